From an optimization exercise on the open Yosys and OpenROAD flow, aimed at small area, a short achievable clock period and few clock cycles; shortcuts taken in it are not production practice. Function was checked by simulation only, so behaviour that the tests miss may differ from the original. Order is by start time. A run may have started before the one above it ended, and the first run may already hold edits. Some runs may be left out. An edit can pass the tests and still lose a function that they never use. Power is estimated from default activity; no workload was simulated.

## flow/config.mk

```make
export PLATFORM = sky130hd
export DESIGN_NAME = stats_reducer
export DESIGN_NICKNAME = stats_reducer
export VERILOG_FILES = /design/flow/design.v
export SDC_FILE = /design/flow/constraint.sdc
export NUM_CORES = 4
export LEC_CHECK = 0
export CAP_MARGIN = 20
export CORE_MARGIN = 2
export CORE_UTILIZATION = 40
export PLACE_DENSITY = 0.6
export SLEW_MARGIN = 20
```

## flow/constraint.sdc

```tcl
create_clock -name core_clock -period 13.5 [get_ports {clk}]
set_input_delay 2.7000 -clock core_clock [delete_from_list [all_inputs] [get_ports {clk}]]
set_output_delay 2.7000 -clock core_clock [all_outputs]
set_load 0.01 [all_outputs]
```

## flow/design.v

```verilog
module stats_div #(
    parameter NW = 32,
    parameter DW = 16
) (
    input  wire          clk,
    input  wire          rst,
    input  wire          start,
    input  wire [NW-1:0] num,
    input  wire [DW-1:0] den,
    output reg           done,
    output wire [NW-1:0] quo,
    output wire [DW-1:0] rmd
);
    localparam CW = $clog2(NW + 1);
    reg [NW-1:0] q;
    reg [DW:0]   rem;
    reg [DW-1:0] d;
    reg [CW-1:0] cnt;
    reg          busy;
    wire [DW+1:0] shifted = {rem, q[NW-1]};
    wire          ge      = shifted >= {2'b00, d};
    wire [DW+1:0] diff    = shifted - {2'b00, d};
    assign quo = q;
    assign rmd = rem[DW-1:0];
    always @(posedge clk) begin
        if (rst) begin
            busy <= 1'b0;
            done <= 1'b0;
            cnt  <= {CW{1'b0}};
        end else if (start) begin
            q    <= num;
            d    <= den;
            rem  <= {(DW+1){1'b0}};
            cnt  <= NW[CW-1:0];
            busy <= 1'b1;
            done <= 1'b0;
        end else if (busy) begin
            rem <= ge ? diff[DW:0] : shifted[DW:0];
            q   <= {q[NW-2:0], ge};
            cnt <= cnt - 1'b1;
            if (cnt == 1) begin
                busy <= 1'b0;
                done <= 1'b1;
            end
        end else begin
            done <= 1'b0;
        end
    end
endmodule
module stats_isqrt #(
    parameter XW = 90
) (
    input  wire            clk,
    input  wire            rst,
    input  wire            start,
    input  wire [XW-1:0]   x,
    output reg             done,
    output wire [XW/2-1:0] root
);
    localparam RW = XW / 2;
    localparam CW = $clog2(RW + 1);
    reg [XW-1:0] xs;
    reg [RW-1:0] r;
    reg [RW+1:0] rem;
    reg [CW-1:0] cnt;
    reg          busy;
    wire [RW+3:0] cur   = {rem, xs[XW-1:XW-2]};
    wire [RW+3:0] trial = {2'b00, r, 2'b01};
    wire          ge    = cur >= trial;
    wire [RW+3:0] diff  = cur - trial;
    assign root = r;
    always @(posedge clk) begin
        if (rst) begin
            busy <= 1'b0;
            done <= 1'b0;
            cnt  <= {CW{1'b0}};
        end else if (start) begin
            xs   <= x;
            r    <= {RW{1'b0}};
            rem  <= {(RW+2){1'b0}};
            cnt  <= RW[CW-1:0];
            busy <= 1'b1;
            done <= 1'b0;
        end else if (busy) begin
            rem <= ge ? diff[RW+1:0] : cur[RW+1:0];
            r   <= {r[RW-2:0], ge};
            xs  <= {xs[XW-3:0], 2'b00};
            cnt <= cnt - 1'b1;
            if (cnt == 1) begin
                busy <= 1'b0;
                done <= 1'b1;
            end
        end else begin
            done <= 1'b0;
        end
    end
endmodule
module stats_reducer (
    input  wire         clk,
    input  wire         rst,           
    input  wire         in_valid,
    output wire         in_ready,
    input  wire         in_commit,     
    input  wire [39:0]  in_word,
    input  wire [31:0]  in_idx,        
    input  wire [31:0]  in_tick,       
    input  wire         cfg_en,        
    input  wire         cfg_align,     
    input  wire         cfg_tap,       
    input  wire [8:0]   cfg_ch,        
    input  wire [23:0]  cfg_w_m1,      
    output wire         out_valid,
    input  wire         out_ready,
    output wire [359:0] out_pkt
);
    localparam B_OVR = 38, B_BLK = 37, B_RTR = 36, B_OPN = 35;
    localparam B_MRK = 32;
    reg        c_en, c_align, c_tap;
    reg [8:0]  c_ch;
    reg [23:0] c_wm1;
    wire [24:0] c_w = {1'b0, c_wm1} + 25'd1;
    reg               win_open;
    reg        [33:0] win_end;       
    reg        [24:0] win_pos;
    reg        [24:0] win_used;
    reg        [24:0] win_ovr;
    reg signed [31:0] win_mn, win_mx;
    reg signed [55:0] win_s;
    reg        [87:0] win_s2;
    reg        [5:0]  win_fl;        
    reg        [31:0] win_tick;
    reg        done_valid;
    reg [33:0] done_end;
    wire [33:0] idx34 = {2'b00, in_idx};
    reg         dv_start;
    reg         dv_have;
    wire        dv_done;
    wire [31:0] dv_quo;
    wire [24:0] dv_rmd;
    stats_div #(.NW(32), .DW(25)) u_idxdiv (
        .clk(clk), .rst(rst), .start(dv_start),
        .num(in_idx), .den(c_w), .done(dv_done), .quo(dv_quo), .rmd(dv_rmd)
    );
    reg  [24:0] dv_r;
    reg         dv_busy;
    wire [33:0] dv_base = idx34 - {9'd0, dv_r};
    reg eng_busy;
    wire        is_mrk  = in_word[B_MRK];
    wire [3:0]  mtype   = in_word[31:28];
    wire        closer  = (mtype == 4'h8 && in_word[12:11] == 2'b00) ||
                          (mtype == 4'h3 && in_word[27] && in_word[17:16] != 2'b10);
    wire signed [31:0] v = in_word[31:0];
    wire        excl    = in_word[B_BLK] | in_word[B_RTR] | in_word[B_OPN];
    wire        slot_free = !eng_busy;
    wire        use_done  = done_valid && (idx34 <= done_end);
    wire [33:0] open_end  = use_done ? done_end + {9'd0, c_w}
                                     : dv_base + {10'd0, c_wm1};
    wire        open_ok   = !c_align || use_done || dv_have;
    wire        fresh     = !win_open;
    wire [33:0] nx_end    = fresh ? open_end : win_end;
    wire [24:0] nx_pos    = (fresh ? 25'd0 : win_pos) + 25'd1;
    wire [24:0] base_used = fresh ? 25'd0 : win_used;
    wire [24:0] nx_used   = excl ? base_used : base_used + 25'd1;
    wire [24:0] base_ovr  = fresh ? 25'd0 : win_ovr;
    wire [24:0] nx_ovr    = (!excl && in_word[B_OVR]) ? base_ovr + 25'd1 : base_ovr;
    wire        first_use = (base_used == 25'd0);
    wire signed [31:0] nx_mn = excl ? win_mn : ((first_use || v < win_mn) ? v : win_mn);
    wire signed [31:0] nx_mx = excl ? win_mx : ((first_use || v > win_mx) ? v : win_mx);
    wire signed [63:0] sq    = v * v;
    wire signed [55:0] base_s  = fresh ? 56'sd0 : win_s;
    wire        [87:0] base_s2 = fresh ? 88'd0 : win_s2;
    wire signed [55:0] nx_s  = excl ? base_s  : base_s + {{24{v[31]}}, v};
    wire        [87:0] nx_s2 = excl ? base_s2 : base_s2 + {24'd0, sq};
    wire        [5:0]  base_fl = fresh ? 6'd0 : win_fl;
    wire        [5:0]  nx_fl = excl ? base_fl : (base_fl | in_word[38:33]);
    wire        closes_after = c_align ? (idx34 >= nx_end) : (nx_pos == c_w);
    reg accept;
    reg do_close;        
    reg close_cur;       
    reg close_short;
    reg add_word;        
    reg set_done;        
    reg clr_done;
    reg want_div;
    always @(*) begin
        accept      = 1'b0;
        do_close    = 1'b0;
        close_cur   = 1'b1;
        close_short = 1'b0;
        add_word    = 1'b0;
        set_done    = 1'b0;
        clr_done    = 1'b0;
        want_div    = 1'b0;
        if (in_valid) begin
            if (in_commit) begin
                accept      = !win_open || slot_free;
                do_close    = win_open && slot_free;
                close_short = 1'b1;
                clr_done    = accept;
            end else if (!c_en) begin
                accept = 1'b1;
            end else if (is_mrk) begin
                accept      = !(closer && win_open) || slot_free;
                do_close    = closer && win_open && slot_free;
                close_short = 1'b1;
            end else if (win_open && c_align && idx34 > win_end) begin
                do_close = slot_free;
                set_done = slot_free;
            end else if (fresh && !open_ok) begin
                want_div = 1'b1;
            end else begin
                accept   = !closes_after || slot_free;
                add_word = accept;
                if (closes_after && slot_free) begin
                    do_close  = 1'b1;
                    close_cur = 1'b0;
                    set_done  = c_align;
                end
            end
        end
    end
    assign in_ready = accept;
    always @(posedge clk) begin
        if (rst) begin
            c_en       <= 1'b0;
            c_align    <= 1'b1;
            c_tap      <= 1'b0;
            c_ch       <= 9'd0;
            c_wm1      <= 24'd999;
            win_open   <= 1'b0;
            done_valid <= 1'b0;
            dv_start   <= 1'b0;
            dv_busy    <= 1'b0;
            dv_have    <= 1'b0;
        end else begin
            dv_start <= 1'b0;
            if (want_div && !dv_busy && !dv_have) begin
                dv_start <= 1'b1;
                dv_busy  <= 1'b1;
            end
            if (dv_done) begin
                dv_busy <= 1'b0;
                dv_have <= 1'b1;
                dv_r    <= dv_rmd;
            end
            if (accept)
                dv_have <= 1'b0;
            if (accept && in_commit) begin
                c_en    <= cfg_en;
                c_align <= cfg_align;
                c_tap   <= cfg_tap;
                c_ch    <= cfg_ch;
                c_wm1   <= cfg_w_m1;
            end
            if (do_close)
                win_open <= 1'b0;
            else if (add_word)
                win_open <= 1'b1;
            if (add_word) begin
                win_end  <= nx_end;
                win_pos  <= nx_pos;
                win_used <= nx_used;
                win_ovr  <= nx_ovr;
                win_mn   <= nx_mn;
                win_mx   <= nx_mx;
                win_s    <= nx_s;
                win_s2   <= nx_s2;
                win_fl   <= nx_fl;
                win_tick <= in_tick;
            end
            if (clr_done)
                done_valid <= 1'b0;
            else if (set_done) begin
                done_valid <= 1'b1;
                done_end   <= close_cur ? win_end : nx_end;
            end
        end
    end
    reg               e_short;
    reg        [8:0]  e_ch;
    reg               e_tap;
    reg        [31:0] e_tick;
    reg        [24:0] e_pos, e_used, e_ovr;
    reg signed [31:0] e_mn, e_mx;
    reg signed [55:0] e_s;
    reg        [87:0] e_s2;
    reg        [5:0]  e_fl;
    localparam E_IDLE = 3'd0, E_START = 3'd1, E_DIV = 3'd2, E_SQRT = 3'd3, E_OUT = 3'd4;
    reg [2:0] e_state;
    wire      e_start = (e_state == E_START);
    reg       mean_have, rms_have, sqrt_start;
    reg signed [31:0] e_mean;
    reg        [31:0] e_rms;
    reg               e_rms_sat;
    wire signed [57:0] mnum    = {e_s[55], e_s, 1'b0} + {33'd0, e_used};
    wire               mneg    = mnum[57];
    wire        [25:0] mden    = {e_used, 1'b0};
    wire        [57:0] mabs    = mneg ? (-mnum + {32'd0, mden} - 58'd1) : mnum;
    wire               mdiv_done;
    wire        [57:0] mdiv_q;
    stats_div #(.NW(58), .DW(26)) u_meandiv (
        .clk(clk), .rst(rst), .start(e_start),
        .num(mabs), .den(mden), .done(mdiv_done), .quo(mdiv_q), .rmd()
    );
    wire        rdiv_done;
    wire [89:0] rdiv_q;
    stats_div #(.NW(90), .DW(25)) u_rmsdiv (
        .clk(clk), .rst(rst), .start(e_start),
        .num({e_s2, 2'b00}), .den(e_used), .done(rdiv_done), .quo(rdiv_q), .rmd()
    );
    reg  [89:0] rq;
    wire        sqrt_done;
    wire [44:0] sqrt_r;
    stats_isqrt #(.XW(90)) u_sqrt (
        .clk(clk), .rst(rst), .start(sqrt_start),
        .x(rq), .done(sqrt_done), .root(sqrt_r)
    );
    wire [45:0] rms_full = ({1'b0, sqrt_r} + 46'd1) >> 1;
    always @(posedge clk) begin
        if (rst) begin
            eng_busy   <= 1'b0;
            e_state    <= E_IDLE;
            sqrt_start <= 1'b0;
            mean_have  <= 1'b0;
            rms_have   <= 1'b0;
        end else begin
            sqrt_start <= 1'b0;
            case (e_state)
                E_IDLE: begin
                    if (do_close) begin
                        eng_busy <= 1'b1;
                        e_short  <= close_short;
                        e_ch     <= c_ch;
                        e_tap    <= c_tap;
                        if (close_cur) begin
                            e_tick <= win_tick;
                            e_pos  <= win_pos;
                            e_used <= win_used;
                            e_ovr  <= win_ovr;
                            e_mn   <= win_mn;
                            e_mx   <= win_mx;
                            e_s    <= win_s;
                            e_s2   <= win_s2;
                            e_fl   <= win_fl;
                        end else begin
                            e_tick <= in_tick;
                            e_pos  <= nx_pos;
                            e_used <= nx_used;
                            e_ovr  <= nx_ovr;
                            e_mn   <= nx_mn;
                            e_mx   <= nx_mx;
                            e_s    <= nx_s;
                            e_s2   <= nx_s2;
                            e_fl   <= nx_fl;
                        end
                        mean_have <= 1'b0;
                        rms_have  <= 1'b0;
                        e_state   <= E_START;
                    end
                end
                E_START: e_state <= E_DIV;
                E_DIV: begin
                    if (e_used == 25'd0) begin
                        e_mean    <= 32'sd0;
                        e_rms     <= 32'd0;
                        e_rms_sat <= 1'b0;
                        e_state   <= E_OUT;
                    end else begin
                        if (mdiv_done) begin
                            mean_have <= 1'b1;
                            e_mean    <= mneg ? -mdiv_q[31:0] : mdiv_q[31:0];
                        end
                        if (rdiv_done) begin
                            rms_have   <= 1'b1;
                            rq         <= rdiv_q;
                            sqrt_start <= 1'b1;
                        end
                        if (mean_have && rms_have)
                            e_state <= E_SQRT;
                    end
                end
                E_SQRT: begin
                    if (sqrt_done) begin
                        if (rms_full[45:31] != 15'd0) begin
                            e_rms     <= 32'h7FFF_FFFF;
                            e_rms_sat <= 1'b1;
                        end else begin
                            e_rms     <= rms_full[31:0];
                            e_rms_sat <= 1'b0;
                        end
                        e_state <= E_OUT;
                    end
                end
                E_OUT: begin
                    if (out_ready) begin
                        eng_busy <= 1'b0;
                        e_state  <= E_IDLE;
                    end
                end
                default: e_state <= E_IDLE;
            endcase
        end
    end
    wire [5:0]  rfl   = (e_used == 25'd0) ? 6'd0 : (e_fl & 6'b101011);
    wire [5:0]  rflr  = rfl | {e_rms_sat, 5'd0};
    wire [31:0] o_mn  = (e_used == 25'd0) ? 32'd0 : e_mn;
    wire [31:0] o_mx  = (e_used == 25'd0) ? 32'd0 : e_mx;
    assign out_valid = (e_state == E_OUT);
    assign out_pkt = {
        {1'b1, rflr, 1'b0, e_rms},                                     
        {1'b1, rfl,  1'b0, e_mean},                                    
        {1'b1, rfl,  1'b0, o_mx},                                      
        {1'b1, rfl,  1'b0, o_mn},                                      
        {8'h80, 7'd0, e_ovr},                                          
        {8'h80, 7'd0, e_used},                                         
        {8'h80, 7'd0, e_pos},                                          
        {8'h80, e_tick},                                               
        {8'h80, e_ch, e_tap, e_short, 21'd0}                           
    };
endmodule
```

## flow/run.sh

```bash
#!/bin/bash
# synth_recipe.tcl (not shown) runs the flow's synth.tcl, then flattens the netlist and writes it again
# the make line also repeats each setting of config.mk as NAME=value (left out here)
make -C /OpenROAD-flow-scripts/flow DESIGN_CONFIG=/design/flow/config.mk WORK_HOME=/design/flow/orfs CLKGATE_MAP_FILE= SYNTH_SCRIPT=/design/flow/synth_recipe.tcl finish
```

==> results of run 1 <==
## flip-flops by register name, summed over array words and instances, names as in the netlist, 34 cells and up
name	flops
u_sqrt.xs	90
rq	90
u_sqrt.r	45
win_s2	88
u_sqrt.rem	47
done_end	34
win_end	34
u_meandiv.q	58
e_s2	88
e_s	56
u_rmsdiv.q	90
win_s	56
## layer usage
layer | part of all wire | vias up | global-route usage
met4 | 0.029 | 8 | 0.06003
met5 | 0.00014 | - | 0
met3 | 0.058 | 442 | 0.03234
met2 | 0.45 | 2239 | 0.3390
li1 | - | 42580 | -
met1 | 0.46 | 43290 | 0.3039
## placed cells by master, fill, tap and decap left out, drive strengths merged, types with 162 or more instances in the layout
master,synthesis,final
clkbuf,348,217
edfxtp,1388,1388
o21ai,481,481
mux2,446,446
fa,1025,1025
xor2,252,252
a21oi,590,590
ha,730,730
clkdlybuf4s50,0,385
xnor2,396,396
nand2,1259,1259
nor2,754,754
a21o,240,240
buf,192,809
inv,1671,1677
nand3,169,169
and2,305,305
mux2i,162,162
## worst paths after layout
path         endpoint  startpoint  cells after the start  slack (ps)
max          in_ready  in_idx[30]                     25         320
min          dv_start     dv_busy                      1         420
max reg2reg  e_s2[26]    c_wm1[1]                     30        4390
min reg2reg  dv_start     dv_busy                      1         420
## through the flow
step,instances,utilization,setup TNS (ps),hold slack [ps]
2_1_floorplan,12120,-,-22.61,398.7
4_1_cts,17190,0.4647,0,414.7
3_3_place_gp,16870,0.4456,-24630,402.4
3_5_place_dp,16870,0.4456,-31190,406.6
6_report,17200,0.4653,0,416.3
5_1_grt,17200,0.4652,-155.1,428.4
## final cells by class
type                       instances  area [sq um]
antenna                            9         22.52
multi-input combinational       8429         70940
tap                             4100          5130
fill                           28880        163300
clock buffer                     217          4609
sequential                      1469         43310
inverter                        1680          6321
clock inverter                   100          1242
timing repair buffer            1195         10470
## cells by family (layout without fill, tap and decap cells)
family / count (synthesis) / count (layout) / share of synthesized area
xor+xnor: 648 / 648 / 0.04636
mux: 608 / 608 / 0.05427
compound gates: 1962 / 1962 / 0.1009
simple gates: 3356 / 3356 / 0.1293
fa+ha+maj: 1755 / 1755 / 0.2422
flops: 1469 / 1469 / 0.3537
buf+inv: 2220 / 3192 / 0.07315
other cells: 2 / 109 / 0.00006134
## timing repair
action,CTS,global route
endpoints found under the setup margin,0,52
setup buffers,0,2
gates resized for setup,0,28
==> reports/results.ini, run 1 <==
[routing]
wl_um = 334700
drt_iter0_drc = 6362
route.detailed.drc = 0
avgViaCountPerCell = 5.149
wire_per_inst_um = 19.46
num_vias = 88560
ant_nets = 0
first_pass_iters = 6

[hold_path]
min_path_type = reg2reg

[sta]
finalMaxSlewViolations = 0
rsz0062_at_grt = yes
max_freq_ghz = 0.07590
clock-skew-final_ps = 83.73
fin_ws_ps = 324.6
hold_viol = 0
period_minus_slack_ps = 13180
worst_pin_slew_ps = 1094
layout_worst_path_cycle_share = 0.9760
setup_viol = 0
max_slew_margin = 0.2684

[critical_path]
crit_top_cell = nand2_1
crit_family = compound AO/OA/AOI/OAI gates
critPathCaptureType = output port
required_ps = 10800
criticalPathCategory = in2out
crit_fanout = 19
cp.arrival_ps = 10480
crit_buf_inv = 4
crit_slowest_cell = o41ai_1
max_stage_delay_ps = 710
worstSetupStartpointType = input port

[logic_synthesis]
ys_seq_area_frac = 0.3537
synth_top_cells_by_count = 1671 x inv_1, 1388 x edfxtp_1, 1259 x nand2_1
synth_edf_count = 1388
ys.flop_type = edfxtp_1
yosysMostFrequentCell = inv_1
yosysWarnings = 5
synth_top_cell_by_area = edfxtp_1
synth_top_area_share = 0.3404
syn-cell-area_sq_mm = 0.1224
synthTopCellsByArea = edfxtp_1 34%, fa_1 17%, ha_1 7.5%
synth-seq-cells = 1469
synth_cell_types = 101
netlist_instances = 12020
synthArstFlopShare = 0
avgSynthCellArea_sq_um = 10.19

[global_route]
grt_pass1_vias = 88170
grt_first_pass_wirelength_um = 519500
grt_usage = 0.2142
grt_max_degree = 107
antenna_found_initial = 13
overflow = 0

[floorplan]
fp.dieH_um = 557.2
start_util = 0.4010
die-area_sq_mm = 0.3105
fp-row-count = 203
core_area_sq_mm = 0.3053
die_x_um = 557.2
pin_count = 507

[placement]
numPortBuffers = 407
gp_congestion = 0.9233
dpl_worst_slack_ps = -862.7
dp_hpwl_um = 256900
place_area_sq_mm = 0.1360

[flow_run]
max_cap_viol_count = 0

[finish]
syn2layout_area_growth_pct = 16.02
nNetsFinal = 14850
layout-drive-gt1-share = 0.1248
finalInstanceArea_sq_mm = 0.1420

[clock_tree]
cts_sinks = 1469
cts.root.buffer_cell = clkbuf_16
cts_hold_buf = 0
tritoncts = built
cts_max_level = 4
clk_pin_slew_ps = 60
clkLatencyLatePin_ps = 880
cts_made_buffers = 175
cts_buffer_depth = 4

[outcome]
run_status = complete, no violations

Testbench counts, summed over its fixed seeds: cycles 2,364,369.
Power of run 1 is not shown: default switching activity piles up to over one toggle a cycle in this logic, so the estimate is an artifact.
==> run 2, diff against run 1 <==
==> flow/design.v (replaced) <==
module stats_div (
    input  wire        clk,
    input  wire        start,
    input  wire [31:0] num,
    input  wire [24:0] den,
    output reg         done,
    output wire [24:0] rmd
);
    reg [31:0] x;
    reg [24:0] rem;
    reg [3:0]  cnt;
    reg        busy;
    wire [25:0] sh1 = {rem, x[31]};
    wire [26:0] d1  = {1'b0, sh1} - {2'b00, den};
    wire [24:0] r1  = d1[26] ? sh1[24:0] : d1[24:0];
    wire [25:0] sh2 = {r1, x[30]};
    wire [26:0] d2  = {1'b0, sh2} - {2'b00, den};
    wire [24:0] r2  = d2[26] ? sh2[24:0] : d2[24:0];
    assign rmd = rem;
    always @(posedge clk) begin
        done <= 1'b0;
        if (start) begin
            x    <= num;
            rem  <= 25'd0;
            cnt  <= 4'd0;
            busy <= 1'b1;
        end else if (busy) begin
            rem <= r2;
            x   <= {x[29:0], 2'b00};
            cnt <= cnt + 4'd1;
            if (cnt == 4'd15) begin
                busy <= 1'b0;
                done <= 1'b1;
            end
        end
    end
endmodule
module stats_engine #(
    parameter K = 2
) (
    input  wire               clk,
    input  wire               rst,
    input  wire               load,
    output wire               free,
    input  wire               short_,
    input  wire [8:0]         ch,
    input  wire               tap,
    input  wire [31:0]        tick,
    input  wire [24:0]        pos,
    input  wire [24:0]        used,
    input  wire [24:0]        ovr,
    input  wire [31:0]        mn,
    input  wire [31:0]        mx,
    input  wire [1:0]         fl,       
    input  wire [57:0]        n2,       
    input  wire [87:0]        q,        
    output wire               out_valid,
    input  wire               out_ready,
    output wire [359:0]       out_pkt
);
    localparam NC = 32 / K;             
    reg        busy, done;
    reg [4:0]  cnt;
    assign free      = !busy || (done && out_ready);
    assign out_valid = done;
    reg        o_short, o_tap;
    reg [8:0]  o_ch;
    reg [31:0] o_tick;
    reg [24:0] o_pos, o_used, o_ovr;
    reg [31:0] o_mn, o_mx;
    reg [1:0]  o_fl;
    reg        o_sat;
    reg [25:0] m_rem;
    reg [31:0] m_x;
    reg        m_neg;
    reg [56:0] r_rem;
    reg [61:0] r_y;
    reg [58:0] r_t;
    reg [24:0] r_n;
    reg [26:0] r_n3;
    reg [31:0] r_r;
    reg [25:0] mr [0:K];
    reg [31:0] mq [0:K];
    reg [56:0] rr [0:K];
    reg [61:0] ry [0:K];
    reg [58:0] rt [0:K];
    reg [K-1:0] rb;
    reg [26:0] msh;
    reg [27:0] mdf;
    reg [58:0] rem4;
    reg [59:0] rdf;
    integer j;
    always @(*) begin
        mr[0] = m_rem; mq[0] = m_x;
        rr[0] = r_rem; ry[0] = r_y; rt[0] = r_t;
        for (j = 0; j < K; j = j + 1) begin
            msh = {mr[j], mq[j][31]};
            mdf = {1'b0, msh} - {1'b0, r_n, 1'b0};
            mr[j+1] = mdf[27] ? msh[25:0] : mdf[25:0];
            mq[j+1] = {mq[j][30:0], !mdf[27]};
            rem4 = {rr[j], ry[j][61:60]};
            rdf  = {1'b0, rem4} - {1'b0, rt[j]};
            rb[K-1-j] = !rdf[59];
            rr[j+1] = rdf[59] ? rem4[56:0] : rdf[56:0];
            ry[j+1] = {ry[j][59:0], 2'b00};
            rt[j+1] = rdf[59] ? ({rt[j][57:0], 1'b0} - {34'd0, r_n})
                              : ({rt[j][57:0], 1'b0} + {32'd0, r_n3});
        end
    end
    wire [31-K:0] base     = r_r[31-K:0];
    wire [31-K:0] base_inc = base + 1'b1;
    wire [30:0]   hi       = {base, rb[K-1:1]};
    wire          lo_ones  = &rb[K-1:1];
    wire [30:0]   hi_inc   = lo_ones ? {base_inc, {(K-1){1'b0}}}
                                     : {base, rb[K-1:1] + 1'b1};
    wire          b0       = rb[0];
    wire          hi_ones  = &hi;
    wire          last     = (cnt == NC - 1);
    wire [31:0] s1     = n2[32:1];
    wire [31:0] s1_abs = s1[31] ? (~s1 + 32'd1) : s1;
    wire [57:0] mabs   = n2[57] ? ~n2 : n2;
    always @(posedge clk) begin
        if (rst) begin
            busy <= 1'b0;
            done <= 1'b0;
        end else if (load) begin
            busy    <= 1'b1;
            done    <= (used[24:1] == 24'd0);
            cnt     <= 5'd0;
            o_short <= short_;
            o_tap   <= tap;
            o_ch    <= ch;
            o_tick  <= tick;
            o_pos   <= pos;
            o_used  <= used;
            o_ovr   <= ovr;
            o_mn    <= mn;
            o_mx    <= mx;
            o_fl    <= fl;
            m_rem   <= mabs[57:32];
            m_neg   <= n2[57];
            r_rem   <= {31'd0, q[87:62]};
            r_y     <= q[61:0];
            r_t     <= {34'd0, used};
            r_n     <= used;
            r_n3    <= {2'b00, used} + {1'b0, used, 1'b0};
            if (used[24:1] != 24'd0) begin
                m_x   <= mabs[31:0];
                r_r   <= 32'd0;
                o_sat <= 1'b0;
            end else if (used[0]) begin
                m_x   <= s1;
                r_r   <= (s1 == 32'h8000_0000) ? 32'h7FFF_FFFF : s1_abs;
                o_sat <= (s1 == 32'h8000_0000);
            end else begin
                m_x   <= 32'd0;
                r_r   <= 32'd0;
                o_sat <= 1'b0;
            end
        end else if (busy && !done) begin
            cnt   <= cnt + 5'd1;
            m_rem <= mr[K];
            r_rem <= rr[K];
            r_y   <= ry[K];
            r_t   <= rt[K];
            if (last) begin
                done  <= 1'b1;
                m_x   <= m_neg ? ~mq[K] : mq[K];
                r_r   <= {1'b0, (b0 && !hi_ones) ? hi_inc : hi};
                o_sat <= b0 && hi_ones;
            end else begin
                m_x   <= mq[K];
                r_r   <= {r_r[31-K:0], rb};
            end
        end else if (done && out_ready) begin
            busy <= 1'b0;
            done <= 1'b0;
        end
    end
    wire       f_ovr = (o_ovr != 25'd0);
    wire [5:0] rfl   = {f_ovr, 3'b000, o_fl};
    wire [5:0] rflr  = {f_ovr | o_sat, 3'b000, o_fl};
    assign out_pkt = {
        {1'b1, rflr, 1'b0, r_r},                                       
        {1'b1, rfl,  1'b0, m_x},                                       
        {1'b1, rfl,  1'b0, o_mx},                                      
        {1'b1, rfl,  1'b0, o_mn},                                      
        {8'h80, 7'd0, o_ovr},                                          
        {8'h80, 7'd0, o_used},                                         
        {8'h80, 7'd0, o_pos},                                          
        {8'h80, o_tick},                                               
        {8'h80, o_ch, o_tap, o_short, 21'd0}                           
    };
endmodule
module stats_reducer (
    input  wire         clk,
    input  wire         rst,           
    input  wire         in_valid,
    output wire         in_ready,
    input  wire         in_commit,     
    input  wire [39:0]  in_word,
    input  wire [31:0]  in_idx,        
    input  wire [31:0]  in_tick,       
    input  wire         cfg_en,        
    input  wire         cfg_align,     
    input  wire         cfg_tap,       
    input  wire [8:0]   cfg_ch,        
    input  wire [23:0]  cfg_w_m1,      
    output wire         out_valid,
    input  wire         out_ready,
    output wire [359:0] out_pkt
);
    localparam IW = 1 + 32 + 32 + 38;
    wire [3:0] in_mtype  = in_word[31:28];
    wire       in_closer = (in_mtype == 4'h8 && in_word[12:11] == 2'b00) ||
                           (in_mtype == 4'h3 && in_word[27] && in_word[17:16] != 2'b10);
    wire       in_excl   = in_word[37] | in_word[36] | in_word[35];
    wire [37:0] in_d = in_commit ? {2'b00, cfg_en, cfg_align, cfg_tap, cfg_ch, cfg_w_m1}
                                 : {in_word[32], in_closer, in_excl, in_word[38],
                                    in_word[34], in_word[33], in_word[31:0]};
    wire [IW-1:0] in_item = {in_commit, in_tick, in_idx, in_d};
    reg           i_valid, s_valid;
    reg  [IW-1:0] i_item, s_item;
    wire          consume;
    assign in_ready = !s_valid;
    wire   take = in_valid && !s_valid;
    always @(posedge clk) begin
        if (rst) begin
            i_valid <= 1'b0;
            s_valid <= 1'b0;
        end else if (!i_valid || consume) begin
            if (s_valid) begin
                i_item  <= s_item;
                i_valid <= 1'b1;
                s_valid <= 1'b0;
            end else begin
                i_item  <= in_item;
                i_valid <= take;
            end
        end else if (take) begin
            s_item  <= in_item;
            s_valid <= 1'b1;
        end
    end
    wire        it_cm    = i_item[IW-1];
    wire [31:0] it_tick  = i_item[IW-2 -: 32];
    wire [31:0] it_idx   = i_item[IW-34 -: 32];
    wire        it_mrk   = i_item[37];
    wire        it_close = i_item[36];
    wire        it_excl  = i_item[35];
    wire        it_ovr   = i_item[34];
    wire        it_cals  = i_item[33];
    wire        it_sub   = i_item[32];
    wire signed [31:0] v = i_item[31:0];
    wire [33:0] i34 = {2'b00, it_idx};
    wire signed [63:0] vsq = v * v;
    reg        c_en, c_align, c_tap;
    reg [8:0]  c_ch;
    reg [24:0] c_w;                     
    wire [33:0] w34 = {9'd0, c_w};
    reg               w_open;           
    reg               w_pend;           
    reg               w_short;          
    reg        [33:0] w_end;            
    reg        [33:0] w_endw;           
    reg        [24:0] w_pos, w_used, w_ovr;
    reg signed [31:0] w_mn, w_mx;
    reg signed [57:0] w_n2;             
    reg        [87:0] w_q;              
    reg        [63:0] sq;               
    reg        [1:0]  w_fl;             
    reg        [31:0] w_tick;
    reg        rec_valid;
    reg [33:0] dn;
    reg        srch;
    reg [2:0]  scnt;
    reg        dv_busy;
    reg        dv_start;
    wire       dv_done;
    wire [24:0] dv_rmd;
    stats_div u_div (
        .clk(clk), .start(dv_start), .num(it_idx), .den(c_w),
        .done(dv_done), .rmd(dv_rmd)
    );
    wire        eng_free;
    reg         xfer;
    reg         xfer_short;
    wire [87:0] q_tot = w_q + {24'd0, sq};
    stats_engine u_eng (
        .clk(clk), .rst(rst), .load(xfer), .free(eng_free),
        .short_(xfer_short), .ch(c_ch), .tap(c_tap),
        .tick(w_tick), .pos(w_pos), .used(w_used), .ovr(w_ovr),
        .mn(w_mn), .mx(w_mx), .fl(w_fl), .n2(w_n2), .q(q_tot),
        .out_valid(out_valid), .out_ready(out_ready), .out_pkt(out_pkt)
    );
    wire w_free    = !w_open && (!w_pend || eng_free);
    wire cl_before = w_open && c_align && (i34 > w_end);
    wire        rec_e = cl_before ? 1'b1   : rec_valid;
    wire [33:0] dn_e  = cl_before ? w_endw : dn;
    wire        hit   = srch ? (i34 <= w_end) : (rec_e && (i34 <= dn_e));
    wire [33:0] e_new = srch ? w_end : dn_e;
    wire [33:0] ew_new = e_new + w34;
    reg accept, add, fresh, to_pend, pend_short, set_rec, clr_rec;
    reg [33:0] rec_val;
    reg cfg_ld, s_begin, s_step, d_begin;
    always @(*) begin
        accept = 1'b0; add = 1'b0; fresh = 1'b0;
        to_pend = 1'b0; pend_short = 1'b0;
        set_rec = 1'b0; clr_rec = 1'b0; rec_val = w_endw;
        cfg_ld = 1'b0; s_begin = 1'b0; s_step = 1'b0; d_begin = 1'b0;
        xfer = w_pend && eng_free;
        xfer_short = w_short;
        if (i_valid) begin
            if (it_cm) begin
                if (w_open) begin
                    if (eng_free) begin
                        xfer = 1'b1; xfer_short = 1'b1; accept = 1'b1;
                    end
                end else begin
                    accept = !w_pend || eng_free;
                end
                cfg_ld  = accept;
                clr_rec = accept;
            end else if (!c_en) begin
                accept = 1'b1;
            end else if (it_mrk) begin
                accept = 1'b1;
                if (it_close && w_open) begin
                    to_pend = 1'b1; pend_short = 1'b1;
                end
            end else if (c_align) begin
                if (cl_before) begin
                    set_rec = 1'b1; rec_val = w_endw;
                    if (eng_free) begin
                        xfer = 1'b1; xfer_short = 1'b0;
                    end else begin
                        to_pend = 1'b1;
                    end
                end
                if (w_open && !cl_before) begin
                    add = 1'b1;
                end else if (w_free || (cl_before && eng_free)) begin
                    if (hit) begin
                        add = 1'b1; fresh = 1'b1;
                    end else if (srch) begin
                        s_step = 1'b1;
                    end else if (!dv_busy) begin
                        if (rec_e) s_begin = 1'b1;
                        else       d_begin = 1'b1;
                    end
                end
                accept = add;
            end else begin
                if (w_open) begin
                    add = 1'b1;
                end else if (w_free) begin
                    add = 1'b1; fresh = 1'b1;
                end
                accept = add;
            end
        end
    end
    assign consume = accept;
    wire [33:0] a_end  = fresh ? e_new  : w_end;
    wire [33:0] a_endw = fresh ? ew_new : w_endw;
    wire [24:0] a_pos  = (fresh ? 25'd0 : w_pos) + 25'd1;
    wire [24:0] b_used = fresh ? 25'd0 : w_used;
    wire        first  = (b_used == 25'd0);
    wire        closes = c_align ? (i34 >= a_end) : (a_pos == c_w);
    always @(posedge clk) begin
        if (rst) begin
            c_en      <= 1'b0;
            c_align   <= 1'b1;
            c_tap     <= 1'b0;
            c_ch      <= 9'd0;
            c_w       <= 25'd1000;
            w_open    <= 1'b0;
            w_pend    <= 1'b0;
            rec_valid <= 1'b0;
            srch      <= 1'b0;
            dv_busy   <= 1'b0;
            dv_start  <= 1'b0;
            w_q       <= 88'd0;
            sq        <= 64'd0;
        end else begin
            if (cfg_ld) begin
                c_en    <= i_item[35];
                c_align <= i_item[34];
                c_tap   <= i_item[33];
                c_ch    <= i_item[32:24];
                c_w     <= {1'b0, i_item[23:0]} + 25'd1;
            end
            w_q <= xfer ? 88'd0 : q_tot;
            sq  <= (add && !it_excl) ? vsq : 64'd0;
            if (xfer) begin
                w_open <= 1'b0;
                w_pend <= 1'b0;
            end
            if (to_pend) begin
                w_open  <= 1'b0;
                w_pend  <= 1'b1;
                w_short <= pend_short;
            end
            if (clr_rec)
                rec_valid <= 1'b0;
            else if (set_rec) begin
                rec_valid <= 1'b1;
                dn        <= rec_val;
            end
            dv_start <= 1'b0;
            if (s_begin) begin
                srch  <= 1'b1;
                scnt  <= 3'd0;
                w_end <= dn_e + w34;
            end
            if (s_step) begin
                w_end <= w_end + w34;
                scnt  <= scnt + 3'd1;
                if (scnt == 3'd7) begin
                    srch     <= 1'b0;
                    dv_busy  <= 1'b1;
                    dv_start <= 1'b1;
                end
            end
            if (d_begin) begin
                dv_busy  <= 1'b1;
                dv_start <= 1'b1;
            end
            if (dv_done && dv_busy) begin
                dv_busy <= 1'b0;
                srch    <= 1'b1;
                scnt    <= 3'd0;
                w_end   <= i34 - {9'd0, dv_rmd} + w34 - 34'd1;
            end
            if (add) begin
                srch   <= 1'b0;
                w_open <= !closes;
                w_pend <= closes;
                w_short <= 1'b0;
                w_end  <= a_end;
                w_endw <= a_endw;
                w_pos  <= a_pos;
                w_used <= b_used + {24'd0, !it_excl};
                w_ovr  <= (fresh ? 25'd0 : w_ovr) + {24'd0, !it_excl && it_ovr};
                if (!it_excl) begin
                    w_mn   <= (first || v < w_mn) ? v : w_mn;
                    w_mx   <= (first || v > w_mx) ? v : w_mx;
                    w_n2   <= (fresh ? 58'sd0 : w_n2) + {{25{v[31]}}, v, 1'b1};
                    w_fl   <= (fresh ? 2'b00 : w_fl) | {it_cals, it_sub};
                end else if (fresh) begin
                    w_mn   <= 32'sd0;
                    w_mx   <= 32'sd0;
                    w_n2   <= 58'sd0;
                    w_fl   <= 2'b00;
                end
                w_tick <= it_tick;
                if (closes && c_align) begin
                    rec_valid <= 1'b1;
                    dn        <= a_endw;
                end
            end
        end
    end
endmodule
==> reports/results.ini, run 2 <==
[outcome]
run_status = complete, no violations

[floorplan]
core_area_sq_mm = 0.3081
die-area_sq_mm = 0.3132
fp-row-count = 204
pin_count = 507
die_x_um = 559.6
fp.dieH_um = 559.6
start_util = 0.4008

[critical_path]
crit_slowest_cell = o41ai_2
required_ps = 14050
worstSetupStartpointType = flip-flop
r2r-end = w_n2[50]
max_stage_delay_ps = 850
crit_fanout = 32
cp.arrival_ps = 12420
criticalPathCategory = reg2reg
r2r_cells = 36
r2r_slack_ps = 1640
crit-reg2reg-launch = i_item[55]
critPathCaptureType = flip-flop

[logic_synthesis]
synth_edf_count = 1060
yosysMostFrequentCell = inv_1
netlist_instances = 13070
avgSynthCellArea_sq_um = 9.446
synth_top_cells_by_count = 1750 x inv_1, 1082 x nand2_1, 1060 x edfxtp_1
syn-cell-area_sq_mm = 0.1235
synth_top_cell_by_area = edfxtp_1
synth_top_area_share = 0.2578
yosysWarnings = 8
synth_cell_types = 123
ys_seq_area_frac = 0.2949
synth-seq-cells = 1289
synthTopCellsByArea = edfxtp_1 26%, fa_1 17%, ha_1 9.8%
ys.flop_type = edfxtp_1
synthArstFlopShare = 0

[routing]
first_pass_iters = 6
avgViaCountPerCell = 5.398
highest_layer = met5
met3_length_um = 24650
wl_um = 379300
wire_per_inst_um = 21.57
ant_nets = 0
wl_met1_um = 163600
num_vias = 94900
dr_wl_met2_um = 175200
drt_iter0_drc = 7432
route.detailed.drc = 0

[placement]
dp_hpwl_um = 292500
gp_congestion = 0.9345
numPortBuffers = 403
place_area_sq_mm = 0.1318
dp_cells = 17280

[finish]
top_regs = i_item (103), s_item (103), w_q (88)
final_cell_mix = 1748 x inv_1, 1079 x nand2_1, 1060 x edfxtp_1
n_fill_cell = 29750
register_area_sq_mm = 0.03642
nNetsFinal = 15460
final_common_cell = inv_1
layoutNonFillerInstCount = 17580
syn2layout_area_growth_pct = 11.16
layout-drive-gt1-share = 0.05686
multiInputGateArea_sq_mm = 0.07834
finalInstanceArea_sq_mm = 0.1373
fin_util = 0.4456

[clock_tree]
clkLatencyLatePin_ps = 870
cts_max_level = 4
clk_pin_slew_ps = 60
cts_made_buffers = 163
postCtsSetupBuffers = 0
cts.root.buffer_cell = clkbuf_16
tritoncts = built
cts_buffer_depth = 4
cts_sinks = 1289
cts_hold_buf = 0
cts-resized-gates = 0

[hold_path]
min_path_type = reg2reg
holdCritStartpoint = w_tick[19]
hold_depth = 0
min_to = u_eng.o_tick[19]

[sta]
hold_viol = 0
setup_viol = 0
period_minus_slack_ps = 11860
finalMaxSlewViolations = 0
clock-skew-final_ps = 82.25
rsz0062_at_grt = no
max_freq_ghz = 0.08428
fin_tns_setup_ps = 0
worst_pin_slew_ps = 1196
max_slew_margin = 0.2019
layout_worst_path_cycle_share = 0.8789

[flow_run]
max_cap_viol_count = 0

[global_route]
grt_first_pass_wirelength_um = 574100
grt_usage = 0.2378
overflow = 0
grt_max_degree = 146
grt_pass1_vias = 93700
antenna_found_initial = 22

==> run 2: how the worst max path moves through the flow <==
stage               depth (start not counted)  startpoint          end
floorplan                                   7   out_ready  u_eng.m_neg
CTS                                        36  i_item[54]     w_n2[50]
global placement                           36  i_item[54]       dn[27]
detailed placement                         36  i_item[54]     w_n2[50]
global route                               36  i_item[55]     w_n2[50]
finish                                     36  i_item[55]     w_n2[50]
==> run 2: per-layer routing <==
layer,track usage,vias to the layer above
li1,-,45060
met1,0.3154,46580
met2,0.3899,2705
met3,0.03852,549
met4,0.08832,6
met5,0,-
==> run 2: cells by family after synthesis <==
| family | Yosys count | synth area share |
|---|---|---|
| buf+inv | 2342 | 0.07532 |
| flops | 1289 | 0.2949 |
| compound gates | 2658 | 0.1388 |
| simple gates | 3628 | 0.1390 |
| mux | 328 | 0.02888 |
| fa+ha+maj | 1988 | 0.2636 |
| other cells | 2 | 0.00006081 |
| xor+xnor | 839 | 0.05950 |
==> run 2: stage by stage <==
step	hold slack (ps)	setup slack, ps
2_1_floorplan	400.3	287.0
3_3_place_gp	400.2	1999
3_5_place_dp	404.5	2013
4_1_cts	411.5	1879
5_1_grt	417.2	991.7
6_report	411.7	1635
==> run 2: cell type report <==
type,instances,share of cell area
multi-input cells,9544,0.5707
flip-flops and latches,1289,0.2653
inverters,1770,0.04842
repair buffers,556,0.03828
well taps,4120,0.03755
clock buffers,193,0.03159
clock inverters,103,0.008003
diodes,6,0.0001094
==> run 2: critical path: cells and delay by family (launching register included) <==
kind | cells | cell delay, ps
mux | 1 | 390
fa+ha+maj | 3 | 1060
buf+inv | 1 | 320
compound gates | 20 | 6110
flops | 1 | 530
simple gates | 11 | 3030
Testbench counts for the RTL of run 2, summed over its fixed seeds: cycles 290,970.
Power of run 2 is left out for the same reason.
==> run 3, diff against run 2 <==
--- a/flow/design.v
+++ b/flow/design.v
@@ -253,7 +253,17 @@
     wire        it_sub   = i_item[32];
     wire signed [31:0] v = i_item[31:0];
     wire [33:0] i34 = {2'b00, it_idx};
-    wire signed [63:0] vsq = v * v;
+    wire [30:0] sq_u = v[30:0];
+    wire        sq_s = v[31];
+    reg  [63:0] vsq;
+    integer k;
+    always @(*) begin
+        vsq = {{32{1'b0}}, ({32{sq_s}} & ~{1'b0, sq_u})} << 32;
+        for (k = 0; k < 31; k = k + 1)
+            vsq = vsq + ({33'd0, sq_u[k] ? (sq_u >> (k + 1)) : 31'd0} << (2 * k + 2))
+                      + ({63'd0, sq_u[k]} << (2 * k));
+        vsq = vsq + {31'd0, sq_s, 32'd0} + {1'b0, sq_s, 62'd0};
+    end
     reg        c_en, c_align, c_tap;
     reg [8:0]  c_ch;
     reg [24:0] c_w;                     
==> reports/results.ini, run 3 <==
[outcome]
run_status = complete, no violations

[logic_synthesis]
ys_seq_area_frac = 0.3409
syn-cell-area_sq_mm = 0.1068
synthTopCellsByArea = edfxtp_1 30%, ha_1 12%, fa_1 7.8%
netlist_instances = 11410
synth_top_cells_by_count = 1108 x nand2_1, 1060 x edfxtp_1, 995 x ha_1
yosysMostFrequentCell = nand2_1
yosysWarnings = 8
ys.flop_type = edfxtp_1
synth-seq-cells = 1289
synth_top_area_share = 0.2980
synth_top_cell_by_area = edfxtp_1
synth_cell_types = 104
avgSynthCellArea_sq_um = 9.363
synthArstFlopShare = 0
synth_edf_count = 1060

[finish]
layoutNonFillerInstCount = 15310
layout-drive-gt1-share = 0.05947
final_common_cell = nand2_1
top_regs = i_item (103), s_item (103), w_q (88)
n_fill_cell = 25120
final_cell_mix = 1103 x nand2_1, 1060 x edfxtp_1, 994 x ha_1
syn2layout_area_growth_pct = 12.12
nNetsFinal = 13210
finalInstanceArea_sq_mm = 0.1198

[clock_tree]
postCtsSetupBuffers = 0
cts_buffer_depth = 4
cts_max_level = 4
cts_sinks = 1289
clk_pin_slew_ps = 60
cts_made_buffers = 160
cts_hold_buf = 0
clkLatencyLatePin_ps = 860
cts.root.buffer_cell = clkbuf_16
cts-resized-gates = 0
tritoncts = built

[sta]
layout_worst_path_cycle_share = 0.8994
rsz0062_at_grt = no
worst_pin_slew_ps = 1159
setup_viol = 0
finalMaxSlewViolations = 0
period_minus_slack_ps = 12140
max_freq_ghz = 0.08236
fin_ws_ps = 1358
max_slew_margin = 0.2200
hold_viol = 0
clock-skew-final_ps = 82.32
fin_tns_setup_ps = 0

[critical_path]
crit_top_cell = a31oi_1
max_stage_delay_ps = 1040
crit-reg2reg-launch = i_item[68]
worstSetupStartpointType = flip-flop
criticalPathCategory = reg2reg
cp.arrival_ps = 12710
crit_fanout = 21
startpoint = i_item[68]
critPathCaptureType = flip-flop
r2r_cells = 36
crit_slowest_cell = nor4_1
required_ps = 14060

[global_route]
gr-usage-met1 = 0.3184
grt_usage = 0.2421
overflow = 0
grt_max_degree = 159
grt_use_met3 = 0.03756
grt_pass1_vias = 85130
grt_use_met2 = 0.3925
antenna_found_initial = 6
grt_first_pass_wirelength_um = 510600
grt_busiest_layer = met2

[routing]
first_pass_iters = 6
avgViaCountPerCell = 5.635
num_vias = 86260
route.detailed.drc = 0
drt_iter0_drc = 7263
wire_per_inst_um = 22.17
wl_um = 339300
ant_nets = 0

[placement]
gp_congestion = 0.9339
numPortBuffers = 403
place_area_sq_mm = 0.1144
dpl_worst_slack_ps = 1666
dp_hpwl_um = 252200
dp_cells = 15020

[pwr]
ir_worst_vdd_mv = 0.2963
p_leak_nw = 49.99
power_per_cell_area_mw_per_mm2 = 145.2

[floorplan]
start_util = 0.4026
fp-row-count = 189
die_x_um = 520.8
fp.dieH_um = 520.8
pin_count = 507
core_area_sq_mm = 0.2653
die-area_sq_mm = 0.2712

[hold_path]
min_path_type = reg2reg
holdCritStartpoint = i_item[86]
hold_depth = 0

[flow_run]
max_cap_viol_count = 0

[run 3: layer usage]
| layer | part of all wire | vias up |
|---|---|---|
| met3 | 0.068 | 560 |
| met1 | 0.43 | 42240 |
| met2 | 0.46 | 2945 |
| met4 | 0.049 | 0 |
| met5 | 0 | - |
| li1 | - | 40510 |
[run 3: cell type report]
type	instances	area [sq um]	area share
clock inverter	82	824.5	0.006885
clock buffer	202	4559	0.03807
multi-input combinational	8713	64850	0.5415
inverter	946	3560	0.02972
timing repair buffer	539	5120	0.04275
antenna	3	7.507	0.00006268
sequential	1289	36420	0.3041
tap	3533	4420	0.03691
[run 3: through the flow]
step,utilization,hold WS (ps),power (W)
after floorplan,-,400.3,0.01091
after global placement,0.4310,400.1,0.01272
after detailed placement,0.4310,404.5,0.01284
after CTS,0.4513,417.7,0.01744
after global routing,0.4514,423.7,0.01869
final,0.4514,415.2,0.01739
[run 3: kinds of logic after synthesis]
| logic type | share of synthesized area |
|---|---|
| other | 0.00007030 |
| AOI/OAI and AO/OA | 0.1474 |
| DFF | 0.3409 |
| xor gates and xnor gates | 0.06762 |
| buffers and inverters | 0.05723 |
| adders and majority gates | 0.1949 |
| and+or+nand+nor | 0.1546 |
| muxes | 0.03735 |
[run 3: worst max-delay path: cells and delay by family, from the launching register on]
| family | cells | cell delay (ps) |
|---|---|---|
| flip-flops | 1 | 580 |
| AO/OA/AOI/OAI | 18 | 4880 |
| multiplexers | 2 | 570 |
| adder cells (fa/ha/maj) | 3 | 1100 |
| AND/OR/NAND/NOR | 10 | 3680 |
| buffers and inverters | 2 | 860 |
| XOR/XNOR | 1 | 160 |
[run 3: path summary, 6_finish.rpt]
path                endpoint  slack, ps
setup / recovery    w_n2[56]       1360
setup reg to reg    w_n2[56]       1360
hold reg to reg   w_tick[16]        420
hold / removal    w_tick[16]        420
[run 3: power by group]
part           internal, W  switching [W]  leakage (nW)
Sequential         0.00433      0.0000607          11.5
Combinational      0.00365        0.00485          35.9
Clock              0.00268        0.00182          2.63
Total               0.0107        0.00673          50.0
Testbench counts for the RTL of run 3, summed over its fixed seeds: cycles 290,970.
==> run 4, diff against run 3 <==
--- a/flow/config.mk
+++ b/flow/config.mk
@@ -5,8 +5,10 @@
 export SDC_FILE = /design/flow/constraint.sdc
 export NUM_CORES = 4
 export LEC_CHECK = 0
+export ABC_CLOCK_PERIOD_IN_PS = 5000
 export CAP_MARGIN = 20
 export CORE_MARGIN = 2
 export CORE_UTILIZATION = 40
 export PLACE_DENSITY = 0.6
+export SETUP_SLACK_MARGIN = 5
 export SLEW_MARGIN = 20
==> reports/results.ini, run 4 <==
[outcome]
run_status = complete, no violations

[floorplan]
pin_count = 507
fp-row-count = 189
die-area_sq_mm = 0.2712
start_util = 0.4026
fp.dieH_um = 520.8
die_x_um = 520.8
core_area_sq_mm = 0.2653

[finish]
final_cell_mix = 1097 x nand2_1, 1060 x edfxtp_1, 962 x ha_1
syn2layout_area_growth_pct = 15.97
nNetsFinal = 13400
layout-drive-gt1-share = 0.09603
finalInstanceArea_sq_mm = 0.1239
top_regs = i_item (103), s_item (103), w_q (88)
final_common_cell = nand2_1

[clock_tree]
clkLatencyLatePin_ps = 870
cts_made_buffers = 161
cts_hold_buf = 0
clk_pin_slew_ps = 60
cts_buffer_depth = 4
tritoncts = built
cts_max_level = 4
cts.root.buffer_cell = clkbuf_16
cts_sinks = 1289

[sta]
setup_viol = 0
hold_viol = 0
layout_worst_path_cycle_share = 0.6403
fin_tns_setup_ps = 0
fin_ws_ps = 4856
finalMaxSlewViolations = 0
whs_ps = 412.3
period_minus_slack_ps = 8644
max_slew_margin = 0.2041
worst_pin_slew_ps = 1185
rsz0062_at_grt = yes
clock-skew-final_ps = 91.55
max_freq_ghz = 0.1157

[critical_path]
worstSetupStartpointType = flip-flop
criticalPathCategory = reg2reg
cp.arrival_ps = 9330
max_stage_delay_ps = 500
required_ps = 14190
critPathCaptureType = flip-flop
crit_fanout = 8
crit_slowest_cell = edfxtp_1
crit_top_cell = a21o_1

[placement]
gp_congestion = 0.9345
dpl_worst_slack_ps = 2078
numPortBuffers = 403
place_area_sq_mm = 0.1143
dp_hpwl_um = 251300

[global_route]
grt_usage = 0.2465
antenna_found_initial = 6
grt_first_pass_wirelength_um = 518100
grt_pass1_vias = 85620
overflow = 0
grt_max_degree = 137

[pwr]
total_power_w = 0.01743
p_leak_nw = 51.38
power_per_cell_area_mw_per_mm2 = 140.7
ir_worst_vdd_mv = 0.2501

[logic_synthesis]
synth_edf_count = 1060
synth_top_cell_by_area = edfxtp_1
synth_cell_types = 104
netlist_instances = 11410
synth_top_area_share = 0.2980
syn-cell-area_sq_mm = 0.1068
ys_seq_area_frac = 0.3409
synthTopCellsByArea = edfxtp_1 30%, ha_1 12%, fa_1 7.8%
yosysMostFrequentCell = nand2_1
avgSynthCellArea_sq_um = 9.363
ys.flop_type = edfxtp_1
yosysWarnings = 8
synthArstFlopShare = 0
synth-seq-cells = 1289
synth_top_cells_by_count = 1108 x nand2_1, 1060 x edfxtp_1, 995 x ha_1

[routing]
wl_um = 350200
num_vias = 87440
first_pass_iters = 8
avgViaCountPerCell = 5.640
wire_per_inst_um = 22.59
drt_iter0_drc = 7409
route.detailed.drc = 0
ant_nets = 0

[flow_run]
max_cap_viol_count = 0

[hold_path]
min_path_type = reg2reg

## run 4: cell counts after synthesis
No cell type changed its count.
## run 4: cells by family (layout without fill, tap and decap cells)
kind of cell	Yosys count	count (layout)	synth area share
adder cells (fa/ha/maj)	1413	1413	0.1949
multiplexers	371	371	0.03735
AND/OR/NAND/NOR	3523	3526	0.1546
other	2	107	0.00007030
flip-flops	1289	1289	0.3409
AO/OA/AOI/OAI	2481	2481	0.1474
buffers and inverters	1507	1960	0.05723
XOR/XNOR	823	823	0.06762
## run 4: per-stage QoR
step                      utilization  std cells
after CTS                      0.4590      15410
after floorplan                     -      11510
after global placement         0.4309      15020
after global routing           0.4669      15500
after detailed placement       0.4310      15020
final                          0.4669      15500
## run 4: area by class of cell
class,count,area (sq um)
timing repair buffer,731,7283
fill,24760,141400
inverter,946,3567
clock buffer,213,4537
clock inverter,70,611.8
multi-input combinational,8716,67040
antenna,5,12.51
tap,3533,4420
sequential,1289,36420
## run 4: layer usage
metal	up-vias	GRT usage	wire length [um]
met4	2	0.1116	17460
met2	3186	0.3945	158500
li1	40980	-	-
met5	-	0	13
met3	633	0.04052	25280
met1	42640	0.3268	148900
## run 4: power breakdown
| part | switching [W] | total (W) | internal (W) |
|---|---|---|---|
| Clock | 0.00182 | 0.00435 | 0.00253 |
| Combinational | 0.00496 | 0.00870 | 0.00374 |
| Sequential | 0.0000555 | 0.00439 | 0.00433 |
| Total | 0.00683 | 0.0174 | 0.0106 |
## run 4: worst paths after layout
| kind | startpoint | endpoint | slack [ps] | depth (start not counted) |
|---|---|---|---|---|
| worst max-delay path | i_item[65] | dn[25] | 4860 | 41 |
| worst min-delay path | i_item[85] | w_tick[15] | 410 | 0 |
| worst max register to register | i_item[65] | dn[25] | 4860 | 41 |
| worst min register to register | i_item[85] | w_tick[15] | 410 | 0 |
## run 4: repair_timing
| action | in CTS | in global routing |
|---|---|---|
| hold endpoints to repair | 0 | 0 |
| setup buffers | 101 | 71 |
| cloned | 12 | 14 |
| pin swaps | 82 | 135 |
| resized for setup | 246 | 270 |
| endpoints found under the setup margin | 696 | 219 |
## run 4: worst max-delay path, delay by kind of cell (launching register included)
kind	cells	cell delay, ps
AO/OA/AOI/OAI	19	3680
adder cells (fa/ha/maj)	3	800
buffers and inverters	7	1080
flip-flops	1	500
multiplexers	4	990
AND/OR/NAND/NOR	8	1370
==> run 5, diff against run 4 <==
--- a/flow/design.v
+++ b/flow/design.v
@@ -1,5 +1,6 @@
 module stats_div (
     input  wire        clk,
+    input  wire        rst,
     input  wire        start,
     input  wire [31:0] num,
     input  wire [24:0] den,
@@ -19,7 +20,9 @@
     assign rmd = rem;
     always @(posedge clk) begin
         done <= 1'b0;
-        if (start) begin
+        if (rst) begin
+            busy <= 1'b0;
+        end else if (start) begin
             x    <= num;
             rem  <= 25'd0;
             cnt  <= 4'd0;
@@ -66,7 +69,7 @@
     reg        o_short, o_tap;
     reg [8:0]  o_ch;
     reg [31:0] o_tick;
-    reg [24:0] o_pos, o_used, o_ovr;
+    reg [24:0] o_pos, o_ovr;
     reg [31:0] o_mn, o_mx;
     reg [1:0]  o_fl;
     reg        o_sat;
@@ -132,7 +135,6 @@
             o_ch    <= ch;
             o_tick  <= tick;
             o_pos   <= pos;
-            o_used  <= used;
             o_ovr   <= ovr;
             o_mn    <= mn;
             o_mx    <= mx;
@@ -186,7 +188,7 @@
         {1'b1, rfl,  1'b0, o_mx},                                      
         {1'b1, rfl,  1'b0, o_mn},                                      
         {8'h80, 7'd0, o_ovr},                                          
-        {8'h80, 7'd0, o_used},                                         
+        {8'h80, 7'd0, r_n},                                            
         {8'h80, 7'd0, o_pos},                                          
         {8'h80, o_tick},                                               
         {8'h80, o_ch, o_tap, o_short, 21'd0}                           
@@ -289,7 +291,7 @@
     wire       dv_done;
     wire [24:0] dv_rmd;
     stats_div u_div (
-        .clk(clk), .start(dv_start), .num(it_idx), .den(c_w),
+        .clk(clk), .rst(rst), .start(dv_start), .num(it_idx), .den(c_w),
         .done(dv_done), .rmd(dv_rmd)
     );
     wire        eng_free;
@@ -303,20 +305,27 @@
         .mn(w_mn), .mx(w_mx), .fl(w_fl), .n2(w_n2), .q(q_tot),
         .out_valid(out_valid), .out_ready(out_ready), .out_pkt(out_pkt)
     );
+    wire gt_end  = i34 >  w_end;
+    wire ge_end  = i34 >= w_end;
+    wire le_endw = i34 <= w_endw;
+    wire ge_endw = i34 >= w_endw;
+    wire le_dn   = i34 <= dn;
+    wire ge_dn   = i34 >= dn;
     wire w_free    = !w_open && (!w_pend || eng_free);
-    wire cl_before = w_open && c_align && (i34 > w_end);
-    wire        rec_e = cl_before ? 1'b1   : rec_valid;
-    wire [33:0] dn_e  = cl_before ? w_endw : dn;
-    wire        hit   = srch ? (i34 <= w_end) : (rec_e && (i34 <= dn_e));
-    wire [33:0] e_new = srch ? w_end : dn_e;
+    wire cl_before = w_open && c_align && gt_end;
+    wire        rec_e  = w_open || rec_valid;
+    wire        hit    = srch ? !gt_end : (w_open ? le_endw : (rec_valid && le_dn));
+    wire [33:0] e_new  = srch ? w_end  : (w_open ? w_endw  : dn);
+    wire        cl_new = srch ? ge_end : (w_open ? ge_endw : ge_dn);
     wire [33:0] ew_new = e_new + w34;
+    wire        pos_last = (w_pos + 25'd1 == c_w);
+    wire        w_is1    = (c_w == 25'd1);
     reg accept, add, fresh, to_pend, pend_short, set_rec, clr_rec;
-    reg [33:0] rec_val;
     reg cfg_ld, s_begin, s_step, d_begin;
     always @(*) begin
         accept = 1'b0; add = 1'b0; fresh = 1'b0;
         to_pend = 1'b0; pend_short = 1'b0;
-        set_rec = 1'b0; clr_rec = 1'b0; rec_val = w_endw;
+        set_rec = 1'b0; clr_rec = 1'b0;
         cfg_ld = 1'b0; s_begin = 1'b0; s_step = 1'b0; d_begin = 1'b0;
         xfer = w_pend && eng_free;
         xfer_short = w_short;
@@ -340,7 +349,7 @@
                 end
             end else if (c_align) begin
                 if (cl_before) begin
-                    set_rec = 1'b1; rec_val = w_endw;
+                    set_rec = 1'b1;
                     if (eng_free) begin
                         xfer = 1'b1; xfer_short = 1'b0;
                     end else begin
@@ -371,12 +380,17 @@
         end
     end
     assign consume = accept;
-    wire [33:0] a_end  = fresh ? e_new  : w_end;
-    wire [33:0] a_endw = fresh ? ew_new : w_endw;
-    wire [24:0] a_pos  = (fresh ? 25'd0 : w_pos) + 25'd1;
-    wire [24:0] b_used = fresh ? 25'd0 : w_used;
-    wire        first  = (b_used == 25'd0);
-    wire        closes = c_align ? (i34 >= a_end) : (a_pos == c_w);
+    wire        closes = c_align ? (fresh ? cl_new : ge_end)
+                                 : (fresh ? w_is1  : pos_last);
+    wire        inc_u  = !it_excl;
+    wire        inc_o  = !it_excl && it_ovr;
+    wire [24:0] pos_c  = w_pos  + 25'd1;
+    wire [24:0] used_c = w_used + {24'd0, inc_u};
+    wire [24:0] ovr_c  = w_ovr  + {24'd0, inc_o};
+    wire [57:0] x2     = {{25{v[31]}}, v, 1'b1};
+    wire [57:0] n2_c   = w_n2 + x2;
+    wire        mn_c   = (w_used == 25'd0) || (v < w_mn);
+    wire        mx_c   = (w_used == 25'd0) || (v > w_mx);
     always @(posedge clk) begin
         if (rst) begin
             c_en      <= 1'b0;
@@ -415,13 +429,13 @@
                 rec_valid <= 1'b0;
             else if (set_rec) begin
                 rec_valid <= 1'b1;
-                dn        <= rec_val;
+                dn        <= w_endw;
             end
             dv_start <= 1'b0;
             if (s_begin) begin
                 srch  <= 1'b1;
                 scnt  <= 3'd0;
-                w_end <= dn_e + w34;
+                w_end <= ew_new;
             end
             if (s_step) begin
                 w_end <= w_end + w34;
@@ -447,15 +461,15 @@
                 w_open <= !closes;
                 w_pend <= closes;
                 w_short <= 1'b0;
-                w_end  <= a_end;
-                w_endw <= a_endw;
-                w_pos  <= a_pos;
-                w_used <= b_used + {24'd0, !it_excl};
-                w_ovr  <= (fresh ? 25'd0 : w_ovr) + {24'd0, !it_excl && it_ovr};
+                w_end  <= fresh ? e_new  : w_end;
+                w_endw <= fresh ? ew_new : w_endw;
+                w_pos  <= fresh ? 25'd1 : pos_c;
+                w_used <= fresh ? {24'd0, inc_u} : used_c;
+                w_ovr  <= fresh ? {24'd0, inc_o} : ovr_c;
                 if (!it_excl) begin
-                    w_mn   <= (first || v < w_mn) ? v : w_mn;
-                    w_mx   <= (first || v > w_mx) ? v : w_mx;
-                    w_n2   <= (fresh ? 58'sd0 : w_n2) + {{25{v[31]}}, v, 1'b1};
+                    w_mn   <= (fresh || mn_c) ? v : w_mn;
+                    w_mx   <= (fresh || mx_c) ? v : w_mx;
+                    w_n2   <= fresh ? x2 : n2_c;
                     w_fl   <= (fresh ? 2'b00 : w_fl) | {it_cals, it_sub};
                 end else if (fresh) begin
                     w_mn   <= 32'sd0;
@@ -466,7 +480,7 @@
                 w_tick <= it_tick;
                 if (closes && c_align) begin
                     rec_valid <= 1'b1;
-                    dn        <= a_endw;
+                    dn        <= fresh ? ew_new : w_endw;
                 end
             end
         end
==> flow/flow/run.sh (new file) <==
#!/bin/bash
# Own layout flow: the standard synthesis unchanged, then the standard layout
# steps with timing repair aimed at a larger setup margin, so that the period
# the layout achieves is shorter than the clock period. Each step's output is
# kept in a log file of its own in this folder.
set -euo pipefail
MARGIN=$(cat flow/margin.txt)
bash standard.sh synth > synth.log 2>&1
bash standard.sh SETUP_SLACK_MARGIN=$MARGIN finish > layout.log 2>&1
==> flow/flow/margin.txt (new file) <==
8
==> flow/standard.sh (new file) <==
#!/bin/bash
# synth_recipe.tcl (not shown) runs the flow's synth.tcl, then flattens the netlist and writes it again
# the make line also repeats each setting of config.mk as NAME=value (left out here)
make -C /OpenROAD-flow-scripts/flow DESIGN_CONFIG=/design/flow/config.mk WORK_HOME=/design/flow/orfs CLKGATE_MAP_FILE= SYNTH_SCRIPT=/design/flow/synth_recipe.tcl "${@:-finish}"
--- a/flow/config.mk
+++ b/flow/config.mk
@@ -5,10 +5,9 @@
 export SDC_FILE = /design/flow/constraint.sdc
 export NUM_CORES = 4
 export LEC_CHECK = 0
-export ABC_CLOCK_PERIOD_IN_PS = 5000
+export ABC_CLOCK_PERIOD_IN_PS = 4000
 export CAP_MARGIN = 20
 export CORE_MARGIN = 2
 export CORE_UTILIZATION = 40
 export PLACE_DENSITY = 0.6
-export SETUP_SLACK_MARGIN = 5
 export SLEW_MARGIN = 20
removed: flow/run.sh
==> reports/results.ini, run 5 <==
[pwr]
p_comb_frac = 0.595
p_leak_nw = 55.59
ir_worst_vdd_mv = 0.5253
power_per_cell_area_mw_per_mm2 = 160.8
pwr-share-seq = 0.200
power_switching_w = 0.008675
p_int_w = 0.01316
clkPwrFrac = 0.205
p_sw_frac = 0.3973

[sta]
whs_ps = 416.5
period_minus_slack_ps = 7069
layout_worst_path_cycle_share = 0.5236
finalMaxSlewViolations = 0
setup_viol = 0
max_freq_ghz = 0.1415
fin_tns_setup_ps = 0
rsz0062_at_grt = yes
worst_pin_slew_ps = 1186
max_slew_margin = 0.2039
hold_viol = 0
clock-skew-final_ps = 98.35

[logic_synthesis]
avgSynthCellArea_sq_um = 9.363
muxShareOfSynthArea = 0.02967
ys_seq_area_frac = 0.3411
synth_top_area_share = 0.3039
synthXorXnorAreaFrac = 0.06810
synth_top_cells_by_count = 1115 x nand2_1, 1089 x edfxtp_1, 1007 x ha_1
synth_adder_area_share = 0.1948
synth_top_cell_by_area = edfxtp_1
synthTopCellsByArea = edfxtp_1 30%, ha_1 12%, fa_1 7.8%
yosysWarnings = 8
netlist_instances = 11490
synth-seq-cells = 1289
yosysMostFrequentCell = nand2_1
synth_simple_gate_area_frac = 0.1503
synthArstFlopShare = 0
synth_compound_area_frac = 0.1583
syn-cell-area_sq_mm = 0.1076
synth_cell_types = 106
ys.flop_type = edfxtp_1
synth_comb_area_leader = adder cells
synth_edf_count = 1089

[clock_tree]
clk_pin_slew_ps = 60
tritoncts = built
cts_made_buffers = 157
cts_sinks = 1289
cts_buffer_depth = 3
clkLatencyLatePin_ps = 880
cts.root.buffer_cell = clkbuf_16
cts_max_level = 4

[finish]
multiInputGateArea_sq_mm = 0.07192
register_area_sq_mm = 0.03673
n_fill_cell = 23900
final_common_cell = edfxtp_1
nNetsFinal = 13980
final_cell_mix = 1089 x edfxtp_1, 1032 x nand2_1, 877 x inv_1
top_regs = i_item (103), s_item (103), w_q (88)
layout-drive-gt1-share = 0.1881
syn2layout_area_growth_pct = 26.18

[critical_path]
required_ps = 14030
criticalPathCategory = reg2reg
worstSetupStartpointType = flip-flop
crit_fanout = 6
crit_top_cell = buf_6
cp.arrival_ps = 7600
max_stage_delay_ps = 460
critPathCaptureType = flip-flop
crit_slowest_cell = or3_4

[routing]
wire_per_inst_um = 24.22
met3_length_um = 33530
num_vias = 92910
avgViaCountPerCell = 5.769
wl_met1_um = 154300
first_pass_iters = 8
route.detailed.drc = 0
drt_iter0_drc = 8533
highest_layer = met5
wl_um = 390000
ant_nets = 0
dr_wl_met2_um = 178100

[global_route]
antenna_found_initial = 21
grt_usage = 0.2718
grt_max_degree = 85
grt_pass1_vias = 90800
grt_first_pass_wirelength_um = 566100
overflow = 0

[flow_run]
max_cap_viol_count = 0

[floorplan]
start_util = 0.4020
core_area_sq_mm = 0.2677
fp.dieH_um = 522.7
die-area_sq_mm = 0.2732
die_x_um = 522.7
pin_count = 507
fp-row-count = 190

[outcome]
run_status = complete, no violations

[placement]
dp_hpwl_um = 256400
gp_congestion = 0.9655
numPortBuffers = 403

[hold_path]
min_path_type = reg2reg

==> run 5: cell count changes after synthesis, moves of 20 or more <==
cell	previous run	this run
a21o_1	251	319
edfxtp_1	1060	1089
and2_1	204	248
xor2_1	300	320
dfxtp_1	229	200
nor2_1	979	917
o21ai_0	544	644
a211oi_1	161	114
o211ai_1	53	81
mux2i_1	159	94
a21oi_1	735	780
nor2b_1	192	139
a21boi_0	51	30
==> run 5: metrics by stage <==
stage	instances	setup WS, ps	area, sq um	total power, W	util
2_1_floorplan	11590	4779	108100	0.01023	-
3_3_place_gp	15130	3426	115200	0.01207	0.4302
3_5_place_dp	15130	3511	115200	0.01215	0.4302
4_1_cts	15870	6533	131100	0.01982	0.4896
5_1_grt	16100	6262	135800	0.02291	0.5072
6_report	16110	6431	135800	0.02183	0.5073
==> run 5: worst paths after layout <==
check,from,endpoint,cells past startpoint,slack (ps)
setup / recovery,u_eng.r_n[1],u_eng.r_t[52],29,6430
hold / removal,w_tick[31],u_eng.o_tick[31],0,420
setup reg to reg,u_eng.r_n[1],u_eng.r_t[52],29,6430
hold reg to reg,w_tick[31],u_eng.o_tick[31],0,420
==> run 5: cells by family after synthesis <==
logic type / after synthesis
mux: 293
other cells: 2
buf+inv: 1526
xor+xnor: 835
compound gates: 2686
flops: 1289
simple gates: 3437
fa+ha+maj: 1425
==> run 5: area by class of cell <==
type,count,area share
well taps,3552,0.03273
clock buffers,207,0.03167
repair buffers,1205,0.09858
clock inverters,78,0.008339
flip-flops and latches,1289,0.2705
repair inverters,6,0.0007740
multi-input cells,8782,0.5297
diodes,20,0.0003686
inverters,966,0.02738
==> run 5: worst max-delay path: cells and delay by family, from the launching register on <==
family	cells	cell delay (ps)
AOI/OAI and AO/OA	15	3520
buffers and inverters	8	1120
and+or+nand+nor	3	870
adders and majority gates	2	690
DFF	1	390
xor gates and xnor gates	1	190
==> run 5: what timing repair did <==
action                                  in CTS  in global routing
hold buffers                                 0                  0
gates cloned                                72                 15
pin swaps                                  441                397
endpoints found under the hold margin        0                  0
endpoints found under the setup margin    1217                777
gates resized for setup                   1208                607
setup buffers                              381                199
==> run 5: metal layers <==
layer | vias to the layer above | global-route usage
li1 | 42380 | -
met1 | 45660 | 0.3410
met2 | 3912 | 0.4413
met3 | 945 | 0.05644
met4 | 14 | 0.1391
met5 | - | 0
==> run 5: power by group through the flow <==
stage	Clock [W]	Combinational, W	Sequential, W
final	0.00446	0.0130	0.00437
after global routing	0.00468	0.0139	0.00437
after CTS	0.00454	0.0109	0.00437
after detailed placement	0	0.00770	0.00445
after global placement	0	0.00763	0.00445
after floorplan	0	0.00579	0.00444
Testbench counts for the RTL of run 5, summed over its fixed seeds: cycles 290,970.
==> run 6, diff against run 5 <==
--- a/flow/design.v
+++ b/flow/design.v
@@ -9,14 +9,16 @@
 );
     reg [31:0] x;
     reg [24:0] rem;
-    reg [3:0]  cnt;
+    reg [5:0]  cnt;
     reg        busy;
-    wire [25:0] sh1 = {rem, x[31]};
-    wire [26:0] d1  = {1'b0, sh1} - {2'b00, den};
-    wire [24:0] r1  = d1[26] ? sh1[24:0] : d1[24:0];
-    wire [25:0] sh2 = {r1, x[30]};
-    wire [26:0] d2  = {1'b0, sh2} - {2'b00, den};
-    wire [24:0] r2  = d2[26] ? sh2[24:0] : d2[24:0];
+    wire [25:0] sh = {rem, x[31]};
+    wire [25:0] df;
+    wire        ge;
+    stats_add #(.W(26)) u_s (.a(sh), .b(~{1'b0, den}), .ci(1'b1), .s(df), .co(ge));
+    wire [24:0] nr = ge ? df[24:0] : sh[24:0];
+    wire [24:0] cm;
+    wire        cc;
+    stats_add #(.W(25)) u_c (.a(den), .b(~rem), .ci(1'b0), .s(cm), .co(cc));
     assign rmd = rem;
     always @(posedge clk) begin
         done <= 1'b0;
@@ -25,26 +27,938 @@
         end else if (start) begin
             x    <= num;
             rem  <= 25'd0;
-            cnt  <= 4'd0;
+            cnt  <= 6'd0;
             busy <= 1'b1;
         end else if (busy) begin
-            rem <= r2;
-            x   <= {x[29:0], 2'b00};
-            cnt <= cnt + 4'd1;
-            if (cnt == 4'd15) begin
+            cnt <= cnt + 6'd1;
+            if (cnt == 6'd32) begin
+                rem  <= cm;
                 busy <= 1'b0;
                 done <= 1'b1;
+            end else begin
+                rem <= nr;
+                x   <= {x[30:0], 1'b0};
             end
         end
     end
 endmodule
+module stats_add #(
+    parameter W = 8
+) (
+    input  wire [W-1:0] a,
+    input  wire [W-1:0] b,
+    input  wire         ci,
+    output reg  [W-1:0] s,
+    output reg          co
+);
+    reg [W-1:0] p, g, pp, gg;
+    integer i, l, j;
+    always @(*) begin
+        p  = a ^ b;
+        g  = a & b;
+        gg = g;
+        pp = p;
+        gg[0] = g[0] | (p[0] & ci);
+        for (l = 0; (1 << l) < W; l = l + 1)
+            for (i = 0; i < W; i = i + 1)
+                if (i & (1 << l)) begin
+                    j = ((i >> l) << l) - 1;
+                    gg[i] = gg[i] | (pp[i] & gg[j]);
+                    pp[i] = pp[i] & pp[j];
+                end
+        s  = p ^ {gg[W-2:0], ci};
+        co = gg[W-1];
+    end
+endmodule
+module stats_sq (
+    input  wire [31:0] v,
+    output wire [63:0] sq
+);
+    wire [30:0] u = v[30:0];
+    wire        s = v[31];
+    wire s1 = (u[0] & u[25]) ^ (u[1] & u[24]);
+    wire c2 = (u[0] & u[25]) & (u[1] & u[24]);
+    wire s3 = (u[0] & u[26]) ^ (u[1] & u[25]);
+    wire c4 = (u[0] & u[26]) & (u[1] & u[25]);
+    wire s5 = (u[0] & u[27]) ^ (u[1] & u[26]) ^ (u[2] & u[25]);
+    wire c6 = ((u[0] & u[27]) & (u[1] & u[26])) | ((u[0] & u[27]) & (u[2] & u[25])) | ((u[1] & u[26]) & (u[2] & u[25]));
+    wire s7 = (u[3] & u[24]) ^ (u[4] & u[23]);
+    wire c8 = (u[3] & u[24]) & (u[4] & u[23]);
+    wire s9 = (u[0] & u[28]) ^ (u[1] & u[27]) ^ (u[2] & u[26]);
+    wire c10 = ((u[0] & u[28]) & (u[1] & u[27])) | ((u[0] & u[28]) & (u[2] & u[26])) | ((u[1] & u[27]) & (u[2] & u[26]));
+    wire s11 = (u[3] & u[25]) ^ (u[4] & u[24]);
+    wire c12 = (u[3] & u[25]) & (u[4] & u[24]);
+    wire s13 = (u[0] & u[29]) ^ (u[1] & u[28]) ^ (u[2] & u[27]);
+    wire c14 = ((u[0] & u[29]) & (u[1] & u[28])) | ((u[0] & u[29]) & (u[2] & u[27])) | ((u[1] & u[28]) & (u[2] & u[27]));
+    wire s15 = (u[3] & u[26]) ^ (u[4] & u[25]) ^ (u[5] & u[24]);
+    wire c16 = ((u[3] & u[26]) & (u[4] & u[25])) | ((u[3] & u[26]) & (u[5] & u[24])) | ((u[4] & u[25]) & (u[5] & u[24]));
+    wire s17 = (u[6] & u[23]) ^ (u[7] & u[22]);
+    wire c18 = (u[6] & u[23]) & (u[7] & u[22]);
+    wire s19 = (u[0] & u[30]) ^ (u[1] & u[29]) ^ (u[2] & u[28]);
+    wire c20 = ((u[0] & u[30]) & (u[1] & u[29])) | ((u[0] & u[30]) & (u[2] & u[28])) | ((u[1] & u[29]) & (u[2] & u[28]));
+    wire s21 = (u[3] & u[27]) ^ (u[4] & u[26]) ^ (u[5] & u[25]);
+    wire c22 = ((u[3] & u[27]) & (u[4] & u[26])) | ((u[3] & u[27]) & (u[5] & u[25])) | ((u[4] & u[26]) & (u[5] & u[25]));
+    wire s23 = (u[6] & u[24]) ^ (u[7] & u[23]);
+    wire c24 = (u[6] & u[24]) & (u[7] & u[23]);
+    wire s25 = (s & ~u[0]) ^ (u[1] & u[30]) ^ (u[2] & u[29]);
+    wire c26 = ((s & ~u[0]) & (u[1] & u[30])) | ((s & ~u[0]) & (u[2] & u[29])) | ((u[1] & u[30]) & (u[2] & u[29]));
+    wire s27 = (u[3] & u[28]) ^ (u[4] & u[27]) ^ (u[5] & u[26]);
+    wire c28 = ((u[3] & u[28]) & (u[4] & u[27])) | ((u[3] & u[28]) & (u[5] & u[26])) | ((u[4] & u[27]) & (u[5] & u[26]));
+    wire s29 = (u[6] & u[25]) ^ (u[7] & u[24]) ^ (u[8] & u[23]);
+    wire c30 = ((u[6] & u[25]) & (u[7] & u[24])) | ((u[6] & u[25]) & (u[8] & u[23])) | ((u[7] & u[24]) & (u[8] & u[23]));
+    wire s31 = (u[9] & u[22]) ^ (u[10] & u[21]) ^ (u[11] & u[20]);
+    wire c32 = ((u[9] & u[22]) & (u[10] & u[21])) | ((u[9] & u[22]) & (u[11] & u[20])) | ((u[10] & u[21]) & (u[11] & u[20]));
+    wire s33 = (s & ~u[1]) ^ (u[2] & u[30]) ^ (u[3] & u[29]);
+    wire c34 = ((s & ~u[1]) & (u[2] & u[30])) | ((s & ~u[1]) & (u[3] & u[29])) | ((u[2] & u[30]) & (u[3] & u[29]));
+    wire s35 = (u[4] & u[28]) ^ (u[5] & u[27]) ^ (u[6] & u[26]);
+    wire c36 = ((u[4] & u[28]) & (u[5] & u[27])) | ((u[4] & u[28]) & (u[6] & u[26])) | ((u[5] & u[27]) & (u[6] & u[26]));
+    wire s37 = (u[7] & u[25]) ^ (u[8] & u[24]) ^ (u[9] & u[23]);
+    wire c38 = ((u[7] & u[25]) & (u[8] & u[24])) | ((u[7] & u[25]) & (u[9] & u[23])) | ((u[8] & u[24]) & (u[9] & u[23]));
+    wire s39 = (s & ~u[2]) ^ (u[3] & u[30]) ^ (u[4] & u[29]);
+    wire c40 = ((s & ~u[2]) & (u[3] & u[30])) | ((s & ~u[2]) & (u[4] & u[29])) | ((u[3] & u[30]) & (u[4] & u[29]));
+    wire s41 = (u[5] & u[28]) ^ (u[6] & u[27]) ^ (u[7] & u[26]);
+    wire c42 = ((u[5] & u[28]) & (u[6] & u[27])) | ((u[5] & u[28]) & (u[7] & u[26])) | ((u[6] & u[27]) & (u[7] & u[26]));
+    wire s43 = (u[8] & u[25]) ^ (u[9] & u[24]) ^ (u[10] & u[23]);
+    wire c44 = ((u[8] & u[25]) & (u[9] & u[24])) | ((u[8] & u[25]) & (u[10] & u[23])) | ((u[9] & u[24]) & (u[10] & u[23]));
+    wire s45 = (s & ~u[3]) ^ (u[4] & u[30]) ^ (u[5] & u[29]);
+    wire c46 = ((s & ~u[3]) & (u[4] & u[30])) | ((s & ~u[3]) & (u[5] & u[29])) | ((u[4] & u[30]) & (u[5] & u[29]));
+    wire s47 = (u[6] & u[28]) ^ (u[7] & u[27]) ^ (u[8] & u[26]);
+    wire c48 = ((u[6] & u[28]) & (u[7] & u[27])) | ((u[6] & u[28]) & (u[8] & u[26])) | ((u[7] & u[27]) & (u[8] & u[26]));
+    wire s49 = (s & ~u[4]) ^ (u[5] & u[30]) ^ (u[6] & u[29]);
+    wire c50 = ((s & ~u[4]) & (u[5] & u[30])) | ((s & ~u[4]) & (u[6] & u[29])) | ((u[5] & u[30]) & (u[6] & u[29]));
+    wire s51 = (u[7] & u[28]) ^ (u[8] & u[27]) ^ (u[9] & u[26]);
+    wire c52 = ((u[7] & u[28]) & (u[8] & u[27])) | ((u[7] & u[28]) & (u[9] & u[26])) | ((u[8] & u[27]) & (u[9] & u[26]));
+    wire s53 = (s & ~u[5]) ^ (u[6] & u[30]) ^ (u[7] & u[29]);
+    wire c54 = ((s & ~u[5]) & (u[6] & u[30])) | ((s & ~u[5]) & (u[7] & u[29])) | ((u[6] & u[30]) & (u[7] & u[29]));
+    wire s55 = (s & ~u[6]) ^ (u[7] & u[30]) ^ (u[8] & u[29]);
+    wire c56 = ((s & ~u[6]) & (u[7] & u[30])) | ((s & ~u[6]) & (u[8] & u[29])) | ((u[7] & u[30]) & (u[8] & u[29]));
+    wire s57 = (u[0] & u[17]) ^ (u[1] & u[16]);
+    wire c58 = (u[0] & u[17]) & (u[1] & u[16]);
+    wire s59 = (u[0] & u[18]) ^ (u[1] & u[17]);
+    wire c60 = (u[0] & u[18]) & (u[1] & u[17]);
+    wire s61 = (u[0] & u[19]) ^ (u[1] & u[18]) ^ (u[2] & u[17]);
+    wire c62 = ((u[0] & u[19]) & (u[1] & u[18])) | ((u[0] & u[19]) & (u[2] & u[17])) | ((u[1] & u[18]) & (u[2] & u[17]));
+    wire s63 = (u[3] & u[16]) ^ (u[4] & u[15]);
+    wire c64 = (u[3] & u[16]) & (u[4] & u[15]);
+    wire s65 = (u[0] & u[20]) ^ (u[1] & u[19]) ^ (u[2] & u[18]);
+    wire c66 = ((u[0] & u[20]) & (u[1] & u[19])) | ((u[0] & u[20]) & (u[2] & u[18])) | ((u[1] & u[19]) & (u[2] & u[18]));
+    wire s67 = (u[3] & u[17]) ^ (u[4] & u[16]);
+    wire c68 = (u[3] & u[17]) & (u[4] & u[16]);
+    wire s69 = (u[0] & u[21]) ^ (u[1] & u[20]) ^ (u[2] & u[19]);
+    wire c70 = ((u[0] & u[21]) & (u[1] & u[20])) | ((u[0] & u[21]) & (u[2] & u[19])) | ((u[1] & u[20]) & (u[2] & u[19]));
+    wire s71 = (u[3] & u[18]) ^ (u[4] & u[17]) ^ (u[5] & u[16]);
+    wire c72 = ((u[3] & u[18]) & (u[4] & u[17])) | ((u[3] & u[18]) & (u[5] & u[16])) | ((u[4] & u[17]) & (u[5] & u[16]));
+    wire s73 = (u[6] & u[15]) ^ (u[7] & u[14]);
+    wire c74 = (u[6] & u[15]) & (u[7] & u[14]);
+    wire s75 = (u[0] & u[22]) ^ (u[1] & u[21]) ^ (u[2] & u[20]);
+    wire c76 = ((u[0] & u[22]) & (u[1] & u[21])) | ((u[0] & u[22]) & (u[2] & u[20])) | ((u[1] & u[21]) & (u[2] & u[20]));
+    wire s77 = (u[3] & u[19]) ^ (u[4] & u[18]) ^ (u[5] & u[17]);
+    wire c78 = ((u[3] & u[19]) & (u[4] & u[18])) | ((u[3] & u[19]) & (u[5] & u[17])) | ((u[4] & u[18]) & (u[5] & u[17]));
+    wire s79 = (u[6] & u[16]) ^ (u[7] & u[15]);
+    wire c80 = (u[6] & u[16]) & (u[7] & u[15]);
+    wire s81 = (u[0] & u[23]) ^ (u[1] & u[22]) ^ (u[2] & u[21]);
+    wire c82 = ((u[0] & u[23]) & (u[1] & u[22])) | ((u[0] & u[23]) & (u[2] & u[21])) | ((u[1] & u[22]) & (u[2] & u[21]));
+    wire s83 = (u[3] & u[20]) ^ (u[4] & u[19]) ^ (u[5] & u[18]);
+    wire c84 = ((u[3] & u[20]) & (u[4] & u[19])) | ((u[3] & u[20]) & (u[5] & u[18])) | ((u[4] & u[19]) & (u[5] & u[18]));
+    wire s85 = (u[6] & u[17]) ^ (u[7] & u[16]) ^ (u[8] & u[15]);
+    wire c86 = ((u[6] & u[17]) & (u[7] & u[16])) | ((u[6] & u[17]) & (u[8] & u[15])) | ((u[7] & u[16]) & (u[8] & u[15]));
+    wire s87 = (u[9] & u[14]) ^ (u[10] & u[13]);
+    wire c88 = (u[9] & u[14]) & (u[10] & u[13]);
+    wire s89 = (u[0] & u[24]) ^ (u[1] & u[23]) ^ (u[2] & u[22]);
+    wire c90 = ((u[0] & u[24]) & (u[1] & u[23])) | ((u[0] & u[24]) & (u[2] & u[22])) | ((u[1] & u[23]) & (u[2] & u[22]));
+    wire s91 = (u[3] & u[21]) ^ (u[4] & u[20]) ^ (u[5] & u[19]);
+    wire c92 = ((u[3] & u[21]) & (u[4] & u[20])) | ((u[3] & u[21]) & (u[5] & u[19])) | ((u[4] & u[20]) & (u[5] & u[19]));
+    wire s93 = (u[6] & u[18]) ^ (u[7] & u[17]) ^ (u[8] & u[16]);
+    wire c94 = ((u[6] & u[18]) & (u[7] & u[17])) | ((u[6] & u[18]) & (u[8] & u[16])) | ((u[7] & u[17]) & (u[8] & u[16]));
+    wire s95 = (u[9] & u[15]) ^ (u[10] & u[14]);
+    wire c96 = (u[9] & u[15]) & (u[10] & u[14]);
+    wire s97 = s1 ^ (u[2] & u[23]) ^ (u[3] & u[22]);
+    wire c98 = (s1 & (u[2] & u[23])) | (s1 & (u[3] & u[22])) | ((u[2] & u[23]) & (u[3] & u[22]));
+    wire s99 = (u[4] & u[21]) ^ (u[5] & u[20]) ^ (u[6] & u[19]);
+    wire c100 = ((u[4] & u[21]) & (u[5] & u[20])) | ((u[4] & u[21]) & (u[6] & u[19])) | ((u[5] & u[20]) & (u[6] & u[19]));
+    wire s101 = (u[7] & u[18]) ^ (u[8] & u[17]) ^ (u[9] & u[16]);
+    wire c102 = ((u[7] & u[18]) & (u[8] & u[17])) | ((u[7] & u[18]) & (u[9] & u[16])) | ((u[8] & u[17]) & (u[9] & u[16]));
+    wire s103 = (u[10] & u[15]) ^ (u[11] & u[14]) ^ (u[12] & u[13]);
+    wire c104 = ((u[10] & u[15]) & (u[11] & u[14])) | ((u[10] & u[15]) & (u[12] & u[13])) | ((u[11] & u[14]) & (u[12] & u[13]));
+    wire s105 = c2 ^ s3 ^ (u[2] & u[24]);
+    wire c106 = (c2 & s3) | (c2 & (u[2] & u[24])) | (s3 & (u[2] & u[24]));
+    wire s107 = (u[3] & u[23]) ^ (u[4] & u[22]) ^ (u[5] & u[21]);
+    wire c108 = ((u[3] & u[23]) & (u[4] & u[22])) | ((u[3] & u[23]) & (u[5] & u[21])) | ((u[4] & u[22]) & (u[5] & u[21]));
+    wire s109 = (u[6] & u[20]) ^ (u[7] & u[19]) ^ (u[8] & u[18]);
+    wire c110 = ((u[6] & u[20]) & (u[7] & u[19])) | ((u[6] & u[20]) & (u[8] & u[18])) | ((u[7] & u[19]) & (u[8] & u[18]));
+    wire s111 = (u[9] & u[17]) ^ (u[10] & u[16]) ^ (u[11] & u[15]);
+    wire c112 = ((u[9] & u[17]) & (u[10] & u[16])) | ((u[9] & u[17]) & (u[11] & u[15])) | ((u[10] & u[16]) & (u[11] & u[15]));
+    wire s113 = c4 ^ s5 ^ s7;
+    wire c114 = (c4 & s5) | (c4 & s7) | (s5 & s7);
+    wire s115 = (u[5] & u[22]) ^ (u[6] & u[21]) ^ (u[7] & u[20]);
+    wire c116 = ((u[5] & u[22]) & (u[6] & u[21])) | ((u[5] & u[22]) & (u[7] & u[20])) | ((u[6] & u[21]) & (u[7] & u[20]));
+    wire s117 = (u[8] & u[19]) ^ (u[9] & u[18]) ^ (u[10] & u[17]);
+    wire c118 = ((u[8] & u[19]) & (u[9] & u[18])) | ((u[8] & u[19]) & (u[10] & u[17])) | ((u[9] & u[18]) & (u[10] & u[17]));
+    wire s119 = (u[11] & u[16]) ^ (u[12] & u[15]) ^ (u[13] & u[14]);
+    wire c120 = ((u[11] & u[16]) & (u[12] & u[15])) | ((u[11] & u[16]) & (u[13] & u[14])) | ((u[12] & u[15]) & (u[13] & u[14]));
+    wire s121 = c6 ^ c8 ^ s9;
+    wire c122 = (c6 & c8) | (c6 & s9) | (c8 & s9);
+    wire s123 = s11 ^ (u[5] & u[23]) ^ (u[6] & u[22]);
+    wire c124 = (s11 & (u[5] & u[23])) | (s11 & (u[6] & u[22])) | ((u[5] & u[23]) & (u[6] & u[22]));
+    wire s125 = (u[7] & u[21]) ^ (u[8] & u[20]) ^ (u[9] & u[19]);
+    wire c126 = ((u[7] & u[21]) & (u[8] & u[20])) | ((u[7] & u[21]) & (u[9] & u[19])) | ((u[8] & u[20]) & (u[9] & u[19]));
+    wire s127 = (u[10] & u[18]) ^ (u[11] & u[17]) ^ (u[12] & u[16]);
+    wire c128 = ((u[10] & u[18]) & (u[11] & u[17])) | ((u[10] & u[18]) & (u[12] & u[16])) | ((u[11] & u[17]) & (u[12] & u[16]));
+    wire s129 = c10 ^ c12 ^ s13;
+    wire c130 = (c10 & c12) | (c10 & s13) | (c12 & s13);
+    wire s131 = s15 ^ s17 ^ (u[8] & u[21]);
+    wire c132 = (s15 & s17) | (s15 & (u[8] & u[21])) | (s17 & (u[8] & u[21]));
+    wire s133 = (u[9] & u[20]) ^ (u[10] & u[19]) ^ (u[11] & u[18]);
+    wire c134 = ((u[9] & u[20]) & (u[10] & u[19])) | ((u[9] & u[20]) & (u[11] & u[18])) | ((u[10] & u[19]) & (u[11] & u[18]));
+    wire s135 = (u[12] & u[17]) ^ (u[13] & u[16]) ^ (u[14] & u[15]);
+    wire c136 = ((u[12] & u[17]) & (u[13] & u[16])) | ((u[12] & u[17]) & (u[14] & u[15])) | ((u[13] & u[16]) & (u[14] & u[15]));
+    wire s137 = c14 ^ c16 ^ c18;
+    wire c138 = (c14 & c16) | (c14 & c18) | (c16 & c18);
+    wire s139 = s19 ^ s21 ^ s23;
+    wire c140 = (s19 & s21) | (s19 & s23) | (s21 & s23);
+    wire s141 = (u[8] & u[22]) ^ (u[9] & u[21]) ^ (u[10] & u[20]);
+    wire c142 = ((u[8] & u[22]) & (u[9] & u[21])) | ((u[8] & u[22]) & (u[10] & u[20])) | ((u[9] & u[21]) & (u[10] & u[20]));
+    wire s143 = (u[11] & u[19]) ^ (u[12] & u[18]) ^ (u[13] & u[17]);
+    wire c144 = ((u[11] & u[19]) & (u[12] & u[18])) | ((u[11] & u[19]) & (u[13] & u[17])) | ((u[12] & u[18]) & (u[13] & u[17]));
+    wire s145 = c20 ^ c22 ^ c24;
+    wire c146 = (c20 & c22) | (c20 & c24) | (c22 & c24);
+    wire s147 = s25 ^ s27 ^ s29;
+    wire c148 = (s25 & s27) | (s25 & s29) | (s27 & s29);
+    wire s149 = s31 ^ (u[12] & u[19]) ^ (u[13] & u[18]);
+    wire c150 = (s31 & (u[12] & u[19])) | (s31 & (u[13] & u[18])) | ((u[12] & u[19]) & (u[13] & u[18]));
+    wire s151 = (u[14] & u[17]) ^ (u[15] & u[16]) ^ u[16];
+    wire c152 = ((u[14] & u[17]) & (u[15] & u[16])) | ((u[14] & u[17]) & u[16]) | ((u[15] & u[16]) & u[16]);
+    wire s153 = c26 ^ c28 ^ c30;
+    wire c154 = (c26 & c28) | (c26 & c30) | (c28 & c30);
+    wire s155 = c32 ^ s33 ^ s35;
+    wire c156 = (c32 & s33) | (c32 & s35) | (s33 & s35);
+    wire s157 = s37 ^ (u[10] & u[22]) ^ (u[11] & u[21]);
+    wire c158 = (s37 & (u[10] & u[22])) | (s37 & (u[11] & u[21])) | ((u[10] & u[22]) & (u[11] & u[21]));
+    wire s159 = (u[12] & u[20]) ^ (u[13] & u[19]) ^ (u[14] & u[18]);
+    wire c160 = ((u[12] & u[20]) & (u[13] & u[19])) | ((u[12] & u[20]) & (u[14] & u[18])) | ((u[13] & u[19]) & (u[14] & u[18]));
+    wire s161 = c34 ^ c36 ^ c38;
+    wire c162 = (c34 & c36) | (c34 & c38) | (c36 & c38);
+    wire s163 = s39 ^ s41 ^ s43;
+    wire c164 = (s39 & s41) | (s39 & s43) | (s41 & s43);
+    wire s165 = (u[11] & u[22]) ^ (u[12] & u[21]) ^ (u[13] & u[20]);
+    wire c166 = ((u[11] & u[22]) & (u[12] & u[21])) | ((u[11] & u[22]) & (u[13] & u[20])) | ((u[12] & u[21]) & (u[13] & u[20]));
+    wire s167 = (u[14] & u[19]) ^ (u[15] & u[18]) ^ (u[16] & u[17]);
+    wire c168 = ((u[14] & u[19]) & (u[15] & u[18])) | ((u[14] & u[19]) & (u[16] & u[17])) | ((u[15] & u[18]) & (u[16] & u[17]));
+    wire s169 = c40 ^ c42 ^ c44;
+    wire c170 = (c40 & c42) | (c40 & c44) | (c42 & c44);
+    wire s171 = s45 ^ s47 ^ (u[9] & u[25]);
+    wire c172 = (s45 & s47) | (s45 & (u[9] & u[25])) | (s47 & (u[9] & u[25]));
+    wire s173 = (u[10] & u[24]) ^ (u[11] & u[23]) ^ (u[12] & u[22]);
+    wire c174 = ((u[10] & u[24]) & (u[11] & u[23])) | ((u[10] & u[24]) & (u[12] & u[22])) | ((u[11] & u[23]) & (u[12] & u[22]));
+    wire s175 = (u[13] & u[21]) ^ (u[14] & u[20]) ^ (u[15] & u[19]);
+    wire c176 = ((u[13] & u[21]) & (u[14] & u[20])) | ((u[13] & u[21]) & (u[15] & u[19])) | ((u[14] & u[20]) & (u[15] & u[19]));
+    wire s177 = c46 ^ c48 ^ s49;
+    wire c178 = (c46 & c48) | (c46 & s49) | (c48 & s49);
+    wire s179 = s51 ^ (u[10] & u[25]) ^ (u[11] & u[24]);
+    wire c180 = (s51 & (u[10] & u[25])) | (s51 & (u[11] & u[24])) | ((u[10] & u[25]) & (u[11] & u[24]));
+    wire s181 = (u[12] & u[23]) ^ (u[13] & u[22]) ^ (u[14] & u[21]);
+    wire c182 = ((u[12] & u[23]) & (u[13] & u[22])) | ((u[12] & u[23]) & (u[14] & u[21])) | ((u[13] & u[22]) & (u[14] & u[21]));
+    wire s183 = (u[15] & u[20]) ^ (u[16] & u[19]) ^ (u[17] & u[18]);
+    wire c184 = ((u[15] & u[20]) & (u[16] & u[19])) | ((u[15] & u[20]) & (u[17] & u[18])) | ((u[16] & u[19]) & (u[17] & u[18]));
+    wire s185 = c50 ^ c52 ^ s53;
+    wire c186 = (c50 & c52) | (c50 & s53) | (c52 & s53);
+    wire s187 = (u[8] & u[28]) ^ (u[9] & u[27]) ^ (u[10] & u[26]);
+    wire c188 = ((u[8] & u[28]) & (u[9] & u[27])) | ((u[8] & u[28]) & (u[10] & u[26])) | ((u[9] & u[27]) & (u[10] & u[26]));
+    wire s189 = (u[11] & u[25]) ^ (u[12] & u[24]) ^ (u[13] & u[23]);
+    wire c190 = ((u[11] & u[25]) & (u[12] & u[24])) | ((u[11] & u[25]) & (u[13] & u[23])) | ((u[12] & u[24]) & (u[13] & u[23]));
+    wire s191 = (u[14] & u[22]) ^ (u[15] & u[21]) ^ (u[16] & u[20]);
+    wire c192 = ((u[14] & u[22]) & (u[15] & u[21])) | ((u[14] & u[22]) & (u[16] & u[20])) | ((u[15] & u[21]) & (u[16] & u[20]));
+    wire s193 = c54 ^ s55 ^ (u[9] & u[28]);
+    wire c194 = (c54 & s55) | (c54 & (u[9] & u[28])) | (s55 & (u[9] & u[28]));
+    wire s195 = (u[10] & u[27]) ^ (u[11] & u[26]) ^ (u[12] & u[25]);
+    wire c196 = ((u[10] & u[27]) & (u[11] & u[26])) | ((u[10] & u[27]) & (u[12] & u[25])) | ((u[11] & u[26]) & (u[12] & u[25]));
+    wire s197 = (u[13] & u[24]) ^ (u[14] & u[23]) ^ (u[15] & u[22]);
+    wire c198 = ((u[13] & u[24]) & (u[14] & u[23])) | ((u[13] & u[24]) & (u[15] & u[22])) | ((u[14] & u[23]) & (u[15] & u[22]));
+    wire s199 = (u[16] & u[21]) ^ (u[17] & u[20]) ^ (u[18] & u[19]);
+    wire c200 = ((u[16] & u[21]) & (u[17] & u[20])) | ((u[16] & u[21]) & (u[18] & u[19])) | ((u[17] & u[20]) & (u[18] & u[19]));
+    wire s201 = c56 ^ (s & ~u[7]) ^ (u[8] & u[30]);
+    wire c202 = (c56 & (s & ~u[7])) | (c56 & (u[8] & u[30])) | ((s & ~u[7]) & (u[8] & u[30]));
+    wire s203 = (u[9] & u[29]) ^ (u[10] & u[28]) ^ (u[11] & u[27]);
+    wire c204 = ((u[9] & u[29]) & (u[10] & u[28])) | ((u[9] & u[29]) & (u[11] & u[27])) | ((u[10] & u[28]) & (u[11] & u[27]));
+    wire s205 = (u[12] & u[26]) ^ (u[13] & u[25]) ^ (u[14] & u[24]);
+    wire c206 = ((u[12] & u[26]) & (u[13] & u[25])) | ((u[12] & u[26]) & (u[14] & u[24])) | ((u[13] & u[25]) & (u[14] & u[24]));
+    wire s207 = (u[15] & u[23]) ^ (u[16] & u[22]) ^ (u[17] & u[21]);
+    wire c208 = ((u[15] & u[23]) & (u[16] & u[22])) | ((u[15] & u[23]) & (u[17] & u[21])) | ((u[16] & u[22]) & (u[17] & u[21]));
+    wire s209 = (s & ~u[8]) ^ (u[9] & u[30]) ^ (u[10] & u[29]);
+    wire c210 = ((s & ~u[8]) & (u[9] & u[30])) | ((s & ~u[8]) & (u[10] & u[29])) | ((u[9] & u[30]) & (u[10] & u[29]));
+    wire s211 = (u[11] & u[28]) ^ (u[12] & u[27]) ^ (u[13] & u[26]);
+    wire c212 = ((u[11] & u[28]) & (u[12] & u[27])) | ((u[11] & u[28]) & (u[13] & u[26])) | ((u[12] & u[27]) & (u[13] & u[26]));
+    wire s213 = (u[14] & u[25]) ^ (u[15] & u[24]) ^ (u[16] & u[23]);
+    wire c214 = ((u[14] & u[25]) & (u[15] & u[24])) | ((u[14] & u[25]) & (u[16] & u[23])) | ((u[15] & u[24]) & (u[16] & u[23]));
+    wire s215 = (u[17] & u[22]) ^ (u[18] & u[21]) ^ (u[19] & u[20]);
+    wire c216 = ((u[17] & u[22]) & (u[18] & u[21])) | ((u[17] & u[22]) & (u[19] & u[20])) | ((u[18] & u[21]) & (u[19] & u[20]));
+    wire s217 = (s & ~u[9]) ^ (u[10] & u[30]) ^ (u[11] & u[29]);
+    wire c218 = ((s & ~u[9]) & (u[10] & u[30])) | ((s & ~u[9]) & (u[11] & u[29])) | ((u[10] & u[30]) & (u[11] & u[29]));
+    wire s219 = (u[12] & u[28]) ^ (u[13] & u[27]) ^ (u[14] & u[26]);
+    wire c220 = ((u[12] & u[28]) & (u[13] & u[27])) | ((u[12] & u[28]) & (u[14] & u[26])) | ((u[13] & u[27]) & (u[14] & u[26]));
+    wire s221 = (u[15] & u[25]) ^ (u[16] & u[24]) ^ (u[17] & u[23]);
+    wire c222 = ((u[15] & u[25]) & (u[16] & u[24])) | ((u[15] & u[25]) & (u[17] & u[23])) | ((u[16] & u[24]) & (u[17] & u[23]));
+    wire s223 = (s & ~u[10]) ^ (u[11] & u[30]) ^ (u[12] & u[29]);
+    wire c224 = ((s & ~u[10]) & (u[11] & u[30])) | ((s & ~u[10]) & (u[12] & u[29])) | ((u[11] & u[30]) & (u[12] & u[29]));
+    wire s225 = (u[13] & u[28]) ^ (u[14] & u[27]) ^ (u[15] & u[26]);
+    wire c226 = ((u[13] & u[28]) & (u[14] & u[27])) | ((u[13] & u[28]) & (u[15] & u[26])) | ((u[14] & u[27]) & (u[15] & u[26]));
+    wire s227 = (u[16] & u[25]) ^ (u[17] & u[24]) ^ (u[18] & u[23]);
+    wire c228 = ((u[16] & u[25]) & (u[17] & u[24])) | ((u[16] & u[25]) & (u[18] & u[23])) | ((u[17] & u[24]) & (u[18] & u[23]));
+    wire s229 = (s & ~u[11]) ^ (u[12] & u[30]) ^ (u[13] & u[29]);
+    wire c230 = ((s & ~u[11]) & (u[12] & u[30])) | ((s & ~u[11]) & (u[13] & u[29])) | ((u[12] & u[30]) & (u[13] & u[29]));
+    wire s231 = (u[14] & u[28]) ^ (u[15] & u[27]) ^ (u[16] & u[26]);
+    wire c232 = ((u[14] & u[28]) & (u[15] & u[27])) | ((u[14] & u[28]) & (u[16] & u[26])) | ((u[15] & u[27]) & (u[16] & u[26]));
+    wire s233 = (s & ~u[12]) ^ (u[13] & u[30]) ^ (u[14] & u[29]);
+    wire c234 = ((s & ~u[12]) & (u[13] & u[30])) | ((s & ~u[12]) & (u[14] & u[29])) | ((u[13] & u[30]) & (u[14] & u[29]));
+    wire s235 = (u[15] & u[28]) ^ (u[16] & u[27]) ^ (u[17] & u[26]);
+    wire c236 = ((u[15] & u[28]) & (u[16] & u[27])) | ((u[15] & u[28]) & (u[17] & u[26])) | ((u[16] & u[27]) & (u[17] & u[26]));
+    wire s237 = (s & ~u[13]) ^ (u[14] & u[30]) ^ (u[15] & u[29]);
+    wire c238 = ((s & ~u[13]) & (u[14] & u[30])) | ((s & ~u[13]) & (u[15] & u[29])) | ((u[14] & u[30]) & (u[15] & u[29]));
+    wire s239 = (s & ~u[14]) ^ (u[15] & u[30]) ^ (u[16] & u[29]);
+    wire c240 = ((s & ~u[14]) & (u[15] & u[30])) | ((s & ~u[14]) & (u[16] & u[29])) | ((u[15] & u[30]) & (u[16] & u[29]));
+    wire s241 = (u[0] & u[11]) ^ (u[1] & u[10]);
+    wire c242 = (u[0] & u[11]) & (u[1] & u[10]);
+    wire s243 = (u[0] & u[12]) ^ (u[1] & u[11]);
+    wire c244 = (u[0] & u[12]) & (u[1] & u[11]);
+    wire s245 = (u[0] & u[13]) ^ (u[1] & u[12]) ^ (u[2] & u[11]);
+    wire c246 = ((u[0] & u[13]) & (u[1] & u[12])) | ((u[0] & u[13]) & (u[2] & u[11])) | ((u[1] & u[12]) & (u[2] & u[11]));
+    wire s247 = (u[3] & u[10]) ^ (u[4] & u[9]);
+    wire c248 = (u[3] & u[10]) & (u[4] & u[9]);
+    wire s249 = (u[0] & u[14]) ^ (u[1] & u[13]) ^ (u[2] & u[12]);
+    wire c250 = ((u[0] & u[14]) & (u[1] & u[13])) | ((u[0] & u[14]) & (u[2] & u[12])) | ((u[1] & u[13]) & (u[2] & u[12]));
+    wire s251 = (u[3] & u[11]) ^ (u[4] & u[10]);
+    wire c252 = (u[3] & u[11]) & (u[4] & u[10]);
+    wire s253 = (u[0] & u[15]) ^ (u[1] & u[14]) ^ (u[2] & u[13]);
+    wire c254 = ((u[0] & u[15]) & (u[1] & u[14])) | ((u[0] & u[15]) & (u[2] & u[13])) | ((u[1] & u[14]) & (u[2] & u[13]));
+    wire s255 = (u[3] & u[12]) ^ (u[4] & u[11]) ^ (u[5] & u[10]);
+    wire c256 = ((u[3] & u[12]) & (u[4] & u[11])) | ((u[3] & u[12]) & (u[5] & u[10])) | ((u[4] & u[11]) & (u[5] & u[10]));
+    wire s257 = (u[6] & u[9]) ^ (u[7] & u[8]);
+    wire c258 = (u[6] & u[9]) & (u[7] & u[8]);
+    wire s259 = (u[0] & u[16]) ^ (u[1] & u[15]) ^ (u[2] & u[14]);
+    wire c260 = ((u[0] & u[16]) & (u[1] & u[15])) | ((u[0] & u[16]) & (u[2] & u[14])) | ((u[1] & u[15]) & (u[2] & u[14]));
+    wire s261 = (u[3] & u[13]) ^ (u[4] & u[12]) ^ (u[5] & u[11]);
+    wire c262 = ((u[3] & u[13]) & (u[4] & u[12])) | ((u[3] & u[13]) & (u[5] & u[11])) | ((u[4] & u[12]) & (u[5] & u[11]));
+    wire s263 = (u[6] & u[10]) ^ (u[7] & u[9]);
+    wire c264 = (u[6] & u[10]) & (u[7] & u[9]);
+    wire s265 = s57 ^ (u[2] & u[15]) ^ (u[3] & u[14]);
+    wire c266 = (s57 & (u[2] & u[15])) | (s57 & (u[3] & u[14])) | ((u[2] & u[15]) & (u[3] & u[14]));
+    wire s267 = (u[4] & u[13]) ^ (u[5] & u[12]) ^ (u[6] & u[11]);
+    wire c268 = ((u[4] & u[13]) & (u[5] & u[12])) | ((u[4] & u[13]) & (u[6] & u[11])) | ((u[5] & u[12]) & (u[6] & u[11]));
+    wire s269 = (u[7] & u[10]) ^ (u[8] & u[9]) ^ u[9];
+    wire c270 = ((u[7] & u[10]) & (u[8] & u[9])) | ((u[7] & u[10]) & u[9]) | ((u[8] & u[9]) & u[9]);
+    wire s271 = c58 ^ s59 ^ (u[2] & u[16]);
+    wire c272 = (c58 & s59) | (c58 & (u[2] & u[16])) | (s59 & (u[2] & u[16]));
+    wire s273 = (u[3] & u[15]) ^ (u[4] & u[14]) ^ (u[5] & u[13]);
+    wire c274 = ((u[3] & u[15]) & (u[4] & u[14])) | ((u[3] & u[15]) & (u[5] & u[13])) | ((u[4] & u[14]) & (u[5] & u[13]));
+    wire s275 = (u[6] & u[12]) ^ (u[7] & u[11]) ^ (u[8] & u[10]);
+    wire c276 = ((u[6] & u[12]) & (u[7] & u[11])) | ((u[6] & u[12]) & (u[8] & u[10])) | ((u[7] & u[11]) & (u[8] & u[10]));
+    wire s277 = c60 ^ s61 ^ s63;
+    wire c278 = (c60 & s61) | (c60 & s63) | (s61 & s63);
+    wire s279 = (u[5] & u[14]) ^ (u[6] & u[13]) ^ (u[7] & u[12]);
+    wire c280 = ((u[5] & u[14]) & (u[6] & u[13])) | ((u[5] & u[14]) & (u[7] & u[12])) | ((u[6] & u[13]) & (u[7] & u[12]));
+    wire s281 = (u[8] & u[11]) ^ (u[9] & u[10]) ^ u[10];
+    wire c282 = ((u[8] & u[11]) & (u[9] & u[10])) | ((u[8] & u[11]) & u[10]) | ((u[9] & u[10]) & u[10]);
+    wire s283 = c62 ^ c64 ^ s65;
+    wire c284 = (c62 & c64) | (c62 & s65) | (c64 & s65);
+    wire s285 = s67 ^ (u[5] & u[15]) ^ (u[6] & u[14]);
+    wire c286 = (s67 & (u[5] & u[15])) | (s67 & (u[6] & u[14])) | ((u[5] & u[15]) & (u[6] & u[14]));
+    wire s287 = (u[7] & u[13]) ^ (u[8] & u[12]) ^ (u[9] & u[11]);
+    wire c288 = ((u[7] & u[13]) & (u[8] & u[12])) | ((u[7] & u[13]) & (u[9] & u[11])) | ((u[8] & u[12]) & (u[9] & u[11]));
+    wire s289 = c66 ^ c68 ^ s69;
+    wire c290 = (c66 & c68) | (c66 & s69) | (c68 & s69);
+    wire s291 = s71 ^ s73 ^ (u[8] & u[13]);
+    wire c292 = (s71 & s73) | (s71 & (u[8] & u[13])) | (s73 & (u[8] & u[13]));
+    wire s293 = (u[9] & u[12]) ^ (u[10] & u[11]) ^ u[11];
+    wire c294 = ((u[9] & u[12]) & (u[10] & u[11])) | ((u[9] & u[12]) & u[11]) | ((u[10] & u[11]) & u[11]);
+    wire s295 = c70 ^ c72 ^ c74;
+    wire c296 = (c70 & c72) | (c70 & c74) | (c72 & c74);
+    wire s297 = s75 ^ s77 ^ s79;
+    wire c298 = (s75 & s77) | (s75 & s79) | (s77 & s79);
+    wire s299 = (u[8] & u[14]) ^ (u[9] & u[13]) ^ (u[10] & u[12]);
+    wire c300 = ((u[8] & u[14]) & (u[9] & u[13])) | ((u[8] & u[14]) & (u[10] & u[12])) | ((u[9] & u[13]) & (u[10] & u[12]));
+    wire s301 = c76 ^ c78 ^ c80;
+    wire c302 = (c76 & c78) | (c76 & c80) | (c78 & c80);
+    wire s303 = s81 ^ s83 ^ s85;
+    wire c304 = (s81 & s83) | (s81 & s85) | (s83 & s85);
+    wire s305 = s87 ^ (u[11] & u[12]) ^ u[12];
+    wire c306 = (s87 & (u[11] & u[12])) | (s87 & u[12]) | ((u[11] & u[12]) & u[12]);
+    wire s307 = c82 ^ c84 ^ c86;
+    wire c308 = (c82 & c84) | (c82 & c86) | (c84 & c86);
+    wire s309 = c88 ^ s89 ^ s91;
+    wire c310 = (c88 & s89) | (c88 & s91) | (s89 & s91);
+    wire s311 = s93 ^ s95 ^ (u[11] & u[13]);
+    wire c312 = (s93 & s95) | (s93 & (u[11] & u[13])) | (s95 & (u[11] & u[13]));
+    wire s313 = c90 ^ c92 ^ c94;
+    wire c314 = (c90 & c92) | (c90 & c94) | (c92 & c94);
+    wire s315 = c96 ^ s97 ^ s99;
+    wire c316 = (c96 & s97) | (c96 & s99) | (s97 & s99);
+    wire s317 = s101 ^ s103 ^ u[13];
+    wire c318 = (s101 & s103) | (s101 & u[13]) | (s103 & u[13]);
+    wire s319 = c98 ^ c100 ^ c102;
+    wire c320 = (c98 & c100) | (c98 & c102) | (c100 & c102);
+    wire s321 = c104 ^ s105 ^ s107;
+    wire c322 = (c104 & s105) | (c104 & s107) | (s105 & s107);
+    wire s323 = s109 ^ s111 ^ (u[12] & u[14]);
+    wire c324 = (s109 & s111) | (s109 & (u[12] & u[14])) | (s111 & (u[12] & u[14]));
+    wire s325 = c106 ^ c108 ^ c110;
+    wire c326 = (c106 & c108) | (c106 & c110) | (c108 & c110);
+    wire s327 = c112 ^ s113 ^ s115;
+    wire c328 = (c112 & s113) | (c112 & s115) | (s113 & s115);
+    wire s329 = s117 ^ s119 ^ u[14];
+    wire c330 = (s117 & s119) | (s117 & u[14]) | (s119 & u[14]);
+    wire s331 = c114 ^ c116 ^ c118;
+    wire c332 = (c114 & c116) | (c114 & c118) | (c116 & c118);
+    wire s333 = c120 ^ s121 ^ s123;
+    wire c334 = (c120 & s121) | (c120 & s123) | (s121 & s123);
+    wire s335 = s125 ^ s127 ^ (u[13] & u[15]);
+    wire c336 = (s125 & s127) | (s125 & (u[13] & u[15])) | (s127 & (u[13] & u[15]));
+    wire s337 = c122 ^ c124 ^ c126;
+    wire c338 = (c122 & c124) | (c122 & c126) | (c124 & c126);
+    wire s339 = c128 ^ s129 ^ s131;
+    wire c340 = (c128 & s129) | (c128 & s131) | (s129 & s131);
+    wire s341 = s133 ^ s135 ^ u[15];
+    wire c342 = (s133 & s135) | (s133 & u[15]) | (s135 & u[15]);
+    wire s343 = c130 ^ c132 ^ c134;
+    wire c344 = (c130 & c132) | (c130 & c134) | (c132 & c134);
+    wire s345 = c136 ^ s137 ^ s139;
+    wire c346 = (c136 & s137) | (c136 & s139) | (s137 & s139);
+    wire s347 = s141 ^ s143 ^ (u[14] & u[16]);
+    wire c348 = (s141 & s143) | (s141 & (u[14] & u[16])) | (s143 & (u[14] & u[16]));
+    wire s349 = c138 ^ c140 ^ c142;
+    wire c350 = (c138 & c140) | (c138 & c142) | (c140 & c142);
+    wire s351 = c144 ^ s145 ^ s147;
+    wire c352 = (c144 & s145) | (c144 & s147) | (s145 & s147);
+    wire s353 = s149 ^ s151 ^ s;
+    wire c354 = (s149 & s151) | (s149 & s) | (s151 & s);
+    wire s355 = c146 ^ c148 ^ c150;
+    wire c356 = (c146 & c148) | (c146 & c150) | (c148 & c150);
+    wire s357 = c152 ^ s153 ^ s155;
+    wire c358 = (c152 & s153) | (c152 & s155) | (s153 & s155);
+    wire s359 = s157 ^ s159 ^ (u[15] & u[17]);
+    wire c360 = (s157 & s159) | (s157 & (u[15] & u[17])) | (s159 & (u[15] & u[17]));
+    wire s361 = c154 ^ c156 ^ c158;
+    wire c362 = (c154 & c156) | (c154 & c158) | (c156 & c158);
+    wire s363 = c160 ^ s161 ^ s163;
+    wire c364 = (c160 & s161) | (c160 & s163) | (s161 & s163);
+    wire s365 = s165 ^ s167 ^ u[17];
+    wire c366 = (s165 & s167) | (s165 & u[17]) | (s167 & u[17]);
+    wire s367 = c162 ^ c164 ^ c166;
+    wire c368 = (c162 & c164) | (c162 & c166) | (c164 & c166);
+    wire s369 = c168 ^ s169 ^ s171;
+    wire c370 = (c168 & s169) | (c168 & s171) | (s169 & s171);
+    wire s371 = s173 ^ s175 ^ (u[16] & u[18]);
+    wire c372 = (s173 & s175) | (s173 & (u[16] & u[18])) | (s175 & (u[16] & u[18]));
+    wire s373 = c170 ^ c172 ^ c174;
+    wire c374 = (c170 & c172) | (c170 & c174) | (c172 & c174);
+    wire s375 = c176 ^ s177 ^ s179;
+    wire c376 = (c176 & s177) | (c176 & s179) | (s177 & s179);
+    wire s377 = s181 ^ s183 ^ u[18];
+    wire c378 = (s181 & s183) | (s181 & u[18]) | (s183 & u[18]);
+    wire s379 = c178 ^ c180 ^ c182;
+    wire c380 = (c178 & c180) | (c178 & c182) | (c180 & c182);
+    wire s381 = c184 ^ s185 ^ s187;
+    wire c382 = (c184 & s185) | (c184 & s187) | (s185 & s187);
+    wire s383 = s189 ^ s191 ^ (u[17] & u[19]);
+    wire c384 = (s189 & s191) | (s189 & (u[17] & u[19])) | (s191 & (u[17] & u[19]));
+    wire s385 = c186 ^ c188 ^ c190;
+    wire c386 = (c186 & c188) | (c186 & c190) | (c188 & c190);
+    wire s387 = c192 ^ s193 ^ s195;
+    wire c388 = (c192 & s193) | (c192 & s195) | (s193 & s195);
+    wire s389 = s197 ^ s199 ^ u[19];
+    wire c390 = (s197 & s199) | (s197 & u[19]) | (s199 & u[19]);
+    wire s391 = c194 ^ c196 ^ c198;
+    wire c392 = (c194 & c196) | (c194 & c198) | (c196 & c198);
+    wire s393 = c200 ^ s201 ^ s203;
+    wire c394 = (c200 & s201) | (c200 & s203) | (s201 & s203);
+    wire s395 = s205 ^ s207 ^ (u[18] & u[20]);
+    wire c396 = (s205 & s207) | (s205 & (u[18] & u[20])) | (s207 & (u[18] & u[20]));
+    wire s397 = c202 ^ c204 ^ c206;
+    wire c398 = (c202 & c204) | (c202 & c206) | (c204 & c206);
+    wire s399 = c208 ^ s209 ^ s211;
+    wire c400 = (c208 & s209) | (c208 & s211) | (s209 & s211);
+    wire s401 = s213 ^ s215 ^ u[20];
+    wire c402 = (s213 & s215) | (s213 & u[20]) | (s215 & u[20]);
+    wire s403 = c210 ^ c212 ^ c214;
+    wire c404 = (c210 & c212) | (c210 & c214) | (c212 & c214);
+    wire s405 = c216 ^ s217 ^ s219;
+    wire c406 = (c216 & s217) | (c216 & s219) | (s217 & s219);
+    wire s407 = s221 ^ (u[18] & u[22]) ^ (u[19] & u[21]);
+    wire c408 = (s221 & (u[18] & u[22])) | (s221 & (u[19] & u[21])) | ((u[18] & u[22]) & (u[19] & u[21]));
+    wire s409 = c218 ^ c220 ^ c222;
+    wire c410 = (c218 & c220) | (c218 & c222) | (c220 & c222);
+    wire s411 = s223 ^ s225 ^ s227;
+    wire c412 = (s223 & s225) | (s223 & s227) | (s225 & s227);
+    wire s413 = (u[19] & u[22]) ^ (u[20] & u[21]) ^ u[21];
+    wire c414 = ((u[19] & u[22]) & (u[20] & u[21])) | ((u[19] & u[22]) & u[21]) | ((u[20] & u[21]) & u[21]);
+    wire s415 = c224 ^ c226 ^ c228;
+    wire c416 = (c224 & c226) | (c224 & c228) | (c226 & c228);
+    wire s417 = s229 ^ s231 ^ (u[17] & u[25]);
+    wire c418 = (s229 & s231) | (s229 & (u[17] & u[25])) | (s231 & (u[17] & u[25]));
+    wire s419 = (u[18] & u[24]) ^ (u[19] & u[23]) ^ (u[20] & u[22]);
+    wire c420 = ((u[18] & u[24]) & (u[19] & u[23])) | ((u[18] & u[24]) & (u[20] & u[22])) | ((u[19] & u[23]) & (u[20] & u[22]));
+    wire s421 = c230 ^ c232 ^ s233;
+    wire c422 = (c230 & c232) | (c230 & s233) | (c232 & s233);
+    wire s423 = s235 ^ (u[18] & u[25]) ^ (u[19] & u[24]);
+    wire c424 = (s235 & (u[18] & u[25])) | (s235 & (u[19] & u[24])) | ((u[18] & u[25]) & (u[19] & u[24]));
+    wire s425 = (u[20] & u[23]) ^ (u[21] & u[22]) ^ u[22];
+    wire c426 = ((u[20] & u[23]) & (u[21] & u[22])) | ((u[20] & u[23]) & u[22]) | ((u[21] & u[22]) & u[22]);
+    wire s427 = c234 ^ c236 ^ s237;
+    wire c428 = (c234 & c236) | (c234 & s237) | (c236 & s237);
+    wire s429 = (u[16] & u[28]) ^ (u[17] & u[27]) ^ (u[18] & u[26]);
+    wire c430 = ((u[16] & u[28]) & (u[17] & u[27])) | ((u[16] & u[28]) & (u[18] & u[26])) | ((u[17] & u[27]) & (u[18] & u[26]));
+    wire s431 = (u[19] & u[25]) ^ (u[20] & u[24]) ^ (u[21] & u[23]);
+    wire c432 = ((u[19] & u[25]) & (u[20] & u[24])) | ((u[19] & u[25]) & (u[21] & u[23])) | ((u[20] & u[24]) & (u[21] & u[23]));
+    wire s433 = c238 ^ s239 ^ (u[17] & u[28]);
+    wire c434 = (c238 & s239) | (c238 & (u[17] & u[28])) | (s239 & (u[17] & u[28]));
+    wire s435 = (u[18] & u[27]) ^ (u[19] & u[26]) ^ (u[20] & u[25]);
+    wire c436 = ((u[18] & u[27]) & (u[19] & u[26])) | ((u[18] & u[27]) & (u[20] & u[25])) | ((u[19] & u[26]) & (u[20] & u[25]));
+    wire s437 = (u[21] & u[24]) ^ (u[22] & u[23]) ^ u[23];
+    wire c438 = ((u[21] & u[24]) & (u[22] & u[23])) | ((u[21] & u[24]) & u[23]) | ((u[22] & u[23]) & u[23]);
+    wire s439 = c240 ^ (s & ~u[15]) ^ (u[16] & u[30]);
+    wire c440 = (c240 & (s & ~u[15])) | (c240 & (u[16] & u[30])) | ((s & ~u[15]) & (u[16] & u[30]));
+    wire s441 = (u[17] & u[29]) ^ (u[18] & u[28]) ^ (u[19] & u[27]);
+    wire c442 = ((u[17] & u[29]) & (u[18] & u[28])) | ((u[17] & u[29]) & (u[19] & u[27])) | ((u[18] & u[28]) & (u[19] & u[27]));
+    wire s443 = (u[20] & u[26]) ^ (u[21] & u[25]) ^ (u[22] & u[24]);
+    wire c444 = ((u[20] & u[26]) & (u[21] & u[25])) | ((u[20] & u[26]) & (u[22] & u[24])) | ((u[21] & u[25]) & (u[22] & u[24]));
+    wire s445 = (s & ~u[16]) ^ (u[17] & u[30]) ^ (u[18] & u[29]);
+    wire c446 = ((s & ~u[16]) & (u[17] & u[30])) | ((s & ~u[16]) & (u[18] & u[29])) | ((u[17] & u[30]) & (u[18] & u[29]));
+    wire s447 = (u[19] & u[28]) ^ (u[20] & u[27]) ^ (u[21] & u[26]);
+    wire c448 = ((u[19] & u[28]) & (u[20] & u[27])) | ((u[19] & u[28]) & (u[21] & u[26])) | ((u[20] & u[27]) & (u[21] & u[26]));
+    wire s449 = (u[22] & u[25]) ^ (u[23] & u[24]) ^ u[24];
+    wire c450 = ((u[22] & u[25]) & (u[23] & u[24])) | ((u[22] & u[25]) & u[24]) | ((u[23] & u[24]) & u[24]);
+    wire s451 = (s & ~u[17]) ^ (u[18] & u[30]) ^ (u[19] & u[29]);
+    wire c452 = ((s & ~u[17]) & (u[18] & u[30])) | ((s & ~u[17]) & (u[19] & u[29])) | ((u[18] & u[30]) & (u[19] & u[29]));
+    wire s453 = (u[20] & u[28]) ^ (u[21] & u[27]) ^ (u[22] & u[26]);
+    wire c454 = ((u[20] & u[28]) & (u[21] & u[27])) | ((u[20] & u[28]) & (u[22] & u[26])) | ((u[21] & u[27]) & (u[22] & u[26]));
+    wire s455 = (s & ~u[18]) ^ (u[19] & u[30]) ^ (u[20] & u[29]);
+    wire c456 = ((s & ~u[18]) & (u[19] & u[30])) | ((s & ~u[18]) & (u[20] & u[29])) | ((u[19] & u[30]) & (u[20] & u[29]));
+    wire s457 = (u[21] & u[28]) ^ (u[22] & u[27]) ^ (u[23] & u[26]);
+    wire c458 = ((u[21] & u[28]) & (u[22] & u[27])) | ((u[21] & u[28]) & (u[23] & u[26])) | ((u[22] & u[27]) & (u[23] & u[26]));
+    wire s459 = (s & ~u[19]) ^ (u[20] & u[30]) ^ (u[21] & u[29]);
+    wire c460 = ((s & ~u[19]) & (u[20] & u[30])) | ((s & ~u[19]) & (u[21] & u[29])) | ((u[20] & u[30]) & (u[21] & u[29]));
+    wire s461 = (s & ~u[20]) ^ (u[21] & u[30]) ^ (u[22] & u[29]);
+    wire c462 = ((s & ~u[20]) & (u[21] & u[30])) | ((s & ~u[20]) & (u[22] & u[29])) | ((u[21] & u[30]) & (u[22] & u[29]));
+    wire s463 = (u[0] & u[7]) ^ (u[1] & u[6]);
+    wire c464 = (u[0] & u[7]) & (u[1] & u[6]);
+    wire s465 = (u[0] & u[8]) ^ (u[1] & u[7]);
+    wire c466 = (u[0] & u[8]) & (u[1] & u[7]);
+    wire s467 = (u[0] & u[9]) ^ (u[1] & u[8]) ^ (u[2] & u[7]);
+    wire c468 = ((u[0] & u[9]) & (u[1] & u[8])) | ((u[0] & u[9]) & (u[2] & u[7])) | ((u[1] & u[8]) & (u[2] & u[7]));
+    wire s469 = (u[3] & u[6]) ^ (u[4] & u[5]);
+    wire c470 = (u[3] & u[6]) & (u[4] & u[5]);
+    wire s471 = (u[0] & u[10]) ^ (u[1] & u[9]) ^ (u[2] & u[8]);
+    wire c472 = ((u[0] & u[10]) & (u[1] & u[9])) | ((u[0] & u[10]) & (u[2] & u[8])) | ((u[1] & u[9]) & (u[2] & u[8]));
+    wire s473 = (u[3] & u[7]) ^ (u[4] & u[6]);
+    wire c474 = (u[3] & u[7]) & (u[4] & u[6]);
+    wire s475 = s241 ^ (u[2] & u[9]) ^ (u[3] & u[8]);
+    wire c476 = (s241 & (u[2] & u[9])) | (s241 & (u[3] & u[8])) | ((u[2] & u[9]) & (u[3] & u[8]));
+    wire s477 = (u[4] & u[7]) ^ (u[5] & u[6]) ^ u[6];
+    wire c478 = ((u[4] & u[7]) & (u[5] & u[6])) | ((u[4] & u[7]) & u[6]) | ((u[5] & u[6]) & u[6]);
+    wire s479 = c242 ^ s243 ^ (u[2] & u[10]);
+    wire c480 = (c242 & s243) | (c242 & (u[2] & u[10])) | (s243 & (u[2] & u[10]));
+    wire s481 = (u[3] & u[9]) ^ (u[4] & u[8]) ^ (u[5] & u[7]);
+    wire c482 = ((u[3] & u[9]) & (u[4] & u[8])) | ((u[3] & u[9]) & (u[5] & u[7])) | ((u[4] & u[8]) & (u[5] & u[7]));
+    wire s483 = c244 ^ s245 ^ s247;
+    wire c484 = (c244 & s245) | (c244 & s247) | (s245 & s247);
+    wire s485 = (u[5] & u[8]) ^ (u[6] & u[7]) ^ u[7];
+    wire c486 = ((u[5] & u[8]) & (u[6] & u[7])) | ((u[5] & u[8]) & u[7]) | ((u[6] & u[7]) & u[7]);
+    wire s487 = c246 ^ c248 ^ s249;
+    wire c488 = (c246 & c248) | (c246 & s249) | (c248 & s249);
+    wire s489 = s251 ^ (u[5] & u[9]) ^ (u[6] & u[8]);
+    wire c490 = (s251 & (u[5] & u[9])) | (s251 & (u[6] & u[8])) | ((u[5] & u[9]) & (u[6] & u[8]));
+    wire s491 = c250 ^ c252 ^ s253;
+    wire c492 = (c250 & c252) | (c250 & s253) | (c252 & s253);
+    wire s493 = s255 ^ s257 ^ u[8];
+    wire c494 = (s255 & s257) | (s255 & u[8]) | (s257 & u[8]);
+    wire s495 = c254 ^ c256 ^ c258;
+    wire c496 = (c254 & c256) | (c254 & c258) | (c256 & c258);
+    wire s497 = s259 ^ s261 ^ s263;
+    wire c498 = (s259 & s261) | (s259 & s263) | (s261 & s263);
+    wire s499 = c260 ^ c262 ^ c264;
+    wire c500 = (c260 & c262) | (c260 & c264) | (c262 & c264);
+    wire s501 = s265 ^ s267 ^ s269;
+    wire c502 = (s265 & s267) | (s265 & s269) | (s267 & s269);
+    wire s503 = c266 ^ c268 ^ c270;
+    wire c504 = (c266 & c268) | (c266 & c270) | (c268 & c270);
+    wire s505 = s271 ^ s273 ^ s275;
+    wire c506 = (s271 & s273) | (s271 & s275) | (s273 & s275);
+    wire s507 = c272 ^ c274 ^ c276;
+    wire c508 = (c272 & c274) | (c272 & c276) | (c274 & c276);
+    wire s509 = s277 ^ s279 ^ s281;
+    wire c510 = (s277 & s279) | (s277 & s281) | (s279 & s281);
+    wire s511 = c278 ^ c280 ^ c282;
+    wire c512 = (c278 & c280) | (c278 & c282) | (c280 & c282);
+    wire s513 = s283 ^ s285 ^ s287;
+    wire c514 = (s283 & s285) | (s283 & s287) | (s285 & s287);
+    wire s515 = c284 ^ c286 ^ c288;
+    wire c516 = (c284 & c286) | (c284 & c288) | (c286 & c288);
+    wire s517 = s289 ^ s291 ^ s293;
+    wire c518 = (s289 & s291) | (s289 & s293) | (s291 & s293);
+    wire s519 = c290 ^ c292 ^ c294;
+    wire c520 = (c290 & c292) | (c290 & c294) | (c292 & c294);
+    wire s521 = s295 ^ s297 ^ s299;
+    wire c522 = (s295 & s297) | (s295 & s299) | (s297 & s299);
+    wire s523 = c296 ^ c298 ^ c300;
+    wire c524 = (c296 & c298) | (c296 & c300) | (c298 & c300);
+    wire s525 = s301 ^ s303 ^ s305;
+    wire c526 = (s301 & s303) | (s301 & s305) | (s303 & s305);
+    wire s527 = c302 ^ c304 ^ c306;
+    wire c528 = (c302 & c304) | (c302 & c306) | (c304 & c306);
+    wire s529 = s307 ^ s309 ^ s311;
+    wire c530 = (s307 & s309) | (s307 & s311) | (s309 & s311);
+    wire s531 = c308 ^ c310 ^ c312;
+    wire c532 = (c308 & c310) | (c308 & c312) | (c310 & c312);
+    wire s533 = s313 ^ s315 ^ s317;
+    wire c534 = (s313 & s315) | (s313 & s317) | (s315 & s317);
+    wire s535 = c314 ^ c316 ^ c318;
+    wire c536 = (c314 & c316) | (c314 & c318) | (c316 & c318);
+    wire s537 = s319 ^ s321 ^ s323;
+    wire c538 = (s319 & s321) | (s319 & s323) | (s321 & s323);
+    wire s539 = c320 ^ c322 ^ c324;
+    wire c540 = (c320 & c322) | (c320 & c324) | (c322 & c324);
+    wire s541 = s325 ^ s327 ^ s329;
+    wire c542 = (s325 & s327) | (s325 & s329) | (s327 & s329);
+    wire s543 = c326 ^ c328 ^ c330;
+    wire c544 = (c326 & c328) | (c326 & c330) | (c328 & c330);
+    wire s545 = s331 ^ s333 ^ s335;
+    wire c546 = (s331 & s333) | (s331 & s335) | (s333 & s335);
+    wire s547 = c332 ^ c334 ^ c336;
+    wire c548 = (c332 & c334) | (c332 & c336) | (c334 & c336);
+    wire s549 = s337 ^ s339 ^ s341;
+    wire c550 = (s337 & s339) | (s337 & s341) | (s339 & s341);
+    wire s551 = c338 ^ c340 ^ c342;
+    wire c552 = (c338 & c340) | (c338 & c342) | (c340 & c342);
+    wire s553 = s343 ^ s345 ^ s347;
+    wire c554 = (s343 & s345) | (s343 & s347) | (s345 & s347);
+    wire s555 = c344 ^ c346 ^ c348;
+    wire c556 = (c344 & c346) | (c344 & c348) | (c346 & c348);
+    wire s557 = s349 ^ s351 ^ s353;
+    wire c558 = (s349 & s351) | (s349 & s353) | (s351 & s353);
+    wire s559 = c350 ^ c352 ^ c354;
+    wire c560 = (c350 & c352) | (c350 & c354) | (c352 & c354);
+    wire s561 = s355 ^ s357 ^ s359;
+    wire c562 = (s355 & s357) | (s355 & s359) | (s357 & s359);
+    wire s563 = c356 ^ c358 ^ c360;
+    wire c564 = (c356 & c358) | (c356 & c360) | (c358 & c360);
+    wire s565 = s361 ^ s363 ^ s365;
+    wire c566 = (s361 & s363) | (s361 & s365) | (s363 & s365);
+    wire s567 = c362 ^ c364 ^ c366;
+    wire c568 = (c362 & c364) | (c362 & c366) | (c364 & c366);
+    wire s569 = s367 ^ s369 ^ s371;
+    wire c570 = (s367 & s369) | (s367 & s371) | (s369 & s371);
+    wire s571 = c368 ^ c370 ^ c372;
+    wire c572 = (c368 & c370) | (c368 & c372) | (c370 & c372);
+    wire s573 = s373 ^ s375 ^ s377;
+    wire c574 = (s373 & s375) | (s373 & s377) | (s375 & s377);
+    wire s575 = c374 ^ c376 ^ c378;
+    wire c576 = (c374 & c376) | (c374 & c378) | (c376 & c378);
+    wire s577 = s379 ^ s381 ^ s383;
+    wire c578 = (s379 & s381) | (s379 & s383) | (s381 & s383);
+    wire s579 = c380 ^ c382 ^ c384;
+    wire c580 = (c380 & c382) | (c380 & c384) | (c382 & c384);
+    wire s581 = s385 ^ s387 ^ s389;
+    wire c582 = (s385 & s387) | (s385 & s389) | (s387 & s389);
+    wire s583 = c386 ^ c388 ^ c390;
+    wire c584 = (c386 & c388) | (c386 & c390) | (c388 & c390);
+    wire s585 = s391 ^ s393 ^ s395;
+    wire c586 = (s391 & s393) | (s391 & s395) | (s393 & s395);
+    wire s587 = c392 ^ c394 ^ c396;
+    wire c588 = (c392 & c394) | (c392 & c396) | (c394 & c396);
+    wire s589 = s397 ^ s399 ^ s401;
+    wire c590 = (s397 & s399) | (s397 & s401) | (s399 & s401);
+    wire s591 = c398 ^ c400 ^ c402;
+    wire c592 = (c398 & c400) | (c398 & c402) | (c400 & c402);
+    wire s593 = s403 ^ s405 ^ s407;
+    wire c594 = (s403 & s405) | (s403 & s407) | (s405 & s407);
+    wire s595 = c404 ^ c406 ^ c408;
+    wire c596 = (c404 & c406) | (c404 & c408) | (c406 & c408);
+    wire s597 = s409 ^ s411 ^ s413;
+    wire c598 = (s409 & s411) | (s409 & s413) | (s411 & s413);
+    wire s599 = c410 ^ c412 ^ c414;
+    wire c600 = (c410 & c412) | (c410 & c414) | (c412 & c414);
+    wire s601 = s415 ^ s417 ^ s419;
+    wire c602 = (s415 & s417) | (s415 & s419) | (s417 & s419);
+    wire s603 = c416 ^ c418 ^ c420;
+    wire c604 = (c416 & c418) | (c416 & c420) | (c418 & c420);
+    wire s605 = s421 ^ s423 ^ s425;
+    wire c606 = (s421 & s423) | (s421 & s425) | (s423 & s425);
+    wire s607 = c422 ^ c424 ^ c426;
+    wire c608 = (c422 & c424) | (c422 & c426) | (c424 & c426);
+    wire s609 = s427 ^ s429 ^ s431;
+    wire c610 = (s427 & s429) | (s427 & s431) | (s429 & s431);
+    wire s611 = c428 ^ c430 ^ c432;
+    wire c612 = (c428 & c430) | (c428 & c432) | (c430 & c432);
+    wire s613 = s433 ^ s435 ^ s437;
+    wire c614 = (s433 & s435) | (s433 & s437) | (s435 & s437);
+    wire s615 = c434 ^ c436 ^ c438;
+    wire c616 = (c434 & c436) | (c434 & c438) | (c436 & c438);
+    wire s617 = s439 ^ s441 ^ s443;
+    wire c618 = (s439 & s441) | (s439 & s443) | (s441 & s443);
+    wire s619 = c440 ^ c442 ^ c444;
+    wire c620 = (c440 & c442) | (c440 & c444) | (c442 & c444);
+    wire s621 = s445 ^ s447 ^ s449;
+    wire c622 = (s445 & s447) | (s445 & s449) | (s447 & s449);
+    wire s623 = c446 ^ c448 ^ c450;
+    wire c624 = (c446 & c448) | (c446 & c450) | (c448 & c450);
+    wire s625 = s451 ^ s453 ^ (u[23] & u[25]);
+    wire c626 = (s451 & s453) | (s451 & (u[23] & u[25])) | (s453 & (u[23] & u[25]));
+    wire s627 = c452 ^ c454 ^ s455;
+    wire c628 = (c452 & c454) | (c452 & s455) | (c454 & s455);
+    wire s629 = s457 ^ (u[24] & u[25]) ^ u[25];
+    wire c630 = (s457 & (u[24] & u[25])) | (s457 & u[25]) | ((u[24] & u[25]) & u[25]);
+    wire s631 = c456 ^ c458 ^ s459;
+    wire c632 = (c456 & c458) | (c456 & s459) | (c458 & s459);
+    wire s633 = (u[22] & u[28]) ^ (u[23] & u[27]) ^ (u[24] & u[26]);
+    wire c634 = ((u[22] & u[28]) & (u[23] & u[27])) | ((u[22] & u[28]) & (u[24] & u[26])) | ((u[23] & u[27]) & (u[24] & u[26]));
+    wire s635 = c460 ^ s461 ^ (u[23] & u[28]);
+    wire c636 = (c460 & s461) | (c460 & (u[23] & u[28])) | (s461 & (u[23] & u[28]));
+    wire s637 = (u[24] & u[27]) ^ (u[25] & u[26]) ^ u[26];
+    wire c638 = ((u[24] & u[27]) & (u[25] & u[26])) | ((u[24] & u[27]) & u[26]) | ((u[25] & u[26]) & u[26]);
+    wire s639 = c462 ^ (s & ~u[21]) ^ (u[22] & u[30]);
+    wire c640 = (c462 & (s & ~u[21])) | (c462 & (u[22] & u[30])) | ((s & ~u[21]) & (u[22] & u[30]));
+    wire s641 = (u[23] & u[29]) ^ (u[24] & u[28]) ^ (u[25] & u[27]);
+    wire c642 = ((u[23] & u[29]) & (u[24] & u[28])) | ((u[23] & u[29]) & (u[25] & u[27])) | ((u[24] & u[28]) & (u[25] & u[27]));
+    wire s643 = (s & ~u[22]) ^ (u[23] & u[30]) ^ (u[24] & u[29]);
+    wire c644 = ((s & ~u[22]) & (u[23] & u[30])) | ((s & ~u[22]) & (u[24] & u[29])) | ((u[23] & u[30]) & (u[24] & u[29]));
+    wire s645 = (u[25] & u[28]) ^ (u[26] & u[27]) ^ u[27];
+    wire c646 = ((u[25] & u[28]) & (u[26] & u[27])) | ((u[25] & u[28]) & u[27]) | ((u[26] & u[27]) & u[27]);
+    wire s647 = (s & ~u[23]) ^ (u[24] & u[30]) ^ (u[25] & u[29]);
+    wire c648 = ((s & ~u[23]) & (u[24] & u[30])) | ((s & ~u[23]) & (u[25] & u[29])) | ((u[24] & u[30]) & (u[25] & u[29]));
+    wire s649 = (s & ~u[24]) ^ (u[25] & u[30]) ^ (u[26] & u[29]);
+    wire c650 = ((s & ~u[24]) & (u[25] & u[30])) | ((s & ~u[24]) & (u[26] & u[29])) | ((u[25] & u[30]) & (u[26] & u[29]));
+    wire s651 = (u[0] & u[5]) ^ (u[1] & u[4]);
+    wire c652 = (u[0] & u[5]) & (u[1] & u[4]);
+    wire s653 = (u[0] & u[6]) ^ (u[1] & u[5]);
+    wire c654 = (u[0] & u[6]) & (u[1] & u[5]);
+    wire s655 = s463 ^ (u[2] & u[5]) ^ (u[3] & u[4]);
+    wire c656 = (s463 & (u[2] & u[5])) | (s463 & (u[3] & u[4])) | ((u[2] & u[5]) & (u[3] & u[4]));
+    wire s657 = c464 ^ s465 ^ (u[2] & u[6]);
+    wire c658 = (c464 & s465) | (c464 & (u[2] & u[6])) | (s465 & (u[2] & u[6]));
+    wire s659 = c466 ^ s467 ^ s469;
+    wire c660 = (c466 & s467) | (c466 & s469) | (s467 & s469);
+    wire s661 = c468 ^ c470 ^ s471;
+    wire c662 = (c468 & c470) | (c468 & s471) | (c470 & s471);
+    wire s663 = c472 ^ c474 ^ s475;
+    wire c664 = (c472 & c474) | (c472 & s475) | (c474 & s475);
+    wire s665 = c476 ^ c478 ^ s479;
+    wire c666 = (c476 & c478) | (c476 & s479) | (c478 & s479);
+    wire s667 = c480 ^ c482 ^ s483;
+    wire c668 = (c480 & c482) | (c480 & s483) | (c482 & s483);
+    wire s669 = c484 ^ c486 ^ s487;
+    wire c670 = (c484 & c486) | (c484 & s487) | (c486 & s487);
+    wire s671 = c488 ^ c490 ^ s491;
+    wire c672 = (c488 & c490) | (c488 & s491) | (c490 & s491);
+    wire s673 = c492 ^ c494 ^ s495;
+    wire c674 = (c492 & c494) | (c492 & s495) | (c494 & s495);
+    wire s675 = c496 ^ c498 ^ s499;
+    wire c676 = (c496 & c498) | (c496 & s499) | (c498 & s499);
+    wire s677 = c500 ^ c502 ^ s503;
+    wire c678 = (c500 & c502) | (c500 & s503) | (c502 & s503);
+    wire s679 = c504 ^ c506 ^ s507;
+    wire c680 = (c504 & c506) | (c504 & s507) | (c506 & s507);
+    wire s681 = c508 ^ c510 ^ s511;
+    wire c682 = (c508 & c510) | (c508 & s511) | (c510 & s511);
+    wire s683 = c512 ^ c514 ^ s515;
+    wire c684 = (c512 & c514) | (c512 & s515) | (c514 & s515);
+    wire s685 = c516 ^ c518 ^ s519;
+    wire c686 = (c516 & c518) | (c516 & s519) | (c518 & s519);
+    wire s687 = c520 ^ c522 ^ s523;
+    wire c688 = (c520 & c522) | (c520 & s523) | (c522 & s523);
+    wire s689 = c524 ^ c526 ^ s527;
+    wire c690 = (c524 & c526) | (c524 & s527) | (c526 & s527);
+    wire s691 = c528 ^ c530 ^ s531;
+    wire c692 = (c528 & c530) | (c528 & s531) | (c530 & s531);
+    wire s693 = c532 ^ c534 ^ s535;
+    wire c694 = (c532 & c534) | (c532 & s535) | (c534 & s535);
+    wire s695 = c536 ^ c538 ^ s539;
+    wire c696 = (c536 & c538) | (c536 & s539) | (c538 & s539);
+    wire s697 = c540 ^ c542 ^ s543;
+    wire c698 = (c540 & c542) | (c540 & s543) | (c542 & s543);
+    wire s699 = c544 ^ c546 ^ s547;
+    wire c700 = (c544 & c546) | (c544 & s547) | (c546 & s547);
+    wire s701 = c548 ^ c550 ^ s551;
+    wire c702 = (c548 & c550) | (c548 & s551) | (c550 & s551);
+    wire s703 = c552 ^ c554 ^ s555;
+    wire c704 = (c552 & c554) | (c552 & s555) | (c554 & s555);
+    wire s705 = c556 ^ c558 ^ s559;
+    wire c706 = (c556 & c558) | (c556 & s559) | (c558 & s559);
+    wire s707 = c560 ^ c562 ^ s563;
+    wire c708 = (c560 & c562) | (c560 & s563) | (c562 & s563);
+    wire s709 = c564 ^ c566 ^ s567;
+    wire c710 = (c564 & c566) | (c564 & s567) | (c566 & s567);
+    wire s711 = c568 ^ c570 ^ s571;
+    wire c712 = (c568 & c570) | (c568 & s571) | (c570 & s571);
+    wire s713 = c572 ^ c574 ^ s575;
+    wire c714 = (c572 & c574) | (c572 & s575) | (c574 & s575);
+    wire s715 = c576 ^ c578 ^ s579;
+    wire c716 = (c576 & c578) | (c576 & s579) | (c578 & s579);
+    wire s717 = c580 ^ c582 ^ s583;
+    wire c718 = (c580 & c582) | (c580 & s583) | (c582 & s583);
+    wire s719 = c584 ^ c586 ^ s587;
+    wire c720 = (c584 & c586) | (c584 & s587) | (c586 & s587);
+    wire s721 = c588 ^ c590 ^ s591;
+    wire c722 = (c588 & c590) | (c588 & s591) | (c590 & s591);
+    wire s723 = c592 ^ c594 ^ s595;
+    wire c724 = (c592 & c594) | (c592 & s595) | (c594 & s595);
+    wire s725 = c596 ^ c598 ^ s599;
+    wire c726 = (c596 & c598) | (c596 & s599) | (c598 & s599);
+    wire s727 = c600 ^ c602 ^ s603;
+    wire c728 = (c600 & c602) | (c600 & s603) | (c602 & s603);
+    wire s729 = c604 ^ c606 ^ s607;
+    wire c730 = (c604 & c606) | (c604 & s607) | (c606 & s607);
+    wire s731 = c608 ^ c610 ^ s611;
+    wire c732 = (c608 & c610) | (c608 & s611) | (c610 & s611);
+    wire s733 = c612 ^ c614 ^ s615;
+    wire c734 = (c612 & c614) | (c612 & s615) | (c614 & s615);
+    wire s735 = c616 ^ c618 ^ s619;
+    wire c736 = (c616 & c618) | (c616 & s619) | (c618 & s619);
+    wire s737 = c620 ^ c622 ^ s623;
+    wire c738 = (c620 & c622) | (c620 & s623) | (c622 & s623);
+    wire s739 = c624 ^ c626 ^ s627;
+    wire c740 = (c624 & c626) | (c624 & s627) | (c626 & s627);
+    wire s741 = c628 ^ c630 ^ s631;
+    wire c742 = (c628 & c630) | (c628 & s631) | (c630 & s631);
+    wire s743 = c632 ^ c634 ^ s635;
+    wire c744 = (c632 & c634) | (c632 & s635) | (c634 & s635);
+    wire s745 = c636 ^ c638 ^ s639;
+    wire c746 = (c636 & c638) | (c636 & s639) | (c638 & s639);
+    wire s747 = c640 ^ c642 ^ s643;
+    wire c748 = (c640 & c642) | (c640 & s643) | (c642 & s643);
+    wire s749 = c644 ^ c646 ^ s647;
+    wire c750 = (c644 & c646) | (c644 & s647) | (c646 & s647);
+    wire s751 = c648 ^ s649 ^ (u[27] & u[28]);
+    wire c752 = (c648 & s649) | (c648 & (u[27] & u[28])) | (s649 & (u[27] & u[28]));
+    wire s753 = c650 ^ (s & ~u[25]) ^ (u[26] & u[30]);
+    wire c754 = (c650 & (s & ~u[25])) | (c650 & (u[26] & u[30])) | ((s & ~u[25]) & (u[26] & u[30]));
+    wire s755 = (s & ~u[26]) ^ (u[27] & u[30]) ^ (u[28] & u[29]);
+    wire c756 = ((s & ~u[26]) & (u[27] & u[30])) | ((s & ~u[26]) & (u[28] & u[29])) | ((u[27] & u[30]) & (u[28] & u[29]));
+    wire s757 = (u[0] & u[3]) ^ (u[1] & u[2]);
+    wire c758 = (u[0] & u[3]) & (u[1] & u[2]);
+    wire s759 = (u[0] & u[4]) ^ (u[1] & u[3]);
+    wire c760 = (u[0] & u[4]) & (u[1] & u[3]);
+    wire s761 = s651 ^ (u[2] & u[3]) ^ u[3];
+    wire c762 = (s651 & (u[2] & u[3])) | (s651 & u[3]) | ((u[2] & u[3]) & u[3]);
+    wire s763 = c652 ^ s653 ^ (u[2] & u[4]);
+    wire c764 = (c652 & s653) | (c652 & (u[2] & u[4])) | (s653 & (u[2] & u[4]));
+    wire s765 = c654 ^ s655 ^ u[4];
+    wire c766 = (c654 & s655) | (c654 & u[4]) | (s655 & u[4]);
+    wire s767 = c656 ^ s657 ^ (u[3] & u[5]);
+    wire c768 = (c656 & s657) | (c656 & (u[3] & u[5])) | (s657 & (u[3] & u[5]));
+    wire s769 = c658 ^ s659 ^ u[5];
+    wire c770 = (c658 & s659) | (c658 & u[5]) | (s659 & u[5]);
+    wire s771 = c660 ^ s661 ^ s473;
+    wire c772 = (c660 & s661) | (c660 & s473) | (s661 & s473);
+    wire s773 = c662 ^ s663 ^ s477;
+    wire c774 = (c662 & s663) | (c662 & s477) | (s663 & s477);
+    wire s775 = c664 ^ s665 ^ s481;
+    wire c776 = (c664 & s665) | (c664 & s481) | (s665 & s481);
+    wire s777 = c666 ^ s667 ^ s485;
+    wire c778 = (c666 & s667) | (c666 & s485) | (s667 & s485);
+    wire s779 = c668 ^ s669 ^ s489;
+    wire c780 = (c668 & s669) | (c668 & s489) | (s669 & s489);
+    wire s781 = c670 ^ s671 ^ s493;
+    wire c782 = (c670 & s671) | (c670 & s493) | (s671 & s493);
+    wire s783 = c672 ^ s673 ^ s497;
+    wire c784 = (c672 & s673) | (c672 & s497) | (s673 & s497);
+    wire s785 = c674 ^ s675 ^ s501;
+    wire c786 = (c674 & s675) | (c674 & s501) | (s675 & s501);
+    wire s787 = c676 ^ s677 ^ s505;
+    wire c788 = (c676 & s677) | (c676 & s505) | (s677 & s505);
+    wire s789 = c678 ^ s679 ^ s509;
+    wire c790 = (c678 & s679) | (c678 & s509) | (s679 & s509);
+    wire s791 = c680 ^ s681 ^ s513;
+    wire c792 = (c680 & s681) | (c680 & s513) | (s681 & s513);
+    wire s793 = c682 ^ s683 ^ s517;
+    wire c794 = (c682 & s683) | (c682 & s517) | (s683 & s517);
+    wire s795 = c684 ^ s685 ^ s521;
+    wire c796 = (c684 & s685) | (c684 & s521) | (s685 & s521);
+    wire s797 = c686 ^ s687 ^ s525;
+    wire c798 = (c686 & s687) | (c686 & s525) | (s687 & s525);
+    wire s799 = c688 ^ s689 ^ s529;
+    wire c800 = (c688 & s689) | (c688 & s529) | (s689 & s529);
+    wire s801 = c690 ^ s691 ^ s533;
+    wire c802 = (c690 & s691) | (c690 & s533) | (s691 & s533);
+    wire s803 = c692 ^ s693 ^ s537;
+    wire c804 = (c692 & s693) | (c692 & s537) | (s693 & s537);
+    wire s805 = c694 ^ s695 ^ s541;
+    wire c806 = (c694 & s695) | (c694 & s541) | (s695 & s541);
+    wire s807 = c696 ^ s697 ^ s545;
+    wire c808 = (c696 & s697) | (c696 & s545) | (s697 & s545);
+    wire s809 = c698 ^ s699 ^ s549;
+    wire c810 = (c698 & s699) | (c698 & s549) | (s699 & s549);
+    wire s811 = c700 ^ s701 ^ s553;
+    wire c812 = (c700 & s701) | (c700 & s553) | (s701 & s553);
+    wire s813 = c702 ^ s703 ^ s557;
+    wire c814 = (c702 & s703) | (c702 & s557) | (s703 & s557);
+    wire s815 = c704 ^ s705 ^ s561;
+    wire c816 = (c704 & s705) | (c704 & s561) | (s705 & s561);
+    wire s817 = c706 ^ s707 ^ s565;
+    wire c818 = (c706 & s707) | (c706 & s565) | (s707 & s565);
+    wire s819 = c708 ^ s709 ^ s569;
+    wire c820 = (c708 & s709) | (c708 & s569) | (s709 & s569);
+    wire s821 = c710 ^ s711 ^ s573;
+    wire c822 = (c710 & s711) | (c710 & s573) | (s711 & s573);
+    wire s823 = c712 ^ s713 ^ s577;
+    wire c824 = (c712 & s713) | (c712 & s577) | (s713 & s577);
+    wire s825 = c714 ^ s715 ^ s581;
+    wire c826 = (c714 & s715) | (c714 & s581) | (s715 & s581);
+    wire s827 = c716 ^ s717 ^ s585;
+    wire c828 = (c716 & s717) | (c716 & s585) | (s717 & s585);
+    wire s829 = c718 ^ s719 ^ s589;
+    wire c830 = (c718 & s719) | (c718 & s589) | (s719 & s589);
+    wire s831 = c720 ^ s721 ^ s593;
+    wire c832 = (c720 & s721) | (c720 & s593) | (s721 & s593);
+    wire s833 = c722 ^ s723 ^ s597;
+    wire c834 = (c722 & s723) | (c722 & s597) | (s723 & s597);
+    wire s835 = c724 ^ s725 ^ s601;
+    wire c836 = (c724 & s725) | (c724 & s601) | (s725 & s601);
+    wire s837 = c726 ^ s727 ^ s605;
+    wire c838 = (c726 & s727) | (c726 & s605) | (s727 & s605);
+    wire s839 = c728 ^ s729 ^ s609;
+    wire c840 = (c728 & s729) | (c728 & s609) | (s729 & s609);
+    wire s841 = c730 ^ s731 ^ s613;
+    wire c842 = (c730 & s731) | (c730 & s613) | (s731 & s613);
+    wire s843 = c732 ^ s733 ^ s617;
+    wire c844 = (c732 & s733) | (c732 & s617) | (s733 & s617);
+    wire s845 = c734 ^ s735 ^ s621;
+    wire c846 = (c734 & s735) | (c734 & s621) | (s735 & s621);
+    wire s847 = c736 ^ s737 ^ s625;
+    wire c848 = (c736 & s737) | (c736 & s625) | (s737 & s625);
+    wire s849 = c738 ^ s739 ^ s629;
+    wire c850 = (c738 & s739) | (c738 & s629) | (s739 & s629);
+    wire s851 = c740 ^ s741 ^ s633;
+    wire c852 = (c740 & s741) | (c740 & s633) | (s741 & s633);
+    wire s853 = c742 ^ s743 ^ s637;
+    wire c854 = (c742 & s743) | (c742 & s637) | (s743 & s637);
+    wire s855 = c744 ^ s745 ^ s641;
+    wire c856 = (c744 & s745) | (c744 & s641) | (s745 & s641);
+    wire s857 = c746 ^ s747 ^ s645;
+    wire c858 = (c746 & s747) | (c746 & s645) | (s747 & s645);
+    wire s859 = c748 ^ s749 ^ (u[26] & u[28]);
+    wire c860 = (c748 & s749) | (c748 & (u[26] & u[28])) | (s749 & (u[26] & u[28]));
+    wire s861 = c750 ^ s751 ^ u[28];
+    wire c862 = (c750 & s751) | (c750 & u[28]) | (s751 & u[28]);
+    wire s863 = c752 ^ s753 ^ (u[27] & u[29]);
+    wire c864 = (c752 & s753) | (c752 & (u[27] & u[29])) | (s753 & (u[27] & u[29]));
+    wire s865 = c754 ^ s755 ^ u[29];
+    wire c866 = (c754 & s755) | (c754 & u[29]) | (s755 & u[29]);
+    wire s867 = c756 ^ (s & ~u[27]) ^ (u[28] & u[30]);
+    wire c868 = (c756 & (s & ~u[27])) | (c756 & (u[28] & u[30])) | ((s & ~u[27]) & (u[28] & u[30]));
+    wire s869 = (s & ~u[28]) ^ (u[29] & u[30]) ^ u[30];
+    wire c870 = ((s & ~u[28]) & (u[29] & u[30])) | ((s & ~u[28]) & u[30]) | ((u[29] & u[30]) & u[30]);
+    wire [63:0] ra = {s, (s & ~u[30]), c870, c868, c866, c864, c862, c860, c858, c856, c854, c852, c850, c848, c846, c844, c842, c840, c838, c836, c834, c832, c830, c828, c826, c824, c822, c820, c818, c816, c814, c812, c810, c808, c806, c804, c802, c800, c798, c796, c794, c792, c790, c788, c786, c784, c782, c780, c778, c776, c774, c772, c770, c768, c766, c764, c762, c760, c758, s757, (u[0] & u[2]), (u[0] & u[1]), 1'b0, u[0]};
+    wire [63:0] rb = {1'b0, s, (s & ~u[29]), s869, s867, s865, s863, s861, s859, s857, s855, s853, s851, s849, s847, s845, s843, s841, s839, s837, s835, s833, s831, s829, s827, s825, s823, s821, s819, s817, s815, s813, s811, s809, s807, s805, s803, s801, s799, s797, s795, s793, s791, s789, s787, s785, s783, s781, s779, s777, s775, s773, s771, s769, s767, s765, s763, s761, s759, u[2], 1'b0, u[1], 1'b0, 1'b0};
+    wire        co;
+    stats_add #(.W(64)) u_cpa (.a(ra), .b(rb), .ci(1'b0), .s(sq), .co(co));
+endmodule
 module stats_engine #(
-    parameter K = 2
+    parameter K = 2                     
 ) (
     input  wire               clk,
     input  wire               rst,
     input  wire               load,
     output wire               free,
+    output wire               idle,
     input  wire               short_,
     input  wire [8:0]         ch,
     input  wire               tap,
@@ -65,6 +979,7 @@
     reg        busy, done;
     reg [4:0]  cnt;
     assign free      = !busy || (done && out_ready);
+    assign idle      = !busy;
     assign out_valid = done;
     reg        o_short, o_tap;
     reg [8:0]  o_ch;
@@ -82,33 +997,86 @@
     reg [24:0] r_n;
     reg [26:0] r_n3;
     reg [31:0] r_r;
-    reg [25:0] mr [0:K];
-    reg [31:0] mq [0:K];
-    reg [56:0] rr [0:K];
-    reg [61:0] ry [0:K];
-    reg [58:0] rt [0:K];
-    reg [K-1:0] rb;
-    reg [26:0] msh;
-    reg [27:0] mdf;
-    reg [58:0] rem4;
-    reg [59:0] rdf;
-    integer j;
+    wire [26:0] msh1 = {m_rem, m_x[31]};              
+    wire [27:0] msh2 = {msh1, m_x[30]};               
+    wire [26:0] md1;
+    wire [27:0] md20, md21;
+    wire        mc1, mc20, mc21;
+    stats_add #(.W(27)) u_m1 (
+        .a(msh1), .b(~{1'b0, r_n, 1'b0}), .ci(1'b1), .s(md1), .co(mc1));
+    stats_add #(.W(28)) u_m20 (
+        .a(msh2), .b(~{2'b00, r_n, 1'b0}), .ci(1'b1), .s(md20), .co(mc20));
+    stats_add #(.W(28)) u_m21 (                       
+        .a(msh2), .b(~{r_n3, 1'b0}), .ci(1'b1), .s(md21), .co(mc21));
+    wire        mb0 = mc1;
+    wire        mb1 = mb0 ? mc21 : mc20;
+    reg  [25:0] mr_k;
     always @(*) begin
-        mr[0] = m_rem; mq[0] = m_x;
-        rr[0] = r_rem; ry[0] = r_y; rt[0] = r_t;
-        for (j = 0; j < K; j = j + 1) begin
-            msh = {mr[j], mq[j][31]};
-            mdf = {1'b0, msh} - {1'b0, r_n, 1'b0};
-            mr[j+1] = mdf[27] ? msh[25:0] : mdf[25:0];
-            mq[j+1] = {mq[j][30:0], !mdf[27]};
-            rem4 = {rr[j], ry[j][61:60]};
-            rdf  = {1'b0, rem4} - {1'b0, rt[j]};
-            rb[K-1-j] = !rdf[59];
-            rr[j+1] = rdf[59] ? rem4[56:0] : rdf[56:0];
-            ry[j+1] = {ry[j][59:0], 2'b00};
-            rt[j+1] = rdf[59] ? ({rt[j][57:0], 1'b0} - {34'd0, r_n})
-                              : ({rt[j][57:0], 1'b0} + {32'd0, r_n3});
-        end
+        case ({mb0, mb1})
+            2'b00:   mr_k = msh2[25:0];
+            2'b01:   mr_k = md20[25:0];
+            2'b10:   mr_k = {md1[24:0], m_x[30]};
+            default: mr_k = md21[25:0];
+        endcase
+    end
+    wire [31:0] mq_k = {m_x[29:0], mb0, mb1};
+    wire [58:0] ra = {r_rem, r_y[61:60]};
+    wire [62:0] rbb = {2'b00, ra, r_y[59:58]};
+    wire [58:0] rd1;
+    wire        rc1;
+    stats_add #(.W(59)) u_r1 (.a(ra), .b(~r_t), .ci(1'b1), .s(rd1), .co(rc1));
+    wire [62:0] x0a = rbb;
+    wire [62:0] x0b = ~{3'b000, r_t, 1'b0};
+    wire [62:0] x0c = {38'd0, r_n};
+    wire [62:0] s20 = x0a ^ x0b ^ x0c;
+    wire [62:0] c20 = {((x0a & x0b) | (x0a & x0c) | (x0b & x0c)), 1'b1};
+    wire [62:0] rd20;
+    wire        rc20;
+    stats_add #(.W(63)) u_r20 (.a(s20), .b(c20[62:0]), .ci(1'b0), .s(rd20), .co(rc20));
+    wire [62:0] y0b = ~{2'b00, r_t, 2'b00};
+    wire [62:0] y0c = ~{3'b000, r_t, 1'b0};
+    wire [62:0] s1a = rbb ^ y0b ^ y0c;
+    wire [62:0] c1a = {((rbb & y0b) | (rbb & y0c) | (y0b & y0c)), 1'b1};
+    wire [62:0] y1c = ~{36'd0, r_n3};
+    wire [62:0] s21 = s1a ^ c1a[62:0] ^ y1c;
+    wire [62:0] c21 = {((s1a & c1a[62:0]) | (s1a & y1c) | (c1a[62:0] & y1c)), 1'b1};
+    wire [62:0] rd21;
+    wire        rc21;
+    stats_add #(.W(63)) u_r21 (.a(s21), .b(c21[62:0]), .ci(1'b1), .s(rd21), .co(rc21));
+    wire        rb0 = rc1;
+    wire        rb1 = rb0 ? !rd21[62] : !rd20[62];
+    wire [1:0]  rb  = {rb0, rb1};
+    reg  [56:0] rr_k;
+    always @(*) begin
+        case ({rb0, rb1})
+            2'b00:   rr_k = rbb[56:0];
+            2'b01:   rr_k = rd20[56:0];
+            2'b10:   rr_k = {rd1[54:0], r_y[59:58]};
+            default: rr_k = rd21[56:0];
+        endcase
+    end
+    wire [61:0] ry_k = {r_y[57:0], 4'b0000};
+    wire [58:0] t4 = {r_t[56:0], 2'b00};
+    wire [58:0] tq0, tq1, tq2, tq3;
+    wire        tc0, tc1, tc2, tc3;
+    stats_add #(.W(59)) u_t0 (.a(t4), .b(~{32'd0, r_n3}), .ci(1'b1), .s(tq0), .co(tc0));
+    stats_add #(.W(59)) u_t1 (.a(t4), .b({34'd0, r_n}), .ci(1'b0), .s(tq1), .co(tc1));
+    wire [58:0] t5a = t4 ^ {32'd0, r_n, 2'b00} ^ {34'd0, r_n};
+    wire [58:0] t5b = {((t4[57:0] & {31'd0, r_n, 2'b00}) | (t4[57:0] & {33'd0, r_n}) |
+                        ({31'd0, r_n, 2'b00} & {33'd0, r_n})), 1'b0};
+    stats_add #(.W(59)) u_t2 (.a(t5a), .b(t5b), .ci(1'b0), .s(tq2), .co(tc2));
+    wire [58:0] t9a = t4 ^ {31'd0, r_n, 3'b000} ^ {34'd0, r_n};
+    wire [58:0] t9b = {((t4[57:0] & {30'd0, r_n, 3'b000}) | (t4[57:0] & {33'd0, r_n}) |
+                        ({30'd0, r_n, 3'b000} & {33'd0, r_n})), 1'b0};
+    stats_add #(.W(59)) u_t3 (.a(t9a), .b(t9b), .ci(1'b0), .s(tq3), .co(tc3));
+    reg  [58:0] rt_k;
+    always @(*) begin
+        case ({rb0, rb1})
+            2'b00:   rt_k = tq0;
+            2'b01:   rt_k = tq1;
+            2'b10:   rt_k = tq2;
+            default: rt_k = tq3;
+        endcase
     end
     wire [31-K:0] base     = r_r[31-K:0];
     wire [31-K:0] base_inc = base + 1'b1;
@@ -161,17 +1129,17 @@
             end
         end else if (busy && !done) begin
             cnt   <= cnt + 5'd1;
-            m_rem <= mr[K];
-            r_rem <= rr[K];
-            r_y   <= ry[K];
-            r_t   <= rt[K];
+            m_rem <= mr_k;
+            r_rem <= rr_k;
+            r_y   <= ry_k;
+            r_t   <= rt_k;
             if (last) begin
                 done  <= 1'b1;
-                m_x   <= m_neg ? ~mq[K] : mq[K];
+                m_x   <= m_neg ? ~mq_k : mq_k;
                 r_r   <= {1'b0, (b0 && !hi_ones) ? hi_inc : hi};
                 o_sat <= b0 && hi_ones;
             end else begin
-                m_x   <= mq[K];
+                m_x   <= mq_k;
                 r_r   <= {r_r[31-K:0], rb};
             end
         end else if (done && out_ready) begin
@@ -255,17 +1223,8 @@
     wire        it_sub   = i_item[32];
     wire signed [31:0] v = i_item[31:0];
     wire [33:0] i34 = {2'b00, it_idx};
-    wire [30:0] sq_u = v[30:0];
-    wire        sq_s = v[31];
-    reg  [63:0] vsq;
-    integer k;
-    always @(*) begin
-        vsq = {{32{1'b0}}, ({32{sq_s}} & ~{1'b0, sq_u})} << 32;
-        for (k = 0; k < 31; k = k + 1)
-            vsq = vsq + ({33'd0, sq_u[k] ? (sq_u >> (k + 1)) : 31'd0} << (2 * k + 2))
-                      + ({63'd0, sq_u[k]} << (2 * k));
-        vsq = vsq + {31'd0, sq_s, 32'd0} + {1'b0, sq_s, 62'd0};
-    end
+    wire [63:0] vsq;
+    stats_sq u_sq (.v(v), .sq(vsq));
     reg        c_en, c_align, c_tap;
     reg [8:0]  c_ch;
     reg [24:0] c_w;                     
@@ -294,12 +1253,13 @@
         .clk(clk), .rst(rst), .start(dv_start), .num(it_idx), .den(c_w),
         .done(dv_done), .rmd(dv_rmd)
     );
-    wire        eng_free;
+    wire        eng_free;            
+    wire        eng_idle;            
     reg         xfer;
     reg         xfer_short;
     wire [87:0] q_tot = w_q + {24'd0, sq};
     stats_engine u_eng (
-        .clk(clk), .rst(rst), .load(xfer), .free(eng_free),
+        .clk(clk), .rst(rst), .load(xfer), .free(eng_free), .idle(eng_idle),
         .short_(xfer_short), .ch(c_ch), .tap(c_tap),
         .tick(w_tick), .pos(w_pos), .used(w_used), .ovr(w_ovr),
         .mn(w_mn), .mx(w_mx), .fl(w_fl), .n2(w_n2), .q(q_tot),
@@ -311,7 +1271,7 @@
     wire ge_endw = i34 >= w_endw;
     wire le_dn   = i34 <= dn;
     wire ge_dn   = i34 >= dn;
-    wire w_free    = !w_open && (!w_pend || eng_free);
+    wire w_free    = !w_open && (!w_pend || eng_idle);
     wire cl_before = w_open && c_align && gt_end;
     wire        rec_e  = w_open || rec_valid;
     wire        hit    = srch ? !gt_end : (w_open ? le_endw : (rec_valid && le_dn));
@@ -332,11 +1292,11 @@
         if (i_valid) begin
             if (it_cm) begin
                 if (w_open) begin
-                    if (eng_free) begin
+                    if (eng_idle) begin
                         xfer = 1'b1; xfer_short = 1'b1; accept = 1'b1;
                     end
                 end else begin
-                    accept = !w_pend || eng_free;
+                    accept = !w_pend || eng_idle;
                 end
                 cfg_ld  = accept;
                 clr_rec = accept;
@@ -350,7 +1310,7 @@
             end else if (c_align) begin
                 if (cl_before) begin
                     set_rec = 1'b1;
-                    if (eng_free) begin
+                    if (eng_idle) begin
                         xfer = 1'b1; xfer_short = 1'b0;
                     end else begin
                         to_pend = 1'b1;
@@ -358,7 +1318,7 @@
                 end
                 if (w_open && !cl_before) begin
                     add = 1'b1;
-                end else if (w_free || (cl_before && eng_free)) begin
+                end else if (w_free || (cl_before && eng_idle)) begin
                     if (hit) begin
                         add = 1'b1; fresh = 1'b1;
                     end else if (srch) begin
@@ -454,7 +1414,7 @@
                 dv_busy <= 1'b0;
                 srch    <= 1'b1;
                 scnt    <= 3'd0;
-                w_end   <= i34 - {9'd0, dv_rmd} + w34 - 34'd1;
+                w_end   <= i34 + {9'd0, dv_rmd};
             end
             if (add) begin
                 srch   <= 1'b0;
==> reports/results.ini, run 6 <==
[outcome]
run_status = complete, no violations

[routing]
route.detailed.drc = 0
avgViaCountPerCell = 5.730
drt_iter0_drc = 7308
num_vias = 89960
wl_um = 376400
wire_per_inst_um = 23.97
first_pass_iters = 6
ant_nets = 0

[floorplan]
fp.dieH_um = 528.3
fp-row-count = 192
die-area_sq_mm = 0.2791
start_util = 0.4019
core_area_sq_mm = 0.2736
pin_count = 507
die_x_um = 528.3

[clock_tree]
cts_sinks = 1291
cts_buffer_depth = 4
cts_made_buffers = 164
clkLatencyLatePin_ps = 900
tritoncts = built
cts.root.buffer_cell = clkbuf_16
cts_max_level = 4
clk_pin_slew_ps = 60

[logic_synthesis]
synth_cell_types = 100
netlist_instances = 11380
synthTopCellsByArea = edfxtp_1 30%, ha_1 11%, fa_1 11%
synthArstFlopShare = 0
ys.flop_type = edfxtp_1
synth_top_area_share = 0.2980
synth_top_cell_by_area = edfxtp_1
avgSynthCellArea_sq_um = 9.660
syn-cell-area_sq_mm = 0.1100
synth-seq-cells = 1291
synth_edf_count = 1091
synth_top_cells_by_count = 1144 x inv_1, 1091 x edfxtp_1, 1006 x ha_1
ys_seq_area_frac = 0.3344
yosysMostFrequentCell = inv_1
yosysWarnings = 10

[placement]
dp_hpwl_um = 249100
gp_congestion = 0.9328
numPortBuffers = 403

[sta]
layout_worst_path_cycle_share = 0.4784
rsz0062_at_grt = yes
max_slew_margin = 0.04025
finalMaxSlewViolations = 0
hold_viol = 0
max_freq_ghz = 0.1548
fin_tns_setup_ps = 0
clock-skew-final_ps = 122.2
setup_viol = 0
period_minus_slack_ps = 6459
worst_pin_slew_ps = 1440

[hold_path]
min_to = w_tick[7]
min_path_type = reg2reg
hold_depth = 0
holdCritStartpoint = i_item[77]

[finish]
fin_util = 0.4807
final_cell_mix = 1109 x inv_1, 1091 x edfxtp_1, 983 x ha_1
final_common_cell = inv_1
layout-drive-gt1-share = 0.1275
syn2layout_area_growth_pct = 19.61
nNetsFinal = 13730
top_regs = i_item (103), s_item (103), w_q (88)

[global_route]
antenna_found_initial = 19
grt_first_pass_wirelength_um = 555400
overflow = 0
grt_usage = 0.2591
grt_pass1_vias = 90590
grt_max_degree = 144

[critical_path]
cp.arrival_ps = 7160
r2r_cells = 26
worstSetupStartpointType = flip-flop
startpoint = i_item[5]
r2r_slack_ps = 7040
critPathCaptureType = flip-flop
r2r-end = sq[57]
required_ps = 14200
crit_fanout = 5
criticalPathCategory = reg2reg
crit-reg2reg-launch = i_item[5]

[pwr]
p_leak_nw = 54.00
power_per_cell_area_mw_per_mm2 = 120.9
ir_worst_vdd_mv = 0.2657

[flow_run]
max_cap_viol_count = 0

run 6: worst max-delay path by stage:
stage / endpoint / cells after the start
after floorplan: u_eng.o_sat / 7
after global placement: u_eng.r_r[8] / 19
after detailed placement: u_eng.r_r[8] / 18
after CTS: sq[57] / 26
after global routing: sq[57] / 25
final: sq[57] / 26
run 6: cell families (layout without fill, tap and decap cells):
group | count (synthesis) | count (layout) | share of synthesized area
AOI/OAI and AO/OA | 2542 | 2545 | 0.1486
xor gates and xnor gates | 818 | 818 | 0.06516
adders and majority gates | 1612 | 1612 | 0.2248
buffers and inverters | 1735 | 2345 | 0.06335
DFF | 1291 | 1291 | 0.3344
muxes | 255 | 255 | 0.02525
other | 2 | 117 | 0.00006830
and+or+nand+nor | 3127 | 3128 | 0.1384
run 6: area by class of cell:
class	count	area [sq um]
sequential	1291	36780
multi-input combinational	8460	70000
timing repair buffer	910	10640
tap	3589	4491
clock buffer	216	4561
fill	24850	142100
inverter	1146	4322
clock inverter	73	695.7
antenna	15	37.54
run 6: what timing repair did:
action	in CTS	in global routing
hold buffers	0	0
setup buffers	210	105
gates resized for setup	527	501
gates cloned	52	14
pin swaps	164	272
setup endpoints to repair	706	657
run 6: through the flow:
stage | worst slack (ps) | cells | total power (W) | hold slack, ps | instance area, sq um
2_1_floorplan | 4974 | 11480 | 0.008425 | 400.3 | 110600
5_1_grt | 6906 | 15690 | 0.01679 | 337.0 | 131500
3_5_place_dp | 5699 | 15020 | 0.009523 | 404.5 | 117600
3_3_place_gp | 5190 | 15010 | 0.009426 | 400.6 | 117600
6_report | 7041 | 15700 | 0.01591 | 329.5 | 131500
4_1_cts | 7096 | 15570 | 0.01518 | 317.2 | 128200
run 6: worst max-delay path: stages (launching register included):
cell	delay [ps]
edfxtp_1	440
buf_12	170
buf_12	120
buf_8	120
and2_4	150
fa_1	490
inv_2	40
fa_2	340
fa_1	500
fa_1	510
inv_2	40
fa_1	580
ha_4	220
a21o_1	170
a21o_1	170
a21o_1	200
a21o_1	160
a21o_1	200
a31oi_4	240
o21ai_4	100
a22o_4	310
a21bo_4	230
and3_4	170
a31o_4	230
a21oi_2	150
xor2_1	150
nor2_1	50
run 6: layer usage:
| layer | wire (um) | vias to the layer above | share of wire | global-route usage |
|---|---|---|---|---|
| li1 | - | 40960 | - | - |
| met1 | 150900 | 44700 | 0.40 | 0.3273 |
| met2 | 173700 | 3491 | 0.46 | 0.4234 |
| met3 | 30760 | 789 | 0.082 | 0.05165 |
| met4 | 20880 | 14 | 0.055 | 0.1243 |
| met5 | 91 | - | 0.00024 | 0 |
run 6: where the power goes:
group / switching (W) / total, W / internal (W)
Sequential: 0.0000509 / 0.00438 / 0.00433
Combinational: 0.00359 / 0.00710 / 0.00352
Clock: 0.00187 / 0.00442 / 0.00255
Testbench counts for the RTL of run 6, summed over its fixed seeds: cycles 299,069.
==> run 7, diff against run 6 <==
--- a/flow/design.v
+++ b/flow/design.v
@@ -1090,6 +1090,8 @@
     wire [31:0] s1     = n2[32:1];
     wire [31:0] s1_abs = s1[31] ? (~s1 + 32'd1) : s1;
     wire [57:0] mabs   = n2[57] ? ~n2 : n2;
+    wire        lowmag = (mx[31] || mx[31:15] == 17'd0) &&
+                         (!mn[31] || (&mn[31:15] && mn[14:0] != 15'd0));
     always @(posedge clk) begin
         if (rst) begin
             busy <= 1'b0;
@@ -1107,15 +1109,22 @@
             o_mn    <= mn;
             o_mx    <= mx;
             o_fl    <= fl;
-            m_rem   <= mabs[57:32];
             m_neg   <= n2[57];
-            r_rem   <= {31'd0, q[87:62]};
-            r_y     <= q[61:0];
+            if (lowmag) begin
+                cnt   <= 5'd8;
+                m_rem <= mabs[41:16];
+                r_rem <= {27'd0, q[59:30]};
+                r_y   <= {q[29:0], 32'd0};
+            end else begin
+                m_rem <= mabs[57:32];
+                r_rem <= {31'd0, q[87:62]};
+                r_y   <= q[61:0];
+            end
             r_t     <= {34'd0, used};
             r_n     <= used;
             r_n3    <= {2'b00, used} + {1'b0, used, 1'b0};
             if (used[24:1] != 24'd0) begin
-                m_x   <= mabs[31:0];
+                m_x   <= lowmag ? {mabs[15:0], 16'd0} : mabs[31:0];
                 r_r   <= 32'd0;
                 o_sat <= 1'b0;
             end else if (used[0]) begin
==> reports/results.ini, run 7 <==
[logic_synthesis]
muxShareOfSynthArea = 0.02851
synth_edf_count = 1091
avgSynthCellArea_sq_um = 9.619
synth_top_cells_by_count = 1151 x inv_1, 1091 x edfxtp_1, 1006 x ha_1
synth_top_area_share = 0.2947
synthTopCellsByArea = edfxtp_1 29%, ha_1 11%, fa_1 11%
synth_simple_gate_area_frac = 0.1406
yosysWarnings = 10
syn-cell-area_sq_mm = 0.1112
synth_adder_area_share = 0.2224
synth-seq-cells = 1291
synthArstFlopShare = 0
ys_seq_area_frac = 0.3307
synth_cell_types = 117
ys.flop_type = edfxtp_1
synth_compound_area_frac = 0.1508
netlist_instances = 11560
yosysMostFrequentCell = inv_1
synth_comb_area_leader = adder cells
synth_top_cell_by_area = edfxtp_1
synthXorXnorAreaFrac = 0.06311

[outcome]
run_status = complete, no violations

[placement]
dp_hpwl_um = 270500
gp_congestion = 0.9474
numPortBuffers = 403
place_area_sq_mm = 0.1189
dpl_worst_slack_ps = 5659

[pwr]
p_leak_nw = 54.23
ir_worst_vdd_mv = 0.4180
p_comb_frac = 0.455
p_int_w = 0.01074
power_per_cell_area_mw_per_mm2 = 124.6
p_sw_frac = 0.3449
power_switching_w = 0.005652
pwr-share-seq = 0.267
clkPwrFrac = 0.278

[sta]
rsz0062_at_grt = yes
max_slew_margin = 0.2008
worst_pin_slew_ps = 1190
max_freq_ghz = 0.1534
clock-skew-final_ps = 115.3
hold_viol = 0
period_minus_slack_ps = 6521
fin_tns_setup_ps = 0
layout_worst_path_cycle_share = 0.4830
fin_ws_ps = 6979
setup_viol = 0
finalMaxSlewViolations = 0

[routing]
route.detailed.drc = 0
ant_nets = 0
num_vias = 91800
wl_um = 397300
wire_per_inst_um = 24.85
avgViaCountPerCell = 5.741
drt_iter0_drc = 8356
first_pass_iters = 6

[floorplan]
die_x_um = 531.2
pin_count = 507
die-area_sq_mm = 0.2822
start_util = 0.4021
fp-row-count = 193
core_area_sq_mm = 0.2765
fp.dieH_um = 531.2

[critical_path]
required_ps = 14180
criticalPathCategory = reg2reg
critPathCaptureType = flip-flop
worstSetupStartpointType = flip-flop
crit_top_cell = fa_1
startpoint = i_item[13]
crit-reg2reg-launch = i_item[13]
cp.arrival_ps = 7200
crit_slowest_cell = fa_1
crit_family = adder cells
crit_fanout = 39
max_stage_delay_ps = 600
crit_buf_inv = 6

[finish]
final_common_cell = inv_1
layout-drive-gt1-share = 0.1132
finalInstanceArea_sq_mm = 0.1315
top_regs = i_item (103), s_item (103), w_q (88)
final_cell_mix = 1117 x inv_1, 1091 x edfxtp_1, 975 x ha_1
syn2layout_area_growth_pct = 18.33
nNetsFinal = 13890

[global_route]
grt_pass1_vias = 90440
antenna_found_initial = 26
grt_usage = 0.2699
overflow = 0
grt_first_pass_wirelength_um = 575000
grt_max_degree = 135

[clock_tree]
cts_made_buffers = 159
clk_pin_slew_ps = 60
tritoncts = built
cts_max_level = 4
cts_buffer_depth = 3
cts.root.buffer_cell = clkbuf_16
clkLatencyLatePin_ps = 880
cts_hold_buf = 0
cts_sinks = 1291

[hold_path]
holdCritStartpoint = i_item[90]
min_path_type = reg2reg

[flow_run]
max_cap_viol_count = 0

[run 7: cell count changes after synthesis, moves of 20 or more]
cell / change
xor2_1: -26
and3_1: +22
buf_2: +59
a311oi_1: -37
clkbuf_1: -65
mux2i_1: +28
nor3_1: +29
nand4_1: -21
o211ai_1: +44
nand2_1: +45
o21ai_1: +20
[run 7: power groups by stage]
stage,clock [W],sequential (W),combinational (W)
after floorplan,0,0.00445,0.00415
after global placement,0,0.00446,0.00517
after detailed placement,0,0.00446,0.00527
after CTS,0.00461,0.00438,0.00662
after global routing,0.00477,0.00438,0.00812
final,0.00455,0.00438,0.00745
[run 7: timing repair]
action | in CTS | in global routing
gates resized for setup | 362 | 312
cloned | 37 | 17
setup buffers | 202 | 121
pin swaps | 115 | 160
endpoints found under the setup margin | 881 | 764
[run 7: logic make-up (layout without fill, tap and decap cells)]
group                      after synthesis  in the layout
other                                    2            126
adders and majority gates             1612           1612
DFF                                   1291           1291
muxes                                  292            292
xor gates and xnor gates               801            801
AOI/OAI and AO/OA                     2593           2593
and+or+nand+nor                       3218           3222
buffers and inverters                 1748           2347
[run 7: worst paths after layout]
path	to	slack, ps	depth (start not counted)
worst min register to register	w_tick[20]	420	0
worst max register to register	sq[50]	6980	25
worst min-delay path	w_tick[20]	420	0
worst max-delay path	sq[50]	6980	25
[run 7: worst register-to-register path, stage by stage (launching register included)]
cell and delay (ps):
edfxtp_1 340, buf_6 420, nand2_1 330, fa_1 600, inv_1 60, fa_1 350, inv_1 70, fa_1 430
fa_1 490, inv_1 50, fa_1 520, ha_4 230, a21o_1 200, a21o_1 170, a21o_1 210, a221oi_2 270
a2bb2oi_2 250, a211oi_4 110, o2111ai_4 310, a31oi_4 150, buf_12 170, buf_6 120, o21a_1 190, nor2_1 130
xor2_1 150, nor2_1 50
[run 7: stage by stage]
| step | total power, W | cells | util | hold slack, ps |
|---|---|---|---|---|
| after floorplan | 0.008595 | 11660 | - | 400.3 |
| after global placement | 0.009634 | 15300 | 0.4300 | 400.8 |
| after CTS | 0.01561 | 15830 | 0.4658 | 404.3 |
| after global routing | 0.01727 | 15980 | 0.4757 | 420.7 |
| final | 0.01639 | 15990 | 0.4758 | 415.1 |
| after detailed placement | 0.009730 | 15300 | 0.4300 | 404.5 |
[run 7: cell type report]
class	count	area (sq um)
tap	3705	4636
clock inverter	102	1414
fill	25470	144900
timing repair buffer	897	9991
inverter	1157	4404
antenna	24	60.06
multi-input combinational	8622	70150
clock buffer	191	4119
sequential	1291	36780
[run 7: routing by layer]
layer	GRT usage	vias up	part of all wire	wire, um
met4	0.1113	20	0.050	19950
met1	0.3563	45600	0.41	163000
met3	0.05177	763	0.088	34770
li1	-	41510	-	-
met2	0.4326	3904	0.45	179400
met5	0	-	0.00033	132
Testbench counts for the RTL of run 7, summed over its fixed seeds: cycles 281,670.
==> run 8, diff against run 7 <==
==> flow/design.v (replaced) <==
module stats_div (
    input  wire        clk,
    input  wire        rst,
    input  wire        start,
    input  wire [31:0] num,
    input  wire [24:0] den,
    output reg         done,
    output wire [24:0] rmd
);
    reg [31:0] x;
    reg [24:0] rem;
    reg [5:0]  cnt;
    reg        busy;
    wire [25:0] sh = {rem, x[31]};
    wire [25:0] df;
    wire        ge;
    stats_add #(.W(26)) u_s (.a(sh), .b(~{1'b0, den}), .ci(1'b1), .s(df), .co(ge));
    wire [24:0] nr = ge ? df[24:0] : sh[24:0];
    wire [24:0] cm;
    wire        cc;
    stats_add #(.W(25)) u_c (.a(den), .b(~rem), .ci(1'b0), .s(cm), .co(cc));
    assign rmd = rem;
    always @(posedge clk) begin
        done <= 1'b0;
        if (rst) begin
            busy <= 1'b0;
        end else if (start) begin
            x    <= num;
            rem  <= 25'd0;
            cnt  <= 6'd0;
            busy <= 1'b1;
        end else if (busy) begin
            cnt <= cnt + 6'd1;
            if (cnt == 6'd32) begin
                rem  <= cm;
                busy <= 1'b0;
                done <= 1'b1;
            end else begin
                rem <= nr;
                x   <= {x[30:0], 1'b0};
            end
        end
    end
endmodule
module stats_add #(
    parameter W = 8
) (
    input  wire [W-1:0] a,
    input  wire [W-1:0] b,
    input  wire         ci,
    output reg  [W-1:0] s,
    output reg          co
);
    reg [W-1:0] p, g, pp, gg;
    integer i, l, j;
    always @(*) begin
        p  = a ^ b;
        g  = a & b;
        gg = g;
        pp = p;
        gg[0] = g[0] | (p[0] & ci);
        for (l = 0; (1 << l) < W; l = l + 1)
            for (i = 0; i < W; i = i + 1)
                if (i & (1 << l)) begin
                    j = ((i >> l) << l) - 1;
                    gg[i] = gg[i] | (pp[i] & gg[j]);
                    pp[i] = pp[i] & pp[j];
                end
        s  = p ^ {gg[W-2:0], ci};
        co = gg[W-1];
    end
endmodule
module stats_sq (
    input  wire [31:0] v,
    output wire [63:0] sa,
    output wire [63:0] sb
);
    wire        s = v[31];
    wire [30:0] x = v[30:0] ^ {31{s}};
    wire s1 = (x[0] & x[23]) ^ (x[1] & x[22]);
    wire c2 = (x[0] & x[23]) & (x[1] & x[22]);
    wire s3 = (x[0] & x[24]) ^ (x[1] & x[23]);
    wire c4 = (x[0] & x[24]) & (x[1] & x[23]);
    wire s5 = (x[0] & x[25]) ^ (x[1] & x[24]) ^ (x[2] & x[23]);
    wire c6 = ((x[0] & x[25]) & (x[1] & x[24])) | ((x[0] & x[25]) & (x[2] & x[23])) | ((x[1] & x[24]) & (x[2] & x[23]));
    wire s7 = (x[3] & x[22]) ^ (x[4] & x[21]);
    wire c8 = (x[3] & x[22]) & (x[4] & x[21]);
    wire s9 = (x[0] & x[26]) ^ (x[1] & x[25]) ^ (x[2] & x[24]);
    wire c10 = ((x[0] & x[26]) & (x[1] & x[25])) | ((x[0] & x[26]) & (x[2] & x[24])) | ((x[1] & x[25]) & (x[2] & x[24]));
    wire s11 = (x[3] & x[23]) ^ (x[4] & x[22]);
    wire c12 = (x[3] & x[23]) & (x[4] & x[22]);
    wire s13 = (x[0] & x[27]) ^ (x[1] & x[26]) ^ (x[2] & x[25]);
    wire c14 = ((x[0] & x[27]) & (x[1] & x[26])) | ((x[0] & x[27]) & (x[2] & x[25])) | ((x[1] & x[26]) & (x[2] & x[25]));
    wire s15 = (x[3] & x[24]) ^ (x[4] & x[23]) ^ (x[5] & x[22]);
    wire c16 = ((x[3] & x[24]) & (x[4] & x[23])) | ((x[3] & x[24]) & (x[5] & x[22])) | ((x[4] & x[23]) & (x[5] & x[22]));
    wire s17 = (x[6] & x[21]) ^ (x[7] & x[20]);
    wire c18 = (x[6] & x[21]) & (x[7] & x[20]);
    wire s19 = (x[0] & x[28]) ^ (x[1] & x[27]) ^ (x[2] & x[26]);
    wire c20 = ((x[0] & x[28]) & (x[1] & x[27])) | ((x[0] & x[28]) & (x[2] & x[26])) | ((x[1] & x[27]) & (x[2] & x[26]));
    wire s21 = (x[3] & x[25]) ^ (x[4] & x[24]) ^ (x[5] & x[23]);
    wire c22 = ((x[3] & x[25]) & (x[4] & x[24])) | ((x[3] & x[25]) & (x[5] & x[23])) | ((x[4] & x[24]) & (x[5] & x[23]));
    wire s23 = (x[6] & x[22]) ^ (x[7] & x[21]);
    wire c24 = (x[6] & x[22]) & (x[7] & x[21]);
    wire s25 = (x[0] & x[29]) ^ (x[1] & x[28]) ^ (x[2] & x[27]);
    wire c26 = ((x[0] & x[29]) & (x[1] & x[28])) | ((x[0] & x[29]) & (x[2] & x[27])) | ((x[1] & x[28]) & (x[2] & x[27]));
    wire s27 = (x[3] & x[26]) ^ (x[4] & x[25]) ^ (x[5] & x[24]);
    wire c28 = ((x[3] & x[26]) & (x[4] & x[25])) | ((x[3] & x[26]) & (x[5] & x[24])) | ((x[4] & x[25]) & (x[5] & x[24]));
    wire s29 = (x[6] & x[23]) ^ (x[7] & x[22]) ^ (x[8] & x[21]);
    wire c30 = ((x[6] & x[23]) & (x[7] & x[22])) | ((x[6] & x[23]) & (x[8] & x[21])) | ((x[7] & x[22]) & (x[8] & x[21]));
    wire s31 = (x[9] & x[20]) ^ (x[10] & x[19]);
    wire c32 = (x[9] & x[20]) & (x[10] & x[19]);
    wire s33 = (x[0] & x[30]) ^ (x[1] & x[29]) ^ (x[2] & x[28]);
    wire c34 = ((x[0] & x[30]) & (x[1] & x[29])) | ((x[0] & x[30]) & (x[2] & x[28])) | ((x[1] & x[29]) & (x[2] & x[28]));
    wire s35 = (x[3] & x[27]) ^ (x[4] & x[26]) ^ (x[5] & x[25]);
    wire c36 = ((x[3] & x[27]) & (x[4] & x[26])) | ((x[3] & x[27]) & (x[5] & x[25])) | ((x[4] & x[26]) & (x[5] & x[25]));
    wire s37 = (x[6] & x[24]) ^ (x[7] & x[23]) ^ (x[8] & x[22]);
    wire c38 = ((x[6] & x[24]) & (x[7] & x[23])) | ((x[6] & x[24]) & (x[8] & x[22])) | ((x[7] & x[23]) & (x[8] & x[22]));
    wire s39 = (x[9] & x[21]) ^ (x[10] & x[20]);
    wire c40 = (x[9] & x[21]) & (x[10] & x[20]);
    wire s41 = (x[1] & x[30]) ^ (x[2] & x[29]) ^ (x[3] & x[28]);
    wire c42 = ((x[1] & x[30]) & (x[2] & x[29])) | ((x[1] & x[30]) & (x[3] & x[28])) | ((x[2] & x[29]) & (x[3] & x[28]));
    wire s43 = (x[4] & x[27]) ^ (x[5] & x[26]) ^ (x[6] & x[25]);
    wire c44 = ((x[4] & x[27]) & (x[5] & x[26])) | ((x[4] & x[27]) & (x[6] & x[25])) | ((x[5] & x[26]) & (x[6] & x[25]));
    wire s45 = (x[7] & x[24]) ^ (x[8] & x[23]) ^ (x[9] & x[22]);
    wire c46 = ((x[7] & x[24]) & (x[8] & x[23])) | ((x[7] & x[24]) & (x[9] & x[22])) | ((x[8] & x[23]) & (x[9] & x[22]));
    wire s47 = (x[10] & x[21]) ^ (x[11] & x[20]);
    wire c48 = (x[10] & x[21]) & (x[11] & x[20]);
    wire s49 = (x[2] & x[30]) ^ (x[3] & x[29]) ^ (x[4] & x[28]);
    wire c50 = ((x[2] & x[30]) & (x[3] & x[29])) | ((x[2] & x[30]) & (x[4] & x[28])) | ((x[3] & x[29]) & (x[4] & x[28]));
    wire s51 = (x[5] & x[27]) ^ (x[6] & x[26]) ^ (x[7] & x[25]);
    wire c52 = ((x[5] & x[27]) & (x[6] & x[26])) | ((x[5] & x[27]) & (x[7] & x[25])) | ((x[6] & x[26]) & (x[7] & x[25]));
    wire s53 = (x[8] & x[24]) ^ (x[9] & x[23]);
    wire c54 = (x[8] & x[24]) & (x[9] & x[23]);
    wire s55 = (x[3] & x[30]) ^ (x[4] & x[29]) ^ (x[5] & x[28]);
    wire c56 = ((x[3] & x[30]) & (x[4] & x[29])) | ((x[3] & x[30]) & (x[5] & x[28])) | ((x[4] & x[29]) & (x[5] & x[28]));
    wire s57 = (x[6] & x[27]) ^ (x[7] & x[26]) ^ (x[8] & x[25]);
    wire c58 = ((x[6] & x[27]) & (x[7] & x[26])) | ((x[6] & x[27]) & (x[8] & x[25])) | ((x[7] & x[26]) & (x[8] & x[25]));
    wire s59 = (x[9] & x[24]) ^ (x[10] & x[23]);
    wire c60 = (x[9] & x[24]) & (x[10] & x[23]);
    wire s61 = (x[4] & x[30]) ^ (x[5] & x[29]) ^ (x[6] & x[28]);
    wire c62 = ((x[4] & x[30]) & (x[5] & x[29])) | ((x[4] & x[30]) & (x[6] & x[28])) | ((x[5] & x[29]) & (x[6] & x[28]));
    wire s63 = (x[7] & x[27]) ^ (x[8] & x[26]);
    wire c64 = (x[7] & x[27]) & (x[8] & x[26]);
    wire s65 = (x[5] & x[30]) ^ (x[6] & x[29]) ^ (x[7] & x[28]);
    wire c66 = ((x[5] & x[30]) & (x[6] & x[29])) | ((x[5] & x[30]) & (x[7] & x[28])) | ((x[6] & x[29]) & (x[7] & x[28]));
    wire s67 = (x[8] & x[27]) ^ (x[9] & x[26]);
    wire c68 = (x[8] & x[27]) & (x[9] & x[26]);
    wire s69 = (x[6] & x[30]) ^ (x[7] & x[29]);
    wire c70 = (x[6] & x[30]) & (x[7] & x[29]);
    wire s71 = (x[7] & x[30]) ^ (x[8] & x[29]);
    wire c72 = (x[7] & x[30]) & (x[8] & x[29]);
    wire s73 = (x[0] & x[15]) ^ (x[1] & x[14]);
    wire c74 = (x[0] & x[15]) & (x[1] & x[14]);
    wire s75 = (x[0] & x[16]) ^ (x[1] & x[15]);
    wire c76 = (x[0] & x[16]) & (x[1] & x[15]);
    wire s77 = (x[0] & x[17]) ^ (x[1] & x[16]) ^ (x[2] & x[15]);
    wire c78 = ((x[0] & x[17]) & (x[1] & x[16])) | ((x[0] & x[17]) & (x[2] & x[15])) | ((x[1] & x[16]) & (x[2] & x[15]));
    wire s79 = (x[3] & x[14]) ^ (x[4] & x[13]);
    wire c80 = (x[3] & x[14]) & (x[4] & x[13]);
    wire s81 = (x[0] & x[18]) ^ (x[1] & x[17]) ^ (x[2] & x[16]);
    wire c82 = ((x[0] & x[18]) & (x[1] & x[17])) | ((x[0] & x[18]) & (x[2] & x[16])) | ((x[1] & x[17]) & (x[2] & x[16]));
    wire s83 = (x[3] & x[15]) ^ (x[4] & x[14]);
    wire c84 = (x[3] & x[15]) & (x[4] & x[14]);
    wire s85 = (x[0] & x[19]) ^ (x[1] & x[18]) ^ (x[2] & x[17]);
    wire c86 = ((x[0] & x[19]) & (x[1] & x[18])) | ((x[0] & x[19]) & (x[2] & x[17])) | ((x[1] & x[18]) & (x[2] & x[17]));
    wire s87 = (x[3] & x[16]) ^ (x[4] & x[15]) ^ (x[5] & x[14]);
    wire c88 = ((x[3] & x[16]) & (x[4] & x[15])) | ((x[3] & x[16]) & (x[5] & x[14])) | ((x[4] & x[15]) & (x[5] & x[14]));
    wire s89 = (x[6] & x[13]) ^ (x[7] & x[12]);
    wire c90 = (x[6] & x[13]) & (x[7] & x[12]);
    wire s91 = (x[0] & x[20]) ^ (x[1] & x[19]) ^ (x[2] & x[18]);
    wire c92 = ((x[0] & x[20]) & (x[1] & x[19])) | ((x[0] & x[20]) & (x[2] & x[18])) | ((x[1] & x[19]) & (x[2] & x[18]));
    wire s93 = (x[3] & x[17]) ^ (x[4] & x[16]) ^ (x[5] & x[15]);
    wire c94 = ((x[3] & x[17]) & (x[4] & x[16])) | ((x[3] & x[17]) & (x[5] & x[15])) | ((x[4] & x[16]) & (x[5] & x[15]));
    wire s95 = (x[6] & x[14]) ^ (x[7] & x[13]);
    wire c96 = (x[6] & x[14]) & (x[7] & x[13]);
    wire s97 = (x[0] & x[21]) ^ (x[1] & x[20]) ^ (x[2] & x[19]);
    wire c98 = ((x[0] & x[21]) & (x[1] & x[20])) | ((x[0] & x[21]) & (x[2] & x[19])) | ((x[1] & x[20]) & (x[2] & x[19]));
    wire s99 = (x[3] & x[18]) ^ (x[4] & x[17]) ^ (x[5] & x[16]);
    wire c100 = ((x[3] & x[18]) & (x[4] & x[17])) | ((x[3] & x[18]) & (x[5] & x[16])) | ((x[4] & x[17]) & (x[5] & x[16]));
    wire s101 = (x[6] & x[15]) ^ (x[7] & x[14]) ^ (x[8] & x[13]);
    wire c102 = ((x[6] & x[15]) & (x[7] & x[14])) | ((x[6] & x[15]) & (x[8] & x[13])) | ((x[7] & x[14]) & (x[8] & x[13]));
    wire s103 = (x[9] & x[12]) ^ (x[10] & x[11]);
    wire c104 = (x[9] & x[12]) & (x[10] & x[11]);
    wire s105 = (x[0] & x[22]) ^ (x[1] & x[21]) ^ (x[2] & x[20]);
    wire c106 = ((x[0] & x[22]) & (x[1] & x[21])) | ((x[0] & x[22]) & (x[2] & x[20])) | ((x[1] & x[21]) & (x[2] & x[20]));
    wire s107 = (x[3] & x[19]) ^ (x[4] & x[18]) ^ (x[5] & x[17]);
    wire c108 = ((x[3] & x[19]) & (x[4] & x[18])) | ((x[3] & x[19]) & (x[5] & x[17])) | ((x[4] & x[18]) & (x[5] & x[17]));
    wire s109 = (x[6] & x[16]) ^ (x[7] & x[15]) ^ (x[8] & x[14]);
    wire c110 = ((x[6] & x[16]) & (x[7] & x[15])) | ((x[6] & x[16]) & (x[8] & x[14])) | ((x[7] & x[15]) & (x[8] & x[14]));
    wire s111 = (x[9] & x[13]) ^ (x[10] & x[12]);
    wire c112 = (x[9] & x[13]) & (x[10] & x[12]);
    wire s113 = s1 ^ (x[2] & x[21]) ^ (x[3] & x[20]);
    wire c114 = (s1 & (x[2] & x[21])) | (s1 & (x[3] & x[20])) | ((x[2] & x[21]) & (x[3] & x[20]));
    wire s115 = (x[4] & x[19]) ^ (x[5] & x[18]) ^ (x[6] & x[17]);
    wire c116 = ((x[4] & x[19]) & (x[5] & x[18])) | ((x[4] & x[19]) & (x[6] & x[17])) | ((x[5] & x[18]) & (x[6] & x[17]));
    wire s117 = (x[7] & x[16]) ^ (x[8] & x[15]) ^ (x[9] & x[14]);
    wire c118 = ((x[7] & x[16]) & (x[8] & x[15])) | ((x[7] & x[16]) & (x[9] & x[14])) | ((x[8] & x[15]) & (x[9] & x[14]));
    wire s119 = (x[10] & x[13]) ^ (x[11] & x[12]) ^ x[12];
    wire c120 = ((x[10] & x[13]) & (x[11] & x[12])) | ((x[10] & x[13]) & x[12]) | ((x[11] & x[12]) & x[12]);
    wire s121 = c2 ^ s3 ^ (x[2] & x[22]);
    wire c122 = (c2 & s3) | (c2 & (x[2] & x[22])) | (s3 & (x[2] & x[22]));
    wire s123 = (x[3] & x[21]) ^ (x[4] & x[20]) ^ (x[5] & x[19]);
    wire c124 = ((x[3] & x[21]) & (x[4] & x[20])) | ((x[3] & x[21]) & (x[5] & x[19])) | ((x[4] & x[20]) & (x[5] & x[19]));
    wire s125 = (x[6] & x[18]) ^ (x[7] & x[17]) ^ (x[8] & x[16]);
    wire c126 = ((x[6] & x[18]) & (x[7] & x[17])) | ((x[6] & x[18]) & (x[8] & x[16])) | ((x[7] & x[17]) & (x[8] & x[16]));
    wire s127 = (x[9] & x[15]) ^ (x[10] & x[14]) ^ (x[11] & x[13]);
    wire c128 = ((x[9] & x[15]) & (x[10] & x[14])) | ((x[9] & x[15]) & (x[11] & x[13])) | ((x[10] & x[14]) & (x[11] & x[13]));
    wire s129 = c4 ^ s5 ^ s7;
    wire c130 = (c4 & s5) | (c4 & s7) | (s5 & s7);
    wire s131 = (x[5] & x[20]) ^ (x[6] & x[19]) ^ (x[7] & x[18]);
    wire c132 = ((x[5] & x[20]) & (x[6] & x[19])) | ((x[5] & x[20]) & (x[7] & x[18])) | ((x[6] & x[19]) & (x[7] & x[18]));
    wire s133 = (x[8] & x[17]) ^ (x[9] & x[16]) ^ (x[10] & x[15]);
    wire c134 = ((x[8] & x[17]) & (x[9] & x[16])) | ((x[8] & x[17]) & (x[10] & x[15])) | ((x[9] & x[16]) & (x[10] & x[15]));
    wire s135 = (x[11] & x[14]) ^ (x[12] & x[13]) ^ x[13];
    wire c136 = ((x[11] & x[14]) & (x[12] & x[13])) | ((x[11] & x[14]) & x[13]) | ((x[12] & x[13]) & x[13]);
    wire s137 = c6 ^ c8 ^ s9;
    wire c138 = (c6 & c8) | (c6 & s9) | (c8 & s9);
    wire s139 = s11 ^ (x[5] & x[21]) ^ (x[6] & x[20]);
    wire c140 = (s11 & (x[5] & x[21])) | (s11 & (x[6] & x[20])) | ((x[5] & x[21]) & (x[6] & x[20]));
    wire s141 = (x[7] & x[19]) ^ (x[8] & x[18]) ^ (x[9] & x[17]);
    wire c142 = ((x[7] & x[19]) & (x[8] & x[18])) | ((x[7] & x[19]) & (x[9] & x[17])) | ((x[8] & x[18]) & (x[9] & x[17]));
    wire s143 = (x[10] & x[16]) ^ (x[11] & x[15]) ^ (x[12] & x[14]);
    wire c144 = ((x[10] & x[16]) & (x[11] & x[15])) | ((x[10] & x[16]) & (x[12] & x[14])) | ((x[11] & x[15]) & (x[12] & x[14]));
    wire s145 = c10 ^ c12 ^ s13;
    wire c146 = (c10 & c12) | (c10 & s13) | (c12 & s13);
    wire s147 = s15 ^ s17 ^ (x[8] & x[19]);
    wire c148 = (s15 & s17) | (s15 & (x[8] & x[19])) | (s17 & (x[8] & x[19]));
    wire s149 = (x[9] & x[18]) ^ (x[10] & x[17]) ^ (x[11] & x[16]);
    wire c150 = ((x[9] & x[18]) & (x[10] & x[17])) | ((x[9] & x[18]) & (x[11] & x[16])) | ((x[10] & x[17]) & (x[11] & x[16]));
    wire s151 = (x[12] & x[15]) ^ (x[13] & x[14]) ^ x[14];
    wire c152 = ((x[12] & x[15]) & (x[13] & x[14])) | ((x[12] & x[15]) & x[14]) | ((x[13] & x[14]) & x[14]);
    wire s153 = c14 ^ c16 ^ c18;
    wire c154 = (c14 & c16) | (c14 & c18) | (c16 & c18);
    wire s155 = s19 ^ s21 ^ s23;
    wire c156 = (s19 & s21) | (s19 & s23) | (s21 & s23);
    wire s157 = (x[8] & x[20]) ^ (x[9] & x[19]) ^ (x[10] & x[18]);
    wire c158 = ((x[8] & x[20]) & (x[9] & x[19])) | ((x[8] & x[20]) & (x[10] & x[18])) | ((x[9] & x[19]) & (x[10] & x[18]));
    wire s159 = (x[11] & x[17]) ^ (x[12] & x[16]) ^ (x[13] & x[15]);
    wire c160 = ((x[11] & x[17]) & (x[12] & x[16])) | ((x[11] & x[17]) & (x[13] & x[15])) | ((x[12] & x[16]) & (x[13] & x[15]));
    wire s161 = c20 ^ c22 ^ c24;
    wire c162 = (c20 & c22) | (c20 & c24) | (c22 & c24);
    wire s163 = s25 ^ s27 ^ s29;
    wire c164 = (s25 & s27) | (s25 & s29) | (s27 & s29);
    wire s165 = s31 ^ (x[11] & x[18]) ^ (x[12] & x[17]);
    wire c166 = (s31 & (x[11] & x[18])) | (s31 & (x[12] & x[17])) | ((x[11] & x[18]) & (x[12] & x[17]));
    wire s167 = (x[13] & x[16]) ^ (x[14] & x[15]) ^ x[15];
    wire c168 = ((x[13] & x[16]) & (x[14] & x[15])) | ((x[13] & x[16]) & x[15]) | ((x[14] & x[15]) & x[15]);
    wire s169 = c26 ^ c28 ^ c30;
    wire c170 = (c26 & c28) | (c26 & c30) | (c28 & c30);
    wire s171 = c32 ^ s33 ^ s35;
    wire c172 = (c32 & s33) | (c32 & s35) | (s33 & s35);
    wire s173 = s37 ^ s39 ^ (x[11] & x[19]);
    wire c174 = (s37 & s39) | (s37 & (x[11] & x[19])) | (s39 & (x[11] & x[19]));
    wire s175 = (x[12] & x[18]) ^ (x[13] & x[17]) ^ (x[14] & x[16]);
    wire c176 = ((x[12] & x[18]) & (x[13] & x[17])) | ((x[12] & x[18]) & (x[14] & x[16])) | ((x[13] & x[17]) & (x[14] & x[16]));
    wire s177 = c34 ^ c36 ^ c38;
    wire c178 = (c34 & c36) | (c34 & c38) | (c36 & c38);
    wire s179 = c40 ^ s41 ^ s43;
    wire c180 = (c40 & s41) | (c40 & s43) | (s41 & s43);
    wire s181 = s45 ^ s47 ^ (x[12] & x[19]);
    wire c182 = (s45 & s47) | (s45 & (x[12] & x[19])) | (s47 & (x[12] & x[19]));
    wire s183 = (x[13] & x[18]) ^ (x[14] & x[17]) ^ (x[15] & x[16]);
    wire c184 = ((x[13] & x[18]) & (x[14] & x[17])) | ((x[13] & x[18]) & (x[15] & x[16])) | ((x[14] & x[17]) & (x[15] & x[16]));
    wire s185 = c42 ^ c44 ^ c46;
    wire c186 = (c42 & c44) | (c42 & c46) | (c44 & c46);
    wire s187 = c48 ^ s49 ^ s51;
    wire c188 = (c48 & s49) | (c48 & s51) | (s49 & s51);
    wire s189 = s53 ^ (x[10] & x[22]) ^ (x[11] & x[21]);
    wire c190 = (s53 & (x[10] & x[22])) | (s53 & (x[11] & x[21])) | ((x[10] & x[22]) & (x[11] & x[21]));
    wire s191 = (x[12] & x[20]) ^ (x[13] & x[19]) ^ (x[14] & x[18]);
    wire c192 = ((x[12] & x[20]) & (x[13] & x[19])) | ((x[12] & x[20]) & (x[14] & x[18])) | ((x[13] & x[19]) & (x[14] & x[18]));
    wire s193 = c50 ^ c52 ^ c54;
    wire c194 = (c50 & c52) | (c50 & c54) | (c52 & c54);
    wire s195 = s55 ^ s57 ^ s59;
    wire c196 = (s55 & s57) | (s55 & s59) | (s57 & s59);
    wire s197 = (x[11] & x[22]) ^ (x[12] & x[21]) ^ (x[13] & x[20]);
    wire c198 = ((x[11] & x[22]) & (x[12] & x[21])) | ((x[11] & x[22]) & (x[13] & x[20])) | ((x[12] & x[21]) & (x[13] & x[20]));
    wire s199 = (x[14] & x[19]) ^ (x[15] & x[18]) ^ (x[16] & x[17]);
    wire c200 = ((x[14] & x[19]) & (x[15] & x[18])) | ((x[14] & x[19]) & (x[16] & x[17])) | ((x[15] & x[18]) & (x[16] & x[17]));
    wire s201 = c56 ^ c58 ^ c60;
    wire c202 = (c56 & c58) | (c56 & c60) | (c58 & c60);
    wire s203 = s61 ^ s63 ^ (x[9] & x[25]);
    wire c204 = (s61 & s63) | (s61 & (x[9] & x[25])) | (s63 & (x[9] & x[25]));
    wire s205 = (x[10] & x[24]) ^ (x[11] & x[23]) ^ (x[12] & x[22]);
    wire c206 = ((x[10] & x[24]) & (x[11] & x[23])) | ((x[10] & x[24]) & (x[12] & x[22])) | ((x[11] & x[23]) & (x[12] & x[22]));
    wire s207 = (x[13] & x[21]) ^ (x[14] & x[20]) ^ (x[15] & x[19]);
    wire c208 = ((x[13] & x[21]) & (x[14] & x[20])) | ((x[13] & x[21]) & (x[15] & x[19])) | ((x[14] & x[20]) & (x[15] & x[19]));
    wire s209 = c62 ^ c64 ^ s65;
    wire c210 = (c62 & c64) | (c62 & s65) | (c64 & s65);
    wire s211 = s67 ^ (x[10] & x[25]) ^ (x[11] & x[24]);
    wire c212 = (s67 & (x[10] & x[25])) | (s67 & (x[11] & x[24])) | ((x[10] & x[25]) & (x[11] & x[24]));
    wire s213 = (x[12] & x[23]) ^ (x[13] & x[22]) ^ (x[14] & x[21]);
    wire c214 = ((x[12] & x[23]) & (x[13] & x[22])) | ((x[12] & x[23]) & (x[14] & x[21])) | ((x[13] & x[22]) & (x[14] & x[21]));
    wire s215 = (x[15] & x[20]) ^ (x[16] & x[19]) ^ (x[17] & x[18]);
    wire c216 = ((x[15] & x[20]) & (x[16] & x[19])) | ((x[15] & x[20]) & (x[17] & x[18])) | ((x[16] & x[19]) & (x[17] & x[18]));
    wire s217 = c66 ^ c68 ^ s69;
    wire c218 = (c66 & c68) | (c66 & s69) | (c68 & s69);
    wire s219 = (x[8] & x[28]) ^ (x[9] & x[27]) ^ (x[10] & x[26]);
    wire c220 = ((x[8] & x[28]) & (x[9] & x[27])) | ((x[8] & x[28]) & (x[10] & x[26])) | ((x[9] & x[27]) & (x[10] & x[26]));
    wire s221 = (x[11] & x[25]) ^ (x[12] & x[24]) ^ (x[13] & x[23]);
    wire c222 = ((x[11] & x[25]) & (x[12] & x[24])) | ((x[11] & x[25]) & (x[13] & x[23])) | ((x[12] & x[24]) & (x[13] & x[23]));
    wire s223 = (x[14] & x[22]) ^ (x[15] & x[21]) ^ (x[16] & x[20]);
    wire c224 = ((x[14] & x[22]) & (x[15] & x[21])) | ((x[14] & x[22]) & (x[16] & x[20])) | ((x[15] & x[21]) & (x[16] & x[20]));
    wire s225 = c70 ^ s71 ^ (x[9] & x[28]);
    wire c226 = (c70 & s71) | (c70 & (x[9] & x[28])) | (s71 & (x[9] & x[28]));
    wire s227 = (x[10] & x[27]) ^ (x[11] & x[26]) ^ (x[12] & x[25]);
    wire c228 = ((x[10] & x[27]) & (x[11] & x[26])) | ((x[10] & x[27]) & (x[12] & x[25])) | ((x[11] & x[26]) & (x[12] & x[25]));
    wire s229 = (x[13] & x[24]) ^ (x[14] & x[23]) ^ (x[15] & x[22]);
    wire c230 = ((x[13] & x[24]) & (x[14] & x[23])) | ((x[13] & x[24]) & (x[15] & x[22])) | ((x[14] & x[23]) & (x[15] & x[22]));
    wire s231 = (x[16] & x[21]) ^ (x[17] & x[20]) ^ (x[18] & x[19]);
    wire c232 = ((x[16] & x[21]) & (x[17] & x[20])) | ((x[16] & x[21]) & (x[18] & x[19])) | ((x[17] & x[20]) & (x[18] & x[19]));
    wire s233 = c72 ^ (x[8] & x[30]) ^ (x[9] & x[29]);
    wire c234 = (c72 & (x[8] & x[30])) | (c72 & (x[9] & x[29])) | ((x[8] & x[30]) & (x[9] & x[29]));
    wire s235 = (x[10] & x[28]) ^ (x[11] & x[27]) ^ (x[12] & x[26]);
    wire c236 = ((x[10] & x[28]) & (x[11] & x[27])) | ((x[10] & x[28]) & (x[12] & x[26])) | ((x[11] & x[27]) & (x[12] & x[26]));
    wire s237 = (x[13] & x[25]) ^ (x[14] & x[24]) ^ (x[15] & x[23]);
    wire c238 = ((x[13] & x[25]) & (x[14] & x[24])) | ((x[13] & x[25]) & (x[15] & x[23])) | ((x[14] & x[24]) & (x[15] & x[23]));
    wire s239 = (x[16] & x[22]) ^ (x[17] & x[21]);
    wire c240 = (x[16] & x[22]) & (x[17] & x[21]);
    wire s241 = (x[9] & x[30]) ^ (x[10] & x[29]) ^ (x[11] & x[28]);
    wire c242 = ((x[9] & x[30]) & (x[10] & x[29])) | ((x[9] & x[30]) & (x[11] & x[28])) | ((x[10] & x[29]) & (x[11] & x[28]));
    wire s243 = (x[12] & x[27]) ^ (x[13] & x[26]) ^ (x[14] & x[25]);
    wire c244 = ((x[12] & x[27]) & (x[13] & x[26])) | ((x[12] & x[27]) & (x[14] & x[25])) | ((x[13] & x[26]) & (x[14] & x[25]));
    wire s245 = (x[15] & x[24]) ^ (x[16] & x[23]) ^ (x[17] & x[22]);
    wire c246 = ((x[15] & x[24]) & (x[16] & x[23])) | ((x[15] & x[24]) & (x[17] & x[22])) | ((x[16] & x[23]) & (x[17] & x[22]));
    wire s247 = (x[18] & x[21]) ^ (x[19] & x[20]);
    wire c248 = (x[18] & x[21]) & (x[19] & x[20]);
    wire s249 = (x[10] & x[30]) ^ (x[11] & x[29]) ^ (x[12] & x[28]);
    wire c250 = ((x[10] & x[30]) & (x[11] & x[29])) | ((x[10] & x[30]) & (x[12] & x[28])) | ((x[11] & x[29]) & (x[12] & x[28]));
    wire s251 = (x[13] & x[27]) ^ (x[14] & x[26]) ^ (x[15] & x[25]);
    wire c252 = ((x[13] & x[27]) & (x[14] & x[26])) | ((x[13] & x[27]) & (x[15] & x[25])) | ((x[14] & x[26]) & (x[15] & x[25]));
    wire s253 = (x[16] & x[24]) ^ (x[17] & x[23]);
    wire c254 = (x[16] & x[24]) & (x[17] & x[23]);
    wire s255 = (x[11] & x[30]) ^ (x[12] & x[29]) ^ (x[13] & x[28]);
    wire c256 = ((x[11] & x[30]) & (x[12] & x[29])) | ((x[11] & x[30]) & (x[13] & x[28])) | ((x[12] & x[29]) & (x[13] & x[28]));
    wire s257 = (x[14] & x[27]) ^ (x[15] & x[26]) ^ (x[16] & x[25]);
    wire c258 = ((x[14] & x[27]) & (x[15] & x[26])) | ((x[14] & x[27]) & (x[16] & x[25])) | ((x[15] & x[26]) & (x[16] & x[25]));
    wire s259 = (x[17] & x[24]) ^ (x[18] & x[23]);
    wire c260 = (x[17] & x[24]) & (x[18] & x[23]);
    wire s261 = (x[12] & x[30]) ^ (x[13] & x[29]) ^ (x[14] & x[28]);
    wire c262 = ((x[12] & x[30]) & (x[13] & x[29])) | ((x[12] & x[30]) & (x[14] & x[28])) | ((x[13] & x[29]) & (x[14] & x[28]));
    wire s263 = (x[15] & x[27]) ^ (x[16] & x[26]);
    wire c264 = (x[15] & x[27]) & (x[16] & x[26]);
    wire s265 = (x[13] & x[30]) ^ (x[14] & x[29]) ^ (x[15] & x[28]);
    wire c266 = ((x[13] & x[30]) & (x[14] & x[29])) | ((x[13] & x[30]) & (x[15] & x[28])) | ((x[14] & x[29]) & (x[15] & x[28]));
    wire s267 = (x[16] & x[27]) ^ (x[17] & x[26]);
    wire c268 = (x[16] & x[27]) & (x[17] & x[26]);
    wire s269 = (x[14] & x[30]) ^ (x[15] & x[29]);
    wire c270 = (x[14] & x[30]) & (x[15] & x[29]);
    wire s271 = (x[15] & x[30]) ^ (x[16] & x[29]);
    wire c272 = (x[15] & x[30]) & (x[16] & x[29]);
    wire s273 = (x[0] & x[9]) ^ (x[1] & x[8]);
    wire c274 = (x[0] & x[9]) & (x[1] & x[8]);
    wire s275 = (x[0] & x[10]) ^ (x[1] & x[9]);
    wire c276 = (x[0] & x[10]) & (x[1] & x[9]);
    wire s277 = (x[0] & x[11]) ^ (x[1] & x[10]) ^ (x[2] & x[9]);
    wire c278 = ((x[0] & x[11]) & (x[1] & x[10])) | ((x[0] & x[11]) & (x[2] & x[9])) | ((x[1] & x[10]) & (x[2] & x[9]));
    wire s279 = (x[3] & x[8]) ^ (x[4] & x[7]);
    wire c280 = (x[3] & x[8]) & (x[4] & x[7]);
    wire s281 = (x[0] & x[12]) ^ (x[1] & x[11]) ^ (x[2] & x[10]);
    wire c282 = ((x[0] & x[12]) & (x[1] & x[11])) | ((x[0] & x[12]) & (x[2] & x[10])) | ((x[1] & x[11]) & (x[2] & x[10]));
    wire s283 = (x[3] & x[9]) ^ (x[4] & x[8]);
    wire c284 = (x[3] & x[9]) & (x[4] & x[8]);
    wire s285 = (x[0] & x[13]) ^ (x[1] & x[12]) ^ (x[2] & x[11]);
    wire c286 = ((x[0] & x[13]) & (x[1] & x[12])) | ((x[0] & x[13]) & (x[2] & x[11])) | ((x[1] & x[12]) & (x[2] & x[11]));
    wire s287 = (x[3] & x[10]) ^ (x[4] & x[9]) ^ (x[5] & x[8]);
    wire c288 = ((x[3] & x[10]) & (x[4] & x[9])) | ((x[3] & x[10]) & (x[5] & x[8])) | ((x[4] & x[9]) & (x[5] & x[8]));
    wire s289 = (x[6] & x[7]) ^ x[7];
    wire c290 = (x[6] & x[7]) & x[7];
    wire s291 = (x[0] & x[14]) ^ (x[1] & x[13]) ^ (x[2] & x[12]);
    wire c292 = ((x[0] & x[14]) & (x[1] & x[13])) | ((x[0] & x[14]) & (x[2] & x[12])) | ((x[1] & x[13]) & (x[2] & x[12]));
    wire s293 = (x[3] & x[11]) ^ (x[4] & x[10]) ^ (x[5] & x[9]);
    wire c294 = ((x[3] & x[11]) & (x[4] & x[10])) | ((x[3] & x[11]) & (x[5] & x[9])) | ((x[4] & x[10]) & (x[5] & x[9]));
    wire s295 = (x[6] & x[8]) ^ (s & x[14]);
    wire c296 = (x[6] & x[8]) & (s & x[14]);
    wire s297 = s73 ^ (x[2] & x[13]) ^ (x[3] & x[12]);
    wire c298 = (s73 & (x[2] & x[13])) | (s73 & (x[3] & x[12])) | ((x[2] & x[13]) & (x[3] & x[12]));
    wire s299 = (x[4] & x[11]) ^ (x[5] & x[10]) ^ (x[6] & x[9]);
    wire c300 = ((x[4] & x[11]) & (x[5] & x[10])) | ((x[4] & x[11]) & (x[6] & x[9])) | ((x[5] & x[10]) & (x[6] & x[9]));
    wire s301 = (x[7] & x[8]) ^ x[8] ^ (s & x[15]);
    wire c302 = ((x[7] & x[8]) & x[8]) | ((x[7] & x[8]) & (s & x[15])) | (x[8] & (s & x[15]));
    wire s303 = c74 ^ s75 ^ (x[2] & x[14]);
    wire c304 = (c74 & s75) | (c74 & (x[2] & x[14])) | (s75 & (x[2] & x[14]));
    wire s305 = (x[3] & x[13]) ^ (x[4] & x[12]) ^ (x[5] & x[11]);
    wire c306 = ((x[3] & x[13]) & (x[4] & x[12])) | ((x[3] & x[13]) & (x[5] & x[11])) | ((x[4] & x[12]) & (x[5] & x[11]));
    wire s307 = (x[6] & x[10]) ^ (x[7] & x[9]) ^ (s & x[16]);
    wire c308 = ((x[6] & x[10]) & (x[7] & x[9])) | ((x[6] & x[10]) & (s & x[16])) | ((x[7] & x[9]) & (s & x[16]));
    wire s309 = c76 ^ s77 ^ s79;
    wire c310 = (c76 & s77) | (c76 & s79) | (s77 & s79);
    wire s311 = (x[5] & x[12]) ^ (x[6] & x[11]) ^ (x[7] & x[10]);
    wire c312 = ((x[5] & x[12]) & (x[6] & x[11])) | ((x[5] & x[12]) & (x[7] & x[10])) | ((x[6] & x[11]) & (x[7] & x[10]));
    wire s313 = (x[8] & x[9]) ^ x[9] ^ (s & x[17]);
    wire c314 = ((x[8] & x[9]) & x[9]) | ((x[8] & x[9]) & (s & x[17])) | (x[9] & (s & x[17]));
    wire s315 = c78 ^ c80 ^ s81;
    wire c316 = (c78 & c80) | (c78 & s81) | (c80 & s81);
    wire s317 = s83 ^ (x[5] & x[13]) ^ (x[6] & x[12]);
    wire c318 = (s83 & (x[5] & x[13])) | (s83 & (x[6] & x[12])) | ((x[5] & x[13]) & (x[6] & x[12]));
    wire s319 = (x[7] & x[11]) ^ (x[8] & x[10]) ^ (s & x[18]);
    wire c320 = ((x[7] & x[11]) & (x[8] & x[10])) | ((x[7] & x[11]) & (s & x[18])) | ((x[8] & x[10]) & (s & x[18]));
    wire s321 = c82 ^ c84 ^ s85;
    wire c322 = (c82 & c84) | (c82 & s85) | (c84 & s85);
    wire s323 = s87 ^ s89 ^ (x[8] & x[11]);
    wire c324 = (s87 & s89) | (s87 & (x[8] & x[11])) | (s89 & (x[8] & x[11]));
    wire s325 = (x[9] & x[10]) ^ x[10] ^ (s & x[19]);
    wire c326 = ((x[9] & x[10]) & x[10]) | ((x[9] & x[10]) & (s & x[19])) | (x[10] & (s & x[19]));
    wire s327 = c86 ^ c88 ^ c90;
    wire c328 = (c86 & c88) | (c86 & c90) | (c88 & c90);
    wire s329 = s91 ^ s93 ^ s95;
    wire c330 = (s91 & s93) | (s91 & s95) | (s93 & s95);
    wire s331 = (x[8] & x[12]) ^ (x[9] & x[11]) ^ (s & x[20]);
    wire c332 = ((x[8] & x[12]) & (x[9] & x[11])) | ((x[8] & x[12]) & (s & x[20])) | ((x[9] & x[11]) & (s & x[20]));
    wire s333 = c92 ^ c94 ^ c96;
    wire c334 = (c92 & c94) | (c92 & c96) | (c94 & c96);
    wire s335 = s97 ^ s99 ^ s101;
    wire c336 = (s97 & s99) | (s97 & s101) | (s99 & s101);
    wire s337 = s103 ^ x[11] ^ (s & x[21]);
    wire c338 = (s103 & x[11]) | (s103 & (s & x[21])) | (x[11] & (s & x[21]));
    wire s339 = c98 ^ c100 ^ c102;
    wire c340 = (c98 & c100) | (c98 & c102) | (c100 & c102);
    wire s341 = c104 ^ s105 ^ s107;
    wire c342 = (c104 & s105) | (c104 & s107) | (s105 & s107);
    wire s343 = s109 ^ s111 ^ (s & x[22]);
    wire c344 = (s109 & s111) | (s109 & (s & x[22])) | (s111 & (s & x[22]));
    wire s345 = c106 ^ c108 ^ c110;
    wire c346 = (c106 & c108) | (c106 & c110) | (c108 & c110);
    wire s347 = c112 ^ s113 ^ s115;
    wire c348 = (c112 & s113) | (c112 & s115) | (s113 & s115);
    wire s349 = s117 ^ s119 ^ (s & x[23]);
    wire c350 = (s117 & s119) | (s117 & (s & x[23])) | (s119 & (s & x[23]));
    wire s351 = c114 ^ c116 ^ c118;
    wire c352 = (c114 & c116) | (c114 & c118) | (c116 & c118);
    wire s353 = c120 ^ s121 ^ s123;
    wire c354 = (c120 & s121) | (c120 & s123) | (s121 & s123);
    wire s355 = s125 ^ s127 ^ (s & x[24]);
    wire c356 = (s125 & s127) | (s125 & (s & x[24])) | (s127 & (s & x[24]));
    wire s357 = c122 ^ c124 ^ c126;
    wire c358 = (c122 & c124) | (c122 & c126) | (c124 & c126);
    wire s359 = c128 ^ s129 ^ s131;
    wire c360 = (c128 & s129) | (c128 & s131) | (s129 & s131);
    wire s361 = s133 ^ s135 ^ (s & x[25]);
    wire c362 = (s133 & s135) | (s133 & (s & x[25])) | (s135 & (s & x[25]));
    wire s363 = c130 ^ c132 ^ c134;
    wire c364 = (c130 & c132) | (c130 & c134) | (c132 & c134);
    wire s365 = c136 ^ s137 ^ s139;
    wire c366 = (c136 & s137) | (c136 & s139) | (s137 & s139);
    wire s367 = s141 ^ s143 ^ (s & x[26]);
    wire c368 = (s141 & s143) | (s141 & (s & x[26])) | (s143 & (s & x[26]));
    wire s369 = c138 ^ c140 ^ c142;
    wire c370 = (c138 & c140) | (c138 & c142) | (c140 & c142);
    wire s371 = c144 ^ s145 ^ s147;
    wire c372 = (c144 & s145) | (c144 & s147) | (s145 & s147);
    wire s373 = s149 ^ s151 ^ (s & x[27]);
    wire c374 = (s149 & s151) | (s149 & (s & x[27])) | (s151 & (s & x[27]));
    wire s375 = c146 ^ c148 ^ c150;
    wire c376 = (c146 & c148) | (c146 & c150) | (c148 & c150);
    wire s377 = c152 ^ s153 ^ s155;
    wire c378 = (c152 & s153) | (c152 & s155) | (s153 & s155);
    wire s379 = s157 ^ s159 ^ (s & x[28]);
    wire c380 = (s157 & s159) | (s157 & (s & x[28])) | (s159 & (s & x[28]));
    wire s381 = c154 ^ c156 ^ c158;
    wire c382 = (c154 & c156) | (c154 & c158) | (c156 & c158);
    wire s383 = c160 ^ s161 ^ s163;
    wire c384 = (c160 & s161) | (c160 & s163) | (s161 & s163);
    wire s385 = s165 ^ s167 ^ (s & x[29]);
    wire c386 = (s165 & s167) | (s165 & (s & x[29])) | (s167 & (s & x[29]));
    wire s387 = c162 ^ c164 ^ c166;
    wire c388 = (c162 & c164) | (c162 & c166) | (c164 & c166);
    wire s389 = c168 ^ s169 ^ s171;
    wire c390 = (c168 & s169) | (c168 & s171) | (s169 & s171);
    wire s391 = s173 ^ s175 ^ (s & x[30]);
    wire c392 = (s173 & s175) | (s173 & (s & x[30])) | (s175 & (s & x[30]));
    wire s393 = c170 ^ c172 ^ c174;
    wire c394 = (c170 & c172) | (c170 & c174) | (c172 & c174);
    wire s395 = c176 ^ s177 ^ s179;
    wire c396 = (c176 & s177) | (c176 & s179) | (s177 & s179);
    wire s397 = s181 ^ s183 ^ x[16];
    wire c398 = (s181 & s183) | (s181 & x[16]) | (s183 & x[16]);
    wire s399 = c178 ^ c180 ^ c182;
    wire c400 = (c178 & c180) | (c178 & c182) | (c180 & c182);
    wire s401 = c184 ^ s185 ^ s187;
    wire c402 = (c184 & s185) | (c184 & s187) | (s185 & s187);
    wire s403 = s189 ^ s191 ^ (x[15] & x[17]);
    wire c404 = (s189 & s191) | (s189 & (x[15] & x[17])) | (s191 & (x[15] & x[17]));
    wire s405 = c186 ^ c188 ^ c190;
    wire c406 = (c186 & c188) | (c186 & c190) | (c188 & c190);
    wire s407 = c192 ^ s193 ^ s195;
    wire c408 = (c192 & s193) | (c192 & s195) | (s193 & s195);
    wire s409 = s197 ^ s199 ^ x[17];
    wire c410 = (s197 & s199) | (s197 & x[17]) | (s199 & x[17]);
    wire s411 = c194 ^ c196 ^ c198;
    wire c412 = (c194 & c196) | (c194 & c198) | (c196 & c198);
    wire s413 = c200 ^ s201 ^ s203;
    wire c414 = (c200 & s201) | (c200 & s203) | (s201 & s203);
    wire s415 = s205 ^ s207 ^ (x[16] & x[18]);
    wire c416 = (s205 & s207) | (s205 & (x[16] & x[18])) | (s207 & (x[16] & x[18]));
    wire s417 = c202 ^ c204 ^ c206;
    wire c418 = (c202 & c204) | (c202 & c206) | (c204 & c206);
    wire s419 = c208 ^ s209 ^ s211;
    wire c420 = (c208 & s209) | (c208 & s211) | (s209 & s211);
    wire s421 = s213 ^ s215 ^ x[18];
    wire c422 = (s213 & s215) | (s213 & x[18]) | (s215 & x[18]);
    wire s423 = c210 ^ c212 ^ c214;
    wire c424 = (c210 & c212) | (c210 & c214) | (c212 & c214);
    wire s425 = c216 ^ s217 ^ s219;
    wire c426 = (c216 & s217) | (c216 & s219) | (s217 & s219);
    wire s427 = s221 ^ s223 ^ (x[17] & x[19]);
    wire c428 = (s221 & s223) | (s221 & (x[17] & x[19])) | (s223 & (x[17] & x[19]));
    wire s429 = c218 ^ c220 ^ c222;
    wire c430 = (c218 & c220) | (c218 & c222) | (c220 & c222);
    wire s431 = c224 ^ s225 ^ s227;
    wire c432 = (c224 & s225) | (c224 & s227) | (s225 & s227);
    wire s433 = s229 ^ s231 ^ x[19];
    wire c434 = (s229 & s231) | (s229 & x[19]) | (s231 & x[19]);
    wire s435 = c226 ^ c228 ^ c230;
    wire c436 = (c226 & c228) | (c226 & c230) | (c228 & c230);
    wire s437 = c232 ^ s233 ^ s235;
    wire c438 = (c232 & s233) | (c232 & s235) | (s233 & s235);
    wire s439 = s237 ^ s239 ^ (x[18] & x[20]);
    wire c440 = (s237 & s239) | (s237 & (x[18] & x[20])) | (s239 & (x[18] & x[20]));
    wire s441 = c234 ^ c236 ^ c238;
    wire c442 = (c234 & c236) | (c234 & c238) | (c236 & c238);
    wire s443 = c240 ^ s241 ^ s243;
    wire c444 = (c240 & s241) | (c240 & s243) | (s241 & s243);
    wire s445 = s245 ^ s247 ^ x[20];
    wire c446 = (s245 & s247) | (s245 & x[20]) | (s247 & x[20]);
    wire s447 = c242 ^ c244 ^ c246;
    wire c448 = (c242 & c244) | (c242 & c246) | (c244 & c246);
    wire s449 = c248 ^ s249 ^ s251;
    wire c450 = (c248 & s249) | (c248 & s251) | (s249 & s251);
    wire s451 = s253 ^ (x[18] & x[22]) ^ (x[19] & x[21]);
    wire c452 = (s253 & (x[18] & x[22])) | (s253 & (x[19] & x[21])) | ((x[18] & x[22]) & (x[19] & x[21]));
    wire s453 = c250 ^ c252 ^ c254;
    wire c454 = (c250 & c252) | (c250 & c254) | (c252 & c254);
    wire s455 = s255 ^ s257 ^ s259;
    wire c456 = (s255 & s257) | (s255 & s259) | (s257 & s259);
    wire s457 = (x[19] & x[22]) ^ (x[20] & x[21]) ^ x[21];
    wire c458 = ((x[19] & x[22]) & (x[20] & x[21])) | ((x[19] & x[22]) & x[21]) | ((x[20] & x[21]) & x[21]);
    wire s459 = c256 ^ c258 ^ c260;
    wire c460 = (c256 & c258) | (c256 & c260) | (c258 & c260);
    wire s461 = s261 ^ s263 ^ (x[17] & x[25]);
    wire c462 = (s261 & s263) | (s261 & (x[17] & x[25])) | (s263 & (x[17] & x[25]));
    wire s463 = (x[18] & x[24]) ^ (x[19] & x[23]) ^ (x[20] & x[22]);
    wire c464 = ((x[18] & x[24]) & (x[19] & x[23])) | ((x[18] & x[24]) & (x[20] & x[22])) | ((x[19] & x[23]) & (x[20] & x[22]));
    wire s465 = c262 ^ c264 ^ s265;
    wire c466 = (c262 & c264) | (c262 & s265) | (c264 & s265);
    wire s467 = s267 ^ (x[18] & x[25]) ^ (x[19] & x[24]);
    wire c468 = (s267 & (x[18] & x[25])) | (s267 & (x[19] & x[24])) | ((x[18] & x[25]) & (x[19] & x[24]));
    wire s469 = (x[20] & x[23]) ^ (x[21] & x[22]) ^ x[22];
    wire c470 = ((x[20] & x[23]) & (x[21] & x[22])) | ((x[20] & x[23]) & x[22]) | ((x[21] & x[22]) & x[22]);
    wire s471 = c266 ^ c268 ^ s269;
    wire c472 = (c266 & c268) | (c266 & s269) | (c268 & s269);
    wire s473 = (x[16] & x[28]) ^ (x[17] & x[27]) ^ (x[18] & x[26]);
    wire c474 = ((x[16] & x[28]) & (x[17] & x[27])) | ((x[16] & x[28]) & (x[18] & x[26])) | ((x[17] & x[27]) & (x[18] & x[26]));
    wire s475 = (x[19] & x[25]) ^ (x[20] & x[24]) ^ (x[21] & x[23]);
    wire c476 = ((x[19] & x[25]) & (x[20] & x[24])) | ((x[19] & x[25]) & (x[21] & x[23])) | ((x[20] & x[24]) & (x[21] & x[23]));
    wire s477 = c270 ^ s271 ^ (x[17] & x[28]);
    wire c478 = (c270 & s271) | (c270 & (x[17] & x[28])) | (s271 & (x[17] & x[28]));
    wire s479 = (x[18] & x[27]) ^ (x[19] & x[26]) ^ (x[20] & x[25]);
    wire c480 = ((x[18] & x[27]) & (x[19] & x[26])) | ((x[18] & x[27]) & (x[20] & x[25])) | ((x[19] & x[26]) & (x[20] & x[25]));
    wire s481 = (x[21] & x[24]) ^ (x[22] & x[23]) ^ x[23];
    wire c482 = ((x[21] & x[24]) & (x[22] & x[23])) | ((x[21] & x[24]) & x[23]) | ((x[22] & x[23]) & x[23]);
    wire s483 = c272 ^ (x[16] & x[30]) ^ (x[17] & x[29]);
    wire c484 = (c272 & (x[16] & x[30])) | (c272 & (x[17] & x[29])) | ((x[16] & x[30]) & (x[17] & x[29]));
    wire s485 = (x[18] & x[28]) ^ (x[19] & x[27]) ^ (x[20] & x[26]);
    wire c486 = ((x[18] & x[28]) & (x[19] & x[27])) | ((x[18] & x[28]) & (x[20] & x[26])) | ((x[19] & x[27]) & (x[20] & x[26]));
    wire s487 = (x[21] & x[25]) ^ (x[22] & x[24]);
    wire c488 = (x[21] & x[25]) & (x[22] & x[24]);
    wire s489 = (x[17] & x[30]) ^ (x[18] & x[29]) ^ (x[19] & x[28]);
    wire c490 = ((x[17] & x[30]) & (x[18] & x[29])) | ((x[17] & x[30]) & (x[19] & x[28])) | ((x[18] & x[29]) & (x[19] & x[28]));
    wire s491 = (x[20] & x[27]) ^ (x[21] & x[26]) ^ (x[22] & x[25]);
    wire c492 = ((x[20] & x[27]) & (x[21] & x[26])) | ((x[20] & x[27]) & (x[22] & x[25])) | ((x[21] & x[26]) & (x[22] & x[25]));
    wire s493 = (x[23] & x[24]) ^ x[24];
    wire c494 = (x[23] & x[24]) & x[24];
    wire s495 = (x[18] & x[30]) ^ (x[19] & x[29]) ^ (x[20] & x[28]);
    wire c496 = ((x[18] & x[30]) & (x[19] & x[29])) | ((x[18] & x[30]) & (x[20] & x[28])) | ((x[19] & x[29]) & (x[20] & x[28]));
    wire s497 = (x[21] & x[27]) ^ (x[22] & x[26]);
    wire c498 = (x[21] & x[27]) & (x[22] & x[26]);
    wire s499 = (x[19] & x[30]) ^ (x[20] & x[29]) ^ (x[21] & x[28]);
    wire c500 = ((x[19] & x[30]) & (x[20] & x[29])) | ((x[19] & x[30]) & (x[21] & x[28])) | ((x[20] & x[29]) & (x[21] & x[28]));
    wire s501 = (x[22] & x[27]) ^ (x[23] & x[26]);
    wire c502 = (x[22] & x[27]) & (x[23] & x[26]);
    wire s503 = (x[20] & x[30]) ^ (x[21] & x[29]);
    wire c504 = (x[20] & x[30]) & (x[21] & x[29]);
    wire s505 = (x[21] & x[30]) ^ (x[22] & x[29]);
    wire c506 = (x[21] & x[30]) & (x[22] & x[29]);
    wire s507 = (x[0] & x[5]) ^ (x[1] & x[4]);
    wire c508 = (x[0] & x[5]) & (x[1] & x[4]);
    wire s509 = (x[0] & x[6]) ^ (x[1] & x[5]);
    wire c510 = (x[0] & x[6]) & (x[1] & x[5]);
    wire s511 = (x[0] & x[7]) ^ (x[1] & x[6]) ^ (x[2] & x[5]);
    wire c512 = ((x[0] & x[7]) & (x[1] & x[6])) | ((x[0] & x[7]) & (x[2] & x[5])) | ((x[1] & x[6]) & (x[2] & x[5]));
    wire s513 = (x[3] & x[4]) ^ x[4];
    wire c514 = (x[3] & x[4]) & x[4];
    wire s515 = (x[0] & x[8]) ^ (x[1] & x[7]) ^ (x[2] & x[6]);
    wire c516 = ((x[0] & x[8]) & (x[1] & x[7])) | ((x[0] & x[8]) & (x[2] & x[6])) | ((x[1] & x[7]) & (x[2] & x[6]));
    wire s517 = (x[3] & x[5]) ^ (s & x[8]);
    wire c518 = (x[3] & x[5]) & (s & x[8]);
    wire s519 = s273 ^ (x[2] & x[7]) ^ (x[3] & x[6]);
    wire c520 = (s273 & (x[2] & x[7])) | (s273 & (x[3] & x[6])) | ((x[2] & x[7]) & (x[3] & x[6]));
    wire s521 = (x[4] & x[5]) ^ x[5] ^ (s & x[9]);
    wire c522 = ((x[4] & x[5]) & x[5]) | ((x[4] & x[5]) & (s & x[9])) | (x[5] & (s & x[9]));
    wire s523 = c274 ^ s275 ^ (x[2] & x[8]);
    wire c524 = (c274 & s275) | (c274 & (x[2] & x[8])) | (s275 & (x[2] & x[8]));
    wire s525 = (x[3] & x[7]) ^ (x[4] & x[6]) ^ (s & x[10]);
    wire c526 = ((x[3] & x[7]) & (x[4] & x[6])) | ((x[3] & x[7]) & (s & x[10])) | ((x[4] & x[6]) & (s & x[10]));
    wire s527 = c276 ^ s277 ^ s279;
    wire c528 = (c276 & s277) | (c276 & s279) | (s277 & s279);
    wire s529 = (x[5] & x[6]) ^ x[6] ^ (s & x[11]);
    wire c530 = ((x[5] & x[6]) & x[6]) | ((x[5] & x[6]) & (s & x[11])) | (x[6] & (s & x[11]));
    wire s531 = c278 ^ c280 ^ s281;
    wire c532 = (c278 & c280) | (c278 & s281) | (c280 & s281);
    wire s533 = s283 ^ (x[5] & x[7]) ^ (s & x[12]);
    wire c534 = (s283 & (x[5] & x[7])) | (s283 & (s & x[12])) | ((x[5] & x[7]) & (s & x[12]));
    wire s535 = c282 ^ c284 ^ s285;
    wire c536 = (c282 & c284) | (c282 & s285) | (c284 & s285);
    wire s537 = s287 ^ s289 ^ (s & x[13]);
    wire c538 = (s287 & s289) | (s287 & (s & x[13])) | (s289 & (s & x[13]));
    wire s539 = c286 ^ c288 ^ c290;
    wire c540 = (c286 & c288) | (c286 & c290) | (c288 & c290);
    wire s541 = s291 ^ s293 ^ s295;
    wire c542 = (s291 & s293) | (s291 & s295) | (s293 & s295);
    wire s543 = c292 ^ c294 ^ c296;
    wire c544 = (c292 & c294) | (c292 & c296) | (c294 & c296);
    wire s545 = s297 ^ s299 ^ s301;
    wire c546 = (s297 & s299) | (s297 & s301) | (s299 & s301);
    wire s547 = c298 ^ c300 ^ c302;
    wire c548 = (c298 & c300) | (c298 & c302) | (c300 & c302);
    wire s549 = s303 ^ s305 ^ s307;
    wire c550 = (s303 & s305) | (s303 & s307) | (s305 & s307);
    wire s551 = c304 ^ c306 ^ c308;
    wire c552 = (c304 & c306) | (c304 & c308) | (c306 & c308);
    wire s553 = s309 ^ s311 ^ s313;
    wire c554 = (s309 & s311) | (s309 & s313) | (s311 & s313);
    wire s555 = c310 ^ c312 ^ c314;
    wire c556 = (c310 & c312) | (c310 & c314) | (c312 & c314);
    wire s557 = s315 ^ s317 ^ s319;
    wire c558 = (s315 & s317) | (s315 & s319) | (s317 & s319);
    wire s559 = c316 ^ c318 ^ c320;
    wire c560 = (c316 & c318) | (c316 & c320) | (c318 & c320);
    wire s561 = s321 ^ s323 ^ s325;
    wire c562 = (s321 & s323) | (s321 & s325) | (s323 & s325);
    wire s563 = c322 ^ c324 ^ c326;
    wire c564 = (c322 & c324) | (c322 & c326) | (c324 & c326);
    wire s565 = s327 ^ s329 ^ s331;
    wire c566 = (s327 & s329) | (s327 & s331) | (s329 & s331);
    wire s567 = c328 ^ c330 ^ c332;
    wire c568 = (c328 & c330) | (c328 & c332) | (c330 & c332);
    wire s569 = s333 ^ s335 ^ s337;
    wire c570 = (s333 & s335) | (s333 & s337) | (s335 & s337);
    wire s571 = c334 ^ c336 ^ c338;
    wire c572 = (c334 & c336) | (c334 & c338) | (c336 & c338);
    wire s573 = s339 ^ s341 ^ s343;
    wire c574 = (s339 & s341) | (s339 & s343) | (s341 & s343);
    wire s575 = c340 ^ c342 ^ c344;
    wire c576 = (c340 & c342) | (c340 & c344) | (c342 & c344);
    wire s577 = s345 ^ s347 ^ s349;
    wire c578 = (s345 & s347) | (s345 & s349) | (s347 & s349);
    wire s579 = c346 ^ c348 ^ c350;
    wire c580 = (c346 & c348) | (c346 & c350) | (c348 & c350);
    wire s581 = s351 ^ s353 ^ s355;
    wire c582 = (s351 & s353) | (s351 & s355) | (s353 & s355);
    wire s583 = c352 ^ c354 ^ c356;
    wire c584 = (c352 & c354) | (c352 & c356) | (c354 & c356);
    wire s585 = s357 ^ s359 ^ s361;
    wire c586 = (s357 & s359) | (s357 & s361) | (s359 & s361);
    wire s587 = c358 ^ c360 ^ c362;
    wire c588 = (c358 & c360) | (c358 & c362) | (c360 & c362);
    wire s589 = s363 ^ s365 ^ s367;
    wire c590 = (s363 & s365) | (s363 & s367) | (s365 & s367);
    wire s591 = c364 ^ c366 ^ c368;
    wire c592 = (c364 & c366) | (c364 & c368) | (c366 & c368);
    wire s593 = s369 ^ s371 ^ s373;
    wire c594 = (s369 & s371) | (s369 & s373) | (s371 & s373);
    wire s595 = c370 ^ c372 ^ c374;
    wire c596 = (c370 & c372) | (c370 & c374) | (c372 & c374);
    wire s597 = s375 ^ s377 ^ s379;
    wire c598 = (s375 & s377) | (s375 & s379) | (s377 & s379);
    wire s599 = c376 ^ c378 ^ c380;
    wire c600 = (c376 & c378) | (c376 & c380) | (c378 & c380);
    wire s601 = s381 ^ s383 ^ s385;
    wire c602 = (s381 & s383) | (s381 & s385) | (s383 & s385);
    wire s603 = c382 ^ c384 ^ c386;
    wire c604 = (c382 & c384) | (c382 & c386) | (c384 & c386);
    wire s605 = s387 ^ s389 ^ s391;
    wire c606 = (s387 & s389) | (s387 & s391) | (s389 & s391);
    wire s607 = c388 ^ c390 ^ c392;
    wire c608 = (c388 & c390) | (c388 & c392) | (c390 & c392);
    wire s609 = s393 ^ s395 ^ s397;
    wire c610 = (s393 & s395) | (s393 & s397) | (s395 & s397);
    wire s611 = c394 ^ c396 ^ c398;
    wire c612 = (c394 & c396) | (c394 & c398) | (c396 & c398);
    wire s613 = s399 ^ s401 ^ s403;
    wire c614 = (s399 & s401) | (s399 & s403) | (s401 & s403);
    wire s615 = c400 ^ c402 ^ c404;
    wire c616 = (c400 & c402) | (c400 & c404) | (c402 & c404);
    wire s617 = s405 ^ s407 ^ s409;
    wire c618 = (s405 & s407) | (s405 & s409) | (s407 & s409);
    wire s619 = c406 ^ c408 ^ c410;
    wire c620 = (c406 & c408) | (c406 & c410) | (c408 & c410);
    wire s621 = s411 ^ s413 ^ s415;
    wire c622 = (s411 & s413) | (s411 & s415) | (s413 & s415);
    wire s623 = c412 ^ c414 ^ c416;
    wire c624 = (c412 & c414) | (c412 & c416) | (c414 & c416);
    wire s625 = s417 ^ s419 ^ s421;
    wire c626 = (s417 & s419) | (s417 & s421) | (s419 & s421);
    wire s627 = c418 ^ c420 ^ c422;
    wire c628 = (c418 & c420) | (c418 & c422) | (c420 & c422);
    wire s629 = s423 ^ s425 ^ s427;
    wire c630 = (s423 & s425) | (s423 & s427) | (s425 & s427);
    wire s631 = c424 ^ c426 ^ c428;
    wire c632 = (c424 & c426) | (c424 & c428) | (c426 & c428);
    wire s633 = s429 ^ s431 ^ s433;
    wire c634 = (s429 & s431) | (s429 & s433) | (s431 & s433);
    wire s635 = c430 ^ c432 ^ c434;
    wire c636 = (c430 & c432) | (c430 & c434) | (c432 & c434);
    wire s637 = s435 ^ s437 ^ s439;
    wire c638 = (s435 & s437) | (s435 & s439) | (s437 & s439);
    wire s639 = c436 ^ c438 ^ c440;
    wire c640 = (c436 & c438) | (c436 & c440) | (c438 & c440);
    wire s641 = s441 ^ s443 ^ s445;
    wire c642 = (s441 & s443) | (s441 & s445) | (s443 & s445);
    wire s643 = c442 ^ c444 ^ c446;
    wire c644 = (c442 & c444) | (c442 & c446) | (c444 & c446);
    wire s645 = s447 ^ s449 ^ s451;
    wire c646 = (s447 & s449) | (s447 & s451) | (s449 & s451);
    wire s647 = c448 ^ c450 ^ c452;
    wire c648 = (c448 & c450) | (c448 & c452) | (c450 & c452);
    wire s649 = s453 ^ s455 ^ s457;
    wire c650 = (s453 & s455) | (s453 & s457) | (s455 & s457);
    wire s651 = c454 ^ c456 ^ c458;
    wire c652 = (c454 & c456) | (c454 & c458) | (c456 & c458);
    wire s653 = s459 ^ s461 ^ s463;
    wire c654 = (s459 & s461) | (s459 & s463) | (s461 & s463);
    wire s655 = c460 ^ c462 ^ c464;
    wire c656 = (c460 & c462) | (c460 & c464) | (c462 & c464);
    wire s657 = s465 ^ s467 ^ s469;
    wire c658 = (s465 & s467) | (s465 & s469) | (s467 & s469);
    wire s659 = c466 ^ c468 ^ c470;
    wire c660 = (c466 & c468) | (c466 & c470) | (c468 & c470);
    wire s661 = s471 ^ s473 ^ s475;
    wire c662 = (s471 & s473) | (s471 & s475) | (s473 & s475);
    wire s663 = c472 ^ c474 ^ c476;
    wire c664 = (c472 & c474) | (c472 & c476) | (c474 & c476);
    wire s665 = s477 ^ s479 ^ s481;
    wire c666 = (s477 & s479) | (s477 & s481) | (s479 & s481);
    wire s667 = c478 ^ c480 ^ c482;
    wire c668 = (c478 & c480) | (c478 & c482) | (c480 & c482);
    wire s669 = s483 ^ s485 ^ s487;
    wire c670 = (s483 & s485) | (s483 & s487) | (s485 & s487);
    wire s671 = c484 ^ c486 ^ c488;
    wire c672 = (c484 & c486) | (c484 & c488) | (c486 & c488);
    wire s673 = s489 ^ s491 ^ s493;
    wire c674 = (s489 & s491) | (s489 & s493) | (s491 & s493);
    wire s675 = c490 ^ c492 ^ c494;
    wire c676 = (c490 & c492) | (c490 & c494) | (c492 & c494);
    wire s677 = s495 ^ s497 ^ (x[23] & x[25]);
    wire c678 = (s495 & s497) | (s495 & (x[23] & x[25])) | (s497 & (x[23] & x[25]));
    wire s679 = c496 ^ c498 ^ s499;
    wire c680 = (c496 & c498) | (c496 & s499) | (c498 & s499);
    wire s681 = s501 ^ (x[24] & x[25]) ^ x[25];
    wire c682 = (s501 & (x[24] & x[25])) | (s501 & x[25]) | ((x[24] & x[25]) & x[25]);
    wire s683 = c500 ^ c502 ^ s503;
    wire c684 = (c500 & c502) | (c500 & s503) | (c502 & s503);
    wire s685 = (x[22] & x[28]) ^ (x[23] & x[27]) ^ (x[24] & x[26]);
    wire c686 = ((x[22] & x[28]) & (x[23] & x[27])) | ((x[22] & x[28]) & (x[24] & x[26])) | ((x[23] & x[27]) & (x[24] & x[26]));
    wire s687 = c504 ^ s505 ^ (x[23] & x[28]);
    wire c688 = (c504 & s505) | (c504 & (x[23] & x[28])) | (s505 & (x[23] & x[28]));
    wire s689 = (x[24] & x[27]) ^ (x[25] & x[26]) ^ x[26];
    wire c690 = ((x[24] & x[27]) & (x[25] & x[26])) | ((x[24] & x[27]) & x[26]) | ((x[25] & x[26]) & x[26]);
    wire s691 = c506 ^ (x[22] & x[30]) ^ (x[23] & x[29]);
    wire c692 = (c506 & (x[22] & x[30])) | (c506 & (x[23] & x[29])) | ((x[22] & x[30]) & (x[23] & x[29]));
    wire s693 = (x[24] & x[28]) ^ (x[25] & x[27]);
    wire c694 = (x[24] & x[28]) & (x[25] & x[27]);
    wire s695 = (x[23] & x[30]) ^ (x[24] & x[29]) ^ (x[25] & x[28]);
    wire c696 = ((x[23] & x[30]) & (x[24] & x[29])) | ((x[23] & x[30]) & (x[25] & x[28])) | ((x[24] & x[29]) & (x[25] & x[28]));
    wire s697 = (x[26] & x[27]) ^ x[27];
    wire c698 = (x[26] & x[27]) & x[27];
    wire s699 = (x[24] & x[30]) ^ (x[25] & x[29]);
    wire c700 = (x[24] & x[30]) & (x[25] & x[29]);
    wire s701 = (x[25] & x[30]) ^ (x[26] & x[29]);
    wire c702 = (x[25] & x[30]) & (x[26] & x[29]);
    wire s703 = (x[0] & x[3]) ^ (x[1] & x[2]);
    wire c704 = (x[0] & x[3]) & (x[1] & x[2]);
    wire s705 = (x[0] & x[4]) ^ (x[1] & x[3]);
    wire c706 = (x[0] & x[4]) & (x[1] & x[3]);
    wire s707 = s507 ^ (x[2] & x[3]) ^ x[3];
    wire c708 = (s507 & (x[2] & x[3])) | (s507 & x[3]) | ((x[2] & x[3]) & x[3]);
    wire s709 = c508 ^ s509 ^ (x[2] & x[4]);
    wire c710 = (c508 & s509) | (c508 & (x[2] & x[4])) | (s509 & (x[2] & x[4]));
    wire s711 = c510 ^ s511 ^ s513;
    wire c712 = (c510 & s511) | (c510 & s513) | (s511 & s513);
    wire s713 = c512 ^ c514 ^ s515;
    wire c714 = (c512 & c514) | (c512 & s515) | (c514 & s515);
    wire s715 = c516 ^ c518 ^ s519;
    wire c716 = (c516 & c518) | (c516 & s519) | (c518 & s519);
    wire s717 = c520 ^ c522 ^ s523;
    wire c718 = (c520 & c522) | (c520 & s523) | (c522 & s523);
    wire s719 = c524 ^ c526 ^ s527;
    wire c720 = (c524 & c526) | (c524 & s527) | (c526 & s527);
    wire s721 = c528 ^ c530 ^ s531;
    wire c722 = (c528 & c530) | (c528 & s531) | (c530 & s531);
    wire s723 = c532 ^ c534 ^ s535;
    wire c724 = (c532 & c534) | (c532 & s535) | (c534 & s535);
    wire s725 = c536 ^ c538 ^ s539;
    wire c726 = (c536 & c538) | (c536 & s539) | (c538 & s539);
    wire s727 = c540 ^ c542 ^ s543;
    wire c728 = (c540 & c542) | (c540 & s543) | (c542 & s543);
    wire s729 = c544 ^ c546 ^ s547;
    wire c730 = (c544 & c546) | (c544 & s547) | (c546 & s547);
    wire s731 = c548 ^ c550 ^ s551;
    wire c732 = (c548 & c550) | (c548 & s551) | (c550 & s551);
    wire s733 = c552 ^ c554 ^ s555;
    wire c734 = (c552 & c554) | (c552 & s555) | (c554 & s555);
    wire s735 = c556 ^ c558 ^ s559;
    wire c736 = (c556 & c558) | (c556 & s559) | (c558 & s559);
    wire s737 = c560 ^ c562 ^ s563;
    wire c738 = (c560 & c562) | (c560 & s563) | (c562 & s563);
    wire s739 = c564 ^ c566 ^ s567;
    wire c740 = (c564 & c566) | (c564 & s567) | (c566 & s567);
    wire s741 = c568 ^ c570 ^ s571;
    wire c742 = (c568 & c570) | (c568 & s571) | (c570 & s571);
    wire s743 = c572 ^ c574 ^ s575;
    wire c744 = (c572 & c574) | (c572 & s575) | (c574 & s575);
    wire s745 = c576 ^ c578 ^ s579;
    wire c746 = (c576 & c578) | (c576 & s579) | (c578 & s579);
    wire s747 = c580 ^ c582 ^ s583;
    wire c748 = (c580 & c582) | (c580 & s583) | (c582 & s583);
    wire s749 = c584 ^ c586 ^ s587;
    wire c750 = (c584 & c586) | (c584 & s587) | (c586 & s587);
    wire s751 = c588 ^ c590 ^ s591;
    wire c752 = (c588 & c590) | (c588 & s591) | (c590 & s591);
    wire s753 = c592 ^ c594 ^ s595;
    wire c754 = (c592 & c594) | (c592 & s595) | (c594 & s595);
    wire s755 = c596 ^ c598 ^ s599;
    wire c756 = (c596 & c598) | (c596 & s599) | (c598 & s599);
    wire s757 = c600 ^ c602 ^ s603;
    wire c758 = (c600 & c602) | (c600 & s603) | (c602 & s603);
    wire s759 = c604 ^ c606 ^ s607;
    wire c760 = (c604 & c606) | (c604 & s607) | (c606 & s607);
    wire s761 = c608 ^ c610 ^ s611;
    wire c762 = (c608 & c610) | (c608 & s611) | (c610 & s611);
    wire s763 = c612 ^ c614 ^ s615;
    wire c764 = (c612 & c614) | (c612 & s615) | (c614 & s615);
    wire s765 = c616 ^ c618 ^ s619;
    wire c766 = (c616 & c618) | (c616 & s619) | (c618 & s619);
    wire s767 = c620 ^ c622 ^ s623;
    wire c768 = (c620 & c622) | (c620 & s623) | (c622 & s623);
    wire s769 = c624 ^ c626 ^ s627;
    wire c770 = (c624 & c626) | (c624 & s627) | (c626 & s627);
    wire s771 = c628 ^ c630 ^ s631;
    wire c772 = (c628 & c630) | (c628 & s631) | (c630 & s631);
    wire s773 = c632 ^ c634 ^ s635;
    wire c774 = (c632 & c634) | (c632 & s635) | (c634 & s635);
    wire s775 = c636 ^ c638 ^ s639;
    wire c776 = (c636 & c638) | (c636 & s639) | (c638 & s639);
    wire s777 = c640 ^ c642 ^ s643;
    wire c778 = (c640 & c642) | (c640 & s643) | (c642 & s643);
    wire s779 = c644 ^ c646 ^ s647;
    wire c780 = (c644 & c646) | (c644 & s647) | (c646 & s647);
    wire s781 = c648 ^ c650 ^ s651;
    wire c782 = (c648 & c650) | (c648 & s651) | (c650 & s651);
    wire s783 = c652 ^ c654 ^ s655;
    wire c784 = (c652 & c654) | (c652 & s655) | (c654 & s655);
    wire s785 = c656 ^ c658 ^ s659;
    wire c786 = (c656 & c658) | (c656 & s659) | (c658 & s659);
    wire s787 = c660 ^ c662 ^ s663;
    wire c788 = (c660 & c662) | (c660 & s663) | (c662 & s663);
    wire s789 = c664 ^ c666 ^ s667;
    wire c790 = (c664 & c666) | (c664 & s667) | (c666 & s667);
    wire s791 = c668 ^ c670 ^ s671;
    wire c792 = (c668 & c670) | (c668 & s671) | (c670 & s671);
    wire s793 = c672 ^ c674 ^ s675;
    wire c794 = (c672 & c674) | (c672 & s675) | (c674 & s675);
    wire s795 = c676 ^ c678 ^ s679;
    wire c796 = (c676 & c678) | (c676 & s679) | (c678 & s679);
    wire s797 = c680 ^ c682 ^ s683;
    wire c798 = (c680 & c682) | (c680 & s683) | (c682 & s683);
    wire s799 = c684 ^ c686 ^ s687;
    wire c800 = (c684 & c686) | (c684 & s687) | (c686 & s687);
    wire s801 = c688 ^ c690 ^ s691;
    wire c802 = (c688 & c690) | (c688 & s691) | (c690 & s691);
    wire s803 = c692 ^ c694 ^ s695;
    wire c804 = (c692 & c694) | (c692 & s695) | (c694 & s695);
    wire s805 = c696 ^ c698 ^ s699;
    wire c806 = (c696 & c698) | (c696 & s699) | (c698 & s699);
    wire s807 = c700 ^ s701 ^ (x[27] & x[28]);
    wire c808 = (c700 & s701) | (c700 & (x[27] & x[28])) | (s701 & (x[27] & x[28]));
    wire s809 = c702 ^ (x[26] & x[30]);
    wire c810 = c702 & (x[26] & x[30]);
    wire s811 = (x[27] & x[30]) ^ (x[28] & x[29]);
    wire c812 = (x[27] & x[30]) & (x[28] & x[29]);
    wire s813 = (x[0] & x[1]) ^ x[1];
    wire c814 = (x[0] & x[1]) & x[1];
    wire s815 = (x[0] & x[2]) ^ (s & x[2]);
    wire c816 = (x[0] & x[2]) & (s & x[2]);
    wire s817 = s703 ^ x[2] ^ (s & x[3]);
    wire c818 = (s703 & x[2]) | (s703 & (s & x[3])) | (x[2] & (s & x[3]));
    wire s819 = c704 ^ s705 ^ (s & x[4]);
    wire c820 = (c704 & s705) | (c704 & (s & x[4])) | (s705 & (s & x[4]));
    wire s821 = c706 ^ s707 ^ (s & x[5]);
    wire c822 = (c706 & s707) | (c706 & (s & x[5])) | (s707 & (s & x[5]));
    wire s823 = c708 ^ s709 ^ (s & x[6]);
    wire c824 = (c708 & s709) | (c708 & (s & x[6])) | (s709 & (s & x[6]));
    wire s825 = c710 ^ s711 ^ (s & x[7]);
    wire c826 = (c710 & s711) | (c710 & (s & x[7])) | (s711 & (s & x[7]));
    wire s827 = c712 ^ s713 ^ s517;
    wire c828 = (c712 & s713) | (c712 & s517) | (s713 & s517);
    wire s829 = c714 ^ s715 ^ s521;
    wire c830 = (c714 & s715) | (c714 & s521) | (s715 & s521);
    wire s831 = c716 ^ s717 ^ s525;
    wire c832 = (c716 & s717) | (c716 & s525) | (s717 & s525);
    wire s833 = c718 ^ s719 ^ s529;
    wire c834 = (c718 & s719) | (c718 & s529) | (s719 & s529);
    wire s835 = c720 ^ s721 ^ s533;
    wire c836 = (c720 & s721) | (c720 & s533) | (s721 & s533);
    wire s837 = c722 ^ s723 ^ s537;
    wire c838 = (c722 & s723) | (c722 & s537) | (s723 & s537);
    wire s839 = c724 ^ s725 ^ s541;
    wire c840 = (c724 & s725) | (c724 & s541) | (s725 & s541);
    wire s841 = c726 ^ s727 ^ s545;
    wire c842 = (c726 & s727) | (c726 & s545) | (s727 & s545);
    wire s843 = c728 ^ s729 ^ s549;
    wire c844 = (c728 & s729) | (c728 & s549) | (s729 & s549);
    wire s845 = c730 ^ s731 ^ s553;
    wire c846 = (c730 & s731) | (c730 & s553) | (s731 & s553);
    wire s847 = c732 ^ s733 ^ s557;
    wire c848 = (c732 & s733) | (c732 & s557) | (s733 & s557);
    wire s849 = c734 ^ s735 ^ s561;
    wire c850 = (c734 & s735) | (c734 & s561) | (s735 & s561);
    wire s851 = c736 ^ s737 ^ s565;
    wire c852 = (c736 & s737) | (c736 & s565) | (s737 & s565);
    wire s853 = c738 ^ s739 ^ s569;
    wire c854 = (c738 & s739) | (c738 & s569) | (s739 & s569);
    wire s855 = c740 ^ s741 ^ s573;
    wire c856 = (c740 & s741) | (c740 & s573) | (s741 & s573);
    wire s857 = c742 ^ s743 ^ s577;
    wire c858 = (c742 & s743) | (c742 & s577) | (s743 & s577);
    wire s859 = c744 ^ s745 ^ s581;
    wire c860 = (c744 & s745) | (c744 & s581) | (s745 & s581);
    wire s861 = c746 ^ s747 ^ s585;
    wire c862 = (c746 & s747) | (c746 & s585) | (s747 & s585);
    wire s863 = c748 ^ s749 ^ s589;
    wire c864 = (c748 & s749) | (c748 & s589) | (s749 & s589);
    wire s865 = c750 ^ s751 ^ s593;
    wire c866 = (c750 & s751) | (c750 & s593) | (s751 & s593);
    wire s867 = c752 ^ s753 ^ s597;
    wire c868 = (c752 & s753) | (c752 & s597) | (s753 & s597);
    wire s869 = c754 ^ s755 ^ s601;
    wire c870 = (c754 & s755) | (c754 & s601) | (s755 & s601);
    wire s871 = c756 ^ s757 ^ s605;
    wire c872 = (c756 & s757) | (c756 & s605) | (s757 & s605);
    wire s873 = c758 ^ s759 ^ s609;
    wire c874 = (c758 & s759) | (c758 & s609) | (s759 & s609);
    wire s875 = c760 ^ s761 ^ s613;
    wire c876 = (c760 & s761) | (c760 & s613) | (s761 & s613);
    wire s877 = c762 ^ s763 ^ s617;
    wire c878 = (c762 & s763) | (c762 & s617) | (s763 & s617);
    wire s879 = c764 ^ s765 ^ s621;
    wire c880 = (c764 & s765) | (c764 & s621) | (s765 & s621);
    wire s881 = c766 ^ s767 ^ s625;
    wire c882 = (c766 & s767) | (c766 & s625) | (s767 & s625);
    wire s883 = c768 ^ s769 ^ s629;
    wire c884 = (c768 & s769) | (c768 & s629) | (s769 & s629);
    wire s885 = c770 ^ s771 ^ s633;
    wire c886 = (c770 & s771) | (c770 & s633) | (s771 & s633);
    wire s887 = c772 ^ s773 ^ s637;
    wire c888 = (c772 & s773) | (c772 & s637) | (s773 & s637);
    wire s889 = c774 ^ s775 ^ s641;
    wire c890 = (c774 & s775) | (c774 & s641) | (s775 & s641);
    wire s891 = c776 ^ s777 ^ s645;
    wire c892 = (c776 & s777) | (c776 & s645) | (s777 & s645);
    wire s893 = c778 ^ s779 ^ s649;
    wire c894 = (c778 & s779) | (c778 & s649) | (s779 & s649);
    wire s895 = c780 ^ s781 ^ s653;
    wire c896 = (c780 & s781) | (c780 & s653) | (s781 & s653);
    wire s897 = c782 ^ s783 ^ s657;
    wire c898 = (c782 & s783) | (c782 & s657) | (s783 & s657);
    wire s899 = c784 ^ s785 ^ s661;
    wire c900 = (c784 & s785) | (c784 & s661) | (s785 & s661);
    wire s901 = c786 ^ s787 ^ s665;
    wire c902 = (c786 & s787) | (c786 & s665) | (s787 & s665);
    wire s903 = c788 ^ s789 ^ s669;
    wire c904 = (c788 & s789) | (c788 & s669) | (s789 & s669);
    wire s905 = c790 ^ s791 ^ s673;
    wire c906 = (c790 & s791) | (c790 & s673) | (s791 & s673);
    wire s907 = c792 ^ s793 ^ s677;
    wire c908 = (c792 & s793) | (c792 & s677) | (s793 & s677);
    wire s909 = c794 ^ s795 ^ s681;
    wire c910 = (c794 & s795) | (c794 & s681) | (s795 & s681);
    wire s911 = c796 ^ s797 ^ s685;
    wire c912 = (c796 & s797) | (c796 & s685) | (s797 & s685);
    wire s913 = c798 ^ s799 ^ s689;
    wire c914 = (c798 & s799) | (c798 & s689) | (s799 & s689);
    wire s915 = c800 ^ s801 ^ s693;
    wire c916 = (c800 & s801) | (c800 & s693) | (s801 & s693);
    wire s917 = c802 ^ s803 ^ s697;
    wire c918 = (c802 & s803) | (c802 & s697) | (s803 & s697);
    wire s919 = c804 ^ s805 ^ (x[26] & x[28]);
    wire c920 = (c804 & s805) | (c804 & (x[26] & x[28])) | (s805 & (x[26] & x[28]));
    wire s921 = c806 ^ s807 ^ x[28];
    wire c922 = (c806 & s807) | (c806 & x[28]) | (s807 & x[28]);
    wire s923 = c808 ^ s809 ^ (x[27] & x[29]);
    wire c924 = (c808 & s809) | (c808 & (x[27] & x[29])) | (s809 & (x[27] & x[29]));
    wire s925 = c810 ^ s811 ^ x[29];
    wire c926 = (c810 & s811) | (c810 & x[29]) | (s811 & x[29]);
    wire s927 = c812 ^ (x[28] & x[30]);
    wire c928 = c812 & (x[28] & x[30]);
    wire s929 = (x[29] & x[30]) ^ x[30];
    wire c930 = (x[29] & x[30]) & x[30];
    assign sa = {1'b0, 1'b0, c930, c928, c926, c924, c922, c920, c918, c916, c914, c912, c910, c908, c906, c904, c902, c900, c898, c896, c894, c892, c890, c888, c886, c884, c882, c880, c878, c876, c874, c872, c870, c868, c866, c864, c862, c860, c858, c856, c854, c852, c850, c848, c846, c844, c842, c840, c838, c836, c834, c832, c830, c828, c826, c824, c822, c820, c818, c816, c814, s813, (s & x[0]), x[0]};
    assign sb = {1'b0, 1'b0, 1'b0, s929, s927, s925, s923, s921, s919, s917, s915, s913, s911, s909, s907, s905, s903, s901, s899, s897, s895, s893, s891, s889, s887, s885, s883, s881, s879, s877, s875, s873, s871, s869, s867, s865, s863, s861, s859, s857, s855, s853, s851, s849, s847, s845, s843, s841, s839, s837, s835, s833, s831, s829, s827, s825, s823, s821, s819, s817, s815, (s & x[1]), 1'b0, s};
endmodule
module stats_engine #(
    parameter K = 2                     
) (
    input  wire               clk,
    input  wire               rst,
    input  wire               load,
    output wire               free,
    output wire               idle,
    input  wire               short_,
    input  wire [8:0]         ch,
    input  wire               tap,
    input  wire [31:0]        tick,
    input  wire [24:0]        pos,
    input  wire [24:0]        used,
    input  wire [24:0]        ovr,
    input  wire [31:0]        mn,
    input  wire [31:0]        mx,
    input  wire [1:0]         fl,       
    input  wire [57:0]        n2,       
    input  wire [87:0]        q,        
    output wire               out_valid,
    input  wire               out_ready,
    output wire [359:0]       out_pkt
);
    localparam NC = 32 / K;             
    reg        busy, done;
    reg [4:0]  cnt;
    assign free      = !busy || (done && out_ready);
    assign idle      = !busy;
    assign out_valid = done;
    reg        o_short, o_tap;
    reg [8:0]  o_ch;
    reg [31:0] o_tick;
    reg [24:0] o_pos, o_ovr;
    reg [31:0] o_mn, o_mx;
    reg [1:0]  o_fl;
    reg        o_sat;
    reg        o_fovr;                 
    reg [25:0] m_rem;
    reg [31:0] m_x;
    reg        m_neg;
    reg [56:0] r_rem;
    reg [61:0] r_y;
    reg [58:0] r_t;
    reg [24:0] r_n;
    reg [26:0] r_n3;
    reg [31:0] r_r;
    wire [26:0] msh1 = {m_rem, m_x[31]};              
    wire [27:0] msh2 = {msh1, m_x[30]};               
    wire [26:0] md1;
    wire [27:0] md20, md21;
    wire        mc1, mc20, mc21;
    stats_add #(.W(27)) u_m1 (
        .a(msh1), .b(~{1'b0, r_n, 1'b0}), .ci(1'b1), .s(md1), .co(mc1));
    stats_add #(.W(28)) u_m20 (
        .a(msh2), .b(~{2'b00, r_n, 1'b0}), .ci(1'b1), .s(md20), .co(mc20));
    stats_add #(.W(28)) u_m21 (                       
        .a(msh2), .b(~{r_n3, 1'b0}), .ci(1'b1), .s(md21), .co(mc21));
    wire        mb0 = mc1;
    wire        mb1 = mb0 ? mc21 : mc20;
    reg  [25:0] mr_k;
    always @(*) begin
        case ({mb0, mb1})
            2'b00:   mr_k = msh2[25:0];
            2'b01:   mr_k = md20[25:0];
            2'b10:   mr_k = {md1[24:0], m_x[30]};
            default: mr_k = md21[25:0];
        endcase
    end
    wire [31:0] mq_k = {m_x[29:0], mb0, mb1};
    wire [58:0] ra = {r_rem, r_y[61:60]};
    wire [62:0] rbb = {2'b00, ra, r_y[59:58]};
    wire [58:0] rd1;
    wire        rc1;
    stats_add #(.W(59)) u_r1 (.a(ra), .b(~r_t), .ci(1'b1), .s(rd1), .co(rc1));
    wire [62:0] x0a = rbb;
    wire [62:0] x0b = ~{3'b000, r_t, 1'b0};
    wire [62:0] x0c = {38'd0, r_n};
    wire [62:0] s20 = x0a ^ x0b ^ x0c;
    wire [62:0] c20 = {((x0a & x0b) | (x0a & x0c) | (x0b & x0c)), 1'b1};
    wire [62:0] rd20;
    wire        rc20;
    stats_add #(.W(63)) u_r20 (.a(s20), .b(c20[62:0]), .ci(1'b0), .s(rd20), .co(rc20));
    wire [62:0] y0b = ~{2'b00, r_t, 2'b00};
    wire [62:0] y0c = ~{3'b000, r_t, 1'b0};
    wire [62:0] s1a = rbb ^ y0b ^ y0c;
    wire [62:0] c1a = {((rbb & y0b) | (rbb & y0c) | (y0b & y0c)), 1'b1};
    wire [62:0] y1c = ~{36'd0, r_n3};
    wire [62:0] s21 = s1a ^ c1a[62:0] ^ y1c;
    wire [62:0] c21 = {((s1a & c1a[62:0]) | (s1a & y1c) | (c1a[62:0] & y1c)), 1'b1};
    wire [62:0] rd21;
    wire        rc21;
    stats_add #(.W(63)) u_r21 (.a(s21), .b(c21[62:0]), .ci(1'b1), .s(rd21), .co(rc21));
    wire        rb0 = rc1;
    wire        rb1 = rb0 ? !rd21[62] : !rd20[62];
    wire [1:0]  rb  = {rb0, rb1};
    reg  [56:0] rr_k;
    always @(*) begin
        case ({rb0, rb1})
            2'b00:   rr_k = rbb[56:0];
            2'b01:   rr_k = rd20[56:0];
            2'b10:   rr_k = {rd1[54:0], r_y[59:58]};
            default: rr_k = rd21[56:0];
        endcase
    end
    wire [61:0] ry_k = {r_y[57:0], 4'b0000};
    wire [58:0] t4 = {r_t[56:0], 2'b00};
    wire [58:0] tq0, tq1, tq2, tq3;
    wire        tc0, tc1, tc2, tc3;
    stats_add #(.W(59)) u_t0 (.a(t4), .b(~{32'd0, r_n3}), .ci(1'b1), .s(tq0), .co(tc0));
    stats_add #(.W(59)) u_t1 (.a(t4), .b({34'd0, r_n}), .ci(1'b0), .s(tq1), .co(tc1));
    wire [58:0] t5a = t4 ^ {32'd0, r_n, 2'b00} ^ {34'd0, r_n};
    wire [58:0] t5b = {((t4[57:0] & {31'd0, r_n, 2'b00}) | (t4[57:0] & {33'd0, r_n}) |
                        ({31'd0, r_n, 2'b00} & {33'd0, r_n})), 1'b0};
    stats_add #(.W(59)) u_t2 (.a(t5a), .b(t5b), .ci(1'b0), .s(tq2), .co(tc2));
    wire [58:0] t9a = t4 ^ {31'd0, r_n, 3'b000} ^ {34'd0, r_n};
    wire [58:0] t9b = {((t4[57:0] & {30'd0, r_n, 3'b000}) | (t4[57:0] & {33'd0, r_n}) |
                        ({30'd0, r_n, 3'b000} & {33'd0, r_n})), 1'b0};
    stats_add #(.W(59)) u_t3 (.a(t9a), .b(t9b), .ci(1'b0), .s(tq3), .co(tc3));
    reg  [58:0] rt_k;
    always @(*) begin
        case ({rb0, rb1})
            2'b00:   rt_k = tq0;
            2'b01:   rt_k = tq1;
            2'b10:   rt_k = tq2;
            default: rt_k = tq3;
        endcase
    end
    wire [31-K:0] base     = r_r[31-K:0];
    wire [31-K:0] base_inc = base + 1'b1;
    wire [30:0]   hi       = {base, rb[K-1:1]};
    wire          lo_ones  = &rb[K-1:1];
    wire [30:0]   hi_inc   = lo_ones ? {base_inc, {(K-1){1'b0}}}
                                     : {base, rb[K-1:1] + 1'b1};
    wire          b0       = rb[0];
    wire          hi_ones  = &hi;
    wire          last     = (cnt == NC - 1);
    wire [31:0] s1     = n2[32:1];
    wire [31:0] s1_abs = s1[31] ? (~s1 + 32'd1) : s1;
    wire [57:0] mabs   = n2[57] ? ~n2 : n2;
    wire        lowmag = (mx[31] || mx[31:15] == 17'd0) &&
                         (!mn[31] || (&mn[31:15] && mn[14:0] != 15'd0));
    always @(posedge clk) begin
        if (rst) begin
            busy <= 1'b0;
            done <= 1'b0;
        end else if (load) begin
            busy    <= 1'b1;
            done    <= (used[24:1] == 24'd0);
            cnt     <= 5'd0;
            o_short <= short_;
            o_tap   <= tap;
            o_ch    <= ch;
            o_tick  <= tick;
            o_pos   <= pos;
            o_ovr   <= ovr;
            o_fovr  <= (ovr != 25'd0);
            o_mn    <= mn;
            o_mx    <= mx;
            o_fl    <= fl;
            m_neg   <= n2[57];
            if (lowmag) begin
                cnt   <= 5'd8;
                m_rem <= mabs[41:16];
                r_rem <= {27'd0, q[59:30]};
                r_y   <= {q[29:0], 32'd0};
            end else begin
                m_rem <= mabs[57:32];
                r_rem <= {31'd0, q[87:62]};
                r_y   <= q[61:0];
            end
            r_t     <= {34'd0, used};
            r_n     <= used;
            r_n3    <= {2'b00, used} + {1'b0, used, 1'b0};
            if (used[24:1] != 24'd0) begin
                m_x   <= lowmag ? {mabs[15:0], 16'd0} : mabs[31:0];
                r_r   <= 32'd0;
                o_sat <= 1'b0;
            end else if (used[0]) begin
                m_x   <= s1;
                r_r   <= (s1 == 32'h8000_0000) ? 32'h7FFF_FFFF : s1_abs;
                o_sat <= (s1 == 32'h8000_0000);
            end else begin
                m_x   <= 32'd0;
                r_r   <= 32'd0;
                o_sat <= 1'b0;
            end
        end else if (busy && !done) begin
            cnt   <= cnt + 5'd1;
            m_rem <= mr_k;
            r_rem <= rr_k;
            r_y   <= ry_k;
            r_t   <= rt_k;
            if (last) begin
                done  <= 1'b1;
                m_x   <= m_neg ? ~mq_k : mq_k;
                r_r   <= {1'b0, (b0 && !hi_ones) ? hi_inc : hi};
                o_sat <= b0 && hi_ones;
            end else begin
                m_x   <= mq_k;
                r_r   <= {r_r[31-K:0], rb};
            end
        end else if (done && out_ready) begin
            busy <= 1'b0;
            done <= 1'b0;
        end
    end
    wire       f_ovr = o_fovr;
    wire [5:0] rfl   = {f_ovr, 3'b000, o_fl};
    wire [5:0] rflr  = {f_ovr | o_sat, 3'b000, o_fl};
    assign out_pkt = {
        {1'b1, rflr, 1'b0, r_r},                                       
        {1'b1, rfl,  1'b0, m_x},                                       
        {1'b1, rfl,  1'b0, o_mx},                                      
        {1'b1, rfl,  1'b0, o_mn},                                      
        {8'h80, 7'd0, o_ovr},                                          
        {8'h80, 7'd0, r_n},                                            
        {8'h80, 7'd0, o_pos},                                          
        {8'h80, o_tick},                                               
        {8'h80, o_ch, o_tap, o_short, 21'd0}                           
    };
endmodule
module stats_reducer (
    input  wire         clk,
    input  wire         rst,           
    input  wire         in_valid,
    output wire         in_ready,
    input  wire         in_commit,     
    input  wire [39:0]  in_word,
    input  wire [31:0]  in_idx,        
    input  wire [31:0]  in_tick,       
    input  wire         cfg_en,        
    input  wire         cfg_align,     
    input  wire         cfg_tap,       
    input  wire [8:0]   cfg_ch,        
    input  wire [23:0]  cfg_w_m1,      
    output wire         out_valid,
    input  wire         out_ready,
    output wire [359:0] out_pkt
);
    localparam IW = 1 + 32 + 32 + 38;
    wire [3:0] in_mtype  = in_word[31:28];
    wire       in_closer = (in_mtype == 4'h8 && in_word[12:11] == 2'b00) ||
                           (in_mtype == 4'h3 && in_word[27] && in_word[17:16] != 2'b10);
    wire       in_excl   = in_word[37] | in_word[36] | in_word[35];
    wire [37:0] in_d = in_commit ? {2'b00, cfg_en, cfg_align, cfg_tap, cfg_ch, cfg_w_m1}
                                 : {in_word[32], in_closer, in_excl, in_word[38],
                                    in_word[34], in_word[33], in_word[31:0]};
    wire [IW-1:0] in_item = {in_commit, in_tick, in_idx, in_d};
    reg           i_valid, s_valid;
    reg  [IW-1:0] i_item, s_item;
    wire          consume;
    assign in_ready = !s_valid;
    wire   take = in_valid && !s_valid;
    always @(posedge clk) begin
        if (rst) begin
            i_valid <= 1'b0;
            s_valid <= 1'b0;
        end else if (!i_valid || consume) begin
            if (s_valid) begin
                i_item  <= s_item;
                i_valid <= 1'b1;
                s_valid <= 1'b0;
            end else begin
                i_item  <= in_item;
                i_valid <= take;
            end
        end else if (take) begin
            s_item  <= in_item;
            s_valid <= 1'b1;
        end
    end
    wire        it_cm    = i_item[IW-1];
    wire [31:0] it_tick  = i_item[IW-2 -: 32];
    wire [31:0] it_idx   = i_item[IW-34 -: 32];
    wire        it_mrk   = i_item[37];
    wire        it_close = i_item[36];
    wire        it_excl  = i_item[35];
    wire        it_ovr   = i_item[34];
    wire        it_cals  = i_item[33];
    wire        it_sub   = i_item[32];
    wire signed [31:0] v = i_item[31:0];
    wire [33:0] i34 = {2'b00, it_idx};
    wire [63:0] vsa, vsb;
    stats_sq u_sq (.v(v), .sa(vsa), .sb(vsb));
    reg        c_en, c_align, c_tap;
    reg [8:0]  c_ch;
    reg [24:0] c_w;                     
    wire [33:0] w34 = {9'd0, c_w};
    reg               w_open;           
    reg               w_pend;           
    reg               w_short;          
    reg        [33:0] w_end;            
    reg        [33:0] w_endw;           
    reg        [24:0] w_pos, w_used, w_ovr;
    reg signed [31:0] w_mn, w_mx;
    reg signed [57:0] w_n2;             
    reg        [87:0] w_q;              
    reg        [63:0] sqa, sqb;         
    reg        [1:0]  w_fl;             
    reg        [31:0] w_tick;
    reg        rec_valid;
    reg [33:0] dn;
    reg        srch;
    reg [2:0]  scnt;
    reg        dv_busy;
    reg        dv_start;
    wire       dv_done;
    wire [24:0] dv_rmd;
    stats_div u_div (
        .clk(clk), .rst(rst), .start(dv_start), .num(it_idx), .den(c_w),
        .done(dv_done), .rmd(dv_rmd)
    );
    wire        eng_free;            
    wire        eng_idle;            
    reg         xfer;
    reg         xfer_short;
    wire [63:0] sq_s  = sqa ^ sqb;
    wire [63:0] sq_c  = sqa & sqb;
    wire [87:0] qa    = {24'd0, sq_s};
    wire [87:0] qb    = {23'd0, sq_c, 1'b0};
    wire [87:0] qx    = w_q ^ qa ^ qb;
    wire [87:0] qy    = {(w_q[86:0] & qa[86:0]) | (w_q[86:0] & qb[86:0]) | (qa[86:0] & qb[86:0]), 1'b0};
    wire [87:0] q_tot;
    wire        q_co;
    stats_add #(.W(88)) u_qadd (.a(qx), .b(qy), .ci(1'b0), .s(q_tot), .co(q_co));
    stats_engine u_eng (
        .clk(clk), .rst(rst), .load(xfer), .free(eng_free), .idle(eng_idle),
        .short_(xfer_short), .ch(c_ch), .tap(c_tap),
        .tick(w_tick), .pos(w_pos), .used(w_used), .ovr(w_ovr),
        .mn(w_mn), .mx(w_mx), .fl(w_fl), .n2(w_n2), .q(q_tot),
        .out_valid(out_valid), .out_ready(out_ready), .out_pkt(out_pkt)
    );
    wire gt_end  = i34 >  w_end;
    wire ge_end  = i34 >= w_end;
    wire le_endw = i34 <= w_endw;
    wire ge_endw = i34 >= w_endw;
    wire le_dn   = i34 <= dn;
    wire ge_dn   = i34 >= dn;
    wire w_free    = !w_open && (!w_pend || eng_idle);
    wire cl_before = w_open && c_align && gt_end;
    wire        rec_e  = w_open || rec_valid;
    wire        hit    = srch ? !gt_end : (w_open ? le_endw : (rec_valid && le_dn));
    wire [33:0] e_new  = srch ? w_end  : (w_open ? w_endw  : dn);
    wire        cl_new = srch ? ge_end : (w_open ? ge_endw : ge_dn);
    wire [33:0] ew_new = e_new + w34;
    wire        pos_last = (w_pos + 25'd1 == c_w);
    wire        w_is1    = (c_w == 25'd1);
    reg accept, add, fresh, to_pend, pend_short, set_rec, clr_rec;
    reg cfg_ld, s_begin, s_step, d_begin;
    always @(*) begin
        accept = 1'b0; add = 1'b0; fresh = 1'b0;
        to_pend = 1'b0; pend_short = 1'b0;
        set_rec = 1'b0; clr_rec = 1'b0;
        cfg_ld = 1'b0; s_begin = 1'b0; s_step = 1'b0; d_begin = 1'b0;
        xfer = w_pend && eng_free;
        xfer_short = w_short;
        if (i_valid) begin
            if (it_cm) begin
                if (w_open) begin
                    if (eng_idle) begin
                        xfer = 1'b1; xfer_short = 1'b1; accept = 1'b1;
                    end
                end else begin
                    accept = !w_pend || eng_idle;
                end
                cfg_ld  = accept;
                clr_rec = accept;
            end else if (!c_en) begin
                accept = 1'b1;
            end else if (it_mrk) begin
                accept = 1'b1;
                if (it_close && w_open) begin
                    to_pend = 1'b1; pend_short = 1'b1;
                end
            end else if (c_align) begin
                if (cl_before) begin
                    set_rec = 1'b1;
                    if (eng_idle) begin
                        xfer = 1'b1; xfer_short = 1'b0;
                    end else begin
                        to_pend = 1'b1;
                    end
                end
                if (w_open && !cl_before) begin
                    add = 1'b1;
                end else if (w_free || (cl_before && eng_idle)) begin
                    if (hit) begin
                        add = 1'b1; fresh = 1'b1;
                    end else if (srch) begin
                        s_step = 1'b1;
                    end else if (!dv_busy) begin
                        if (rec_e) s_begin = 1'b1;
                        else       d_begin = 1'b1;
                    end
                end
                accept = add;
            end else begin
                if (w_open) begin
                    add = 1'b1;
                end else if (w_free) begin
                    add = 1'b1; fresh = 1'b1;
                end
                accept = add;
            end
        end
    end
    assign consume = accept;
    wire        closes = c_align ? (fresh ? cl_new : ge_end)
                                 : (fresh ? w_is1  : pos_last);
    wire        inc_u  = !it_excl;
    wire        inc_o  = !it_excl && it_ovr;
    wire [24:0] pos_c  = w_pos  + 25'd1;
    wire [24:0] used_c = w_used + {24'd0, inc_u};
    wire [24:0] ovr_c  = w_ovr  + {24'd0, inc_o};
    wire [57:0] x2     = {{25{v[31]}}, v, 1'b1};
    wire [57:0] n2_c   = w_n2 + x2;
    wire        mn_c   = (w_used == 25'd0) || (v < w_mn);
    wire        mx_c   = (w_used == 25'd0) || (v > w_mx);
    always @(posedge clk) begin
        if (rst) begin
            c_en      <= 1'b0;
            c_align   <= 1'b1;
            c_tap     <= 1'b0;
            c_ch      <= 9'd0;
            c_w       <= 25'd1000;
            w_open    <= 1'b0;
            w_pend    <= 1'b0;
            rec_valid <= 1'b0;
            srch      <= 1'b0;
            dv_busy   <= 1'b0;
            dv_start  <= 1'b0;
            w_q       <= 88'd0;
            sqa       <= 64'd0;
            sqb       <= 64'd0;
        end else begin
            if (cfg_ld) begin
                c_en    <= i_item[35];
                c_align <= i_item[34];
                c_tap   <= i_item[33];
                c_ch    <= i_item[32:24];
                c_w     <= {1'b0, i_item[23:0]} + 25'd1;
            end
            w_q <= xfer ? 88'd0 : q_tot;
            sqa <= (add && !it_excl) ? vsa : 64'd0;
            sqb <= (add && !it_excl) ? vsb : 64'd0;
            if (xfer) begin
                w_open <= 1'b0;
                w_pend <= 1'b0;
            end
            if (to_pend) begin
                w_open  <= 1'b0;
                w_pend  <= 1'b1;
                w_short <= pend_short;
            end
            if (clr_rec)
                rec_valid <= 1'b0;
            else if (set_rec) begin
                rec_valid <= 1'b1;
                dn        <= w_endw;
            end
            dv_start <= 1'b0;
            if (s_begin) begin
                srch  <= 1'b1;
                scnt  <= 3'd0;
                w_end <= ew_new;
            end
            if (s_step) begin
                w_end <= w_end + w34;
                scnt  <= scnt + 3'd1;
                if (scnt == 3'd7) begin
                    srch     <= 1'b0;
                    dv_busy  <= 1'b1;
                    dv_start <= 1'b1;
                end
            end
            if (d_begin) begin
                dv_busy  <= 1'b1;
                dv_start <= 1'b1;
            end
            if (dv_done && dv_busy) begin
                dv_busy <= 1'b0;
                srch    <= 1'b1;
                scnt    <= 3'd0;
                w_end   <= i34 + {9'd0, dv_rmd};
            end
            if (add) begin
                srch   <= 1'b0;
                w_open <= !closes;
                w_pend <= closes;
                w_short <= 1'b0;
                w_end  <= fresh ? e_new  : w_end;
                w_endw <= fresh ? ew_new : w_endw;
                w_pos  <= fresh ? 25'd1 : pos_c;
                w_used <= fresh ? {24'd0, inc_u} : used_c;
                w_ovr  <= fresh ? {24'd0, inc_o} : ovr_c;
                if (!it_excl) begin
                    w_mn   <= (fresh || mn_c) ? v : w_mn;
                    w_mx   <= (fresh || mx_c) ? v : w_mx;
                    w_n2   <= fresh ? x2 : n2_c;
                    w_fl   <= (fresh ? 2'b00 : w_fl) | {it_cals, it_sub};
                end else if (fresh) begin
                    w_mn   <= 32'sd0;
                    w_mx   <= 32'sd0;
                    w_n2   <= 58'sd0;
                    w_fl   <= 2'b00;
                end
                w_tick <= it_tick;
                if (closes && c_align) begin
                    rec_valid <= 1'b1;
                    dn        <= fresh ? ew_new : w_endw;
                end
            end
        end
    end
endmodule
==> reports/results.ini, run 8 <==
[critical_path]
criticalPathCategory = reg2reg
r2r_slack_ps = 7900
crit_fanout = 5
worstSetupStartpointType = flip-flop
cp.arrival_ps = 6130
critPathCaptureType = flip-flop
required_ps = 14030

[sta]
finalMaxSlewViolations = 0
clock-skew-final_ps = 79.12
period_minus_slack_ps = 5595
layout_worst_path_cycle_share = 0.4145
max_slew_margin = 0.2477
fin_tns_setup_ps = 0
hold_viol = 0
worst_pin_slew_ps = 1118
setup_viol = 0
fin_ws_ps = 7905
max_freq_ghz = 0.1787
whs_ps = 416.3
rsz0062_at_grt = yes

[finish]
finalInstanceArea_sq_mm = 0.1298
n_fill_cell = 26480
final_cell_mix = 1448 x inv_1, 1092 x edfxtp_1, 1039 x ha_1
layout-drive-gt1-share = 0.1026
syn2layout_area_growth_pct = 14.93
top_regs = i_item (103), s_item (103), w_q (88)
layoutNonFillerInstCount = 16020
final_common_cell = inv_1
nNetsFinal = 14000

[clock_tree]
tritoncts = built
cts_max_level = 4
cts_buffer_depth = 3
clkLatencyLatePin_ps = 850
clk_pin_slew_ps = 60
cts_made_buffers = 164
cts.root.buffer_cell = clkbuf_16
cts_sinks = 1351

[routing]
ant_nets = 0
avgViaCountPerCell = 5.612
num_vias = 89870
drt_iter0_drc = 8246
wl_met1_um = 155500
met3_length_um = 27280
dr_wl_met2_um = 170700
first_pass_iters = 6
wl_um = 374600
highest_layer = met5
wire_per_inst_um = 23.39
route.detailed.drc = 0

[global_route]
antenna_found_initial = 12
grt_max_degree = 149
grt_first_pass_wirelength_um = 555600
grt_usage = 0.2534
overflow = 0
grt_pass1_vias = 89290

[placement]
dpl_worst_slack_ps = 5762
gp_congestion = 0.9226
dp_hpwl_um = 269700
numPortBuffers = 403
place_area_sq_mm = 0.1208
dp_cells = 15490

[floorplan]
start_util = 0.4011
pin_count = 507
die-area_sq_mm = 0.2866
die_x_um = 535.4
fp-row-count = 195
fp.dieH_um = 535.4
core_area_sq_mm = 0.2816

[flow_run]
max_cap_viol_count = 0

[logic_synthesis]
synth_top_cells_by_count = 1484 x inv_1, 1092 x edfxtp_1, 1057 x ha_1
synth_top_cell_by_area = edfxtp_1
synth_edf_count = 1092
ys_seq_area_frac = 0.3363
yosysWarnings = 10
netlist_instances = 11670
synthArstFlopShare = 0
synthTopCellsByArea = edfxtp_1 29%, fa_1 12%, ha_1 12%
avgSynthCellArea_sq_um = 9.674
syn-cell-area_sq_mm = 0.1129
yosysMostFrequentCell = inv_1
synth_top_area_share = 0.2903
synth_cell_types = 106
ys.flop_type = edfxtp_1
synth-seq-cells = 1351

[pwr]
p_leak_nw = 54.73
power_per_cell_area_mw_per_mm2 = 96.36
ir_worst_vdd_mv = 0.1456

[outcome]
run_status = complete, no violations

[hold_path]
min_path_type = reg2reg

-- run 8: cell types whose count changed in the layout (fill, tap and decap cells not counted), sizes merged, moves of 60 or more --
cell	before	now
buf	451	345
and2	424	168
or2	38	177
nor2	835	1039
fa	606	667
nand2	867	676
inv	1157	1486
xnor2	490	430
-- run 8: metal layers --
metal  GRT usage  vias to the layer above
li1            -                    41170
met1      0.3292                    44460
met2      0.4093                     3484
met3     0.04258                      759
met4      0.1227                        8
met5           0                        -
-- run 8: final cells by class --
type                       count  area, sq um  area share
inverter                    1488         5640     0.04346
clock inverter                84        955.9    0.007365
tap                         3743         4683     0.03608
sequential                  1351        37990      0.2927
antenna                        2        5.005  0.00003856
multi-input combinational   8372        68590      0.5284
clock buffer                 218         4441     0.03421
timing repair inverter         1        8.758  0.00006748
timing repair buffer         757         7487     0.05768
-- run 8: through the flow --
stage	total power, W	util
final	0.01251	0.4610
after global routing	0.01328	0.4610
after CTS	0.01262	0.4535
after detailed placement	0.008108	0.4291
after global placement	0.007974	0.4290
after floorplan	0.007024	-
-- run 8: critical path: stages, from the launching register on --
cell and delay (ps):
edfxtp_1 440, buf_6 150, fa_1 460, fa_1 500
ha_1 300, nor2b_4 140, o31a_1 190, o211ai_1 230
nor3_4 300, o21ai_4 130, a211oi_4 380, o211ai_1 150
buf_4 170, a211o_4 360, o211ai_4 100, buf_12 160
buf_12 140, mux2_4 360, or4_4 430, a21oi_2 130
nor3_1 50
-- run 8: power breakdown --
group / leakage (nW) / switching (W) / internal [W]
Combinational: 40.1 / 0.00203 / 0.00139
Sequential: 12.0 / 0.0000522 / 0.00451
Clock: 2.59 / 0.00196 / 0.00257
Total: 54.7 / 0.00404 / 0.00847
-- run 8: kinds of logic (layout without fill, tap and decap cells) --
kind of cell    Yosys count  after routing  synth area share
other cells               2            104        0.00006650
simple gates           3066           3070            0.1293
xor+xnor                755            755           0.05855
buf+inv                2059           2548           0.07308
compound gates         2389           2393            0.1362
flops                  1351           1351            0.3363
fa+ha+maj              1724           1724            0.2353
mux                     328            328           0.03122
-- run 8: timing repair --
action / CTS / global route
setup buffers: 96 / 104
gates resized for setup: 126 / 232
hold endpoints to repair: 0 / 0
hold buffers: 0 / 0
endpoints found under the setup margin: 498 / 766
gates cloned: 9 / 14
pin swaps: 30 / 107
-- run 8: worst paths after layout --
kind / startpoint / cells past startpoint / end
max: u_eng.r_y[60] / 20 / u_eng.r_t[47]
min: i_item[92] / 0 / w_tick[22]
max reg2reg: u_eng.r_y[60] / 20 / u_eng.r_t[47]
min reg2reg: i_item[92] / 0 / w_tick[22]
Testbench counts for the RTL of run 8, summed over its fixed seeds: cycles 281,670.
==> run 9, diff against run 8 <==
--- a/flow/config.mk
+++ b/flow/config.mk
@@ -8,6 +8,6 @@
 export ABC_CLOCK_PERIOD_IN_PS = 4000
 export CAP_MARGIN = 20
 export CORE_MARGIN = 2
-export CORE_UTILIZATION = 40
-export PLACE_DENSITY = 0.6
+export CORE_UTILIZATION = 55
+export PLACE_DENSITY = 0.7
 export SLEW_MARGIN = 20
==> reports/results.ini, run 9 <==
[logic_synthesis]
ys_seq_area_frac = 0.3363
avgSynthCellArea_sq_um = 9.674
netlist_instances = 11670
synth_cell_types = 106
synth_top_cell_by_area = edfxtp_1
synth_edf_count = 1092
synth_top_cells_by_count = 1484 x inv_1, 1092 x edfxtp_1, 1057 x ha_1
synthTopCellsByArea = edfxtp_1 29%, fa_1 12%, ha_1 12%
synth-seq-cells = 1351
ys.flop_type = edfxtp_1
yosysMostFrequentCell = inv_1
yosysWarnings = 10
synth_top_area_share = 0.2903
synthArstFlopShare = 0
syn-cell-area_sq_mm = 0.1129

[sta]
hold_viol = 0
layout_worst_path_cycle_share = 0.4157
finalMaxSlewViolations = 0
max_slew_margin = 0.2337
period_minus_slack_ps = 5612
worst_pin_slew_ps = 1149
setup_viol = 0
clock-skew-final_ps = 71.51
fin_tns_setup_ps = 0
rsz0062_at_grt = yes
max_freq_ghz = 0.1782

[critical_path]
startpoint = u_eng.r_y[60]
required_ps = 14020
crit-reg2reg-launch = u_eng.r_y[60]
worstSetupStartpointType = flip-flop
r2r_cells = 21
criticalPathCategory = reg2reg
crit_top_cell = buf_4
crit_fanout = 8
r2r_slack_ps = 7890
critPathCaptureType = flip-flop
cp.arrival_ps = 6140
crit_slowest_cell = fa_1
r2r-end = u_eng.r_r[30]
max_stage_delay_ps = 530
crit_chain = buf_4, fa_1, fa_1, ha_1, nor2b_2, o31a_1, o211ai_1, buf_4, nor3_4, o21ai_4, a211oi_4, o211ai_1, buf_4, a21oi_4, o211ai_4, buf_12, buf_12, or3_4, nor3_4, xnor2_1, o221ai_1

[clock_tree]
cts_buffer_depth = 3
cts.root.buffer_cell = clkbuf_16
cts_made_buffers = 154
cts_max_level = 4
clkLatencyLatePin_ps = 870
tritoncts = built
clk_pin_slew_ps = 70
cts_sinks = 1351

[global_route]
grt_max_degree = 153
grt_first_pass_wirelength_um = 543800
grt_usage = 0.3382
grt_pass1_vias = 90590
antenna_found_initial = 9
overflow = 0

[finish]
finalInstanceArea_sq_mm = 0.1279
nNetsFinal = 13970
final_cell_mix = 1445 x inv_1, 1092 x edfxtp_1, 1044 x ha_1
final_common_cell = inv_1
layout-drive-gt1-share = 0.1004
n_fill_cell = 16650
syn2layout_area_growth_pct = 13.26
top_regs = i_item (103), s_item (103), w_q (88)

[routing]
num_vias = 90980
ant_nets = 0
drt_iter0_drc = 9178
avgViaCountPerCell = 6.097
wire_per_inst_um = 24.27
route.detailed.drc = 0
wl_um = 362200
first_pass_iters = 7

[flow_run]
max_cap_viol_count = 0

[pwr]
power_per_cell_area_mw_per_mm2 = 96.15
ir_worst_vdd_mv = 0.1414
p_leak_nw = 54.55

[hold_path]
holdCritStartpoint = c_ch[5]
min_path_type = reg2reg
hold_depth = 0
min_to = u_eng.o_ch[5]

[floorplan]
core_area_sq_mm = 0.2044
die-area_sq_mm = 0.2090
pin_count = 507
fp.dieH_um = 457.2
die_x_um = 457.2
start_util = 0.5526
fp-row-count = 166

[placement]
numPortBuffers = 403
gp_congestion = 0.9761
dp_hpwl_um = 259200
place_area_sq_mm = 0.1195

[outcome]
run_status = complete, no violations

[run 9: cell types whose count changed in the layout (fill, tap and decap cells not counted), sizes merged, moves of 2 or more]
cell / change
nand2b: +2
clkinv: +5
clkinvlp: +2
buf: -19
bufinv: -3
inv: +3
clkbuf: -27
[run 9: power by group]
part | total [W] | switching [W] | internal, W
registers | 0.00456 | 0.0000525 | 0.00451
logic | 0.00340 | 0.00202 | 0.00138
clock network | 0.00434 | 0.00194 | 0.00240
total | 0.0123 | 0.00401 | 0.00829
[run 9: layout make-up]
| class | count | area, sq um | share of cell area |
|---|---|---|---|
| clock buffer | 191 | 4153 | 0.03246 |
| inverter | 1488 | 5637 | 0.04406 |
| timing repair buffer | 738 | 7291 | 0.05700 |
| multi-input combinational | 8371 | 68450 | 0.5351 |
| tap | 2688 | 3363 | 0.02629 |
| sequential | 1351 | 37990 | 0.2970 |
| antenna | 3 | 7.507 | 0.00005869 |
| clock inverter | 92 | 1026 | 0.008021 |
[run 9: critical path, delay by kind of cell, from the launching register on]
kind / cells / cell delay [ps]
flip-flops: 1 / 460
buffers and inverters: 5 / 860
AND/OR/NAND/NOR: 4 / 1050
adder cells (fa/ha/maj): 3 / 1290
AO/OA/AOI/OAI: 8 / 1460
XOR/XNOR: 1 / 160
[run 9: cell families after synthesis]
kind of cell | share of synthesized area
other | 0.00006650
adder cells (fa/ha/maj) | 0.2353
multiplexers | 0.03122
flip-flops | 0.3363
AND/OR/NAND/NOR | 0.1293
XOR/XNOR | 0.05855
buffers and inverters | 0.07308
AO/OA/AOI/OAI | 0.1362
[run 9: timing repair]
item / CTS / global route
hold buffers: 0 / 0
endpoints found under the setup margin: 651 / 358
gates cloned: 14 / 5
setup buffers: 92 / 83
gates resized for setup: 130 / 218
pin swaps: 34 / 80
[run 9: how the worst max path moves through the flow]
stage | depth (start not counted) | end
after floorplan | 7 | u_eng.o_sat
after global placement | 19 | u_eng.r_r[19]
after detailed placement | 19 | u_eng.r_r[27]
after CTS | 19 | dn[30]
after global routing | 21 | u_eng.r_r[30]
final | 21 | u_eng.r_r[30]
[run 9: layer usage]
metal	share of wire	routed length, um	vias to the layer above	GRT usage
li1	-	-	41110	-
met2	0.45	162700	4344	0.5312
met4	0.067	24440	10	0.1978
met1	0.40	143100	44560	0.4416
met5	0.00017	61	-	0
met3	0.088	31920	957	0.05648
[run 9: through the flow]
stage | worst slack (ps) | total power (W) | utilization | hold slack (ps) | std cells
floorplan | 5210 | 0.007024 | - | 400.3 | 11770
global placement | 5485 | 0.007891 | 0.5848 | 400.9 | 14440
detailed placement | 5421 | 0.008036 | 0.5849 | 404.5 | 14440
CTS | 7839 | 0.01234 | 0.6181 | 394.1 | 14830
global route | 7810 | 0.01306 | 0.6259 | 418.7 | 14920
finish | 7888 | 0.01230 | 0.6259 | 397.7 | 14920
==> run 10, diff against run 9 <==
--- a/flow/design.v
+++ b/flow/design.v
@@ -1302,6 +1302,8 @@
     reg               w_open;           
     reg               w_pend;           
     reg               w_short;          
+    reg        [8:0]  p_ch;             
+    reg               p_tap;
     reg        [33:0] w_end;            
     reg        [33:0] w_endw;           
     reg        [24:0] w_pos, w_used, w_ovr;
@@ -1338,7 +1340,7 @@
     stats_add #(.W(88)) u_qadd (.a(qx), .b(qy), .ci(1'b0), .s(q_tot), .co(q_co));
     stats_engine u_eng (
         .clk(clk), .rst(rst), .load(xfer), .free(eng_free), .idle(eng_idle),
-        .short_(xfer_short), .ch(c_ch), .tap(c_tap),
+        .short_(xfer_short), .ch(w_pend ? p_ch : c_ch), .tap(w_pend ? p_tap : c_tap),
         .tick(w_tick), .pos(w_pos), .used(w_used), .ovr(w_ovr),
         .mn(w_mn), .mx(w_mx), .fl(w_fl), .n2(w_n2), .q(q_tot),
         .out_valid(out_valid), .out_ready(out_ready), .out_pkt(out_pkt)
@@ -1369,15 +1371,16 @@
         xfer_short = w_short;
         if (i_valid) begin
             if (it_cm) begin
+                accept = 1'b1;
                 if (w_open) begin
                     if (eng_idle) begin
-                        xfer = 1'b1; xfer_short = 1'b1; accept = 1'b1;
+                        xfer = 1'b1; xfer_short = 1'b1;
+                    end else begin
+                        to_pend = 1'b1; pend_short = 1'b1;
                     end
-                end else begin
-                    accept = !w_pend || eng_idle;
                 end
-                cfg_ld  = accept;
-                clr_rec = accept;
+                cfg_ld  = 1'b1;
+                clr_rec = 1'b1;
             end else if (!c_en) begin
                 accept = 1'b1;
             end else if (it_mrk) begin
@@ -1396,15 +1399,15 @@
                 end
                 if (w_open && !cl_before) begin
                     add = 1'b1;
-                end else if (w_free || (cl_before && eng_idle)) begin
-                    if (hit) begin
+                end else if (hit) begin
+                    if (w_free || (cl_before && eng_idle)) begin
                         add = 1'b1; fresh = 1'b1;
-                    end else if (srch) begin
-                        s_step = 1'b1;
-                    end else if (!dv_busy) begin
-                        if (rec_e) s_begin = 1'b1;
-                        else       d_begin = 1'b1;
                     end
+                end else if (srch) begin
+                    s_step = 1'b1;
+                end else if (!dv_busy) begin
+                    if (rec_e) s_begin = 1'b1;
+                    else       d_begin = 1'b1;
                 end
                 accept = add;
             end else begin
@@ -1446,6 +1449,10 @@
             sqa       <= 64'd0;
             sqb       <= 64'd0;
         end else begin
+            if (!w_pend || xfer) begin
+                p_ch  <= c_ch;
+                p_tap <= c_tap;
+            end
             if (cfg_ld) begin
                 c_en    <= i_item[35];
                 c_align <= i_item[34];
==> reports/results.ini, run 10 <==
[critical_path]
required_ps = 14190
r2r_cells = 24
criticalPathCategory = reg2reg
crit_fanout = 7
critPathCaptureType = flip-flop
worstSetupStartpointType = flip-flop
cp.arrival_ps = 6570

[floorplan]
die_x_um = 454.9
pin_count = 507
fp.dieH_um = 454.9
core_area_sq_mm = 0.2021
die-area_sq_mm = 0.2069
fp-row-count = 165
start_util = 0.5532

[finish]
layoutNonFillerInstCount = 14870
nNetsFinal = 13930
syn2layout_area_growth_pct = 15.78
top_regs = i_item (103), s_item (103), w_q (88)
n_fill_cell = 15840
final_cell_mix = 1470 x inv_1, 1102 x edfxtp_1, 1045 x nor2_1, 1045 x ha_1, 711 x nand2_1
final_common_cell = inv_1
fin_util = 0.6405
layout-drive-gt1-share = 0.1170

[sta]
clock-skew-final_ps = 77.73
worst_pin_slew_ps = 1136
period_minus_slack_ps = 5872
rsz0062_at_grt = yes
finalMaxSlewViolations = 0
fin_tns_setup_ps = 0
setup_viol = 0
layout_worst_path_cycle_share = 0.4350
max_slew_margin = 0.2398
max_freq_ghz = 0.1703
hold_viol = 0

[flow_run]
max_cap_viol_count = 0

[hold_path]
hold_depth = 0
min_path_type = reg2reg

[logic_synthesis]
synth_cell_types = 114
ys_seq_area_frac = 0.3423
synth-seq-cells = 1361
synthTopCellsByArea = edfxtp_1 30%, fa_1 12%, ha_1 12%
synth_top_area_share = 0.2960
synth_edf_count = 1102
synthArstFlopShare = 0
yosysWarnings = 10
ys.flop_type = edfxtp_1
netlist_instances = 11550
avgSynthCellArea_sq_um = 9.682
yosysMostFrequentCell = inv_1
syn-cell-area_sq_mm = 0.1118
synth_top_cell_by_area = edfxtp_1
synth_top_cells_by_count = 1493 x inv_1, 1102 x edfxtp_1, 1077 x nor2_1

[clock_tree]
clk_pin_slew_ps = 60
cts_made_buffers = 159
cts.root.buffer_cell = clkbuf_16
cts_buffer_depth = 3
cts_sinks = 1361
tritoncts = built
clkLatencyLatePin_ps = 880
cts_hold_buf = 0
cts_max_level = 4

[placement]
gp_congestion = 0.9574
dp_cells = 14300
dp_hpwl_um = 251000
numPortBuffers = 403

[routing]
route.detailed.drc = 0
first_pass_iters = 8
avgViaCountPerCell = 6.052
ant_nets = 0
num_vias = 89990
wl_um = 359300
drt_iter0_drc = 8424
wire_per_inst_um = 24.16

[global_route]
grt_pass1_vias = 89210
grt_usage = 0.3386
antenna_found_initial = 10
overflow = 0
grt_first_pass_wirelength_um = 532300
grt_max_degree = 155

[pwr]
p_comb_frac = 0.267
p_sw_frac = 0.3192
power_switching_w = 0.003983
p_int_w = 0.008493
clkPwrFrac = 0.364
ir_worst_vdd_mv = 0.1388
pwr-share-seq = 0.368
p_leak_nw = 55.06
power_per_cell_area_mw_per_mm2 = 96.37

[outcome]
run_status = complete, no violations

## run 10: changes by cell type in the layout (fill, tap and decap cells not counted), sizes merged, moves of 25 or more
| cell | delta |
|---|---|
| nand2 | +75 |
| xnor2 | +35 |
| nand3 | -38 |
| a21o | -33 |
| o211ai | -28 |
| mux2i | -36 |
| o21ai | -45 |
| a211oi | -36 |
| xor2 | -49 |
| buf | +58 |
| nor2b | +39 |
| nor2 | +43 |
| and3 | -25 |
| a21oi | +26 |
## run 10: repair_timing
action	in CTS	in global routing
gates cloned	34	4
pin swaps	149	140
setup buffers	150	77
gates resized for setup	424	263
hold endpoints to repair	0	0
setup endpoints to repair	1293	818
## run 10: final cells by class
class / instances / area (sq um) / area share
inverters: 1494 / 5628 / 0.04347
diodes: 7 / 17.52 / 0.0001353
well taps: 2672 / 3343 / 0.02583
flip-flops and latches: 1361 / 38290 / 0.2958
clock inverters: 94 / 1224 / 0.009453
clock buffers: 199 / 4277 / 0.03304
multi-input cells: 8246 / 68160 / 0.5265
repair buffers: 797 / 8518 / 0.06580
## run 10: critical path, cell delays in order (launching register included)
cell      delay, ps
edfxtp_1        470
inv_2           200
fa_1            480
fa_1            500
ha_1            350
and4_1          260
a21oi_1         160
nand2_1         110
a21oi_4         200
nor4_4           70
o21ai_4         240
a211oi_4        120
a21o_4          240
a221o_2         440
a41oi_4         380
buf_12          160
xnor2_4         120
buf_12          190
buf_12          130
nor3_4          220
buf_6           140
buf_4           100
o21ai_2          60
and3_1          220
nor3_1          170
## run 10: cell families (layout without fill, tap and decap cells)
kind of cell    Yosys count  after routing  share of synthesized area
mux                     286            286                    0.02777
simple gates           3112           3116                     0.1306
compound gates         2270           2277                     0.1299
fa+ha+maj              1724           1724                     0.2377
flops                  1361           1361                     0.3423
other cells               2            109                 0.00006717
buf+inv                2053           2584                    0.07345
xor+xnor                741            741                    0.05818
## run 10: layer usage
layer  vias to the layer above  share of wire  global-route usage
met5                         -       0.000081                   0
met3                       994          0.096             0.06788
met1                     43830           0.38              0.4243
li1                      40560              -                   -
met2                      4608           0.45              0.5337
met4                         4          0.075              0.2215
## run 10: path summary, 6_finish.rpt
check	from	endpoint	slack, ps
worst max-delay path	u_eng.r_t[14]	u_eng.r_t[48]	7630
worst min-delay path	w_tick[1]	u_eng.o_tick[1]	410
worst max register to register	u_eng.r_t[14]	u_eng.r_t[48]	7630
worst min register to register	w_tick[1]	u_eng.o_tick[1]	410
## run 10: power groups by stage
stage | clock [W] | sequential, W | combinational, W
2_1_floorplan | 0 | 0.00466 | 0.00238
3_3_place_gp | 0 | 0.00468 | 0.00318
3_5_place_dp | 0 | 0.00468 | 0.00333
4_1_cts | 0.00459 | 0.00459 | 0.00333
5_1_grt | 0.00474 | 0.00460 | 0.00391
6_report | 0.00455 | 0.00460 | 0.00333
## run 10: stage by stage
stage / cell area, sq um / setup WS [ps] / hold WS, ps / power (W)
after detailed placement: 118300 / 5614 / 404.5 / 0.008017
after global placement: 118300 / 5642 / 401.1 / 0.007864
after CTS: 127600 / 7706 / 416.1 / 0.01251
after floorplan: 112300 / 5324 / 400.3 / 0.007044
final: 129500 / 7628 / 414.3 / 0.01248
after global routing: 129500 / 7516 / 418.9 / 0.01324
Testbench counts for the RTL of run 10, summed over its fixed seeds: cycles 278,964.
==> run 11, diff against run 10 <==
==> flow/flow/margin.txt (replaced) <==
7.8
==> reports/results.ini, run 11 <==
[sta]
rsz0062_at_grt = yes
max_freq_ghz = 0.1683
layout_worst_path_cycle_share = 0.4400
finalMaxSlewViolations = 7
setup_viol = 0
worst_pin_slew_ps = 1812
hold_viol = 0
clock-skew-final_ps = 75.68
fin_tns_setup_ps = 0
max_slew_margin = -0.2247
period_minus_slack_ps = 5941

[routing]
route.detailed.drc = 0
num_vias = 89520
wl_um = 356100
ant_nets = 0
avgViaCountPerCell = 6.045
wire_per_inst_um = 24.04
drt_iter0_drc = 8738
first_pass_iters = 10

[critical_path]
crit_top_cell = a21o_1
r2r_cells = 25
crit_fanout = 7
required_ps = 14090
crit_family = compound AO/OA/AOI/OAI gates
criticalPathCategory = reg2reg
critPathCaptureType = flip-flop
crit_buf_inv = 7
max_stage_delay_ps = 580
cp.arrival_ps = 6530
crit-reg2reg-launch = u_eng.r_t[23]
worstSetupStartpointType = flip-flop
r2r-end = u_eng.r_t[56]
cp_num_cells = 25
crit_slowest_cell = fa_2
r2r_slack_ps = 7560

[pwr]
p_sw_frac = 0.3190
p_leak_nw = 54.51
power_per_cell_area_mw_per_mm2 = 97.45
p_comb_frac = 0.267
clkPwrFrac = 0.364
p_int_w = 0.008489
pwr-share-seq = 0.369
power_switching_w = 0.003977
ir_worst_vdd_mv = 0.1388

[global_route]
grt_max_degree = 155
overflow = 0
grt_usage = 0.3316
grt_pass1_vias = 88430
antenna_found_initial = 12
grt_first_pass_wirelength_um = 523100

[finish]
nNetsFinal = 13870
n_fill_cell = 16110
multiInputGateArea_sq_mm = 0.06754
layout-drive-gt1-share = 0.1049
syn2layout_area_growth_pct = 14.41
register_area_sq_mm = 0.03829
top_regs = i_item (103), s_item (103), w_q (88)
final_common_cell = inv_1
finalInstanceArea_sq_mm = 0.1279
final_cell_mix = 1473 x inv_1, 1102 x edfxtp_1, 1057 x nor2_1

[logic_synthesis]
synth-seq-cells = 1361
yosysMostFrequentCell = inv_1
synth_top_cell_by_area = edfxtp_1
synth_top_cells_by_count = 1493 x inv_1, 1102 x edfxtp_1, 1077 x nor2_1
netlist_instances = 11550
synth_edf_count = 1102
avgSynthCellArea_sq_um = 9.682
synth_cell_types = 114
syn-cell-area_sq_mm = 0.1118
ys.flop_type = edfxtp_1
yosysWarnings = 10
synthTopCellsByArea = edfxtp_1 30%, fa_1 12%, ha_1 12%
synthArstFlopShare = 0
ys_seq_area_frac = 0.3423
synth_top_area_share = 0.2960

[floorplan]
die-area_sq_mm = 0.2069
fp-row-count = 165
start_util = 0.5532
pin_count = 507
core_area_sq_mm = 0.2021
die_x_um = 454.9
fp.dieH_um = 454.9

[clock_tree]
cts.root.buffer_cell = clkbuf_16
cts_made_buffers = 159
cts_sinks = 1361
tritoncts = built
cts_buffer_depth = 3
cts_max_level = 4
clkLatencyLatePin_ps = 880
clk_pin_slew_ps = 60

[hold_path]
min_to = u_eng.o_tick[1]
hold_depth = 0
min_path_type = reg2reg
holdCritStartpoint = w_tick[1]

[placement]
numPortBuffers = 403
place_area_sq_mm = 0.1183
gp_congestion = 0.9574
dp_hpwl_um = 251000

[outcome]
run_status = finished with violations
check.faults = capacitance limit, slew limit

[flow_run]
max_cap_viol_count = 1

-- run 11: worst max-delay path by stage --
stage / from / endpoint / slack (ps)
2_1_floorplan: out_ready / u_eng.o_sat / 5320
3_3_place_gp: u_eng.r_t[2] / u_eng.r_t[57] / 5640
3_5_place_dp: u_eng.r_t[2] / u_eng.r_t[40] / 5610
4_1_cts: u_eng.r_y[60] / u_eng.r_rem[6] / 7640
5_1_grt: u_eng.r_t[23] / u_eng.r_t[56] / 7440
6_report: u_eng.r_t[23] / u_eng.r_t[56] / 7560
-- run 11: metal layers --
metal	up-vias	track usage	wire length [um]
li1	40390	-	-
met1	43740	0.4197	137000
met2	4457	0.5275	161400
met3	925	0.06459	32690
met4	10	0.1990	24890
met5	-	0	72
-- run 11: worst reg2reg max path, delay by kind of cell, from the launching register on --
kind,cells,cell delay [ps]
flip-flops,1,450
AO/OA/AOI/OAI,10,2210
adder cells (fa/ha/maj),3,1210
XOR/XNOR,1,190
multiplexers,1,280
AND/OR/NAND/NOR,3,380
buffers and inverters,7,970
-- run 11: cells by family (layout without fill, tap and decap cells) --
| family | Yosys count | count (layout) | share of synthesized area |
|---|---|---|---|
| flip-flops | 1361 | 1361 | 0.3423 |
| multiplexers | 286 | 286 | 0.02777 |
| other | 2 | 110 | 0.00006717 |
| buffers and inverters | 2053 | 2523 | 0.07345 |
| AND/OR/NAND/NOR | 3112 | 3115 | 0.1306 |
| XOR/XNOR | 741 | 741 | 0.05818 |
| adder cells (fa/ha/maj) | 1724 | 1724 | 0.2377 |
| AO/OA/AOI/OAI | 2270 | 2278 | 0.1299 |
-- run 11: cell type report --
type / instances / area share
antenna: 8 / 0.0001565
clock buffer: 199 / 0.03343
clock inverter: 94 / 0.009565
inverter: 1494 / 0.04395
multi-input combinational: 8246 / 0.5280
sequential: 1361 / 0.2993
tap: 2672 / 0.02613
timing repair buffer: 736 / 0.05949
-- run 11: per-stage QoR --
step                      utilization  power (W)  hold WS, ps  setup slack, ps  cells
after floorplan                     -   0.007044        400.3             5324  11650
after global placement         0.5853   0.007864        401.1             5642  14300
after detailed placement       0.5853   0.008017        404.5             5614  14300
after CTS                      0.6219    0.01251        416.1             7642  14710
after global routing           0.6329    0.01324        418.9             7439  14810
final                          0.6329    0.01247        414.1             7559  14810
-- run 11: what timing repair did --
| item | in CTS | in global routing |
|---|---|---|
| pin swaps | 53 | 129 |
| hold buffers | 0 | 0 |
| cloned | 15 | 16 |
| gates resized for setup | 187 | 317 |
| setup buffers | 100 | 73 |
| setup endpoints to repair | 1100 | 746 |
-- run 11: power by group through the flow --
stage,Clock [W],Combinational (W),Sequential (W)
final,0.00454,0.00333,0.00460
after floorplan,0,0.00238,0.00466
after global routing,0.00474,0.00391,0.00460
after CTS,0.00459,0.00333,0.00459
after global placement,0,0.00318,0.00468
after detailed placement,0,0.00333,0.00468
==> run 12, diff against run 11 <==
--- a/flow/design.v
+++ b/flow/design.v
@@ -1070,15 +1070,9 @@
         .a(msh2), .b(~{r_n3, 1'b0}), .ci(1'b1), .s(md21), .co(mc21));
     wire        mb0 = mc1;
     wire        mb1 = mb0 ? mc21 : mc20;
-    reg  [25:0] mr_k;
-    always @(*) begin
-        case ({mb0, mb1})
-            2'b00:   mr_k = msh2[25:0];
-            2'b01:   mr_k = md20[25:0];
-            2'b10:   mr_k = {md1[24:0], m_x[30]};
-            default: mr_k = md21[25:0];
-        endcase
-    end
+    wire [25:0] mr_lo = mc20 ? md20[25:0] : msh2[25:0];
+    wire [25:0] mr_hi = mc21 ? md21[25:0] : {md1[24:0], m_x[30]};
+    wire [25:0] mr_k  = mb0 ? mr_hi : mr_lo;
     wire [31:0] mq_k = {m_x[29:0], mb0, mb1};
     wire [58:0] ra = {r_rem, r_y[61:60]};
     wire [62:0] rbb = {2'b00, ra, r_y[59:58]};
@@ -1104,17 +1098,13 @@
     wire        rc21;
     stats_add #(.W(63)) u_r21 (.a(s21), .b(c21[62:0]), .ci(1'b1), .s(rd21), .co(rc21));
     wire        rb0 = rc1;
-    wire        rb1 = rb0 ? !rd21[62] : !rd20[62];
     wire [1:0]  rb  = {rb0, rb1};
-    reg  [56:0] rr_k;
-    always @(*) begin
-        case ({rb0, rb1})
-            2'b00:   rr_k = rbb[56:0];
-            2'b01:   rr_k = rd20[56:0];
-            2'b10:   rr_k = {rd1[54:0], r_y[59:58]};
-            default: rr_k = rd21[56:0];
-        endcase
-    end
+    wire        rg20 = !rd20[62];
+    wire        rg21 = !rd21[62];
+    wire        rb1  = rb0 ? rg21 : rg20;
+    wire [56:0] rr_lo = rg20 ? rd20[56:0] : rbb[56:0];
+    wire [56:0] rr_hi = rg21 ? rd21[56:0] : {rd1[54:0], r_y[59:58]};
+    wire [56:0] rr_k  = rb0 ? rr_hi : rr_lo;
     wire [61:0] ry_k = {r_y[57:0], 4'b0000};
     wire [58:0] t4 = {r_t[56:0], 2'b00};
     wire [58:0] tq0, tq1, tq2, tq3;
@@ -1129,15 +1119,9 @@
     wire [58:0] t9b = {((t4[57:0] & {30'd0, r_n, 3'b000}) | (t4[57:0] & {33'd0, r_n}) |
                         ({30'd0, r_n, 3'b000} & {33'd0, r_n})), 1'b0};
     stats_add #(.W(59)) u_t3 (.a(t9a), .b(t9b), .ci(1'b0), .s(tq3), .co(tc3));
-    reg  [58:0] rt_k;
-    always @(*) begin
-        case ({rb0, rb1})
-            2'b00:   rt_k = tq0;
-            2'b01:   rt_k = tq1;
-            2'b10:   rt_k = tq2;
-            default: rt_k = tq3;
-        endcase
-    end
+    wire [58:0] rt_lo = rg20 ? tq1 : tq0;
+    wire [58:0] rt_hi = rg21 ? tq3 : tq2;
+    wire [58:0] rt_k  = rb0 ? rt_hi : rt_lo;
     wire [31-K:0] base     = r_r[31-K:0];
     wire [31-K:0] base_inc = base + 1'b1;
     wire [30:0]   hi       = {base, rb[K-1:1]};
==> flow/flow/margin.txt (replaced) <==
8
==> reports/results.ini, run 12 <==
[outcome]
run_status = complete, no violations

[logic_synthesis]
synth_top_area_share = 0.2930
ys.flop_type = edfxtp_1
synth_top_cells_by_count = 1514 x inv_1, 1102 x edfxtp_1, 1062 x nor2_1
synthXorXnorAreaFrac = 0.05778
synth_top_cell_by_area = edfxtp_1
synthTopCellsByArea = edfxtp_1 29%, fa_1 12%, ha_1 12%
synth_simple_gate_area_frac = 0.1284
synth_adder_area_share = 0.2353
ys_seq_area_frac = 0.3389
yosysWarnings = 10
synth_cell_types = 100
netlist_instances = 11630
synth_comb_area_leader = adder cells
synth_edf_count = 1102
syn-cell-area_sq_mm = 0.1129
yosysMostFrequentCell = inv_1
muxShareOfSynthArea = 0.03297
synth_compound_area_frac = 0.1335
avgSynthCellArea_sq_um = 9.708
synthArstFlopShare = 0
synth-seq-cells = 1361

[critical_path]
cp_num_cells = 25
max_stage_delay_ps = 530
cp.arrival_ps = 6050
crit_fanout = 5
crit_buf_inv = 9
critPathCaptureType = flip-flop
crit_slowest_cell = fa_1
r2r_slack_ps = 7990
r2r-end = u_eng.r_r[16]
crit-reg2reg-launch = u_eng.r_t[10]
crit_family = compound AO/OA/AOI/OAI gates
criticalPathCategory = reg2reg
r2r_cells = 25
crit_top_cell = buf_6
required_ps = 14050
worstSetupStartpointType = flip-flop

[sta]
period_minus_slack_ps = 5505
max_slew_margin = 0.2300
clock-skew-final_ps = 55.32
max_freq_ghz = 0.1816
setup_viol = 0
fin_tns_setup_ps = 0
layout_worst_path_cycle_share = 0.4078
worst_pin_slew_ps = 1147
finalMaxSlewViolations = 0
hold_viol = 0
rsz0062_at_grt = yes

[floorplan]
die_x_um = 457.1
die-area_sq_mm = 0.2090
fp-row-count = 166
core_area_sq_mm = 0.2044
pin_count = 507
fp.dieH_um = 457.1
start_util = 0.5526

[routing]
wire_per_inst_um = 24.63
ant_nets = 0
route.detailed.drc = 0
first_pass_iters = 6
num_vias = 90600
drt_iter0_drc = 9134
avgViaCountPerCell = 6.092
wl_um = 366300

[global_route]
overflow = 0
grt_max_degree = 170
grt_first_pass_wirelength_um = 545700
grt_usage = 0.3421
grt_pass1_vias = 88980
antenna_found_initial = 8

[flow_run]
max_cap_viol_count = 0

[hold_path]
hold_depth = 0
min_path_type = reg2reg
holdCritStartpoint = i_item[94]
min_to = w_tick[24]

[finish]
syn2layout_area_growth_pct = 13.07
nNetsFinal = 13930
n_fill_cell = 16790
layout-drive-gt1-share = 0.09865
final_cell_mix = 1468 x inv_1, 1102 x edfxtp_1, 1053 x nor2_1
final_common_cell = inv_1
top_regs = i_item (103), s_item (103), w_q (88)

[clock_tree]
cts_max_level = 4
cts_buffer_depth = 3
cts_hold_buf = 0
cts_made_buffers = 156
clk_pin_slew_ps = 60
clkLatencyLatePin_ps = 840
cts.root.buffer_cell = clkbuf_16
cts_sinks = 1361
tritoncts = built

[pwr]
power_per_cell_area_mw_per_mm2 = 96.82
ir_worst_vdd_mv = 0.1249
p_leak_nw = 54.56
total_power_w = 0.01236

[placement]
numPortBuffers = 403
dp_hpwl_um = 263500
gp_congestion = 0.9755

## run 12: changes by cell type after synthesis, moves of 29 or more
cell	before	now
a211oi_1	102	150
mux2_2	187	223
nor2b_1	129	97
nor3_1	193	150
xnor2_1	464	431
o211ai_1	90	124
o21a_1	122	81
nand3_1	167	200
xor2_1	275	314
a21o_1	218	247
a21oi_1	688	640
nand2_1	747	706
## run 12: metal layers
layer | vias up | track usage | wire (um)
li1 | 40910 | - | -
met1 | 44440 | 0.4557 | 146300
met2 | 4316 | 0.5345 | 164100
met3 | 934 | 0.06017 | 33190
met4 | 4 | 0.1794 | 22670
met5 | - | 0 | 26
## run 12: cell type report
cell class                 instances  area [sq um]  share of cell area
multi-input combinational       8295         67920              0.5319
sequential                      1361         38280              0.2998
clock inverter                    81         908.4            0.007114
clock buffer                     205          4317             0.03380
antenna                            1         2.502          0.00001960
timing repair buffer             726          7147             0.05597
inverter                        1516          5752             0.04504
tap                             2688          3363             0.02634
## run 12: power by group
part | total, W | leakage [nW] | switching, W | internal (W)
Clock | 0.00439 | 2.53 | 0.00190 | 0.00249
Combinational | 0.00337 | 39.9 | 0.00201 | 0.00136
Sequential | 0.00460 | 12.1 | 0.0000583 | 0.00454
Total | 0.0124 | 54.6 | 0.00396 | 0.00840
## run 12: kinds of logic after synthesis
group | after synthesis
and+or+nand+nor | 3059
other | 2
buffers and inverters | 2079
muxes | 344
AOI/OAI and AO/OA | 2319
xor gates and xnor gates | 745
DFF | 1361
adders and majority gates | 1724
## run 12: worst max path at each step
stage                             start       endpoint
after global placement     u_eng.r_t[2]  u_eng.r_t[51]
final                     u_eng.r_t[10]  u_eng.r_r[16]
after global routing       u_eng.r_t[6]  u_eng.r_r[12]
after floorplan               out_ready    u_eng.o_sat
after CTS                    i_item[65]  u_eng.r_y[61]
after detailed placement   u_eng.r_t[2]  u_eng.r_t[44]
## run 12: worst reg2reg max path, cell delays in order, from the launching register on
cell        delay, ps
edfxtp_1          350
buf_6             160
clkinvlp_4        150
fa_1              530
fa_1              490
ha_1              350
nand2_1           120
nor2_1             60
a21oi_1           170
o21ai_2           100
a31o_2            290
a21oi_4           240
a2111oi_4         110
buf_4             180
buf_6             120
o2111ai_4         230
nand3_4           160
buf_12            180
buf_6             120
a211oi_4          300
buf_6             190
clkbuf_16         160
buf_6             100
a31oi_1            70
a22oi_1           210
o21ai_1            80
## run 12: stage by stage
stage	std cells	hold WS, ps	setup WS (ps)	instance area, sq um	util
after floorplan	11730	400.3	5141	113500	-
after global placement	14410	400.6	5888	119600	0.5850
after detailed placement	14410	404.5	5795	119600	0.5852
after CTS	14780	416.0	7852	126100	0.6172
after global routing	14870	425.1	7903	127700	0.6248
final	14870	413.6	7995	127700	0.6248
## run 12: repair_timing
item | 4_1_cts | 5_1_grt
resized for setup | 114 | 197
endpoints found under the setup margin | 808 | 918
setup buffers | 75 | 81
cloned | 9 | 6
pin swaps | 20 | 61
Testbench counts for the RTL of run 12, summed over its fixed seeds: cycles 278,964.
==> run 13, diff against run 12 <==
--- a/flow/config.mk
+++ b/flow/config.mk
@@ -8,6 +8,6 @@
 export ABC_CLOCK_PERIOD_IN_PS = 4000
 export CAP_MARGIN = 20
 export CORE_MARGIN = 2
-export CORE_UTILIZATION = 55
-export PLACE_DENSITY = 0.7
+export CORE_UTILIZATION = 40
+export PLACE_DENSITY = 0.6
 export SLEW_MARGIN = 20
==> reports/results.ini, run 13 <==
[floorplan]
fp-row-count = 195
start_util = 0.4011
fp.dieH_um = 535.3
pin_count = 507
core_area_sq_mm = 0.2816
die_x_um = 535.3
die-area_sq_mm = 0.2866

[critical_path]
crit_chain = buf_4, buf_6, inv_6, fa_1, fa_1, ha_1, nand2b_1, a21oi_2, o21ai_2, o21ai_2, a31o_4, a21oi_4, a2111oi_4, buf_4, buf_6, o2111ai_4, nand3_4, buf_12, buf_4, buf_12, mux2_4, o2bb2ai_4, mux2i_1, mux2_2
criticalPathCategory = reg2reg
r2r_cells = 24
cp.arrival_ps = 6100
r2r-end = u_eng.r_t[31]
required_ps = 14100
crit_slowest_cell = fa_1
max_stage_delay_ps = 520
crit_buf_inv = 8
r2r_slack_ps = 8000
worstSetupStartpointType = flip-flop
crit_fanout = 12
critPathCaptureType = flip-flop
crit_family = compound AO/OA/AOI/OAI gates
crit-reg2reg-launch = u_eng.r_t[0]
crit_top_cell = buf_4

[pwr]
power_switching_w = 0.004092
pwr-share-seq = 0.355
p_sw_frac = 0.3154
ir_worst_vdd_mv = 0.1135
clkPwrFrac = 0.379
p_int_w = 0.008880
power_per_cell_area_mw_per_mm2 = 99.76
p_comb_frac = 0.266
p_leak_nw = 55.22

[logic_synthesis]
synthArstFlopShare = 0
synth-seq-cells = 1361
yosysMostFrequentCell = inv_1
synth_top_cells_by_count = 1514 x inv_1, 1102 x edfxtp_1, 1062 x nor2_1
netlist_instances = 11630
synth_cell_types = 100
avgSynthCellArea_sq_um = 9.708
synthTopCellsByArea = edfxtp_1 29%, fa_1 12%, ha_1 12%
ys_seq_area_frac = 0.3389
synth_top_area_share = 0.2930
synth_top_cell_by_area = edfxtp_1
ys.flop_type = edfxtp_1
synth_edf_count = 1102
syn-cell-area_sq_mm = 0.1129
yosysWarnings = 10

[clock_tree]
cts_max_level = 4
clkLatencyLatePin_ps = 910
cts_sinks = 1361
clk_pin_slew_ps = 60
tritoncts = built
cts.root.buffer_cell = clkbuf_16
cts_made_buffers = 173
cts_buffer_depth = 4

[finish]
layout-drive-gt1-share = 0.1044
multiInputGateArea_sq_mm = 0.06808
final_cell_mix = 1470 x inv_1, 1102 x edfxtp_1, 1052 x nor2_1
finalInstanceArea_sq_mm = 0.1300
n_fill_cell = 26460
syn2layout_area_growth_pct = 15.14
register_area_sq_mm = 0.03829
final_common_cell = inv_1
nNetsFinal = 13980
fin_util = 0.4618
top_regs = i_item (103), s_item (103), w_q (88)

[routing]
num_vias = 89930
avgViaCountPerCell = 5.621
first_pass_iters = 8
wire_per_inst_um = 24.04
route.detailed.drc = 0
wl_um = 384600
drt_iter0_drc = 8118
ant_nets = 0

[global_route]
grt_usage = 0.2604
overflow = 0
antenna_found_initial = 18
grt_max_degree = 168
grt_use_met3 = 0.04103
grt_busiest_layer = met2
grt_use_met2 = 0.4172
gr-usage-met1 = 0.3466
grt_pass1_vias = 89690
grt_first_pass_wirelength_um = 567300

[sta]
rsz0062_at_grt = yes
clock-skew-final_ps = 119.6
worst_pin_slew_ps = 1170
layout_worst_path_cycle_share = 0.4074
max_freq_ghz = 0.1818
fin_ws_ps = 8000
fin_tns_setup_ps = 0
hold_viol = 0
period_minus_slack_ps = 5500
whs_ps = 412.2
finalMaxSlewViolations = 0
max_slew_margin = 0.2199
setup_viol = 0

[hold_path]
hold_depth = 0
min_to = u_eng.o_tick[9]
min_path_type = reg2reg
holdCritStartpoint = w_tick[9]

[placement]
gp_congestion = 0.9390
place_area_sq_mm = 0.1211
dp_hpwl_um = 279100
numPortBuffers = 403
dpl_worst_slack_ps = 5762

[flow_run]
max_cap_viol_count = 0

[outcome]
run_status = complete, no violations

## run 13: cell counts after synthesis
No cell type changed its count.
## run 13: kinds of logic (layout without fill, tap and decap cells)
family,Yosys count,after routing,synth area share
compound gates,2319,2319,0.1335
xor+xnor,745,745,0.05778
fa+ha+maj,1724,1724,0.2353
buf+inv,2079,2585,0.07306
flops,1361,1361,0.3389
mux,344,344,0.03297
other cells,2,112,0.00006650
simple gates,3059,3064,0.1284
## run 13: layout make-up
| cell class | count | share of cell area |
|---|---|---|
| Multi-Input combinational cell | 8298 | 0.5236 |
| Sequential cell | 1361 | 0.2945 |
| Timing Repair Buffer | 760 | 0.05641 |
| Inverter | 1516 | 0.04400 |
| Clock buffer | 228 | 0.03730 |
| Tap cell | 3743 | 0.03602 |
| Clock inverter | 80 | 0.007977 |
| Antenna cell | 10 | 0.0001925 |
| Timing Repair inverter | 1 | 0.00003849 |
## run 13: what timing repair did
item | 4_1_cts | 5_1_grt
resized for setup | 161 | 189
pin swaps | 34 | 67
endpoints found under the setup margin | 1010 | 609
hold buffers | 0 | 0
setup buffers | 118 | 58
gates cloned | 9 | 6
## run 13: through the flow
step	power, W	std cells
after global placement	0.007989	15490
final	0.01297	16000
after global routing	0.01376	15990
after detailed placement	0.008118	15490
after floorplan	0.007060	11730
after CTS	0.01304	15920
## run 13: power groups by stage
stage	Combinational [W]	Sequential (W)	Clock (W)
4_1_cts	0.00344	0.00460	0.00499
3_5_place_dp	0.00343	0.00469	0
2_1_floorplan	0.00240	0.00466	0
5_1_grt	0.00401	0.00460	0.00514
3_3_place_gp	0.00330	0.00469	0
6_report	0.00346	0.00460	0.00491
## run 13: worst max-delay path by stage
stage                 startpoint       endpoint  slack [ps]  cells past startpoint
finish              u_eng.r_t[0]  u_eng.r_t[31]        8000                     24
global route        u_eng.r_t[0]  u_eng.r_r[11]        7810                     24
CTS                 u_eng.r_t[0]  u_eng.r_r[10]        7970                     27
detailed placement  u_eng.r_t[2]  u_eng.r_r[13]        5760                     19
global placement    u_eng.r_t[2]  u_eng.r_r[13]        5740                     19
floorplan              out_ready    u_eng.o_sat        5140                      8
## run 13: per-layer routing
| metal | up-vias | wire length (um) |
|---|---|---|
| li1 | 41020 | - |
| met1 | 44410 | 162400 |
| met2 | 3690 | 173700 |
| met3 | 796 | 28670 |
| met4 | 14 | 19770 |
| met5 | - | 86 |
==> run 14, diff against run 13 <==
==> flow/flow/margin.txt (replaced) <==
8.4
--- a/flow/config.mk
+++ b/flow/config.mk
@@ -8,6 +8,6 @@
 export ABC_CLOCK_PERIOD_IN_PS = 4000
 export CAP_MARGIN = 20
 export CORE_MARGIN = 2
-export CORE_UTILIZATION = 40
-export PLACE_DENSITY = 0.6
+export CORE_UTILIZATION = 55
+export PLACE_DENSITY = 0.7
 export SLEW_MARGIN = 20
==> reports/results.ini, run 14 <==
[outcome]
run_status = complete, no violations

[logic_synthesis]
yosysWarnings = 10
synthXorXnorAreaFrac = 0.05778
synthTopCellsByArea = edfxtp_1 29%, fa_1 12%, ha_1 12%
synth_top_cells_by_count = 1514 x inv_1, 1102 x edfxtp_1, 1062 x nor2_1
synth-seq-cells = 1361
synth_cell_types = 100
synth_compound_area_frac = 0.1335
synth_adder_area_share = 0.2353
ys_seq_area_frac = 0.3389
muxShareOfSynthArea = 0.03297
synth_edf_count = 1102
synth_top_cell_by_area = edfxtp_1
avgSynthCellArea_sq_um = 9.708
syn-cell-area_sq_mm = 0.1129
ys.flop_type = edfxtp_1
synthArstFlopShare = 0
synth_top_area_share = 0.2930
netlist_instances = 11630
synth_simple_gate_area_frac = 0.1284
synth_comb_area_leader = adder cells
yosysMostFrequentCell = inv_1

[finish]
top_regs = i_item (103), s_item (103), w_q (88)
nNetsFinal = 14100
final_common_cell = inv_1
final_cell_mix = 1462 x inv_1, 1102 x edfxtp_1, 1036 x nor2_1
syn2layout_area_growth_pct = 16.15
layout-drive-gt1-share = 0.1280

[clock_tree]
cts_buffer_depth = 3
clkLatencyLatePin_ps = 810
clk_pin_slew_ps = 60
cts.root.buffer_cell = clkbuf_16
cts_max_level = 4
cts_hold_buf = 0
cts_made_buffers = 155
cts_sinks = 1361
tritoncts = built

[sta]
clock-skew-final_ps = 35.33
max_freq_ghz = 0.1834
finalMaxSlewViolations = 0
hold_viol = 0
worst_pin_slew_ps = 1190
period_minus_slack_ps = 5453
max_slew_margin = 0.2042
setup_viol = 0
rsz0062_at_grt = yes
whs_ps = 416.7
fin_tns_setup_ps = 0
layout_worst_path_cycle_share = 0.4039

[critical_path]
r2r_slack_ps = 8050
startpoint = u_eng.r_t[0]
r2r_cells = 22
critPathCaptureType = flip-flop
crit-reg2reg-launch = u_eng.r_t[0]
worstSetupStartpointType = flip-flop
required_ps = 14050
criticalPathCategory = reg2reg
crit_path_end = u_eng.r_t[44]
r2r-end = u_eng.r_t[44]
cp.arrival_ps = 6010
crit_fanout = 6

[routing]
num_vias = 92290
route.detailed.drc = 0
drt_iter0_drc = 9360
wl_um = 375000
avgViaCountPerCell = 6.134
first_pass_iters = 8
wire_per_inst_um = 24.92
ant_nets = 0

[floorplan]
die_x_um = 457.1
die-area_sq_mm = 0.2090
fp.dieH_um = 457.1
core_area_sq_mm = 0.2044
pin_count = 507
start_util = 0.5526
fp-row-count = 166

[placement]
gp_congestion = 0.9756
numPortBuffers = 403
dp_hpwl_um = 260200

[global_route]
grt_max_degree = 169
grt_first_pass_wirelength_um = 549300
grt_pass1_vias = 89820
grt_usage = 0.3434
overflow = 0
antenna_found_initial = 11

[pwr]
power_per_cell_area_mw_per_mm2 = 94.61
p_leak_nw = 56.02
ir_worst_vdd_mv = 0.1289
total_power_w = 0.01241

[flow_run]
max_cap_viol_count = 0

[hold_path]
min_path_type = reg2reg

## run 14: cell count changes in the layout (fill, tap and decap cells not counted), moves of 21 or more
cell	change
a21oi_1	-25
a21oi_2	+21
buf_4	+33
buf_6	+34
nand2_1	-33
o21ai_0	-52
o21ai_1	+35
## run 14: worst min-delay path by stage
stage	startpoint	to	slack, ps	cells past startpoint
after global placement	i_item[101]	w_tick[31]	400	0
after floorplan	w_tick[0]	u_eng.o_tick[0]	400	0
after global routing	w_tick[23]	u_eng.o_tick[23]	420	0
after detailed placement	w_tick[17]	u_eng.o_tick[17]	400	0
after CTS	i_item[85]	w_tick[15]	420	0
final	w_tick[28]	u_eng.o_tick[28]	420	0
## run 14: final cells by class
| class | instances | area, sq um |
|---|---|---|
| multi-input cells | 8299 | 69240 |
| fillers | 16300 | 73200 |
| well taps | 2688 | 3363 |
| inverters | 1516 | 5758 |
| diodes | 5 | 12.51 |
| flip-flops and latches | 1361 | 38290 |
| repair buffers | 897 | 9537 |
| clock buffers | 205 | 4272 |
| clock inverters | 75 | 695.7 |
## run 14: repair_timing
| action | CTS | global route |
|---|---|---|
| pin swaps | 99 | 162 |
| gates cloned | 26 | 14 |
| setup buffers | 174 | 148 |
| gates resized for setup | 376 | 429 |
| hold endpoints to repair | 0 | 0 |
| endpoints found under the setup margin | 1319 | 1038 |
## run 14: cells by family (layout without fill, tap and decap cells)
logic type	count (synthesis)	after routing
AOI/OAI and AO/OA	2319	2320
muxes	344	344
buffers and inverters	2079	2693
adders and majority gates	1724	1724
and+or+nand+nor	3059	3064
xor gates and xnor gates	745	745
other	2	107
DFF	1361	1361
## run 14: through the flow
stage	setup WS (ps)	instances	cell area (sq um)	util
after detailed placement	5595	14400	119500	0.5847
after CTS	8213	14880	127900	0.6259
after global placement	5659	14400	119500	0.5846
after global routing	7900	15040	131200	0.6418
final	8047	15050	131200	0.6418
after floorplan	5141	11730	113500	-
## run 14: worst max-delay path, cell delays in order (launching register included)
cell and delay (ps):
edfxtp_1 490, buf_4 190, buf_6 110, fa_1 500, inv_1 60, fa_2 380
a211oi_2 270, o211ai_1 110, buf_4 170, a211oi_2 210, buf_4 170, o21ai_4 70
a21oi_4 220, o31ai_4 120, a211oi_2 280, buf_4 210, nor3_4 60, or3_4 460
buf_16 200, nand4_1 170, mux2i_4 150, a31oi_1 230, mux2_2 350
## run 14: power by group
part	total, W	switching (W)	internal (W)
Sequential	0.00460	0.0000521	0.00454
Combinational	0.00357	0.00211	0.00146
Clock	0.00424	0.00183	0.00240
Total	0.0124	0.00400	0.00841
## run 14: routing by layer
layer  vias up  GRT usage  wire [um]
li1      41260          -          -
met1     45220     0.4560     146700
met2      4781     0.5306     166300
met3      1025    0.05934      35530
met4         8     0.1984      26350
met5         -          0         57

-- what the ideal ports hide --
The flow's constraints put no driver on any port. The routed layouts listed below were extracted and timed again, unchanged, in two steps. Step 1, drivers: a clkbuf_16 drives clk and a buf_2 each remaining input, both assumed. Step 2 also shifts input and output timing later by t, the mid clock arrival at the registers, as if the neighbouring blocks saw the same clock. a / b / c = no drivers / after step 1 / after step 2; a / b = the first two.
run | shift t [ns] | setup WS [ns] | worst setup path after step 2 | latest minus earliest clock arrival (ns) | worst data-port slew with drivers (ns)
run 1 | 0.950 | 0.325 / 0.302 / -0.491 | input to register | 0.089 / 0.088 | 0.16
run 2 | 0.930 | 1.635 / 1.635 / 1.635 | register to register | 0.083 / 0.083 | 0.11
run 3 | 0.931 | 1.358 / 1.358 / 1.358 | register to register | 0.093 / 0.092 | 0.10
run 4 | 0.929 | 4.856 / 4.856 / 4.379 | input to register | 0.093 / 0.093 | 0.12
run 5 | 0.927 | 6.431 / 6.431 / 6.431 | register to register | 0.101 / 0.101 | 0.15
run 6 | 0.927 | 7.041 / 7.041 / 7.041 | register to register | 0.128 / 0.127 | 0.09
run 7 | 0.934 | 6.979 / 6.979 / 6.979 | register to register | 0.116 / 0.115 | 0.26
run 8 | 0.918 | 7.905 / 7.905 / 7.209 | input to register | 0.081 / 0.081 | 0.09
run 9 | 0.932 | 7.888 / 7.888 / 7.109 | input to register | 0.071 / 0.071 | 0.09
run 10 | 0.941 | 7.628 / 7.628 / 7.609 | input to register | 0.078 / 0.077 | 0.08
run 11 | 0.936 | 7.559 / 7.559 / 7.553 | input to register | 0.076 / 0.075 | 0.08
run 12 | 0.905 | 7.995 / 7.995 / 7.427 | input to register | 0.055 / 0.055 | 0.09
run 13 | 0.958 | 8.000 / 8.000 / 7.254 | input to register | 0.120 / 0.120 | 0.17
run 14 | 0.894 | 8.047 / 8.047 / 7.377 | input to register | 0.038 / 0.038 | 0.10
With both steps, setup timing fails in run 1, where it was met with ideal ports. For run 1, which loses most, drivers alone change the setup slack by -0.023 ns; drivers and shift together by -0.816 ns.
